Context: an optimization exercise on an open-source flow, tuned for small area, a short achievable clock period and few clock cycles. The choices shown serve that exercise and are no tape-out recipe. Where RTL was checked, it was by simulation tests only, not by an equivalence proof against the original. Runs are listed by start time; runs that overlapped did not see each other's results, and the first one shown may already differ from the original design. The series may have gaps, and a smaller design here may also do less where the tests do not look. The RTL of runs 2, 11, 14, 15, 21, 22 and 29 to 32 was laid out without a check of its function.

[flow/run.sh]
#!/bin/bash
# synth_recipe.tcl (not shown) runs the flow's synth.tcl, then flattens the netlist and writes it again
# the make line also repeats each setting of config.mk as NAME=value (left out here)
make -C /OpenROAD-flow-scripts/flow DESIGN_CONFIG=/design/flow/config.mk WORK_HOME=/design/flow/orfs CLKGATE_MAP_FILE= SYNTH_SCRIPT=/design/flow/synth_recipe.tcl finish
[flow/config.mk]
export PLATFORM = sky130hd
export DESIGN_NAME = ce_update
export DESIGN_NICKNAME = ce_update
export VERILOG_FILES = /design/flow/design.v
export SDC_FILE = /design/flow/constraint.sdc
export NUM_CORES = 8
export LEC_CHECK = 0
export CAP_MARGIN = 20
export CORE_MARGIN = 2
export CORE_UTILIZATION = 30
export PLACE_DENSITY = 0.5
export SLEW_MARGIN = 20
[flow/constraint.sdc]
create_clock -name core_clock -period 18.0 [get_ports {clk}]
set_input_delay 3.6000 -clock core_clock [delete_from_list [all_inputs] [get_ports {clk}]]
set_output_delay 3.6000 -clock core_clock [all_outputs]
set_load 0.01 [all_outputs]
[flow/design.v]
module ce_update (
    input  wire         clk,
    input  wire         rst,
    input  wire         start,
    output reg          done,
    input  wire [1:0]   law,       
    input  wire [1:0]   nbq,       
    input  wire [15:0]  e,         
    input  wire [255:0] s_in,      
    input  wire [16:0]  umod,
    input  wire [15:0]  tco,       
    input  wire [7:0]   tref,      
    input  wire [7:0]   t,         
    input  wire [7:0]   damp,
    input  wire         dith_en,
    input  wire         wd,        
    input  wire         ho,        
    input  wire [17:0]  ff,        
    input  wire [17:0]  lr,        
    input  wire [639:0] coef,      
    input  wire [15:0]  kph,       
    input  wire [15:0]  gout,
    input  wire [31:0]  rgout,
    input  wire [15:0]  kb,        
    input  wire [16:0]  win,
    output wire [255:0] s_out,     
    output reg  [31:0]  w,         
    output reg  [16:0]  ul,        
    output reg  [16:0]  ucmd,      
    output reg  [7:0]   dh         
);
    localparam [4:0] S_IDLE  = 5'd0,
                     S_MAC   = 5'd1,    
                     S_RND   = 5'd2,    
                     S_BY    = 5'd3,    
                     S_BYW   = 5'd4,    
                     S_B0A   = 5'd5,    
                     S_B0B   = 5'd6,    
                     S_B0W   = 5'd7,    
                     S_B1A   = 5'd8,    
                     S_B1B   = 5'd9,    
                     S_B1W   = 5'd10,   
                     S_PC    = 5'd11,   
                     S_PMT   = 5'd12,   
                     S_PDH   = 5'd13,   
                     S_PCMD  = 5'd14,   
                     S_PDW   = 5'd15,   
                     S_PDWR  = 5'd16,   
                     S_PCL   = 5'd17,   
                     S_PCH   = 5'd18,   
                     S_FIN   = 5'd19;   
    localparam signed [71:0] RND28 = 72'sd1 <<< 27;
    localparam signed [71:0] RND24 = 72'sd1 <<< 23;
    localparam signed [71:0] RND23 = 72'sd1 <<< 22;
    reg  [4:0]  state;
    reg  [2:0]  k;           
    reg  [1:0]  sec;         
    reg  signed [31:0] s_r [0:7];
    reg  signed [31:0] v_r, y_r;
    reg  signed [71:0] acc;
    reg  signed [24:0] c_r;
    reg  signed [17:0] mt_r;
    reg  signed [27:0] du_r;
    reg  signed [52:0] dw_r;
    genvar gi;
    generate
        for (gi = 0; gi < 8; gi = gi + 1) begin : g_sout
            assign s_out[32*gi +: 32] = s_r[gi];
        end
    endgenerate
    wire signed [31:0] x = {{7{e[15]}}, e, 9'b0};
    function signed [31:0] cword;
        input integer i;
        cword = coef[32*i +: 32];
    endfunction
    function signed [31:0] sat32;
        input signed [71:0] a;
        if (a > 72'sd2147483647)
            sat32 = 32'h7fffffff;
        else if (a < -72'sd2147483648)
            sat32 = 32'h80000000;
        else
            sat32 = a[31:0];
    endfunction
    function signed [31:0] rnd;
        input signed [71:0] a;
        rnd = sat32((a + RND28) >>> 28);
    endfunction
    reg  signed [32:0] ma, mb;
    reg                mneg, mclr, mhi;
    reg  [2:0] cidx;
    reg        cneg;
    reg  signed [31:0] lop;
    always @(*) begin
        if (law == 2'd0) begin
            case (k)
                3'd0: begin cidx = 3'd0; lop = x;       cneg = 1'b0; end
                3'd1: begin cidx = 3'd1; lop = s_r[0];  cneg = 1'b0; end
                3'd2: begin cidx = 3'd2; lop = s_r[1];  cneg = 1'b0; end
                3'd3: begin cidx = 3'd4; lop = s_r[2];  cneg = 1'b1; end
                default: begin cidx = 3'd5; lop = s_r[3]; cneg = 1'b1; end
            endcase
        end else begin
            case (k)
                3'd0: begin cidx = 3'd0; lop = x;       cneg = 1'b0; end
                3'd1: begin cidx = 3'd1; lop = s_r[0];  cneg = 1'b0; end
                3'd2: begin cidx = 3'd2; lop = s_r[1];  cneg = 1'b0; end
                3'd3: begin cidx = 3'd3; lop = s_r[2];  cneg = 1'b0; end
                3'd4: begin cidx = 3'd4; lop = s_r[3];  cneg = 1'b1; end
                3'd5: begin cidx = 3'd5; lop = s_r[4];  cneg = 1'b1; end
                default: begin cidx = 3'd6; lop = s_r[5]; cneg = 1'b1; end
            endcase
        end
    end
    wire [2:0] nterms = (law == 2'd0) ? 3'd5 : 3'd7;
    wire [4:0] bq = {sec, 2'b00} + {3'b000, sec};
    wire signed [8:0] dt = {t[7], t} - {tref[7], tref};
    always @(*) begin
        ma   = 33'sd0;
        mb   = 33'sd0;
        mneg = 1'b0;
        mclr = 1'b0;
        mhi  = 1'b0;
        case (state)
            S_MAC: begin
                ma   = cword(cidx);
                mb   = lop;
                mneg = cneg;
                mclr = (k == 3'd0);
            end
            S_BY:  begin ma = cword(bq);        mb = v_r; mclr = 1'b1; end
            S_B0A: begin ma = cword(bq + 5'd1); mb = v_r; mclr = 1'b1; end
            S_B0B: begin ma = cword(bq + 5'd3); mb = y_r; mneg = 1'b1; end
            S_B1A: begin ma = cword(bq + 5'd2); mb = v_r; mclr = 1'b1; end
            S_B1B: begin ma = cword(bq + 5'd4); mb = y_r; mneg = 1'b1; end
            S_PC:  begin ma = $signed(w); mb = {17'd0, gout}; mclr = 1'b1; end
            S_PMT: begin ma = $signed(tco); mb = dt; mclr = 1'b1; end
            S_PDH: begin ma = $signed(kph); mb = $signed(e); mclr = 1'b1; end
            S_PDW: begin ma = du_r; mb = {1'b0, rgout}; mclr = 1'b1; end
            S_PCL: begin ma = {17'd0, kb}; mb = {1'b0, dw_r[31:0]}; mclr = 1'b1; end
            S_PCH: begin ma = {17'd0, kb}; mb = $signed(dw_r[52:32]); mhi = 1'b1; end
            default: ;
        endcase
    end
    wire signed [65:0] prod  = ma * mb;
    wire signed [71:0] prodx = mneg ? -{{6{prod[65]}}, prod} : {{6{prod[65]}}, prod};
    wire signed [71:0] addend = mhi ? (prodx <<< 32) : prodx;
    wire signed [71:0] acc_next = (mclr ? 72'sd0 : acc) + addend;
    wire signed [31:0] racc32 = rnd(acc);
    wire signed [71:0] racc   = racc32;
    wire signed [71:0] acc_c  = (acc + RND24) >>> 24;
    wire signed [71:0] acc_mt = acc >>> 8;
    wire signed [71:0] acc_dh = (acc + RND23) >>> 23;
    wire signed [19:0] mt_raw = $signed({3'b000, umod}) + acc_mt[19:0];
    wire signed [17:0] mt_new = (mt_raw < 0) ? 18'sd0 :
                                (mt_raw > 20'sd131071) ? 18'sd131071 : mt_raw[17:0];
    wire signed [27:0] uu = mt_r + c_r + $signed(ff) + $signed(lr);
    wire signed [18:0] lo_raw = mt_r - $signed({1'b0, win});
    wire signed [18:0] hi_raw = mt_r + $signed({1'b0, win});
    wire signed [18:0] lo = (lo_raw < 0) ? 19'sd0 : lo_raw;
    wire signed [18:0] hi = (hi_raw > 19'sd131071) ? 19'sd131071 : hi_raw;
    wire signed [27:0] ul_new = (uu < lo) ? lo : (uu > hi) ? hi : uu;
    wire signed [27:0] ud     = ul_new + (wd ? $signed({20'd0, damp}) : -$signed({20'd0, damp}));
    wire signed [27:0] ucmd_new = !dith_en ? ul_new :
                                  (ud < 0) ? 28'sd0 :
                                  (ud > 28'sd131071) ? 28'sd131071 : ud;
    wire signed [71:0] corr = acc >>> 15;
    wire [2:0] last = {nbq, 1'b0};
    wire signed [31:0] s_last = s_r[last];
    wire signed [31:0] hist   = sat32($signed({{40{w[31]}}, w}) + corr);
    wire signed [31:0] s_corr = sat32($signed({{40{s_last[31]}}, s_last}) + corr);
    function used;
        input [1:0] l;
        input [1:0] nq;
        input integer j;
        case (l)
            2'd0: used = (j < 4);
            2'd1: used = (j < 6);
            default: used = (j < 2 * nq + 2);
        endcase
    endfunction
    integer j;
    always @(posedge clk) begin
        if (rst) begin
            state <= S_IDLE;
            done  <= 1'b0;
        end else begin
            done <= 1'b0;
            acc  <= acc_next;
            case (state)
                S_IDLE: if (start) begin
                    for (j = 0; j < 8; j = j + 1)
                        s_r[j] <= used(law, nbq, j) ? s_in[32*j +: 32] : 32'd0;
                    v_r   <= x;
                    k     <= 3'd0;
                    sec   <= 2'd0;
                    state <= (law == 2'd2) ? S_BY : S_MAC;
                end
                S_MAC: begin
                    k <= k + 3'd1;
                    if (k == nterms - 3'd1)
                        state <= S_RND;
                end
                S_RND: begin
                    w     <= racc32;
                    state <= S_PC;
                end
                S_BY:  state <= S_BYW;
                S_BYW: begin
                    y_r   <= sat32(racc + s_r[{sec, 1'b0}]);
                    state <= S_B0A;
                end
                S_B0A: state <= S_B0B;
                S_B0B: state <= S_B0W;
                S_B0W: begin
                    s_r[{sec, 1'b0}] <= sat32(racc + s_r[{sec, 1'b1}]);
                    state <= S_B1A;
                end
                S_B1A: state <= S_B1B;
                S_B1B: state <= S_B1W;
                S_B1W: begin
                    s_r[{sec, 1'b1}] <= racc32;
                    v_r <= y_r;
                    if (sec == nbq) begin
                        w     <= y_r;
                        state <= S_PC;
                    end else begin
                        sec   <= sec + 2'd1;
                        state <= S_BY;
                    end
                end
                S_PC:  state <= S_PMT;
                S_PMT: begin
                    c_r   <= acc_c[24:0];
                    state <= S_PDH;
                end
                S_PDH: begin
                    mt_r  <= mt_new;
                    state <= S_PCMD;
                end
                S_PCMD: begin
                    if (!ho)
                        dh <= 8'd0;
                    else if (acc_dh > 72'sd102)
                        dh <= 8'd102;
                    else if (acc_dh < -72'sd102)
                        dh <= -8'sd102;
                    else
                        dh <= acc_dh[7:0];
                    ul    <= ul_new[16:0];
                    ucmd  <= ucmd_new[16:0];
                    du_r  <= ul_new - uu;
                    state <= S_PDW;
                end
                S_PDW:  state <= S_PDWR;
                S_PDWR: begin
                    dw_r  <= acc[60:8];
                    state <= S_PCL;
                end
                S_PCL:  state <= S_PCH;
                S_PCH:  state <= S_FIN;
                S_FIN: begin
                    case (law)
                        2'd0: begin
                            s_r[0] <= x;
                            s_r[1] <= s_r[0];
                            s_r[2] <= hist;
                            s_r[3] <= s_r[2];
                        end
                        2'd1: begin
                            s_r[0] <= x;
                            s_r[1] <= s_r[0];
                            s_r[2] <= s_r[1];
                            s_r[3] <= hist;
                            s_r[4] <= s_r[3];
                            s_r[5] <= s_r[4];
                        end
                        default: s_r[last] <= s_corr;
                    endcase
                    done  <= 1'b1;
                    state <= S_IDLE;
                end
                default: state <= S_IDLE;
            endcase
        end
    end
endmodule
==> run_results.csv, run 1 <==
group,metric,value,unit
synthesis,synth_mux_area_frac,0.0341,
synthesis,synth_comb_area_leader,"adder cells",
timing,setup_repair_after_global_routing_missed_its_margin,"no",
timing,aggregate_negative_setup_slack,0,ns
timing,final-setup-viol-count,0,
synthesis,synth-xor-area-share,0.0458,
clock_network,clock_sink_count,603,
synthesis,synth.ff_latch_count,603,
layout,layout.nets,17100,
floorplan,fp-row-count,217,
placement,globalplace.congestion,1.03,
run_status,status,"no timing/DRC/antenna violations",
synthesis,mapped_area,105000,um2
timing,layout_min_cycle_time,17.26,ns
setup_path,kind_of_end_point_of_the_critical_path,"flop",
clock_network,cts_root_buf,"sky130_fd_sc_hd__clkbuf_16",
setup_path,critical_path.max_stage_delay,0.57,ns
synthesis,number_of_flops_mapped_to_enable_cells_by_yosys,595,
clock_network,clock_tree_from_tritoncts,"built",
clock_network,numCtsBuffers,72,
setup_path,cp_data_arrival_time,17.71,ns
floorplan,die_width,596,um
timing,worst_pin_slew,1.27,ns
detailed_routing,routed_wl,689000,um
global_routing,grt_first_pass_wirelength,928000,um
floorplan,io-pin-count,1443,
synthesis,syn-instance-count,12300,
global_routing,globalRouteOverflowTotal,0,
timing,slew_viol_final,0,
synthesis,synth_top_cells_by_area,"sky130_fd_sc_hd__fa_1, sky130_fd_sc_hd__edfxtp_1, sky130_fd_sc_hd__ha_1, sky130_fd_sc_hd__nand2_1, sky130_fd_sc_hd__inv_1",
timing,maxClockFrequency,0.0579,GHz
clock_network,clock_latency,0.74,ns
layout,layout_commonest_cell,"sky130_fd_sc_hd__nand2_1",
setup_path,crit_slowest_cell,"sky130_fd_sc_hd__fa_1",
synthesis,synthAdderAreaFrac,0.305,
synthesis,synthesized_nets,15200,
clock_network,cts.clk_slew.worst_paths,0.07,ns
layout,fillerInstances,35900,
synthesis,yosys_warnings,1,
synthesis,postSynth.topFlopCell,"sky130_fd_sc_hd__edfxtp_1",
clock_network,cts_max_path_buffers,3,
layout,final_cell_mix,"sky130_fd_sc_hd__nand2_1, sky130_fd_sc_hd__inv_1, sky130_fd_sc_hd__clkdlybuf4s50_1",
detailed_routing,final_antenna_net_count,0,
clock_network,cts_repair_resize_count,0,
synthesis,postSynth.asyncResetShare,0,
setup_path,cp_data_required_time,18.45,ns
global_routing,grt_max_degree,77,
synthesis,synth-simple-area-share,0.169,
detailed_routing,first_pass_iters,10,
floorplan,floorplan.die_area,356000,um2
setup_path,startpoint_type,"input pin",
floorplan,start_util,0.301,
timing,hold_viol,0,
placement,number_of_input_and_output_port_buffers_inserted,1442,
synthesis,synth_largest_area_cell,"sky130_fd_sc_hd__fa_1",
detailed_routing,vias,111000,
synthesis,yosysSeqAreaShare,0.171,
layout,post_route_cells_drive_above_1_share,0.108,
setup_path,critPathMostFrequentCell,"sky130_fd_sc_hd__fa_1",
global_routing,grt.total_usage,0.377,
detailed_routing,avgViaCountPerCell,5.88,
global_routing,initial_antenna_violation_count,165,
floorplan,core-area,349000,um2
layout,areaGrowthSynthToFinish,28.2,%
setup_path,critPathMaxFanout,40,
synthesis,synth_compound_area_frac,0.195,
detailed_routing,initial_drc_count,14600,
timing,post-route-period-util,0.959,
detailed_routing,remaining_drc_errors,0,
timing,clock-skew-final,0.0589,ns
synthesis,synth_top_area_share,0.225,
placement,dp_hpwl,579000,um
global_routing,grt_pass1_vias,108000,
floorplan,die_height,596,um
clock_network,cts_hold_buf,0,
synthesis,synthDistinctLibCells,122,
clock_network,ctsHtreeMaxLevel,3,
job,cap_violations,0,
setup_path,crit_type,"input pin to flop",
timing,timing.slew.headroom,0.153,
min_path,hold_path.class,"flop to flop",
clock_network,cts_setup_buffers,0,
detailed_routing,wl_per_cell,36.5,um
synthesis,synth.avg_cell_area,8.57,um2
-- flip-flops by register name, summed over array words and instances, names as in the netlist, 8 cells and up, named ones only --
signal / flops
acc: 72
c_r: 25
dh: 8
du_r: 28
dw_r: 53
mt_r: 18
s_r: 256
ucmd: 17
ul: 17
v_r: 32
w: 32
y_r: 32
-- synth_stat cells, types with 55 or more instances --
cell and n:
sky130_fd_sc_hd__a22oi_1 323, sky130_fd_sc_hd__fa_1 1185, sky130_fd_sc_hd__mux4_2 123, sky130_fd_sc_hd__o21bai_1 73
sky130_fd_sc_hd__xor2_1 207, sky130_fd_sc_hd__inv_1 1456, sky130_fd_sc_hd__a31oi_1 92, sky130_fd_sc_hd__ha_1 666
sky130_fd_sc_hd__buf_1 80, sky130_fd_sc_hd__nand3_1 347, sky130_fd_sc_hd__o211ai_1 73, sky130_fd_sc_hd__o21ai_1 69
sky130_fd_sc_hd__mux2i_1 74, sky130_fd_sc_hd__a221oi_1 127, sky130_fd_sc_hd__a211oi_1 122, sky130_fd_sc_hd__o21ai_0 484
sky130_fd_sc_hd__edfxtp_1 595, sky130_fd_sc_hd__a22o_1 55, sky130_fd_sc_hd__and3_1 145, sky130_fd_sc_hd__nand4_1 130
sky130_fd_sc_hd__a21oi_1 748, sky130_fd_sc_hd__nor2_1 820, sky130_fd_sc_hd__nor2b_1 72, sky130_fd_sc_hd__xnor2_1 344
sky130_fd_sc_hd__nand2b_1 93, sky130_fd_sc_hd__nor3_1 144, sky130_fd_sc_hd__a21o_1 253, sky130_fd_sc_hd__nand2_1 1557
sky130_fd_sc_hd__clkbuf_1 633, sky130_fd_sc_hd__and2_1 243, sky130_fd_sc_hd__o21a_1 91, sky130_fd_sc_hd__a222oi_1 60
-- worst max-delay path, delay by kind of cell --
kind,cells,cell delay [ns]
xor+xnor,3,0.44
fa+ha+maj,10,4.40
simple gates,15,2.52
compound gates,19,4.42
buf+inv,13,2.14
-- logic make-up after synthesis --
family / count (synthesis)
AO/OA/AOI/OAI: 3036
XOR/XNOR: 551
adder cells (fa/ha/maj): 1861
buffers and inverters: 2205
flip-flops: 603
multiplexers: 204
other: 1
AND/OR/NAND/NOR: 3820
-- through the flow --
| step | util | setup WS, ns | hold WS (ns) | cells | cell area [um2] |
|---|---|---|---|---|---|
| final | 0.386 | 0.743 | 0.558 | 18900 | 135000 |
| after global routing | 0.386 | 0.0232 | 0.573 | 18800 | 135000 |
| after CTS | 0.385 | 0.792 | 0.551 | 18800 | 135000 |
| after detailed placement | 0.378 | 0.180 | 0.536 | 18600 | 132000 |
| after global placement | 0.378 | 0.0822 | 0.523 | 18600 | 132000 |
| after floorplan | - | 1.17 | 0.445 | 12300 | 105000 |
-- worst paths after layout --
check             cells after the start        to  slack [ns]    start
setup / recovery                     60   acc[70]        0.74   law[1]
hold / removal                        0  dw_r[22]        0.56  acc[30]
setup reg to reg                     52   acc[71]        2.38     k[2]
hold reg to reg                       0  dw_r[22]        0.56  acc[30]
-- cell type report --
type / instances / area [um2] / share of cell area
multi-input cells: 9473 / 79600 / 0.589
repair buffers: 2488 / 23500 / 0.174
flip-flops and latches: 603 / 18000 / 0.134
well taps: 4599 / 5750 / 0.0426
inverters: 1463 / 5500 / 0.0407
clock buffers: 90 / 1910 / 0.0142
clock inverters: 37 / 457 / 0.00338
diodes: 124 / 310 / 0.00230
-- routing by layer --
metal	wire [um]	vias up	GRT usage
li1	-	46500	-
met1	262000	55500	0.467
met2	297000	7250	0.568
met3	72500	1573	0.100
met4	57300	86	0.268
met5	736	-	0.00311
Testbench counts, summed over its fixed seeds: cycles 47,608.
Power of run 1 is not shown: default switching activity piles up to over one toggle a cycle in this logic, so the estimate is an artifact.
==> run 2: too many edits to list; what changed since run 1 <==
flow/design.v: 287 -> 2402 lines; modules unchanged: 0
  ce_update: edited, 287 -> 2394 lines, shown in part
  csa_fa: new, 4 lines
  csa_ha: new, 4 lines
==> module ce_update, changes in run 2, first 54 of 2647 lines <==
@@ -3,285 +3,2392 @@
     input  wire         rst,
     input  wire         start,
     output reg          done,
-    input  wire [1:0]   law,       
-    input  wire [1:0]   nbq,       
-    input  wire [15:0]  e,         
-    input  wire [255:0] s_in,      
+    input  wire [1:0]   law,
+    input  wire [1:0]   nbq,
+    input  wire [15:0]  e,
+    input  wire [255:0] s_in,
     input  wire [16:0]  umod,
-    input  wire [15:0]  tco,       
-    input  wire [7:0]   tref,      
-    input  wire [7:0]   t,         
+    input  wire [15:0]  tco,
+    input  wire [7:0]   tref,
+    input  wire [7:0]   t,
     input  wire [7:0]   damp,
     input  wire         dith_en,
-    input  wire         wd,        
-    input  wire         ho,        
-    input  wire [17:0]  ff,        
-    input  wire [17:0]  lr,        
-    input  wire [639:0] coef,      
-    input  wire [15:0]  kph,       
+    input  wire         wd,
+    input  wire         ho,
+    input  wire [17:0]  ff,
+    input  wire [17:0]  lr,
+    input  wire [639:0] coef,
+    input  wire [15:0]  kph,
     input  wire [15:0]  gout,
     input  wire [31:0]  rgout,
-    input  wire [15:0]  kb,        
+    input  wire [15:0]  kb,
     input  wire [16:0]  win,
-    output wire [255:0] s_out,     
-    output reg  [31:0]  w,         
-    output reg  [16:0]  ul,        
-    output reg  [16:0]  ucmd,      
-    output reg  [7:0]   dh         
+    output wire [255:0] s_out,
+    output reg  [31:0]  w,
+    output reg  [16:0]  ul,
+    output reg  [16:0]  ucmd,
+    output reg  [7:0]   dh
 );
-    localparam [4:0] S_IDLE  = 5'd0,
-                     S_MAC   = 5'd1,    
-                     S_RND   = 5'd2,    
-                     S_BY    = 5'd3,    
-                     S_BYW   = 5'd4,    
==> module csa_fa as of run 2 <==
module csa_fa (input a, input b, input c, output s, output co);
    assign s  = a ^ b ^ c;
    assign co = (a & b) | (a & c) | (b & c);
endmodule
==> module csa_ha as of run 2 <==
module csa_ha (input a, input b, output s, output co);
    assign s  = a ^ b;
    assign co = a & b;
endmodule
--- a/flow/config.mk
+++ b/flow/config.mk
@@ -10,3 +10,4 @@
 export CORE_UTILIZATION = 30
 export PLACE_DENSITY = 0.5
 export SLEW_MARGIN = 20
+export SYNTH_HIERARCHICAL = 1
==> run 2 against run 1 <==
Die area shrank 24%. Cell area shrank 24%. Still clean. Wire length shrank 9.3%. Clock-buffer cell count grew 34. Highest routed layer unchanged. Largest cell class unchanged.
==> run_results.csv, run 2 <==
group,metric,value,unit
floorplan,core-area,265000,um2
placement,dp_hpwl,503000,um
global_routing,grt_pass1_vias,84800,
placement,globalplace.congestion,1.08,
global_routing,grt_first_pass_wirelength,813000,um
placement,number_of_input_and_output_port_buffers_inserted,1442,
synthesis,yosys_warnings,7,
layout,post_route_cells_drive_above_1_share,0.0874,
run_status,status,"no timing/DRC/antenna violations",
layout,fillerInstances,26900,
timing,worst_pin_slew,1.36,ns
detailed_routing,remaining_drc_errors,0,
timing,hold_viol,0,
synthesis,number_of_flops_mapped_to_enable_cells_by_yosys,310,
floorplan,fp-row-count,189,
clock_network,clock_tree_from_tritoncts,"built",
synthesis,synthesized_nets,11300,
timing,maxClockFrequency,0.106,GHz
synthesis,synthDistinctLibCells,125,
floorplan,start_util,0.302,
layout,top_register,"s_r",
global_routing,grt.total_usage,0.446,
synthesis,synth_comb_area_leader,"compound AO/OA/AOI/OAI gates",
setup_path,cp_data_arrival_time,5.81,ns
synthesis,synthTopCellsByCount,"sky130_fd_sc_hd__nand2_1, sky130_fd_sc_hd__xnor2_1, sky130_fd_sc_hd__clkbuf_1",
global_routing,initial_antenna_violation_count,153,
min_path,hold_path.class,"flop to flop",
timing,setup_repair_after_global_routing_missed_its_margin,"no",
global_routing,grt_max_degree,97,
timing,timing.slew.headroom,0.0915,
timing,layout_min_cycle_time,9.41,ns
clock_network,cts_root_buf,"sky130_fd_sc_hd__clkbuf_16",
detailed_routing,wl_per_cell,45.2,um
setup_path,critPathMaxFanout,32,
setup_path,kind_of_end_point_of_the_critical_path,"output port",
clock_network,cts_max_path_buffers,3,
floorplan,die_width,520,um
layout,fin_util,0.385,
layout,layout_commonest_cell,"sky130_fd_sc_hd__clkdlybuf4s50_1",
layout,final_cell_mix,"sky130_fd_sc_hd__clkdlybuf4s50_1, sky130_fd_sc_hd__nand2_1, sky130_fd_sc_hd__xnor2_1",
timing,aggregate_negative_setup_slack,0,ns
synthesis,synth_top_cells_by_area,"sky130_fd_sc_hd__fa_1, sky130_fd_sc_hd__edfxtp_1, sky130_fd_sc_hd__dfxtp_1, sky130_fd_sc_hd__xnor2_1, sky130_fd_sc_hd__ha_1",
timing,slew_viol_final,0,
floorplan,io-pin-count,1443,
setup_path,crit_type,"flop to output port",
clock_network,numCtsBuffers,94,
timing,post-route-period-util,0.523,
layout,layout.nets,12300,
synthesis,synthAdderAreaFrac,0.222,
synthesis,synth-simple-area-share,0.119,
synthesis,synth.avg_cell_area,8.77,um2
synthesis,synth_largest_area_cell,"sky130_fd_sc_hd__fa_1",
layout,largest_reg_flops,256,
layout,largestRegisters,"s_r x256, acc x67",
clock_network,cts_hold_buf,0,
synthesis,synth_compound_area_frac,0.246,
floorplan,die_height,520,um
job,cap_violations,0,
synthesis,synth-xor-area-share,0.0915,
synthesis,synth_mux_area_frac,0.0467,
clock_network,cts_repair_resize_count,0,
layout,areaGrowthSynthToFinish,27.6,%
clock_network,cts.clk_slew.worst_paths,0.07,ns
synthesis,synth_top_area_share,0.160,
clock_network,clock_sink_count,707,
synthesis,postSynth.asyncResetShare,0,
synthesis,synthMostInstantiatedCell,"sky130_fd_sc_hd__nand2_1",
global_routing,globalRouteOverflowTotal,0,
timing,final-setup-viol-count,0,
floorplan,floorplan.die_area,271000,um2
clock_network,cts_setup_buffers,0,
detailed_routing,avgViaCountPerCell,6.35,
detailed_routing,first_pass_iters,7,
clock_network,clock_latency,0.83,ns
detailed_routing,routed_wl,625000,um
setup_path,startpoint_type,"flop",
detailed_routing,vias,87800,
synthesis,mapped_area,79900,um2
clock_network,ctsHtreeMaxLevel,3,
synthesis,syn-instance-count,9114,
detailed_routing,initial_drc_count,13100,
synthesis,postSynth.topFlopCell,"sky130_fd_sc_hd__dfxtp_1",
synthesis,yosysSeqAreaShare,0.216,
detailed_routing,final_antenna_net_count,0,
synthesis,synth.ff_latch_count,707,
setup_path,cp_data_required_time,14.40,ns
timing,clock-skew-final,0.136,ns
-- run 2: cell count changes in the layout (fill, tap and decap cells not counted), moves of 111 or more --
| cell | previous run | this run |
|---|---|---|
| sky130_fd_sc_hd__a21oi_1 | 742 | 551 |
| sky130_fd_sc_hd__a22oi_1 | 323 | 641 |
| sky130_fd_sc_hd__and2_1 | 243 | 70 |
| sky130_fd_sc_hd__and3_1 | 140 | 29 |
| sky130_fd_sc_hd__buf_4 | 950 | 334 |
| sky130_fd_sc_hd__dfxtp_1 | 6 | 345 |
| sky130_fd_sc_hd__edfxtp_1 | 595 | 310 |
| sky130_fd_sc_hd__fa_1 | 1185 | 639 |
| sky130_fd_sc_hd__ha_1 | 665 | 396 |
| sky130_fd_sc_hd__inv_1 | 1454 | 306 |
| sky130_fd_sc_hd__nand2_1 | 1554 | 974 |
| sky130_fd_sc_hd__nand3_1 | 343 | 142 |
| sky130_fd_sc_hd__nor2_1 | 798 | 523 |
| sky130_fd_sc_hd__xnor2_1 | 343 | 721 |
-- run 2: critical path, stage by stage, from the launching register on --
cell and delay, ns:
sky130_fd_sc_hd__dfxtp_1 1.10, sky130_fd_sc_hd__nand4_1 0.17, sky130_fd_sc_hd__nor2_1 0.42, sky130_fd_sc_hd__a22oi_2 0.10, sky130_fd_sc_hd__buf_4 0.28, sky130_fd_sc_hd__nand2_1 0.13
sky130_fd_sc_hd__buf_4 0.37, sky130_fd_sc_hd__o21ai_0 0.39, sky130_fd_sc_hd__buf_4 0.29, sky130_fd_sc_hd__o21ai_0 0.95, sky130_fd_sc_hd__clkdlybuf4s50_1 0.75
-- run 2: through the flow --
stage / hold WS [ns] / instance area [um2] / instances / setup WS, ns
4_1_cts: 0.465 / 102000 / 13700 / 8.79
6_report: 0.469 / 102000 / 13800 / 8.59
3_5_place_dp: 0.452 / 98300 / 13500 / 9.42
3_3_place_gp: 0.448 / 98200 / 13500 / 9.37
2_1_floorplan: 0.435 / 79900 / 9114 / 10.56
5_1_grt: 0.482 / 102000 / 13800 / 8.63
-- run 2: worst paths after layout --
kind,endpoint,cells past startpoint,start,slack [ns]
worst max-delay path,s_out[139],10,acc[66],8.59
worst min register to register,s_r[7][1],2,s_r[7][1],0.47
worst min-delay path,s_r[7][1],2,s_r[7][1],0.47
worst max register to register,opa2[28],24,law_r[0],9.09
-- run 2: Yosys stat by module (local to each module, per instance) --
| module | cells inside | flip-flops and latches | area [um2] |
|---|---|---|---|
| csa_ha | 1 | 0 | 12.5 |
| ce_update | 8423 | 707 | 66800 |
| csa_fa | 1 | 0 | 20.0 |
-- run 2: final cells by class --
class                           instances  area (um2)  area share
Tap cell                             3533        4420      0.0433
Antenna cell                           99         248     0.00243
Multi-Input combinational cell       7218       58400       0.573
Clock buffer                          124        2700      0.0265
Sequential cell                       707       17300       0.170
Timing Repair Buffer                 1781       17000       0.167
Inverter                              311        1170      0.0115
Clock inverter                         53         642     0.00629
-- run 2: layer usage --
| layer | wire [um] | GRT usage |
|---|---|---|
| met5 | 595 | 0.000351 |
| met3 | 75700 | 0.163 |
| met1 | 227000 | 0.526 |
| met4 | 56800 | 0.333 |
| met2 | 265000 | 0.660 |
-- run 2: cells by family (layout without fill, tap and decap cells) --
kind of cell / count (synthesis) / after routing
XOR/XNOR: 833 / 833
flip-flops: 707 / 707
multiplexers: 300 / 300
AND/OR/NAND/NOR: 2135 / 2135
AO/OA/AOI/OAI: 2912 / 2912
buffers and inverters: 1189 / 2269
adder cells (fa/ha/maj): 1038 / 1038
other: 0 / 99
Power of run 2 is left out for the same reason.
==> run 3, diff against run 2 <==
--- a/flow/design.v
+++ b/flow/design.v
@@ -71,14 +71,13 @@
     reg  [66:0] pre;
     wire [66:0] mac_s, mac_c;
     wire [66:0] mac = mac_s + mac_c;
-    wire [31:0] base = law2 ? s_r[{nbq_r, 1'b0}] : w;
     always @(*) begin
         case (psel_r)
             P_ACC:   pre = acc;
             P_RND:   pre = 67'd1 << 27;
             P_R23:   pre = 67'd1 << 23;
             P_R22:   pre = 67'd1 << 22;
-            P_BASE:  pre = {{20{base[31]}}, base, 15'd0};
+            P_BASE:  pre = {{20{v_r[31]}}, v_r, 15'd0};    
             default: pre = 67'd0;
         endcase
     end
@@ -2355,7 +2354,10 @@
                 ul   <= ul_n;
                 ucmd <= ucmd_n;
             end
-            ST_T2: dh <= dh_n;
+            ST_T2: begin
+                dh  <= dh_n;
+                v_r <= law2 ? s_r[{nbq_r, 1'b0}] : w;
+            end
             ST_T3: begin
                 if (law_r == 2'd0) begin
                     s_r[0] <= x;
==> flow/flow/run.sh (new file) <==
#!/bin/bash
# Standard ORFS flow (standard.sh, unchanged synthesis and steps) with
# a larger setup-repair target, so that repair_timing keeps working on the
# paths that set the achieved period.  Constraints (SDC) are unchanged.
set -o pipefail
cp standard.sh standard_sh.txt
cp config.mk config_orig.mk
cat flow/extra.mk >> config.mk
bash standard.sh > standard.log 2>&1
==> flow/flow/extra.mk (new file) <==
export SETUP_SLACK_MARGIN = 9
==> flow/standard.sh (new file) <==
#!/bin/bash
# synth_recipe.tcl (not shown) runs the flow's synth.tcl, then flattens the netlist and writes it again
# the make line also repeats each setting of config.mk as NAME=value (left out here)
make -C /OpenROAD-flow-scripts/flow DESIGN_CONFIG=/design/flow/config.mk WORK_HOME=/design/flow/orfs CLKGATE_MAP_FILE= SYNTH_SCRIPT=/design/flow/synth_recipe.tcl "${@:-finish}"
--- a/flow/config.mk
+++ b/flow/config.mk
@@ -11,3 +11,4 @@
 export PLACE_DENSITY = 0.5
 export SLEW_MARGIN = 20
 export SYNTH_HIERARCHICAL = 1
+export SETUP_SLACK_MARGIN = 9
removed: flow/run.sh
==> run 3 against run 2 <==
Area after synthesis increased by 0.64%. Wire length decreased by 0.74%. Via count decreased by 1.0%.
==> run_results.csv, run 3 <==
group,metric,value,unit
floorplan,floorplan.die_area,272000,um2
global_routing,grt_pass1_vias,84000,
min_path,timing.hold.worst_path_depth,2,
timing,timing.slew.headroom,0.0717,
setup_path,critical-path-top-delay-family,"adder cells",
detailed_routing,initial_drc_count,12900,
global_routing,globalRouteOverflowTotal,0,
synthesis,synthMostInstantiatedCell,"sky130_fd_sc_hd__nand2_1",
synthesis,synthTopCellsByCount,"sky130_fd_sc_hd__nand2_1, sky130_fd_sc_hd__clkbuf_1, sky130_fd_sc_hd__xnor2_1",
layout,top_register,"s_r",
clock_network,cts_root_buf,"sky130_fd_sc_hd__clkbuf_16",
clock_network,cts.clk_slew.worst_paths,0.07,ns
synthesis,synth_top_cells_by_area,"sky130_fd_sc_hd__fa_1, sky130_fd_sc_hd__edfxtp_1, sky130_fd_sc_hd__dfxtp_1, sky130_fd_sc_hd__xnor2_1, sky130_fd_sc_hd__a22oi_1",
synthesis,synth.ff_latch_count,707,
global_routing,grt.total_usage,0.439,
placement,number_of_input_and_output_port_buffers_inserted,1442,
clock_network,numCtsBuffers,89,
floorplan,start_util,0.301,
layout,layout_commonest_cell,"sky130_fd_sc_hd__clkdlybuf4s50_1",
setup_path,kind_of_end_point_of_the_critical_path,"flop",
timing,maxClockFrequency,0.111,GHz
detailed_routing,avgViaCountPerCell,6.28,
synthesis,syn-instance-count,9167,
synthesis,postSynth.asyncResetShare,0,
clock_network,clock_tree_from_tritoncts,"built",
placement,globalplace.congestion,1.05,
floorplan,die_height,522,um
synthesis,number_of_flops_mapped_to_enable_cells_by_yosys,310,
layout,layout.nets,12300,
synthesis,synth_top_area_share,0.159,
layout,areaGrowthSynthToFinish,26.8,%
setup_path,worstRegToRegCells,21,
timing,final-setup-viol-count,0,
detailed_routing,remaining_drc_errors,0,
setup_path,critPathMaxFanout,17,
synthesis,yosysSeqAreaShare,0.215,
floorplan,io-pin-count,1443,
setup_path,reg2reg_from,"psel_r[0]",
detailed_routing,final_antenna_net_count,0,
synthesis,mapped_area,80400,um2
global_routing,grt_first_pass_wirelength,804000,um
clock_network,cts_max_path_buffers,3,
layout,final_cell_mix,"sky130_fd_sc_hd__clkdlybuf4s50_1, sky130_fd_sc_hd__nand2_1, sky130_fd_sc_hd__xnor2_1",
floorplan,die_width,522,um
layout,post_route_cells_drive_above_1_share,0.0827,
synthesis,postSynth.topFlopCell,"sky130_fd_sc_hd__dfxtp_1",
setup_path,critical_path_cell_sequence,"and2_1, buf_4, a22oi_1, nor2_1, fa_1, fa_1, fa_1, fa_1, fa_1, fa_1, ha_1, a21oi_1, o21ai_0, a311oi_1, o21ai_0, buf_4, a31oi_1, xor2_1, inv_1, a2bb2oi_1, a21oi_1",
setup_path,path_buf_inv,3,
layout,largestRegisters,"s_r x256, acc x67",
detailed_routing,wl_per_cell,44.8,um
run_status,status,"no timing/DRC/antenna violations",
layout,largest_reg_flops,256,
synthesis,synth.avg_cell_area,8.77,um2
floorplan,fp-row-count,190,
placement,dp_hpwl,508000,um
timing,hold_viol,0,
timing,layout_min_cycle_time,9.01,ns
detailed_routing,first_pass_iters,8,
setup_path,critPathMostFrequentCell,"sky130_fd_sc_hd__fa_1",
timing,slew_viol_final,0,
synthesis,synthesized_nets,11300,
setup_path,cp_data_required_time,18.56,ns
synthesis,yosys_warnings,7,
clock_network,ctsHtreeMaxLevel,3,
timing,aggregate_negative_setup_slack,0,ns
setup_path,cp_data_arrival_time,9.58,ns
floorplan,core-area,267000,um2
detailed_routing,vias,86900,
setup_path,crit_slowest_cell,"sky130_fd_sc_hd__a311oi_1",
clock_network,clock_latency,0.79,ns
clock_network,cts_setup_buffers,0,
detailed_routing,routed_wl,620000,um
timing,post-route-period-util,0.501,
clock_network,clock_sink_count,707,
synthesis,synth_largest_area_cell,"sky130_fd_sc_hd__fa_1",
setup_path,crit_type,"flop to flop",
setup_path,r2r_end,"opa[22]",
setup_path,startpoint_type,"flop",
min_path,hold_path.class,"flop to flop",
timing,setup_repair_after_global_routing_missed_its_margin,"no",
setup_path,critical_path.max_stage_delay,1.04,ns
min_path,worst_hold_startpoint,"s_r[7][13]",
min_path,hold-path-endpoint,"s_r[7][13]",
global_routing,grt_max_degree,91,
global_routing,initial_antenna_violation_count,125,
timing,clock-skew-final,0.0759,ns
timing,worst_pin_slew,1.38,ns
setup_path,reg2reg_setup_slack,8.99,ns
job,cap_violations,0,
synthesis,synthDistinctLibCells,109,
==> run 3: worst min-delay path: cells and delay by family, from the launching register on <==
| kind | cells | cell delay (ns) |
|---|---|---|
| AO/OA/AOI/OAI | 1 | 0.05 |
| flip-flops | 1 | 0.32 |
| AND/OR/NAND/NOR | 1 | 0.05 |
==> run 3: metrics by stage <==
step	worst slack [ns]	instance area [um2]	instances	util	hold WS, ns
global placement	8.58	98700	13600	0.369	0.450
finish	8.99	102000	13800	0.382	0.469
CTS	9.05	102000	13800	0.381	0.468
detailed placement	9.06	98700	13600	0.369	0.456
global route	9.01	102000	13800	0.381	0.486
floorplan	10.83	80400	9167	-	0.435
==> run 3: logic make-up (layout without fill, tap and decap cells) <==
group	Yosys count	count (layout)	synth area share
other	0	74	0
AND/OR/NAND/NOR	2086	2086	0.115
adder cells (fa/ha/maj)	1035	1035	0.221
flip-flops	707	707	0.215
buffers and inverters	1228	2268	0.0591
XOR/XNOR	824	824	0.0897
multiplexers	346	346	0.0539
AO/OA/AOI/OAI	2941	2941	0.247
==> run 3: metal layers <==
metal | GRT usage | routed length, um | vias to the layer above
met5 | 0 | 395 | -
met4 | 0.306 | 51900 | 60
li1 | - | - | 35100
met3 | 0.129 | 65300 | 1310
met1 | 0.539 | 236000 | 44400
met2 | 0.660 | 266000 | 6064
==> run 3: repair_timing <==
action	in CTS	in global routing
gates resized for setup	2	12
hold buffers	0	0
setup endpoints to repair	2	20
==> run 3: worst max path at each step <==
stage	to	slack [ns]	depth (start not counted)	from
floorplan	acc[63]	10.83	22	b_neg[4]
global placement	opa[11]	8.58	20	opa[17]
detailed placement	opa[31]	9.06	21	psel_r[2]
CTS	opa[31]	9.05	21	psel_r[0]
global route	s_out[83]	9.01	10	acc[66]
finish	opa[22]	8.99	21	psel_r[0]
==> run 3: Yosys stat by module (local to each module, per instance) <==
module     copies in the design  flip-flops and latches  area, um2
csa_ha                       97                       0       12.5
csa_fa                      594                       0       20.0
ce_update                     1                     707      67300
==> run 3: area by class of cell <==
cell class	count	area (um2)
multi-input combinational	7232	58900
inverter	352	1320
sequential	707	17300
tap	3552	4440
antenna	74	185
clock inverter	45	576
timing repair buffer	1749	16800
clock buffer	122	2510
fill	27400	165000
Testbench counts for the RTL of run 3, summed over its fixed seeds: cycles 29,468.
Power of run 3 is left out for the same reason.
==> run 4, diff against run 3 <==
==> flow/run.sh (new file) <==
#!/bin/bash
# synth_recipe.tcl (not shown) runs the flow's synth.tcl, then flattens the netlist and writes it again
# the make line also repeats each setting of config.mk as NAME=value (left out here)
make -C /OpenROAD-flow-scripts/flow DESIGN_CONFIG=/design/flow/config.mk WORK_HOME=/design/flow/orfs CLKGATE_MAP_FILE= SYNTH_SCRIPT=/design/flow/synth_recipe.tcl finish
--- a/flow/config.mk
+++ b/flow/config.mk
@@ -11,4 +11,3 @@
 export PLACE_DENSITY = 0.5
 export SLEW_MARGIN = 20
 export SYNTH_HIERARCHICAL = 1
-export SETUP_SLACK_MARGIN = 9
removed: flow/flow/run.sh
removed: flow/flow/extra.mk
removed: flow/standard.sh
==> run 4 against run 3 <==
Still clean. Flip-flop and latch count stayed put. Hold slack better by 0.0026 ns. Clock-buffer cell count stayed put. Sequential share of layout area hardly changed. Register-to-register slack worse by 0.23 ns. Clock skew is 0.0030 ns lower. Via count hardly changed. Cell area hardly changed. Worst setup slack worse by 0.23 ns. Largest cell class unchanged.
==> run_results.csv, run 4 <==
group,metric,value,unit
layout,top_register,"s_r",
synthesis,mapped_area,80400,um2
layout,multi_input_area,58900,um2
clock_network,clock_tree_from_tritoncts,"built",
global_routing,grt_max_degree,91,
floorplan,die_width,522,um
timing,setup_repair_after_global_routing_missed_its_margin,"no",
global_routing,grt_pass1_vias,84000,
synthesis,synth_largest_area_cell,"sky130_fd_sc_hd__fa_1",
detailed_routing,route.top_layer_used,"met5",
synthesis,synth_top_cells_by_area,"sky130_fd_sc_hd__fa_1, sky130_fd_sc_hd__edfxtp_1, sky130_fd_sc_hd__dfxtp_1, sky130_fd_sc_hd__xnor2_1, sky130_fd_sc_hd__a22oi_1",
detailed_routing,initial_drc_count,12900,
setup_path,kind_of_end_point_of_the_critical_path,"flop",
synthesis,postSynth.topFlopCell,"sky130_fd_sc_hd__dfxtp_1",
global_routing,globalRouteOverflowTotal,0,
synthesis,synth_top_area_share,0.159,
timing,aggregate_negative_setup_slack,0,ns
global_routing,grt.total_usage,0.439,
detailed_routing,met1_length,236000,um
clock_network,cts_hold_buf,0,
synthesis,synthesized_nets,11300,
setup_path,cp_data_arrival_time,9.82,ns
layout,areaGrowthSynthToFinish,26.8,%
timing,hold_viol,0,
floorplan,start_util,0.301,
clock_network,cts_max_path_buffers,3,
synthesis,yosys_warnings,7,
min_path,hold_path.class,"flop to flop",
timing,whs,0.472,ns
synthesis,number_of_flops_mapped_to_enable_cells_by_yosys,310,
placement,dp_hpwl,508000,um
timing,timing.slew.headroom,0.0878,
clock_network,clock_sink_count,707,
timing,slew_viol_final,0,
detailed_routing,wl_per_cell,44.8,um
detailed_routing,final_antenna_net_count,0,
floorplan,fp-row-count,190,
synthesis,syn-instance-count,9167,
global_routing,grt_first_pass_wirelength,804000,um
detailed_routing,met3_length,65800,um
layout,fillerInstances,27400,
floorplan,io-pin-count,1443,
detailed_routing,routed_wl,620000,um
layout,regArea,17300,um2
setup_path,cp_data_required_time,18.58,ns
global_routing,initial_antenna_violation_count,125,
layout,post-route-cell-area,102000,um2
layout,layout_commonest_cell,"sky130_fd_sc_hd__clkdlybuf4s50_1",
floorplan,die_height,522,um
layout,post_route_cells_drive_above_1_share,0.0822,
synthesis,synthTopCellsByCount,"sky130_fd_sc_hd__nand2_1, sky130_fd_sc_hd__clkbuf_1, sky130_fd_sc_hd__xnor2_1",
timing,layout_min_cycle_time,9.24,ns
synthesis,yosysSeqAreaShare,0.215,
timing,post-route-period-util,0.513,
placement,globalplace.congestion,1.05,
timing,maxClockFrequency,0.108,GHz
floorplan,core-area,267000,um2
detailed_routing,first_pass_iters,13,
synthesis,synth.ff_latch_count,707,
timing,worst_pin_slew,1.35,ns
run_status,status,"no timing/DRC/antenna violations",
placement,detailed_place.area,98700,um2
clock_network,cts.clk_slew.worst_paths,0.06,ns
layout,largest_reg_flops,256,
detailed_routing,met2_wirelength,266000,um
layout,largestRegisters,"s_r x256, acc x67",
clock_network,ctsHtreeMaxLevel,3,
detailed_routing,avgViaCountPerCell,6.28,
setup_path,critPathMaxFanout,17,
clock_network,cts_root_buf,"sky130_fd_sc_hd__clkbuf_16",
clock_network,numCtsBuffers,89,
layout,layout.nets,12300,
setup_path,startpoint_type,"flop",
floorplan,floorplan.die_area,272000,um2
clock_network,cts_repair_resize_count,0,
detailed_routing,remaining_drc_errors,0,
job,cap_violations,0,
placement,number_of_input_and_output_port_buffers_inserted,1442,
layout,final_cell_mix,"sky130_fd_sc_hd__clkdlybuf4s50_1, sky130_fd_sc_hd__nand2_1, sky130_fd_sc_hd__xnor2_1",
setup_path,crit_type,"flop to flop",
synthesis,synthDistinctLibCells,109,
synthesis,synthMostInstantiatedCell,"sky130_fd_sc_hd__nand2_1",
synthesis,synth.avg_cell_area,8.77,um2
detailed_routing,vias,86900,
clock_network,clock_latency,0.79,ns
timing,clock-skew-final,0.0729,ns
timing,final-setup-viol-count,0,
synthesis,postSynth.asyncResetShare,0,
clock_network,cts_setup_buffers,0,
-- run 4: cell types whose count changed in the layout (fill, tap and decap cells not counted), sizes merged --
cell	delta
diode	+2
-- run 4: final cells by class --
type                       instances  share of cell area
tap                             3552              0.0436
multi-input combinational       7232               0.577
clock inverter                    45             0.00564
antenna                           76             0.00186
sequential                       707               0.170
clock buffer                     122              0.0247
inverter                         352              0.0130
timing repair buffer            1749               0.164
-- run 4: per-stage QoR --
step	instances	setup WS [ns]	util
after global placement	13600	8.58	0.369
after floorplan	9167	10.83	-
final	13800	8.76	0.381
after CTS	13800	8.87	0.381
after global routing	13800	8.59	0.381
after detailed placement	13600	9.06	0.369
-- run 4: worst paths after layout --
| path | depth (start not counted) | endpoint | slack, ns | startpoint |
|---|---|---|---|---|
| hold reg to reg | 2 | s_r[7][13] | 0.47 | s_r[7][13] |
| setup reg to reg | 21 | opa[22] | 8.76 | psel_r[2] |
| hold / removal | 2 | s_r[7][13] | 0.47 | s_r[7][13] |
| setup / recovery | 21 | opa[22] | 8.76 | psel_r[2] |
-- run 4: cell families after synthesis --
kind of cell | synth area share
AO/OA/AOI/OAI | 0.247
AND/OR/NAND/NOR | 0.115
buffers and inverters | 0.0591
adder cells (fa/ha/maj) | 0.221
XOR/XNOR | 0.0897
flip-flops | 0.215
multiplexers | 0.0539
-- run 4: per-module statistics from Yosys, one instance, submodules excluded --
module     flops+latches  copies in the design
ce_update            707                     1
csa_fa                 0                   594
csa_ha                 0                    97
-- run 4: worst max-delay path, cell delays in order, from the launching register on --
cell and delay (ns):
sky130_fd_sc_hd__dfxtp_1 0.41, sky130_fd_sc_hd__and2_0 0.72, sky130_fd_sc_hd__buf_4 0.34, sky130_fd_sc_hd__a22oi_1 0.12, sky130_fd_sc_hd__nor2_1 0.53, sky130_fd_sc_hd__fa_1 0.57, sky130_fd_sc_hd__fa_1 0.52, sky130_fd_sc_hd__fa_1 0.57
sky130_fd_sc_hd__fa_1 0.45, sky130_fd_sc_hd__fa_1 0.51, sky130_fd_sc_hd__fa_1 0.42, sky130_fd_sc_hd__ha_1 0.43, sky130_fd_sc_hd__a21oi_1 0.18, sky130_fd_sc_hd__o21ai_0 0.15, sky130_fd_sc_hd__a311oi_1 1.05, sky130_fd_sc_hd__o21ai_0 0.22
sky130_fd_sc_hd__buf_4 0.24, sky130_fd_sc_hd__a31oi_1 0.24, sky130_fd_sc_hd__xor2_1 0.61, sky130_fd_sc_hd__inv_1 0.16, sky130_fd_sc_hd__a2bb2oi_1 0.42, sky130_fd_sc_hd__a21oi_1 0.19
-- run 4: per-layer routing --
metal	up-vias	track usage
met1	44200	0.539
met2	6268	0.660
met3	1311	0.129
met5	-	0
met4	58	0.306
li1	35100	-
Power of run 4 is left out for the same reason.
==> run 5, diff against run 4 <==
==> flow/flow/run.sh (new file) <==
#!/bin/bash
# Standard ORFS flow (standard.sh, unchanged synthesis and steps) with
# a larger setup-repair target, so that repair_timing keeps working on the
# paths that set the achieved period.  Constraints (SDC) are unchanged.
set -o pipefail
cp standard.sh standard_sh.txt
cp config.mk config_orig.mk
cat flow/extra.mk >> config.mk
bash standard.sh > standard.log 2>&1
==> flow/flow/extra.mk (new file) <==
export SETUP_SLACK_MARGIN = 13
export BUFFER_PORTS_ARGS = -buffer_cell sky130_fd_sc_hd__buf_1
==> flow/standard.sh (new file) <==
#!/bin/bash
# synth_recipe.tcl (not shown) runs the flow's synth.tcl, then flattens the netlist and writes it again
# the make line also repeats each setting of config.mk as NAME=value (left out here)
make -C /OpenROAD-flow-scripts/flow DESIGN_CONFIG=/design/flow/config.mk WORK_HOME=/design/flow/orfs CLKGATE_MAP_FILE= SYNTH_SCRIPT=/design/flow/synth_recipe.tcl "${@:-finish}"
--- a/flow/config.mk
+++ b/flow/config.mk
@@ -11,3 +11,5 @@
 export PLACE_DENSITY = 0.5
 export SLEW_MARGIN = 20
 export SYNTH_HIERARCHICAL = 1
+export SETUP_SLACK_MARGIN = 13
+export BUFFER_PORTS_ARGS = -buffer_cell sky130_fd_sc_hd__buf_1
removed: flow/run.sh
==> run 5 against run 4 <==
Register-to-register slack improved by 2.0 ns. Non-clock buffer count is 912 higher. Wire length is 7.2% higher. Synthesized cell count unchanged. Die area stayed put. First-iteration DRC count is 2.7% higher. Clock skew up 0.027 ns. Cell area grew 14%. Cell count up 6.9%. Critical endpoint is now opa[23].
==> run_results.csv, run 5 <==
group,metric,value,unit
synthesis,yosysSeqAreaShare,0.215,
setup_path,critical_path_cell_sequence,"buf_12, a22oi_2, xnor2_2, fa_2, fa_1, fa_1, fa_1, fa_1, fa_1, ha_4, nand4_1, nor2_2, nand4_1, or3_4, a211o_4, a211oi_4, o21ai_4, o31ai_4, buf_6, xnor2_2, o211ai_1, mux2_4",
floorplan,io-pin-count,1443,
layout,layout.nets,13200,
timing,post-route-period-util,0.400,
synthesis,synth.ff_latch_count,707,
clock_network,numCtsBuffers,89,
clock_network,cts_max_path_buffers,3,
layout,layout_commonest_cell,"sky130_fd_sc_hd__buf_1",
synthesis,synth.avg_cell_area,8.77,um2
synthesis,synthDistinctLibCells,109,
detailed_routing,first_pass_iters,7,
detailed_routing,vias,94000,
layout,post_route_cells_drive_above_1_share,0.312,
clock_network,cts.clk_slew.worst_paths,0.07,ns
synthesis,postSynth.topFlopCell,"sky130_fd_sc_hd__dfxtp_1",
detailed_routing,initial_drc_count,13300,
synthesis,synthMostInstantiatedCell,"sky130_fd_sc_hd__nand2_1",
setup_path,startpoint_type,"flop",
setup_path,critical_path.max_stage_delay,0.60,ns
global_routing,grt_pass1_vias,90300,
setup_path,kind_of_end_point_of_the_critical_path,"flop",
detailed_routing,wl_per_cell,45.0,um
setup_path,cp_data_required_time,18.72,ns
setup_path,critPathMaxFanout,11,
timing,maxClockFrequency,0.139,GHz
placement,number_of_input_and_output_port_buffers_inserted,1442,
layout,multi_input_area,69000,um2
placement,dp.cells,13600,
layout,final_cell_mix,"sky130_fd_sc_hd__buf_1, sky130_fd_sc_hd__nand2_1, sky130_fd_sc_hd__buf_4",
layout,fillerInstances,26300,
synthesis,syn-instance-count,9167,
timing,clock-skew-final,0.100,ns
clock_network,cts_hold_buf,0,
synthesis,mapped_area,80400,um2
floorplan,die_height,522,um
synthesis,yosys_warnings,7,
detailed_routing,avgViaCountPerCell,6.35,
setup_path,crit_slowest_cell,"sky130_fd_sc_hd__fa_2",
layout,largestRegisters,"s_r x256, acc x67",
synthesis,synth_top_cells_by_area,"sky130_fd_sc_hd__fa_1, sky130_fd_sc_hd__edfxtp_1, sky130_fd_sc_hd__dfxtp_1, sky130_fd_sc_hd__xnor2_1, sky130_fd_sc_hd__a22oi_1",
clock_network,cts_root_buf,"sky130_fd_sc_hd__clkbuf_16",
global_routing,grt_first_pass_wirelength,855000,um
timing,aggregate_negative_setup_slack,0,ns
floorplan,core-area,267000,um2
floorplan,die_width,522,um
timing,timing.slew.headroom,0.0719,
clock_network,clock_tree_from_tritoncts,"built",
floorplan,floorplan.die_area,272000,um2
floorplan,fp-row-count,190,
synthesis,synth_largest_area_cell,"sky130_fd_sc_hd__fa_1",
job,cap_violations,0,
synthesis,synthTopCellsByCount,"sky130_fd_sc_hd__nand2_1, sky130_fd_sc_hd__clkbuf_1, sky130_fd_sc_hd__xnor2_1",
timing,setup_repair_after_global_routing_missed_its_margin,"yes",
floorplan,start_util,0.301,
layout,largest_reg_flops,256,
clock_network,clock_latency,0.84,ns
global_routing,globalRouteOverflowTotal,0,
detailed_routing,routed_wl,665000,um
timing,slew_viol_final,0,
clock_network,clock_sink_count,707,
setup_path,cp_data_arrival_time,7.92,ns
clock_network,ctsHtreeMaxLevel,3,
detailed_routing,final_antenna_net_count,0,
setup_path,crit_type,"flop to flop",
layout,fin_cells,14800,
placement,globalplace.congestion,1.06,
synthesis,synthesized_nets,11300,
synthesis,postSynth.asyncResetShare,0,
global_routing,initial_antenna_violation_count,156,
setup_path,critPathMostFrequentCell,"sky130_fd_sc_hd__fa_1",
global_routing,grt_max_degree,66,
min_path,hold_path.class,"flop to flop",
timing,hold_viol,0,
global_routing,grt.total_usage,0.468,
synthesis,synth_top_area_share,0.159,
layout,areaGrowthSynthToFinish,44.6,%
placement,dp_hpwl,510000,um
detailed_routing,remaining_drc_errors,0,
timing,layout_min_cycle_time,7.19,ns
timing,worst_pin_slew,1.38,ns
synthesis,number_of_flops_mapped_to_enable_cells_by_yosys,310,
run_status,status,"no timing/DRC/antenna violations",
layout,top_register,"s_r",
layout,regArea,17600,um2
timing,final-setup-viol-count,0,
==> run 5: kinds of logic (layout without fill, tap and decap cells) <==
kind of cell | count (synthesis) | count (layout) | share of synthesized area
AOI/OAI and AO/OA | 2941 | 2944 | 0.247
and+or+nand+nor | 2086 | 2093 | 0.115
buffers and inverters | 1228 | 3181 | 0.0591
adders and majority gates | 1035 | 1035 | 0.221
xor gates and xnor gates | 824 | 824 | 0.0897
DFF | 707 | 707 | 0.215
muxes | 346 | 347 | 0.0539
other | 0 | 110 | 0
==> run 5: Yosys stat by module (local to each module, per instance) <==
module	copies in the design	cell area (um2)
csa_fa	594	20.0
csa_ha	97	12.5
ce_update	1	67300
==> run 5: metrics by stage <==
| stage | utilization | area [um2] | hold WS, ns | setup slack, ns |
|---|---|---|---|---|
| final | 0.435 | 116000 | 0.467 | 10.81 |
| after global routing | 0.434 | 116000 | 0.493 | 10.68 |
| after CTS | 0.420 | 112000 | 0.464 | 10.92 |
| after detailed placement | 0.346 | 92600 | 0.456 | 8.89 |
| after global placement | 0.346 | 92600 | 0.450 | 8.72 |
| after floorplan | - | 85300 | 0.435 | 11.53 |
==> run 5: area by class of cell <==
class | count | area share
diodes | 110 | 0.00237
clock buffers | 114 | 0.0214
clock inverters | 54 | 0.00606
inverters | 352 | 0.0120
multi-input cells | 7243 | 0.593
flip-flops and latches | 707 | 0.151
well taps | 3552 | 0.0382
repair buffers | 2661 | 0.176
==> run 5: repair_timing <==
action,4_1_cts,5_1_grt
resized for setup,2301,456
cloned,39,7
pin swaps,523,292
hold endpoints to repair,0,0
setup buffers,676,188
setup endpoints to repair,868,854
==> run 5: critical path, delay by kind of cell (launching register included) <==
family | cells | cell delay [ns]
buf+inv | 2 | 0.31
mux | 1 | 0.37
simple gates | 4 | 0.86
fa+ha+maj | 7 | 3.39
xor+xnor | 2 | 0.22
compound gates | 6 | 1.57
flops | 1 | 0.35
==> run 5: path summary, 6_finish.rpt <==
| path | startpoint | end | slack [ns] | cells after the start |
|---|---|---|---|---|
| worst max-delay path | opa[24] | opa[23] | 10.81 | 22 |
| worst min-delay path | s_r[7][20] | s_r[7][20] | 0.47 | 2 |
| worst max register to register | opa[24] | opa[23] | 10.81 | 22 |
| worst min register to register | s_r[7][20] | s_r[7][20] | 0.47 | 2 |
==> run 5: layer usage <==
layer / vias up / wire length (um) / track usage
li1: 37100 / - / -
met1: 48000 / 245000 / 0.559
met2: 7010 / 276000 / 0.681
met3: 1869 / 78100 / 0.170
met4: 66 / 65100 / 0.364
met5: - / 687 / 0
Power of run 5 is left out for the same reason.
==> run 6, diff against run 5 <==
==> flow/flow/run.sh (replaced) <==
#!/bin/bash
# The standard flow (standard.sh: unchanged synthesis, floorplan, placement,
# CTS, routing), run in two parts:
#  - up to CTS with a larger setup-repair target (SETUP_SLACK_MARGIN), so that
#    repair_timing keeps improving the paths that set the achieved period;
#  - global/detailed routing and finish with the default repair settings.
# Port buffers use the smallest buffer cell.  The SDC is not changed.
set -eo pipefail
export BUFFER_PORTS_ARGS="-buffer_cell sky130_fd_sc_hd__buf_1"
SETUP_SLACK_MARGIN=11 bash standard.sh cts > standard_to_cts.log 2>&1
bash standard.sh > standard_finish.log 2>&1
--- a/flow/config.mk
+++ b/flow/config.mk
@@ -11,5 +11,3 @@
 export PLACE_DENSITY = 0.5
 export SLEW_MARGIN = 20
 export SYNTH_HIERARCHICAL = 1
-export SETUP_SLACK_MARGIN = 13
-export BUFFER_PORTS_ARGS = -buffer_cell sky130_fd_sc_hd__buf_1
removed: flow/flow/extra.mk
==> run 6 against run 5 <==
Non-clock buffer count down 737. Register-to-register slack worse by 0.16 ns. Critical path depth up 1. Hold slack worse by 0.0018 ns. Area after synthesis unchanged. Still clean. Synthesized cell count unchanged.
==> run_results.csv, run 6 <==
group,metric,value,unit
run_status,status,"no timing/DRC/antenna violations",
clock_network,numCtsBuffers,89,
global_routing,globalRouteOverflowTotal,0,
timing,hold_viol,0,
floorplan,io-pin-count,1443,
timing,layout_setup_ws,10.65,ns
synthesis,yosys_warnings,7,
synthesis,synth_top_area_share,0.159,
job,cap_violations,0,
timing,clock-skew-final,0.0799,ns
detailed_routing,final_antenna_net_count,0,
min_path,hold_path.class,"flop to flop",
layout,largestRegisters,"s_r x256, acc x67",
timing,layout_min_cycle_time,7.35,ns
timing,setup_repair_after_global_routing_missed_its_margin,"no",
synthesis,synth_top_cells_by_area,"sky130_fd_sc_hd__fa_1, sky130_fd_sc_hd__edfxtp_1, sky130_fd_sc_hd__dfxtp_1, sky130_fd_sc_hd__xnor2_1, sky130_fd_sc_hd__a22oi_1",
clock_network,clock_latency,0.82,ns
timing,final-setup-viol-count,0,
clock_network,cts_root_buf,"sky130_fd_sc_hd__clkbuf_16",
floorplan,core-area,267000,um2
setup_path,cp_data_arrival_time,8.07,ns
global_routing,initial_antenna_violation_count,176,
timing,timing.slew.headroom,0.107,
clock_network,clock_tree_from_tritoncts,"built",
synthesis,number_of_flops_mapped_to_enable_cells_by_yosys,310,
setup_path,crit_type,"flop to flop",
synthesis,synth_largest_area_cell,"sky130_fd_sc_hd__fa_1",
layout,areaGrowthSynthToFinish,22.0,%
global_routing,grt_max_degree,84,
detailed_routing,met3_length,67000,um
detailed_routing,initial_drc_count,13000,
global_routing,grt_first_pass_wirelength,814000,um
placement,globalplace.congestion,1.06,
detailed_routing,first_pass_iters,7,
detailed_routing,met2_wirelength,263000,um
timing,slew_viol_final,0,
detailed_routing,route.top_layer_used,"met5",
timing,aggregate_negative_setup_slack,0,ns
timing,post-route-period-util,0.409,
clock_network,cts.clk_slew.worst_paths,0.09,ns
detailed_routing,met1_length,239000,um
synthesis,synth.avg_cell_area,8.77,um2
detailed_routing,remaining_drc_errors,0,
detailed_routing,avgViaCountPerCell,6.33,
synthesis,yosysSeqAreaShare,0.215,
synthesis,synthesized_nets,11300,
layout,layout_commonest_cell,"sky130_fd_sc_hd__buf_1",
layout,final_cell_mix,"sky130_fd_sc_hd__buf_1, sky130_fd_sc_hd__nand2_1, sky130_fd_sc_hd__xnor2_1",
setup_path,kind_of_end_point_of_the_critical_path,"flop",
global_routing,grt_pass1_vias,85300,
synthesis,postSynth.topFlopCell,"sky130_fd_sc_hd__dfxtp_1",
placement,number_of_input_and_output_port_buffers_inserted,1442,
setup_path,critPathMaxFanout,18,
setup_path,cp_data_required_time,18.71,ns
setup_path,startpoint_type,"flop",
floorplan,die_width,522,um
floorplan,start_util,0.301,
synthesis,postSynth.asyncResetShare,0,
floorplan,die_height,522,um
synthesis,synth.ff_latch_count,707,
placement,dpl_worst_slack,8.79,ns
detailed_routing,vias,88900,
global_routing,grt.total_usage,0.446,
synthesis,synthMostInstantiatedCell,"sky130_fd_sc_hd__nand2_1",
layout,post_route_cells_drive_above_1_share,0.139,
timing,worst_pin_slew,1.33,ns
placement,dp_hpwl,509000,um
synthesis,synthTopCellsByCount,"sky130_fd_sc_hd__nand2_1, sky130_fd_sc_hd__clkbuf_1, sky130_fd_sc_hd__xnor2_1",
clock_network,cts_max_path_buffers,3,
synthesis,syn-instance-count,9167,
clock_network,clock_sink_count,707,
detailed_routing,routed_wl,629000,um
synthesis,mapped_area,80400,um2
clock_network,ctsHtreeMaxLevel,3,
layout,top_register,"s_r",
floorplan,floorplan.die_area,272000,um2
layout,layout.nets,12500,
synthesis,synthDistinctLibCells,109,
detailed_routing,wl_per_cell,44.8,um
floorplan,fp-row-count,190,
timing,maxClockFrequency,0.136,GHz
placement,dp.cells,13600,
layout,fin_cells,14000,
layout,largest_reg_flops,256,
run 6: changes by cell type in the layout (fill, tap and decap cells not counted), sizes merged, moves of 2 or more:
cell and delta:
clkbuf -51, diode -4, a21o -3, clkinv +4
clkinvlp -2, nand2 -6, bufbuf +4, inv +3
bufinv -3, buf -693
run 6: kinds of logic (layout without fill, tap and decap cells):
| logic type | count (synthesis) | count (layout) | share of synthesized area |
|---|---|---|---|
| XOR/XNOR | 824 | 824 | 0.0897 |
| AND/OR/NAND/NOR | 2086 | 2086 | 0.115 |
| flip-flops | 707 | 707 | 0.215 |
| AO/OA/AOI/OAI | 2941 | 2941 | 0.247 |
| adder cells (fa/ha/maj) | 1035 | 1035 | 0.221 |
| other | 0 | 106 | 0 |
| multiplexers | 346 | 346 | 0.0539 |
| buffers and inverters | 1228 | 2442 | 0.0591 |
run 6: worst paths after layout:
path              cells past startpoint        end  slack (ns)       from
hold reg to reg                       2  s_r[7][0]        0.47  s_r[7][0]
setup / recovery                     23    acc[63]       10.65    opa[27]
hold / removal                        2  s_r[7][0]        0.47  s_r[7][0]
setup reg to reg                     23    acc[63]       10.65    opa[27]
run 6: metrics by stage:
stage	instance area (um2)	hold WS, ns	utilization
4_1_cts	97800	0.461	0.366
2_1_floorplan	80500	0.435	-
3_5_place_dp	89800	0.450	0.336
5_1_grt	97900	0.498	0.366
3_3_place_gp	89700	0.448	0.335
6_report	98100	0.465	0.367
run 6: layout make-up:
| cell class | count | area (um2) |
|---|---|---|
| sequential | 707 | 17400 |
| clock inverter | 56 | 692 |
| fill | 28000 | 169000 |
| antenna | 106 | 265 |
| multi-input combinational | 7232 | 61100 |
| tap | 3552 | 4440 |
| inverter | 352 | 1340 |
| timing repair buffer | 1924 | 10500 |
| clock buffer | 110 | 2410 |
run 6: Yosys stat by module, one instance, submodules excluded:
module / flops+latches / cells
ce_update: 707 / 8476
csa_ha: 0 / 1
csa_fa: 0 / 1
run 6: timing repair:
| item | 4_1_cts | 5_1_grt |
|---|---|---|
| gates resized for setup | 834 | 0 |
| setup buffers | 136 | 0 |
| hold buffers | 0 | 0 |
| setup endpoints to repair | 435 | 0 |
run 6: routing by layer:
| layer | GRT usage | vias up |
|---|---|---|
| met2 | 0.651 | 6520 |
| met5 | 0 | - |
| met4 | 0.348 | 82 |
| met1 | 0.543 | 45200 |
| li1 | - | 35500 |
| met3 | 0.140 | 1552 |
run 6: worst max-delay path, stage by stage, from the launching register on:
cell	delay [ns]
sky130_fd_sc_hd__dfxtp_2	0.36
sky130_fd_sc_hd__buf_12	0.17
sky130_fd_sc_hd__a22oi_1	0.23
sky130_fd_sc_hd__xnor2_1	0.13
sky130_fd_sc_hd__fa_1	0.63
sky130_fd_sc_hd__fa_1	0.46
sky130_fd_sc_hd__fa_1	0.58
sky130_fd_sc_hd__fa_1	0.44
sky130_fd_sc_hd__fa_1	0.53
sky130_fd_sc_hd__fa_1	0.46
sky130_fd_sc_hd__ha_4	0.32
sky130_fd_sc_hd__nand4_1	0.14
sky130_fd_sc_hd__nor2_2	0.18
sky130_fd_sc_hd__nand4_1	0.13
sky130_fd_sc_hd__or3_1	0.35
sky130_fd_sc_hd__a211o_4	0.32
sky130_fd_sc_hd__a211oi_4	0.46
sky130_fd_sc_hd__o21ai_4	0.12
sky130_fd_sc_hd__buf_12	0.16
sky130_fd_sc_hd__o31ai_4	0.24
sky130_fd_sc_hd__buf_6	0.17
sky130_fd_sc_hd__a221oi_4	0.08
sky130_fd_sc_hd__or4_1	0.52
sky130_fd_sc_hd__nand3_1	0.10
Power of run 6 is left out for the same reason.
==> run 7, diff against run 6 <==
--- a/flow/design.v
+++ b/flow/design.v
@@ -1956,180 +1956,11 @@
                                                   : ysum_w[31:0];
     reg  signed [19:0] k_r;               
     reg  [16:0] lo_r, hi_r;
-    wire [25:0] d1, d2;
-    wire dd1_1, dd1_2;
-    csa_ha dd1_u2 (.a(lo_r[1]), .b(~k_r[1]), .s(dd1_1), .co(dd1_2));
-    wire dd1_3, dd1_4;
-    csa_ha dd1_u4 (.a(lo_r[2]), .b(~k_r[2]), .s(dd1_3), .co(dd1_4));
-    wire dd1_5, dd1_6;
-    csa_ha dd1_u6 (.a(lo_r[3]), .b(~k_r[3]), .s(dd1_5), .co(dd1_6));
-    wire dd1_7, dd1_8;
-    csa_ha dd1_u8 (.a(lo_r[4]), .b(~k_r[4]), .s(dd1_7), .co(dd1_8));
-    wire dd1_9, dd1_10;
-    csa_ha dd1_u10 (.a(lo_r[5]), .b(~k_r[5]), .s(dd1_9), .co(dd1_10));
-    wire dd1_11, dd1_12;
-    csa_ha dd1_u12 (.a(lo_r[6]), .b(~k_r[6]), .s(dd1_11), .co(dd1_12));
-    wire dd1_13, dd1_14;
-    csa_ha dd1_u14 (.a(lo_r[7]), .b(~k_r[7]), .s(dd1_13), .co(dd1_14));
-    wire dd1_15, dd1_16;
-    csa_ha dd1_u16 (.a(lo_r[8]), .b(~k_r[8]), .s(dd1_15), .co(dd1_16));
-    wire dd1_17, dd1_18;
-    csa_ha dd1_u18 (.a(lo_r[9]), .b(~k_r[9]), .s(dd1_17), .co(dd1_18));
-    wire dd1_19, dd1_20;
-    csa_ha dd1_u20 (.a(lo_r[10]), .b(~k_r[10]), .s(dd1_19), .co(dd1_20));
-    wire dd1_21, dd1_22;
-    csa_ha dd1_u22 (.a(lo_r[11]), .b(~k_r[11]), .s(dd1_21), .co(dd1_22));
-    wire dd1_23, dd1_24;
-    csa_ha dd1_u24 (.a(lo_r[12]), .b(~k_r[12]), .s(dd1_23), .co(dd1_24));
-    wire dd1_25, dd1_26;
-    csa_ha dd1_u26 (.a(lo_r[13]), .b(~k_r[13]), .s(dd1_25), .co(dd1_26));
-    wire dd1_27, dd1_28;
-    csa_ha dd1_u28 (.a(lo_r[14]), .b(~k_r[14]), .s(dd1_27), .co(dd1_28));
-    wire dd1_29, dd1_30;
-    csa_ha dd1_u30 (.a(lo_r[15]), .b(~k_r[15]), .s(dd1_29), .co(dd1_30));
-    wire dd1_31, dd1_32;
-    csa_ha dd1_u32 (.a(lo_r[16]), .b(~k_r[16]), .s(dd1_31), .co(dd1_32));
-    wire dd1_33, dd1_34;
-    csa_ha dd1_u34 (.a(lo_r[0]), .b(~k_r[0]), .s(dd1_33), .co(dd1_34));
-    wire dd1_35 = ~acc[25] ^ 1'b1 ^ dd1_1;
-    wire dd1_36 = (~acc[25] & 1'b1) | (~acc[25] & dd1_1) | (1'b1 & dd1_1);
-    wire dd1_37, dd1_38;
-    csa_fa dd1_u38 (.a(~acc[26]), .b(dd1_3), .c(dd1_2), .s(dd1_37), .co(dd1_38));
-    wire dd1_39, dd1_40;
-    csa_fa dd1_u40 (.a(~acc[27]), .b(dd1_5), .c(dd1_4), .s(dd1_39), .co(dd1_40));
-    wire dd1_41, dd1_42;
-    csa_fa dd1_u42 (.a(~acc[28]), .b(dd1_7), .c(dd1_6), .s(dd1_41), .co(dd1_42));
-    wire dd1_43, dd1_44;
-    csa_fa dd1_u44 (.a(~acc[29]), .b(dd1_9), .c(dd1_8), .s(dd1_43), .co(dd1_44));
-    wire dd1_45, dd1_46;
-    csa_fa dd1_u46 (.a(~acc[30]), .b(dd1_11), .c(dd1_10), .s(dd1_45), .co(dd1_46));
-    wire dd1_47, dd1_48;
-    csa_fa dd1_u48 (.a(~acc[31]), .b(dd1_13), .c(dd1_12), .s(dd1_47), .co(dd1_48));
-    wire dd1_49, dd1_50;
-    csa_fa dd1_u50 (.a(~acc[32]), .b(dd1_15), .c(dd1_14), .s(dd1_49), .co(dd1_50));
-    wire dd1_51, dd1_52;
-    csa_fa dd1_u52 (.a(~acc[33]), .b(dd1_17), .c(dd1_16), .s(dd1_51), .co(dd1_52));
-    wire dd1_53, dd1_54;
-    csa_fa dd1_u54 (.a(~acc[34]), .b(dd1_19), .c(dd1_18), .s(dd1_53), .co(dd1_54));
-    wire dd1_55, dd1_56;
-    csa_fa dd1_u56 (.a(~acc[35]), .b(dd1_21), .c(dd1_20), .s(dd1_55), .co(dd1_56));
-    wire dd1_57, dd1_58;
-    csa_fa dd1_u58 (.a(~acc[36]), .b(dd1_23), .c(dd1_22), .s(dd1_57), .co(dd1_58));
-    wire dd1_59, dd1_60;
-    csa_fa dd1_u60 (.a(~acc[37]), .b(dd1_25), .c(dd1_24), .s(dd1_59), .co(dd1_60));
-    wire dd1_61, dd1_62;
-    csa_fa dd1_u62 (.a(~acc[38]), .b(dd1_27), .c(dd1_26), .s(dd1_61), .co(dd1_62));
-    wire dd1_63, dd1_64;
-    csa_fa dd1_u64 (.a(~acc[39]), .b(dd1_29), .c(dd1_28), .s(dd1_63), .co(dd1_64));
-    wire dd1_65, dd1_66;
-    csa_fa dd1_u66 (.a(~acc[40]), .b(dd1_31), .c(dd1_30), .s(dd1_65), .co(dd1_66));
-    wire dd1_67, dd1_68;
-    csa_fa dd1_u68 (.a(~k_r[17]), .b(~acc[41]), .c(dd1_32), .s(dd1_67), .co(dd1_68));
-    wire dd1_69, dd1_70;
-    csa_ha dd1_u70 (.a(~k_r[18]), .b(~acc[42]), .s(dd1_69), .co(dd1_70));
-    wire dd1_71, dd1_72;
-    csa_ha dd1_u72 (.a(~k_r[19]), .b(~acc[43]), .s(dd1_71), .co(dd1_72));
-    wire dd1_73, dd1_74;
-    csa_ha dd1_u74 (.a(~k_r[19]), .b(~acc[44]), .s(dd1_73), .co(dd1_74));
-    wire dd1_75, dd1_76;
-    csa_ha dd1_u76 (.a(~k_r[19]), .b(~acc[45]), .s(dd1_75), .co(dd1_76));
-    wire dd1_77, dd1_78;
-    csa_ha dd1_u78 (.a(~k_r[19]), .b(~acc[46]), .s(dd1_77), .co(dd1_78));
-    wire dd1_79, dd1_80;
-    csa_ha dd1_u80 (.a(~k_r[19]), .b(~acc[47]), .s(dd1_79), .co(dd1_80));
-    wire dd1_81, dd1_82;
-    csa_ha dd1_u82 (.a(~k_r[19]), .b(~acc[47]), .s(dd1_81), .co(dd1_82));
-    wire dd1_83, dd1_84;
-    csa_ha dd1_u84 (.a(~k_r[19]), .b(~acc[47]), .s(dd1_83), .co(dd1_84));
-    assign d1 = {dd1_83, dd1_81, dd1_79, dd1_77, dd1_75, dd1_73, dd1_71, dd1_69, dd1_67, dd1_65, dd1_63, dd1_61, dd1_59, dd1_57, dd1_55, dd1_53, dd1_51, dd1_49, dd1_47, dd1_45, dd1_43, dd1_41, dd1_39, dd1_37, dd1_35, ~acc[24]} + {dd1_82, dd1_80, dd1_78, dd1_76, dd1_74, dd1_72, dd1_70, dd1_68, dd1_66, dd1_64, dd1_62, dd1_60, dd1_58, dd1_56, dd1_54, dd1_52, dd1_50, dd1_48, dd1_46, dd1_44, dd1_42, dd1_40, dd1_38, dd1_36, dd1_34, dd1_33};
-    wire dd2_1, dd2_2;
-    csa_ha dd2_u2 (.a(hi_r[1]), .b(~k_r[1]), .s(dd2_1), .co(dd2_2));
-    wire dd2_3, dd2_4;
-    csa_ha dd2_u4 (.a(hi_r[2]), .b(~k_r[2]), .s(dd2_3), .co(dd2_4));
-    wire dd2_5, dd2_6;
-    csa_ha dd2_u6 (.a(hi_r[3]), .b(~k_r[3]), .s(dd2_5), .co(dd2_6));
-    wire dd2_7, dd2_8;
-    csa_ha dd2_u8 (.a(hi_r[4]), .b(~k_r[4]), .s(dd2_7), .co(dd2_8));
-    wire dd2_9, dd2_10;
-    csa_ha dd2_u10 (.a(hi_r[5]), .b(~k_r[5]), .s(dd2_9), .co(dd2_10));
-    wire dd2_11, dd2_12;
-    csa_ha dd2_u12 (.a(hi_r[6]), .b(~k_r[6]), .s(dd2_11), .co(dd2_12));
-    wire dd2_13, dd2_14;
-    csa_ha dd2_u14 (.a(hi_r[7]), .b(~k_r[7]), .s(dd2_13), .co(dd2_14));
-    wire dd2_15, dd2_16;
-    csa_ha dd2_u16 (.a(hi_r[8]), .b(~k_r[8]), .s(dd2_15), .co(dd2_16));
-    wire dd2_17, dd2_18;
-    csa_ha dd2_u18 (.a(hi_r[9]), .b(~k_r[9]), .s(dd2_17), .co(dd2_18));
-    wire dd2_19, dd2_20;
-    csa_ha dd2_u20 (.a(hi_r[10]), .b(~k_r[10]), .s(dd2_19), .co(dd2_20));
-    wire dd2_21, dd2_22;
-    csa_ha dd2_u22 (.a(hi_r[11]), .b(~k_r[11]), .s(dd2_21), .co(dd2_22));
-    wire dd2_23, dd2_24;
-    csa_ha dd2_u24 (.a(hi_r[12]), .b(~k_r[12]), .s(dd2_23), .co(dd2_24));
-    wire dd2_25, dd2_26;
-    csa_ha dd2_u26 (.a(hi_r[13]), .b(~k_r[13]), .s(dd2_25), .co(dd2_26));
-    wire dd2_27, dd2_28;
-    csa_ha dd2_u28 (.a(hi_r[14]), .b(~k_r[14]), .s(dd2_27), .co(dd2_28));
-    wire dd2_29, dd2_30;
-    csa_ha dd2_u30 (.a(hi_r[15]), .b(~k_r[15]), .s(dd2_29), .co(dd2_30));
-    wire dd2_31, dd2_32;
-    csa_ha dd2_u32 (.a(hi_r[16]), .b(~k_r[16]), .s(dd2_31), .co(dd2_32));
-    wire dd2_33, dd2_34;
-    csa_ha dd2_u34 (.a(hi_r[0]), .b(~k_r[0]), .s(dd2_33), .co(dd2_34));
-    wire dd2_35 = ~acc[25] ^ 1'b1 ^ dd2_1;
-    wire dd2_36 = (~acc[25] & 1'b1) | (~acc[25] & dd2_1) | (1'b1 & dd2_1);
-    wire dd2_37, dd2_38;
-    csa_fa dd2_u38 (.a(~acc[26]), .b(dd2_3), .c(dd2_2), .s(dd2_37), .co(dd2_38));
-    wire dd2_39, dd2_40;
-    csa_fa dd2_u40 (.a(~acc[27]), .b(dd2_5), .c(dd2_4), .s(dd2_39), .co(dd2_40));
-    wire dd2_41, dd2_42;
-    csa_fa dd2_u42 (.a(~acc[28]), .b(dd2_7), .c(dd2_6), .s(dd2_41), .co(dd2_42));
-    wire dd2_43, dd2_44;
-    csa_fa dd2_u44 (.a(~acc[29]), .b(dd2_9), .c(dd2_8), .s(dd2_43), .co(dd2_44));
-    wire dd2_45, dd2_46;
-    csa_fa dd2_u46 (.a(~acc[30]), .b(dd2_11), .c(dd2_10), .s(dd2_45), .co(dd2_46));
-    wire dd2_47, dd2_48;
-    csa_fa dd2_u48 (.a(~acc[31]), .b(dd2_13), .c(dd2_12), .s(dd2_47), .co(dd2_48));
-    wire dd2_49, dd2_50;
-    csa_fa dd2_u50 (.a(~acc[32]), .b(dd2_15), .c(dd2_14), .s(dd2_49), .co(dd2_50));
-    wire dd2_51, dd2_52;
-    csa_fa dd2_u52 (.a(~acc[33]), .b(dd2_17), .c(dd2_16), .s(dd2_51), .co(dd2_52));
-    wire dd2_53, dd2_54;
-    csa_fa dd2_u54 (.a(~acc[34]), .b(dd2_19), .c(dd2_18), .s(dd2_53), .co(dd2_54));
-    wire dd2_55, dd2_56;
-    csa_fa dd2_u56 (.a(~acc[35]), .b(dd2_21), .c(dd2_20), .s(dd2_55), .co(dd2_56));
-    wire dd2_57, dd2_58;
-    csa_fa dd2_u58 (.a(~acc[36]), .b(dd2_23), .c(dd2_22), .s(dd2_57), .co(dd2_58));
-    wire dd2_59, dd2_60;
-    csa_fa dd2_u60 (.a(~acc[37]), .b(dd2_25), .c(dd2_24), .s(dd2_59), .co(dd2_60));
-    wire dd2_61, dd2_62;
-    csa_fa dd2_u62 (.a(~acc[38]), .b(dd2_27), .c(dd2_26), .s(dd2_61), .co(dd2_62));
-    wire dd2_63, dd2_64;
-    csa_fa dd2_u64 (.a(~acc[39]), .b(dd2_29), .c(dd2_28), .s(dd2_63), .co(dd2_64));
-    wire dd2_65, dd2_66;
-    csa_fa dd2_u66 (.a(~acc[40]), .b(dd2_31), .c(dd2_30), .s(dd2_65), .co(dd2_66));
-    wire dd2_67, dd2_68;
-    csa_fa dd2_u68 (.a(~k_r[17]), .b(~acc[41]), .c(dd2_32), .s(dd2_67), .co(dd2_68));
-    wire dd2_69, dd2_70;
-    csa_ha dd2_u70 (.a(~k_r[18]), .b(~acc[42]), .s(dd2_69), .co(dd2_70));
-    wire dd2_71, dd2_72;
-    csa_ha dd2_u72 (.a(~k_r[19]), .b(~acc[43]), .s(dd2_71), .co(dd2_72));
-    wire dd2_73, dd2_74;
-    csa_ha dd2_u74 (.a(~k_r[19]), .b(~acc[44]), .s(dd2_73), .co(dd2_74));
-    wire dd2_75, dd2_76;
-    csa_ha dd2_u76 (.a(~k_r[19]), .b(~acc[45]), .s(dd2_75), .co(dd2_76));
-    wire dd2_77, dd2_78;
-    csa_ha dd2_u78 (.a(~k_r[19]), .b(~acc[46]), .s(dd2_77), .co(dd2_78));
-    wire dd2_79, dd2_80;
-    csa_ha dd2_u80 (.a(~k_r[19]), .b(~acc[47]), .s(dd2_79), .co(dd2_80));
-    wire dd2_81, dd2_82;
-    csa_ha dd2_u82 (.a(~k_r[19]), .b(~acc[47]), .s(dd2_81), .co(dd2_82));
-    wire dd2_83, dd2_84;
-    csa_ha dd2_u84 (.a(~k_r[19]), .b(~acc[47]), .s(dd2_83), .co(dd2_84));
-    assign d2 = {dd2_83, dd2_81, dd2_79, dd2_77, dd2_75, dd2_73, dd2_71, dd2_69, dd2_67, dd2_65, dd2_63, dd2_61, dd2_59, dd2_57, dd2_55, dd2_53, dd2_51, dd2_49, dd2_47, dd2_45, dd2_43, dd2_41, dd2_39, dd2_37, dd2_35, ~acc[24]} + {dd2_82, dd2_80, dd2_78, dd2_76, dd2_74, dd2_72, dd2_70, dd2_68, dd2_66, dd2_64, dd2_62, dd2_60, dd2_58, dd2_56, dd2_54, dd2_52, dd2_50, dd2_48, dd2_46, dd2_44, dd2_42, dd2_40, dd2_38, dd2_36, dd2_34, dd2_33};
+    wire signed [24:0] uu = $signed(acc[47:24]) + k_r;
+    wire signed [25:0] d1 = $signed({9'd0, lo_r}) - uu;
+    wire signed [25:0] d2 = $signed({9'd0, hi_r}) - uu;
     wire        below = ~d1[25];            
     wire        above = d2[25];             
-    wire signed [24:0] uu = $signed(acc[47:24]) + k_r;
     wire [16:0] ul_n = below ? lo_r : above ? hi_r : uu[16:0];
     wire [24:0] du = below ? d1[24:0] : above ? d2[24:0] : 25'd0;
     reg  signed [8:0] dmp_r;              
==> run 7 against run 6 <==
Still clean. First-iteration DRC count fell by 2.2%. Maximum frequency fell by 8.8%. Non-clock buffer count rose by 27. Cell count fell by 2.6%. Largest cell class unchanged. Highest routed layer unchanged.
==> run_results.csv, run 7 <==
group,metric,value,unit
timing,maxClockFrequency,0.124,GHz
min_path,hold_path.class,"flop to flop",
layout,post_route_cells_drive_above_1_share,0.145,
setup_path,cp_data_required_time,18.62,ns
setup_path,critical_path_cell_sequence,"o21ai_0, a21oi_1, fa_1, fa_1, fa_2, fa_1, fa_1, ha_4, nand4_1, or3_4, or4_4, a2111o_1, and3_4, o31a_1, o221ai_2, a21oi_4, o21bai_4, o32a_1, o2111ai_2, a21o_1",
layout,layout.nets,12100,
placement,globalplace.congestion,1.10,
clock_network,clock_latency,0.79,ns
synthesis,postSynth.asyncResetShare,0,
setup_path,timing.critical_path.depth,20,
setup_path,critPathMostFrequentCell,"sky130_fd_sc_hd__fa_1",
global_routing,grt_pass1_vias,82500,
clock_network,numCtsBuffers,90,
floorplan,start_util,0.301,
clock_network,clock_tree_from_tritoncts,"built",
floorplan,die_height,511,um
synthesis,synth_top_cells_by_area,"sky130_fd_sc_hd__fa_1, sky130_fd_sc_hd__edfxtp_1, sky130_fd_sc_hd__dfxtp_1, sky130_fd_sc_hd__xnor2_1, sky130_fd_sc_hd__a22oi_1",
synthesis,number_of_flops_mapped_to_enable_cells_by_yosys,310,
synthesis,synthMostInstantiatedCell,"sky130_fd_sc_hd__nand2_1",
synthesis,mapped_area,77000,um2
synthesis,synth.ff_latch_count,707,
floorplan,fp-row-count,186,
global_routing,initial_antenna_violation_count,209,
setup_path,critPathLaunch,"v_r[12]",
layout,final_cell_mix,"sky130_fd_sc_hd__buf_1, sky130_fd_sc_hd__nand2_1, sky130_fd_sc_hd__xnor2_1",
synthesis,yosysSeqAreaShare,0.224,
layout,layout_commonest_cell,"sky130_fd_sc_hd__buf_1",
timing,slew_viol_final,0,
detailed_routing,routed_wl,602000,um
timing,layout_min_cycle_time,8.06,ns
timing,setup_repair_after_global_routing_missed_its_margin,"no",
synthesis,synth_top_area_share,0.158,
global_routing,grt.total_usage,0.445,
floorplan,core-area,256000,um2
synthesis,synth_largest_area_cell,"sky130_fd_sc_hd__fa_1",
timing,aggregate_negative_setup_slack,0,ns
synthesis,synthesized_nets,10900,
layout,largestRegisters,"s_r x256, acc x67",
floorplan,die_width,511,um
placement,dp_hpwl,483000,um
setup_path,kind_of_end_point_of_the_critical_path,"flop",
synthesis,synthTopCellsByCount,"sky130_fd_sc_hd__nand2_1, sky130_fd_sc_hd__a22oi_1, sky130_fd_sc_hd__clkbuf_1",
setup_path,critical-path-top-delay-family,"compound AO/OA/AOI/OAI gates",
layout,largest_reg_flops,256,
setup_path,critical_path.max_stage_delay,0.82,ns
setup_path,critPathMaxFanout,7,
detailed_routing,vias,85600,
job,cap_violations,0,
floorplan,floorplan.die_area,261000,um2
detailed_routing,initial_drc_count,12700,
synthesis,postSynth.topFlopCell,"sky130_fd_sc_hd__dfxtp_1",
timing,clock-skew-final,0.0733,ns
detailed_routing,avgViaCountPerCell,6.26,
timing,timing.slew.headroom,0.135,
global_routing,globalRouteOverflowTotal,0,
global_routing,grt_max_degree,68,
min_path,worst_hold_startpoint,"s_r[6][20]",
clock_network,cts_max_path_buffers,3,
run_status,status,"no timing/DRC/antenna violations",
clock_network,clock_sink_count,707,
setup_path,startpoint_type,"flop",
timing,hold_viol,0,
placement,number_of_input_and_output_port_buffers_inserted,1442,
timing,worst_pin_slew,1.28,ns
clock_network,cts_hold_buf,0,
synthesis,syn-instance-count,8820,
setup_path,reg2reg_from,"v_r[12]",
clock_network,ctsHtreeMaxLevel,3,
synthesis,yosys_warnings,7,
synthesis,synth.avg_cell_area,8.73,um2
timing,post-route-period-util,0.448,
setup_path,crit_slowest_cell,"sky130_fd_sc_hd__a21oi_1",
detailed_routing,first_pass_iters,7,
clock_network,cts.clk_slew.worst_paths,0.07,ns
floorplan,io-pin-count,1443,
detailed_routing,final_antenna_net_count,0,
setup_path,crit_type,"flop to flop",
detailed_routing,remaining_drc_errors,0,
clock_network,cts_root_buf,"sky130_fd_sc_hd__clkbuf_16",
setup_path,path_buf_inv,0,
setup_path,worstRegToRegCells,20,
global_routing,grt_first_pass_wirelength,785000,um
layout,fillerInstances,26800,
layout,areaGrowthSynthToFinish,24.4,%
min_path,timing.hold.worst_path_depth,2,
synthesis,synthDistinctLibCells,101,
timing,final-setup-viol-count,0,
detailed_routing,wl_per_cell,44.0,um
setup_path,cp_data_arrival_time,8.68,ns
layout,top_register,"s_r",
run 7: cell count changes after synthesis, sizes merged, moves of 40 or more:
cell,previous run,this run
a21oi,537,656
a221oi,139,84
a22oi,676,734
buf,154,110
ha,396,334
inv,350,292
nand2,825,893
nand3,138,91
nor2,627,667
o21ai,660,476
run 7: Yosys stat by module (local to each module, per instance):
module	cells	flip-flops and latches
csa_fa	1	0
csa_ha	1	0
ce_update	8211	707
run 7: cell families (layout without fill, tap and decap cells):
group,count (synthesis),count (layout),synth area share
AO/OA/AOI/OAI,2760,2761,0.241
XOR/XNOR,827,828,0.0941
adder cells (fa/ha/maj),943,943,0.212
buffers and inverters,1138,2416,0.0560
flip-flops,707,707,0.224
multiplexers,305,305,0.0502
other,0,183,0
AND/OR/NAND/NOR,2140,2142,0.122
run 7: path summary, 6_finish.rpt:
kind	to	slack (ns)
hold reg to reg	s_r[6][20]	0.48
setup / recovery	opa2[28]	9.94
hold / removal	s_r[6][20]	0.48
setup reg to reg	opa2[28]	9.94
run 7: through the flow:
| stage | hold WS, ns | util | cell area (um2) | instances | setup WS [ns] |
|---|---|---|---|---|---|
| after floorplan | 0.443 | - | 78100 | 8820 | 10.97 |
| after global placement | 0.457 | 0.338 | 86600 | 13100 | 7.90 |
| after detailed placement | 0.467 | 0.339 | 86700 | 13100 | 8.52 |
| after CTS | 0.477 | 0.372 | 95300 | 13500 | 10.09 |
| after global routing | 0.504 | 0.374 | 95700 | 13600 | 9.84 |
| final | 0.481 | 0.374 | 95800 | 13700 | 9.94 |
run 7: layout make-up:
| class | count | area (um2) | area share |
|---|---|---|---|
| Multi-Input combinational cell | 6979 | 58600 | 0.612 |
| Sequential cell | 707 | 17500 | 0.183 |
| Timing Repair Buffer | 1951 | 10700 | 0.112 |
| Tap cell | 3384 | 4230 | 0.0442 |
| Clock buffer | 115 | 2530 | 0.0264 |
| Inverter | 297 | 1120 | 0.0117 |
| Clock inverter | 53 | 628 | 0.00656 |
| Antenna cell | 183 | 458 | 0.00478 |
run 7: timing repair:
action,4_1_cts,5_1_grt
gates resized for setup,766,0
setup endpoints to repair,295,0
setup buffers,181,0
run 7: layer usage:
layer  wire length [um]  global-route usage
met1             221000               0.528
met3              70600               0.158
met5                743                   0
met4              55400               0.340
met2             254000               0.656
run 7: tightest hold or removal path, stage by stage, from the launching register on:
cell,delay (ns)
sky130_fd_sc_hd__dfxtp_1,0.32
sky130_fd_sc_hd__nand2_1,0.06
sky130_fd_sc_hd__a21oi_1,0.05
Testbench counts for the RTL of run 7, summed over its fixed seeds: cycles 29,468.
Power of run 7 is left out for the same reason.
==> run 8, diff against run 7 <==
--- a/flow/config.mk
+++ b/flow/config.mk
@@ -5,6 +5,7 @@
 export SDC_FILE = /design/flow/constraint.sdc
 export NUM_CORES = 8
 export LEC_CHECK = 0
+export ABC_AREA = 1
 export CAP_MARGIN = 20
 export CORE_MARGIN = 2
 export CORE_UTILIZATION = 30
==> run 8 against run 7 <==
Maximum frequency up 9.8%. First-iteration DRC count down 6.3%. Cell count rose by 12%. Clock skew grew 0.013 ns. Worst setup slack better by 0.72 ns. Cell area fell by 3.9%. Critical path depth fell by 4. Utilization down 2.0 points. Critical endpoint is now opa2[4]. Via count up 3.1%. Wire length shrank 5.7%. Largest cell class unchanged.
==> run_results.csv, run 8 <==
group,metric,value,unit
run_status,status,"no timing/DRC/antenna violations",
min_path,hold_path.class,"flop to flop",
synthesis,mapped_area,78300,um2
detailed_routing,remaining_drc_errors,0,
layout,final_cell_mix,"sky130_fd_sc_hd__nand2_1, sky130_fd_sc_hd__buf_1, sky130_fd_sc_hd__inv_1",
global_routing,initial_antenna_violation_count,180,
synthesis,syn-instance-count,10500,
setup_path,cp_data_required_time,18.69,ns
detailed_routing,final_antenna_net_count,0,
synthesis,synth_top_cells_by_area,"sky130_fd_sc_hd__fa_1, sky130_fd_sc_hd__edfxtp_1, sky130_fd_sc_hd__nand2_1, sky130_fd_sc_hd__dfxtp_1, sky130_fd_sc_hd__xor2_1",
setup_path,startpoint_type,"flop",
global_routing,grt_first_pass_wirelength,745000,um
timing,post-route-period-util,0.408,
clock_network,clock_latency,0.79,ns
timing,final-setup-viol-count,0,
layout,post_route_cells_drive_above_1_share,0.0676,
setup_path,cp_data_arrival_time,8.03,ns
clock_network,ctsHtreeMaxLevel,3,
placement,dp_hpwl,464000,um
synthesis,synth-xor-area-share,0.0940,
synthesis,synth_compound_area_frac,0.195,
clock_network,numCtsBuffers,85,
synthesis,yosysSeqAreaShare,0.220,
layout,layout_commonest_cell,"sky130_fd_sc_hd__nand2_1",
setup_path,kind_of_end_point_of_the_critical_path,"flop",
setup_path,critPathMaxFanout,18,
global_routing,grt.total_usage,0.413,
setup_path,crit_type,"flop to flop",
synthesis,synth.avg_cell_area,7.44,um2
synthesis,postSynth.asyncResetShare,0,
floorplan,start_util,0.302,
detailed_routing,avgViaCountPerCell,5.75,
synthesis,synthMostInstantiatedCell,"sky130_fd_sc_hd__nand2_1",
layout,largestRegisters,"s_r x256, acc x67",
synthesis,yosys_warnings,7,
timing,setup_repair_after_global_routing_missed_its_margin,"no",
floorplan,die_height,515,um
synthesis,synthTopCellsByCount,"sky130_fd_sc_hd__nand2_1, sky130_fd_sc_hd__inv_1, sky130_fd_sc_hd__o22ai_1",
detailed_routing,initial_drc_count,11900,
synthesis,synth_top_area_share,0.155,
detailed_routing,wl_per_cell,36.9,um
synthesis,synthAdderAreaFrac,0.209,
placement,number_of_input_and_output_port_buffers_inserted,1442,
clock_network,clock_sink_count,707,
global_routing,grt_max_degree,66,
timing,layout_min_cycle_time,7.34,ns
timing,worst_pin_slew,1.32,ns
detailed_routing,first_pass_iters,8,
synthesis,synth-simple-area-share,0.180,
placement,dp.cells,14900,
job,cap_violations,0,
timing,hold_viol,0,
clock_network,clock_tree_from_tritoncts,"built",
timing,maxClockFrequency,0.136,GHz
clock_network,cts_hold_buf,0,
layout,fin_util,0.354,
layout,largest_reg_flops,256,
synthesis,synth.ff_latch_count,707,
timing,clock-skew-final,0.0864,ns
floorplan,io-pin-count,1443,
layout,top_register,"s_r",
layout,layout.nets,13700,
floorplan,core-area,260000,um2
timing,slew_viol_final,0,
placement,globalplace.congestion,1.11,
floorplan,fp-row-count,187,
synthesis,synth_comb_area_leader,"adder cells",
layout,fin_cells,15400,
detailed_routing,routed_wl,567000,um
floorplan,die_width,515,um
clock_network,cts_root_buf,"sky130_fd_sc_hd__clkbuf_16",
synthesis,synth_largest_area_cell,"sky130_fd_sc_hd__fa_1",
synthesis,synthesized_nets,12600,
global_routing,globalRouteOverflowTotal,0,
synthesis,synth_mux_area_frac,0,
synthesis,postSynth.topFlopCell,"sky130_fd_sc_hd__dfxtp_1",
synthesis,synthDistinctLibCells,66,
timing,timing.slew.headroom,0.112,
global_routing,grt_pass1_vias,84000,
clock_network,cts_max_path_buffers,3,
clock_network,cts.clk_slew.worst_paths,0.06,ns
floorplan,floorplan.die_area,265000,um2
synthesis,number_of_flops_mapped_to_enable_cells_by_yosys,310,
timing,aggregate_negative_setup_slack,0,ns
detailed_routing,vias,88300,
layout,areaGrowthSynthToFinish,17.6,%
## run 8: cell types whose count changed in the layout (fill, tap and decap cells not counted), moves of 71 or more
cell / previous run / this run
sky130_fd_sc_hd__a21o_1: 130 / 16
sky130_fd_sc_hd__a22oi_1: 681 / 37
sky130_fd_sc_hd__buf_4: 378 / 275
sky130_fd_sc_hd__inv_1: 290 / 1250
sky130_fd_sc_hd__mux2_2: 112 / 0
sky130_fd_sc_hd__mux2i_1: 136 / 0
sky130_fd_sc_hd__nand2_1: 885 / 2252
sky130_fd_sc_hd__nand3_1: 85 / 377
sky130_fd_sc_hd__nand4_1: 78 / 149
sky130_fd_sc_hd__nor2_1: 620 / 392
sky130_fd_sc_hd__o21ai_0: 384 / 647
sky130_fd_sc_hd__o22ai_1: 27 / 718
sky130_fd_sc_hd__xnor2_1: 686 / 116
sky130_fd_sc_hd__xor2_1: 96 / 714
## run 8: cell families (layout without fill, tap and decap cells)
| family | Yosys count | count (layout) |
|---|---|---|
| flops | 707 | 707 |
| buf+inv | 2083 | 3302 |
| fa+ha+maj | 942 | 942 |
| other cells | 0 | 216 |
| compound gates | 2572 | 2573 |
| simple gates | 3376 | 3376 |
| xor+xnor | 840 | 840 |
## run 8: final cells by class
class / count / area (um2)
Inverter: 1387 / 5350
Clock inverter: 50 / 547
Clock buffer: 109 / 2350
Tap cell: 3402 / 4260
Timing Repair inverter: 1 / 6.26
Sequential cell: 707 / 17300
Multi-Input combinational cell: 7731 / 53700
Timing Repair Buffer: 1755 / 8020
Fill cell: 28600 / 168000
Antenna cell: 216 / 541
## run 8: worst max-delay path, stage by stage (launching register included)
cell                       delay (ns)
sky130_fd_sc_hd__dfxtp_1         0.31
sky130_fd_sc_hd__clkinv_1        0.66
sky130_fd_sc_hd__o22ai_1         0.47
sky130_fd_sc_hd__xor2_1          0.21
sky130_fd_sc_hd__fa_1            0.46
sky130_fd_sc_hd__fa_1            0.50
sky130_fd_sc_hd__fa_1            0.60
sky130_fd_sc_hd__fa_1            0.46
sky130_fd_sc_hd__ha_1            0.38
sky130_fd_sc_hd__a21oi_1         0.31
sky130_fd_sc_hd__o21a_1          0.17
sky130_fd_sc_hd__a21boi_0        0.66
sky130_fd_sc_hd__o21bai_1        0.32
sky130_fd_sc_hd__a21oi_1         0.45
sky130_fd_sc_hd__xor2_1          0.83
sky130_fd_sc_hd__nand2_1         0.26
sky130_fd_sc_hd__nand3_1         0.16
## run 8: path summary, 6_finish.rpt
kind | from | to | slack (ns) | cells past startpoint
setup / recovery | opa[7] | opa2[4] | 10.66 | 16
hold / removal | s_r[7][23] | s_r[7][23] | 0.45 | 2
setup reg to reg | opa[7] | opa2[4] | 10.66 | 16
hold reg to reg | s_r[7][23] | s_r[7][23] | 0.45 | 2
## run 8: Yosys stat by module, one instance, submodules excluded
| module | times used | flops+latches | cells |
|---|---|---|---|
| csa_fa | 562 | 0 | 1 |
| csa_ha | 47 | 0 | 1 |
| ce_update | 1 | 707 | 9911 |
## run 8: timing repair
item,in CTS,in global routing
resized for setup,194,0
setup buffers,58,0
endpoints found under the setup margin,269,0
## run 8: layer usage
layer | track usage | vias up | wire [um]
met5 | 0 | - | 616
met1 | 0.490 | 42800 | 209000
li1 | - | 37700 | -
met4 | 0.347 | 70 | 56400
met2 | 0.599 | 6165 | 235000
met3 | 0.143 | 1546 | 66200
## run 8: metrics by stage
step | hold slack (ns) | worst slack (ns) | instance area, um2
finish | 0.448 | 10.66 | 92100
global route | 0.465 | 10.27 | 91800
CTS | 0.448 | 10.95 | 91500
detailed placement | 0.438 | 9.99 | 87400
global placement | 0.435 | 9.96 | 87400
floorplan | 0.422 | 11.69 | 78300
Power of run 8 is left out for the same reason.
==> run 9, diff against run 8 <==
--- a/flow/flow/run.sh
+++ b/flow/flow/run.sh
@@ -7,5 +7,5 @@
 # Port buffers use the smallest buffer cell.  The SDC is not changed.
 set -eo pipefail
 export BUFFER_PORTS_ARGS="-buffer_cell sky130_fd_sc_hd__buf_1"
-SETUP_SLACK_MARGIN=11 bash standard.sh cts > standard_to_cts.log 2>&1
+SETUP_SLACK_MARGIN=12 bash standard.sh cts > standard_to_cts.log 2>&1
 bash standard.sh > standard_finish.log 2>&1
==> run 9 against run 8 <==
Utilization is 3.6 points higher. Sequential share of layout area is 1.6 points lower. Register-to-register slack better by 0.56 ns. Critical path type unchanged. Area after synthesis stayed put. Maximum frequency is 8.3% higher. Critical path depth is 6 higher. Cell area is 10% higher. Hold slack worse by 0.0052 ns. Clock-buffer cell count is 4 lower. Clock skew is 0.012 ns higher.
==> run_results.csv, run 9 <==
group,metric,value,unit
setup_path,cp_data_arrival_time,7.36,ns
detailed_routing,routed_wl,595000,um
synthesis,synth.ff_latch_count,707,
synthesis,synth_top_cells_by_area,"sky130_fd_sc_hd__fa_1, sky130_fd_sc_hd__edfxtp_1, sky130_fd_sc_hd__nand2_1, sky130_fd_sc_hd__dfxtp_1, sky130_fd_sc_hd__xor2_1",
floorplan,core-area,260000,um2
detailed_routing,remaining_drc_errors,0,
synthesis,number_of_flops_mapped_to_enable_cells_by_yosys,310,
layout,post-route-cell-area,101000,um2
synthesis,syn-instance-count,10500,
clock_network,ctsHtreeMaxLevel,3,
clock_network,cts_max_path_buffers,3,
timing,final-setup-viol-count,0,
setup_path,crit_type,"flop to flop",
timing,slew_viol_final,0,
job,cap_violations,0,
layout,post_route_cells_drive_above_1_share,0.156,
timing,setup_repair_after_global_routing_missed_its_margin,"no",
clock_network,cts.clk_slew.worst_paths,0.06,ns
global_routing,globalRouteOverflowTotal,0,
layout,layout.nets,14000,
clock_network,clock_tree_from_tritoncts,"built",
timing,maxClockFrequency,0.147,GHz
timing,post-route-period-util,0.377,
timing,worst_pin_slew,1.28,ns
clock_network,clock_sink_count,707,
layout,areaGrowthSynthToFinish,29.4,%
synthesis,synth_largest_area_cell,"sky130_fd_sc_hd__fa_1",
setup_path,startpoint_type,"flop",
min_path,hold_path.class,"flop to flop",
detailed_routing,vias,91900,
layout,largest_reg_flops,256,
floorplan,die_height,515,um
synthesis,postSynth.asyncResetShare,0,
detailed_routing,first_pass_iters,6,
global_routing,grt.total_usage,0.434,
placement,globalplace.congestion,1.09,
floorplan,fp-row-count,187,
synthesis,synth_top_area_share,0.155,
placement,detailed_place.area,87500,um2
run_status,status,"no timing/DRC/antenna violations",
synthesis,yosys_warnings,7,
clock_network,numCtsBuffers,87,
synthesis,postSynth.topFlopCell,"sky130_fd_sc_hd__dfxtp_1",
layout,fin_util,0.390,
synthesis,synth.avg_cell_area,7.44,um2
layout,final_cell_mix,"sky130_fd_sc_hd__nand2_1, sky130_fd_sc_hd__buf_1, sky130_fd_sc_hd__inv_1",
detailed_routing,final_antenna_net_count,0,
setup_path,cp_data_required_time,18.58,ns
layout,layout_commonest_cell,"sky130_fd_sc_hd__nand2_1",
layout,top_register,"s_r",
timing,clock-skew-final,0.0989,ns
placement,dp.cells,14900,
synthesis,synthTopCellsByCount,"sky130_fd_sc_hd__nand2_1, sky130_fd_sc_hd__inv_1, sky130_fd_sc_hd__o22ai_1",
placement,number_of_input_and_output_port_buffers_inserted,1442,
floorplan,start_util,0.302,
placement,dp_hpwl,472000,um
timing,hold_viol,0,
detailed_routing,initial_drc_count,12500,
setup_path,critPathMaxFanout,6,
layout,fin_cells,15700,
timing,aggregate_negative_setup_slack,0,ns
timing,timing.slew.headroom,0.141,
synthesis,synthesized_nets,12600,
setup_path,kind_of_end_point_of_the_critical_path,"flop",
detailed_routing,avgViaCountPerCell,5.85,
floorplan,die_width,515,um
synthesis,synthMostInstantiatedCell,"sky130_fd_sc_hd__nand2_1",
timing,layout_min_cycle_time,6.78,ns
clock_network,clock_latency,0.79,ns
global_routing,grt_pass1_vias,87500,
global_routing,initial_antenna_violation_count,198,
synthesis,yosysSeqAreaShare,0.220,
global_routing,grt_max_degree,65,
detailed_routing,wl_per_cell,37.8,um
synthesis,mapped_area,78300,um2
clock_network,cts_root_buf,"sky130_fd_sc_hd__clkbuf_16",
synthesis,synthDistinctLibCells,66,
floorplan,io-pin-count,1443,
floorplan,floorplan.die_area,265000,um2
global_routing,grt_first_pass_wirelength,781000,um
layout,largestRegisters,"s_r x256, acc x67",
-- run 9: cell counts after synthesis --
Identical to the previous run, type by type.
-- run 9: cell families (layout without fill, tap and decap cells) --
logic type,after synthesis,after routing,share of synthesized area
AOI/OAI and AO/OA,2572,2574,0.195
and+or+nand+nor,3376,3379,0.180
adders and majority gates,942,942,0.209
buffers and inverters,2083,3609,0.102
DFF,707,707,0.220
other,0,267,0
xor gates and xnor gates,840,840,0.0940
-- run 9: per-layer routing --
layer,wire length (um),GRT usage,vias to the layer above,part of all wire
met1,215000,0.509,44800,0.36
met2,245000,0.627,6814,0.41
met5,1220,0.00329,-,0.0021
met4,63400,0.383,74,0.11
met3,70500,0.150,1865,0.12
li1,-,-,38400,-
-- run 9: modules after synthesis (local to each module, per instance) --
module	cells inside	flip-flops and latches	cell area, um2
csa_ha	1	0	12.5
csa_fa	1	0	20.0
ce_update	9911	707	66500
-- run 9: area by class of cell --
class	count	area (um2)
flip-flops and latches	707	17400
well taps	3402	4260
diodes	267	668
inverters	1387	5550
repair inverters	5	41.3
clock inverters	59	767
repair buffers	2053	12700
fillers	27800	158000
clock buffers	105	2300
multi-input cells	7735	57600
-- run 9: metrics by stage --
stage	hold WS [ns]	setup slack [ns]
floorplan	0.422	11.82
global placement	0.434	9.71
detailed placement	0.436	9.76
CTS	0.445	11.43
global route	0.458	11.02
finish	0.443	11.22
-- run 9: worst paths after layout --
kind	startpoint	end	slack [ns]	cells after the start
setup reg to reg	psel_r[0]	acc[63]	11.22	22
setup / recovery	psel_r[0]	acc[63]	11.22	22
hold reg to reg	s_r[7][24]	s_r[7][24]	0.44	2
hold / removal	s_r[7][24]	s_r[7][24]	0.44	2
-- run 9: what timing repair did --
action	in CTS	in global routing
setup endpoints to repair	597	0
setup buffers	320	0
hold buffers	0	0
endpoints found under the hold margin	0	0
resized for setup	1671	0
-- run 9: critical path, cell delays in order (launching register included) --
cell                        delay [ns]
sky130_fd_sc_hd__dfxtp_2          0.34
sky130_fd_sc_hd__nor3_4           0.23
sky130_fd_sc_hd__bufinv_16        0.22
sky130_fd_sc_hd__buf_12           0.13
sky130_fd_sc_hd__o22ai_1          0.72
sky130_fd_sc_hd__fa_1             0.59
sky130_fd_sc_hd__fa_1             0.47
sky130_fd_sc_hd__fa_1             0.60
sky130_fd_sc_hd__fa_1             0.46
sky130_fd_sc_hd__fa_1             0.56
sky130_fd_sc_hd__ha_4             0.24
sky130_fd_sc_hd__a21oi_1          0.14
sky130_fd_sc_hd__inv_1            0.09
sky130_fd_sc_hd__a31oi_2          0.22
sky130_fd_sc_hd__o21ai_1          0.18
sky130_fd_sc_hd__a21oi_2          0.22
sky130_fd_sc_hd__nand3_4          0.14
sky130_fd_sc_hd__a21oi_4          0.27
sky130_fd_sc_hd__inv_2            0.07
sky130_fd_sc_hd__a31oi_4          0.29
sky130_fd_sc_hd__buf_4            0.17
sky130_fd_sc_hd__o21ai_2          0.05
sky130_fd_sc_hd__xor2_1           0.15
Power of run 9 is left out for the same reason.
==> run 10, diff against run 9 <==
--- a/flow/flow/run.sh
+++ b/flow/flow/run.sh
@@ -7,5 +7,5 @@
 # Port buffers use the smallest buffer cell.  The SDC is not changed.
 set -eo pipefail
 export BUFFER_PORTS_ARGS="-buffer_cell sky130_fd_sc_hd__buf_1"
-SETUP_SLACK_MARGIN=12 bash standard.sh cts > standard_to_cts.log 2>&1
+SETUP_SLACK_MARGIN=11 bash standard.sh cts > standard_to_cts.log 2>&1
 bash standard.sh > standard_finish.log 2>&1
--- a/flow/config.mk
+++ b/flow/config.mk
@@ -8,7 +8,7 @@
 export ABC_AREA = 1
 export CAP_MARGIN = 20
 export CORE_MARGIN = 2
-export CORE_UTILIZATION = 30
-export PLACE_DENSITY = 0.5
+export CORE_UTILIZATION = 55
+export PLACE_DENSITY = 0.72
 export SLEW_MARGIN = 20
 export SYNTH_HIERARCHICAL = 1
==> run 10 against run 9 <==
The run now fails in I/O pin placement (3_2_place_iop). Area after synthesis stayed put. Synthesized cell count stayed put.
==> run_results.csv, run 10 <==
group,metric,value,unit
run_status,status,"did not finish",
run_status,haltStage,"I/O pin placement (3_2_place_iop)",
run_status,first-error,"[ERROR PPL-0024] Number of IO pins (1443) exceeds maximum number of available positions (1380). Increase the die perimeter from 1525.30um to 1962.48um.",
synthesis,synthesized_nets,12600,
synthesis,yosys_warnings,7,
synthesis,synthMostInstantiatedCell,"sky130_fd_sc_hd__nand2_1",
synthesis,synth_largest_area_cell,"sky130_fd_sc_hd__fa_1",
synthesis,synthTopCellsByCount,"sky130_fd_sc_hd__nand2_1, sky130_fd_sc_hd__inv_1, sky130_fd_sc_hd__o22ai_1",
synthesis,synth_top_area_share,0.155,
synthesis,synth.ff_latch_count,707,
synthesis,number_of_flops_mapped_to_enable_cells_by_yosys,310,
synthesis,synth.avg_cell_area,7.44,um2
floorplan,die_height,381,um
synthesis,synthDistinctLibCells,66,
synthesis,postSynth.topFlopCell,"sky130_fd_sc_hd__dfxtp_1",
synthesis,mapped_area,78300,um2
synthesis,syn-instance-count,10500,
floorplan,die_width,381,um
synthesis,postSynth.asyncResetShare,0,
floorplan,fp-row-count,138,
synthesis,synth_top_cells_by_area,"sky130_fd_sc_hd__fa_1, sky130_fd_sc_hd__edfxtp_1, sky130_fd_sc_hd__nand2_1, sky130_fd_sc_hd__dfxtp_1, sky130_fd_sc_hd__xor2_1",
floorplan,start_util,0.554,
synthesis,yosysSeqAreaShare,0.220,
## run 10: cell counts after synthesis
No cell type changed its count.
## run 10: kinds of logic after synthesis
group | count (synthesis) | share of synthesized area
AND/OR/NAND/NOR | 3376 | 0.180
AO/OA/AOI/OAI | 2572 | 0.195
buffers and inverters | 2083 | 0.102
adder cells (fa/ha/maj) | 942 | 0.209
XOR/XNOR | 840 | 0.0940
flip-flops | 707 | 0.220
## run 10: modules after synthesis (local to each module, per instance)
module	cell area, um2	flip-flops and latches
ce_update	66500	707
csa_ha	12.5	0
csa_fa	20.0	0
==> run 11: too many edits to list; what changed since run 10 <==
flow/design.v: 2235 -> 2235 lines; modules unchanged: 2
  ce_update: edited, 2227 -> 2227 lines, shown in part
==> module ce_update, changes in run 11, first 34 of 1922 lines <==
@@ -693,1259 +693,1259 @@
     wire m_610 = b_one17 & opa2[31];
     wire m_611 = b_one17 & opa2[32];
     wire m_612, m_613;
-    csa_ha m_u613 (.a(m_23), .b(m_55), .s(m_612), .co(m_613));
+    csa_ha m_u613 (.a(b_neg[0]), .b(pre[0]), .s(m_612), .co(m_613));
     wire m_614, m_615;
-    csa_ha m_u615 (.a(m_24), .b(m_56), .s(m_614), .co(m_615));
+    csa_ha m_u615 (.a(pre[1]), .b(m_613), .s(m_614), .co(m_615));
     wire m_616, m_617;
-    csa_fa m_u617 (.a(m_25), .b(m_57), .c(m_89), .s(m_616), .co(m_617));
+    csa_fa m_u617 (.a(b_neg[1]), .b(pre[2]), .c(m_3), .s(m_616), .co(m_617));
     wire m_618, m_619;
-    csa_ha m_u619 (.a(m_121), .b(m_153), .s(m_618), .co(m_619));
+    csa_ha m_u619 (.a(m_35), .b(m_615), .s(m_618), .co(m_619));
     wire m_620, m_621;
-    csa_fa m_u621 (.a(m_26), .b(m_58), .c(m_90), .s(m_620), .co(m_621));
+    csa_fa m_u621 (.a(pre[3]), .b(m_4), .c(m_36), .s(m_620), .co(m_621));
     wire m_622, m_623;
-    csa_ha m_u623 (.a(m_122), .b(m_154), .s(m_622), .co(m_623));
+    csa_ha m_u623 (.a(m_617), .b(m_619), .s(m_622), .co(m_623));
     wire m_624, m_625;
-    csa_fa m_u625 (.a(m_27), .b(m_59), .c(m_91), .s(m_624), .co(m_625));
+    csa_fa m_u625 (.a(b_neg[2]), .b(pre[4]), .c(m_5), .s(m_624), .co(m_625));
     wire m_626, m_627;
-    csa_fa m_u627 (.a(m_123), .b(m_155), .c(m_187), .s(m_626), .co(m_627));
+    csa_fa m_u627 (.a(m_37), .b(m_69), .c(m_621), .s(m_626), .co(m_627));
     wire m_628, m_629;
-    csa_ha m_u629 (.a(m_219), .b(m_251), .s(m_628), .co(m_629));
+    csa_ha m_u629 (.a(m_624), .b(m_623), .s(m_628), .co(m_629));
     wire m_630, m_631;
-    csa_fa m_u631 (.a(m_28), .b(m_60), .c(m_92), .s(m_630), .co(m_631));
+    csa_fa m_u631 (.a(pre[5]), .b(m_6), .c(m_38), .s(m_630), .co(m_631));
     wire m_632, m_633;
--- a/flow/config.mk
+++ b/flow/config.mk
@@ -8,7 +8,7 @@
 export ABC_AREA = 1
 export CAP_MARGIN = 20
 export CORE_MARGIN = 2
-export CORE_UTILIZATION = 55
-export PLACE_DENSITY = 0.72
+export CORE_UTILIZATION = 30
+export PLACE_DENSITY = 0.5
 export SLEW_MARGIN = 20
 export SYNTH_HIERARCHICAL = 1
==> run 11 against run 10 <==
The run now finishes clean. Synthesized cell count is 2.1% higher. Area after synthesis is 0.85% higher.
==> run_results.csv, run 11 <==
group,metric,value,unit
run_status,status,"no timing/DRC/antenna violations",
setup_path,crit_slowest_cell,"sky130_fd_sc_hd__nand3_1",
detailed_routing,route.top_layer_used,"met5",
setup_path,worstRegToRegCells,23,
synthesis,number_of_flops_mapped_to_enable_cells_by_yosys,310,
synthesis,synth.avg_cell_area,7.35,um2
synthesis,synth.ff_latch_count,707,
layout,layout_commonest_cell,"sky130_fd_sc_hd__nand2_1",
setup_path,critPathMostFrequentCell,"sky130_fd_sc_hd__nand2_1",
layout,top_register,"s_r",
detailed_routing,wl_per_cell,36.7,um
timing,layout_min_cycle_time,7.58,ns
setup_path,startpoint_type,"flop",
global_routing,grt.total_usage,0.412,
detailed_routing,vias,88500,
synthesis,synth_compound_area_frac,0.184,
setup_path,critPathCapture,"opa2[18]",
global_routing,initial_antenna_violation_count,139,
timing,clock-skew-final,0.0414,ns
setup_path,reg2reg_from,"k[1]",
layout,final_cell_mix,"sky130_fd_sc_hd__nand2_1, sky130_fd_sc_hd__buf_1, sky130_fd_sc_hd__inv_1",
global_routing,grt_pass1_vias,85100,
clock_network,clock_tree_from_tritoncts,"built",
timing,hold_viol,0,
placement,number_of_input_and_output_port_buffers_inserted,1442,
layout,fillerInstances,29200,
job,cap_violations,0,
setup_path,cp_data_required_time,18.60,ns
min_path,hold_path.class,"flop to flop",
floorplan,die_width,517,um
timing,post-route-period-util,0.421,
synthesis,synthesized_nets,12800,
detailed_routing,remaining_drc_errors,0,
detailed_routing,initial_drc_count,11200,
synthesis,synth_top_cells_by_area,"sky130_fd_sc_hd__fa_1, sky130_fd_sc_hd__edfxtp_1, sky130_fd_sc_hd__nand2_1, sky130_fd_sc_hd__dfxtp_1, sky130_fd_sc_hd__xor2_1",
layout,areaGrowthSynthToFinish,17.8,%
detailed_routing,met3_length,54500,um
synthesis,synth_comb_area_leader,"adder cells",
setup_path,r2r_end,"opa2[18]",
detailed_routing,final_antenna_net_count,0,
min_path,timing.hold.worst_path_depth,2,
setup_path,reg2reg_setup_slack,10.42,ns
timing,final-setup-viol-count,0,
clock_network,numCtsBuffers,91,
layout,multi_input_area,54800,um2
detailed_routing,avgViaCountPerCell,5.69,
synthesis,synth_mux_area_frac,0,
placement,dp_hpwl,469000,um
synthesis,postSynth.topFlopCell,"sky130_fd_sc_hd__dfxtp_1",
synthesis,synth-simple-area-share,0.198,
clock_network,clock_latency,0.79,ns
synthesis,synth_top_area_share,0.154,
synthesis,synth-xor-area-share,0.0915,
synthesis,syn-instance-count,10700,
setup_path,critPathLaunch,"k[1]",
setup_path,critical_path_cell_sequence,"inv_2, ha_1, inv_1, nor2_2, ha_1, ha_1, a21oi_1, or2_2, nand3_1, nand2_1, nand2_1, o31ai_2, buf_4, nor2_1, nand2_1, inv_1, buf_4, nand2_1, nand3_1, nor3_2, nand4_1, nand3_1, nand4_1",
detailed_routing,met2_wirelength,245000,um
timing,slew_viol_final,0,
global_routing,grt_first_pass_wirelength,749000,um
layout,regArea,17300,um2
timing,worst_pin_slew,1.27,ns
detailed_routing,routed_wl,570000,um
timing,maxClockFrequency,0.132,GHz
clock_network,ctsHtreeMaxLevel,3,
timing,setup_repair_after_global_routing_missed_its_margin,"no",
global_routing,grt_max_degree,68,
clock_network,cts.clk_slew.worst_paths,0.06,ns
synthesis,yosys_warnings,7,
setup_path,cp_data_arrival_time,8.18,ns
synthesis,yosysSeqAreaShare,0.219,
setup_path,kind_of_end_point_of_the_critical_path,"flop",
setup_path,critPathMaxFanout,16,
synthesis,synthTopCellsByCount,"sky130_fd_sc_hd__nand2_1, sky130_fd_sc_hd__inv_1, sky130_fd_sc_hd__xor2_1",
synthesis,postSynth.asyncResetShare,0,
placement,globalplace.congestion,1.07,
floorplan,core-area,262000,um2
layout,largest_reg_flops,256,
synthesis,synthDistinctLibCells,76,
floorplan,fp-row-count,188,
timing,aggregate_negative_setup_slack,0,ns
detailed_routing,first_pass_iters,7,
setup_path,critical_path.max_stage_delay,0.93,ns
floorplan,io-pin-count,1443,
clock_network,cts_max_path_buffers,3,
detailed_routing,met1_length,216000,um
synthesis,synth_largest_area_cell,"sky130_fd_sc_hd__fa_1",
timing,timing.slew.headroom,0.146,
setup_path,crit_type,"flop to flop",
synthesis,synthMostInstantiatedCell,"sky130_fd_sc_hd__nand2_1",
floorplan,start_util,0.301,
layout,layout.nets,13900,
layout,post_route_cells_drive_above_1_share,0.0704,
layout,largestRegisters,"s_r x256, acc x67",
floorplan,floorplan.die_area,267000,um2
global_routing,globalRouteOverflowTotal,0,
clock_network,cts_root_buf,"sky130_fd_sc_hd__clkbuf_16",
synthesis,synthAdderAreaFrac,0.207,
clock_network,cts_hold_buf,0,
clock_network,clock_sink_count,707,
floorplan,die_height,517,um
synthesis,mapped_area,79000,um2
==> run 11: changes by cell type after synthesis, moves of 36 or more <==
cell / delta
sky130_fd_sc_hd__o21ai_0: +39
sky130_fd_sc_hd__o22ai_1: -43
sky130_fd_sc_hd__a221oi_1: -44
sky130_fd_sc_hd__nor2_1: +88
sky130_fd_sc_hd__o21ai_1: -36
sky130_fd_sc_hd__nand3_1: +120
sky130_fd_sc_hd__nand2_1: +97
==> run 11: per-layer routing <==
layer,GRT usage,vias up
met5,0.00288,-
met4,0.320,42
met3,0.102,1319
met2,0.628,5674
met1,0.497,43300
li1,-,38100
==> run 11: final cells by class <==
cell class                      count  area share
Clock buffer                      114      0.0263
Multi-Input combinational cell   7965       0.589
Antenna cell                       83     0.00223
Clock inverter                     58     0.00885
Inverter                         1371      0.0566
Tap cell                         3515      0.0473
Timing Repair Buffer             1735      0.0836
Sequential cell                   707       0.186
==> run 11: repair_timing <==
action | 4_1_cts | 5_1_grt
hold endpoints to repair | 0 | 0
endpoints found under the setup margin | 282 | 0
resized for setup | 291 | 0
setup buffers | 33 | 0
==> run 11: cells by family after synthesis <==
group / Yosys count
xor gates and xnor gates: 825
DFF: 707
and+or+nand+nor: 3721
adders and majority gates: 942
buffers and inverters: 2070
AOI/OAI and AO/OA: 2474
==> run 11: critical path, delay by kind of cell, from the launching register on <==
family	cells	cell delay, ns
AOI/OAI and AO/OA	2	0.24
adders and majority gates	3	0.83
buffers and inverters	5	0.94
DFF	1	0.55
and+or+nand+nor	13	4.75
==> run 11: how the worst min path moves through the flow <==
stage	from	to
floorplan	s_r[0][4]	s_r[0][4]
global placement	s_r[3][8]	s_r[3][8]
detailed placement	s_r[3][8]	s_r[3][8]
CTS	s_r[3][8]	s_r[3][8]
global route	s_r[3][17]	s_r[3][17]
finish	s_r[7][11]	s_r[7][11]
==> run 11: metrics by stage <==
stage | hold slack [ns] | worst slack, ns | std cells | area, um2 | util
CTS | 0.488 | 10.92 | 15500 | 92800 | 0.354
finish | 0.489 | 10.42 | 15500 | 93000 | 0.355
detailed placement | 0.480 | 9.73 | 15300 | 88300 | 0.337
floorplan | 0.459 | 11.41 | 10700 | 79000 | -
global route | 0.505 | 10.42 | 15500 | 92900 | 0.355
global placement | 0.476 | 9.68 | 15300 | 88300 | 0.337
==> run 11: per-module statistics from Yosys, one instance, submodules excluded <==
module     cell area [um2]  copies in the design  cells
ce_update            67100                     1  10100
csa_fa                20.0                   560      1
csa_ha                12.5                    49      1
Power of run 11 is left out for the same reason.
==> run 12, diff against run 11 <==
==> flow/design.v: back to that of run 7 <==
--- a/flow/config.mk
+++ b/flow/config.mk
@@ -8,7 +8,7 @@
 export ABC_AREA = 1
 export CAP_MARGIN = 20
 export CORE_MARGIN = 2
-export CORE_UTILIZATION = 30
-export PLACE_DENSITY = 0.5
+export CORE_UTILIZATION = 35
+export PLACE_DENSITY = 0.7
 export SLEW_MARGIN = 20
 export SYNTH_HIERARCHICAL = 1
==> run 12 against run 11 <==
Still clean. Global-route usage rose by 6.4 points. Critical path depth did not move. Die area fell by 15%. First-iteration DRC count rose by 25%. Hold slack got worse by 0.044 ns. Non-clock buffer count fell by 15. Maximum frequency rose by 1.3%. Sequential share of layout area rose by 0.40 points.
==> run_results.csv, run 12 <==
group,metric,value,unit
run_status,status,"no timing/DRC/antenna violations",
min_path,hold-path-endpoint,"s_r[7][19]",
clock_network,cts_max_path_buffers,3,
global_routing,initial_antenna_violation_count,191,
floorplan,die_height,477,um
timing,maxClockFrequency,0.134,GHz
timing,final-setup-viol-count,0,
detailed_routing,avgViaCountPerCell,6.05,
setup_path,critPathMostFrequentCell,"sky130_fd_sc_hd__fa_1",
layout,final_cell_mix,"sky130_fd_sc_hd__nand2_1, sky130_fd_sc_hd__buf_1, sky130_fd_sc_hd__inv_1",
min_path,worst_hold_startpoint,"s_r[7][19]",
timing,hold_viol,0,
setup_path,cp_data_required_time,18.66,ns
global_routing,grt_max_degree,66,
timing,timing.slew.headroom,0.116,
layout,regArea,17300,um2
synthesis,yosys_warnings,7,
global_routing,grt_most_used_layer,"met2",
setup_path,critical-path-top-delay-family,"adder cells",
detailed_routing,initial_drc_count,13900,
timing,layout_min_cycle_time,7.49,ns
layout,post_route_cells_drive_above_1_share,0.0625,
synthesis,syn-instance-count,10500,
detailed_routing,vias,89900,
layout,largestRegisters,"s_r x256, acc x67",
detailed_routing,remaining_drc_errors,0,
floorplan,die_width,477,um
floorplan,floorplan.die_area,228000,um2
layout,areaGrowthSynthToFinish,16.3,%
setup_path,crit_type,"flop to flop",
detailed_routing,routed_wl,562000,um
clock_network,clock_sink_count,707,
placement,globalplace.congestion,1.14,
setup_path,kind_of_end_point_of_the_critical_path,"flop",
clock_network,cts_root_buf,"sky130_fd_sc_hd__clkbuf_16",
setup_path,critical_path.max_stage_delay,0.58,ns
global_routing,grt_pass1_vias,85000,
clock_network,clock_tree_from_tritoncts,"built",
min_path,timing.hold.worst_path_depth,2,
synthesis,mapped_area,78300,um2
detailed_routing,wl_per_cell,37.9,um
placement,dp_hpwl,462000,um
setup_path,cp_data_arrival_time,8.14,ns
clock_network,numCtsBuffers,84,
synthesis,synthDistinctLibCells,66,
synthesis,synth.avg_cell_area,7.44,um2
setup_path,critical_path_cell_sequence,"nor3_4, inv_1, buf_8, o22ai_1, fa_1, fa_1, fa_1, fa_1, fa_1, fa_1, ha_1, a21oi_1, inv_1, a31oi_1, nand2_1, a21oi_1, nand3_1, nand2_1, o211ai_1, a21oi_2, xnor2_1, nand2_1, nand4_1",
timing,aggregate_negative_setup_slack,0,ns
synthesis,number_of_flops_mapped_to_enable_cells_by_yosys,310,
detailed_routing,first_pass_iters,13,
min_path,hold_path.class,"flop to flop",
setup_path,reg2reg_from,"psel_r[2]",
synthesis,synthesized_nets,12600,
global_routing,grtUsageMet1,0.532,
synthesis,synthTopCellsByCount,"sky130_fd_sc_hd__nand2_1, sky130_fd_sc_hd__inv_1, sky130_fd_sc_hd__o22ai_1",
synthesis,postSynth.topFlopCell,"sky130_fd_sc_hd__dfxtp_1",
timing,setup_repair_after_global_routing_missed_its_margin,"no",
synthesis,synth.ff_latch_count,707,
layout,largest_reg_flops,256,
setup_path,startpoint_type,"flop",
floorplan,core-area,222000,um2
layout,top_register,"s_r",
timing,slew_viol_final,0,
setup_path,reg2reg_setup_slack,10.51,ns
floorplan,io-pin-count,1443,
clock_network,clock_latency,0.77,ns
clock_network,cts.clk_slew.worst_paths,0.07,ns
synthesis,synth_top_cells_by_area,"sky130_fd_sc_hd__fa_1, sky130_fd_sc_hd__edfxtp_1, sky130_fd_sc_hd__nand2_1, sky130_fd_sc_hd__dfxtp_1, sky130_fd_sc_hd__xor2_1",
floorplan,start_util,0.352,
synthesis,synth_largest_area_cell,"sky130_fd_sc_hd__fa_1",
global_routing,globalRouteOverflowTotal,0,
layout,fillerInstances,23900,
setup_path,r2r_end,"opa2[30]",
clock_network,ctsHtreeMaxLevel,3,
global_routing,met2_usage,0.676,
timing,clock-skew-final,0.0720,ns
layout,multi_input_area,53600,um2
detailed_routing,final_antenna_net_count,0,
timing,worst_pin_slew,1.33,ns
synthesis,postSynth.asyncResetShare,0,
synthesis,yosysSeqAreaShare,0.220,
synthesis,synthMostInstantiatedCell,"sky130_fd_sc_hd__nand2_1",
layout,fin_util,0.410,
setup_path,crit_slowest_cell,"sky130_fd_sc_hd__fa_1",
global_routing,grt.total_usage,0.476,
setup_path,worstRegToRegCells,23,
global_routing,groute.layer.met3.usage,0.206,
layout,layout.nets,13700,
synthesis,synth_top_area_share,0.155,
job,cap_violations,0,
placement,number_of_input_and_output_port_buffers_inserted,1442,
setup_path,path_buf_inv,3,
layout,layout_commonest_cell,"sky130_fd_sc_hd__nand2_1",
floorplan,fp-row-count,173,
global_routing,grt_first_pass_wirelength,741000,um
setup_path,critPathMaxFanout,60,
timing,post-route-period-util,0.416,
==> run 12: layout make-up <==
type                       count  share of cell area
tap                         2975              0.0409
clock buffer                 115              0.0269
inverter                    1387              0.0586
sequential                   707               0.190
timing repair buffer        1720              0.0844
multi-input combinational   7730               0.589
clock inverter                43             0.00596
timing repair inverter         1           0.0000687
antenna                      166             0.00456
==> run 12: routing by layer <==
layer	vias to the layer above	wire length, um	share of wire
met5	-	1060	0.0019
li1	37500	-	-
met3	1989	76300	0.14
met2	7387	226000	0.40
met4	76	65800	0.12
met1	42900	193000	0.34
==> run 12: stage by stage <==
step	std cells	hold slack (ns)	instance area [um2]	setup WS (ns)
after floorplan	10500	0.422	78300	11.69
after global placement	14500	0.436	86700	9.88
after detailed placement	14500	0.436	86700	9.76
after CTS	14700	0.445	90600	10.98
after global routing	14800	0.457	90900	10.22
final	14800	0.445	91100	10.51
==> run 12: cells by family after synthesis <==
kind of cell,after synthesis,share of synthesized area
AOI/OAI and AO/OA,2572,0.195
adders and majority gates,942,0.209
DFF,707,0.220
buffers and inverters,2083,0.102
xor gates and xnor gates,840,0.0940
and+or+nand+nor,3376,0.180
==> run 12: timing repair <==
| action | CTS | global route |
|---|---|---|
| hold buffers | 0 | 0 |
| resized for setup | 162 | 0 |
| setup buffers | 40 | 0 |
| endpoints found under the setup margin | 288 | 0 |
==> run 12: worst max-delay path by stage <==
| stage | start | to | slack [ns] | cells after the start |
|---|---|---|---|---|
| floorplan | umod[2] | phi[15] | 11.69 | 19 |
| global placement | psel_r[0] | opa2[30] | 9.88 | 23 |
| detailed placement | psel_r[1] | opa[30] | 9.76 | 22 |
| CTS | law_r[0] | s_out[78] | 10.98 | 9 |
| global route | acc[24] | ucmd[12] | 10.22 | 48 |
| finish | psel_r[2] | opa2[30] | 10.51 | 23 |
==> run 12: tightest hold or removal path: stages (launching register included) <==
cell and delay, ns:
sky130_fd_sc_hd__dfxtp_1 0.30, sky130_fd_sc_hd__inv_1 0.04, sky130_fd_sc_hd__a21oi_1 0.05
==> run 12: per-module statistics from Yosys, one instance, submodules excluded <==
module | cells inside | times used
ce_update | 9911 | 1
csa_fa | 1 | 562
csa_ha | 1 | 47
Testbench counts for the RTL of run 12, summed over its fixed seeds: cycles 29,468.
Power of run 12 is left out for the same reason.
==> run 13, diff against run 12 <==
--- a/flow/design.v
+++ b/flow/design.v
@@ -37,12 +37,12 @@
                      ST_DU   = 3'd5,    
                      ST_T2   = 3'd6,    
                      ST_T3   = 3'd7;    
-    localparam [2:0] P_ACC = 3'd0, P_RND = 3'd1, P_R23 = 3'd2, P_R22 = 3'd3,
+    localparam [2:0] P_ACC = 3'd0, P_RND = 3'd1, P_R23 = 3'd2, P_R31 = 3'd3,
                      P_ZERO = 3'd4, P_BASE = 3'd5;
     localparam [2:0] A_COEF = 3'd0, A_WBYP = 3'd1, A_WREG = 3'd2, A_R28 = 3'd3,
                      A_KPH = 3'd4, A_RGOUT = 3'd5, A_DW = 3'd6;
     localparam [3:0] B_X = 4'd0, B_S = 4'd1, B_V = 4'd2, B_Y = 4'd3, B_WREG = 4'd4,
-                     B_DU = 4'd5, B_GOUT = 4'd6, B_E = 4'd7, B_KB = 4'd8;
+                     B_DU = 4'd5, B_GOUT = 4'd6, B_KB = 4'd7;
     reg  [2:0]  st;
     reg  [2:0]  k;
     reg  [1:0]  sec;
@@ -76,7 +76,7 @@
             P_ACC:   pre = acc;
             P_RND:   pre = 67'd1 << 27;
             P_R23:   pre = 67'd1 << 23;
-            P_R22:   pre = 67'd1 << 22;
+            P_R31:   pre = 67'd1 << 31;
             P_BASE:  pre = {{20{v_r[31]}}, v_r, 15'd0};    
             default: pre = 67'd0;
         endcase
@@ -1957,18 +1957,15 @@
     reg  signed [19:0] k_r;               
     reg  [16:0] lo_r, hi_r;
     wire signed [24:0] uu = $signed(acc[47:24]) + k_r;
-    wire signed [25:0] d1 = $signed({9'd0, lo_r}) - uu;
-    wire signed [25:0] d2 = $signed({9'd0, hi_r}) - uu;
-    wire        below = ~d1[25];            
-    wire        above = d2[25];             
+    wire        below = uu < $signed({8'd0, lo_r});
+    wire        above = uu > $signed({8'd0, hi_r});
+    wire [16:0] lim = below ? lo_r : hi_r;
+    wire signed [24:0] dlim = $signed({8'd0, lim}) - uu;
     wire [16:0] ul_n = below ? lo_r : above ? hi_r : uu[16:0];
-    wire [24:0] du = below ? d1[24:0] : above ? d2[24:0] : 25'd0;
-    reg  signed [8:0] dmp_r;              
-    always @(posedge clk)
-        dmp_r <= wd ? $signed({1'b0, damp}) : -$signed({1'b0, damp});
-    wire signed [18:0] ud = $signed({2'b00, ul_n}) + dmp_r;
+    wire [24:0] du = (below | above) ? dlim : 25'd0;
+    wire signed [18:0] ud = $signed({2'b00, ul_n}) + (wd ? $signed({11'd0, damp}) : -$signed({11'd0, damp}));
     wire [16:0] ucmd_n = !dith_en ? ul_n : ud[18] ? 17'd0 : ud[17] ? 17'h1ffff : ud[16:0];
-    wire signed [9:0] dq = acc[32:23];
+    wire signed [9:0] dq = acc[41:32];
     wire [7:0] dh_n = !ho ? 8'd0 : (dq > 10'sd102) ? 8'd102 : (dq < -10'sd102) ? 8'h9a : dq[7:0];
     wire        h_sat = ~(&acc[66:46] | ~|acc[66:46]);
     wire [31:0] hist = h_sat ? (acc[66] ? 32'h80000000 : 32'h7fffffff) : acc[46:15];
@@ -1980,32 +1977,30 @@
     endgenerate
     wire [9:0]  dt = {{2{t[7]}}, t} - {{2{tref[7]}}, tref};
     reg  [9:0]  dt_r;
-    reg  [15:0] tco_r;
     reg  [2:0]  mcnt;
     reg  [16:0] phi;                  
-    reg  [9:0]  plow;                 
+    reg  [1:0]  plow;                 
     wire [10:0] dtx = {dt_r, 1'b0};
     wire [2:0]  dg = dtx[2*mcnt +: 3];
     wire        d_one = dg[1] ^ dg[0];
     wire        d_two = (dg[2] & ~dg[1] & ~dg[0]) | (~dg[2] & dg[1] & dg[0]);
-    wire [17:0] d_mag = d_two ? {tco_r[15], tco_r, 1'b0} : d_one ? {{2{tco_r[15]}}, tco_r} : 18'd0;
+    wire [17:0] d_mag = d_two ? {tco[15], tco, 1'b0} : d_one ? {{2{tco[15]}}, tco} : 18'd0;
     wire [18:0] d_term = {d_mag[17] ^ dg[2], d_mag ^ {18{dg[2]}}};
     wire [18:0] d_acc = (mcnt == 3'd0) ? 19'd0 : {{2{phi[16]}}, phi};
     wire [18:0] d_um = (mcnt == 3'd4) ? {2'b00, umod} : 19'd0;
     wire [18:0] d_sum = d_acc + d_term + d_um + {18'd0, dg[2]};
-    wire [18:0] mt_raw = {phi, plow[9:8]};
+    wire [18:0] mt_raw = {phi, plow};
     wire [16:0] mt = mt_raw[18] ? 17'd0 : mt_raw[17] ? 17'h1ffff : mt_raw[16:0];
     wire [17:0] mlo = {1'b0, mt} - {1'b0, win};
     wire [17:0] mhi = {1'b0, mt} + {1'b0, win};
     always @(posedge clk) begin
         if (st == ST_IDLE) begin
             dt_r  <= dt;
-            tco_r <= tco;
             mcnt  <= 3'd0;
         end else if (mcnt != 3'd5) begin
             mcnt <= mcnt + 3'd1;
             phi  <= d_sum[18:2];
-            plow <= {d_sum[1:0], plow[9:2]};
+            plow <= d_sum[1:0];
         end
         k_r  <= $signed({3'd0, mt}) + $signed({{2{ff[17]}}, ff}) + $signed({{2{lr[17]}}, lr});
         lo_r <= mlo[17] ? 17'd0 : mlo[16:0];
@@ -2068,14 +2063,14 @@
                     psel = P_R23;
                 end else begin
                     asel = A_KPH;
-                    bsel = B_E;
-                    psel = P_R22;
+                    bsel = B_X;
+                    psel = P_R31;
                 end
             end
             ST_T1R: begin
                 asel = A_KPH;
-                bsel = B_E;
-                psel = P_R22;
+                bsel = B_X;
+                psel = P_R31;
             end
             ST_DU: begin
                 asel = A_RGOUT;
@@ -2113,8 +2108,7 @@
             B_Y:     b_n = {ysum[31], ysum};
             B_WREG:  b_n = {w[31], w};
             B_DU:    b_n = {{8{du[24]}}, du};
-            B_GOUT:  b_n = {17'd0, gout};
-            default: b_n = {{17{e[15]}}, e};
+            default: b_n = {17'd0, gout};
         endcase
     end
     wire [36:0] bx = (bsel == B_KB) ? {2'b00, kb, 2'b00, kb, 1'b0}
--- a/flow/config.mk
+++ b/flow/config.mk
@@ -8,7 +8,7 @@
 export ABC_AREA = 1
 export CAP_MARGIN = 20
 export CORE_MARGIN = 2
-export CORE_UTILIZATION = 35
-export PLACE_DENSITY = 0.7
+export CORE_UTILIZATION = 30
+export PLACE_DENSITY = 0.5
 export SLEW_MARGIN = 20
 export SYNTH_HIERARCHICAL = 1
==> run 13 against run 12 <==
Synthesized cell count rose by 1.8%. Cell area rose by 1.1%. Cell count rose by 4.0%. Utilization fell by 5.5 points. Clock skew rose by 0.015 ns. Critical path depth fell by 2. Area after synthesis barely moved. Critical path type unchanged. Critical endpoint is now opa[18].
==> run_results.csv, run 13 <==
group,metric,value,unit
run_status,status,"no timing/DRC/antenna violations",
clock_network,clock_tree_from_tritoncts,"built",
layout,largestRegisters,"s_r x256, acc x67",
detailed_routing,first_pass_iters,8,
synthesis,synth_top_area_share,0.155,
min_path,hold_path.class,"flop to flop",
layout,areaGrowthSynthToFinish,17.7,%
global_routing,initial_antenna_violation_count,152,
synthesis,synth.ff_latch_count,682,
clock_network,cts_root_buf,"sky130_fd_sc_hd__clkbuf_16",
floorplan,die_height,515,um
detailed_routing,initial_drc_count,12100,
clock_network,cts.clk_slew.worst_paths,0.06,ns
setup_path,critPathMostFrequentCell,"sky130_fd_sc_hd__fa_1",
setup_path,cp_data_required_time,18.72,ns
setup_path,critPathMaxFanout,32,
timing,slew_viol_final,0,
floorplan,io-pin-count,1443,
timing,worst_pin_slew,1.35,ns
setup_path,critical_path.max_stage_delay,0.90,ns
synthesis,synth.avg_cell_area,7.31,um2
layout,fin_cells,15400,
placement,dp_hpwl,478000,um
setup_path,timing.critical_path.depth,21,
setup_path,critical_path_cell_sequence,"nor3_4, inv_2, buf_16, o22ai_1, fa_1, fa_1, fa_1, fa_1, fa_1, ha_2, nand2_1, nor2_1, inv_1, nor4_1, nand3_1, nand3_1, nand3_1, nand2_1, xor2_4, nand2_1, nand4_1",
synthesis,yosysSeqAreaShare,0.212,
detailed_routing,vias,88800,
timing,final-setup-viol-count,0,
setup_path,reg2reg_from,"psel_r[2]",
synthesis,postSynth.topFlopCell,"sky130_fd_sc_hd__dfxtp_1",
synthesis,syn-instance-count,10700,
timing,maxClockFrequency,0.138,GHz
timing,hold_viol,0,
setup_path,worstRegToRegCells,21,
setup_path,path_buf_inv,3,
synthesis,synthesized_nets,12800,
setup_path,kind_of_end_point_of_the_critical_path,"flop",
setup_path,startpoint_type,"flop",
synthesis,mapped_area,78200,um2
floorplan,die_width,515,um
synthesis,synth_top_cells_by_area,"sky130_fd_sc_hd__fa_1, sky130_fd_sc_hd__nand2_1, sky130_fd_sc_hd__edfxtp_1, sky130_fd_sc_hd__dfxtp_1, sky130_fd_sc_hd__xor2_1",
synthesis,synth_largest_area_cell,"sky130_fd_sc_hd__fa_1",
global_routing,globalRouteOverflowTotal,0,
floorplan,start_util,0.302,
placement,globalplace.congestion,1.09,
layout,layout.nets,13900,
timing,clock-skew-final,0.0873,ns
detailed_routing,remaining_drc_errors,0,
layout,largest_reg_flops,256,
timing,layout_setup_ws,10.74,ns
floorplan,floorplan.die_area,265000,um2
min_path,worst_hold_startpoint,"s_r[3][1]",
synthesis,yosys_warnings,7,
placement,number_of_input_and_output_port_buffers_inserted,1442,
placement,dp.cells,15100,
layout,post_route_cells_drive_above_1_share,0.0693,
timing,aggregate_negative_setup_slack,0,ns
layout,final_cell_mix,"sky130_fd_sc_hd__nand2_1, sky130_fd_sc_hd__buf_1, sky130_fd_sc_hd__inv_1",
timing,post-route-period-util,0.403,
min_path,timing.hold.worst_path_depth,2,
detailed_routing,wl_per_cell,37.4,um
global_routing,grt_max_degree,68,
synthesis,postSynth.asyncResetShare,0,
setup_path,crit_slowest_cell,"sky130_fd_sc_hd__o22ai_1",
setup_path,critical-path-top-delay-family,"adder cells",
placement,dpl_worst_slack,9.76,ns
setup_path,cp_data_arrival_time,7.97,ns
clock_network,cts_max_path_buffers,3,
synthesis,synthTopCellsByCount,"sky130_fd_sc_hd__nand2_1, sky130_fd_sc_hd__inv_1, sky130_fd_sc_hd__o21ai_0",
detailed_routing,avgViaCountPerCell,5.75,
layout,top_register,"s_r",
detailed_routing,routed_wl,577000,um
floorplan,core-area,259000,um2
timing,layout_min_cycle_time,7.26,ns
clock_network,clock_sink_count,682,
setup_path,critPathLaunch,"psel_r[2]",
setup_path,crit_type,"flop to flop",
synthesis,number_of_flops_mapped_to_enable_cells_by_yosys,294,
timing,timing.slew.headroom,0.0962,
global_routing,grt_pass1_vias,83600,
clock_network,numCtsBuffers,89,
synthesis,synthMostInstantiatedCell,"sky130_fd_sc_hd__nand2_1",
floorplan,fp-row-count,187,
clock_network,clock_latency,0.80,ns
clock_network,ctsHtreeMaxLevel,3,
timing,setup_repair_after_global_routing_missed_its_margin,"no",
synthesis,synthDistinctLibCells,72,
job,cap_violations,0,
global_routing,grt.total_usage,0.421,
detailed_routing,final_antenna_net_count,0,
layout,layout_commonest_cell,"sky130_fd_sc_hd__nand2_1",
global_routing,grt_first_pass_wirelength,757000,um
run 13: cell types whose count changed in the layout (fill, tap and decap cells not counted), sizes merged, moves of 28 or more:
cell / previous run / this run
o21ai: 770 / 859
a21oi: 587 / 534
a221oi: 108 / 64
o22ai: 723 / 677
xnor2: 122 / 75
diode: 166 / 92
nand2: 2289 / 2468
nor2: 434 / 607
nand4: 149 / 190
nand3: 387 / 348
buf: 1718 / 1746
run 13: area by class of cell:
cell class	count	area [um2]
clock inverter	55	636
sequential	682	16600
multi-input combinational	7977	54700
tap	3402	4260
timing repair buffer	1748	7960
antenna	92	230
timing repair inverter	2	12.5
fill	28700	167000
clock buffer	113	2430
inverter	1360	5270
run 13: final timing paths:
kind | end | slack [ns]
setup / recovery | opa[18] | 10.74
hold / removal | s_r[3][1] | 0.49
setup reg to reg | opa[18] | 10.74
hold reg to reg | s_r[3][1] | 0.49
run 13: worst reg2reg max path, delay by kind of cell, from the launching register on:
family / cells / cell delay (ns)
and+or+nand+nor: 10 / 1.92
AOI/OAI and AO/OA: 1 / 0.95
buffers and inverters: 3 / 0.47
xor gates and xnor gates: 1 / 0.30
adders and majority gates: 6 / 3.19
DFF: 1 / 0.37
run 13: cell families after synthesis:
family	share of synthesized area
simple gates	0.199
compound gates	0.184
buf+inv	0.101
fa+ha+maj	0.212
xor+xnor	0.0918
flops	0.212
run 13: metrics by stage:
stage               utilization  cell area (um2)  hold WS, ns
finish                    0.355            92100        0.489
CTS                       0.354            91800        0.488
global placement          0.336            87100        0.472
detailed placement        0.336            87100        0.479
floorplan                     -            78200        0.455
global route              0.355            92000        0.505
run 13: Yosys stat by module (local to each module, per instance):
module     cell area [um2]  times used  cells inside
csa_ha                12.5          47             1
csa_fa                20.0         562             1
ce_update            66400           1         10100
run 13: repair_timing:
item                       CTS  global route
hold buffers                 0             0
setup buffers               68             0
setup endpoints to repair  284             0
gates resized for setup    287             0
run 13: routing by layer:
layer,vias to the layer above,global-route usage,wire length (um)
met2,5937,0.577,227000
met5,-,0.0137,966
met3,1236,0.174,74700
met1,43700,0.533,228000
met4,72,0.282,46000
li1,37800,-,-
Testbench counts for the RTL of run 13, summed over its fixed seeds: cycles 29,468.
Power of run 13 is left out for the same reason.
==> run 14: too many edits to list; what changed since run 13 <==
flow/design.v: 2229 -> 2188 lines; modules unchanged: 2
  ce_update: edited, 2221 -> 2180 lines, shown in part
==> module ce_update, changes in run 14, first 36 of 3187 lines <==
@@ -40,14 +40,14 @@
     localparam [2:0] P_ACC = 3'd0, P_RND = 3'd1, P_R23 = 3'd2, P_R31 = 3'd3,
                      P_ZERO = 3'd4, P_BASE = 3'd5;
     localparam [2:0] A_COEF = 3'd0, A_WBYP = 3'd1, A_WREG = 3'd2, A_R28 = 3'd3,
-                     A_KPH = 3'd4, A_RGOUT = 3'd5, A_DW = 3'd6;
+                     A_KPH = 3'd4, A_DU = 3'd5, A_DW = 3'd6;
     localparam [3:0] B_X = 4'd0, B_S = 4'd1, B_V = 4'd2, B_Y = 4'd3, B_WREG = 4'd4,
-                     B_DU = 4'd5, B_GOUT = 4'd6, B_KB = 4'd7;
+                     B_RGOUT = 4'd5, B_GOUT = 4'd6, B_KB = 4'd7;
     reg  [2:0]  st;
     reg  [2:0]  k;
     reg  [1:0]  sec;
     reg  [1:0]  law_r, nbq_r;
-    reg  [32:0] opa, opa2;
+    reg  [31:0] opa, opa2;
     reg  [16:0] b_one, b_two, b_neg;
     reg         b_one17;
     reg  [66:0] acc;
@@ -75,7 +75,7 @@
         case (psel_r)
             P_ACC:   pre = acc;
             P_RND:   pre = 67'd1 << 27;
-            P_R23:   pre = 67'd1 << 23;
+            P_R23:   pre = {{23{k_r[19]}}, k_r, 24'h800000};
             P_R31:   pre = 67'd1 << 31;
             P_BASE:  pre = {{20{v_r[31]}}, v_r, 15'd0};    
             default: pre = 67'd0;
@@ -113,1839 +113,1791 @@
     wire m_30 = ((b_one[0] & opa[29]) | (b_two[0] & opa[28])) ^ b_neg[0];
     wire m_31 = ((b_one[0] & opa[30]) | (b_two[0] & opa[29])) ^ b_neg[0];
     wire m_32 = ((b_one[0] & opa[31]) | (b_two[0] & opa[30])) ^ b_neg[0];
-    wire m_33 = ((b_one[0] & opa[32]) | (b_two[0] & opa[31])) ^ b_neg[0];
-    wire m_34 = ((b_one[0] & opa[32]) | (b_two[0] & opa[32])) ^ b_neg[0];
-    wire m_35 = (b_one[1] & opa[0]) ^ b_neg[1];
-    wire m_36 = ((b_one[1] & opa[1]) | (b_two[1] & opa[0])) ^ b_neg[1];
-    wire m_37 = ((b_one[1] & opa[2]) | (b_two[1] & opa[1])) ^ b_neg[1];
==> run 14 against run 13 <==
Cell count increased by 1.1%. Synthesized cell count up 1.4%. Critical path type unchanged. Wire length increased by 6.5%. Die area shrank 0.41%. Register-to-register slack worse by 0.19 ns. Sequential share of layout area decreased by 0.092 points. Critical endpoint is now opa[23]. Maximum frequency is 2.5% lower. Critical path depth fell by 4. Still clean on timing, DRC and antenna. Via count grew 3.5%. Hold slack got worse by 0.0063 ns.
==> run_results.csv, run 14 <==
group,metric,value,unit
synthesis,synthTopCellsByCount,"sky130_fd_sc_hd__nand2_1, sky130_fd_sc_hd__inv_1, sky130_fd_sc_hd__o21ai_0",
floorplan,floorplan.die_area,264000,um2
layout,fillerInstances,28600,
synthesis,synthesized_nets,12900,
detailed_routing,vias,91900,
detailed_routing,remaining_drc_errors,0,
detailed_routing,initial_drc_count,14600,
synthesis,synth_top_cells_by_area,"sky130_fd_sc_hd__fa_1, sky130_fd_sc_hd__nand2_1, sky130_fd_sc_hd__edfxtp_1, sky130_fd_sc_hd__dfxtp_1, sky130_fd_sc_hd__xor2_1",
timing,maxClockFrequency,0.134,GHz
layout,post_route_cells_drive_above_1_share,0.0767,
floorplan,io-pin-count,1443,
setup_path,critical_path_cell_sequence,"inv_1, o221ai_1, buf_4, fa_1, fa_1, fa_1, fa_1, fa_1, ha_1, nand2_1, o21ai_0, a21oi_1, o21ai_1, a221oi_2, nand3_2, nand3_1, nand4_1",
setup_path,critPathMaxFanout,4,
timing,aggregate_negative_setup_slack,0,ns
timing,hold_viol,0,
layout,largestRegisters,"s_r x256, acc x67",
clock_network,cts_root_buf,"sky130_fd_sc_hd__clkbuf_16",
synthesis,yosys_warnings,7,
timing,whs,0.483,ns
detailed_routing,wl_per_cell,39.4,um
layout,largest_reg_flops,256,
layout,layout_commonest_cell,"sky130_fd_sc_hd__nand2_1",
job,cap_violations,0,
detailed_routing,routed_wl,614000,um
synthesis,number_of_flops_mapped_to_enable_cells_by_yosys,294,
min_path,hold-path-endpoint,"s_r[7][30]",
timing,slew_viol_final,0,
timing,setup_repair_after_global_routing_missed_its_margin,"no",
synthesis,synthDistinctLibCells,68,
placement,globalplace.congestion,1.09,
setup_path,kind_of_end_point_of_the_critical_path,"flop",
synthesis,syn-instance-count,10900,
timing,post-route-period-util,0.414,
clock_network,clock_tree_from_tritoncts,"built",
setup_path,cp_data_required_time,18.44,ns
clock_network,cts_max_path_buffers,3,
floorplan,fp-row-count,187,
setup_path,r2r_end,"opa[23]",
synthesis,synthMostInstantiatedCell,"sky130_fd_sc_hd__nand2_1",
setup_path,crit_type,"flop to flop",
setup_path,worstRegToRegCells,17,
placement,detailed_place.area,87000,um2
global_routing,initial_antenna_violation_count,184,
global_routing,grt_pass1_vias,85800,
global_routing,grt_max_degree,65,
timing,clock-skew-final,0.0843,ns
synthesis,mapped_area,77900,um2
floorplan,die_height,514,um
clock_network,clock_latency,0.80,ns
synthesis,synth.ff_latch_count,680,
min_path,timing.hold.worst_path_depth,2,
synthesis,synth.avg_cell_area,7.18,um2
setup_path,startpoint_type,"flop",
synthesis,synth_top_area_share,0.152,
layout,post-route-cell-area,92600,um2
layout,areaGrowthSynthToFinish,18.8,%
clock_network,cts.clk_slew.worst_paths,0.08,ns
floorplan,start_util,0.301,
clock_network,numCtsBuffers,86,
setup_path,critPathLaunch,"acc[29]",
global_routing,grt_first_pass_wirelength,799000,um
synthesis,postSynth.topFlopCell,"sky130_fd_sc_hd__dfxtp_1",
detailed_routing,avgViaCountPerCell,5.89,
synthesis,synth_largest_area_cell,"sky130_fd_sc_hd__fa_1",
setup_path,crit_slowest_cell,"sky130_fd_sc_hd__dfxtp_1",
global_routing,grt.total_usage,0.449,
synthesis,yosysSeqAreaShare,0.212,
global_routing,globalRouteOverflowTotal,0,
placement,number_of_input_and_output_port_buffers_inserted,1442,
setup_path,reg2reg_setup_slack,10.56,ns
layout,layout.nets,14100,
timing,layout_setup_ws,10.56,ns
placement,dp_hpwl,502000,um
clock_network,ctsHtreeMaxLevel,3,
timing,final-setup-viol-count,0,
setup_path,critPathMostFrequentCell,"sky130_fd_sc_hd__fa_1",
min_path,worst_hold_startpoint,"s_r[7][30]",
layout,final_cell_mix,"sky130_fd_sc_hd__nand2_1, sky130_fd_sc_hd__buf_1, sky130_fd_sc_hd__inv_1",
placement,dpl_worst_slack,9.78,ns
synthesis,postSynth.asyncResetShare,0,
timing,layout_min_cycle_time,7.45,ns
min_path,hold_path.class,"flop to flop",
run_status,status,"no timing/DRC/antenna violations",
floorplan,core-area,259000,um2
clock_network,clock_sink_count,680,
setup_path,critical_path.max_stage_delay,0.91,ns
layout,top_register,"s_r",
detailed_routing,first_pass_iters,7,
detailed_routing,final_antenna_net_count,0,
timing,worst_pin_slew,1.31,ns
floorplan,die_width,514,um
setup_path,reg2reg_from,"acc[29]",
setup_path,cp_data_arrival_time,7.89,ns
timing,timing.slew.headroom,0.120,
[run 14: cell count changes in the layout (fill, tap and decap cells not counted), moves of 35 or more]
cell	delta
sky130_fd_sc_hd__inv_1	-164
sky130_fd_sc_hd__nand3_1	+118
sky130_fd_sc_hd__nor2_1	+186
sky130_fd_sc_hd__nand2_1	+155
sky130_fd_sc_hd__buf_6	+45
sky130_fd_sc_hd__buf_1	-35
sky130_fd_sc_hd__inv_2	+43
[run 14: how the worst max path moves through the flow]
stage / to / slack (ns) / cells after the start
3_5_place_dp: opa[10] / 9.78 / 26
6_report: opa[23] / 10.56 / 17
4_1_cts: s_out[157] / 10.96 / 12
3_3_place_gp: opa[10] / 9.82 / 26
5_1_grt: opa[21] / 10.48 / 22
2_1_floorplan: ucmd[10] / 11.17 / 23
[run 14: worst max-delay path: cells and delay by family (launching register included)]
kind	cells	cell delay [ns]
adder cells (fa/ha/maj)	6	3.11
AND/OR/NAND/NOR	4	0.97
buffers and inverters	2	0.73
AO/OA/AOI/OAI	5	1.36
flip-flops	1	0.91
[run 14: cell type report]
cell class | instances | area [um2] | share of cell area
diodes | 99 | 248 | 0.00268
clock buffers | 118 | 2390 | 0.0258
clock inverters | 43 | 607 | 0.00655
inverters | 1250 | 4810 | 0.0520
multi-input cells | 8220 | 54800 | 0.592
flip-flops and latches | 680 | 16600 | 0.180
well taps | 3402 | 4260 | 0.0460
repair buffers | 1793 | 8850 | 0.0956
[run 14: stage by stage]
stage,utilization,cells
4_1_cts,0.356,15500
2_1_floorplan,-,10900
3_3_place_gp,0.336,15200
5_1_grt,0.357,15600
3_5_place_dp,0.336,15200
6_report,0.357,15600
[run 14: metal layers]
layer  wire length [um]  track usage
met1             234000        0.560
met4              57900        0.345
met3              80200        0.168
met2             241000        0.621
met5                590            0
[run 14: kinds of logic after synthesis]
logic type	after synthesis	share of synthesized area
xor gates and xnor gates	784	0.0881
DFF	680	0.212
buffers and inverters	1958	0.0976
muxes	6	0.000771
adders and majority gates	919	0.204
AOI/OAI and AO/OA	2335	0.173
and+or+nand+nor	4176	0.224
[run 14: modules after synthesis (local to each module, per instance)]
module	times used	cells
csa_fa	545	1
csa_ha	48	1
ce_update	1	10300
[run 14: what timing repair did]
action	CTS	global route
setup buffers	94	0
resized for setup	377	0
endpoints found under the hold margin	0	0
hold buffers	0	0
setup endpoints to repair	253	0
Power of run 14 is left out for the same reason.
==> run 15: too many edits to list; what changed since run 14 <==
flow/design.v: 2188 -> 2234 lines; modules unchanged: 2
  ce_update: edited, 2180 -> 2226 lines, shown in part
==> module ce_update, changes in run 15, first 36 of 3228 lines <==
@@ -40,14 +40,14 @@
     localparam [2:0] P_ACC = 3'd0, P_RND = 3'd1, P_R23 = 3'd2, P_R31 = 3'd3,
                      P_ZERO = 3'd4, P_BASE = 3'd5;
     localparam [2:0] A_COEF = 3'd0, A_WBYP = 3'd1, A_WREG = 3'd2, A_R28 = 3'd3,
-                     A_KPH = 3'd4, A_DU = 3'd5, A_DW = 3'd6;
+                     A_KPH = 3'd4, A_RGOUT = 3'd5, A_DW = 3'd6;
     localparam [3:0] B_X = 4'd0, B_S = 4'd1, B_V = 4'd2, B_Y = 4'd3, B_WREG = 4'd4,
-                     B_RGOUT = 4'd5, B_GOUT = 4'd6, B_KB = 4'd7;
+                     B_DU = 4'd5, B_GOUT = 4'd6, B_KB = 4'd7;
     reg  [2:0]  st;
     reg  [2:0]  k;
     reg  [1:0]  sec;
     reg  [1:0]  law_r, nbq_r;
-    reg  [31:0] opa, opa2;
+    reg  [32:0] opa, opa2;
     reg  [16:0] b_one, b_two, b_neg;
     reg         b_one17;
     reg  [66:0] acc;
@@ -75,7 +75,7 @@
         case (psel_r)
             P_ACC:   pre = acc;
             P_RND:   pre = 67'd1 << 27;
-            P_R23:   pre = {{23{k_r[19]}}, k_r, 24'h800000};
+            P_R23:   pre = 67'd1 << 23;
             P_R31:   pre = 67'd1 << 31;
             P_BASE:  pre = {{20{v_r[31]}}, v_r, 15'd0};    
             default: pre = 67'd0;
@@ -113,1802 +113,1852 @@
     wire m_30 = ((b_one[0] & opa[29]) | (b_two[0] & opa[28])) ^ b_neg[0];
     wire m_31 = ((b_one[0] & opa[30]) | (b_two[0] & opa[29])) ^ b_neg[0];
     wire m_32 = ((b_one[0] & opa[31]) | (b_two[0] & opa[30])) ^ b_neg[0];
-    wire m_33 = ((b_one[0] & opa[31]) | (b_two[0] & opa[31])) ^ b_neg[0];
-    wire m_34 = (b_one[1] & opa[0]) ^ b_neg[1];
-    wire m_35 = ((b_one[1] & opa[1]) | (b_two[1] & opa[0])) ^ b_neg[1];
-    wire m_36 = ((b_one[1] & opa[2]) | (b_two[1] & opa[1])) ^ b_neg[1];
-    wire m_37 = ((b_one[1] & opa[3]) | (b_two[1] & opa[2])) ^ b_neg[1];
==> flow/flow/run.sh (replaced) <==
#!/bin/bash
# The standard flow (standard.sh: unchanged synthesis, floorplan, placement,
# CTS, routing) with a larger setup-repair target (SETUP_SLACK_MARGIN), so that
# repair_timing keeps improving the paths that set the achieved period.
# Port buffers use the smallest buffer cell.  The SDC is not changed.
set -eo pipefail
export BUFFER_PORTS_ARGS="-buffer_cell sky130_fd_sc_hd__buf_1"
SETUP_SLACK_MARGIN=11 bash standard.sh > standard.log 2>&1
--- a/flow/config.mk
+++ b/flow/config.mk
@@ -6,7 +6,7 @@
 export NUM_CORES = 8
 export LEC_CHECK = 0
 export ABC_AREA = 1
-export CAP_MARGIN = 20
+export CAP_MARGIN = 35
 export CORE_MARGIN = 2
 export CORE_UTILIZATION = 30
 export PLACE_DENSITY = 0.5
==> run 15 against run 14 <==
Still clean on timing, DRC and antenna. Die area down 2.1%. Hold slack got worse by 0.0044 ns. Critical path depth decreased by 12.
==> run_results.csv, run 15 <==
group,metric,value,unit
placement,dp_hpwl,545000,um
synthesis,synth_top_area_share,0.159,
setup_path,cp_data_required_time,14.40,ns
detailed_routing,routed_wl,657000,um
timing,aggregate_negative_setup_slack,0,ns
floorplan,io-pin-count,1443,
setup_path,cp_data_arrival_time,3.44,ns
detailed_routing,avgViaCountPerCell,5.99,
setup_path,crit_slowest_cell,"sky130_fd_sc_hd__o21ai_0",
detailed_routing,wl_per_cell,42.8,um
synthesis,mapped_area,76200,um2
clock_network,cts_max_path_buffers,3,
global_routing,globalRouteOverflowTotal,0,
synthesis,synth.ff_latch_count,680,
setup_path,critPathMaxFanout,35,
clock_network,cts.clk_slew.worst_paths,0.06,ns
placement,number_of_input_and_output_port_buffers_inserted,1442,
timing,whs,0.479,ns
timing,slew_viol_final,0,
layout,areaGrowthSynthToFinish,23.7,%
setup_path,critical-path-top-delay-family,"buffers and inverters",
synthesis,synthMostInstantiatedCell,"sky130_fd_sc_hd__nand2_1",
clock_network,ctsHtreeMaxLevel,3,
layout,layout_commonest_cell,"sky130_fd_sc_hd__nand2_1",
global_routing,grt_first_pass_wirelength,839000,um
synthesis,postSynth.asyncResetShare,0,
synthesis,syn-instance-count,10500,
global_routing,initial_antenna_violation_count,166,
global_routing,grt_max_degree,74,
timing,hold_viol,0,
setup_path,critical_path.max_stage_delay,0.84,ns
min_path,hold_path.class,"flop to flop",
setup_path,crit_type,"flop to output port",
clock_network,clock_tree_from_tritoncts,"built",
layout,post_route_cells_drive_above_1_share,0.105,
synthesis,synth_largest_area_cell,"sky130_fd_sc_hd__fa_1",
global_routing,grt.total_usage,0.490,
timing,clock-skew-final,0.0492,ns
synthesis,synthDistinctLibCells,66,
global_routing,grt_pass1_vias,87200,
layout,final_cell_mix,"sky130_fd_sc_hd__nand2_1, sky130_fd_sc_hd__buf_1, sky130_fd_sc_hd__inv_1",
timing,final-setup-viol-count,0,
clock_network,cts_hold_buf,0,
timing,worst_pin_slew,1.21,ns
synthesis,synthTopCellsByCount,"sky130_fd_sc_hd__nand2_1, sky130_fd_sc_hd__inv_1, sky130_fd_sc_hd__xor2_1",
clock_network,numCtsBuffers,85,
synthesis,synth.avg_cell_area,7.28,um2
setup_path,path_buf_inv,4,
layout,largestRegisters,"s_r x256, acc x67",
floorplan,die_height,508,um
layout,largest_reg_flops,256,
placement,globalplace.congestion,1.14,
run_status,status,"no timing/DRC/antenna violations",
setup_path,startpoint_type,"flop",
setup_path,kind_of_end_point_of_the_critical_path,"output port",
clock_network,cts_root_buf,"sky130_fd_sc_hd__clkbuf_16",
detailed_routing,initial_drc_count,13700,
synthesis,number_of_flops_mapped_to_enable_cells_by_yosys,294,
timing,maxClockFrequency,0.142,GHz
synthesis,synthesized_nets,12500,
synthesis,synth_top_cells_by_area,"sky130_fd_sc_hd__fa_1, sky130_fd_sc_hd__nand2_1, sky130_fd_sc_hd__edfxtp_1, sky130_fd_sc_hd__dfxtp_1, sky130_fd_sc_hd__xor2_1",
setup_path,critical_path_cell_sequence,"buf_8, clkinv_1, buf_4, o21ai_0, buf_1",
synthesis,yosys_warnings,7,
synthesis,postSynth.topFlopCell,"sky130_fd_sc_hd__dfxtp_1",
job,cap_violations,0,
detailed_routing,first_pass_iters,10,
layout,top_register,"s_r",
floorplan,die_width,508,um
floorplan,core-area,253000,um2
layout,layout.nets,13900,
detailed_routing,remaining_drc_errors,0,
floorplan,fp-row-count,185,
floorplan,start_util,0.301,
clock_network,clock_sink_count,680,
timing,layout_min_cycle_time,7.04,ns
clock_network,clock_latency,0.78,ns
detailed_routing,vias,92100,
synthesis,yosysSeqAreaShare,0.217,
timing,timing.slew.headroom,0.190,
timing,setup_repair_after_global_routing_missed_its_margin,"yes",
detailed_routing,final_antenna_net_count,0,
timing,post-route-period-util,0.391,
floorplan,floorplan.die_area,258000,um2
## run 15: changes by cell type after synthesis, moves of 27 or more
| cell | delta |
|---|---|
| sky130_fd_sc_hd__nand2_1 | +166 |
| sky130_fd_sc_hd__a21oi_1 | -48 |
| sky130_fd_sc_hd__xor2_1 | +27 |
| sky130_fd_sc_hd__buf_2 | -28 |
| sky130_fd_sc_hd__o21ai_0 | -140 |
| sky130_fd_sc_hd__nor2_1 | -147 |
| sky130_fd_sc_hd__nand3_1 | -133 |
| sky130_fd_sc_hd__o21ai_1 | -36 |
## run 15: metal layers
layer | vias up | part of all wire | track usage
met5 | - | 0.0028 | 0.0191
met4 | 90 | 0.10 | 0.403
met3 | 2066 | 0.13 | 0.214
met2 | 7323 | 0.40 | 0.691
met1 | 45500 | 0.37 | 0.570
li1 | 37200 | - | -
## run 15: path summary, 6_finish.rpt
| kind | start | to | slack [ns] | cells past startpoint |
|---|---|---|---|---|
| worst max-delay path | law_r[0] | s_out[127] | 10.96 | 5 |
| worst min-delay path | s_r[0][3] | s_r[0][3] | 0.48 | 2 |
| worst max register to register | acc[63] | s_r[5][7] | 11.01 | 31 |
| worst min register to register | s_r[0][3] | s_r[0][3] | 0.48 | 2 |
## run 15: logic make-up after synthesis
kind of cell	synth area share
XOR/XNOR	0.0929
AND/OR/NAND/NOR	0.215
AO/OA/AOI/OAI	0.161
adder cells (fa/ha/maj)	0.217
flip-flops	0.217
buffers and inverters	0.0925
multiplexers	0.00384
## run 15: timing repair
item	4_1_cts	5_1_grt
resized for setup	645	240
endpoints found under the setup margin	503	379
pin swaps	39	38
gates cloned	6	4
setup buffers	90	47
## run 15: final cells by class
class	count	area (um2)
Timing Repair inverter	1	7.51
Multi-Input combinational cell	7945	54900
Antenna cell	109	273
Timing Repair Buffer	1902	10600
Clock buffer	126	2590
Clock inverter	32	413
Fill cell	27500	159000
Inverter	1200	4670
Tap cell	3366	4210
Sequential cell	680	16600
## run 15: worst reg2reg max path, delay by kind of cell, from the launching register on
| family | cells | cell delay (ns) |
|---|---|---|
| buffers and inverters | 10 | 2.16 |
| AO/OA/AOI/OAI | 3 | 1.28 |
| AND/OR/NAND/NOR | 17 | 2.48 |
| adder cells (fa/ha/maj) | 1 | 0.47 |
| flip-flops | 1 | 0.38 |
## run 15: Yosys stat by module (local to each module, per instance)
module / times used / flip-flops and latches / cells
csa_ha: 47 / 0 / 1
ce_update: 1 / 680 / 9860
csa_fa: 562 / 0 / 1
## run 15: stage by stage
step                      cell area (um2)  std cells  setup slack (ns)   util
after floorplan                     76200      10500             11.31      -
after global placement              85600      14900              8.95  0.338
after detailed placement            86200      14900              9.42  0.340
after CTS                           92500      15200             10.89  0.365
after global routing                94100      15300             10.92  0.371
final                               94300      15400             10.96  0.372
Power of run 15 is left out for the same reason.
==> run 16, diff against run 15 <==
==> flow/design.v: back to that of run 13 <==
==> run 16 against run 15 <==
Critical path type unchanged. Worst setup slack got worse by 0.013 ns. Sequential share of layout area about the same. Maximum frequency decreased by 0.18%. Highest routed layer unchanged. Die area increased by 2.6%. Wire length decreased by 11%. Flip-flop and latch count increased by 2.
==> run_results.csv, run 16 <==
group,metric,value,unit
timing,setup_repair_after_global_routing_missed_its_margin,"yes",
synthesis,synth.avg_cell_area,7.31,um2
layout,largest_reg_flops,256,
layout,areaGrowthSynthToFinish,20.4,%
min_path,hold-path-endpoint,"s_r[3][26]",
floorplan,core-area,259000,um2
detailed_routing,wl_per_cell,37.4,um
global_routing,initial_antenna_violation_count,148,
timing,timing.slew.headroom,0.200,
setup_path,critical_path.max_stage_delay,0.47,ns
synthesis,synthDistinctLibCells,72,
setup_path,cp_data_arrival_time,3.45,ns
floorplan,floorplan.die_area,265000,um2
setup_path,reg2reg_setup_slack,11.00,ns
setup_path,r2r_end,"opa[27]",
clock_network,ctsHtreeMaxLevel,3,
synthesis,synth_top_cells_by_area,"sky130_fd_sc_hd__fa_1, sky130_fd_sc_hd__nand2_1, sky130_fd_sc_hd__edfxtp_1, sky130_fd_sc_hd__dfxtp_1, sky130_fd_sc_hd__xor2_1",
synthesis,postSynth.topFlopCell,"sky130_fd_sc_hd__dfxtp_1",
clock_network,numCtsBuffers,89,
layout,post_route_cells_drive_above_1_share,0.0885,
timing,clock-skew-final,0.0925,ns
timing,slew_viol_final,0,
global_routing,grt_max_degree,68,
clock_network,cts_root_buf,"sky130_fd_sc_hd__clkbuf_16",
synthesis,number_of_flops_mapped_to_enable_cells_by_yosys,294,
clock_network,clock_latency,0.79,ns
detailed_routing,avgViaCountPerCell,5.77,
synthesis,yosys_warnings,7,
synthesis,synth_largest_area_cell,"sky130_fd_sc_hd__fa_1",
timing,aggregate_negative_setup_slack,0,ns
synthesis,synthMostInstantiatedCell,"sky130_fd_sc_hd__nand2_1",
layout,fillerInstances,28600,
layout,top_register,"s_r",
setup_path,cp_data_required_time,14.40,ns
setup_path,crit_type,"flop to output port",
global_routing,grt.total_usage,0.422,
min_path,hold_path.class,"flop to flop",
timing,worst_pin_slew,1.20,ns
clock_network,clock_tree_from_tritoncts,"built",
timing,maxClockFrequency,0.142,GHz
setup_path,critPathLaunch,"acc[66]",
synthesis,postSynth.asyncResetShare,0,
clock_network,cts_max_path_buffers,3,
setup_path,critical_path_cell_sequence,"inv_6, nand3_1, or2_1, o22ai_1, inv_2, buf_4, nand2_4, o21ai_0, buf_4, nand2_1, o21ai_0, buf_1",
setup_path,crit_slowest_cell,"sky130_fd_sc_hd__buf_1",
job,cap_violations,0,
setup_path,kind_of_end_point_of_the_critical_path,"output port",
layout,largestRegisters,"s_r x256, acc x67",
layout,layout_commonest_cell,"sky130_fd_sc_hd__nand2_1",
global_routing,globalRouteOverflowTotal,0,
layout,final_cell_mix,"sky130_fd_sc_hd__nand2_1, sky130_fd_sc_hd__buf_1, sky130_fd_sc_hd__inv_1",
floorplan,start_util,0.302,
detailed_routing,first_pass_iters,9,
placement,number_of_input_and_output_port_buffers_inserted,1442,
global_routing,grt_first_pass_wirelength,757000,um
floorplan,die_width,515,um
synthesis,syn-instance-count,10700,
detailed_routing,route.top_layer_used,"met5",
clock_network,clock_sink_count,682,
placement,dp_hpwl,478000,um
floorplan,die_height,515,um
synthesis,synthesized_nets,12800,
synthesis,synth_top_area_share,0.155,
timing,hold_viol,0,
floorplan,fp-row-count,187,
setup_path,critical-path-top-delay-family,"buffers and inverters",
detailed_routing,met1_length,230000,um
setup_path,path_buf_inv,5,
timing,layout_min_cycle_time,7.05,ns
detailed_routing,remaining_drc_errors,0,
detailed_routing,initial_drc_count,12300,
setup_path,reg2reg_from,"acc[43]",
floorplan,io-pin-count,1443,
synthesis,yosysSeqAreaShare,0.212,
synthesis,synth.ff_latch_count,682,
global_routing,grt_pass1_vias,83900,
clock_network,cts_hold_buf,0,
layout,layout.nets,14100,
synthesis,synthTopCellsByCount,"sky130_fd_sc_hd__nand2_1, sky130_fd_sc_hd__inv_1, sky130_fd_sc_hd__o21ai_0",
synthesis,mapped_area,78200,um2
min_path,timing.hold.worst_path_depth,2,
timing,post-route-period-util,0.392,
clock_network,cts.clk_slew.worst_paths,0.07,ns
detailed_routing,met2_wirelength,227000,um
setup_path,startpoint_type,"flop",
detailed_routing,routed_wl,582000,um
detailed_routing,vias,89900,
min_path,worst_hold_startpoint,"s_r[3][26]",
detailed_routing,final_antenna_net_count,0,
placement,globalplace.congestion,1.09,
setup_path,critPathMaxFanout,10,
detailed_routing,met3_length,75500,um
timing,final-setup-viol-count,0,
run_status,status,"no timing/DRC/antenna violations",
setup_path,worstRegToRegCells,22,
-- run 16: through the flow --
step | worst slack (ns) | std cells | cell area [um2] | utilization | hold WS (ns)
after floorplan | 11.46 | 10700 | 78200 | - | 0.455
after global placement | 9.46 | 15100 | 87100 | 0.336 | 0.472
after detailed placement | 9.80 | 15200 | 87700 | 0.338 | 0.478
after CTS | 10.99 | 15400 | 92200 | 0.355 | 0.489
after global routing | 10.89 | 15500 | 94100 | 0.363 | 0.513
final | 10.95 | 15600 | 94200 | 0.363 | 0.490
-- run 16: how the worst max path moves through the flow --
stage,to,cells after the start
5_1_grt,acc[65],24
2_1_floorplan,ucmd[11],20
3_5_place_dp,opa[22],22
3_3_place_gp,opa2[6],20
6_report,s_out[204],12
4_1_cts,s_out[138],12
-- run 16: cell type report --
type,count,area [um2],share of cell area
Clock buffer,120,2560,0.0272
Antenna cell,101,253,0.00268
Clock inverter,46,547,0.00580
Timing Repair inverter,1,7.51,0.0000797
Tap cell,3402,4260,0.0452
Inverter,1360,5310,0.0564
Sequential cell,682,16700,0.177
Timing Repair Buffer,1875,9330,0.0990
Multi-Input combinational cell,7980,55300,0.587
-- run 16: repair_timing --
item | 4_1_cts | 5_1_grt
gates cloned | 1 | 10
resized for setup | 259 | 233
pin swaps | 15 | 37
setup endpoints to repair | 282 | 196
setup buffers | 65 | 43
-- run 16: modules after synthesis, one instance, submodules excluded --
module / cells inside / flops+latches
ce_update: 10100 / 682
csa_fa: 1 / 0
csa_ha: 1 / 0
-- run 16: cells by family (layout without fill, tap and decap cells) --
logic type,count (synthesis),after routing,synth area share
flops,682,682,0.212
xor+xnor,820,820,0.0918
compound gates,2470,2470,0.184
buf+inv,2047,3402,0.101
other cells,0,101,0
fa+ha+maj,961,961,0.212
simple gates,3726,3729,0.199
-- run 16: worst reg2reg max path, stage by stage (launching register included) --
cell and delay (ns):
sky130_fd_sc_hd__dfxtp_1 0.82, sky130_fd_sc_hd__inv_1 0.40, sky130_fd_sc_hd__o21ai_1 0.58, sky130_fd_sc_hd__fa_1 0.56, sky130_fd_sc_hd__fa_1 0.58, sky130_fd_sc_hd__fa_1 0.45
sky130_fd_sc_hd__fa_1 0.51, sky130_fd_sc_hd__fa_1 0.58, sky130_fd_sc_hd__ha_1 0.50, sky130_fd_sc_hd__nand2_1 0.19, sky130_fd_sc_hd__nor2_1 0.12, sky130_fd_sc_hd__inv_1 0.07
sky130_fd_sc_hd__nor2_1 0.12, sky130_fd_sc_hd__inv_1 0.08, sky130_fd_sc_hd__nor2_1 0.15, sky130_fd_sc_hd__nand3_1 0.11, sky130_fd_sc_hd__nand2_2 0.14, sky130_fd_sc_hd__nand2_1 0.10
sky130_fd_sc_hd__nand2_1 0.11, sky130_fd_sc_hd__nand2_1 0.05, sky130_fd_sc_hd__and2_2 0.23, sky130_fd_sc_hd__nand2_1 0.10, sky130_fd_sc_hd__nand4_1 0.24
-- run 16: routing by layer --
| layer | up-vias | global-route usage |
|---|---|---|
| li1 | 38100 | - |
| met1 | 44100 | 0.537 |
| met2 | 6152 | 0.575 |
| met3 | 1408 | 0.175 |
| met4 | 64 | 0.282 |
| met5 | - | 0 |
Testbench counts for the RTL of run 16, summed over its fixed seeds: cycles 29,468.
Power of run 16 is left out for the same reason.
==> run 17, diff against run 16 <==
--- a/flow/design.v
+++ b/flow/design.v
@@ -29,21 +29,23 @@
     output reg  [16:0]  ucmd,
     output reg  [7:0]   dh
 );
-    localparam [2:0] ST_IDLE = 3'd0,
-                     ST_CORE = 3'd1,    
-                     ST_BQ   = 3'd2,    
-                     ST_T1   = 3'd3,    
-                     ST_T1R  = 3'd4,    
-                     ST_DU   = 3'd5,    
-                     ST_T2   = 3'd6,    
-                     ST_T3   = 3'd7;    
+    localparam [3:0] ST_IDLE = 4'd0,
+                     ST_CORE = 4'd1,    
+                     ST_BQ   = 4'd2,    
+                     ST_T1   = 4'd3,    
+                     ST_T1R  = 4'd4,    
+                     ST_DU   = 4'd5,    
+                     ST_T2   = 4'd6,    
+                     ST_T3   = 4'd7,    
+                     ST_BQS  = 4'd8;    
     localparam [2:0] P_ACC = 3'd0, P_RND = 3'd1, P_R23 = 3'd2, P_R31 = 3'd3,
-                     P_ZERO = 3'd4, P_BASE = 3'd5;
+                     P_ZERO = 3'd4, P_BASE = 3'd5, P_PS = 3'd6;
     localparam [2:0] A_COEF = 3'd0, A_WBYP = 3'd1, A_WREG = 3'd2, A_R28 = 3'd3,
                      A_KPH = 3'd4, A_RGOUT = 3'd5, A_DW = 3'd6;
-    localparam [3:0] B_X = 4'd0, B_S = 4'd1, B_V = 4'd2, B_Y = 4'd3, B_WREG = 4'd4,
-                     B_DU = 4'd5, B_GOUT = 4'd6, B_KB = 4'd7;
-    reg  [2:0]  st;
+    localparam [3:0] B_X = 4'd0, B_S = 4'd1, B_V = 4'd2, B_R28 = 4'd3, B_WREG = 4'd4,
+                     B_DU = 4'd5, B_GOUT = 4'd6, B_KB = 4'd7, B_C28 = 4'd8;
+    reg  [3:0]  st;
+    reg  [1:0]  ph;                   
     reg  [2:0]  k;
     reg  [1:0]  sec;
     reg  [1:0]  law_r, nbq_r;
@@ -78,6 +80,7 @@
             P_R23:   pre = 67'd1 << 23;
             P_R31:   pre = 67'd1 << 31;
             P_BASE:  pre = {{20{v_r[31]}}, v_r, 15'd0};    
+            P_PS:    pre = {{7{sadd_r[31]}}, sadd_r, 28'h8000000};
             default: pre = 67'd0;
         endcase
     end
@@ -1948,12 +1951,25 @@
     assign mac_c = {m_1861, m_1859, m_1857, m_1855, m_1853, m_1851, m_1849, m_1847, m_1845, m_1843, m_1841, m_1839, m_1837, m_1835, m_1833, m_1831, m_1829, m_1827, m_1825, m_1823, m_1821, m_1819, m_1817, m_1815, m_1813, m_1811, m_1809, m_1807, m_1805, m_1803, m_1801, m_1799, m_1797, m_1795, m_1793, m_1791, m_1789, m_1787, m_1785, m_1783, m_1781, m_1779, m_1777, m_1775, m_1773, m_1771, m_1769, m_1767, m_1765, m_1763, m_1761, m_1759, m_1757, m_1755, m_1753, m_1751, m_1749, m_1747, m_1745, m_1743, m_1741, m_1739, m_1737, m_1735, m_1733, m_1731, m_1730};
     wire        r28_sat = ~(&acc[66:59] | ~|acc[66:59]);
     wire [31:0] r28 = r28_sat ? (acc[66] ? 32'h80000000 : 32'h7fffffff) : acc[59:28];
+    reg  [19:0] cfit, clow;
+    integer fi;
+    always @(*)
+        for (fi = 0; fi < 20; fi = fi + 1) begin
+            cfit[fi] = &cw[fi][31:27] | ~|cw[fi][31:27];
+            clow[fi] = (cw[fi][31:26] == 6'b111110);
+        end
+    wire [1:0]  fsec = (st == ST_IDLE) ? 2'd0 : (st == ST_BQ && k == 3'd4) ? sec + 2'd1 : sec;
+    wire [4:0]  fbase = {fsec, 2'b00} + {3'd0, fsec};
+    wire        f0 = cfit[fbase];
+    wire        f1 = cfit[fbase + 5'd1] & cfit[fbase + 5'd3] & ~(clow[fbase + 5'd1] & clow[fbase + 5'd3]);
+    wire [2:0]  sidx = (st == ST_BQ || st == ST_BQS) ? {fsec, 1'b1} :
+                       (st == ST_IDLE) ? 3'd0 : k;
+    wire [31:0] s_sel = sw[(st == ST_BQ && k == 3'd4) ? {fsec, 1'b0} : sidx];
     reg  [31:0] sadd_r;
     always @(posedge clk)
-        sadd_r <= sw[{sec, k[1]}];
-    wire [32:0] ysum_w = {r28[31], r28} + {sadd_r[31], sadd_r};
-    wire [31:0] ysum = (ysum_w[32] != ysum_w[31]) ? (ysum_w[32] ? 32'h80000000 : 32'h7fffffff)
-                                                  : ysum_w[31:0];
+        if (st == ST_IDLE || (st == ST_BQ && (k == 3'd4 || (k == 3'd0 && f0)))
+                          || (st == ST_BQS && ph == 2'd1))
+            sadd_r <= s_sel;
     reg  signed [19:0] k_r;               
     reg  [16:0] lo_r, hi_r;
     wire signed [24:0] uu = $signed(acc[47:24]) + k_r;
@@ -2020,6 +2036,7 @@
         psel = P_RND;
         kn   = k + 3'd1;
         case (st)
+            ST_IDLE: psel = (law == 2'd2 && f0) ? P_PS : P_RND;
             ST_CORE: begin
                 psel = P_ACC;
                 if (k == core_n) begin
@@ -2039,15 +2056,15 @@
             end
             ST_BQ: begin
                 case (k)
-                    3'd0: begin cidx = sbase + 5'd1; bsel = B_V; psel = P_RND; end
-                    3'd1: begin cidx = sbase + 5'd3; bneg = 1'b1; bsel = B_Y; psel = P_ACC; end
+                    3'd0: begin cidx = sbase + 5'd1; bsel = B_V; psel = f1 ? P_PS : P_RND; end
+                    3'd1: begin cidx = sbase + 5'd3; bneg = 1'b1; bsel = B_R28; psel = P_ACC; end
                     3'd2: begin cidx = sbase + 5'd2; bsel = B_V; psel = P_RND; end
                     3'd3: begin cidx = sbase + 5'd4; bneg = 1'b1; bsel = B_WREG; psel = P_ACC; end
                     default: begin
                         bsel = B_WREG;
                         if (sec != nbq_r) begin
                             cidx = sbase + 5'd5;
-                            psel = P_RND;
+                            psel = f0 ? P_PS : P_RND;
                         end else begin
                             asel = A_WREG;
                             bsel = B_GOUT;
@@ -2056,6 +2073,13 @@
                     end
                 endcase
             end
+            ST_BQS: begin
+                case (ph)
+                    2'd1:    begin cidx = sbase + 5'd1; bsel = B_V; psel = f1 ? P_PS : P_RND; end
+                    2'd3:    begin cidx = sbase + 5'd2; bsel = B_V; psel = P_RND; end
+                    default: begin asel = A_R28; bsel = B_C28; psel = P_PS; end
+                endcase
+            end
             ST_T1: begin
                 if (!law2 && r28_sat) begin
                     asel = A_R28;
@@ -2103,9 +2127,10 @@
     always @(*) begin
         case (bsel)
             B_X:     b_n = {x[31], x};
-            B_S:     b_n = {sw[k][31], sw[k]};
+            B_S:     b_n = {s_sel[31], s_sel};
             B_V:     b_n = {v_sel[31], v_sel};
-            B_Y:     b_n = {ysum[31], ysum};
+            B_R28:   b_n = {r28[31], r28};
+            B_C28:   b_n = 33'h010000000;
             B_WREG:  b_n = {w[31], w};
             B_DU:    b_n = {{8{du[24]}}, du};
             default: b_n = {17'd0, gout};
@@ -2136,6 +2161,8 @@
                 ST_IDLE: if (start) st <= (law == 2'd2) ? ST_BQ : ST_CORE;
                 ST_CORE: if (k == core_n) st <= ST_T1;
                 ST_BQ:   if (k == 3'd4 && sec == nbq_r) st <= ST_T1;
+                         else if ((k == 3'd0 && !f0) || (k == 3'd2 && !f1)) st <= ST_BQS;
+                ST_BQS:  if (ph[0]) st <= ST_BQ;
                 ST_T1:   st <= (!law2 && r28_sat) ? ST_T1R : ST_DU;
                 ST_T1R:  st <= ST_DU;
                 ST_DU:   st <= ST_T2;
@@ -2154,11 +2181,14 @@
             end
             ST_CORE: k <= kn;
             ST_BQ: begin
-                k <= kn;
+                k  <= kn;
+                ph <= {k[1], 1'b0};               
                 if (k == 3'd1)
-                    w <= ysum;
+                    w <= r28;                     
                 if (k == 3'd3)
-                    s_r[{sec, 1'b0}] <= ysum;
+                    s_r[{sec, 1'b0}] <= r28;      
+                if (k == 3'd3 && sec == nbq_r)
+                    v_r <= r28;                   
                 if (k == 3'd0 && sec != 2'd0)
                     s_r[{sec - 2'd1, 1'b1}] <= r28;
                 if (k == 3'd4) begin
@@ -2169,11 +2199,14 @@
                     end
                 end
             end
+            ST_BQS: ph <= ph + 2'd1;
             ST_T1: begin
                 if (law2)
                     s_r[{nbq_r, 1'b1}] <= r28;
-                else
-                    w <= r28;
+                else begin
+                    w   <= r28;
+                    v_r <= r28;
+                end
             end
             ST_DU: begin
                 ul   <= ul_n;
@@ -2181,7 +2214,6 @@
             end
             ST_T2: begin
                 dh  <= dh_n;
-                v_r <= law2 ? s_r[{nbq_r, 1'b0}] : w;
             end
             ST_T3: begin
                 if (law_r == 2'd0) begin
--- a/flow/flow/run.sh
+++ b/flow/flow/run.sh
@@ -5,4 +5,4 @@
 # Port buffers use the smallest buffer cell.  The SDC is not changed.
 set -eo pipefail
 export BUFFER_PORTS_ARGS="-buffer_cell sky130_fd_sc_hd__buf_1"
-SETUP_SLACK_MARGIN=11 bash standard.sh > standard.log 2>&1
+SETUP_SLACK_MARGIN=12 bash standard.sh > standard.log 2>&1
==> run 17 against run 16 <==
Still clean on timing, DRC and antenna. Area after synthesis shrank 1.8%. Maximum frequency grew 0.75%. Global-route usage shrank 0.18 points. Worst setup slack gained 0.052 ns. Register-to-register slack gained 0.42 ns. Via count grew 1.6%. Clock skew shrank 0.024 ns.
==> run_results.csv, run 17 <==
group,metric,value,unit
setup_path,startpoint_type,"flop",
timing,setup_repair_after_global_routing_missed_its_margin,"yes",
layout,layout_commonest_cell,"sky130_fd_sc_hd__nand2_1",
timing,post-route-period-util,0.389,
min_path,hold_path.class,"flop to flop",
run_status,status,"no timing/DRC/antenna violations",
synthesis,synthMostInstantiatedCell,"sky130_fd_sc_hd__nand2_1",
detailed_routing,routed_wl,569000,um
global_routing,grt_max_degree,65,
layout,fillerInstances,26600,
floorplan,floorplan.die_area,260000,um2
timing,aggregate_negative_setup_slack,0,ns
global_routing,grt_pass1_vias,87500,
placement,detailed_place.area,86300,um2
clock_network,ctsHtreeMaxLevel,3,
layout,largestRegisters,"s_r x256, acc x67",
setup_path,cp_data_required_time,14.40,ns
layout,fin_cells,15600,
detailed_routing,avgViaCountPerCell,5.84,
timing,clock-skew-final,0.0685,ns
synthesis,syn-instance-count,10500,
layout,final_cell_mix,"sky130_fd_sc_hd__nand2_1, sky130_fd_sc_hd__buf_1, sky130_fd_sc_hd__inv_1",
global_routing,initial_antenna_violation_count,106,
global_routing,groute.layer.met3.usage,0.158,
placement,number_of_input_and_output_port_buffers_inserted,1442,
synthesis,yosys_warnings,7,
clock_network,clock_tree_from_tritoncts,"built",
clock_network,clock_latency,0.78,ns
synthesis,yosysSeqAreaShare,0.221,
layout,multi_input_area,60500,um2
synthesis,synth_top_area_share,0.158,
detailed_routing,initial_drc_count,12400,
min_path,worst_hold_startpoint,"s_r[6][4]",
floorplan,io-pin-count,1443,
detailed_routing,remaining_drc_errors,0,
floorplan,die_height,510,um
timing,maxClockFrequency,0.143,GHz
setup_path,kind_of_end_point_of_the_critical_path,"output port",
timing,timing.slew.headroom,0.110,
synthesis,synthDistinctLibCells,73,
layout,post-route-cell-area,105000,um2
synthesis,postSynth.topFlopCell,"sky130_fd_sc_hd__dfxtp_1",
layout,regArea,17200,um2
synthesis,synth.ff_latch_count,683,
synthesis,synth_largest_area_cell,"sky130_fd_sc_hd__fa_1",
setup_path,critPathLaunch,"acc[66]",
global_routing,grt_most_used_layer,"met2",
placement,globalplace.congestion,1.07,
floorplan,die_width,510,um
synthesis,synthesized_nets,12500,
detailed_routing,first_pass_iters,9,
clock_network,clock_sink_count,683,
floorplan,fp-row-count,185,
timing,layout_min_cycle_time,7.00,ns
placement,dp.cells,14900,
synthesis,mapped_area,76800,um2
synthesis,synthTopCellsByCount,"sky130_fd_sc_hd__nand2_1, sky130_fd_sc_hd__inv_1, sky130_fd_sc_hd__nor2_1",
detailed_routing,final_antenna_net_count,0,
synthesis,synth.avg_cell_area,7.35,um2
timing,slew_viol_final,0,
floorplan,core-area,254000,um2
clock_network,cts_root_buf,"sky130_fd_sc_hd__clkbuf_16",
layout,layout.nets,14200,
placement,dp_hpwl,444000,um
timing,hold_viol,0,
timing,final-setup-viol-count,0,
global_routing,globalRouteOverflowTotal,0,
detailed_routing,vias,91300,
layout,areaGrowthSynthToFinish,36.8,%
detailed_routing,wl_per_cell,36.4,um
synthesis,synth_top_cells_by_area,"sky130_fd_sc_hd__fa_1, sky130_fd_sc_hd__edfxtp_1, sky130_fd_sc_hd__nand2_1, sky130_fd_sc_hd__dfxtp_1, sky130_fd_sc_hd__xor2_1",
global_routing,met2_usage,0.590,
clock_network,numCtsBuffers,91,
clock_network,cts_max_path_buffers,3,
global_routing,grt.total_usage,0.420,
clock_network,cts_hold_buf,0,
setup_path,cp_data_arrival_time,3.40,ns
setup_path,crit_type,"flop to output port",
synthesis,postSynth.asyncResetShare,0,
layout,post_route_cells_drive_above_1_share,0.212,
clock_network,cts.clk_slew.worst_paths,0.06,ns
synthesis,number_of_flops_mapped_to_enable_cells_by_yosys,328,
job,cap_violations,0,
setup_path,critPathMaxFanout,5,
layout,top_register,"s_r",
floorplan,start_util,0.302,
timing,worst_pin_slew,1.34,ns
global_routing,grtUsageMet1,0.548,
global_routing,grt_first_pass_wirelength,750000,um
layout,largest_reg_flops,256,
setup_path,reg2reg_from,"opa2[11]",
run 17: changes by cell type in the layout (fill, tap and decap cells not counted), moves of 156 or more:
cell | previous run | this run
sky130_fd_sc_hd__nand2_4 | 18 | 203
sky130_fd_sc_hd__nor2_1 | 537 | 745
sky130_fd_sc_hd__a21oi_1 | 515 | 292
sky130_fd_sc_hd__nand2_1 | 2398 | 2171
sky130_fd_sc_hd__nand3_1 | 328 | 518
sky130_fd_sc_hd__buf_6 | 46 | 296
sky130_fd_sc_hd__o21ai_0 | 719 | 289
sky130_fd_sc_hd__inv_1 | 1267 | 929
sky130_fd_sc_hd__nand2_2 | 52 | 208
run 17: repair_timing:
action                      CTS  global route
gates resized for setup    1845           792
setup buffers               344           130
cloned                       36             2
setup endpoints to repair   342           337
pin swaps                   404           384
run 17: stage by stage:
| step | hold slack (ns) | util | worst slack (ns) |
|---|---|---|---|
| 2_1_floorplan | 0.446 | - | 11.69 |
| 3_3_place_gp | 0.465 | 0.338 | 9.22 |
| 3_5_place_dp | 0.469 | 0.339 | 9.24 |
| 4_1_cts | 0.477 | 0.395 | 11.05 |
| 5_1_grt | 0.509 | 0.413 | 10.97 |
| 6_report | 0.491 | 0.413 | 11.00 |
run 17: kinds of logic (layout without fill, tap and decap cells):
kind of cell / Yosys count / in the layout / share of synthesized area
simple gates: 4448 / 4450 / 0.244
compound gates: 1816 / 1816 / 0.142
buf+inv: 1778 / 3525 / 0.0908
fa+ha+maj: 927 / 927 / 0.210
xor+xnor: 777 / 778 / 0.0887
flops: 683 / 683 / 0.221
mux: 24 / 24 / 0.00352
other cells: 0 / 68 / 0
run 17: per-module statistics from Yosys, one instance, submodules excluded:
module,area [um2],copies in the design,flops+latches,cells inside
csa_fa,20.0,562,0,1
csa_ha,12.5,47,0,1
ce_update,65000,1,683,9844
run 17: worst max-delay path, cell delays in order, from the launching register on:
cell and delay (ns):
sky130_fd_sc_hd__dfxtp_4 0.41, sky130_fd_sc_hd__inv_12 0.09, sky130_fd_sc_hd__nand2_4 0.05, sky130_fd_sc_hd__nor2_4 0.07, sky130_fd_sc_hd__nand2_2 0.08, sky130_fd_sc_hd__nor4_4 0.27, sky130_fd_sc_hd__nand3_2 0.13, sky130_fd_sc_hd__o41ai_4 0.09
sky130_fd_sc_hd__inv_2 0.12, sky130_fd_sc_hd__buf_12 0.17, sky130_fd_sc_hd__nand2_8 0.09, sky130_fd_sc_hd__buf_12 0.13, sky130_fd_sc_hd__buf_12 0.10, sky130_fd_sc_hd__buf_16 0.15, sky130_fd_sc_hd__o21ai_4 0.07, sky130_fd_sc_hd__buf_12 0.16
sky130_fd_sc_hd__mux2_4 0.26, sky130_fd_sc_hd__buf_6 0.13
run 17: metal layers:
layer  vias to the layer above  wire length, um
met5                         -              364
met2                      6727           229000
met1                     45200           226000
met4                        34            38700
li1                      37900                -
met3                      1387            75500
run 17: area by class of cell:
cell class | count | area share
clock buffers | 121 | 0.0236
repair buffers | 2234 | 0.146
inverters | 1118 | 0.0438
clock inverters | 50 | 0.00497
multi-input cells | 7995 | 0.576
diodes | 68 | 0.00162
repair inverters | 2 | 0.000143
well taps | 3366 | 0.0401
flip-flops and latches | 683 | 0.164
run 17: final timing paths:
path	end	cells past startpoint	slack (ns)
worst max-delay path	s_out[5]	17	11.00
worst min-delay path	s_r[6][4]	2	0.49
worst max register to register	opa[23]	25	11.42
worst min register to register	s_r[6][4]	2	0.49
Testbench counts for the RTL of run 17, summed over its fixed seeds: cycles 29,468.
Power of run 17 is left out for the same reason.
==> run 18, diff against run 17 <==
--- a/flow/flow/run.sh
+++ b/flow/flow/run.sh
@@ -5,4 +5,4 @@
 # Port buffers use the smallest buffer cell.  The SDC is not changed.
 set -eo pipefail
 export BUFFER_PORTS_ARGS="-buffer_cell sky130_fd_sc_hd__buf_1"
-SETUP_SLACK_MARGIN=12 bash standard.sh > standard.log 2>&1
+SETUP_SLACK_MARGIN=10 bash standard.sh > standard.log 2>&1
==> run 18 against run 17 <==
Highest routed layer unchanged. Still clean. Global-route usage is 1.6 points lower. Cell area is 14% lower. Area after synthesis stayed put. Largest cell class unchanged. Sequential share of layout area is 2.5 points higher. Via count is 3.9% lower. Synthesized cell count stayed put. Worst setup slack worse by 1.1 ns.
==> run_results.csv, run 18 <==
group,metric,value,unit
timing,aggregate_negative_setup_slack,0,ns
setup_path,startpoint_type,"flop",
clock_network,cts.clk_slew.worst_paths,0.06,ns
clock_network,clock_latency,0.79,ns
synthesis,yosys_warnings,7,
timing,final-setup-viol-count,0,
setup_path,cp_data_arrival_time,4.47,ns
timing,setup_repair_after_global_routing_missed_its_margin,"yes",
global_routing,grt.total_usage,0.404,
placement,dp_hpwl,445000,um
clock_network,cts_max_path_buffers,3,
global_routing,grt_first_pass_wirelength,724000,um
synthesis,synth.avg_cell_area,7.35,um2
layout,layout.nets,13600,
layout,multi_input_area,53400,um2
global_routing,grt_pass1_vias,83700,
synthesis,synthesized_nets,12500,
floorplan,core-area,254000,um2
setup_path,path_buf_inv,5,
timing,post-route-period-util,0.448,
run_status,status,"no timing/DRC/antenna violations",
synthesis,synthDistinctLibCells,73,
floorplan,fp-row-count,185,
layout,final_cell_mix,"sky130_fd_sc_hd__nand2_1, sky130_fd_sc_hd__buf_1, sky130_fd_sc_hd__inv_1",
layout,areaGrowthSynthToFinish,17.1,%
timing,slew_viol_final,0,
synthesis,synthTopCellsByCount,"sky130_fd_sc_hd__nand2_1, sky130_fd_sc_hd__inv_1, sky130_fd_sc_hd__nor2_1",
setup_path,kind_of_end_point_of_the_critical_path,"output port",
global_routing,globalRouteOverflowTotal,0,
synthesis,synth_top_cells_by_area,"sky130_fd_sc_hd__fa_1, sky130_fd_sc_hd__edfxtp_1, sky130_fd_sc_hd__nand2_1, sky130_fd_sc_hd__dfxtp_1, sky130_fd_sc_hd__xor2_1",
job,cap_violations,0,
global_routing,grt_max_degree,65,
detailed_routing,initial_drc_count,13600,
timing,hold_viol,0,
clock_network,cts_root_buf,"sky130_fd_sc_hd__clkbuf_16",
layout,layout_commonest_cell,"sky130_fd_sc_hd__nand2_1",
setup_path,critPathMaxFanout,28,
synthesis,syn-instance-count,10500,
layout,fin_util,0.354,
layout,largest_reg_flops,256,
detailed_routing,final_antenna_net_count,0,
detailed_routing,routed_wl,547000,um
timing,timing.slew.headroom,0.249,
setup_path,crit_type,"flop to output port",
clock_network,ctsHtreeMaxLevel,3,
layout,top_register,"s_r",
synthesis,postSynth.asyncResetShare,0,
layout,largestRegisters,"s_r x256, acc x67",
synthesis,number_of_flops_mapped_to_enable_cells_by_yosys,328,
synthesis,yosysSeqAreaShare,0.221,
layout,post_route_cells_drive_above_1_share,0.0627,
timing,worst_pin_slew,1.13,ns
layout,fillerInstances,27800,
clock_network,cts_hold_buf,0,
synthesis,synth.ff_latch_count,683,
floorplan,io-pin-count,1443,
floorplan,start_util,0.302,
placement,globalplace.congestion,1.08,
setup_path,critical_path.max_stage_delay,0.60,ns
clock_network,numCtsBuffers,89,
global_routing,initial_antenna_violation_count,149,
timing,layout_min_cycle_time,8.07,ns
setup_path,critical_path_cell_sequence,"nand2_1, nor2_1, nand2_1, o41ai_2, buf_4, inv_1, buf_4, o21ai_1, buf_4, nand2_1, nand2_1, buf_1",
detailed_routing,remaining_drc_errors,0,
setup_path,critical-path-top-delay-family,"buffers and inverters",
timing,clock-skew-final,0.0903,ns
detailed_routing,avgViaCountPerCell,5.81,
placement,number_of_input_and_output_port_buffers_inserted,1442,
clock_network,clock_tree_from_tritoncts,"built",
setup_path,cp_data_required_time,14.40,ns
setup_path,crit_slowest_cell,"sky130_fd_sc_hd__o41ai_2",
detailed_routing,vias,87800,
synthesis,synthMostInstantiatedCell,"sky130_fd_sc_hd__nand2_1",
clock_network,clock_sink_count,683,
detailed_routing,wl_per_cell,36.2,um
setup_path,critPathMostFrequentCell,"sky130_fd_sc_hd__nand2_1",
floorplan,floorplan.die_area,260000,um2
synthesis,synth_top_area_share,0.158,
synthesis,postSynth.topFlopCell,"sky130_fd_sc_hd__dfxtp_1",
synthesis,mapped_area,76800,um2
floorplan,die_width,510,um
timing,maxClockFrequency,0.124,GHz
floorplan,die_height,510,um
layout,regArea,17000,um2
detailed_routing,first_pass_iters,9,
min_path,hold_path.class,"flop to flop",
synthesis,synth_largest_area_cell,"sky130_fd_sc_hd__fa_1",
==> run 18: worst paths after layout <==
kind,start,to,slack (ns),cells after the start
setup / recovery,acc[66],s_out[115],9.93,12
hold / removal,s_r[0][3],s_r[0][3],0.48,2
setup reg to reg,psel_r[1],opa[19],10.00,22
hold reg to reg,s_r[0][3],s_r[0][3],0.48,2
==> run 18: cells by family (layout without fill, tap and decap cells) <==
| family | count (synthesis) | in the layout | synth area share |
|---|---|---|---|
| other | 0 | 83 | 0 |
| xor gates and xnor gates | 777 | 777 | 0.0887 |
| DFF | 683 | 683 | 0.221 |
| buffers and inverters | 1778 | 2992 | 0.0908 |
| and+or+nand+nor | 4448 | 4448 | 0.244 |
| muxes | 24 | 24 | 0.00352 |
| adders and majority gates | 927 | 927 | 0.210 |
| AOI/OAI and AO/OA | 1816 | 1816 | 0.142 |
==> run 18: routing by layer <==
| metal | vias up | track usage | part of all wire |
|---|---|---|---|
| met5 | - | 0.00512 | 0.00073 |
| met4 | 62 | 0.177 | 0.054 |
| met3 | 1215 | 0.144 | 0.13 |
| met2 | 6403 | 0.575 | 0.41 |
| met1 | 43300 | 0.546 | 0.41 |
| li1 | 36800 | - | - |
==> run 18: layout make-up <==
class / count / area share
clock inverter: 51 / 0.00754
inverter: 1118 / 0.0473
antenna: 83 / 0.00231
clock buffer: 116 / 0.0284
multi-input combinational: 7992 / 0.594
timing repair buffer: 1707 / 0.0853
sequential: 683 / 0.189
tap: 3366 / 0.0468
==> run 18: metrics by stage <==
stage               cell area, um2  hold WS, ns  setup slack [ns]  std cells
floorplan                    76800        0.446             11.23      10500
global placement             85500        0.460              9.65      14800
detailed placement           85900        0.474              9.64      14800
CTS                          89100        0.483              9.95      15000
global route                 89900        0.510              9.95      15100
finish                       90000        0.482              9.93      15100
==> run 18: modules after synthesis (local to each module, per instance) <==
module | copies in the design | cell area (um2) | flip-flops and latches
ce_update | 1 | 65000 | 683
csa_fa | 562 | 20.0 | 0
csa_ha | 47 | 12.5 | 0
==> run 18: timing repair <==
| item | in CTS | in global routing |
|---|---|---|
| pin swaps | 0 | 5 |
| gates cloned | 0 | 0 |
| resized for setup | 15 | 56 |
| setup buffers | 0 | 5 |
| setup endpoints to repair | 161 | 102 |
==> run 18: worst register-to-register path, stage by stage (launching register included) <==
cell                       delay (ns)
sky130_fd_sc_hd__dfxtp_1         0.36
sky130_fd_sc_hd__nor3_2          0.22
sky130_fd_sc_hd__buf_4           0.30
sky130_fd_sc_hd__inv_1           0.10
sky130_fd_sc_hd__buf_6           0.25
sky130_fd_sc_hd__o22ai_1         0.79
sky130_fd_sc_hd__fa_1            0.60
sky130_fd_sc_hd__fa_1            0.50
sky130_fd_sc_hd__fa_1            0.51
sky130_fd_sc_hd__fa_1            0.58
sky130_fd_sc_hd__fa_1            0.49
sky130_fd_sc_hd__ha_1            0.40
sky130_fd_sc_hd__nand2_1         0.15
sky130_fd_sc_hd__nor2_1          0.29
sky130_fd_sc_hd__nand2_1         0.12
sky130_fd_sc_hd__o211ai_1        0.55
sky130_fd_sc_hd__nand3_1         0.14
sky130_fd_sc_hd__nand2_1         0.23
sky130_fd_sc_hd__nand3_1         0.13
sky130_fd_sc_hd__nand2_1         0.18
sky130_fd_sc_hd__xor2_1          0.73
sky130_fd_sc_hd__nand2_1         0.17
sky130_fd_sc_hd__nand4_1         0.19
Power of run 18 is left out for the same reason.
==> run 19, diff against run 18 <==
--- a/flow/design.v
+++ b/flow/design.v
@@ -46,6 +46,7 @@
                      B_DU = 4'd5, B_GOUT = 4'd6, B_KB = 4'd7, B_C28 = 4'd8;
     reg  [3:0]  st;
     reg  [1:0]  ph;                   
+    reg         dh_t3;                
     reg  [2:0]  k;
     reg  [1:0]  sec;
     reg  [1:0]  law_r, nbq_r;
@@ -2099,7 +2100,7 @@
             ST_DU: begin
                 asel = A_RGOUT;
                 bsel = B_DU;
-                psel = P_ZERO;
+                psel = (below | above) ? P_ZERO : P_BASE;
             end
             ST_T2: begin
                 asel = A_DW;
@@ -2165,7 +2166,7 @@
                 ST_BQS:  if (ph[0]) st <= ST_BQ;
                 ST_T1:   st <= (!law2 && r28_sat) ? ST_T1R : ST_DU;
                 ST_T1R:  st <= ST_DU;
-                ST_DU:   st <= ST_T2;
+                ST_DU:   st <= (below | above) ? ST_T2 : ST_T3;
                 ST_T2:   st <= ST_T3;
                 default: st <= ST_IDLE;
             endcase
@@ -2209,13 +2210,16 @@
                 end
             end
             ST_DU: begin
-                ul   <= ul_n;
-                ucmd <= ucmd_n;
+                ul    <= ul_n;
+                ucmd  <= ucmd_n;
+                dh_t3 <= ~(below | above);
             end
             ST_T2: begin
                 dh  <= dh_n;
             end
             ST_T3: begin
+                if (dh_t3)
+                    dh <= dh_n;               
                 if (law_r == 2'd0) begin
                     s_r[0] <= x;
                     s_r[1] <= sw[0];
--- a/flow/flow/run.sh
+++ b/flow/flow/run.sh
@@ -5,4 +5,4 @@
 # Port buffers use the smallest buffer cell.  The SDC is not changed.
 set -eo pipefail
 export BUFFER_PORTS_ARGS="-buffer_cell sky130_fd_sc_hd__buf_1"
-SETUP_SLACK_MARGIN=10 bash standard.sh > standard.log 2>&1
+SETUP_SLACK_MARGIN=11 bash standard.sh > standard.log 2>&1
==> run 19 against run 18 <==
Highest routed layer unchanged. Hold slack improved by 0.0040 ns. First-iteration DRC count down 0.63%. Flip-flop and latch count is 1 higher. Register-to-register slack better by 1.0 ns. Cell area grew 2.2%. Non-clock buffer count is 109 higher. Now fails the layout checks on antenna violations. Die area is 0.81% lower.
==> run_results.csv, run 19 <==
group,metric,value,unit
clock_network,cts.clk_slew.worst_paths,0.07,ns
synthesis,synthesized_nets,12400,
detailed_routing,remaining_drc_errors,0,
timing,maxClockFrequency,0.143,GHz
layout,final_cell_mix,"sky130_fd_sc_hd__nand2_1, sky130_fd_sc_hd__buf_1, sky130_fd_sc_hd__inv_1",
synthesis,yosys_warnings,7,
placement,detailed_place.area,85300,um2
timing,clock-skew-final,0.0807,ns
synthesis,yosysSeqAreaShare,0.223,
layout,largest_reg_flops,256,
global_routing,grt_first_pass_wirelength,742000,um
synthesis,synth_largest_area_cell,"sky130_fd_sc_hd__fa_1",
run_status,status,"failed layout checks",
layout,areaGrowthSynthToFinish,20.7,%
global_routing,grt_max_degree,66,
global_routing,globalRouteOverflowTotal,0,
setup_path,kind_of_end_point_of_the_critical_path,"output port",
layout,largestRegisters,"s_r x256, acc x67",
detailed_routing,met3_length,76000,um
setup_path,critical_path.max_stage_delay,0.43,ns
timing,slew_viol_final,0,
setup_path,r2r_end,"opa[26]",
detailed_routing,wl_per_cell,37.4,um
timing,final-setup-viol-count,0,
job,cap_violations,0,
setup_path,startpoint_type,"flop",
setup_path,cp_data_arrival_time,3.38,ns
clock_network,cts_root_buf,"sky130_fd_sc_hd__clkbuf_16",
placement,number_of_input_and_output_port_buffers_inserted,1442,
clock_network,ctsHtreeMaxLevel,3,
detailed_routing,vias,88400,
synthesis,synth.avg_cell_area,7.33,um2
synthesis,synthMostInstantiatedCell,"sky130_fd_sc_hd__nand2_1",
floorplan,start_util,0.302,
synthesis,synth.ff_latch_count,684,
floorplan,die_width,508,um
floorplan,die_height,508,um
setup_path,crit_type,"flop to output port",
detailed_routing,final_antenna_net_count,1,
floorplan,floorplan.die_area,258000,um2
placement,globalplace.congestion,1.09,
synthesis,synthDistinctLibCells,72,
detailed_routing,route.top_layer_used,"met5",
detailed_routing,avgViaCountPerCell,5.84,
layout,fillerInstances,27500,
setup_path,timing.critical_path.depth,16,
layout,post_route_cells_drive_above_1_share,0.0940,
timing,setup_repair_after_global_routing_missed_its_margin,"yes",
detailed_routing,initial_drc_count,13500,
clock_network,numCtsBuffers,88,
clock_network,clock_sink_count,684,
layout,post-route-cell-area,92000,um2
timing,timing.slew.headroom,0.218,
synthesis,synthTopCellsByCount,"sky130_fd_sc_hd__nand2_1, sky130_fd_sc_hd__inv_1, sky130_fd_sc_hd__nor2_1",
timing,layout_min_cycle_time,6.98,ns
setup_path,critical-path-top-delay-family,"simple AND/OR/NAND/NOR gates",
setup_path,reg2reg_from,"opa2[10]",
setup_path,cp_data_required_time,14.40,ns
detailed_routing,first_pass_iters,9,
min_path,hold_path.class,"flop to flop",
global_routing,grt_pass1_vias,84000,
synthesis,postSynth.asyncResetShare,0,
synthesis,synth_top_cells_by_area,"sky130_fd_sc_hd__fa_1, sky130_fd_sc_hd__nand2_1, sky130_fd_sc_hd__edfxtp_1, sky130_fd_sc_hd__dfxtp_1, sky130_fd_sc_hd__xor2_1",
setup_path,reg2reg_setup_slack,11.03,ns
placement,dp.cells,14700,
run_status,check_fails,"antenna violations",
synthesis,synth_top_area_share,0.159,
min_path,worst_hold_startpoint,"s_r[0][2]",
layout,top_register,"s_r",
global_routing,initial_antenna_violation_count,147,
detailed_routing,met2_wirelength,228000,um
floorplan,io-pin-count,1443,
synthesis,mapped_area,76200,um2
clock_network,clock_tree_from_tritoncts,"built",
synthesis,number_of_flops_mapped_to_enable_cells_by_yosys,329,
timing,worst_pin_slew,1.17,ns
timing,hold_viol,0,
clock_network,cts_max_path_buffers,3,
layout,layout_commonest_cell,"sky130_fd_sc_hd__nand2_1",
setup_path,critPathLaunch,"acc[66]",
floorplan,core-area,252000,um2
setup_path,critPathMaxFanout,30,
setup_path,crit_slowest_cell,"sky130_fd_sc_hd__dfxtp_4",
global_routing,grt.total_usage,0.420,
min_path,hold-path-endpoint,"s_r[0][2]",
floorplan,fp-row-count,184,
clock_network,clock_latency,0.79,ns
layout,layout.nets,13700,
timing,aggregate_negative_setup_slack,0,ns
timing,post-route-period-util,0.388,
layout,fin_cells,15100,
setup_path,path_buf_inv,7,
synthesis,syn-instance-count,10400,
detailed_routing,met1_length,229000,um
setup_path,worstRegToRegCells,22,
setup_path,critical_path_cell_sequence,"clkinv_8, nor2_1, nand3_1, or2_1, inv_2, nand3_1, nand2_2, inv_1, buf_12, nand2_8, buf_12, o21ai_1, buf_4, nand2_1, nand2_2, buf_1",
detailed_routing,routed_wl,565000,um
synthesis,postSynth.topFlopCell,"sky130_fd_sc_hd__dfxtp_1",
min_path,timing.hold.worst_path_depth,2,
placement,dp_hpwl,455000,um
==> run 19: changes by cell type after synthesis, moves of 47 or more <==
cell                       change
sky130_fd_sc_hd__a211oi_1     -56
sky130_fd_sc_hd__a21oi_1     +109
sky130_fd_sc_hd__inv_1        -47
sky130_fd_sc_hd__nand2_1     +192
sky130_fd_sc_hd__nand3_1     -304
sky130_fd_sc_hd__nand4_1      -69
sky130_fd_sc_hd__nor2_1       -75
sky130_fd_sc_hd__o21ai_0      +91
sky130_fd_sc_hd__o21bai_1     +57
sky130_fd_sc_hd__o22ai_1      +60
==> run 19: cells by family (layout without fill, tap and decap cells) <==
family / after synthesis / count (layout) / share of synthesized area
AND/OR/NAND/NOR: 4143 / 4145 / 0.222
flip-flops: 684 / 684 / 0.223
buffers and inverters: 1758 / 3079 / 0.0900
XOR/XNOR: 793 / 793 / 0.0912
other: 0 / 66 / 0
AO/OA/AOI/OAI: 2082 / 2082 / 0.162
adder cells (fa/ha/maj): 927 / 927 / 0.212
==> run 19: metal layers <==
metal  up-vias  global-route usage
li1      36600                   -
met1     43800               0.568
met2      6604               0.593
met3      1223               0.153
met4        68               0.187
met5         -                   0
==> run 19: metrics by stage <==
| step | util | setup slack, ns | hold WS [ns] |
|---|---|---|---|
| after floorplan | - | 11.34 | 0.447 |
| after global placement | 0.337 | 8.76 | 0.461 |
| after detailed placement | 0.339 | 8.74 | 0.465 |
| after CTS | 0.358 | 10.95 | 0.486 |
| after global routing | 0.365 | 10.93 | 0.499 |
| final | 0.365 | 11.02 | 0.486 |
==> run 19: worst min-delay path, cell delays in order, from the launching register on <==
cell                      delay [ns]
sky130_fd_sc_hd__dfxtp_1        0.33
sky130_fd_sc_hd__o21ai_0        0.08
sky130_fd_sc_hd__inv_1          0.05
==> run 19: repair_timing <==
item                                    CTS  global route
setup buffers                            81            55
hold buffers                              0             0
pin swaps                                14            41
resized for setup                       273           265
endpoints found under the setup margin  321           211
gates cloned                              3             6
==> run 19: worst max path at each step <==
stage                      endpoint
after detailed placement    ucmd[0]
after global routing        ucmd[5]
final                     s_out[92]
after CTS                   ucmd[0]
after floorplan            ucmd[15]
after global placement     ucmd[11]
==> run 19: final cells by class <==
type                            count  area (um2)  area share
Inverter                         1096        4320      0.0470
Multi-Input combinational cell   7947       54000       0.587
Clock inverter                     43         577     0.00627
Timing Repair inverter              1        7.51   0.0000816
Clock buffer                      123        2540      0.0276
Timing Repair Buffer             1816        9070      0.0986
Antenna cell                       66         165     0.00180
Tap cell                         3348        4190      0.0456
Sequential cell                   684       17100       0.186
==> run 19: per-module statistics from Yosys (local to each module, per instance) <==
module	cells inside	times used
ce_update	9778	1
csa_fa	1	562
csa_ha	1	47
Testbench counts for the RTL of run 19, summed over its fixed seeds: cycles 29,269.
Power of run 19 is left out for the same reason.
==> run 20, diff against run 19 <==
--- a/flow/flow/run.sh
+++ b/flow/flow/run.sh
@@ -5,4 +5,4 @@
 # Port buffers use the smallest buffer cell.  The SDC is not changed.
 set -eo pipefail
 export BUFFER_PORTS_ARGS="-buffer_cell sky130_fd_sc_hd__buf_1"
-SETUP_SLACK_MARGIN=11 bash standard.sh > standard.log 2>&1
+SETUP_SLACK_MARGIN=11.5 bash standard.sh > standard.log 2>&1
==> run 20 against run 19 <==
Cell count up 1.4%. Cell area rose by 8.0%. Via count grew 1.4%. Now clean on timing, DRC and antenna. Clock-buffer cell count stayed put. Flip-flop and latch count stayed put. Worst setup slack improved by 0.20 ns. Critical path depth increased by 1. Critical endpoint is now s_out[19].
==> run_results.csv, run 20 <==
group,metric,value,unit
run_status,status,"no timing/DRC/antenna violations",
setup_path,cp_data_required_time,14.40,ns
timing,slew_viol_final,0,
setup_path,crit_type,"flop to output port",
synthesis,mapped_area,76200,um2
synthesis,postSynth.topFlopCell,"sky130_fd_sc_hd__dfxtp_1",
setup_path,kind_of_end_point_of_the_critical_path,"output port",
setup_path,critical-path-top-delay-family,"buffers and inverters",
clock_network,numCtsBuffers,94,
clock_network,clock_latency,0.81,ns
detailed_routing,final_antenna_net_count,0,
timing,timing.slew.headroom,0.240,
synthesis,synth_top_area_share,0.159,
synthesis,synthesized_nets,12400,
detailed_routing,wl_per_cell,37.0,um
detailed_routing,avgViaCountPerCell,5.85,
layout,fillerInstances,26700,
layout,multi_input_area,57900,um2
global_routing,grt.total_usage,0.423,
synthesis,synthTopCellsByCount,"sky130_fd_sc_hd__nand2_1, sky130_fd_sc_hd__inv_1, sky130_fd_sc_hd__nor2_1",
placement,dp_hpwl,453000,um
clock_network,cts.clk_slew.worst_paths,0.06,ns
setup_path,critPathMaxFanout,6,
clock_network,cts_max_path_buffers,3,
synthesis,number_of_flops_mapped_to_enable_cells_by_yosys,329,
timing,post-route-period-util,0.377,
layout,top_register,"s_r",
clock_network,ctsHtreeMaxLevel,3,
timing,aggregate_negative_setup_slack,0,ns
synthesis,synth_top_cells_by_area,"sky130_fd_sc_hd__fa_1, sky130_fd_sc_hd__nand2_1, sky130_fd_sc_hd__edfxtp_1, sky130_fd_sc_hd__dfxtp_1, sky130_fd_sc_hd__xor2_1",
layout,layout_commonest_cell,"sky130_fd_sc_hd__nand2_1",
layout,layout.nets,13900,
clock_network,cts_root_buf,"sky130_fd_sc_hd__clkbuf_16",
synthesis,yosys_warnings,7,
placement,globalplace.congestion,1.12,
layout,post_route_cells_drive_above_1_share,0.171,
synthesis,yosysSeqAreaShare,0.223,
synthesis,synth_largest_area_cell,"sky130_fd_sc_hd__fa_1",
floorplan,start_util,0.302,
global_routing,globalRouteOverflowTotal,0,
global_routing,grt_max_degree,88,
setup_path,critical_path_cell_sequence,"inv_12, nor2_4, nand3_2, or2_4, inv_2, nand3_2, nand2_4, inv_6, buf_12, nand2_8, buf_4, buf_16, o21ai_0, buf_4, nand2_2, nand2_2, buf_6",
detailed_routing,routed_wl,568000,um
floorplan,core-area,252000,um2
synthesis,synthDistinctLibCells,72,
floorplan,floorplan.die_area,258000,um2
setup_path,startpoint_type,"flop",
synthesis,synth.ff_latch_count,684,
detailed_routing,vias,89700,
detailed_routing,initial_drc_count,12700,
layout,largestRegisters,"s_r x256, acc x67",
timing,layout_min_cycle_time,6.78,ns
detailed_routing,remaining_drc_errors,0,
global_routing,initial_antenna_violation_count,151,
synthesis,synthMostInstantiatedCell,"sky130_fd_sc_hd__nand2_1",
setup_path,cp_data_arrival_time,3.18,ns
timing,final-setup-viol-count,0,
global_routing,grt_first_pass_wirelength,750000,um
timing,hold_viol,0,
layout,areaGrowthSynthToFinish,30.3,%
synthesis,postSynth.asyncResetShare,0,
setup_path,path_buf_inv,8,
setup_path,reg2reg_setup_slack,11.26,ns
timing,maxClockFrequency,0.147,GHz
job,cap_violations,0,
floorplan,fp-row-count,184,
setup_path,crit_slowest_cell,"sky130_fd_sc_hd__dfxtp_4",
floorplan,io-pin-count,1443,
detailed_routing,first_pass_iters,6,
timing,setup_repair_after_global_routing_missed_its_margin,"yes",
layout,regArea,17200,um2
timing,worst_pin_slew,1.14,ns
setup_path,critical_path.max_stage_delay,0.45,ns
clock_network,clock_sink_count,684,
floorplan,die_width,508,um
synthesis,syn-instance-count,10400,
min_path,hold_path.class,"flop to flop",
floorplan,die_height,508,um
layout,final_cell_mix,"sky130_fd_sc_hd__nand2_1, sky130_fd_sc_hd__buf_1, sky130_fd_sc_hd__inv_1",
timing,clock-skew-final,0.0930,ns
global_routing,grt_pass1_vias,86000,
layout,largest_reg_flops,256,
synthesis,synth.avg_cell_area,7.33,um2
placement,number_of_input_and_output_port_buffers_inserted,1442,
clock_network,clock_tree_from_tritoncts,"built",
run 20: cell counts after synthesis:
No cell type changed its count.
run 20: final cells by class:
| class | instances | area share |
|---|---|---|
| Antenna cell | 77 | 0.00194 |
| Timing Repair Buffer | 1995 | 0.122 |
| Clock inverter | 55 | 0.00566 |
| Inverter | 1096 | 0.0451 |
| Tap cell | 3348 | 0.0422 |
| Sequential cell | 684 | 0.173 |
| Timing Repair inverter | 3 | 0.000189 |
| Multi-Input combinational cell | 7949 | 0.583 |
| Clock buffer | 123 | 0.0270 |
run 20: stage by stage:
step | hold slack [ns] | worst slack, ns | cell area [um2] | cells | utilization
2_1_floorplan | 0.447 | 11.52 | 76200 | 10400 | -
3_3_place_gp | 0.459 | 9.21 | 84800 | 14700 | 0.337
3_5_place_dp | 0.465 | 9.31 | 85300 | 14700 | 0.339
4_1_cts | 0.481 | 11.23 | 95400 | 15100 | 0.379
5_1_grt | 0.493 | 11.18 | 99200 | 15300 | 0.394
6_report | 0.487 | 11.22 | 99300 | 15300 | 0.394
run 20: cell families (layout without fill, tap and decap cells):
group | after synthesis | after routing | synth area share
flops | 684 | 684 | 0.223
xor+xnor | 793 | 793 | 0.0912
simple gates | 4143 | 4147 | 0.222
fa+ha+maj | 927 | 927 | 0.212
compound gates | 2082 | 2082 | 0.162
buf+inv | 1758 | 3272 | 0.0900
other cells | 0 | 77 | 0
run 20: worst min-delay path: stages, from the launching register on:
cell and delay (ns):
sky130_fd_sc_hd__dfxtp_1 0.32, sky130_fd_sc_hd__o21ai_0 0.08, sky130_fd_sc_hd__inv_1 0.05
run 20: per-module statistics from Yosys, one instance, submodules excluded:
module	area [um2]	flip-flops and latches
ce_update	64300	684
csa_fa	20.0	0
csa_ha	12.5	0
run 20: repair_timing:
| action | 4_1_cts | 5_1_grt |
|---|---|---|
| cloned | 19 | 6 |
| hold buffers | 0 | 0 |
| setup endpoints to repair | 335 | 326 |
| gates resized for setup | 1262 | 656 |
| setup buffers | 194 | 111 |
| hold endpoints to repair | 0 | 0 |
| pin swaps | 205 | 316 |
run 20: metal layers:
metal | vias to the layer above | GRT usage | part of all wire
met5 | - | 0 | 0.00075
met4 | 64 | 0.196 | 0.059
met3 | 1375 | 0.152 | 0.13
met2 | 6728 | 0.600 | 0.40
met1 | 44500 | 0.568 | 0.41
li1 | 37000 | - | -
run 20: worst paths after layout:
kind,startpoint,endpoint,depth (start not counted)
max,acc[66],s_out[19],17
min,s_r[0][4],s_r[0][4],2
max reg2reg,b_one[8],opa[17],24
min reg2reg,s_r[0][4],s_r[0][4],2
Power of run 20 is left out for the same reason.
==> run 21, diff against run 20 <==
--- a/flow/design.v
+++ b/flow/design.v
@@ -70,21 +70,14 @@
     endgenerate
     wire       law2   = (law_r == 2'd2);
     wire [2:0] core_n = (law_r == 2'd0) ? 3'd4 : 3'd6;
-    reg  [2:0]  psel, psel_r;
-    reg  [66:0] pre;
+    reg  [2:0]  psel;
+    reg         pr_acc, pr_base, pr_ps, pr_b23, pr_b27, pr_b31;
+    wire [66:0] pre = ({67{pr_acc}} & acc)
+                    | ({67{pr_base}} & {{20{v_r[31]}}, v_r, 15'd0})    
+                    | ({67{pr_ps}} & {{7{sadd_r[31]}}, sadd_r, 28'd0})
+                    | ({44'd0, pr_b23, 23'd0}) | ({39'd0, pr_b27, 27'd0}) | ({35'd0, pr_b31, 31'd0});
     wire [66:0] mac_s, mac_c;
     wire [66:0] mac = mac_s + mac_c;
-    always @(*) begin
-        case (psel_r)
-            P_ACC:   pre = acc;
-            P_RND:   pre = 67'd1 << 27;
-            P_R23:   pre = 67'd1 << 23;
-            P_R31:   pre = 67'd1 << 31;
-            P_BASE:  pre = {{20{v_r[31]}}, v_r, 15'd0};    
-            P_PS:    pre = {{7{sadd_r[31]}}, sadd_r, 28'h8000000};
-            default: pre = 67'd0;
-        endcase
-    end
     wire m_1 = (b_one[0] & opa[0]) ^ b_neg[0];
     wire m_2 = ((b_one[0] & opa[1]) | (b_two[0] & opa[0])) ^ b_neg[0];
     wire m_3 = ((b_one[0] & opa[2]) | (b_two[0] & opa[1])) ^ b_neg[0];
@@ -2141,7 +2134,12 @@
                                     : {{3{b_n[32]}}, b_n, 1'b0};
     integer j;
     always @(posedge clk) begin
-        psel_r <= psel;
+        pr_acc  <= (psel == P_ACC);
+        pr_base <= (psel == P_BASE);
+        pr_ps   <= (psel == P_PS);
+        pr_b23  <= (psel == P_R23);
+        pr_b27  <= (psel == P_RND) | (psel == P_PS);
+        pr_b31  <= (psel == P_R31);
         acc  <= mac;
         opa  <= opa_n;
         opa2 <= (asel == A_DW) ? {{2{mac[56]}}, mac[56:40], 14'd0} : opa_n;
--- a/flow/flow/run.sh
+++ b/flow/flow/run.sh
@@ -5,4 +5,4 @@
 # Port buffers use the smallest buffer cell.  The SDC is not changed.
 set -eo pipefail
 export BUFFER_PORTS_ARGS="-buffer_cell sky130_fd_sc_hd__buf_1"
-SETUP_SLACK_MARGIN=11.5 bash standard.sh > standard.log 2>&1
+SETUP_SLACK_MARGIN=11 bash standard.sh > standard.log 2>&1
==> run 21 against run 20 <==
Still clean on timing, DRC and antenna. Die area down 0.13%. First-iteration DRC count rose by 10%. Hold slack worse by 0.012 ns. Flip-flop and latch count up 3. Highest routed layer unchanged.
==> run_results.csv, run 21 <==
group,metric,value,unit
layout,areaGrowthSynthToFinish,25.2,%
setup_path,startpoint_type,"flop",
timing,timing.slew.headroom,0.286,
setup_path,critical-path-top-delay-family,"simple AND/OR/NAND/NOR gates",
floorplan,core-area,252000,um2
synthesis,synth-xor-area-share,0.0906,
timing,layout_min_cycle_time,7.21,ns
run_status,status,"no timing/DRC/antenna violations",
synthesis,yosysSeqAreaShare,0.224,
synthesis,postSynth.topFlopCell,"sky130_fd_sc_hd__dfxtp_1",
timing,post-route-period-util,0.400,
synthesis,synth_comb_area_leader,"simple AND/OR/NAND/NOR gates",
synthesis,syn-instance-count,10300,
clock_network,cts.clk_slew.worst_paths,0.06,ns
setup_path,cp_data_arrival_time,3.61,ns
detailed_routing,routed_wl,619000,um
timing,clock-skew-final,0.0636,ns
setup_path,kind_of_end_point_of_the_critical_path,"output port",
clock_network,clock_sink_count,687,
synthesis,synthTopCellsByCount,"sky130_fd_sc_hd__nand2_1, sky130_fd_sc_hd__inv_1, sky130_fd_sc_hd__nor2_1",
detailed_routing,wl_per_cell,40.5,um
layout,layout_commonest_cell,"sky130_fd_sc_hd__nand2_1",
synthesis,synthesized_nets,12400,
detailed_routing,initial_drc_count,14000,
layout,multi_input_area,54900,um2
synthesis,yosys_warnings,7,
clock_network,clock_latency,0.82,ns
global_routing,globalRouteOverflowTotal,0,
floorplan,io-pin-count,1443,
floorplan,die_width,508,um
placement,globalplace.congestion,1.12,
clock_network,cts_root_buf,"sky130_fd_sc_hd__clkbuf_16",
floorplan,fp-row-count,184,
floorplan,start_util,0.302,
synthesis,synth_compound_area_frac,0.159,
global_routing,grt_pass1_vias,85000,
synthesis,synthDistinctLibCells,66,
timing,slew_viol_final,0,
layout,top_register,"s_r",
clock_network,cts_max_path_buffers,3,
synthesis,synth_largest_area_cell,"sky130_fd_sc_hd__fa_1",
synthesis,mapped_area,76100,um2
setup_path,crit_slowest_cell,"sky130_fd_sc_hd__a31oi_1",
layout,final_cell_mix,"sky130_fd_sc_hd__nand2_1, sky130_fd_sc_hd__buf_1, sky130_fd_sc_hd__inv_1",
layout,regArea,17200,um2
global_routing,grt.total_usage,0.460,
synthesis,synth_top_area_share,0.159,
setup_path,cp_data_required_time,14.40,ns
floorplan,die_height,508,um
timing,maxClockFrequency,0.139,GHz
min_path,hold_path.class,"flop to flop",
synthesis,postSynth.asyncResetShare,0,
synthesis,synth-simple-area-share,0.220,
timing,final-setup-viol-count,0,
placement,dp_hpwl,504000,um
detailed_routing,first_pass_iters,9,
detailed_routing,avgViaCountPerCell,5.97,
synthesis,synthMostInstantiatedCell,"sky130_fd_sc_hd__nand2_1",
placement,number_of_input_and_output_port_buffers_inserted,1442,
layout,fin_util,0.378,
floorplan,floorplan.die_area,258000,um2
layout,largestRegisters,"s_r x256, acc x67",
layout,fillerInstances,27200,
synthesis,number_of_flops_mapped_to_enable_cells_by_yosys,329,
global_routing,initial_antenna_violation_count,184,
setup_path,path_buf_inv,3,
clock_network,ctsHtreeMaxLevel,3,
layout,post_route_cells_drive_above_1_share,0.122,
detailed_routing,final_antenna_net_count,0,
setup_path,critical_path.max_stage_delay,0.55,ns
timing,aggregate_negative_setup_slack,0,ns
clock_network,numCtsBuffers,92,
job,cap_violations,0,
timing,worst_pin_slew,1.07,ns
layout,largest_reg_flops,256,
synthesis,synth.avg_cell_area,7.36,um2
timing,hold_viol,0,
synthesis,synthAdderAreaFrac,0.212,
setup_path,critical_path_cell_sequence,"nand4_1, nor4_2, nand2_1, o21ai_2, buf_12, buf_4, nand2_1, a31oi_1, buf_1",
setup_path,critPathMaxFanout,9,
layout,layout.nets,13800,
synthesis,synth_mux_area_frac,0.00339,
clock_network,clock_tree_from_tritoncts,"built",
setup_path,crit_type,"flop to output port",
synthesis,synth_top_cells_by_area,"sky130_fd_sc_hd__fa_1, sky130_fd_sc_hd__nand2_1, sky130_fd_sc_hd__edfxtp_1, sky130_fd_sc_hd__dfxtp_1, sky130_fd_sc_hd__xor2_1",
setup_path,critPathMostFrequentCell,"sky130_fd_sc_hd__nand2_1",
global_routing,grt_first_pass_wirelength,797000,um
synthesis,synth.ff_latch_count,687,
timing,setup_repair_after_global_routing_missed_its_margin,"yes",
detailed_routing,vias,91200,
global_routing,grt_max_degree,68,
detailed_routing,remaining_drc_errors,0,
-- run 21: metal layers --
layer  GRT usage  vias up  wire length (um)
li1            -    37000                 -
met1       0.604    45400            249000
met4       0.230      106             38100
met2       0.613     7198            237000
met5           0        -               749
met3       0.230     1518             93600
-- run 21: path summary, 6_finish.rpt --
check	startpoint	slack, ns	to	cells after the start
setup / recovery	acc[47]	10.79	s_out[125]	9
hold / removal	s_r[0][3]	0.47	s_r[0][3]	2
setup reg to reg	opa[8]	10.97	opa[13]	18
hold reg to reg	s_r[0][3]	0.47	s_r[0][3]	2
-- run 21: worst register-to-register path, stage by stage (launching register included) --
cell	delay (ns)
sky130_fd_sc_hd__dfxtp_1	0.34
sky130_fd_sc_hd__clkinv_2	0.37
sky130_fd_sc_hd__o22ai_1	0.39
sky130_fd_sc_hd__xor2_1	0.23
sky130_fd_sc_hd__fa_1	0.47
sky130_fd_sc_hd__fa_1	0.50
sky130_fd_sc_hd__fa_1	0.52
sky130_fd_sc_hd__fa_1	0.60
sky130_fd_sc_hd__fa_1	0.45
sky130_fd_sc_hd__ha_2	0.43
sky130_fd_sc_hd__nand2_1	0.16
sky130_fd_sc_hd__nor2_4	0.23
sky130_fd_sc_hd__nand2_1	0.10
sky130_fd_sc_hd__nor4_1	0.36
sky130_fd_sc_hd__buf_2	0.26
sky130_fd_sc_hd__a21oi_1	0.15
sky130_fd_sc_hd__xnor2_1	0.64
sky130_fd_sc_hd__nand2_1	0.35
sky130_fd_sc_hd__nand4_1	0.36
-- run 21: cells by family after synthesis --
group / count (synthesis)
AND/OR/NAND/NOR: 4073
AO/OA/AOI/OAI: 2074
buffers and inverters: 1769
adder cells (fa/ha/maj): 928
XOR/XNOR: 787
flip-flops: 687
multiplexers: 23
-- run 21: what timing repair did --
item,4_1_cts,5_1_grt
pin swaps,24,94
endpoints found under the setup margin,327,276
gates resized for setup,427,396
hold buffers,0,0
cloned,9,3
setup buffers,114,71
-- run 21: modules after synthesis (local to each module, per instance) --
module	area (um2)	flip-flops and latches
ce_update	64200	687
csa_fa	20.0	0
csa_ha	12.5	0
-- run 21: cell type report --
cell class,instances,area share
Antenna cell,81,0.00213
Clock buffer,115,0.0275
Clock inverter,58,0.00639
Inverter,1121,0.0468
Multi-Input combinational cell,7887,0.577
Sequential cell,687,0.180
Tap cell,3348,0.0440
Timing Repair Buffer,1977,0.116
-- run 21: metrics by stage --
| step | worst slack (ns) | hold slack (ns) | cells | cell area (um2) |
|---|---|---|---|---|
| finish | 10.79 | 0.474 | 15300 | 95200 |
| global route | 10.88 | 0.506 | 15200 | 95100 |
| CTS | 10.94 | 0.476 | 15100 | 92600 |
| detailed placement | 8.45 | 0.464 | 14800 | 86300 |
| global placement | 8.34 | 0.456 | 14700 | 85400 |
| floorplan | 11.38 | 0.443 | 10300 | 76100 |
Power of run 21 is left out for the same reason.
==> run 22, diff against run 21 <==
--- a/flow/flow/run.sh
+++ b/flow/flow/run.sh
@@ -5,4 +5,4 @@
 # Port buffers use the smallest buffer cell.  The SDC is not changed.
 set -eo pipefail
 export BUFFER_PORTS_ARGS="-buffer_cell sky130_fd_sc_hd__buf_1"
-SETUP_SLACK_MARGIN=11 bash standard.sh > standard.log 2>&1
+SETUP_SLACK_MARGIN=10.5 bash standard.sh > standard.log 2>&1
==> run 22 against run 21 <==
Wire length is 1.3% lower. Clock-buffer cell count is 5 higher. Critical path depth is 3 higher. Worst setup slack worse by 0.36 ns. Hold slack better by 0.0074 ns. Maximum frequency is 4.7% lower. Clock skew is 0.012 ns lower. Cell area is 3.9% lower. Critical path type unchanged.
==> run_results.csv, run 22 <==
group,metric,value,unit
detailed_routing,initial_drc_count,14100,
layout,largestRegisters,"s_r x256, acc x67",
layout,fillerInstances,27400,
floorplan,io-pin-count,1443,
timing,hold_viol,0,
setup_path,crit_type,"flop to output port",
timing,layout_min_cycle_time,7.56,ns
global_routing,grt.total_usage,0.455,
clock_network,numCtsBuffers,88,
synthesis,synth_largest_area_cell,"sky130_fd_sc_hd__fa_1",
clock_network,clock_sink_count,687,
timing,clock-skew-final,0.0516,ns
global_routing,grt_first_pass_wirelength,789000,um
layout,top_register,"s_r",
detailed_routing,avgViaCountPerCell,5.96,
clock_network,clock_tree_from_tritoncts,"built",
synthesis,synthesized_nets,12400,
synthesis,synth.ff_latch_count,687,
setup_path,critPathMaxFanout,22,
timing,aggregate_negative_setup_slack,0,ns
timing,final-setup-viol-count,0,
min_path,hold_path.class,"flop to flop",
synthesis,synthTopCellsByCount,"sky130_fd_sc_hd__nand2_1, sky130_fd_sc_hd__inv_1, sky130_fd_sc_hd__nor2_1",
detailed_routing,wl_per_cell,40.3,um
global_routing,grt_max_degree,66,
setup_path,critical_path_cell_sequence,"nand4_1, nor4_1, nand2_1, o21ai_2, buf_6, inv_1, buf_4, o21ai_4, buf_4, nand2_1, nand2_1, buf_1",
global_routing,grt_pass1_vias,84600,
layout,areaGrowthSynthToFinish,20.3,%
layout,largest_reg_flops,256,
synthesis,synthMostInstantiatedCell,"sky130_fd_sc_hd__nand2_1",
clock_network,cts.clk_slew.worst_paths,0.06,ns
layout,layout.nets,13700,
synthesis,postSynth.asyncResetShare,0,
floorplan,die_width,508,um
placement,dp_hpwl,500000,um
global_routing,initial_antenna_violation_count,152,
synthesis,mapped_area,76100,um2
setup_path,crit_slowest_cell,"sky130_fd_sc_hd__o21ai_4",
layout,layout_commonest_cell,"sky130_fd_sc_hd__nand2_1",
setup_path,cp_data_arrival_time,3.96,ns
detailed_routing,final_antenna_net_count,0,
placement,number_of_input_and_output_port_buffers_inserted,1442,
floorplan,floorplan.die_area,258000,um2
detailed_routing,routed_wl,611000,um
synthesis,yosys_warnings,7,
setup_path,critPathMostFrequentCell,"sky130_fd_sc_hd__nand2_1",
layout,final_cell_mix,"sky130_fd_sc_hd__nand2_1, sky130_fd_sc_hd__buf_1, sky130_fd_sc_hd__inv_1",
timing,slew_viol_final,0,
clock_network,cts_root_buf,"sky130_fd_sc_hd__clkbuf_16",
timing,timing.slew.headroom,0.237,
setup_path,cp_data_required_time,14.40,ns
setup_path,critical_path.max_stage_delay,0.51,ns
synthesis,synth.avg_cell_area,7.36,um2
synthesis,postSynth.topFlopCell,"sky130_fd_sc_hd__dfxtp_1",
job,cap_violations,0,
floorplan,start_util,0.302,
timing,maxClockFrequency,0.132,GHz
timing,setup_repair_after_global_routing_missed_its_margin,"yes",
synthesis,synthDistinctLibCells,66,
floorplan,core-area,252000,um2
clock_network,clock_latency,0.80,ns
setup_path,startpoint_type,"flop",
detailed_routing,vias,90400,
floorplan,die_height,508,um
timing,worst_pin_slew,1.14,ns
synthesis,syn-instance-count,10300,
floorplan,fp-row-count,184,
clock_network,cts_max_path_buffers,3,
synthesis,synth_top_area_share,0.159,
global_routing,globalRouteOverflowTotal,0,
clock_network,cts_hold_buf,0,
synthesis,number_of_flops_mapped_to_enable_cells_by_yosys,329,
detailed_routing,remaining_drc_errors,0,
setup_path,kind_of_end_point_of_the_critical_path,"output port",
layout,post_route_cells_drive_above_1_share,0.0862,
placement,globalplace.congestion,1.10,
clock_network,ctsHtreeMaxLevel,3,
timing,post-route-period-util,0.420,
synthesis,yosysSeqAreaShare,0.224,
detailed_routing,first_pass_iters,6,
synthesis,synth_top_cells_by_area,"sky130_fd_sc_hd__fa_1, sky130_fd_sc_hd__nand2_1, sky130_fd_sc_hd__edfxtp_1, sky130_fd_sc_hd__dfxtp_1, sky130_fd_sc_hd__xor2_1",
run_status,status,"no timing/DRC/antenna violations",
==> run 22: cell counts after synthesis <==
Identical to the previous run, type by type.
==> run 22: worst max-delay path: cells and delay by family (launching register included) <==
family,cells,cell delay (ns)
buffers and inverters,5,1.15
AND/OR/NAND/NOR,5,0.94
AO/OA/AOI/OAI,2,0.59
flip-flops,1,0.49
==> run 22: timing repair <==
action                     CTS  global route
setup endpoints to repair  267           135
cloned                       4             2
setup buffers               50            39
pin swaps                    9            11
gates resized for setup    172           122
==> run 22: layer usage <==
metal / track usage / part of all wire / wire length [um] / up-vias
li1: - / - / - / 36800
met3: 0.205 / 0.15 / 89800 / 1451
met2: 0.604 / 0.38 / 233000 / 7228
met4: 0.238 / 0.064 / 39200 / 66
met5: 0.00963 / 0.0012 / 743 / -
met1: 0.608 / 0.41 / 248000 / 44900
==> run 22: metrics by stage <==
step	utilization	instances	setup WS, ns	hold WS [ns]	instance area [um2]
2_1_floorplan	-	10300	10.85	0.443	76100
3_3_place_gp	0.338	14700	8.03	0.457	85200
3_5_place_dp	0.341	14800	8.38	0.461	85900
4_1_cts	0.358	15000	10.43	0.481	90200
5_1_grt	0.363	15100	10.43	0.504	91300
6_report	0.363	15200	10.44	0.482	91500
==> run 22: area by class of cell <==
cell class / instances / area, um2 / area share
well taps: 3348 / 4190 / 0.0458
inverters: 1121 / 4370 / 0.0478
clock buffers: 120 / 2490 / 0.0272
clock inverters: 46 / 591 / 0.00645
diodes: 86 / 215 / 0.00235
flip-flops and latches: 687 / 17100 / 0.187
multi-input cells: 7887 / 53300 / 0.582
repair buffers: 1857 / 9220 / 0.101
==> run 22: final timing paths <==
check / cells after the start / end / from / slack, ns
setup / recovery: 12 / s_out[119] / acc[46] / 10.44
hold / removal: 2 / s_r[0][2] / s_r[0][2] / 0.48
setup reg to reg: 24 / opa2[16] / b_one[6] / 10.49
hold reg to reg: 2 / s_r[0][2] / s_r[0][2] / 0.48
==> run 22: logic make-up after synthesis <==
group,after synthesis,synth area share
XOR/XNOR,787,0.0906
flip-flops,687,0.224
buffers and inverters,1769,0.0902
adder cells (fa/ha/maj),928,0.212
AO/OA/AOI/OAI,2074,0.159
multiplexers,23,0.00339
AND/OR/NAND/NOR,4073,0.220
==> run 22: per-module statistics from Yosys (local to each module, per instance) <==
module / cells inside / area (um2) / copies in the design
csa_ha: 1 / 12.5 / 47
csa_fa: 1 / 20.0 / 562
ce_update: 9732 / 64200 / 1
Power of run 22 is left out for the same reason.
==> run 23, diff against run 22 <==
==> flow/design.v: back to that of run 17 <==
--- a/flow/flow/run.sh
+++ b/flow/flow/run.sh
@@ -5,4 +5,4 @@
 # Port buffers use the smallest buffer cell.  The SDC is not changed.
 set -eo pipefail
 export BUFFER_PORTS_ARGS="-buffer_cell sky130_fd_sc_hd__buf_1"
-SETUP_SLACK_MARGIN=10.5 bash standard.sh > standard.log 2>&1
+SETUP_SLACK_MARGIN=11 bash standard.sh > standard.log 2>&1
==> run 23 against run 22 <==
Cell count is 0.46% higher. Die area is 0.94% higher. Hold slack worse by 0.0023 ns. Global-route usage is 4.8 points lower. Still clean on timing, DRC and antenna. Area after synthesis is 0.95% higher.
==> run_results.csv, run 23 <==
group,metric,value,unit
synthesis,mapped_area,76800,um2
synthesis,synth.avg_cell_area,7.35,um2
layout,layout_commonest_cell,"sky130_fd_sc_hd__nand2_1",
clock_network,cts_root_buf,"sky130_fd_sc_hd__clkbuf_16",
floorplan,fp-row-count,185,
detailed_routing,final_antenna_net_count,0,
synthesis,synthMostInstantiatedCell,"sky130_fd_sc_hd__nand2_1",
synthesis,synth.ff_latch_count,683,
detailed_routing,wl_per_cell,36.2,um
detailed_routing,remaining_drc_errors,0,
synthesis,postSynth.topFlopCell,"sky130_fd_sc_hd__dfxtp_1",
timing,setup_repair_after_global_routing_missed_its_margin,"yes",
layout,fin_util,0.364,
clock_network,clock_tree_from_tritoncts,"built",
run_status,status,"no timing/DRC/antenna violations",
timing,slew_viol_final,0,
layout,fillerInstances,27600,
setup_path,critical_path_cell_sequence,"inv_1, nor3_2, nand3_2, o41ai_4, buf_6, buf_4, nand2_1, a31oi_1, buf_1",
global_routing,grt_first_pass_wirelength,728000,um
placement,dp_hpwl,445000,um
layout,areaGrowthSynthToFinish,20.7,%
setup_path,kind_of_end_point_of_the_critical_path,"output port",
detailed_routing,initial_drc_count,12900,
layout,layout.nets,13700,
layout,multi_input_area,54700,um2
layout,largest_reg_flops,256,
placement,number_of_input_and_output_port_buffers_inserted,1442,
synthesis,postSynth.asyncResetShare,0,
timing,aggregate_negative_setup_slack,0,ns
clock_network,cts.clk_slew.worst_paths,0.06,ns
layout,largestRegisters,"s_r x256, acc x67",
job,cap_violations,0,
synthesis,syn-instance-count,10500,
layout,top_register,"s_r",
synthesis,synthDistinctLibCells,73,
layout,fin_cells,15200,
synthesis,yosysSeqAreaShare,0.221,
floorplan,start_util,0.302,
detailed_routing,avgViaCountPerCell,5.82,
detailed_routing,routed_wl,551000,um
setup_path,crit_type,"flop to output port",
floorplan,io-pin-count,1443,
global_routing,grt.total_usage,0.406,
global_routing,grt_pass1_vias,84500,
setup_path,cp_data_required_time,14.40,ns
timing,clock-skew-final,0.0781,ns
timing,worst_pin_slew,1.19,ns
timing,whs,0.479,ns
layout,final_cell_mix,"sky130_fd_sc_hd__nand2_1, sky130_fd_sc_hd__buf_1, sky130_fd_sc_hd__inv_1",
layout,post_route_cells_drive_above_1_share,0.0957,
synthesis,number_of_flops_mapped_to_enable_cells_by_yosys,328,
synthesis,synthesized_nets,12500,
setup_path,startpoint_type,"flop",
synthesis,synth_top_cells_by_area,"sky130_fd_sc_hd__fa_1, sky130_fd_sc_hd__edfxtp_1, sky130_fd_sc_hd__nand2_1, sky130_fd_sc_hd__dfxtp_1, sky130_fd_sc_hd__xor2_1",
setup_path,critPathMaxFanout,5,
setup_path,critical_path.max_stage_delay,0.53,ns
timing,final-setup-viol-count,0,
synthesis,synth_top_area_share,0.158,
clock_network,cts_max_path_buffers,3,
clock_network,ctsHtreeMaxLevel,3,
setup_path,crit_slowest_cell,"sky130_fd_sc_hd__a31oi_1",
placement,dp.cells,14800,
clock_network,clock_sink_count,683,
clock_network,clock_latency,0.79,ns
synthesis,synth_largest_area_cell,"sky130_fd_sc_hd__fa_1",
timing,maxClockFrequency,0.141,GHz
min_path,hold_path.class,"flop to flop",
floorplan,core-area,254000,um2
detailed_routing,first_pass_iters,8,
timing,hold_viol,0,
synthesis,yosys_warnings,7,
timing,layout_min_cycle_time,7.07,ns
floorplan,die_height,510,um
layout,regArea,17100,um2
timing,post-route-period-util,0.393,
placement,globalplace.congestion,1.08,
global_routing,initial_antenna_violation_count,147,
global_routing,globalRouteOverflowTotal,0,
global_routing,grt_max_degree,65,
detailed_routing,vias,88700,
clock_network,numCtsBuffers,89,
timing,timing.slew.headroom,0.205,
floorplan,die_width,510,um
synthesis,synthTopCellsByCount,"sky130_fd_sc_hd__nand2_1, sky130_fd_sc_hd__inv_1, sky130_fd_sc_hd__nor2_1",
setup_path,cp_data_arrival_time,3.47,ns
floorplan,floorplan.die_area,260000,um2
## run 23: cell families (layout without fill, tap and decap cells)
kind of cell	after synthesis	after routing	share of synthesized area
adders and majority gates	927	927	0.210
xor gates and xnor gates	777	777	0.0887
DFF	683	683	0.221
and+or+nand+nor	4448	4448	0.244
buffers and inverters	1778	3106	0.0908
other	0	74	0
muxes	24	24	0.00352
AOI/OAI and AO/OA	1816	1816	0.142
## run 23: per-layer routing
metal,part of all wire,track usage,vias up
li1,-,-,37100
met1,0.41,0.548,43900
met2,0.41,0.580,6348
met3,0.13,0.145,1262
met4,0.054,0.178,74
met5,0.00088,0,-
## run 23: repair_timing
item                                    in CTS  in global routing
endpoints found under the hold margin        0                  0
pin swaps                                   16                 27
endpoints found under the setup margin     314                260
hold buffers                                 0                  0
gates resized for setup                    298                275
setup buffers                               80                 48
gates cloned                                 3                  2
## run 23: per-module statistics from Yosys, one instance, submodules excluded
module,cells,flops+latches
csa_ha,1,0
csa_fa,1,0
ce_update,9844,683
## run 23: final timing paths
check / slack [ns] / cells after the start / from / endpoint
setup reg to reg: 11.08 / 21 / b_one[6] / opa2[12]
setup / recovery: 10.93 / 9 / acc[49] / s_out[136]
hold reg to reg: 0.48 / 2 / s_r[3][3] / s_r[3][3]
hold / removal: 0.48 / 2 / s_r[3][3] / s_r[3][3]
## run 23: stage by stage
| step | setup slack [ns] | instance area [um2] |
|---|---|---|
| finish | 10.93 | 92700 |
| global route | 10.92 | 92600 |
| CTS | 10.97 | 90900 |
| detailed placement | 9.64 | 85900 |
| global placement | 9.65 | 85500 |
| floorplan | 11.23 | 76800 |
## run 23: final cells by class
class / instances / area share
repair inverters: 1 / 0.0000810
inverters: 1118 / 0.0475
clock buffers: 116 / 0.0276
clock inverters: 51 / 0.00731
diodes: 74 / 0.00200
flip-flops and latches: 683 / 0.184
well taps: 3366 / 0.0454
multi-input cells: 7992 / 0.590
repair buffers: 1820 / 0.0963
## run 23: worst max-delay path, delay by kind of cell, from the launching register on
kind | cells | cell delay (ns)
AO/OA/AOI/OAI | 2 | 0.99
AND/OR/NAND/NOR | 3 | 0.69
buffers and inverters | 4 | 0.65
flip-flops | 1 | 0.37
Testbench counts for the RTL of run 23, summed over its fixed seeds: cycles 29,468.
Power of run 23 is left out for the same reason.
==> run 24, diff against run 23 <==
--- a/flow/design.v
+++ b/flow/design.v
@@ -46,6 +46,7 @@
                      B_DU = 4'd5, B_GOUT = 4'd6, B_KB = 4'd7, B_C28 = 4'd8;
     reg  [3:0]  st;
     reg  [1:0]  ph;                   
+    reg         dh_t3;                
     reg  [2:0]  k;
     reg  [1:0]  sec;
     reg  [1:0]  law_r, nbq_r;
@@ -2099,7 +2100,7 @@
             ST_DU: begin
                 asel = A_RGOUT;
                 bsel = B_DU;
-                psel = P_ZERO;
+                psel = (below | above) ? P_ZERO : P_BASE;
             end
             ST_T2: begin
                 asel = A_DW;
@@ -2165,7 +2166,7 @@
                 ST_BQS:  if (ph[0]) st <= ST_BQ;
                 ST_T1:   st <= (!law2 && r28_sat) ? ST_T1R : ST_DU;
                 ST_T1R:  st <= ST_DU;
-                ST_DU:   st <= ST_T2;
+                ST_DU:   st <= (below | above) ? ST_T2 : ST_T3;
                 ST_T2:   st <= ST_T3;
                 default: st <= ST_IDLE;
             endcase
@@ -2209,13 +2210,16 @@
                 end
             end
             ST_DU: begin
-                ul   <= ul_n;
-                ucmd <= ucmd_n;
+                ul    <= ul_n;
+                ucmd  <= ucmd_n;
+                dh_t3 <= ~(below | above);
             end
             ST_T2: begin
                 dh  <= dh_n;
             end
             ST_T3: begin
+                if (dh_t3)
+                    dh <= dh_n;               
                 if (law_r == 2'd0) begin
                     s_r[0] <= x;
                     s_r[1] <= sw[0];
==> flow/flow/run.sh (replaced) <==
#!/bin/bash
# The standard flow (standard.sh: unchanged synthesis, floorplan, placement,
# CTS, routing) with a larger setup-repair target (SETUP_SLACK_MARGIN), so that
# repair_timing keeps improving the paths that set the achieved period, and
# more antenna-repair rounds after global and detailed routing.
# Port buffers use the smallest buffer cell.  The SDC is not changed.
set -eo pipefail
export BUFFER_PORTS_ARGS="-buffer_cell sky130_fd_sc_hd__buf_1"
export MAX_REPAIR_ANTENNAS_ITER_GRT=10
export MAX_REPAIR_ANTENNAS_ITER_DRT=10
SETUP_SLACK_MARGIN=11 bash standard.sh > standard.log 2>&1
==> run 24 against run 23 <==
Critical endpoint is now s_out[158]. Critical path type unchanged. Now fails the layout checks on antenna violations. Area after synthesis decreased by 0.81%. Via count decreased by 0.24%. Non-clock buffer count decreased by 4. Cell area decreased by 0.80%. Utilization increased by 0.071 points. Maximum frequency increased by 1.2%. Clock-buffer cell count increased by 7. Cell count decreased by 0.60%. Critical path depth increased by 7. Hold slack improved by 0.0068 ns. Synthesized cell count decreased by 0.63%. Register-to-register slack got worse by 0.04 ns.
==> run_results.csv, run 24 <==
group,metric,value,unit
run_status,status,"failed layout checks",
run_status,check_fails,"antenna violations",
floorplan,die_height,508,um
detailed_routing,wl_per_cell,37.4,um
timing,layout_min_cycle_time,6.99,ns
synthesis,postSynth.topFlopCell,"sky130_fd_sc_hd__dfxtp_1",
floorplan,start_util,0.302,
setup_path,cp_data_required_time,14.40,ns
min_path,hold_path.class,"flop to flop",
global_routing,grt.total_usage,0.420,
detailed_routing,initial_drc_count,13500,
layout,areaGrowthSynthToFinish,20.7,%
clock_network,clock_sink_count,684,
synthesis,synth.ff_latch_count,684,
timing,slew_viol_final,0,
global_routing,grtUsageMet1,0.568,
global_routing,grt_pass1_vias,84000,
global_routing,met2_usage,0.593,
detailed_routing,vias,88400,
detailed_routing,routed_wl,565000,um
synthesis,synthMostInstantiatedCell,"sky130_fd_sc_hd__nand2_1",
timing,whs,0.486,ns
layout,layout_commonest_cell,"sky130_fd_sc_hd__nand2_1",
synthesis,syn-instance-count,10400,
job,cap_violations,0,
global_routing,grt_first_pass_wirelength,742000,um
synthesis,mapped_area,76200,um2
synthesis,yosys_warnings,7,
clock_network,numCtsBuffers,88,
synthesis,synth_top_area_share,0.159,
setup_path,startpoint_type,"flop",
clock_network,clock_latency,0.78,ns
floorplan,die_width,508,um
layout,largestRegisters,"s_r x256, acc x67",
synthesis,synthDistinctLibCells,72,
setup_path,path_buf_inv,7,
clock_network,cts_root_buf,"sky130_fd_sc_hd__clkbuf_16",
placement,globalplace.congestion,1.09,
synthesis,synthesized_nets,12400,
timing,setup_repair_after_global_routing_missed_its_margin,"yes",
synthesis,synth_top_cells_by_area,"sky130_fd_sc_hd__fa_1, sky130_fd_sc_hd__nand2_1, sky130_fd_sc_hd__edfxtp_1, sky130_fd_sc_hd__dfxtp_1, sky130_fd_sc_hd__xor2_1",
synthesis,yosysSeqAreaShare,0.223,
clock_network,cts_max_path_buffers,3,
layout,fillerInstances,27500,
synthesis,synthTopCellsByCount,"sky130_fd_sc_hd__nand2_1, sky130_fd_sc_hd__inv_1, sky130_fd_sc_hd__nor2_1",
placement,dp_hpwl,455000,um
global_routing,groute.layer.met3.usage,0.153,
detailed_routing,final_antenna_net_count,1,
setup_path,crit_type,"flop to output port",
setup_path,critical-path-top-delay-family,"simple AND/OR/NAND/NOR gates",
synthesis,synth_largest_area_cell,"sky130_fd_sc_hd__fa_1",
floorplan,io-pin-count,1443,
timing,hold_viol,0,
layout,layout.nets,13700,
setup_path,crit_slowest_cell,"sky130_fd_sc_hd__dfxtp_4",
timing,final-setup-viol-count,0,
setup_path,kind_of_end_point_of_the_critical_path,"output port",
clock_network,clock_tree_from_tritoncts,"built",
global_routing,grt_most_used_layer,"met2",
global_routing,globalRouteOverflowTotal,0,
setup_path,reg2reg_from,"opa2[10]",
detailed_routing,first_pass_iters,9,
setup_path,critical_path.max_stage_delay,0.43,ns
synthesis,synth.avg_cell_area,7.33,um2
clock_network,cts_hold_buf,0,
layout,top_register,"s_r",
setup_path,critical_path_cell_sequence,"clkinv_8, nor2_1, nand3_1, or2_1, inv_2, nand3_1, nand2_2, inv_1, buf_12, nand2_8, buf_12, o21ai_2, buf_4, nand2_1, nand2_2, buf_1",
global_routing,grt_max_degree,66,
global_routing,initial_antenna_violation_count,147,
setup_path,cp_data_arrival_time,3.39,ns
layout,post_route_cells_drive_above_1_share,0.0940,
clock_network,cts.clk_slew.worst_paths,0.07,ns
clock_network,ctsHtreeMaxLevel,3,
placement,number_of_input_and_output_port_buffers_inserted,1442,
timing,post-route-period-util,0.388,
setup_path,critPathLaunch,"acc[66]",
floorplan,floorplan.die_area,258000,um2
floorplan,fp-row-count,184,
min_path,worst_hold_startpoint,"s_r[0][2]",
timing,aggregate_negative_setup_slack,0,ns
detailed_routing,avgViaCountPerCell,5.85,
synthesis,postSynth.asyncResetShare,0,
detailed_routing,remaining_drc_errors,0,
floorplan,core-area,252000,um2
timing,timing.slew.headroom,0.219,
setup_path,critPathMaxFanout,30,
layout,largest_reg_flops,256,
timing,maxClockFrequency,0.143,GHz
layout,final_cell_mix,"sky130_fd_sc_hd__nand2_1, sky130_fd_sc_hd__buf_1, sky130_fd_sc_hd__inv_1",
synthesis,number_of_flops_mapped_to_enable_cells_by_yosys,329,
timing,clock-skew-final,0.0805,ns
timing,worst_pin_slew,1.17,ns
## run 24: layout make-up
class,count,area [um2],area share
clock buffer,123,2540,0.0276
sequential,684,17100,0.186
tap,3348,4190,0.0455
timing repair buffer,1816,9070,0.0986
clock inverter,43,577,0.00627
timing repair inverter,1,7.51,0.0000816
multi-input combinational,7947,54000,0.587
inverter,1096,4320,0.0470
antenna,71,178,0.00193
## run 24: final timing paths
check,end,slack (ns),cells past startpoint
max,s_out[158],11.01,16
min,s_r[0][2],0.49,2
max reg2reg,opa[26],11.04,22
min reg2reg,s_r[0][2],0.49,2
## run 24: logic make-up (layout without fill, tap and decap cells)
kind of cell             count (synthesis)  after routing  share of synthesized area
AO/OA/AOI/OAI                         2082           2082                      0.162
XOR/XNOR                               793            793                     0.0912
adder cells (fa/ha/maj)                927            927                      0.212
buffers and inverters                 1758           3079                     0.0900
flip-flops                             684            684                      0.223
other                                    0             71                          0
AND/OR/NAND/NOR                       4143           4145                      0.222
## run 24: layer usage
layer | wire [um] | vias to the layer above | share of wire
li1 | - | 36600 | -
met1 | 230000 | 43900 | 0.41
met2 | 228000 | 6608 | 0.40
met3 | 75900 | 1234 | 0.13
met4 | 31300 | 68 | 0.055
met5 | 493 | - | 0.00087
## run 24: worst register-to-register path, delay by kind of cell, from the launching register on
kind                       cells  cell delay, ns
adders and majority gates      7            3.61
AOI/OAI and AO/OA              5            1.03
and+or+nand+nor                5            0.88
buffers and inverters          4            0.60
DFF                            1            0.44
xor gates and xnor gates       1            0.21
## run 24: timing repair
item                                    4_1_cts  5_1_grt
endpoints found under the hold margin         0        0
gates cloned                                  3        6
setup buffers                                81       55
endpoints found under the setup margin      321      211
pin swaps                                    14       41
resized for setup                           273      265
## run 24: modules after synthesis, one instance, submodules excluded
module | times used | cells
csa_fa | 562 | 1
ce_update | 1 | 9778
csa_ha | 47 | 1
## run 24: metrics by stage
| stage | cell area, um2 | instances | setup WS, ns | utilization |
|---|---|---|---|---|
| 2_1_floorplan | 76200 | 10400 | 11.34 | - |
| 3_3_place_gp | 84900 | 14700 | 8.76 | 0.337 |
| 3_5_place_dp | 85300 | 14700 | 8.74 | 0.339 |
| 4_1_cts | 90100 | 15000 | 10.95 | 0.358 |
| 5_1_grt | 91800 | 15100 | 10.93 | 0.365 |
| 6_report | 92000 | 15100 | 11.01 | 0.365 |
Testbench counts for the RTL of run 24, summed over its fixed seeds: cycles 29,269.
Power of run 24 is left out for the same reason.
==> run 25, diff against run 24 <==
--- a/flow/design.v
+++ b/flow/design.v
@@ -46,7 +46,6 @@
                      B_DU = 4'd5, B_GOUT = 4'd6, B_KB = 4'd7, B_C28 = 4'd8;
     reg  [3:0]  st;
     reg  [1:0]  ph;                   
-    reg         dh_t3;                
     reg  [2:0]  k;
     reg  [1:0]  sec;
     reg  [1:0]  law_r, nbq_r;
@@ -2100,7 +2099,7 @@
             ST_DU: begin
                 asel = A_RGOUT;
                 bsel = B_DU;
-                psel = (below | above) ? P_ZERO : P_BASE;
+                psel = P_ZERO;
             end
             ST_T2: begin
                 asel = A_DW;
@@ -2166,7 +2165,7 @@
                 ST_BQS:  if (ph[0]) st <= ST_BQ;
                 ST_T1:   st <= (!law2 && r28_sat) ? ST_T1R : ST_DU;
                 ST_T1R:  st <= ST_DU;
-                ST_DU:   st <= (below | above) ? ST_T2 : ST_T3;
+                ST_DU:   st <= ST_T2;
                 ST_T2:   st <= ST_T3;
                 default: st <= ST_IDLE;
             endcase
@@ -2210,16 +2209,13 @@
                 end
             end
             ST_DU: begin
-                ul    <= ul_n;
-                ucmd  <= ucmd_n;
-                dh_t3 <= ~(below | above);
+                ul   <= ul_n;
+                ucmd <= ucmd_n;
             end
             ST_T2: begin
                 dh  <= dh_n;
             end
             ST_T3: begin
-                if (dh_t3)
-                    dh <= dh_n;               
                 if (law_r == 2'd0) begin
                     s_r[0] <= x;
                     s_r[1] <= sw[0];
==> flow/flow/run.sh (replaced) <==
#!/bin/bash
# The standard flow (standard.sh: unchanged synthesis, floorplan, placement,
# CTS, routing) with a larger setup-repair target (SETUP_SLACK_MARGIN), so that
# repair_timing keeps improving the paths that set the achieved period.
# Port buffers use the smallest buffer cell.  The SDC is not changed.
set -eo pipefail
export BUFFER_PORTS_ARGS="-buffer_cell sky130_fd_sc_hd__buf_1"
SETUP_SLACK_MARGIN=11 bash standard.sh > standard.log 2>&1
--- a/flow/config.mk
+++ b/flow/config.mk
@@ -9,6 +9,8 @@
 export CAP_MARGIN = 35
 export CORE_MARGIN = 2
 export CORE_UTILIZATION = 30
+export CTS_CLUSTER_DIAMETER = 80
+export CTS_CLUSTER_SIZE = 16
 export PLACE_DENSITY = 0.5
 export SLEW_MARGIN = 20
 export SYNTH_HIERARCHICAL = 1
==> run 25 against run 24 <==
Now clean on timing, DRC and antenna. Die area grew 0.81%. Clock skew is 0.010 ns higher. Critical path depth fell by 9. Highest routed layer unchanged. Cell area up 0.47%. Synthesized cell count up 0.64%. Utilization shrank 0.19 points. Worst setup slack worse by 0.047 ns. Register-to-register slack worse by 0.02 ns.
==> run_results.csv, run 25 <==
group,metric,value,unit
setup_path,path_buf_inv,3,
setup_path,crit_slowest_cell,"sky130_fd_sc_hd__dfxtp_2",
synthesis,postSynth.asyncResetShare,0,
layout,final_cell_mix,"sky130_fd_sc_hd__nand2_1, sky130_fd_sc_hd__buf_1, sky130_fd_sc_hd__inv_1",
layout,layout_commonest_cell,"sky130_fd_sc_hd__nand2_1",
setup_path,reg2reg_from,"psel_r[2]",
floorplan,fp-row-count,185,
global_routing,globalRouteOverflowTotal,0,
layout,largestRegisters,"s_r x256, acc x67",
layout,top_register,"s_r",
job,cap_violations,0,
global_routing,grt_first_pass_wirelength,728000,um
placement,dp_hpwl,445000,um
setup_path,reg2reg_setup_slack,11.02,ns
synthesis,synth.avg_cell_area,7.35,um2
floorplan,die_height,510,um
synthesis,yosys_warnings,7,
floorplan,io-pin-count,1443,
setup_path,critical-path-top-delay-family,"compound AO/OA/AOI/OAI gates",
clock_network,numCtsBuffers,76,
global_routing,groute.layer.met3.usage,0.144,
synthesis,synth_top_area_share,0.158,
setup_path,startpoint_type,"flop",
layout,largest_reg_flops,256,
timing,slew_viol_final,0,
timing,hold_viol,0,
timing,timing.slew.headroom,0.204,
global_routing,grt_pass1_vias,84200,
setup_path,worstRegToRegCells,22,
synthesis,number_of_flops_mapped_to_enable_cells_by_yosys,328,
global_routing,met2_usage,0.581,
clock_network,cts_root_buf,"sky130_fd_sc_hd__clkbuf_16",
setup_path,critPathMaxFanout,5,
synthesis,synthDistinctLibCells,73,
synthesis,synth_top_cells_by_area,"sky130_fd_sc_hd__fa_1, sky130_fd_sc_hd__edfxtp_1, sky130_fd_sc_hd__nand2_1, sky130_fd_sc_hd__dfxtp_1, sky130_fd_sc_hd__xor2_1",
synthesis,yosysSeqAreaShare,0.221,
detailed_routing,initial_drc_count,12900,
detailed_routing,avgViaCountPerCell,5.83,
clock_network,ctsHtreeMaxLevel,3,
synthesis,mapped_area,76800,um2
synthesis,synth.ff_latch_count,683,
placement,number_of_input_and_output_port_buffers_inserted,1442,
floorplan,start_util,0.302,
min_path,timing.hold.worst_path_depth,2,
global_routing,grt_max_degree,65,
detailed_routing,remaining_drc_errors,0,
global_routing,grt_most_used_layer,"met2",
setup_path,cp_data_required_time,14.40,ns
detailed_routing,routed_wl,551000,um
synthesis,syn-instance-count,10500,
detailed_routing,final_antenna_net_count,0,
timing,clock-skew-final,0.0908,ns
timing,setup_repair_after_global_routing_missed_its_margin,"yes",
timing,final-setup-viol-count,0,
setup_path,cp_data_arrival_time,3.43,ns
setup_path,kind_of_end_point_of_the_critical_path,"output port",
global_routing,grt.total_usage,0.406,
floorplan,core-area,254000,um2
run_status,status,"no timing/DRC/antenna violations",
timing,layout_min_cycle_time,7.03,ns
setup_path,r2r_end,"opa[32]",
setup_path,critical_path.max_stage_delay,0.52,ns
placement,globalplace.congestion,1.08,
timing,aggregate_negative_setup_slack,0,ns
setup_path,critical_path_cell_sequence,"nand4_1, o41ai_4, buf_6, buf_4, nand2_1, a31oi_1, buf_1",
synthesis,synthTopCellsByCount,"sky130_fd_sc_hd__nand2_1, sky130_fd_sc_hd__inv_1, sky130_fd_sc_hd__nor2_1",
clock_network,clock_sink_count,683,
detailed_routing,vias,88600,
floorplan,floorplan.die_area,260000,um2
clock_network,cts.clk_slew.worst_paths,0.07,ns
clock_network,clock_latency,0.79,ns
synthesis,synthMostInstantiatedCell,"sky130_fd_sc_hd__nand2_1",
min_path,hold_path.class,"flop to flop",
clock_network,cts_max_path_buffers,3,
floorplan,die_width,510,um
clock_network,clock_tree_from_tritoncts,"built",
synthesis,synth_largest_area_cell,"sky130_fd_sc_hd__fa_1",
detailed_routing,wl_per_cell,36.2,um
clock_network,cts_hold_buf,0,
synthesis,postSynth.topFlopCell,"sky130_fd_sc_hd__dfxtp_1",
timing,maxClockFrequency,0.142,GHz
setup_path,crit_type,"flop to output port",
min_path,worst_hold_startpoint,"s_r[0][3]",
detailed_routing,first_pass_iters,9,
synthesis,synthesized_nets,12500,
layout,layout.nets,13700,
global_routing,initial_antenna_violation_count,154,
layout,post_route_cells_drive_above_1_share,0.0968,
timing,worst_pin_slew,1.19,ns
min_path,hold-path-endpoint,"s_r[0][3]",
global_routing,grtUsageMet1,0.547,
timing,post-route-period-util,0.391,
layout,areaGrowthSynthToFinish,20.3,%
==> run 25: modules after synthesis, one instance, submodules excluded <==
module,cells,copies in the design,cell area [um2],flip-flops and latches
ce_update,9844,1,65000,683
csa_fa,1,562,20.0,0
csa_ha,1,47,12.5,0
==> run 25: per-layer routing <==
| layer | vias to the layer above | share of wire |
|---|---|---|
| li1 | 37100 | - |
| met1 | 43900 | 0.41 |
| met2 | 6347 | 0.41 |
| met3 | 1252 | 0.13 |
| met4 | 76 | 0.054 |
| met5 | - | 0.0015 |
==> run 25: kinds of logic (layout without fill, tap and decap cells) <==
family	after synthesis	count (layout)	share of synthesized area
compound gates	1816	1816	0.142
fa+ha+maj	927	927	0.210
buf+inv	1778	3086	0.0908
simple gates	4448	4449	0.244
mux	24	24	0.00352
xor+xnor	777	778	0.0887
other cells	0	87	0
flops	683	683	0.221
==> run 25: worst max path at each step <==
| stage | from | endpoint | slack (ns) | cells after the start |
|---|---|---|---|---|
| finish | acc[47] | s_out[104] | 10.97 | 7 |
| detailed placement | acc[25] | ucmd[13] | 9.64 | 43 |
| global placement | acc[25] | ucmd[15] | 9.65 | 32 |
| CTS | acc[49] | s_out[14] | 10.90 | 12 |
| floorplan | damp[0] | ucmd[10] | 11.23 | 24 |
| global route | acc[64] | s_out[23] | 10.94 | 16 |
==> run 25: tightest hold or removal path: stages (launching register included) <==
cell and delay [ns]:
sky130_fd_sc_hd__dfxtp_1 0.30, sky130_fd_sc_hd__inv_1 0.06, sky130_fd_sc_hd__a22oi_1 0.08
==> run 25: through the flow <==
stage / utilization / instances / setup WS (ns) / hold WS (ns) / area, um2
floorplan: - / 10500 / 11.23 / 0.446 / 76800
global placement: 0.336 / 14800 / 9.65 / 0.460 / 85500
detailed placement: 0.337 / 14800 / 9.64 / 0.474 / 85900
CTS: 0.355 / 15100 / 10.90 / 0.485 / 90300
global route: 0.363 / 15200 / 10.94 / 0.512 / 92300
finish: 0.363 / 15200 / 10.97 / 0.483 / 92400
==> run 25: final cells by class <==
type / instances / area [um2]
diodes: 87 / 218
inverters: 1118 / 4400
fillers: 27600 / 162000
multi-input cells: 7994 / 54800
flip-flops and latches: 683 / 17100
repair inverters: 2 / 12.5
well taps: 3366 / 4210
clock buffers: 91 / 2060
repair buffers: 1827 / 9030
clock inverters: 48 / 599
==> run 25: repair_timing <==
action | in CTS | in global routing
cloned | 2 | 5
pin swaps | 17 | 37
setup buffers | 77 | 60
gates resized for setup | 293 | 330
setup endpoints to repair | 312 | 284
Testbench counts for the RTL of run 25, summed over its fixed seeds: cycles 29,468.
Power of run 25 is left out for the same reason.
==> run 26, diff against run 25 <==
--- a/flow/config.mk
+++ b/flow/config.mk
@@ -9,8 +9,7 @@
 export CAP_MARGIN = 35
 export CORE_MARGIN = 2
 export CORE_UTILIZATION = 30
-export CTS_CLUSTER_DIAMETER = 80
-export CTS_CLUSTER_SIZE = 16
+export CTS_BUF_LIST = sky130_fd_sc_hd__clkbuf_8
 export PLACE_DENSITY = 0.5
 export SLEW_MARGIN = 20
 export SYNTH_HIERARCHICAL = 1
==> run 26 against run 25 <==
Still clean on timing, DRC and antenna. Hold slack barely moved. Flip-flop and latch count did not move. Via count rose by 0.80%. Register-to-register slack improved by 0.06 ns. Area after synthesis did not move. Critical path type unchanged.
==> run_results.csv, run 26 <==
group,metric,value,unit
setup_path,cp_data_required_time,14.40,ns
synthesis,synthesized_nets,12500,
detailed_routing,first_pass_iters,7,
placement,globalplace.congestion,1.08,
timing,hold_viol,0,
setup_path,crit_slowest_cell,"sky130_fd_sc_hd__dfxtp_2",
job,cap_violations,0,
synthesis,postSynth.topFlopCell,"sky130_fd_sc_hd__dfxtp_1",
synthesis,synth_top_cells_by_area,"sky130_fd_sc_hd__fa_1, sky130_fd_sc_hd__edfxtp_1, sky130_fd_sc_hd__nand2_1, sky130_fd_sc_hd__dfxtp_1, sky130_fd_sc_hd__xor2_1",
min_path,hold_path.class,"flop to flop",
synthesis,synth.avg_cell_area,7.35,um2
synthesis,synthMostInstantiatedCell,"sky130_fd_sc_hd__nand2_1",
layout,layout.nets,13800,
setup_path,startpoint_type,"flop",
placement,dp.cells,14800,
timing,clock-skew-final,0.0905,ns
setup_path,critPathMaxFanout,8,
layout,post_route_cells_drive_above_1_share,0.113,
synthesis,mapped_area,76800,um2
layout,fin_util,0.368,
timing,final-setup-viol-count,0,
detailed_routing,wl_per_cell,36.0,um
synthesis,syn-instance-count,10500,
layout,layout_commonest_cell,"sky130_fd_sc_hd__nand2_1",
setup_path,critical_path.max_stage_delay,0.52,ns
global_routing,initial_antenna_violation_count,141,
synthesis,yosys_warnings,7,
timing,maxClockFrequency,0.140,GHz
floorplan,start_util,0.302,
global_routing,grt.total_usage,0.408,
synthesis,yosysSeqAreaShare,0.221,
timing,layout_min_cycle_time,7.13,ns
placement,number_of_input_and_output_port_buffers_inserted,1442,
setup_path,cp_data_arrival_time,3.53,ns
timing,timing.slew.headroom,0.192,
detailed_routing,final_antenna_net_count,0,
global_routing,grt_first_pass_wirelength,730000,um
setup_path,kind_of_end_point_of_the_critical_path,"output port",
synthesis,postSynth.asyncResetShare,0,
floorplan,io-pin-count,1443,
clock_network,cts_hold_buf,0,
layout,largestRegisters,"s_r x256, acc x67",
clock_network,cts_max_path_buffers,3,
clock_network,clock_latency,0.98,ns
global_routing,globalRouteOverflowTotal,0,
global_routing,grt_max_degree,65,
synthesis,number_of_flops_mapped_to_enable_cells_by_yosys,328,
detailed_routing,routed_wl,553000,um
clock_network,clock_sink_count,683,
setup_path,critical_path_cell_sequence,"nand4_1, o41ai_4, buf_6, inv_8, nand2_8, buf_16, buf_16, o21ai_4, buf_8, mux2_4, buf_6",
floorplan,floorplan.die_area,260000,um2
timing,slew_viol_final,0,
run_status,status,"no timing/DRC/antenna violations",
timing,whs,0.482,ns
layout,fin_cells,15300,
floorplan,die_width,510,um
layout,final_cell_mix,"sky130_fd_sc_hd__nand2_1, sky130_fd_sc_hd__buf_1, sky130_fd_sc_hd__inv_1",
synthesis,synth_largest_area_cell,"sky130_fd_sc_hd__fa_1",
synthesis,synth_top_area_share,0.158,
synthesis,synthTopCellsByCount,"sky130_fd_sc_hd__nand2_1, sky130_fd_sc_hd__inv_1, sky130_fd_sc_hd__nor2_1",
layout,areaGrowthSynthToFinish,21.9,%
timing,worst_pin_slew,1.21,ns
clock_network,cts.clk_slew.worst_paths,0.07,ns
clock_network,cts_root_buf,"sky130_fd_sc_hd__clkbuf_8",
floorplan,fp-row-count,185,
detailed_routing,remaining_drc_errors,0,
clock_network,clock_tree_from_tritoncts,"built",
floorplan,die_height,510,um
synthesis,synth.ff_latch_count,683,
synthesis,synthDistinctLibCells,73,
timing,aggregate_negative_setup_slack,0,ns
timing,setup_repair_after_global_routing_missed_its_margin,"yes",
layout,top_register,"s_r",
floorplan,core-area,254000,um2
detailed_routing,avgViaCountPerCell,5.82,
placement,dp_hpwl,445000,um
detailed_routing,vias,89300,
timing,post-route-period-util,0.396,
global_routing,grt_pass1_vias,84900,
clock_network,numCtsBuffers,140,
layout,largest_reg_flops,256,
clock_network,ctsHtreeMaxLevel,4,
detailed_routing,initial_drc_count,13500,
setup_path,crit_type,"flop to output port",
[run 26: cell counts after synthesis]
No cell type changed its count.
[run 26: repair_timing]
| action | 4_1_cts | 5_1_grt |
|---|---|---|
| pin swaps | 23 | 47 |
| setup buffers | 75 | 79 |
| cloned | 2 | 2 |
| gates resized for setup | 422 | 442 |
| setup endpoints to repair | 313 | 271 |
[run 26: per-layer routing]
layer  track usage  share of wire  up-vias
met3         0.151           0.13     1312
met2         0.582           0.41     6617
met5             0        0.00085        -
li1              -              -    37300
met4         0.177          0.055       62
met1         0.547           0.41    44100
[run 26: critical path: cells and delay by family, from the launching register on]
family / cells / cell delay, ns
AOI/OAI and AO/OA: 2 / 0.57
buffers and inverters: 6 / 0.91
DFF: 1 / 0.52
muxes: 1 / 0.30
and+or+nand+nor: 2 / 0.29
[run 26: final cells by class]
class / count / area, um2
Antenna cell: 88 / 220
Clock buffer: 157 / 2160
Clock inverter: 100 / 883
Fill cell: 27600 / 161000
Inverter: 1118 / 4410
Multi-Input combinational cell: 7993 / 55000
Sequential cell: 683 / 17100
Tap cell: 3366 / 4210
Timing Repair Buffer: 1844 / 9630
[run 26: metrics by stage]
step,area [um2],worst slack [ns]
after floorplan,76800,11.23
after global placement,85500,9.65
after detailed placement,85900,9.64
after CTS,91000,10.91
after global routing,93500,10.86
final,93600,10.87
[run 26: logic make-up (layout without fill, tap and decap cells)]
| kind of cell | Yosys count | in the layout | synth area share |
|---|---|---|---|
| AO/OA/AOI/OAI | 1816 | 1816 | 0.142 |
| XOR/XNOR | 777 | 777 | 0.0887 |
| adder cells (fa/ha/maj) | 927 | 927 | 0.210 |
| buffers and inverters | 1778 | 3219 | 0.0908 |
| flip-flops | 683 | 683 | 0.221 |
| multiplexers | 24 | 24 | 0.00352 |
| other | 0 | 88 | 0 |
| AND/OR/NAND/NOR | 4448 | 4449 | 0.244 |
[run 26: worst paths after layout]
kind	startpoint	endpoint	slack [ns]	cells after the start
setup / recovery	acc[47]	s_out[10]	10.87	11
hold / removal	s_r[3][3]	s_r[3][3]	0.48	2
setup reg to reg	b_two[9]	opa2[12]	11.08	21
hold reg to reg	s_r[3][3]	s_r[3][3]	0.48	2
[run 26: modules after synthesis (local to each module, per instance)]
module	cells	flip-flops and latches	times used	area, um2
csa_fa	1	0	562	20.0
csa_ha	1	0	47	12.5
ce_update	9844	683	1	65000
Power of run 26 is left out for the same reason.
==> run 27, diff against run 26 <==
--- a/flow/design.v
+++ b/flow/design.v
@@ -46,6 +46,7 @@
                      B_DU = 4'd5, B_GOUT = 4'd6, B_KB = 4'd7, B_C28 = 4'd8;
     reg  [3:0]  st;
     reg  [1:0]  ph;                   
+    reg         dh_t3;                
     reg  [2:0]  k;
     reg  [1:0]  sec;
     reg  [1:0]  law_r, nbq_r;
@@ -2099,7 +2100,7 @@
             ST_DU: begin
                 asel = A_RGOUT;
                 bsel = B_DU;
-                psel = P_ZERO;
+                psel = (below | above) ? P_ZERO : P_BASE;
             end
             ST_T2: begin
                 asel = A_DW;
@@ -2165,7 +2166,7 @@
                 ST_BQS:  if (ph[0]) st <= ST_BQ;
                 ST_T1:   st <= (!law2 && r28_sat) ? ST_T1R : ST_DU;
                 ST_T1R:  st <= ST_DU;
-                ST_DU:   st <= ST_T2;
+                ST_DU:   st <= (below | above) ? ST_T2 : ST_T3;
                 ST_T2:   st <= ST_T3;
                 default: st <= ST_IDLE;
             endcase
@@ -2209,13 +2210,16 @@
                 end
             end
             ST_DU: begin
-                ul   <= ul_n;
-                ucmd <= ucmd_n;
+                ul    <= ul_n;
+                ucmd  <= ucmd_n;
+                dh_t3 <= ~(below | above);
             end
             ST_T2: begin
                 dh  <= dh_n;
             end
             ST_T3: begin
+                if (dh_t3)
+                    dh <= dh_n;               
                 if (law_r == 2'd0) begin
                     s_r[0] <= x;
                     s_r[1] <= sw[0];
==> flow/flow/run.sh (replaced) <==
#!/bin/bash
# The standard flow (standard.sh: unchanged synthesis, floorplan, placement,
# CTS, routing) with a larger setup-repair target (SETUP_SLACK_MARGIN), so that
# repair_timing keeps improving the paths that set the achieved period.
# Port buffers use the smallest buffer cell.  The SDC is not changed.
# If detailed routing leaves an antenna violation that its repair cannot fix,
# the layout is made again with the repair target nudged (which moves cells
# and so the routing), at most twice.
set -eo pipefail
export BUFFER_PORTS_ARGS="-buffer_cell sky130_fd_sc_hd__buf_1"
ANT=orfs/reports/sky130hd/ce_update/base/drt_antennas.log
try=0
for margin in 11 11.02 10.98; do
  try=$((try + 1))
  rm -rf orfs out/final.def
  SETUP_SLACK_MARGIN=$margin bash standard.sh > standard_try$try.log 2>&1
  if ! grep -q VIOLATED "$ANT"; then
    break
  fi
  cp "$ANT" antenna_violations_try$try.log
done
--- a/flow/config.mk
+++ b/flow/config.mk
@@ -9,7 +9,6 @@
 export CAP_MARGIN = 35
 export CORE_MARGIN = 2
 export CORE_UTILIZATION = 30
-export CTS_BUF_LIST = sky130_fd_sc_hd__clkbuf_8
 export PLACE_DENSITY = 0.5
 export SLEW_MARGIN = 20
 export SYNTH_HIERARCHICAL = 1
==> run 27 against run 26 <==
Still clean. Synthesized cell count shrank 0.63%. Die area decreased by 0.81%. First-iteration DRC count rose by 0.23%. Largest cell class unchanged.
==> run_results.csv, run 27 <==
group,metric,value,unit
run_status,status,"no timing/DRC/antenna violations",
setup_path,cp_data_arrival_time,3.38,ns
layout,post_route_cells_drive_above_1_share,0.0969,
synthesis,synth-xor-area-share,0.0912,
layout,final_cell_mix,"sky130_fd_sc_hd__nand2_1, sky130_fd_sc_hd__buf_1, sky130_fd_sc_hd__inv_1",
clock_network,cts_root_buf,"sky130_fd_sc_hd__clkbuf_16",
global_routing,grt_first_pass_wirelength,742000,um
setup_path,startpoint_type,"flop",
detailed_routing,final_antenna_net_count,0,
global_routing,grtUsageMet1,0.565,
setup_path,crit_slowest_cell,"sky130_fd_sc_hd__dfxtp_4",
setup_path,critPathLaunch,"acc[66]",
setup_path,critical_path_cell_sequence,"clkinv_8, nor2_1, nand3_1, or2_1, inv_2, nand3_1, nand2_2, inv_1, buf_12, nand2_8, buf_12, o21ai_2, buf_4, nand2_1, nand2_2, buf_1",
global_routing,met2_usage,0.597,
synthesis,number_of_flops_mapped_to_enable_cells_by_yosys,329,
setup_path,critPathMaxFanout,30,
clock_network,clock_latency,0.80,ns
layout,layout_commonest_cell,"sky130_fd_sc_hd__nand2_1",
detailed_routing,avgViaCountPerCell,5.88,
global_routing,globalRouteOverflowTotal,0,
synthesis,synth_top_area_share,0.159,
floorplan,start_util,0.302,
timing,timing.slew.headroom,0.285,
timing,post-route-period-util,0.388,
layout,areaGrowthSynthToFinish,21.1,%
placement,number_of_input_and_output_port_buffers_inserted,1442,
synthesis,synth.ff_latch_count,684,
setup_path,critical-path-top-delay-family,"simple AND/OR/NAND/NOR gates",
floorplan,fp-row-count,184,
timing,worst_pin_slew,1.07,ns
synthesis,synthTopCellsByCount,"sky130_fd_sc_hd__nand2_1, sky130_fd_sc_hd__inv_1, sky130_fd_sc_hd__nor2_1",
timing,clock-skew-final,0.0770,ns
layout,layout.nets,13700,
floorplan,floorplan.die_area,258000,um2
setup_path,worstRegToRegCells,20,
floorplan,die_height,508,um
synthesis,postSynth.topFlopCell,"sky130_fd_sc_hd__dfxtp_1",
layout,largestRegisters,"s_r x256, acc x67",
synthesis,synthMostInstantiatedCell,"sky130_fd_sc_hd__nand2_1",
clock_network,clock_tree_from_tritoncts,"built",
min_path,hold_path.class,"flop to flop",
setup_path,crit_type,"flop to output port",
detailed_routing,initial_drc_count,13500,
min_path,worst_hold_startpoint,"s_r[0][7]",
synthesis,synth_comb_area_leader,"simple AND/OR/NAND/NOR gates",
synthesis,synth_largest_area_cell,"sky130_fd_sc_hd__fa_1",
timing,maxClockFrequency,0.143,GHz
setup_path,critical_path.max_stage_delay,0.43,ns
timing,hold_viol,0,
timing,setup_repair_after_global_routing_missed_its_margin,"yes",
synthesis,yosysSeqAreaShare,0.223,
detailed_routing,wl_per_cell,37.4,um
synthesis,postSynth.asyncResetShare,0,
synthesis,synthesized_nets,12400,
synthesis,synth.avg_cell_area,7.33,um2
global_routing,initial_antenna_violation_count,151,
detailed_routing,routed_wl,566000,um
synthesis,synth_top_cells_by_area,"sky130_fd_sc_hd__fa_1, sky130_fd_sc_hd__nand2_1, sky130_fd_sc_hd__edfxtp_1, sky130_fd_sc_hd__dfxtp_1, sky130_fd_sc_hd__xor2_1",
synthesis,synthAdderAreaFrac,0.212,
timing,layout_min_cycle_time,6.98,ns
job,cap_violations,0,
global_routing,grt_pass1_vias,84100,
clock_network,cts_max_path_buffers,3,
synthesis,yosys_warnings,7,
floorplan,core-area,252000,um2
clock_network,clock_sink_count,684,
min_path,timing.hold.worst_path_depth,2,
placement,dp_hpwl,455000,um
detailed_routing,vias,88900,
global_routing,grt.total_usage,0.420,
setup_path,timing.critical_path.depth,16,
clock_network,cts.clk_slew.worst_paths,0.06,ns
synthesis,mapped_area,76200,um2
setup_path,cp_data_required_time,14.40,ns
setup_path,kind_of_end_point_of_the_critical_path,"output port",
synthesis,synth-simple-area-share,0.222,
synthesis,syn-instance-count,10400,
placement,globalplace.congestion,1.09,
global_routing,groute.layer.met3.usage,0.156,
synthesis,synthDistinctLibCells,72,
timing,aggregate_negative_setup_slack,0,ns
timing,slew_viol_final,0,
floorplan,die_width,508,um
synthesis,synth_compound_area_frac,0.162,
layout,fillerInstances,27500,
detailed_routing,first_pass_iters,6,
layout,top_register,"s_r",
global_routing,grt_max_degree,66,
global_routing,grt_most_used_layer,"met2",
detailed_routing,remaining_drc_errors,0,
setup_path,path_buf_inv,7,
setup_path,reg2reg_from,"psel_r[1]",
timing,final-setup-viol-count,0,
clock_network,ctsHtreeMaxLevel,3,
floorplan,io-pin-count,1443,
synthesis,synth_mux_area_frac,0,
clock_network,numCtsBuffers,88,
layout,largest_reg_flops,256,
[run 27: cell types whose count changed in the layout (fill, tap and decap cells not counted), sizes merged, moves of 66 or more]
| cell | before | now |
|---|---|---|
| nand2 | 2600 | 2789 |
| o21ai | 427 | 533 |
| nand4 | 177 | 109 |
| nand3 | 614 | 316 |
| nor2 | 873 | 790 |
| clkbuf | 194 | 128 |
| inv | 1115 | 1029 |
| a21oi | 379 | 494 |
[run 27: through the flow]
stage / area [um2] / hold slack [ns] / worst slack [ns] / std cells / utilization
floorplan: 76200 / 0.447 / 11.34 / 10400 / -
global placement: 84900 / 0.461 / 8.76 / 14700 / 0.337
detailed placement: 85300 / 0.465 / 8.74 / 14700 / 0.339
CTS: 90200 / 0.486 / 10.97 / 15000 / 0.358
global route: 92200 / 0.499 / 10.97 / 15100 / 0.366
finish: 92300 / 0.489 / 11.02 / 15100 / 0.366
[run 27: worst register-to-register path: stages (launching register included)]
cell and delay [ns]:
sky130_fd_sc_hd__dfxtp_2 0.36, sky130_fd_sc_hd__nor3_2 0.19, sky130_fd_sc_hd__buf_6 0.13, sky130_fd_sc_hd__buf_4 0.14
sky130_fd_sc_hd__clkinvlp_4 0.32, sky130_fd_sc_hd__o211ai_1 0.86, sky130_fd_sc_hd__fa_1 0.59, sky130_fd_sc_hd__fa_1 0.55
sky130_fd_sc_hd__fa_1 0.44, sky130_fd_sc_hd__fa_1 0.58, sky130_fd_sc_hd__fa_1 0.48, sky130_fd_sc_hd__ha_1 0.42
sky130_fd_sc_hd__nand2_1 0.15, sky130_fd_sc_hd__nor2_1 0.26, sky130_fd_sc_hd__nand2_1 0.14, sky130_fd_sc_hd__nor3_2 0.27
sky130_fd_sc_hd__nand4_1 0.20, sky130_fd_sc_hd__nand2_1 0.23, sky130_fd_sc_hd__nand3_1 0.13, sky130_fd_sc_hd__nand2_1 0.12
sky130_fd_sc_hd__xor2_1 0.25
[run 27: layout make-up]
type	count	area, um2	share of cell area
well taps	3348	4190	0.0454
clock inverters	43	577	0.00625
flip-flops and latches	684	17100	0.186
repair inverters	2	16.3	0.000176
clock buffers	123	2540	0.0275
repair buffers	1823	9180	0.0995
multi-input cells	7947	54200	0.587
diodes	64	160	0.00174
inverters	1096	4330	0.0469
[run 27: cells by family after synthesis]
group / count (synthesis)
adders and majority gates: 927
xor gates and xnor gates: 793
AOI/OAI and AO/OA: 2082
buffers and inverters: 1758
and+or+nand+nor: 4143
DFF: 684
[run 27: modules after synthesis (local to each module, per instance)]
module | cells inside | flops+latches | cell area (um2)
ce_update | 9778 | 684 | 64300
csa_fa | 1 | 0 | 20.0
csa_ha | 1 | 0 | 12.5
[run 27: path summary, 6_finish.rpt]
check	to	slack, ns
worst max-delay path	s_out[158]	11.02
worst min-delay path	s_r[0][7]	0.49
worst max register to register	acc[63]	11.08
worst min register to register	s_r[0][7]	0.49
[run 27: routing by layer]
metal	vias up	wire [um]	part of all wire
li1	36700	-	-
met1	44100	228000	0.40
met2	6749	228000	0.40
met3	1297	77400	0.14
met4	68	31900	0.056
met5	-	494	0.00087
[run 27: repair_timing]
action / 4_1_cts / 5_1_grt
setup endpoints to repair: 324 / 221
hold buffers: 0 / 0
setup buffers: 83 / 60
gates cloned: 4 / 7
pin swaps: 16 / 51
gates resized for setup: 290 / 301
Testbench counts for the RTL of run 27, summed over its fixed seeds: cycles 29,269.
Power of run 27 is left out for the same reason.
==> run 28, diff against run 27 <==
--- a/flow/flow/run.sh
+++ b/flow/flow/run.sh
@@ -2,12 +2,15 @@
 # The standard flow (standard.sh: unchanged synthesis, floorplan, placement,
 # CTS, routing) with a larger setup-repair target (SETUP_SLACK_MARGIN), so that
 # repair_timing keeps improving the paths that set the achieved period.
-# Port buffers use the smallest buffer cell.  The SDC is not changed.
+# Port buffers use the smallest buffer cell; after global routing, gates on
+# paths with slack to spare are downsized (power recovery).  The SDC is not
+# changed.
 # If detailed routing leaves an antenna violation that its repair cannot fix,
 # the layout is made again with the repair target nudged (which moves cells
 # and so the routing), at most twice.
 set -eo pipefail
 export BUFFER_PORTS_ARGS="-buffer_cell sky130_fd_sc_hd__buf_1"
+export RECOVER_POWER=100
 ANT=orfs/reports/sky130hd/ce_update/base/drt_antennas.log
 try=0
 for margin in 11 11.02 10.98; do
==> run 28 against run 27 <==
Now fails the layout checks on max-capacitance violations, max-slew violations. Cell count is essentially flat. First-iteration DRC count down 0.21%. Via count fell by 0.26%. Clock-buffer cell count stayed put. Utilization is 0.63 points lower. Synthesized cell count unchanged. Worst setup slack got worse by 5.6 ns. Sequential share of layout area is 0.30 points higher. Flip-flop and latch count unchanged. Critical path depth up 5. Global-route usage barely moved. Critical endpoint is now opa[17]. Largest cell class unchanged.
==> run_results.csv, run 28 <==
group,metric,value,unit
timing,timing.slew.headroom,-1.71,
layout,fillerInstances,27700,
synthesis,synth.avg_cell_area,7.33,um2
setup_path,cp_data_arrival_time,13.22,ns
floorplan,die_width,508,um
setup_path,critical_path_cell_sequence,"clkbuf_1, clkinvlp_2, nand2_1, a21oi_1, nand2_1, nand2_2, clkinvlp_2, nand3_1, o211ai_1, nand2_1, nor2_1, nand2_2, inv_1, clkbuf_1, nand2_1, nand2_1, nor2_1, nand2_1, o21bai_1, clkbuf_1, nand4_1",
synthesis,postSynth.topFlopCell,"sky130_fd_sc_hd__dfxtp_1",
detailed_routing,initial_drc_count,13500,
detailed_routing,vias,88700,
placement,dp.cells,14700,
clock_network,numCtsBuffers,88,
timing,post-route-period-util,0.697,
global_routing,grt_first_pass_wirelength,742000,um
placement,dp_hpwl,455000,um
setup_path,kind_of_end_point_of_the_critical_path,"flop",
run_status,check_fails,"max-capacitance violations, max-slew violations",
synthesis,synth_top_cells_by_area,"sky130_fd_sc_hd__fa_1, sky130_fd_sc_hd__nand2_1, sky130_fd_sc_hd__edfxtp_1, sky130_fd_sc_hd__dfxtp_1, sky130_fd_sc_hd__xor2_1",
timing,final-setup-viol-count,0,
global_routing,globalRouteOverflowTotal,0,
floorplan,floorplan.die_area,258000,um2
synthesis,synth_top_area_share,0.159,
detailed_routing,remaining_drc_errors,0,
detailed_routing,wl_per_cell,37.4,um
synthesis,synth.ff_latch_count,684,
layout,layout.nets,13700,
clock_network,clock_latency,0.78,ns
synthesis,yosysSeqAreaShare,0.223,
clock_network,cts_root_buf,"sky130_fd_sc_hd__clkbuf_16",
timing,clock-skew-final,0.0787,ns
synthesis,synthTopCellsByCount,"sky130_fd_sc_hd__nand2_1, sky130_fd_sc_hd__inv_1, sky130_fd_sc_hd__nor2_1",
setup_path,startpoint_type,"flop",
floorplan,die_height,508,um
timing,setup_repair_after_global_routing_missed_its_margin,"yes",
layout,post_route_cells_drive_above_1_share,0.0736,
timing,hold_viol,0,
setup_path,critical-path-top-delay-family,"buffers and inverters",
timing,whs,0.490,ns
synthesis,postSynth.asyncResetShare,0,
detailed_routing,first_pass_iters,8,
layout,largest_reg_flops,256,
floorplan,fp-row-count,184,
setup_path,critPathMaxFanout,36,
min_path,hold_path.class,"flop to flop",
clock_network,cts.clk_slew.worst_paths,0.07,ns
timing,layout_min_cycle_time,12.54,ns
floorplan,core-area,252000,um2
layout,fin_cells,15100,
global_routing,grt_pass1_vias,84000,
synthesis,syn-instance-count,10400,
clock_network,ctsHtreeMaxLevel,3,
setup_path,critPathMostFrequentCell,"sky130_fd_sc_hd__nand2_1",
job,cap_violations,44,
setup_path,critical_path.max_stage_delay,2.52,ns
synthesis,synthesized_nets,12400,
global_routing,grt_max_degree,66,
layout,post-route-cell-area,90700,um2
synthesis,synth_largest_area_cell,"sky130_fd_sc_hd__fa_1",
layout,areaGrowthSynthToFinish,19.0,%
setup_path,path_buf_inv,6,
floorplan,io-pin-count,1443,
setup_path,crit_type,"flop to flop",
detailed_routing,avgViaCountPerCell,5.87,
synthesis,synthMostInstantiatedCell,"sky130_fd_sc_hd__nand2_1",
layout,final_cell_mix,"sky130_fd_sc_hd__nand2_1, sky130_fd_sc_hd__buf_1, sky130_fd_sc_hd__inv_1",
synthesis,synthDistinctLibCells,72,
setup_path,reg2reg_setup_slack,5.46,ns
clock_network,cts_max_path_buffers,3,
clock_network,clock_tree_from_tritoncts,"built",
floorplan,start_util,0.302,
timing,maxClockFrequency,0.0798,GHz
global_routing,initial_antenna_violation_count,148,
run_status,status,"failed layout checks",
layout,layout_commonest_cell,"sky130_fd_sc_hd__nand2_1",
timing,slew_viol_final,1241,
layout,top_register,"s_r",
global_routing,grt.total_usage,0.420,
setup_path,crit_slowest_cell,"sky130_fd_sc_hd__clkinvlp_2",
synthesis,number_of_flops_mapped_to_enable_cells_by_yosys,329,
placement,globalplace.congestion,1.09,
setup_path,cp_data_required_time,18.68,ns
detailed_routing,final_antenna_net_count,0,
clock_network,cts_hold_buf,0,
placement,number_of_input_and_output_port_buffers_inserted,1442,
synthesis,mapped_area,76200,um2
layout,largestRegisters,"s_r x256, acc x67",
detailed_routing,routed_wl,565000,um
timing,worst_pin_slew,4.07,ns
placement,detailed_place.area,85300,um2
timing,aggregate_negative_setup_slack,0,ns
clock_network,clock_sink_count,684,
synthesis,yosys_warnings,7,
[run 28: cell types whose count changed in the layout (fill, tap and decap cells not counted), moves of 17 or more]
| cell | previous run | this run |
|---|---|---|
| sky130_fd_sc_hd__a21oi_2 | 37 | 12 |
| sky130_fd_sc_hd__a21oi_1 | 446 | 477 |
| sky130_fd_sc_hd__o21ai_0 | 424 | 449 |
| sky130_fd_sc_hd__buf_1 | 1429 | 1366 |
| sky130_fd_sc_hd__inv_2 | 64 | 46 |
| sky130_fd_sc_hd__nand3_1 | 278 | 303 |
| sky130_fd_sc_hd__nand2_1 | 2724 | 2758 |
| sky130_fd_sc_hd__nand3_2 | 33 | 10 |
| sky130_fd_sc_hd__clkbuf_1 | 17 | 171 |
| sky130_fd_sc_hd__nand2_2 | 47 | 23 |
| sky130_fd_sc_hd__buf_4 | 288 | 219 |
| sky130_fd_sc_hd__inv_1 | 937 | 954 |
| sky130_fd_sc_hd__o21ai_1 | 74 | 57 |
[run 28: repair_timing]
| action | 4_1_cts | 5_1_grt |
|---|---|---|
| gates cloned | 3 | 6 |
| hold endpoints to repair | 0 | 0 |
| resized for setup | 273 | 265 |
| pin swaps | 14 | 41 |
| setup endpoints to repair | 321 | 211 |
| setup buffers | 81 | 55 |
[run 28: cells by family after synthesis]
group	count (synthesis)	share of synthesized area
AO/OA/AOI/OAI	2082	0.162
XOR/XNOR	793	0.0912
AND/OR/NAND/NOR	4143	0.222
buffers and inverters	1758	0.0900
flip-flops	684	0.223
adder cells (fa/ha/maj)	927	0.212
[run 28: layout make-up]
class	instances	area, um2	area share
flip-flops and latches	684	17100	0.189
well taps	3348	4190	0.0462
multi-input cells	7947	53200	0.587
repair inverters	1	7.51	0.0000828
inverters	1096	4300	0.0474
clock buffers	123	2540	0.0280
diodes	62	155	0.00171
repair buffers	1816	8550	0.0943
clock inverters	43	577	0.00636
[run 28: final timing paths]
kind,depth (start not counted),to,from
worst max-delay path,21,opa[17],law_r[0]
worst min register to register,2,s_r[0][2],s_r[0][2]
worst min-delay path,2,s_r[0][2],s_r[0][2]
worst max register to register,21,opa[17],law_r[0]
[run 28: metal layers]
metal,vias up,global-route usage,share of wire
met2,6666,0.593,0.40
li1,36600,-,-
met1,44000,0.568,0.41
met4,68,0.187,0.057
met3,1300,0.153,0.13
met5,-,0,0.00090
[run 28: worst min-delay path, cell delays in order (launching register included)]
cell and delay, ns:
sky130_fd_sc_hd__dfxtp_1 0.33, sky130_fd_sc_hd__o21ai_0 0.09, sky130_fd_sc_hd__inv_1 0.05
[run 28: Yosys stat by module, one instance, submodules excluded]
module / cells inside / flip-flops and latches
csa_ha: 1 / 0
ce_update: 9778 / 684
csa_fa: 1 / 0
[run 28: stage by stage]
stage | setup WS, ns | util
global route | 5.49 | 0.360
finish | 5.46 | 0.360
floorplan | 11.34 | -
global placement | 8.76 | 0.337
detailed placement | 8.74 | 0.339
CTS | 10.95 | 0.358
Power of run 28 is left out for the same reason.
==> run 29, diff against run 28 <==
--- a/flow/design.v
+++ b/flow/design.v
@@ -70,21 +70,10 @@
     endgenerate
     wire       law2   = (law_r == 2'd2);
     wire [2:0] core_n = (law_r == 2'd0) ? 3'd4 : 3'd6;
-    reg  [2:0]  psel, psel_r;
+    reg  [2:0]  psel;
     reg  [66:0] pre;
     wire [66:0] mac_s, mac_c;
     wire [66:0] mac = mac_s + mac_c;
-    always @(*) begin
-        case (psel_r)
-            P_ACC:   pre = acc;
-            P_RND:   pre = 67'd1 << 27;
-            P_R23:   pre = 67'd1 << 23;
-            P_R31:   pre = 67'd1 << 31;
-            P_BASE:  pre = {{20{v_r[31]}}, v_r, 15'd0};    
-            P_PS:    pre = {{7{sadd_r[31]}}, sadd_r, 28'h8000000};
-            default: pre = 67'd0;
-        endcase
-    end
     wire m_1 = (b_one[0] & opa[0]) ^ b_neg[0];
     wire m_2 = ((b_one[0] & opa[1]) | (b_two[0] & opa[0])) ^ b_neg[0];
     wire m_3 = ((b_one[0] & opa[2]) | (b_two[0] & opa[1])) ^ b_neg[0];
@@ -1963,14 +1952,11 @@
     wire [4:0]  fbase = {fsec, 2'b00} + {3'd0, fsec};
     wire        f0 = cfit[fbase];
     wire        f1 = cfit[fbase + 5'd1] & cfit[fbase + 5'd3] & ~(clow[fbase + 5'd1] & clow[fbase + 5'd3]);
-    wire [2:0]  sidx = (st == ST_BQ || st == ST_BQS) ? {fsec, 1'b1} :
-                       (st == ST_IDLE) ? 3'd0 : k;
-    wire [31:0] s_sel = sw[(st == ST_BQ && k == 3'd4) ? {fsec, 1'b0} : sidx];
-    reg  [31:0] sadd_r;
-    always @(posedge clk)
-        if (st == ST_IDLE || (st == ST_BQ && (k == 3'd4 || (k == 3'd0 && f0)))
-                          || (st == ST_BQS && ph == 2'd1))
-            sadd_r <= s_sel;
+    wire [2:0]  sidx = (st == ST_CORE) ? k :
+                       (st == ST_IDLE) ? 3'd0 :
+                       ((st == ST_BQ && k == 3'd4) || (st == ST_BQS && ph == 2'd0)) ? {fsec, 1'b0} :
+                       {fsec, 1'b1};
+    wire [31:0] s_sel = sw[sidx];
     reg  signed [19:0] k_r;               
     reg  [16:0] lo_r, hi_r;
     wire signed [24:0] uu = $signed(acc[47:24]) + k_r;
@@ -1985,11 +1971,11 @@
     wire signed [9:0] dq = acc[41:32];
     wire [7:0] dh_n = !ho ? 8'd0 : (dq > 10'sd102) ? 8'd102 : (dq < -10'sd102) ? 8'h9a : dq[7:0];
     wire        h_sat = ~(&acc[66:46] | ~|acc[66:46]);
-    wire [31:0] hist = h_sat ? (acc[66] ? 32'h80000000 : 32'h7fffffff) : acc[46:15];
+    wire [31:0] hsat = acc[66] ? 32'h80000000 : 32'h7fffffff;
     wire [2:0]  hword = (law_r == 2'd0) ? 3'd2 : law2 ? {nbq_r, 1'b0} : 3'd3;
     generate
         for (gi = 0; gi < 8; gi = gi + 1) begin : g_sout
-            assign s_out[32*gi +: 32] = (hword == gi) ? hist : s_r[gi];
+            assign s_out[32*gi +: 32] = (hword == gi && h_sat) ? hsat : s_r[gi];
         end
     endgenerate
     wire [9:0]  dt = {{2{t[7]}}, t} - {{2{tref[7]}}, tref};
@@ -2139,9 +2125,21 @@
     end
     wire [36:0] bx = (bsel == B_KB) ? {2'b00, kb, 2'b00, kb, 1'b0}
                                     : {{3{b_n[32]}}, b_n, 1'b0};
+    reg  [66:0] pre_n;
+    always @(*) begin
+        case (psel)
+            P_ACC:   pre_n = mac;
+            P_RND:   pre_n = 67'd1 << 27;
+            P_R23:   pre_n = 67'd1 << 23;
+            P_R31:   pre_n = 67'd1 << 31;
+            P_BASE:  pre_n = {{20{v_r[31]}}, v_r, 15'd0};    
+            P_PS:    pre_n = {{7{s_sel[31]}}, s_sel, 28'h8000000};
+            default: pre_n = 67'd0;
+        endcase
+    end
     integer j;
     always @(posedge clk) begin
-        psel_r <= psel;
+        pre <= pre_n;
         acc  <= mac;
         opa  <= opa_n;
         opa2 <= (asel == A_DW) ? {{2{mac[56]}}, mac[56:40], 14'd0} : opa_n;
@@ -2218,6 +2216,7 @@
                 dh  <= dh_n;
             end
             ST_T3: begin
+                s_r[hword] <= mac[46:15];         
                 if (dh_t3)
                     dh <= dh_n;               
                 if (law_r == 2'd0) begin
==> flow/flow/run.sh (replaced) <==
#!/bin/bash
# The standard flow (standard.sh: unchanged synthesis, floorplan, placement,
# CTS, routing) with a larger setup-repair target (SETUP_SLACK_MARGIN), so that
# repair_timing keeps improving the paths that set the achieved period.
# Port buffers use the smallest buffer cell.  The SDC is not changed.
# If detailed routing leaves an antenna violation that its repair cannot fix,
# the layout is made again with the repair target nudged (which moves cells
# and so the routing), at most twice.
set -eo pipefail
export BUFFER_PORTS_ARGS="-buffer_cell sky130_fd_sc_hd__buf_1"
ANT=orfs/reports/sky130hd/ce_update/base/drt_antennas.log
try=0
for margin in 11 11.02 10.98; do
  try=$((try + 1))
  rm -rf orfs out/final.def
  SETUP_SLACK_MARGIN=$margin bash standard.sh > standard_try$try.log 2>&1
  if ! grep -q VIOLATED "$ANT"; then
    break
  fi
  cp "$ANT" antenna_violations_try$try.log
done
==> run 29 against run 28 <==
Cell area rose by 3.9%. Sequential share of layout area down 0.87 points. Clock-buffer cell count up 1. The run now finishes clean. Via count down 2.7%. Highest routed layer unchanged. Critical endpoint is now opa2[17]. Area after synthesis down 1.0%.
==> run_results.csv, run 29 <==
group,metric,value,unit
job,cap_violations,0,
global_routing,globalRouteOverflowTotal,0,
run_status,status,"no timing/DRC/antenna violations",
floorplan,die_width,505,um
global_routing,grt_first_pass_wirelength,710000,um
synthesis,synth.ff_latch_count,692,
setup_path,crit_type,"flop to flop",
floorplan,die_height,505,um
setup_path,reg2reg_setup_slack,10.96,ns
clock_network,clock_latency,0.79,ns
global_routing,grt_pass1_vias,83300,
timing,slew_viol_final,0,
synthesis,synth_compound_area_frac,0.171,
layout,fin_cells,15100,
synthesis,synth-simple-area-share,0.197,
clock_network,numCtsBuffers,90,
floorplan,floorplan.die_area,255000,um2
clock_network,ctsHtreeMaxLevel,3,
timing,worst_pin_slew,1.19,ns
clock_network,cts.clk_slew.worst_paths,0.07,ns
setup_path,startpoint_type,"flop",
timing,maxClockFrequency,0.142,GHz
layout,areaGrowthSynthToFinish,24.9,%
synthesis,postSynth.asyncResetShare,0,
global_routing,initial_antenna_violation_count,106,
synthesis,synth_top_area_share,0.161,
layout,final_cell_mix,"sky130_fd_sc_hd__nand2_1, sky130_fd_sc_hd__buf_1, sky130_fd_sc_hd__inv_1",
setup_path,cp_data_arrival_time,7.47,ns
placement,globalplace.congestion,1.09,
synthesis,synth_comb_area_leader,"adder cells",
clock_network,clock_sink_count,692,
synthesis,synthTopCellsByCount,"sky130_fd_sc_hd__nand2_1, sky130_fd_sc_hd__inv_1, sky130_fd_sc_hd__o22ai_1",
synthesis,postSynth.topFlopCell,"sky130_fd_sc_hd__dfxtp_1",
synthesis,synth-xor-area-share,0.0906,
detailed_routing,avgViaCountPerCell,5.73,
synthesis,synthDistinctLibCells,69,
placement,number_of_input_and_output_port_buffers_inserted,1442,
detailed_routing,routed_wl,536000,um
layout,top_register,"s_r",
global_routing,grt.total_usage,0.402,
layout,fillerInstances,26800,
timing,post-route-period-util,0.391,
layout,layout.nets,13600,
detailed_routing,remaining_drc_errors,0,
detailed_routing,initial_drc_count,11400,
placement,dp_hpwl,434000,um
timing,clock-skew-final,0.0883,ns
layout,post_route_cells_drive_above_1_share,0.118,
synthesis,synth.avg_cell_area,7.40,um2
timing,layout_min_cycle_time,7.04,ns
timing,setup_repair_after_global_routing_missed_its_margin,"yes",
detailed_routing,wl_per_cell,35.6,um
placement,dp.cells,14600,
setup_path,cp_data_required_time,18.42,ns
synthesis,syn-instance-count,10200,
layout,largestRegisters,"s_r x256, pre x67, acc x43",
clock_network,cts_hold_buf,0,
detailed_routing,vias,86300,
synthesis,synth_largest_area_cell,"sky130_fd_sc_hd__fa_1",
layout,multi_input_area,53600,um2
setup_path,kind_of_end_point_of_the_critical_path,"flop",
layout,layout_commonest_cell,"sky130_fd_sc_hd__nand2_1",
floorplan,io-pin-count,1443,
synthesis,synth_mux_area_frac,0,
synthesis,synthesized_nets,12200,
timing,timing.slew.headroom,0.203,
synthesis,synth_top_cells_by_area,"sky130_fd_sc_hd__fa_1, sky130_fd_sc_hd__edfxtp_1, sky130_fd_sc_hd__nand2_1, sky130_fd_sc_hd__dfxtp_1, sky130_fd_sc_hd__xor2_1",
floorplan,start_util,0.301,
clock_network,clock_tree_from_tritoncts,"built",
min_path,hold_path.class,"flop to flop",
detailed_routing,first_pass_iters,8,
synthesis,synthMostInstantiatedCell,"sky130_fd_sc_hd__nand2_1",
synthesis,yosysSeqAreaShare,0.223,
clock_network,cts_root_buf,"sky130_fd_sc_hd__clkbuf_16",
synthesis,mapped_area,75400,um2
synthesis,yosys_warnings,7,
synthesis,synthAdderAreaFrac,0.214,
timing,aggregate_negative_setup_slack,0,ns
layout,largest_reg_flops,256,
global_routing,grt_max_degree,62,
clock_network,cts_max_path_buffers,3,
synthesis,number_of_flops_mapped_to_enable_cells_by_yosys,297,
timing,hold_viol,0,
timing,final-setup-viol-count,0,
floorplan,core-area,251000,um2
floorplan,fp-row-count,184,
layout,regArea,16900,um2
setup_path,critPathMaxFanout,16,
detailed_routing,final_antenna_net_count,0,
==> run 29: repair_timing <==
action / 4_1_cts / 5_1_grt
setup buffers: 151 / 89
pin swaps: 80 / 147
cloned: 16 / 10
resized for setup: 524 / 393
endpoints found under the setup margin: 544 / 423
==> run 29: critical path: stages (launching register included) <==
cell and delay [ns]:
sky130_fd_sc_hd__dfxtp_4 0.38, sky130_fd_sc_hd__clkinvlp_4 0.11, sky130_fd_sc_hd__buf_12 0.17, sky130_fd_sc_hd__o22ai_2 0.18, sky130_fd_sc_hd__xor2_1 0.22, sky130_fd_sc_hd__fa_1 0.49, sky130_fd_sc_hd__fa_2 0.65, sky130_fd_sc_hd__fa_1 0.45
sky130_fd_sc_hd__fa_1 0.57, sky130_fd_sc_hd__fa_1 0.44, sky130_fd_sc_hd__fa_2 0.65, sky130_fd_sc_hd__ha_4 0.25, sky130_fd_sc_hd__a21oi_2 0.13, sky130_fd_sc_hd__inv_2 0.07, sky130_fd_sc_hd__a31oi_4 0.21, sky130_fd_sc_hd__o21ai_2 0.10
sky130_fd_sc_hd__a21oi_2 0.15, sky130_fd_sc_hd__nand3_2 0.13, sky130_fd_sc_hd__nand2_1 0.09, sky130_fd_sc_hd__o211ai_1 0.18, sky130_fd_sc_hd__xor2_1 0.21, sky130_fd_sc_hd__buf_6 0.17, sky130_fd_sc_hd__buf_4 0.15, sky130_fd_sc_hd__nand2_1 0.07
sky130_fd_sc_hd__nand4_1 0.45
==> run 29: logic make-up (layout without fill, tap and decap cells) <==
| logic type | after synthesis | count (layout) |
|---|---|---|
| fa+ha+maj | 929 | 929 |
| xor+xnor | 780 | 780 |
| flops | 692 | 692 |
| buf+inv | 2021 | 3497 |
| compound gates | 2209 | 2209 |
| simple gates | 3562 | 3563 |
| other cells | 0 | 60 |
==> run 29: per-layer routing <==
layer,track usage,part of all wire,vias to the layer above
met4,0.208,0.065,60
met2,0.589,0.41,6049
li1,-,-,36400
met1,0.522,0.40,42700
met3,0.136,0.12,1117
met5,0,0.0012,-
==> run 29: final cells by class <==
class,instances,area share
flip-flops and latches,692,0.180
repair inverters,13,0.000956
multi-input cells,7481,0.569
repair buffers,1921,0.111
inverters,1393,0.0591
diodes,60,0.00159
well taps,3348,0.0445
clock inverters,46,0.00635
clock buffers,124,0.0282
==> run 29: path summary, 6_finish.rpt <==
| kind | cells past startpoint | to | start |
|---|---|---|---|
| worst min register to register | 2 | s_r[0][0] | s_r[0][0] |
| worst min-delay path | 2 | s_r[0][0] | s_r[0][0] |
| worst max register to register | 24 | opa2[17] | b_one[7] |
| worst max-delay path | 24 | opa2[17] | b_one[7] |
==> run 29: modules after synthesis, one instance, submodules excluded <==
module     times used  cells  cell area [um2]  flops+latches
csa_ha             47      1             12.5              0
ce_update           1   9584            63600            692
csa_fa            562      1             20.0              0
==> run 29: through the flow <==
step | hold slack (ns) | worst slack [ns] | instance area [um2] | utilization
after floorplan | 0.452 | 11.37 | 75400 | -
after global placement | 0.467 | 9.45 | 84000 | 0.335
after detailed placement | 0.472 | 9.48 | 84300 | 0.336
after CTS | 0.480 | 10.93 | 91400 | 0.364
after global routing | 0.500 | 10.86 | 94100 | 0.375
final | 0.485 | 10.96 | 94200 | 0.376
Power of run 29 is left out for the same reason.
==> run 30, diff against run 29 <==
--- a/flow/flow/run.sh
+++ b/flow/flow/run.sh
@@ -10,7 +10,7 @@
 export BUFFER_PORTS_ARGS="-buffer_cell sky130_fd_sc_hd__buf_1"
 ANT=orfs/reports/sky130hd/ce_update/base/drt_antennas.log
 try=0
-for margin in 11 11.02 10.98; do
+for margin in 11.02 10.98 11.04; do
   try=$((try + 1))
   rm -rf orfs out/final.def
   SETUP_SLACK_MARGIN=$margin bash standard.sh > standard_try$try.log 2>&1
==> run 30 against run 29 <==
Die area did not move. Flip-flop and latch count did not move. Via count rose by 0.20%. Worst setup slack got worse by 0.075 ns. Highest routed layer unchanged.
==> run_results.csv, run 30 <==
group,metric,value,unit
run_status,status,"no timing/DRC/antenna violations",
global_routing,initial_antenna_violation_count,111,
setup_path,crit_type,"flop to flop",
timing,maxClockFrequency,0.140,GHz
layout,top_register,"s_r",
timing,slew_viol_final,0,
global_routing,globalRouteOverflowTotal,0,
detailed_routing,initial_drc_count,11700,
synthesis,yosys_warnings,7,
layout,layout.nets,13600,
synthesis,postSynth.asyncResetShare,0,
detailed_routing,wl_per_cell,35.6,um
layout,post_route_cells_drive_above_1_share,0.119,
synthesis,synthesized_nets,12200,
min_path,hold_path.class,"flop to flop",
layout,areaGrowthSynthToFinish,25.0,%
floorplan,die_height,505,um
timing,aggregate_negative_setup_slack,0,ns
layout,fin_util,0.376,
timing,setup_repair_after_global_routing_missed_its_margin,"yes",
synthesis,postSynth.topFlopCell,"sky130_fd_sc_hd__dfxtp_1",
synthesis,synth_top_area_share,0.161,
setup_path,startpoint_type,"flop",
setup_path,cp_data_required_time,18.49,ns
clock_network,clock_tree_from_tritoncts,"built",
timing,timing.slew.headroom,0.253,
clock_network,ctsHtreeMaxLevel,3,
floorplan,start_util,0.301,
floorplan,io-pin-count,1443,
synthesis,synth_top_cells_by_area,"sky130_fd_sc_hd__fa_1, sky130_fd_sc_hd__edfxtp_1, sky130_fd_sc_hd__nand2_1, sky130_fd_sc_hd__dfxtp_1, sky130_fd_sc_hd__xor2_1",
timing,worst_pin_slew,1.11,ns
placement,dpl_worst_slack,9.48,ns
setup_path,cp_data_arrival_time,7.60,ns
timing,final-setup-viol-count,0,
setup_path,kind_of_end_point_of_the_critical_path,"flop",
floorplan,core-area,251000,um2
clock_network,cts_hold_buf,0,
clock_network,clock_latency,0.79,ns
job,cap_violations,0,
timing,hold_viol,0,
global_routing,grt_pass1_vias,83500,
detailed_routing,final_antenna_net_count,0,
detailed_routing,routed_wl,536000,um
synthesis,synth.avg_cell_area,7.40,um2
clock_network,clock_sink_count,692,
clock_network,numCtsBuffers,90,
setup_path,critPathMaxFanout,35,
timing,whs,0.481,ns
layout,largest_reg_flops,256,
floorplan,die_width,505,um
setup_path,critPathLaunch,"b_neg[6]",
floorplan,fp-row-count,184,
timing,clock-skew-final,0.0859,ns
clock_network,cts.clk_slew.worst_paths,0.06,ns
clock_network,cts_root_buf,"sky130_fd_sc_hd__clkbuf_16",
global_routing,grt_first_pass_wirelength,710000,um
setup_path,reg2reg_setup_slack,10.88,ns
synthesis,number_of_flops_mapped_to_enable_cells_by_yosys,297,
synthesis,mapped_area,75400,um2
global_routing,grt_max_degree,62,
setup_path,critPathCapture,"opa[26]",
detailed_routing,first_pass_iters,6,
synthesis,syn-instance-count,10200,
layout,final_cell_mix,"sky130_fd_sc_hd__nand2_1, sky130_fd_sc_hd__buf_1, sky130_fd_sc_hd__inv_1",
placement,number_of_input_and_output_port_buffers_inserted,1442,
synthesis,synthTopCellsByCount,"sky130_fd_sc_hd__nand2_1, sky130_fd_sc_hd__inv_1, sky130_fd_sc_hd__o22ai_1",
setup_path,worstRegToRegCells,21,
global_routing,grt.total_usage,0.402,
layout,largestRegisters,"s_r x256, pre x67, acc x43",
clock_network,cts_max_path_buffers,3,
setup_path,reg2reg_from,"b_neg[6]",
detailed_routing,remaining_drc_errors,0,
floorplan,floorplan.die_area,255000,um2
placement,dp_hpwl,434000,um
timing,post-route-period-util,0.395,
detailed_routing,vias,86500,
synthesis,synth.ff_latch_count,692,
placement,globalplace.congestion,1.09,
synthesis,yosysSeqAreaShare,0.223,
synthesis,synthDistinctLibCells,69,
setup_path,r2r_end,"opa[26]",
timing,layout_min_cycle_time,7.12,ns
detailed_routing,avgViaCountPerCell,5.74,
synthesis,synthMostInstantiatedCell,"sky130_fd_sc_hd__nand2_1",
timing,layout_setup_ws,10.88,ns
layout,layout_commonest_cell,"sky130_fd_sc_hd__nand2_1",
synthesis,synth_largest_area_cell,"sky130_fd_sc_hd__fa_1",
run 30: cell types whose count changed in the layout (fill, tap and decap cells not counted), moves of 3 or more:
cell                      previous run  this run
sky130_fd_sc_hd__nand2_2            54        59
sky130_fd_sc_hd__buf_4             344       333
sky130_fd_sc_hd__buf_12             69        72
sky130_fd_sc_hd__nand3_1           324       320
sky130_fd_sc_hd__a21oi_2            36        33
sky130_fd_sc_hd__buf_6              30        23
sky130_fd_sc_hd__nor2_1            558       555
sky130_fd_sc_hd__diode_2            60        55
sky130_fd_sc_hd__o22ai_2            55        69
sky130_fd_sc_hd__o22ai_1           689       678
sky130_fd_sc_hd__o22ai_4            17        14
sky130_fd_sc_hd__nand2_1          2187      2183
run 30: per-stage QoR:
step | instance area, um2 | std cells
5_1_grt | 94200 | 15000
3_5_place_dp | 84300 | 14600
6_report | 94300 | 15100
4_1_cts | 91600 | 14900
2_1_floorplan | 75400 | 10200
3_3_place_gp | 84000 | 14500
run 30: repair_timing:
action	CTS	global route
gates resized for setup	556	387
setup buffers	158	70
gates cloned	18	8
pin swaps	91	149
endpoints found under the setup margin	549	448
run 30: layout make-up:
cell class                      instances  area (um2)
Sequential cell                       692       16900
Clock inverter                         46         598
Antenna cell                           55         138
Timing Repair Buffer                 1909       10400
Inverter                             1393        5570
Clock buffer                          124        2660
Timing Repair inverter                 13        90.1
Tap cell                             3348        4190
Fill cell                           26800      156000
Multi-Input combinational cell       7481       53700
run 30: per-module statistics from Yosys, one instance, submodules excluded:
module / cells / cell area (um2)
csa_fa: 1 / 20.0
ce_update: 9584 / 63600
csa_ha: 1 / 12.5
run 30: worst min path at each step:
| stage | startpoint | end | slack (ns) | cells after the start |
|---|---|---|---|---|
| after floorplan | s_r[0][2] | s_r[0][2] | 0.45 | 2 |
| after global placement | s_r[0][4] | s_r[0][4] | 0.47 | 2 |
| after detailed placement | s_r[0][0] | s_r[0][0] | 0.47 | 2 |
| after CTS | s_r[0][3] | s_r[0][3] | 0.48 | 2 |
| after global routing | s_r[0][0] | s_r[0][0] | 0.50 | 2 |
| final | s_r[0][0] | s_r[0][0] | 0.48 | 2 |
run 30: kinds of logic after synthesis:
kind of cell	share of synthesized area
adder cells (fa/ha/maj)	0.214
buffers and inverters	0.103
AO/OA/AOI/OAI	0.171
flip-flops	0.223
XOR/XNOR	0.0906
AND/OR/NAND/NOR	0.197
run 30: per-layer routing:
metal,global-route usage,up-vias,share of wire
met4,0.205,64,0.065
li1,-,36300,-
met5,0,-,0.00094
met1,0.523,42900,0.40
met2,0.590,5978,0.41
met3,0.136,1182,0.12
run 30: worst max-delay path, stage by stage, from the launching register on:
cell,delay [ns]
sky130_fd_sc_hd__dfxtp_2,0.33
sky130_fd_sc_hd__buf_6,0.41
sky130_fd_sc_hd__xor2_1,0.25
sky130_fd_sc_hd__fa_1,0.49
sky130_fd_sc_hd__fa_1,0.54
sky130_fd_sc_hd__fa_1,0.58
sky130_fd_sc_hd__fa_1,0.47
sky130_fd_sc_hd__fa_2,0.60
sky130_fd_sc_hd__fa_1,0.47
sky130_fd_sc_hd__ha_4,0.30
sky130_fd_sc_hd__a21oi_1,0.18
sky130_fd_sc_hd__o21ai_0,0.20
sky130_fd_sc_hd__a21oi_1,0.27
sky130_fd_sc_hd__o21ai_0,0.22
sky130_fd_sc_hd__nand2_1,0.16
sky130_fd_sc_hd__nand3_4,0.15
sky130_fd_sc_hd__nand4_1,0.12
sky130_fd_sc_hd__o211ai_1,0.18
sky130_fd_sc_hd__xor2_2,0.22
sky130_fd_sc_hd__buf_4,0.19
sky130_fd_sc_hd__nand2_1,0.08
sky130_fd_sc_hd__nand4_1,0.32
Power of run 30 is left out for the same reason.
==> run 31, diff against run 30 <==
--- a/flow/design.v
+++ b/flow/design.v
@@ -1971,11 +1971,11 @@
     wire signed [9:0] dq = acc[41:32];
     wire [7:0] dh_n = !ho ? 8'd0 : (dq > 10'sd102) ? 8'd102 : (dq < -10'sd102) ? 8'h9a : dq[7:0];
     wire        h_sat = ~(&acc[66:46] | ~|acc[66:46]);
-    wire [31:0] hsat = acc[66] ? 32'h80000000 : 32'h7fffffff;
+    wire [31:0] hist = h_sat ? (acc[66] ? 32'h80000000 : 32'h7fffffff) : acc[46:15];
     wire [2:0]  hword = (law_r == 2'd0) ? 3'd2 : law2 ? {nbq_r, 1'b0} : 3'd3;
     generate
         for (gi = 0; gi < 8; gi = gi + 1) begin : g_sout
-            assign s_out[32*gi +: 32] = (hword == gi && h_sat) ? hsat : s_r[gi];
+            assign s_out[32*gi +: 32] = (hword == gi) ? hist : s_r[gi];
         end
     endgenerate
     wire [9:0]  dt = {{2{t[7]}}, t} - {{2{tref[7]}}, tref};
@@ -2125,18 +2125,18 @@
     end
     wire [36:0] bx = (bsel == B_KB) ? {2'b00, kb, 2'b00, kb, 1'b0}
                                     : {{3{b_n[32]}}, b_n, 1'b0};
-    reg  [66:0] pre_n;
+    reg  [66:0] pre_k;                
     always @(*) begin
         case (psel)
-            P_ACC:   pre_n = mac;
-            P_RND:   pre_n = 67'd1 << 27;
-            P_R23:   pre_n = 67'd1 << 23;
-            P_R31:   pre_n = 67'd1 << 31;
-            P_BASE:  pre_n = {{20{v_r[31]}}, v_r, 15'd0};    
-            P_PS:    pre_n = {{7{s_sel[31]}}, s_sel, 28'h8000000};
-            default: pre_n = 67'd0;
+            P_RND:   pre_k = 67'd1 << 27;
+            P_R23:   pre_k = 67'd1 << 23;
+            P_R31:   pre_k = 67'd1 << 31;
+            P_BASE:  pre_k = {{20{v_r[31]}}, v_r, 15'd0};    
+            P_PS:    pre_k = {{7{s_sel[31]}}, s_sel, 28'h8000000};
+            default: pre_k = 67'd0;
         endcase
     end
+    wire [66:0] pre_n = (psel == P_ACC) ? mac : pre_k;
     integer j;
     always @(posedge clk) begin
         pre <= pre_n;
@@ -2216,7 +2216,6 @@
                 dh  <= dh_n;
             end
             ST_T3: begin
-                s_r[hword] <= mac[46:15];         
                 if (dh_t3)
                     dh <= dh_n;               
                 if (law_r == 2'd0) begin
--- a/flow/flow/run.sh
+++ b/flow/flow/run.sh
@@ -10,7 +10,7 @@
 export BUFFER_PORTS_ARGS="-buffer_cell sky130_fd_sc_hd__buf_1"
 ANT=orfs/reports/sky130hd/ce_update/base/drt_antennas.log
 try=0
-for margin in 11.02 10.98 11.04; do
+for margin in 11 11.02 10.98; do
   try=$((try + 1))
   rm -rf orfs out/final.def
   SETUP_SLACK_MARGIN=$margin bash standard.sh > standard_try$try.log 2>&1
==> run 31 against run 30 <==
Still clean. Global-route usage increased by 3.3 points. Wire length is 8.8% higher. Cell area up 1.3%. Clock-buffer cell count increased by 9. Sequential share of layout area about the same. First-iteration DRC count up 6.2%. Clock skew up 0.019 ns. Critical endpoint is now s_out[142]. Largest cell class unchanged.
==> run_results.csv, run 31 <==
group,metric,value,unit
run_status,status,"no timing/DRC/antenna violations",
synthesis,synth.avg_cell_area,7.39,um2
layout,post_route_cells_drive_above_1_share,0.129,
timing,setup_repair_after_global_routing_missed_its_margin,"yes",
global_routing,initial_antenna_violation_count,139,
synthesis,postSynth.topFlopCell,"sky130_fd_sc_hd__dfxtp_1",
detailed_routing,first_pass_iters,8,
detailed_routing,vias,90100,
setup_path,critical_path_cell_sequence,"nand4_1, o41ai_4, clkbuf_16, buf_4, nand2_1, a31oi_2, buf_1",
synthesis,synth_compound_area_frac,0.161,
layout,areaGrowthSynthToFinish,25.7,%
floorplan,floorplan.die_area,257000,um2
layout,largestRegisters,"s_r x256, pre x67, acc x52",
synthesis,synthDistinctLibCells,72,
synthesis,synth-simple-area-share,0.218,
layout,regArea,17200,um2
timing,layout_min_cycle_time,7.20,ns
setup_path,cp_data_arrival_time,3.60,ns
clock_network,clock_tree_from_tritoncts,"built",
synthesis,synth_mux_area_frac,0,
global_routing,grt_pass1_vias,87000,
clock_network,cts_root_buf,"sky130_fd_sc_hd__clkbuf_16",
timing,clock-skew-final,0.105,ns
synthesis,synth-xor-area-share,0.0905,
synthesis,synth_comb_area_leader,"simple AND/OR/NAND/NOR gates",
floorplan,core-area,252000,um2
setup_path,crit_type,"flop to output port",
clock_network,numCtsBuffers,93,
placement,dp_hpwl,463000,um
timing,post-route-period-util,0.400,
synthesis,synthAdderAreaFrac,0.213,
detailed_routing,remaining_drc_errors,0,
detailed_routing,avgViaCountPerCell,5.97,
detailed_routing,routed_wl,583000,um
global_routing,globalRouteOverflowTotal,0,
global_routing,grt_first_pass_wirelength,769000,um
floorplan,start_util,0.302,
setup_path,startpoint_type,"flop",
detailed_routing,initial_drc_count,12400,
synthesis,mapped_area,76000,um2
timing,timing.slew.headroom,0.302,
clock_network,clock_sink_count,701,
timing,aggregate_negative_setup_slack,0,ns
synthesis,synth.ff_latch_count,701,
layout,final_cell_mix,"sky130_fd_sc_hd__nand2_1, sky130_fd_sc_hd__buf_1, sky130_fd_sc_hd__inv_1",
synthesis,synth_largest_area_cell,"sky130_fd_sc_hd__fa_1",
synthesis,syn-instance-count,10300,
layout,top_register,"s_r",
setup_path,kind_of_end_point_of_the_critical_path,"output port",
setup_path,crit_slowest_cell,"sky130_fd_sc_hd__dfxtp_1",
synthesis,yosys_warnings,7,
synthesis,yosysSeqAreaShare,0.224,
layout,layout.nets,13600,
setup_path,worstRegToRegCells,20,
detailed_routing,final_antenna_net_count,0,
clock_network,ctsHtreeMaxLevel,3,
synthesis,synthMostInstantiatedCell,"sky130_fd_sc_hd__nand2_1",
layout,largest_reg_flops,256,
synthesis,postSynth.asyncResetShare,0,
layout,multi_input_area,55700,um2
synthesis,number_of_flops_mapped_to_enable_cells_by_yosys,297,
floorplan,io-pin-count,1443,
synthesis,synthesized_nets,12300,
job,cap_violations,0,
min_path,hold_path.class,"flop to flop",
timing,maxClockFrequency,0.139,GHz
placement,globalplace.congestion,1.07,
timing,final-setup-viol-count,0,
global_routing,grt_max_degree,77,
clock_network,clock_latency,0.80,ns
floorplan,fp-row-count,184,
timing,whs,0.478,ns
setup_path,cp_data_required_time,14.40,ns
setup_path,critPathMaxFanout,5,
clock_network,cts_max_path_buffers,3,
placement,number_of_input_and_output_port_buffers_inserted,1442,
floorplan,die_width,507,um
setup_path,critical_path.max_stage_delay,0.66,ns
synthesis,synth_top_cells_by_area,"sky130_fd_sc_hd__fa_1, sky130_fd_sc_hd__edfxtp_1, sky130_fd_sc_hd__nand2_1, sky130_fd_sc_hd__dfxtp_1, sky130_fd_sc_hd__xor2_1",
layout,layout_commonest_cell,"sky130_fd_sc_hd__nand2_1",
timing,hold_viol,0,
timing,worst_pin_slew,1.05,ns
floorplan,die_height,507,um
global_routing,grt.total_usage,0.435,
synthesis,synthTopCellsByCount,"sky130_fd_sc_hd__nand2_1, sky130_fd_sc_hd__inv_1, sky130_fd_sc_hd__nor2_1",
timing,slew_viol_final,0,
layout,fillerInstances,27100,
min_path,timing.hold.worst_path_depth,2,
detailed_routing,wl_per_cell,38.7,um
clock_network,cts.clk_slew.worst_paths,0.07,ns
synthesis,synth_top_area_share,0.159,
run 31: Yosys stat by module, one instance, submodules excluded:
module | cells | copies in the design
ce_update | 9683 | 1
csa_fa | 1 | 562
csa_ha | 1 | 47
run 31: timing repair:
item,CTS,global route
gates resized for setup,685,603
hold buffers,0,0
setup buffers,138,31
cloned,18,6
endpoints found under the hold margin,0,0
endpoints found under the setup margin,389,341
pin swaps,72,103
run 31: through the flow:
stage | utilization | instances | instance area (um2) | setup WS, ns
5_1_grt | 0.379 | 15000 | 95400 | 10.85
3_5_place_dp | 0.338 | 14600 | 85000 | 9.49
2_1_floorplan | - | 10300 | 76000 | 11.06
6_report | 0.380 | 15100 | 95500 | 10.80
4_1_cts | 0.367 | 15000 | 92500 | 10.79
3_3_place_gp | 0.337 | 14600 | 84700 | 9.42
run 31: final cells by class:
| class | count | area share |
|---|---|---|
| multi-input cells | 7765 | 0.583 |
| flip-flops and latches | 701 | 0.180 |
| repair buffers | 1876 | 0.110 |
| inverters | 1156 | 0.0482 |
| well taps | 3348 | 0.0439 |
| clock buffers | 133 | 0.0291 |
| clock inverters | 42 | 0.00470 |
| diodes | 63 | 0.00165 |
run 31: metal layers:
metal	up-vias	part of all wire	GRT usage
li1	36800	-	-
met1	45300	0.39	0.568
met2	6616	0.42	0.640
met3	1288	0.13	0.146
met4	70	0.064	0.214
met5	-	0.00075	0
run 31: worst max-delay path: cells and delay by family, from the launching register on:
| kind | cells | cell delay, ns |
|---|---|---|
| flip-flops | 1 | 0.66 |
| AND/OR/NAND/NOR | 2 | 0.58 |
| AO/OA/AOI/OAI | 2 | 0.93 |
| buffers and inverters | 3 | 0.63 |
run 31: logic make-up (layout without fill, tap and decap cells):
family / after synthesis / after routing
AND/OR/NAND/NOR: 3972 / 3979
AO/OA/AOI/OAI: 2073 / 2073
buffers and inverters: 1833 / 3207
adder cells (fa/ha/maj): 928 / 928
XOR/XNOR: 785 / 785
flip-flops: 701 / 701
other: 0 / 63
run 31: worst paths after layout:
kind                    from    endpoint  slack (ns)
setup / recovery     acc[47]  s_out[142]       10.80
hold reg to reg   s_r[6][31]  s_r[6][31]        0.48
hold / removal    s_r[6][31]  s_r[6][31]        0.48
setup reg to reg    opa2[25]     pre[53]       11.06
Power of run 31 is left out for the same reason.
==> run 32, diff against run 31 <==
--- a/flow/flow/run.sh
+++ b/flow/flow/run.sh
@@ -10,7 +10,7 @@
 export BUFFER_PORTS_ARGS="-buffer_cell sky130_fd_sc_hd__buf_1"
 ANT=orfs/reports/sky130hd/ce_update/base/drt_antennas.log
 try=0
-for margin in 11 11.02 10.98; do
+for margin in 11.02 10.98 11.04; do
   try=$((try + 1))
   rm -rf orfs out/final.def
   SETUP_SLACK_MARGIN=$margin bash standard.sh > standard_try$try.log 2>&1
==> run 32 against run 31 <==
Still clean on timing, DRC and antenna. Utilization is 0.25 points lower. First-iteration DRC count is 4.3% higher. Register-to-register slack worse by 0.03 ns. Area after synthesis stayed put. Sequential share of layout area is 0.13 points higher. Cell count hardly changed. Non-clock buffer count is 5 higher. Clock skew is 0.0082 ns lower. Critical path type unchanged. Largest cell class unchanged.
==> run_results.csv, run 32 <==
group,metric,value,unit
setup_path,crit_slowest_cell,"sky130_fd_sc_hd__dfxtp_1",
timing,maxClockFrequency,0.142,GHz
floorplan,io-pin-count,1443,
clock_network,cts.clk_slew.worst_paths,0.06,ns
global_routing,globalRouteOverflowTotal,0,
layout,post-route-cell-area,94900,um2
synthesis,synth_comb_area_leader,"simple AND/OR/NAND/NOR gates",
detailed_routing,wl_per_cell,38.7,um
layout,fin_cells,15100,
synthesis,synth_mux_area_frac,0,
setup_path,critPathMaxFanout,10,
floorplan,start_util,0.302,
clock_network,cts_max_path_buffers,3,
synthesis,synth_compound_area_frac,0.161,
synthesis,number_of_flops_mapped_to_enable_cells_by_yosys,297,
clock_network,ctsHtreeMaxLevel,3,
global_routing,initial_antenna_violation_count,128,
clock_network,clock_sink_count,701,
setup_path,critical_path.max_stage_delay,0.48,ns
floorplan,core-area,252000,um2
layout,layout_commonest_cell,"sky130_fd_sc_hd__nand2_1",
detailed_routing,first_pass_iters,7,
placement,dp.cells,14600,
detailed_routing,vias,89700,
timing,hold_viol,0,
synthesis,synthesized_nets,12300,
layout,top_register,"s_r",
synthesis,synthAdderAreaFrac,0.213,
global_routing,grt_pass1_vias,86900,
detailed_routing,remaining_drc_errors,0,
detailed_routing,avgViaCountPerCell,5.95,
synthesis,synth-xor-area-share,0.0905,
synthesis,syn-instance-count,10300,
detailed_routing,final_antenna_net_count,0,
layout,fillerInstances,27200,
global_routing,grt_max_degree,77,
timing,post-route-period-util,0.392,
synthesis,postSynth.asyncResetShare,0,
setup_path,critPathLaunch,"acc[54]",
clock_network,clock_tree_from_tritoncts,"built",
timing,final-setup-viol-count,0,
setup_path,path_buf_inv,4,
setup_path,cp_data_required_time,14.40,ns
placement,number_of_input_and_output_port_buffers_inserted,1442,
timing,clock-skew-final,0.0969,ns
timing,setup_repair_after_global_routing_missed_its_margin,"yes",
placement,detailed_place.area,85000,um2
clock_network,cts_root_buf,"sky130_fd_sc_hd__clkbuf_16",
setup_path,reg2reg_from,"b_one[5]",
placement,globalplace.congestion,1.07,
placement,dp_hpwl,463000,um
layout,layout.nets,13600,
layout,fin_util,0.377,
setup_path,crit_type,"flop to output port",
job,cap_violations,0,
timing,aggregate_negative_setup_slack,0,ns
clock_network,numCtsBuffers,93,
synthesis,synth.ff_latch_count,701,
min_path,hold_path.class,"flop to flop",
layout,largest_reg_flops,256,
global_routing,grt_first_pass_wirelength,768000,um
setup_path,critical_path_cell_sequence,"nand4_1, o41ai_4, buf_4, buf_4, buf_12, nand2_2, a31oi_2, clkbuf_2",
synthesis,synth_top_cells_by_area,"sky130_fd_sc_hd__fa_1, sky130_fd_sc_hd__edfxtp_1, sky130_fd_sc_hd__nand2_1, sky130_fd_sc_hd__dfxtp_1, sky130_fd_sc_hd__xor2_1",
global_routing,grt.total_usage,0.435,
layout,largestRegisters,"s_r x256, pre x67, acc x52",
clock_network,clock_latency,0.79,ns
detailed_routing,initial_drc_count,12900,
layout,post_route_cells_drive_above_1_share,0.126,
floorplan,die_height,507,um
floorplan,die_width,507,um
synthesis,mapped_area,76000,um2
setup_path,kind_of_end_point_of_the_critical_path,"output port",
layout,areaGrowthSynthToFinish,24.8,%
setup_path,cp_data_arrival_time,3.45,ns
layout,final_cell_mix,"sky130_fd_sc_hd__nand2_1, sky130_fd_sc_hd__buf_1, sky130_fd_sc_hd__inv_1",
synthesis,synth-simple-area-share,0.218,
setup_path,critPathMostFrequentCell,"sky130_fd_sc_hd__buf_4",
timing,timing.slew.headroom,0.321,
synthesis,synth.avg_cell_area,7.39,um2
synthesis,synthDistinctLibCells,72,
timing,layout_min_cycle_time,7.05,ns
synthesis,yosys_warnings,7,
synthesis,synthMostInstantiatedCell,"sky130_fd_sc_hd__nand2_1",
synthesis,synth_largest_area_cell,"sky130_fd_sc_hd__fa_1",
synthesis,postSynth.topFlopCell,"sky130_fd_sc_hd__dfxtp_1",
setup_path,startpoint_type,"flop",
run_status,status,"no timing/DRC/antenna violations",
synthesis,yosysSeqAreaShare,0.224,
timing,slew_viol_final,0,
synthesis,synth_top_area_share,0.159,
min_path,worst_hold_startpoint,"s_r[6][31]",
setup_path,critical-path-top-delay-family,"compound AO/OA/AOI/OAI gates",
detailed_routing,routed_wl,584000,um
floorplan,floorplan.die_area,257000,um2
timing,worst_pin_slew,1.02,ns
synthesis,synthTopCellsByCount,"sky130_fd_sc_hd__nand2_1, sky130_fd_sc_hd__inv_1, sky130_fd_sc_hd__nor2_1",
floorplan,fp-row-count,184,
==> run 32: path summary, 6_finish.rpt <==
path	endpoint	slack (ns)	depth (start not counted)
setup / recovery	s_out[30]	10.95	8
hold / removal	s_r[6][31]	0.48	2
setup reg to reg	opa2[2]	11.03	20
hold reg to reg	s_r[6][31]	0.48	2
==> run 32: per-stage QoR <==
stage / hold WS, ns / setup slack (ns)
after floorplan: 0.425 / 11.06
after detailed placement: 0.465 / 9.49
final: 0.480 / 10.95
after CTS: 0.473 / 10.89
after global placement: 0.440 / 9.42
after global routing: 0.496 / 10.91
==> run 32: worst reg2reg max path, delay by kind of cell (launching register included) <==
family / cells / cell delay, ns
AOI/OAI and AO/OA: 1 / 0.28
buffers and inverters: 3 / 0.45
DFF: 1 / 0.43
and+or+nand+nor: 7 / 1.23
adders and majority gates: 7 / 3.47
xor gates and xnor gates: 2 / 0.97
==> run 32: area by class of cell <==
class | instances | area (um2) | share of cell area
multi-input cells | 7765 | 55300 | 0.583
flip-flops and latches | 701 | 17200 | 0.181
repair buffers | 1881 | 10200 | 0.108
inverters | 1156 | 4610 | 0.0485
well taps | 3348 | 4190 | 0.0442
clock buffers | 133 | 2780 | 0.0293
clock inverters | 42 | 449 | 0.00473
diodes | 50 | 125 | 0.00132
==> run 32: layer usage <==
layer / share of wire / routed length (um) / GRT usage
met5: 0.00075 / 437 / 0
met4: 0.062 / 36300 / 0.211
met3: 0.12 / 72400 / 0.143
met2: 0.42 / 244000 / 0.639
met1: 0.40 / 231000 / 0.572
==> run 32: kinds of logic after synthesis <==
kind of cell | Yosys count
buffers and inverters | 1833
adder cells (fa/ha/maj) | 928
AND/OR/NAND/NOR | 3972
XOR/XNOR | 785
AO/OA/AOI/OAI | 2073
flip-flops | 701
==> run 32: repair_timing <==
item,CTS,global route
hold buffers,0,0
hold endpoints to repair,0,0
gates cloned,14,8
pin swaps,70,91
endpoints found under the setup margin,389,343
gates resized for setup,668,511
setup buffers,144,32
==> run 32: modules after synthesis, one instance, submodules excluded <==
module	cells	cell area [um2]
ce_update	9683	64200
csa_fa	1	20.0
csa_ha	1	12.5
Power of run 32 is left out for the same reason.
==> run 33, diff against run 32 <==
==> flow/design.v: back to that of run 19 <==
--- a/flow/flow/run.sh
+++ b/flow/flow/run.sh
@@ -10,7 +10,7 @@
 export BUFFER_PORTS_ARGS="-buffer_cell sky130_fd_sc_hd__buf_1"
 ANT=orfs/reports/sky130hd/ce_update/base/drt_antennas.log
 try=0
-for margin in 11.02 10.98 11.04; do
+for margin in 11 11.02 10.98; do
   try=$((try + 1))
   rm -rf orfs out/final.def
   SETUP_SLACK_MARGIN=$margin bash standard.sh > standard_try$try.log 2>&1
--- a/flow/config.mk
+++ b/flow/config.mk
@@ -9,6 +9,6 @@
 export CAP_MARGIN = 35
 export CORE_MARGIN = 2
 export CORE_UTILIZATION = 30
-export PLACE_DENSITY = 0.5
+export PLACE_DENSITY = 0.6
 export SLEW_MARGIN = 20
 export SYNTH_HIERARCHICAL = 1
==> run 33 against run 32 <==
Synthesized cell count is 0.92% higher. Clock skew is 0.00087 ns higher. Cell count is 0.11% higher. Clock-buffer cell count is 13 lower. Critical path depth is 13 higher. Utilization is 1.4 points lower. Worst setup slack better by 0.048 ns.
==> run_results.csv, run 33 <==
group,metric,value,unit
min_path,worst_hold_startpoint,"s_r[0][2]",
synthesis,synth_top_area_share,0.159,
synthesis,synth_comb_area_leader,"simple AND/OR/NAND/NOR gates",
min_path,hold_path.class,"flop to flop",
detailed_routing,avgViaCountPerCell,5.73,
min_path,hold-path-endpoint,"s_r[0][2]",
placement,dp_hpwl,427000,um
global_routing,grt_pass1_vias,81500,
timing,setup_repair_after_global_routing_missed_its_margin,"yes",
synthesis,postSynth.asyncResetShare,0,
synthesis,synthMostInstantiatedCell,"sky130_fd_sc_hd__nand2_1",
clock_network,numCtsBuffers,86,
timing,layout_min_cycle_time,7.00,ns
setup_path,crit_type,"flop to flop",
floorplan,start_util,0.302,
synthesis,synthTopCellsByCount,"sky130_fd_sc_hd__nand2_1, sky130_fd_sc_hd__inv_1, sky130_fd_sc_hd__nor2_1",
clock_network,ctsHtreeMaxLevel,3,
detailed_routing,vias,86400,
detailed_routing,first_pass_iters,10,
synthesis,mapped_area,76200,um2
detailed_routing,met3_length,78500,um
timing,hold_viol,0,
run_status,status,"no timing/DRC/antenna violations",
synthesis,yosys_warnings,7,
synthesis,synth_mux_area_frac,0,
layout,final_cell_mix,"sky130_fd_sc_hd__nand2_1, sky130_fd_sc_hd__buf_1, sky130_fd_sc_hd__inv_1",
synthesis,yosysSeqAreaShare,0.223,
timing,maxClockFrequency,0.143,GHz
setup_path,startpoint_type,"flop",
synthesis,synth_top_cells_by_area,"sky130_fd_sc_hd__fa_1, sky130_fd_sc_hd__nand2_1, sky130_fd_sc_hd__edfxtp_1, sky130_fd_sc_hd__dfxtp_1, sky130_fd_sc_hd__xor2_1",
detailed_routing,remaining_drc_errors,0,
detailed_routing,met1_length,207000,um
setup_path,r2r_end,"opa[24]",
layout,top_register,"s_r",
placement,dpl_worst_slack,9.62,ns
layout,areaGrowthSynthToFinish,20.1,%
setup_path,kind_of_end_point_of_the_critical_path,"flop",
synthesis,synth_compound_area_frac,0.162,
timing,slew_viol_final,0,
detailed_routing,route.top_layer_used,"met5",
clock_network,cts_hold_buf,0,
synthesis,synth_largest_area_cell,"sky130_fd_sc_hd__fa_1",
global_routing,globalRouteOverflowTotal,0,
timing,whs,0.486,ns
setup_path,reg2reg_setup_slack,11.00,ns
layout,largest_reg_flops,256,
synthesis,synthDistinctLibCells,72,
layout,post_route_cells_drive_above_1_share,0.0933,
global_routing,grt_first_pass_wirelength,700000,um
min_path,timing.hold.worst_path_depth,2,
global_routing,grt_max_degree,68,
layout,largestRegisters,"s_r x256, acc x67",
synthesis,syn-instance-count,10400,
synthesis,synth-simple-area-share,0.222,
timing,timing.slew.headroom,0.156,
timing,aggregate_negative_setup_slack,0,ns
floorplan,die_height,508,um
detailed_routing,routed_wl,530000,um
floorplan,core-area,252000,um2
placement,globalplace.congestion,1.06,
clock_network,cts_root_buf,"sky130_fd_sc_hd__clkbuf_16",
timing,final-setup-viol-count,0,
layout,multi_input_area,54000,um2
clock_network,clock_sink_count,684,
floorplan,floorplan.die_area,258000,um2
setup_path,critPathMaxFanout,5,
timing,worst_pin_slew,1.27,ns
layout,layout.nets,13600,
synthesis,synthAdderAreaFrac,0.212,
timing,clock-skew-final,0.0977,ns
floorplan,fp-row-count,184,
job,cap_violations,0,
detailed_routing,initial_drc_count,13100,
clock_network,cts.clk_slew.worst_paths,0.07,ns
clock_network,clock_latency,0.81,ns
setup_path,cp_data_arrival_time,7.63,ns
synthesis,postSynth.topFlopCell,"sky130_fd_sc_hd__dfxtp_1",
setup_path,reg2reg_from,"psel_r[1]",
synthesis,synthesized_nets,12400,
detailed_routing,final_antenna_net_count,0,
global_routing,grt.total_usage,0.395,
setup_path,cp_data_required_time,18.63,ns
synthesis,number_of_flops_mapped_to_enable_cells_by_yosys,329,
layout,regArea,17100,um2
timing,layout_setup_ws,11.00,ns
placement,number_of_input_and_output_port_buffers_inserted,1442,
timing,post-route-period-util,0.389,
synthesis,synth.avg_cell_area,7.33,um2
synthesis,synth.ff_latch_count,684,
floorplan,die_width,508,um
layout,fillerInstances,27600,
layout,layout_commonest_cell,"sky130_fd_sc_hd__nand2_1",
clock_network,clock_tree_from_tritoncts,"built",
setup_path,worstRegToRegCells,21,
synthesis,synth-xor-area-share,0.0912,
global_routing,initial_antenna_violation_count,147,
clock_network,cts_max_path_buffers,3,
floorplan,io-pin-count,1443,
detailed_routing,wl_per_cell,35.1,um
detailed_routing,met2_wirelength,210000,um
-- run 33: cell count changes in the layout (fill, tap and decap cells not counted), sizes merged, moves of 27 or more --
cell / change
nor2: -27
inv: -58
a31oi: -74
a21oi: +44
nand3: -159
buf: -119
edfxtp: +32
nand4: -104
o21bai: +32
dfxtp: -49
or2: -34
nand2: +483
-- run 33: modules after synthesis (local to each module, per instance) --
module / flip-flops and latches / cells inside / cell area (um2)
csa_ha: 0 / 1 / 12.5
csa_fa: 0 / 1 / 20.0
ce_update: 684 / 9778 / 64300
-- run 33: logic make-up (layout without fill, tap and decap cells) --
family / count (synthesis) / after routing
flip-flops: 684 / 684
AO/OA/AOI/OAI: 2082 / 2082
adder cells (fa/ha/maj): 927 / 927
AND/OR/NAND/NOR: 4143 / 4148
XOR/XNOR: 793 / 793
buffers and inverters: 1758 / 3043
other: 0 / 68
-- run 33: how the worst max path moves through the flow --
stage | startpoint | to | cells past startpoint
2_1_floorplan | damp[0] | ucmd[15] | 21
3_3_place_gp | acc[29] | ucmd[10] | 33
3_5_place_dp | acc[29] | ucmd[7] | 33
4_1_cts | b_one[3] | opa2[12] | 22
5_1_grt | law_r[0] | s_out[223] | 12
6_report | psel_r[1] | opa[24] | 21
-- run 33: final cells by class --
type                            instances  share of cell area
Antenna cell                           68             0.00186
Clock buffer                          120              0.0267
Clock inverter                         41             0.00513
Inverter                             1096              0.0474
Multi-Input combinational cell       7950               0.591
Sequential cell                       684               0.187
Tap cell                             3348              0.0458
Timing Repair Buffer                 1784              0.0953
Timing Repair inverter                  2            0.000164
-- run 33: stage by stage --
step / area [um2] / instances / utilization
2_1_floorplan: 76200 / 10400 / -
3_3_place_gp: 84800 / 14700 / 0.337
3_5_place_dp: 85100 / 14700 / 0.338
4_1_cts: 89400 / 15000 / 0.355
5_1_grt: 91400 / 15100 / 0.363
6_report: 91500 / 15100 / 0.363
-- run 33: repair_timing --
action | in CTS | in global routing
gates resized for setup | 230 | 336
setup buffers | 65 | 55
endpoints found under the hold margin | 0 | 0
endpoints found under the setup margin | 318 | 254
pin swaps | 14 | 43
gates cloned | 3 | 10
-- run 33: per-layer routing --
| metal | GRT usage | vias up |
|---|---|---|
| met5 | 0.00574 | - |
| met4 | 0.196 | 106 |
| met3 | 0.169 | 1385 |
| met2 | 0.552 | 6492 |
| met1 | 0.514 | 41800 |
| li1 | - | 36600 |
-- run 33: worst max-delay path, stage by stage (launching register included) --
cell and delay (ns):
sky130_fd_sc_hd__dfxtp_2 0.37, sky130_fd_sc_hd__nor3_2 0.21, sky130_fd_sc_hd__buf_6 0.16, sky130_fd_sc_hd__clkinvlp_4 0.10, sky130_fd_sc_hd__buf_4 0.18, sky130_fd_sc_hd__buf_4 0.17
sky130_fd_sc_hd__o211ai_1 0.75, sky130_fd_sc_hd__fa_1 0.56, sky130_fd_sc_hd__fa_1 0.56, sky130_fd_sc_hd__fa_1 0.45, sky130_fd_sc_hd__fa_1 0.51, sky130_fd_sc_hd__fa_1 0.67
sky130_fd_sc_hd__ha_2 0.40, sky130_fd_sc_hd__a21oi_2 0.22, sky130_fd_sc_hd__o21ai_0 0.20, sky130_fd_sc_hd__nand2_1 0.11, sky130_fd_sc_hd__nand2_1 0.20, sky130_fd_sc_hd__a211oi_1 0.27
sky130_fd_sc_hd__nand2_1 0.20, sky130_fd_sc_hd__or2_2 0.35, sky130_fd_sc_hd__nand3_1 0.10, sky130_fd_sc_hd__nand4_1 0.15
Testbench counts for the RTL of run 33, summed over its fixed seeds: cycles 29,269.
Power of run 33 is left out for the same reason.
==> run 34, diff against run 33 <==
--- a/flow/config.mk
+++ b/flow/config.mk
@@ -9,6 +9,6 @@
 export CAP_MARGIN = 35
 export CORE_MARGIN = 2
 export CORE_UTILIZATION = 30
-export PLACE_DENSITY = 0.6
+export PLACE_DENSITY = 0.4
 export SLEW_MARGIN = 20
 export SYNTH_HIERARCHICAL = 1
==> run 34 against run 33 <==
Still clean on timing, DRC and antenna. Global-route usage increased by 2.7 points. Maximum frequency decreased by 0.40%. Flip-flop and latch count unchanged. Cell area increased by 1.6%. Clock-buffer cell count increased by 3. Non-clock buffer count increased by 78. Area after synthesis unchanged. First-iteration DRC count decreased by 7.5%. Register-to-register slack got worse by 0.03 ns. Utilization increased by 0.60 points. Sequential share of layout area decreased by 0.27 points. Critical path depth unchanged. Highest routed layer unchanged.
==> run_results.csv, run 34 <==
group,metric,value,unit
setup_path,kind_of_end_point_of_the_critical_path,"flop",
placement,dpl_worst_slack,9.29,ns
synthesis,synthMostInstantiatedCell,"sky130_fd_sc_hd__nand2_1",
setup_path,crit_type,"flop to flop",
timing,clock-skew-final,0.0993,ns
detailed_routing,wl_per_cell,37.3,um
detailed_routing,avgViaCountPerCell,5.79,
min_path,timing.hold.worst_path_depth,2,
layout,final_cell_mix,"sky130_fd_sc_hd__nand2_1, sky130_fd_sc_hd__buf_1, sky130_fd_sc_hd__inv_1",
layout,top_register,"s_r",
layout,areaGrowthSynthToFinish,22.1,%
placement,detailed_place.area,85500,um2
synthesis,mapped_area,76200,um2
setup_path,startpoint_type,"flop",
detailed_routing,final_antenna_net_count,0,
timing,slew_viol_final,0,
setup_path,critical_path_cell_sequence,"o21ai_2, buf_4, xor2_1, fa_1, fa_1, fa_1, fa_1, fa_1, fa_1, ha_4, a21oi_1, o21ai_1, o21bai_1, a21oi_2, nand3_4, nand2_1, nand4_1, a21oi_2, nand2_1, nand3_2, nand4_1",
job,cap_violations,0,
setup_path,critical_path.max_stage_delay,0.64,ns
detailed_routing,routed_wl,566000,um
placement,number_of_input_and_output_port_buffers_inserted,1442,
floorplan,core-area,252000,um2
setup_path,cp_data_required_time,18.54,ns
setup_path,reg2reg_from,"b_one[4]",
setup_path,crit_slowest_cell,"sky130_fd_sc_hd__fa_1",
synthesis,synth_largest_area_cell,"sky130_fd_sc_hd__fa_1",
clock_network,ctsHtreeMaxLevel,3,
timing,setup_repair_after_global_routing_missed_its_margin,"yes",
floorplan,floorplan.die_area,258000,um2
layout,fin_util,0.369,
clock_network,clock_latency,0.81,ns
run_status,status,"no timing/DRC/antenna violations",
global_routing,grt_max_degree,70,
setup_path,worstRegToRegCells,21,
synthesis,synthDistinctLibCells,72,
synthesis,postSynth.asyncResetShare,0,
synthesis,number_of_flops_mapped_to_enable_cells_by_yosys,329,
clock_network,clock_sink_count,684,
setup_path,r2r_end,"opa[29]",
timing,worst_pin_slew,1.25,ns
layout,layout.nets,13700,
min_path,hold-path-endpoint,"s_r[3][30]",
setup_path,cp_data_arrival_time,7.57,ns
detailed_routing,remaining_drc_errors,0,
floorplan,start_util,0.302,
layout,largest_reg_flops,256,
synthesis,syn-instance-count,10400,
min_path,worst_hold_startpoint,"s_r[3][30]",
floorplan,die_width,508,um
layout,fillerInstances,27500,
detailed_routing,initial_drc_count,12100,
detailed_routing,vias,87900,
clock_network,cts_max_path_buffers,3,
layout,largestRegisters,"s_r x256, acc x67",
timing,post-route-period-util,0.390,
placement,globalplace.congestion,1.06,
synthesis,postSynth.topFlopCell,"sky130_fd_sc_hd__dfxtp_1",
setup_path,critical-path-top-delay-family,"adder cells",
min_path,hold_path.class,"flop to flop",
clock_network,cts.clk_slew.worst_paths,0.06,ns
floorplan,die_height,508,um
global_routing,grt_pass1_vias,84000,
timing,maxClockFrequency,0.142,GHz
placement,dp_hpwl,457000,um
clock_network,numCtsBuffers,91,
timing,timing.slew.headroom,0.168,
global_routing,grt.total_usage,0.421,
timing,aggregate_negative_setup_slack,0,ns
global_routing,grt_first_pass_wirelength,744000,um
timing,layout_min_cycle_time,7.03,ns
timing,layout_setup_ws,10.97,ns
synthesis,yosysSeqAreaShare,0.223,
setup_path,path_buf_inv,1,
synthesis,synth.avg_cell_area,7.33,um2
clock_network,cts_hold_buf,0,
global_routing,globalRouteOverflowTotal,0,
timing,hold_viol,0,
global_routing,initial_antenna_violation_count,132,
setup_path,critPathMaxFanout,4,
setup_path,timing.critical_path.depth,21,
synthesis,synth_top_cells_by_area,"sky130_fd_sc_hd__fa_1, sky130_fd_sc_hd__nand2_1, sky130_fd_sc_hd__edfxtp_1, sky130_fd_sc_hd__dfxtp_1, sky130_fd_sc_hd__xor2_1",
clock_network,cts_root_buf,"sky130_fd_sc_hd__clkbuf_16",
layout,layout_commonest_cell,"sky130_fd_sc_hd__nand2_1",
synthesis,synth.ff_latch_count,684,
setup_path,reg2reg_setup_slack,10.97,ns
detailed_routing,first_pass_iters,8,
floorplan,io-pin-count,1443,
floorplan,fp-row-count,184,
synthesis,synth_top_area_share,0.159,
setup_path,critPathMostFrequentCell,"sky130_fd_sc_hd__fa_1",
synthesis,synthesized_nets,12400,
clock_network,clock_tree_from_tritoncts,"built",
layout,post-route-cell-area,93000,um2
layout,post_route_cells_drive_above_1_share,0.104,
timing,final-setup-viol-count,0,
synthesis,yosys_warnings,7,
synthesis,synthTopCellsByCount,"sky130_fd_sc_hd__nand2_1, sky130_fd_sc_hd__inv_1, sky130_fd_sc_hd__nor2_1",
==> run 34: cell counts after synthesis <==
Identical to the previous run, type by type.
==> run 34: kinds of logic (layout without fill, tap and decap cells) <==
| kind of cell | after synthesis | in the layout | share of synthesized area |
|---|---|---|---|
| AO/OA/AOI/OAI | 2082 | 2082 | 0.162 |
| XOR/XNOR | 793 | 793 | 0.0912 |
| buffers and inverters | 1758 | 3129 | 0.0900 |
| AND/OR/NAND/NOR | 4143 | 4148 | 0.222 |
| other | 0 | 63 | 0 |
| adder cells (fa/ha/maj) | 927 | 927 | 0.212 |
| flip-flops | 684 | 684 | 0.223 |
==> run 34: worst max-delay path by stage <==
stage / start / end
floorplan: damp[0] / ucmd[15]
global placement: psel_r[1] / opa[29]
detailed placement: psel_r[1] / opa[29]
CTS: b_one[8] / opa[29]
global route: psel_r[2] / opa[29]
finish: b_one[4] / opa[29]
==> run 34: Yosys stat by module (local to each module, per instance) <==
module     flops+latches  cell area, um2
csa_fa                 0            20.0
csa_ha                 0            12.5
ce_update            684           64300
==> run 34: cell type report <==
cell class | instances | area, um2 | area share
inverters | 1096 | 4330 | 0.0466
diodes | 63 | 158 | 0.00170
clock buffers | 123 | 2610 | 0.0281
repair buffers | 1862 | 9700 | 0.104
well taps | 3348 | 4190 | 0.0451
clock inverters | 46 | 470 | 0.00506
repair inverters | 2 | 13.8 | 0.000148
multi-input cells | 7950 | 54400 | 0.585
flip-flops and latches | 684 | 17100 | 0.184
==> run 34: per-layer routing <==
layer / GRT usage / vias up / share of wire
li1: - / 36700 / -
met1: 0.571 / 44000 / 0.42
met2: 0.619 / 6001 / 0.42
met3: 0.131 / 1094 / 0.12
met4: 0.167 / 48 / 0.050
met5: 0 / - / 0.00055
==> run 34: worst register-to-register path: cells and delay by family (launching register included) <==
family	cells	cell delay [ns]
compound gates	6	1.41
xor+xnor	1	0.35
fa+ha+maj	7	3.42
buf+inv	1	0.23
flops	1	0.38
simple gates	6	1.04
==> run 34: what timing repair did <==
item	CTS	global route
pin swaps	22	91
cloned	4	10
resized for setup	314	315
endpoints found under the setup margin	317	244
setup buffers	90	70
==> run 34: stage by stage <==
step                cells  hold WS (ns)
finish              15200         0.481
global route        15100         0.509
CTS                 15000         0.480
detailed placement  14800         0.468
global placement    14700         0.460
floorplan           10400         0.447
Power of run 34 is left out for the same reason.
==> run 35, diff against run 34 <==
--- a/flow/config.mk
+++ b/flow/config.mk
@@ -5,10 +5,10 @@
 export SDC_FILE = /design/flow/constraint.sdc
 export NUM_CORES = 8
 export LEC_CHECK = 0
-export ABC_AREA = 1
+export ABC_AREA = 0
 export CAP_MARGIN = 35
 export CORE_MARGIN = 2
 export CORE_UTILIZATION = 30
-export PLACE_DENSITY = 0.4
+export PLACE_DENSITY = 0.5
 export SLEW_MARGIN = 20
 export SYNTH_HIERARCHICAL = 1
==> run 35 against run 34 <==
Die area fell by 1.8%. Non-clock buffer count increased by 245. Synthesized cell count down 17%. Utilization increased by 1.6 points. First-iteration DRC count rose by 13%. Global-route usage is 1.7 points higher. Worst setup slack got worse by 0.11 ns.
==> run_results.csv, run 35 <==
group,metric,value,unit
clock_network,cts.clk_slew.worst_paths,0.07,ns
layout,final_cell_mix,"sky130_fd_sc_hd__buf_1, sky130_fd_sc_hd__nand2_1, sky130_fd_sc_hd__xnor2_1",
timing,post-route-period-util,0.397,
layout,largest_reg_flops,256,
timing,clock-skew-final,0.105,ns
setup_path,reg2reg_setup_slack,10.86,ns
min_path,hold-path-endpoint,"s_r[0][7]",
global_routing,grt_first_pass_wirelength,750000,um
synthesis,number_of_flops_mapped_to_enable_cells_by_yosys,329,
placement,number_of_input_and_output_port_buffers_inserted,1442,
setup_path,cp_data_arrival_time,7.84,ns
setup_path,critical_path_cell_sequence,"clkinvlp_4, ha_1, or3_1, nor4_4, or3_4, buf_4, nand2_1, o32ai_1, a221oi_1, nand2_1, o221a_2, a211o_1, mux2_2",
synthesis,postSynth.asyncResetShare,0,
synthesis,synthMostInstantiatedCell,"sky130_fd_sc_hd__nand2_1",
clock_network,ctsHtreeMaxLevel,3,
floorplan,fp-row-count,183,
global_routing,initial_antenna_violation_count,170,
synthesis,yosysSeqAreaShare,0.227,
timing,maxClockFrequency,0.140,GHz
setup_path,startpoint_type,"flop",
layout,layout_commonest_cell,"sky130_fd_sc_hd__buf_1",
timing,setup_repair_after_global_routing_missed_its_margin,"yes",
detailed_routing,remaining_drc_errors,0,
setup_path,crit_type,"flop to flop",
floorplan,start_util,0.301,
global_routing,globalRouteOverflowTotal,0,
timing,slew_viol_final,0,
setup_path,crit_slowest_cell,"sky130_fd_sc_hd__o32ai_1",
min_path,timing.hold.worst_path_depth,2,
detailed_routing,routed_wl,584000,um
layout,fillerInstances,25700,
layout,post_route_cells_drive_above_1_share,0.161,
synthesis,syn-instance-count,8620,
setup_path,critPathMostFrequentCell,"sky130_fd_sc_hd__nand2_1",
global_routing,grt_max_degree,73,
detailed_routing,initial_drc_count,13600,
synthesis,synth_top_area_share,0.162,
timing,worst_pin_slew,1.24,ns
synthesis,synth.ff_latch_count,684,
synthesis,synth.avg_cell_area,8.67,um2
timing,layout_min_cycle_time,7.14,ns
floorplan,io-pin-count,1443,
clock_network,cts_root_buf,"sky130_fd_sc_hd__clkbuf_16",
min_path,hold_path.class,"flop to flop",
timing,timing.slew.headroom,0.172,
setup_path,critical_path.max_stage_delay,1.14,ns
timing,final-setup-viol-count,0,
placement,globalplace.congestion,1.05,
layout,top_register,"s_r",
layout,areaGrowthSynthToFinish,28.0,%
clock_network,cts_max_path_buffers,3,
synthesis,synthTopCellsByCount,"sky130_fd_sc_hd__nand2_1, sky130_fd_sc_hd__clkbuf_1, sky130_fd_sc_hd__xnor2_1",
setup_path,critical-path-top-delay-family,"simple AND/OR/NAND/NOR gates",
floorplan,die_height,503,um
setup_path,worstRegToRegCells,13,
min_path,worst_hold_startpoint,"s_r[0][7]",
synthesis,synth_largest_area_cell,"sky130_fd_sc_hd__fa_1",
placement,dp_hpwl,462000,um
synthesis,postSynth.topFlopCell,"sky130_fd_sc_hd__dfxtp_1",
layout,layout.nets,12000,
clock_network,clock_sink_count,684,
job,cap_violations,0,
detailed_routing,first_pass_iters,10,
setup_path,path_buf_inv,2,
floorplan,die_width,503,um
clock_network,clock_latency,0.82,ns
run_status,status,"no timing/DRC/antenna violations",
clock_network,clock_tree_from_tritoncts,"built",
floorplan,core-area,248000,um2
timing,hold_viol,0,
synthesis,mapped_area,74800,um2
detailed_routing,vias,86800,
setup_path,reg2reg_from,"k[2]",
setup_path,r2r_end,"opa[9]",
synthesis,synth_top_cells_by_area,"sky130_fd_sc_hd__fa_1, sky130_fd_sc_hd__edfxtp_1, sky130_fd_sc_hd__dfxtp_1, sky130_fd_sc_hd__xnor2_1, sky130_fd_sc_hd__a22oi_1",
detailed_routing,wl_per_cell,43.3,um
setup_path,cp_data_required_time,18.70,ns
detailed_routing,avgViaCountPerCell,6.44,
setup_path,kind_of_end_point_of_the_critical_path,"flop",
timing,aggregate_negative_setup_slack,0,ns
synthesis,yosys_warnings,7,
global_routing,grt_pass1_vias,81100,
detailed_routing,final_antenna_net_count,0,
global_routing,grt.total_usage,0.438,
floorplan,floorplan.die_area,253000,um2
layout,largestRegisters,"s_r x256, acc x67",
setup_path,critPathLaunch,"k[2]",
clock_network,numCtsBuffers,88,
synthesis,synthesized_nets,10700,
synthesis,synthDistinctLibCells,101,
clock_network,cts_hold_buf,0,
setup_path,critPathMaxFanout,31,
## run 35: cell types whose count changed after synthesis, sizes merged, moves of 115 or more
cell and delta:
a211oi +115, a22o +139, a22oi +672, clkbuf +217
inv -723, mux2i +141, nand2 -2030, nor2 -124
o21ai -145, o22ai -664, xnor2 +621, xor2 -646
## run 35: layer usage
layer	up-vias	global-route usage	part of all wire
li1	33900	-	-
met1	43800	0.556	0.38
met2	7411	0.599	0.39
met3	1594	0.231	0.16
met4	102	0.213	0.062
met5	-	0.00495	0.0016
## run 35: how the worst max path moves through the flow
stage	end	cells past startpoint
after global placement	acc[66]	21
after detailed placement	ucmd[1]	34
after CTS	s_out[88]	12
after global routing	ucmd[14]	34
after floorplan	ucmd[1]	14
final	opa[9]	13
## run 35: metrics by stage
stage                util  hold WS [ns]  area, um2  std cells  worst slack (ns)
finish              0.386         0.499      95700      13500             10.86
global route        0.385         0.514      95500      13400             10.79
CTS                 0.372         0.500      92400      13300             10.98
detailed placement  0.343         0.491      85000      12900              8.78
global placement    0.340         0.470      84400      12900              8.67
floorplan               -         0.454      74800       8620             10.99
## run 35: modules after synthesis (local to each module, per instance)
module | flops+latches | cells | times used | cell area (um2)
ce_update | 684 | 8011 | 1 | 62900
csa_fa | 0 | 1 | 562 | 20.0
csa_ha | 0 | 1 | 47 | 12.5
## run 35: repair_timing
item                       in CTS  in global routing
setup buffers                 128                100
pin swaps                      89                208
cloned                         14                 12
setup endpoints to repair     322                225
gates resized for setup       662                412
## run 35: layout make-up
class,count,area [um2],area share
flip-flops and latches,684,17300,0.180
diodes,109,273,0.00285
clock inverters,50,767,0.00801
inverters,328,1230,0.0129
well taps,3330,4170,0.0435
clock buffers,116,2430,0.0254
multi-input cells,6767,57000,0.596
repair buffers,2107,12600,0.131
## run 35: worst register-to-register path: stages (launching register included)
cell and delay [ns]:
sky130_fd_sc_hd__edfxtp_1 0.76, sky130_fd_sc_hd__clkinvlp_4 0.49, sky130_fd_sc_hd__ha_1 0.49, sky130_fd_sc_hd__or3_1 0.41, sky130_fd_sc_hd__nor4_4 0.62, sky130_fd_sc_hd__or3_4 0.54, sky130_fd_sc_hd__buf_4 0.62, sky130_fd_sc_hd__nand2_1 0.76
sky130_fd_sc_hd__o32ai_1 1.15, sky130_fd_sc_hd__a221oi_1 0.11, sky130_fd_sc_hd__nand2_1 0.16, sky130_fd_sc_hd__o221a_2 0.39, sky130_fd_sc_hd__a211o_1 0.31, sky130_fd_sc_hd__mux2_2 0.21
## run 35: cells by family after synthesis
group / count (synthesis) / synth area share
flip-flops: 684 / 0.227
adder cells (fa/ha/maj): 927 / 0.216
XOR/XNOR: 768 / 0.0900
AND/OR/NAND/NOR: 2222 / 0.135
buffers and inverters: 1173 / 0.0601
multiplexers: 197 / 0.0285
AO/OA/AOI/OAI: 2649 / 0.244
Power of run 35 is left out for the same reason.

what the ideal ports hide:
The flow's constraints put no driver on any port. The routed layouts listed below were extracted and timed again, unchanged, in two steps.
Step 1 (the two cells are an assumption about what drives the block):
set clk [get_ports {clk}]
set_driving_cell -lib_cell sky130_fd_sc_hd__clkbuf_16 $clk
set_driving_cell -lib_cell sky130_fd_sc_hd__buf_2 [delete_from_list [all_inputs] $clk]
Step 2 times the ports against the registers' clock, not the clock port: input delays grow and output delays shrink by t, the midpoint of the rising clock arrivals with the driver on.
Slacks: no drivers / after step 1 / after step 2; pairs: no drivers / after step 1.
run | t (ns) | slack for setup (ns) | worst setup path at the end | worst data-port slew with drivers (ns)
run 1 | 0.815 | 0.743 / 0.828 / 0.013 | input to register | 0.49
run 2 | 0.865 | 8.594 / 8.486 / 9.086 | register to register | 0.41
run 3 | 0.873 | 8.987 / 8.914 / 8.987 | register to register | 0.49
run 4 | 0.875 | 8.758 / 8.758 / 8.758 | register to register | 0.49
run 5 | 0.894 | 10.806 / 10.806 / 10.806 | register to register | 0.40
run 6 | 0.872 | 10.645 / 10.645 / 10.430 | input to register | 0.39
run 7 | 0.874 | 9.939 / 9.939 / 9.939 | register to register | 0.54
run 8 | 0.860 | 10.657 / 10.657 / 10.543 | input to register | 0.58
run 9 | 0.860 | 11.217 / 11.217 / 10.850 | input to register | 0.60
run 11 | 0.875 | 10.417 / 10.417 / 10.416 | input to register | 0.55
run 12 | 0.841 | 10.513 / 10.513 / 10.513 | register to register | 0.55
run 13 | 0.864 | 10.744 / 10.700 / 10.417 | input to register | 0.56
run 14 | 0.877 | 10.555 / 10.555 / 10.164 | input to register | 0.49
run 15 | 0.869 | 10.959 / 10.847 / 10.407 | input to register | 0.31
run 16 | 0.851 | 10.946 / 10.841 / 10.404 | input to register | 0.53
run 17 | 0.830 | 10.999 / 10.912 / 10.968 | input to register | 0.37
run 18 | 0.833 | 9.932 / 9.849 / 10.002 | register to register | 0.45
run 19 | 0.854 | 11.015 / 10.911 / 10.424 | input to register | 0.39
run 20 | 0.866 | 11.216 / 11.108 / 10.715 | input to register | 0.43
run 21 | 0.905 | 10.793 / 10.679 / 10.430 | input to register | 0.56
run 22 | 0.885 | 10.436 / 10.322 / 10.154 | input to register | 0.52
run 23 | 0.834 | 10.927 / 10.845 / 10.472 | input to register | 0.45
run 24 | 0.854 | 11.013 / 10.909 / 10.424 | input to register | 0.39
run 25 | 0.815 | 10.967 / 10.893 / 10.560 | input to register | 0.53
run 26 | 1.014 | 10.873 / 10.794 / 10.601 | input to register | 0.44
run 27 | 0.859 | 11.023 / 10.916 / 10.409 | input to register | 0.41
run 28 | 0.849 | 5.461 / 5.461 / 5.461 | register to register | 0.39
run 29 | 0.859 | 10.957 / 10.921 / 10.449 | input to register | 0.26
run 30 | 0.857 | 10.881 / 10.881 / 10.532 | input to register | 0.26
run 31 | 0.853 | 10.801 / 10.700 / 10.468 | input to register | 0.40
run 32 | 0.842 | 10.953 / 10.849 / 10.485 | input to register | 0.41
run 33 | 0.867 | 11.000 / 10.935 / 10.697 | input to register | 0.41
run 34 | 0.853 | 10.972 / 10.883 / 10.689 | input to register | 0.37
run 35 | 0.838 | 10.858 / 10.857 / 10.158 | input to register | 0.54
The setup slack of run 1, which loses most, moves by +0.085 ns with the drivers and by -0.730 ns with both steps.
